From an optimization exercise on the open Yosys and OpenROAD flow, aimed at small area and a short achievable clock period; shortcuts taken in it are not production practice. Where RTL was checked, it was by simulation tests only, not by an equivalence proof against the original. The runs stand in the order in which they began. Some may have run side by side, so a run need not build on the results above it, and the first need not be the original design. The series may have gaps, and a smaller design here may also do less where the tests do not look. For runs 4 to 8, 14 to 16, 22, 23, 30 and 31, only the layout was checked, not whether the RTL still works. No activity file was given, so power comes from the tool's default toggle rates.

**flow/run.sh**
```bash
#!/bin/bash
# synth_recipe.tcl (not shown) runs the flow's synth.tcl, then flattens the netlist and writes it again
# the make line also repeats each setting of config.mk as NAME=value (left out here)
make -C /OpenROAD-flow-scripts/flow DESIGN_CONFIG=/design/flow/config.mk WORK_HOME=/design/flow/orfs CLKGATE_MAP_FILE= SYNTH_SCRIPT=/design/flow/synth_recipe.tcl finish
```
**flow/config.mk**
```make
export PLATFORM = sky130hd
export DESIGN_NAME = chan_decim
export DESIGN_NICKNAME = chan_decim
export VERILOG_FILES = /design/flow/design.v
export SDC_FILE = /design/flow/constraint.sdc
export NUM_CORES = 4
export LEC_CHECK = 0
export CAP_MARGIN = 20
export CORE_MARGIN = 2
export CORE_UTILIZATION = 40
export SLEW_MARGIN = 20
```
**flow/constraint.sdc**
```tcl
create_clock -name core_clock -period 12.0 [get_ports {clk}]
set_input_delay 2.4000 -clock core_clock [delete_from_list [all_inputs] [get_ports {clk}]]
set_output_delay 2.4000 -clock core_clock [all_outputs]
set_load 0.01 [all_outputs]
```
**flow/design.v**
```verilog
module iron_coef_rom (
    input  wire        [6:0]  idx,
    output reg  signed [23:0] coef
);
    always @* begin
        case (idx)
            7'd0  : coef =  24'sd0;
            7'd1  : coef = -24'sd13;
            7'd2  : coef = -24'sd52;
            7'd3  : coef = -24'sd114;
            7'd4  : coef = -24'sd186;
            7'd5  : coef = -24'sd255;
            7'd6  : coef = -24'sd297;
            7'd7  : coef = -24'sd288;
            7'd8  : coef = -24'sd199;
            7'd9  : coef =  24'sd0;
            7'd10 : coef =  24'sd334;
            7'd11 : coef =  24'sd825;
            7'd12 : coef =  24'sd1486;
            7'd13 : coef =  24'sd2314;
            7'd14 : coef =  24'sd3295;
            7'd15 : coef =  24'sd4390;
            7'd16 : coef =  24'sd5544;
            7'd17 : coef =  24'sd6675;
            7'd18 : coef =  24'sd7681;
            7'd19 : coef =  24'sd8439;
            7'd20 : coef =  24'sd8811;
            7'd21 : coef =  24'sd8652;
            7'd22 : coef =  24'sd7813;
            7'd23 : coef =  24'sd6161;
            7'd24 : coef =  24'sd3582;
            7'd25 : coef =  24'sd0;
            7'd26 : coef = -24'sd4610;
            7'd27 : coef = -24'sd10211;
            7'd28 : coef = -24'sd16693;
            7'd29 : coef = -24'sd23863;
            7'd30 : coef = -24'sd31441;
            7'd31 : coef = -24'sd39060;
            7'd32 : coef = -24'sd46271;
            7'd33 : coef = -24'sd52553;
            7'd34 : coef = -24'sd57328;
            7'd35 : coef = -24'sd59986;
            7'd36 : coef = -24'sd59905;
            7'd37 : coef = -24'sd56487;
            7'd38 : coef = -24'sd49186;
            7'd39 : coef = -24'sd37541;
            7'd40 : coef = -24'sd21211;
            7'd41 : coef =  24'sd0;
            7'd42 : coef =  24'sd26115;
            7'd43 : coef =  24'sd56970;
            7'd44 : coef =  24'sd92202;
            7'd45 : coef =  24'sd131247;
            7'd46 : coef =  24'sd173352;
            7'd47 : coef =  24'sd217589;
            7'd48 : coef =  24'sd262886;
            7'd49 : coef =  24'sd308064;
            7'd50 : coef =  24'sd351875;
            7'd51 : coef =  24'sd393054;
            7'd52 : coef =  24'sd430369;
            7'd53 : coef =  24'sd462671;
            7'd54 : coef =  24'sd488943;
            7'd55 : coef =  24'sd508343;
            7'd56 : coef =  24'sd520243;
            7'd57 : coef =  24'sd524258;
            7'd58 : coef =  24'sd520243;
            7'd59 : coef =  24'sd508343;
            7'd60 : coef =  24'sd488943;
            7'd61 : coef =  24'sd462671;
            7'd62 : coef =  24'sd430369;
            7'd63 : coef =  24'sd393054;
            7'd64 : coef =  24'sd351875;
            7'd65 : coef =  24'sd308064;
            7'd66 : coef =  24'sd262886;
            7'd67 : coef =  24'sd217589;
            7'd68 : coef =  24'sd173352;
            7'd69 : coef =  24'sd131247;
            7'd70 : coef =  24'sd92202;
            7'd71 : coef =  24'sd56970;
            7'd72 : coef =  24'sd26115;
            7'd73 : coef =  24'sd0;
            7'd74 : coef = -24'sd21211;
            7'd75 : coef = -24'sd37541;
            7'd76 : coef = -24'sd49186;
            7'd77 : coef = -24'sd56487;
            7'd78 : coef = -24'sd59905;
            7'd79 : coef = -24'sd59986;
            7'd80 : coef = -24'sd57328;
            7'd81 : coef = -24'sd52553;
            7'd82 : coef = -24'sd46271;
            7'd83 : coef = -24'sd39060;
            7'd84 : coef = -24'sd31441;
            7'd85 : coef = -24'sd23863;
            7'd86 : coef = -24'sd16693;
            7'd87 : coef = -24'sd10211;
            7'd88 : coef = -24'sd4610;
            7'd89 : coef =  24'sd0;
            7'd90 : coef =  24'sd3582;
            7'd91 : coef =  24'sd6161;
            7'd92 : coef =  24'sd7813;
            7'd93 : coef =  24'sd8652;
            7'd94 : coef =  24'sd8811;
            7'd95 : coef =  24'sd8439;
            7'd96 : coef =  24'sd7681;
            7'd97 : coef =  24'sd6675;
            7'd98 : coef =  24'sd5544;
            7'd99 : coef =  24'sd4390;
            7'd100: coef =  24'sd3295;
            7'd101: coef =  24'sd2314;
            7'd102: coef =  24'sd1486;
            7'd103: coef =  24'sd825;
            7'd104: coef =  24'sd334;
            7'd105: coef =  24'sd0;
            7'd106: coef = -24'sd199;
            7'd107: coef = -24'sd288;
            7'd108: coef = -24'sd297;
            7'd109: coef = -24'sd255;
            7'd110: coef = -24'sd186;
            7'd111: coef = -24'sd114;
            7'd112: coef = -24'sd52;
            7'd113: coef = -24'sd13;
            7'd114: coef =  24'sd0;
            default: coef = 24'sd0;
        endcase
    end
endmodule
module cic5_dec32 (
    input  wire        clk,
    input  wire        rst,
    input  wire        bit_valid,
    input  wire        bit_in,
    output reg         x_valid,
    output reg  [22:0] x
);
    reg  [25:0] i1, i2, i3, i4, i5;
    reg  [4:0]  phase;
    reg         dflag, sflag;
    always @(posedge clk) begin
        if (rst) begin
            i1 <= 26'd0; i2 <= 26'd0; i3 <= 26'd0; i4 <= 26'd0; i5 <= 26'd0;
            phase <= 5'd0;
            dflag <= 1'b0;
            sflag <= 1'b0;
        end else begin
            i1 <= i1 + {25'd0, bit_valid & bit_in};
            i2 <= i2 + (bit_valid ? i1 : 26'd0);
            i3 <= i3 + (bit_valid ? i2 : 26'd0);
            i4 <= i4 + (bit_valid ? i3 : 26'd0);
            i5 <= i5 + (bit_valid ? i4 : 26'd0);
            if (bit_valid)
                phase <= phase + 5'd1;
            dflag <= bit_valid && (phase == 5'd31);
            sflag <= dflag;
        end
    end
    wire [25:0] o1 = i5;
    wire [25:0] o2 = {i4[23:0], 2'b00};
    wire [25:0] o3 = {i3[23:0], 2'b00};
    wire [25:0] o4 = {i3[24:0], 1'b0};
    wire [25:0] o5 = {i2[23:0], 2'b00};
    wire [25:0] o6 = i1;
    wire [25:0] s1 = o1 ^ o2 ^ o3;
    wire [25:0] c1 = {((o1 & o2) | (o1 & o3) | (o2 & o3)), 1'b0};
    wire [25:0] s2 = o4 ^ o5 ^ o6;
    wire [25:0] c2 = {((o4 & o5) | (o4 & o6) | (o5 & o6)), 1'b0};
    wire [25:0] s3 = s1 ^ c1 ^ s2;
    wire [25:0] c3 = {((s1 & c1) | (s1 & s2) | (c1 & s2)), 1'b0};
    wire [25:0] s4 = s3 ^ c3 ^ c2;
    wire [25:0] c4 = {((s3 & c3) | (s3 & c2) | (c3 & c2)), 1'b0};
    reg  [25:0] ss, sc;
    always @(posedge clk) begin
        ss <= s4;
        sc <= c4;
    end
    reg  [25:0] w0, w1, w2, w3, w4;
    reg  [2:0]  rp;
    reg  [25:0] acc;
    reg         busy, first;
    reg  [2:0]  sq;
    reg  [3:0]  cnt;
    wire        step  = busy && (sq == rp);         
    wire        rnd   = busy && (sq == 3'd5);
    reg  [25:0] zc;
    always @* begin
        case (rp)
            3'd1:    zc = 26'h0018950;
            3'd2:    zc = 26'h3c8e700;
            3'd3:    zc = 26'h1287000;
            3'd4:    zc = 26'h2100000;
            default: zc = 26'h0000000;
        endcase
    end
    wire [25:0] zw   = first ? zc : w0;
    wire [25:0] opa  = sflag ? ss : acc;
    wire [25:0] opb  = sflag ? sc : step ? ~zw : {25'd0, rnd & acc[2]};
    wire        cin  = step | rnd;
    wire [25:0] sum  = opa + opb + {25'd0, cin};
    always @(posedge clk) begin
        w0 <= w1; w1 <= w2; w2 <= w3; w3 <= w4;
        w4 <= step ? acc : w0;
        acc <= sum;
        if (rst) begin
            rp <= 3'd0;
            busy <= 1'b0;
            first <= 1'b1;
            sq <= 3'd0;
            cnt <= 4'd0;
            x_valid <= 1'b0;
        end else begin
            rp <= (rp == 3'd4) ? 3'd0 : rp + 3'd1;
            x_valid <= 1'b0;
            if (sflag) begin
                busy <= 1'b1;
                sq <= 3'd0;
                cnt <= 4'd0;
            end else if (busy) begin
                cnt <= cnt + 4'd1;
                if (step || rnd)
                    sq <= sq + 3'd1;
                if (cnt == 4'd10) begin
                    busy <= 1'b0;
                    first <= 1'b0;
                    x_valid <= 1'b1;
                end
            end
        end
        if (busy && cnt == 4'd10)
            x <= acc[25] ? 23'h7fffff : acc[24:2];
    end
endmodule
module fir_iron_mac (
    input  wire               clk,
    input  wire               rst,
    input  wire               x_valid,
    input  wire        [22:0] x,
    output reg                v_valid,
    output wire signed [39:0] v
);
    localparam integer NS = 29;
    localparam integer W  = 47;
    reg  [NS*W-1:0] ring;                
    wire [W-1:0]    r0  = ring[0 +: W];
    wire [W-1:0]    r1  = ring[W +: W];
    wire [W-1:0]    r27 = ring[27*W +: W];
    wire [W-1:0]    r28 = ring[28*W +: W];
    reg  [4:0]  dq;
    reg  [1:0]  p;
    reg  [4:0]  act;
    wire        active = (act != 5'd0);
    wire        minc   = x_valid && (p == 2'd3);
    wire [4:0]  dq1    = (dq == 5'd28) ? 5'd0 : dq + 5'd1;
    wire signed [23:0] coef;
    iron_coef_rom u_rom (.idx({dq, ~p}), .coef(coef));
    wire [19:0] h = coef[19:0];
    wire [20:0] he = {h, 1'b0};
    wire [9:0]  b_neg, b_one, b_two;
    genvar g;
    generate
        for (g = 0; g < 10; g = g + 1) begin : g_booth
            wire [2:0] t = he[2*g +: 3];
            assign b_neg[g] = t[2] & ~(t[1] & t[0]);
            assign b_one[g] = t[1] ^ t[0];
            assign b_two[g] = (t[2] & ~t[1] & ~t[0]) | (~t[2] & t[1] & t[0]);
        end
    endgenerate
    reg  [9:0]  m_neg, m_one, m_two;
    reg         fin_m, clr_m, fin_o, clr_o, fin_28, clr_28;
    reg  [4:0]  wipe;                    
    wire        fin_r = active && (dq == 5'd0) && (p == 2'd3);
    wire        clr_r = active && (dq == 5'd28) && (p == 2'd0);
    wire        inj = fin_m && (r1[7:0] == 8'hff);
    wire [W-1:0] ps, pc;
    mul_tree u_mul (.neg(m_neg), .one(m_one), .two(m_two), .x(x), .inj(inj),
                    .s(ps), .c(pc));
    reg  [W-1:0] s_q, c_q;
    wire [W-1:0] a_s = r0 ^ s_q ^ c_q;
    wire [W-1:0] a_c = {((r0 & s_q) | (r0 & c_q) | (s_q & c_q)), 1'b0};
    wire [W-1:0] a_n = a_s + a_c;
    wire         sat = fin_28 && r28[46] && !r28[45];
    wire         clr = clr_28 || (wipe != 5'd0);
    wire [W-1:0] n27 = clr ? 47'd63 :
                       sat ? {1'b0, {39{1'b1}}, r28[6:0]} : r28;
    always @(posedge clk) begin
        ring <= {a_n, n27, ring[2*W +: 26*W], r1};
        s_q <= ps;
        c_q <= pc;
        if (active) begin
            m_neg <= b_neg; m_one <= b_one; m_two <= b_two;
        end else begin
            m_neg <= 10'd0; m_one <= 10'd0; m_two <= 10'd0;
        end
        if (rst) begin
            dq <= 5'd3;
            p <= 2'd3;
            act <= 5'd0;
            fin_m <= 1'b0; clr_m <= 1'b0;
            fin_o <= 1'b0; clr_o <= 1'b0;
            fin_28 <= 1'b0; clr_28 <= 1'b0;
            v_valid <= 1'b0;
            wipe <= 5'd31;
        end else begin
            dq <= minc ? dq : dq1;
            if (x_valid) begin
                p <= p + 2'd1;
                act <= 5'd29;
            end else if (active)
                act <= act - 5'd1;
            fin_m <= fin_r; clr_m <= clr_r;
            fin_o <= fin_m; clr_o <= clr_m;
            fin_28 <= fin_o; clr_28 <= clr_o;
            v_valid <= fin_28;
            if (wipe != 5'd0)
                wipe <= wipe - 5'd1;
        end
    end
    assign v = r27[46:7];
endmodule
module mul_tree (
    input  wire [9:0]  neg, one, two,
    input  wire [22:0] x,
    input  wire        inj,
    output wire [46:0] s,
    output wire [46:0] c
);
  wire t1 = neg[8] ^ (((one[8] & x[0])) ^ neg[8]);
  wire t2 = neg[8] & (((one[8] & x[0])) ^ neg[8]);
  wire t3 = (((one[8] & x[1]) | (two[8] & x[0])) ^ neg[8]) ^ (((one[7] & x[3]) | (two[7] & x[2])) ^ neg[7]);
  wire t4 = (((one[8] & x[1]) | (two[8] & x[0])) ^ neg[8]) & (((one[7] & x[3]) | (two[7] & x[2])) ^ neg[7]);
  wire t5 = neg[9] ^ (((one[9] & x[0])) ^ neg[9]) ^ (((one[8] & x[2]) | (two[8] & x[1])) ^ neg[8]);
  wire t6 = (neg[9] & (((one[9] & x[0])) ^ neg[9])) | (neg[9] & (((one[8] & x[2]) | (two[8] & x[1])) ^ neg[8])) | ((((one[9] & x[0])) ^ neg[9]) & (((one[8] & x[2]) | (two[8] & x[1])) ^ neg[8]));
  wire t7 = (((one[7] & x[4]) | (two[7] & x[3])) ^ neg[7]) ^ (((one[6] & x[6]) | (two[6] & x[5])) ^ neg[6]);
  wire t8 = (((one[7] & x[4]) | (two[7] & x[3])) ^ neg[7]) & (((one[6] & x[6]) | (two[6] & x[5])) ^ neg[6]);
  wire t9 = (((one[9] & x[1]) | (two[9] & x[0])) ^ neg[9]) ^ (((one[8] & x[3]) | (two[8] & x[2])) ^ neg[8]) ^ (((one[7] & x[5]) | (two[7] & x[4])) ^ neg[7]);
  wire t10 = ((((one[9] & x[1]) | (two[9] & x[0])) ^ neg[9]) & (((one[8] & x[3]) | (two[8] & x[2])) ^ neg[8])) | ((((one[9] & x[1]) | (two[9] & x[0])) ^ neg[9]) & (((one[7] & x[5]) | (two[7] & x[4])) ^ neg[7])) | ((((one[8] & x[3]) | (two[8] & x[2])) ^ neg[8]) & (((one[7] & x[5]) | (two[7] & x[4])) ^ neg[7]));
  wire t11 = (((one[6] & x[7]) | (two[6] & x[6])) ^ neg[6]) ^ (((one[5] & x[9]) | (two[5] & x[8])) ^ neg[5]);
  wire t12 = (((one[6] & x[7]) | (two[6] & x[6])) ^ neg[6]) & (((one[5] & x[9]) | (two[5] & x[8])) ^ neg[5]);
  wire t13 = (((one[9] & x[2]) | (two[9] & x[1])) ^ neg[9]) ^ (((one[8] & x[4]) | (two[8] & x[3])) ^ neg[8]) ^ (((one[7] & x[6]) | (two[7] & x[5])) ^ neg[7]);
  wire t14 = ((((one[9] & x[2]) | (two[9] & x[1])) ^ neg[9]) & (((one[8] & x[4]) | (two[8] & x[3])) ^ neg[8])) | ((((one[9] & x[2]) | (two[9] & x[1])) ^ neg[9]) & (((one[7] & x[6]) | (two[7] & x[5])) ^ neg[7])) | ((((one[8] & x[4]) | (two[8] & x[3])) ^ neg[8]) & (((one[7] & x[6]) | (two[7] & x[5])) ^ neg[7]));
  wire t15 = (((one[6] & x[8]) | (two[6] & x[7])) ^ neg[6]) ^ (((one[5] & x[10]) | (two[5] & x[9])) ^ neg[5]);
  wire t16 = (((one[6] & x[8]) | (two[6] & x[7])) ^ neg[6]) & (((one[5] & x[10]) | (two[5] & x[9])) ^ neg[5]);
  wire t17 = (((one[9] & x[3]) | (two[9] & x[2])) ^ neg[9]) ^ (((one[8] & x[5]) | (two[8] & x[4])) ^ neg[8]) ^ (((one[7] & x[7]) | (two[7] & x[6])) ^ neg[7]);
  wire t18 = ((((one[9] & x[3]) | (two[9] & x[2])) ^ neg[9]) & (((one[8] & x[5]) | (two[8] & x[4])) ^ neg[8])) | ((((one[9] & x[3]) | (two[9] & x[2])) ^ neg[9]) & (((one[7] & x[7]) | (two[7] & x[6])) ^ neg[7])) | ((((one[8] & x[5]) | (two[8] & x[4])) ^ neg[8]) & (((one[7] & x[7]) | (two[7] & x[6])) ^ neg[7]));
  wire t19 = (((one[6] & x[9]) | (two[6] & x[8])) ^ neg[6]) ^ (((one[5] & x[11]) | (two[5] & x[10])) ^ neg[5]);
  wire t20 = (((one[6] & x[9]) | (two[6] & x[8])) ^ neg[6]) & (((one[5] & x[11]) | (two[5] & x[10])) ^ neg[5]);
  wire t21 = (((one[9] & x[4]) | (two[9] & x[3])) ^ neg[9]) ^ (((one[8] & x[6]) | (two[8] & x[5])) ^ neg[8]) ^ (((one[7] & x[8]) | (two[7] & x[7])) ^ neg[7]);
  wire t22 = ((((one[9] & x[4]) | (two[9] & x[3])) ^ neg[9]) & (((one[8] & x[6]) | (two[8] & x[5])) ^ neg[8])) | ((((one[9] & x[4]) | (two[9] & x[3])) ^ neg[9]) & (((one[7] & x[8]) | (two[7] & x[7])) ^ neg[7])) | ((((one[8] & x[6]) | (two[8] & x[5])) ^ neg[8]) & (((one[7] & x[8]) | (two[7] & x[7])) ^ neg[7]));
  wire t23 = (((one[6] & x[10]) | (two[6] & x[9])) ^ neg[6]) ^ (((one[5] & x[12]) | (two[5] & x[11])) ^ neg[5]);
  wire t24 = (((one[6] & x[10]) | (two[6] & x[9])) ^ neg[6]) & (((one[5] & x[12]) | (two[5] & x[11])) ^ neg[5]);
  wire t25 = (((one[9] & x[5]) | (two[9] & x[4])) ^ neg[9]) ^ (((one[8] & x[7]) | (two[8] & x[6])) ^ neg[8]) ^ (((one[7] & x[9]) | (two[7] & x[8])) ^ neg[7]);
  wire t26 = ((((one[9] & x[5]) | (two[9] & x[4])) ^ neg[9]) & (((one[8] & x[7]) | (two[8] & x[6])) ^ neg[8])) | ((((one[9] & x[5]) | (two[9] & x[4])) ^ neg[9]) & (((one[7] & x[9]) | (two[7] & x[8])) ^ neg[7])) | ((((one[8] & x[7]) | (two[8] & x[6])) ^ neg[8]) & (((one[7] & x[9]) | (two[7] & x[8])) ^ neg[7]));
  wire t27 = (((one[6] & x[11]) | (two[6] & x[10])) ^ neg[6]) ^ (((one[5] & x[13]) | (two[5] & x[12])) ^ neg[5]);
  wire t28 = (((one[6] & x[11]) | (two[6] & x[10])) ^ neg[6]) & (((one[5] & x[13]) | (two[5] & x[12])) ^ neg[5]);
  wire t29 = 1'b1 ^ (((one[9] & x[6]) | (two[9] & x[5])) ^ neg[9]) ^ (((one[8] & x[8]) | (two[8] & x[7])) ^ neg[8]);
  wire t30 = (1'b1 & (((one[9] & x[6]) | (two[9] & x[5])) ^ neg[9])) | (1'b1 & (((one[8] & x[8]) | (two[8] & x[7])) ^ neg[8])) | ((((one[9] & x[6]) | (two[9] & x[5])) ^ neg[9]) & (((one[8] & x[8]) | (two[8] & x[7])) ^ neg[8]));
  wire t31 = (((one[7] & x[10]) | (two[7] & x[9])) ^ neg[7]) ^ (((one[6] & x[12]) | (two[6] & x[11])) ^ neg[6]) ^ (((one[5] & x[14]) | (two[5] & x[13])) ^ neg[5]);
  wire t32 = ((((one[7] & x[10]) | (two[7] & x[9])) ^ neg[7]) & (((one[6] & x[12]) | (two[6] & x[11])) ^ neg[6])) | ((((one[7] & x[10]) | (two[7] & x[9])) ^ neg[7]) & (((one[5] & x[14]) | (two[5] & x[13])) ^ neg[5])) | ((((one[6] & x[12]) | (two[6] & x[11])) ^ neg[6]) & (((one[5] & x[14]) | (two[5] & x[13])) ^ neg[5]));
  wire t33 = 1'b1 ^ (((one[9] & x[7]) | (two[9] & x[6])) ^ neg[9]) ^ (((one[8] & x[9]) | (two[8] & x[8])) ^ neg[8]);
  wire t34 = (1'b1 & (((one[9] & x[7]) | (two[9] & x[6])) ^ neg[9])) | (1'b1 & (((one[8] & x[9]) | (two[8] & x[8])) ^ neg[8])) | ((((one[9] & x[7]) | (two[9] & x[6])) ^ neg[9]) & (((one[8] & x[9]) | (two[8] & x[8])) ^ neg[8]));
  wire t35 = (((one[7] & x[11]) | (two[7] & x[10])) ^ neg[7]) ^ (((one[6] & x[13]) | (two[6] & x[12])) ^ neg[6]);
  wire t36 = (((one[7] & x[11]) | (two[7] & x[10])) ^ neg[7]) & (((one[6] & x[13]) | (two[6] & x[12])) ^ neg[6]);
  wire t37 = (((one[9] & x[8]) | (two[9] & x[7])) ^ neg[9]) ^ (((one[8] & x[10]) | (two[8] & x[9])) ^ neg[8]) ^ (((one[7] & x[12]) | (two[7] & x[11])) ^ neg[7]);
  wire t38 = ((((one[9] & x[8]) | (two[9] & x[7])) ^ neg[9]) & (((one[8] & x[10]) | (two[8] & x[9])) ^ neg[8])) | ((((one[9] & x[8]) | (two[9] & x[7])) ^ neg[9]) & (((one[7] & x[12]) | (two[7] & x[11])) ^ neg[7])) | ((((one[8] & x[10]) | (two[8] & x[9])) ^ neg[8]) & (((one[7] & x[12]) | (two[7] & x[11])) ^ neg[7]));
  wire t39 = 1'b1 ^ (((one[9] & x[9]) | (two[9] & x[8])) ^ neg[9]);
  wire t40 = 1'b1 & (((one[9] & x[9]) | (two[9] & x[8])) ^ neg[9]);
  wire t41 = neg[5] ^ (((one[5] & x[0])) ^ neg[5]);
  wire t42 = neg[5] & (((one[5] & x[0])) ^ neg[5]);
  wire t43 = (((one[5] & x[1]) | (two[5] & x[0])) ^ neg[5]) ^ (((one[4] & x[3]) | (two[4] & x[2])) ^ neg[4]);
  wire t44 = (((one[5] & x[1]) | (two[5] & x[0])) ^ neg[5]) & (((one[4] & x[3]) | (two[4] & x[2])) ^ neg[4]);
  wire t45 = neg[6] ^ (((one[6] & x[0])) ^ neg[6]) ^ (((one[5] & x[2]) | (two[5] & x[1])) ^ neg[5]);
  wire t46 = (neg[6] & (((one[6] & x[0])) ^ neg[6])) | (neg[6] & (((one[5] & x[2]) | (two[5] & x[1])) ^ neg[5])) | ((((one[6] & x[0])) ^ neg[6]) & (((one[5] & x[2]) | (two[5] & x[1])) ^ neg[5]));
  wire t47 = (((one[4] & x[4]) | (two[4] & x[3])) ^ neg[4]) ^ (((one[3] & x[6]) | (two[3] & x[5])) ^ neg[3]);
  wire t48 = (((one[4] & x[4]) | (two[4] & x[3])) ^ neg[4]) & (((one[3] & x[6]) | (two[3] & x[5])) ^ neg[3]);
  wire t49 = (((one[6] & x[1]) | (two[6] & x[0])) ^ neg[6]) ^ (((one[5] & x[3]) | (two[5] & x[2])) ^ neg[5]) ^ (((one[4] & x[5]) | (two[4] & x[4])) ^ neg[4]);
  wire t50 = ((((one[6] & x[1]) | (two[6] & x[0])) ^ neg[6]) & (((one[5] & x[3]) | (two[5] & x[2])) ^ neg[5])) | ((((one[6] & x[1]) | (two[6] & x[0])) ^ neg[6]) & (((one[4] & x[5]) | (two[4] & x[4])) ^ neg[4])) | ((((one[5] & x[3]) | (two[5] & x[2])) ^ neg[5]) & (((one[4] & x[5]) | (two[4] & x[4])) ^ neg[4]));
  wire t51 = (((one[3] & x[7]) | (two[3] & x[6])) ^ neg[3]) ^ (((one[2] & x[9]) | (two[2] & x[8])) ^ neg[2]);
  wire t52 = (((one[3] & x[7]) | (two[3] & x[6])) ^ neg[3]) & (((one[2] & x[9]) | (two[2] & x[8])) ^ neg[2]);
  wire t53 = neg[7] ^ (((one[7] & x[0])) ^ neg[7]) ^ (((one[6] & x[2]) | (two[6] & x[1])) ^ neg[6]);
  wire t54 = (neg[7] & (((one[7] & x[0])) ^ neg[7])) | (neg[7] & (((one[6] & x[2]) | (two[6] & x[1])) ^ neg[6])) | ((((one[7] & x[0])) ^ neg[7]) & (((one[6] & x[2]) | (two[6] & x[1])) ^ neg[6]));
  wire t55 = (((one[5] & x[4]) | (two[5] & x[3])) ^ neg[5]) ^ (((one[4] & x[6]) | (two[4] & x[5])) ^ neg[4]) ^ (((one[3] & x[8]) | (two[3] & x[7])) ^ neg[3]);
  wire t56 = ((((one[5] & x[4]) | (two[5] & x[3])) ^ neg[5]) & (((one[4] & x[6]) | (two[4] & x[5])) ^ neg[4])) | ((((one[5] & x[4]) | (two[5] & x[3])) ^ neg[5]) & (((one[3] & x[8]) | (two[3] & x[7])) ^ neg[3])) | ((((one[4] & x[6]) | (two[4] & x[5])) ^ neg[4]) & (((one[3] & x[8]) | (two[3] & x[7])) ^ neg[3]));
  wire t57 = (((one[2] & x[10]) | (two[2] & x[9])) ^ neg[2]) ^ (((one[1] & x[12]) | (two[1] & x[11])) ^ neg[1]);
  wire t58 = (((one[2] & x[10]) | (two[2] & x[9])) ^ neg[2]) & (((one[1] & x[12]) | (two[1] & x[11])) ^ neg[1]);
  wire t59 = (((one[7] & x[1]) | (two[7] & x[0])) ^ neg[7]) ^ (((one[6] & x[3]) | (two[6] & x[2])) ^ neg[6]) ^ (((one[5] & x[5]) | (two[5] & x[4])) ^ neg[5]);
  wire t60 = ((((one[7] & x[1]) | (two[7] & x[0])) ^ neg[7]) & (((one[6] & x[3]) | (two[6] & x[2])) ^ neg[6])) | ((((one[7] & x[1]) | (two[7] & x[0])) ^ neg[7]) & (((one[5] & x[5]) | (two[5] & x[4])) ^ neg[5])) | ((((one[6] & x[3]) | (two[6] & x[2])) ^ neg[6]) & (((one[5] & x[5]) | (two[5] & x[4])) ^ neg[5]));
  wire t61 = (((one[4] & x[7]) | (two[4] & x[6])) ^ neg[4]) ^ (((one[3] & x[9]) | (two[3] & x[8])) ^ neg[3]) ^ (((one[2] & x[11]) | (two[2] & x[10])) ^ neg[2]);
  wire t62 = ((((one[4] & x[7]) | (two[4] & x[6])) ^ neg[4]) & (((one[3] & x[9]) | (two[3] & x[8])) ^ neg[3])) | ((((one[4] & x[7]) | (two[4] & x[6])) ^ neg[4]) & (((one[2] & x[11]) | (two[2] & x[10])) ^ neg[2])) | ((((one[3] & x[9]) | (two[3] & x[8])) ^ neg[3]) & (((one[2] & x[11]) | (two[2] & x[10])) ^ neg[2]));
  wire t63 = (((one[1] & x[13]) | (two[1] & x[12])) ^ neg[1]) ^ (((one[0] & x[15]) | (two[0] & x[14])) ^ neg[0]);
  wire t64 = (((one[1] & x[13]) | (two[1] & x[12])) ^ neg[1]) & (((one[0] & x[15]) | (two[0] & x[14])) ^ neg[0]);
  wire t65 = t1 ^ (((one[7] & x[2]) | (two[7] & x[1])) ^ neg[7]) ^ (((one[6] & x[4]) | (two[6] & x[3])) ^ neg[6]);
  wire t66 = (t1 & (((one[7] & x[2]) | (two[7] & x[1])) ^ neg[7])) | (t1 & (((one[6] & x[4]) | (two[6] & x[3])) ^ neg[6])) | ((((one[7] & x[2]) | (two[7] & x[1])) ^ neg[7]) & (((one[6] & x[4]) | (two[6] & x[3])) ^ neg[6]));
  wire t67 = (((one[5] & x[6]) | (two[5] & x[5])) ^ neg[5]) ^ (((one[4] & x[8]) | (two[4] & x[7])) ^ neg[4]) ^ (((one[3] & x[10]) | (two[3] & x[9])) ^ neg[3]);
  wire t68 = ((((one[5] & x[6]) | (two[5] & x[5])) ^ neg[5]) & (((one[4] & x[8]) | (two[4] & x[7])) ^ neg[4])) | ((((one[5] & x[6]) | (two[5] & x[5])) ^ neg[5]) & (((one[3] & x[10]) | (two[3] & x[9])) ^ neg[3])) | ((((one[4] & x[8]) | (two[4] & x[7])) ^ neg[4]) & (((one[3] & x[10]) | (two[3] & x[9])) ^ neg[3]));
  wire t69 = (((one[2] & x[12]) | (two[2] & x[11])) ^ neg[2]) ^ (((one[1] & x[14]) | (two[1] & x[13])) ^ neg[1]) ^ (((one[0] & x[16]) | (two[0] & x[15])) ^ neg[0]);
  wire t70 = ((((one[2] & x[12]) | (two[2] & x[11])) ^ neg[2]) & (((one[1] & x[14]) | (two[1] & x[13])) ^ neg[1])) | ((((one[2] & x[12]) | (two[2] & x[11])) ^ neg[2]) & (((one[0] & x[16]) | (two[0] & x[15])) ^ neg[0])) | ((((one[1] & x[14]) | (two[1] & x[13])) ^ neg[1]) & (((one[0] & x[16]) | (two[0] & x[15])) ^ neg[0]));
  wire t71 = t3 ^ t2 ^ (((one[6] & x[5]) | (two[6] & x[4])) ^ neg[6]);
  wire t72 = (t3 & t2) | (t3 & (((one[6] & x[5]) | (two[6] & x[4])) ^ neg[6])) | (t2 & (((one[6] & x[5]) | (two[6] & x[4])) ^ neg[6]));
  wire t73 = (((one[5] & x[7]) | (two[5] & x[6])) ^ neg[5]) ^ (((one[4] & x[9]) | (two[4] & x[8])) ^ neg[4]) ^ (((one[3] & x[11]) | (two[3] & x[10])) ^ neg[3]);
  wire t74 = ((((one[5] & x[7]) | (two[5] & x[6])) ^ neg[5]) & (((one[4] & x[9]) | (two[4] & x[8])) ^ neg[4])) | ((((one[5] & x[7]) | (two[5] & x[6])) ^ neg[5]) & (((one[3] & x[11]) | (two[3] & x[10])) ^ neg[3])) | ((((one[4] & x[9]) | (two[4] & x[8])) ^ neg[4]) & (((one[3] & x[11]) | (two[3] & x[10])) ^ neg[3]));
  wire t75 = (((one[2] & x[13]) | (two[2] & x[12])) ^ neg[2]) ^ (((one[1] & x[15]) | (two[1] & x[14])) ^ neg[1]) ^ (((one[0] & x[17]) | (two[0] & x[16])) ^ neg[0]);
  wire t76 = ((((one[2] & x[13]) | (two[2] & x[12])) ^ neg[2]) & (((one[1] & x[15]) | (two[1] & x[14])) ^ neg[1])) | ((((one[2] & x[13]) | (two[2] & x[12])) ^ neg[2]) & (((one[0] & x[17]) | (two[0] & x[16])) ^ neg[0])) | ((((one[1] & x[15]) | (two[1] & x[14])) ^ neg[1]) & (((one[0] & x[17]) | (two[0] & x[16])) ^ neg[0]));
  wire t77 = t7 ^ t5 ^ t4;
  wire t78 = (t7 & t5) | (t7 & t4) | (t5 & t4);
  wire t79 = (((one[5] & x[8]) | (two[5] & x[7])) ^ neg[5]) ^ (((one[4] & x[10]) | (two[4] & x[9])) ^ neg[4]) ^ (((one[3] & x[12]) | (two[3] & x[11])) ^ neg[3]);
  wire t80 = ((((one[5] & x[8]) | (two[5] & x[7])) ^ neg[5]) & (((one[4] & x[10]) | (two[4] & x[9])) ^ neg[4])) | ((((one[5] & x[8]) | (two[5] & x[7])) ^ neg[5]) & (((one[3] & x[12]) | (two[3] & x[11])) ^ neg[3])) | ((((one[4] & x[10]) | (two[4] & x[9])) ^ neg[4]) & (((one[3] & x[12]) | (two[3] & x[11])) ^ neg[3]));
  wire t81 = (((one[2] & x[14]) | (two[2] & x[13])) ^ neg[2]) ^ (((one[1] & x[16]) | (two[1] & x[15])) ^ neg[1]) ^ (((one[0] & x[18]) | (two[0] & x[17])) ^ neg[0]);
  wire t82 = ((((one[2] & x[14]) | (two[2] & x[13])) ^ neg[2]) & (((one[1] & x[16]) | (two[1] & x[15])) ^ neg[1])) | ((((one[2] & x[14]) | (two[2] & x[13])) ^ neg[2]) & (((one[0] & x[18]) | (two[0] & x[17])) ^ neg[0])) | ((((one[1] & x[16]) | (two[1] & x[15])) ^ neg[1]) & (((one[0] & x[18]) | (two[0] & x[17])) ^ neg[0]));
  wire t83 = t11 ^ t9 ^ t8;
  wire t84 = (t11 & t9) | (t11 & t8) | (t9 & t8);
  wire t85 = t6 ^ (((one[4] & x[11]) | (two[4] & x[10])) ^ neg[4]) ^ (((one[3] & x[13]) | (two[3] & x[12])) ^ neg[3]);
  wire t86 = (t6 & (((one[4] & x[11]) | (two[4] & x[10])) ^ neg[4])) | (t6 & (((one[3] & x[13]) | (two[3] & x[12])) ^ neg[3])) | ((((one[4] & x[11]) | (two[4] & x[10])) ^ neg[4]) & (((one[3] & x[13]) | (two[3] & x[12])) ^ neg[3]));
  wire t87 = (((one[2] & x[15]) | (two[2] & x[14])) ^ neg[2]) ^ (((one[1] & x[17]) | (two[1] & x[16])) ^ neg[1]) ^ (((one[0] & x[19]) | (two[0] & x[18])) ^ neg[0]);
  wire t88 = ((((one[2] & x[15]) | (two[2] & x[14])) ^ neg[2]) & (((one[1] & x[17]) | (two[1] & x[16])) ^ neg[1])) | ((((one[2] & x[15]) | (two[2] & x[14])) ^ neg[2]) & (((one[0] & x[19]) | (two[0] & x[18])) ^ neg[0])) | ((((one[1] & x[17]) | (two[1] & x[16])) ^ neg[1]) & (((one[0] & x[19]) | (two[0] & x[18])) ^ neg[0]));
  wire t89 = t15 ^ t13 ^ t12;
  wire t90 = (t15 & t13) | (t15 & t12) | (t13 & t12);
  wire t91 = t10 ^ (((one[4] & x[12]) | (two[4] & x[11])) ^ neg[4]) ^ (((one[3] & x[14]) | (two[3] & x[13])) ^ neg[3]);
  wire t92 = (t10 & (((one[4] & x[12]) | (two[4] & x[11])) ^ neg[4])) | (t10 & (((one[3] & x[14]) | (two[3] & x[13])) ^ neg[3])) | ((((one[4] & x[12]) | (two[4] & x[11])) ^ neg[4]) & (((one[3] & x[14]) | (two[3] & x[13])) ^ neg[3]));
  wire t93 = (((one[2] & x[16]) | (two[2] & x[15])) ^ neg[2]) ^ (((one[1] & x[18]) | (two[1] & x[17])) ^ neg[1]) ^ (((one[0] & x[20]) | (two[0] & x[19])) ^ neg[0]);
  wire t94 = ((((one[2] & x[16]) | (two[2] & x[15])) ^ neg[2]) & (((one[1] & x[18]) | (two[1] & x[17])) ^ neg[1])) | ((((one[2] & x[16]) | (two[2] & x[15])) ^ neg[2]) & (((one[0] & x[20]) | (two[0] & x[19])) ^ neg[0])) | ((((one[1] & x[18]) | (two[1] & x[17])) ^ neg[1]) & (((one[0] & x[20]) | (two[0] & x[19])) ^ neg[0]));
  wire t95 = t19 ^ t17 ^ t16;
  wire t96 = (t19 & t17) | (t19 & t16) | (t17 & t16);
  wire t97 = t14 ^ (((one[4] & x[13]) | (two[4] & x[12])) ^ neg[4]) ^ (((one[3] & x[15]) | (two[3] & x[14])) ^ neg[3]);
  wire t98 = (t14 & (((one[4] & x[13]) | (two[4] & x[12])) ^ neg[4])) | (t14 & (((one[3] & x[15]) | (two[3] & x[14])) ^ neg[3])) | ((((one[4] & x[13]) | (two[4] & x[12])) ^ neg[4]) & (((one[3] & x[15]) | (two[3] & x[14])) ^ neg[3]));
  wire t99 = (((one[2] & x[17]) | (two[2] & x[16])) ^ neg[2]) ^ (((one[1] & x[19]) | (two[1] & x[18])) ^ neg[1]) ^ (((one[0] & x[21]) | (two[0] & x[20])) ^ neg[0]);
  wire t100 = ((((one[2] & x[17]) | (two[2] & x[16])) ^ neg[2]) & (((one[1] & x[19]) | (two[1] & x[18])) ^ neg[1])) | ((((one[2] & x[17]) | (two[2] & x[16])) ^ neg[2]) & (((one[0] & x[21]) | (two[0] & x[20])) ^ neg[0])) | ((((one[1] & x[19]) | (two[1] & x[18])) ^ neg[1]) & (((one[0] & x[21]) | (two[0] & x[20])) ^ neg[0]));
  wire t101 = t23 ^ t21 ^ t20;
  wire t102 = (t23 & t21) | (t23 & t20) | (t21 & t20);
  wire t103 = t18 ^ (((one[4] & x[14]) | (two[4] & x[13])) ^ neg[4]) ^ (((one[3] & x[16]) | (two[3] & x[15])) ^ neg[3]);
  wire t104 = (t18 & (((one[4] & x[14]) | (two[4] & x[13])) ^ neg[4])) | (t18 & (((one[3] & x[16]) | (two[3] & x[15])) ^ neg[3])) | ((((one[4] & x[14]) | (two[4] & x[13])) ^ neg[4]) & (((one[3] & x[16]) | (two[3] & x[15])) ^ neg[3]));
  wire t105 = (((one[2] & x[18]) | (two[2] & x[17])) ^ neg[2]) ^ (((one[1] & x[20]) | (two[1] & x[19])) ^ neg[1]) ^ (((one[0] & x[22]) | (two[0] & x[21])) ^ neg[0]);
  wire t106 = ((((one[2] & x[18]) | (two[2] & x[17])) ^ neg[2]) & (((one[1] & x[20]) | (two[1] & x[19])) ^ neg[1])) | ((((one[2] & x[18]) | (two[2] & x[17])) ^ neg[2]) & (((one[0] & x[22]) | (two[0] & x[21])) ^ neg[0])) | ((((one[1] & x[20]) | (two[1] & x[19])) ^ neg[1]) & (((one[0] & x[22]) | (two[0] & x[21])) ^ neg[0]));
  wire t107 = t27 ^ t25 ^ t24;
  wire t108 = (t27 & t25) | (t27 & t24) | (t25 & t24);
  wire t109 = t22 ^ (((one[4] & x[15]) | (two[4] & x[14])) ^ neg[4]) ^ (((one[3] & x[17]) | (two[3] & x[16])) ^ neg[3]);
  wire t110 = (t22 & (((one[4] & x[15]) | (two[4] & x[14])) ^ neg[4])) | (t22 & (((one[3] & x[17]) | (two[3] & x[16])) ^ neg[3])) | ((((one[4] & x[15]) | (two[4] & x[14])) ^ neg[4]) & (((one[3] & x[17]) | (two[3] & x[16])) ^ neg[3]));
  wire t111 = (((one[2] & x[19]) | (two[2] & x[18])) ^ neg[2]) ^ (((one[1] & x[21]) | (two[1] & x[20])) ^ neg[1]) ^ (((two[0] & x[22])) ^ neg[0]);
  wire t112 = ((((one[2] & x[19]) | (two[2] & x[18])) ^ neg[2]) & (((one[1] & x[21]) | (two[1] & x[20])) ^ neg[1])) | ((((one[2] & x[19]) | (two[2] & x[18])) ^ neg[2]) & (((two[0] & x[22])) ^ neg[0])) | ((((one[1] & x[21]) | (two[1] & x[20])) ^ neg[1]) & (((two[0] & x[22])) ^ neg[0]));
  wire t113 = t31 ^ t29 ^ t28;
  wire t114 = (t31 & t29) | (t31 & t28) | (t29 & t28);
  wire t115 = t26 ^ (((one[4] & x[16]) | (two[4] & x[15])) ^ neg[4]) ^ (((one[3] & x[18]) | (two[3] & x[17])) ^ neg[3]);
  wire t116 = (t26 & (((one[4] & x[16]) | (two[4] & x[15])) ^ neg[4])) | (t26 & (((one[3] & x[18]) | (two[3] & x[17])) ^ neg[3])) | ((((one[4] & x[16]) | (two[4] & x[15])) ^ neg[4]) & (((one[3] & x[18]) | (two[3] & x[17])) ^ neg[3]));
  wire t117 = (((one[2] & x[20]) | (two[2] & x[19])) ^ neg[2]) ^ (((one[1] & x[22]) | (two[1] & x[21])) ^ neg[1]) ^ (~neg[0]);
  wire t118 = ((((one[2] & x[20]) | (two[2] & x[19])) ^ neg[2]) & (((one[1] & x[22]) | (two[1] & x[21])) ^ neg[1])) | ((((one[2] & x[20]) | (two[2] & x[19])) ^ neg[2]) & (~neg[0])) | ((((one[1] & x[22]) | (two[1] & x[21])) ^ neg[1]) & (~neg[0]));
  wire t119 = t35 ^ t33 ^ t32;
  wire t120 = (t35 & t33) | (t35 & t32) | (t33 & t32);
  wire t121 = t30 ^ (((one[5] & x[15]) | (two[5] & x[14])) ^ neg[5]) ^ (((one[4] & x[17]) | (two[4] & x[16])) ^ neg[4]);
  wire t122 = (t30 & (((one[5] & x[15]) | (two[5] & x[14])) ^ neg[5])) | (t30 & (((one[4] & x[17]) | (two[4] & x[16])) ^ neg[4])) | ((((one[5] & x[15]) | (two[5] & x[14])) ^ neg[5]) & (((one[4] & x[17]) | (two[4] & x[16])) ^ neg[4]));
  wire t123 = (((one[3] & x[19]) | (two[3] & x[18])) ^ neg[3]) ^ (((one[2] & x[21]) | (two[2] & x[20])) ^ neg[2]) ^ (((two[1] & x[22])) ^ neg[1]);
  wire t124 = ((((one[3] & x[19]) | (two[3] & x[18])) ^ neg[3]) & (((one[2] & x[21]) | (two[2] & x[20])) ^ neg[2])) | ((((one[3] & x[19]) | (two[3] & x[18])) ^ neg[3]) & (((two[1] & x[22])) ^ neg[1])) | ((((one[2] & x[21]) | (two[2] & x[20])) ^ neg[2]) & (((two[1] & x[22])) ^ neg[1]));
  wire t125 = t37 ^ t36 ^ t34;
  wire t126 = (t37 & t36) | (t37 & t34) | (t36 & t34);
  wire t127 = (((one[6] & x[14]) | (two[6] & x[13])) ^ neg[6]) ^ (((one[5] & x[16]) | (two[5] & x[15])) ^ neg[5]) ^ (((one[4] & x[18]) | (two[4] & x[17])) ^ neg[4]);
  wire t128 = ((((one[6] & x[14]) | (two[6] & x[13])) ^ neg[6]) & (((one[5] & x[16]) | (two[5] & x[15])) ^ neg[5])) | ((((one[6] & x[14]) | (two[6] & x[13])) ^ neg[6]) & (((one[4] & x[18]) | (two[4] & x[17])) ^ neg[4])) | ((((one[5] & x[16]) | (two[5] & x[15])) ^ neg[5]) & (((one[4] & x[18]) | (two[4] & x[17])) ^ neg[4]));
  wire t129 = (((one[3] & x[20]) | (two[3] & x[19])) ^ neg[3]) ^ (((one[2] & x[22]) | (two[2] & x[21])) ^ neg[2]) ^ (~neg[1]);
  wire t130 = ((((one[3] & x[20]) | (two[3] & x[19])) ^ neg[3]) & (((one[2] & x[22]) | (two[2] & x[21])) ^ neg[2])) | ((((one[3] & x[20]) | (two[3] & x[19])) ^ neg[3]) & (~neg[1])) | ((((one[2] & x[22]) | (two[2] & x[21])) ^ neg[2]) & (~neg[1]));
  wire t131 = t39 ^ t38 ^ (((one[8] & x[11]) | (two[8] & x[10])) ^ neg[8]);
  wire t132 = (t39 & t38) | (t39 & (((one[8] & x[11]) | (two[8] & x[10])) ^ neg[8])) | (t38 & (((one[8] & x[11]) | (two[8] & x[10])) ^ neg[8]));
  wire t133 = (((one[7] & x[13]) | (two[7] & x[12])) ^ neg[7]) ^ (((one[6] & x[15]) | (two[6] & x[14])) ^ neg[6]) ^ (((one[5] & x[17]) | (two[5] & x[16])) ^ neg[5]);
  wire t134 = ((((one[7] & x[13]) | (two[7] & x[12])) ^ neg[7]) & (((one[6] & x[15]) | (two[6] & x[14])) ^ neg[6])) | ((((one[7] & x[13]) | (two[7] & x[12])) ^ neg[7]) & (((one[5] & x[17]) | (two[5] & x[16])) ^ neg[5])) | ((((one[6] & x[15]) | (two[6] & x[14])) ^ neg[6]) & (((one[5] & x[17]) | (two[5] & x[16])) ^ neg[5]));
  wire t135 = (((one[4] & x[19]) | (two[4] & x[18])) ^ neg[4]) ^ (((one[3] & x[21]) | (two[3] & x[20])) ^ neg[3]) ^ (((two[2] & x[22])) ^ neg[2]);
  wire t136 = ((((one[4] & x[19]) | (two[4] & x[18])) ^ neg[4]) & (((one[3] & x[21]) | (two[3] & x[20])) ^ neg[3])) | ((((one[4] & x[19]) | (two[4] & x[18])) ^ neg[4]) & (((two[2] & x[22])) ^ neg[2])) | ((((one[3] & x[21]) | (two[3] & x[20])) ^ neg[3]) & (((two[2] & x[22])) ^ neg[2]));
  wire t137 = t40 ^ (((one[9] & x[10]) | (two[9] & x[9])) ^ neg[9]) ^ (((one[8] & x[12]) | (two[8] & x[11])) ^ neg[8]);
  wire t138 = (t40 & (((one[9] & x[10]) | (two[9] & x[9])) ^ neg[9])) | (t40 & (((one[8] & x[12]) | (two[8] & x[11])) ^ neg[8])) | ((((one[9] & x[10]) | (two[9] & x[9])) ^ neg[9]) & (((one[8] & x[12]) | (two[8] & x[11])) ^ neg[8]));
  wire t139 = (((one[7] & x[14]) | (two[7] & x[13])) ^ neg[7]) ^ (((one[6] & x[16]) | (two[6] & x[15])) ^ neg[6]) ^ (((one[5] & x[18]) | (two[5] & x[17])) ^ neg[5]);
  wire t140 = ((((one[7] & x[14]) | (two[7] & x[13])) ^ neg[7]) & (((one[6] & x[16]) | (two[6] & x[15])) ^ neg[6])) | ((((one[7] & x[14]) | (two[7] & x[13])) ^ neg[7]) & (((one[5] & x[18]) | (two[5] & x[17])) ^ neg[5])) | ((((one[6] & x[16]) | (two[6] & x[15])) ^ neg[6]) & (((one[5] & x[18]) | (two[5] & x[17])) ^ neg[5]));
  wire t141 = (((one[4] & x[20]) | (two[4] & x[19])) ^ neg[4]) ^ (((one[3] & x[22]) | (two[3] & x[21])) ^ neg[3]) ^ (~neg[2]);
  wire t142 = ((((one[4] & x[20]) | (two[4] & x[19])) ^ neg[4]) & (((one[3] & x[22]) | (two[3] & x[21])) ^ neg[3])) | ((((one[4] & x[20]) | (two[4] & x[19])) ^ neg[4]) & (~neg[2])) | ((((one[3] & x[22]) | (two[3] & x[21])) ^ neg[3]) & (~neg[2]));
  wire t143 = 1'b1 ^ (((one[9] & x[11]) | (two[9] & x[10])) ^ neg[9]) ^ (((one[8] & x[13]) | (two[8] & x[12])) ^ neg[8]);
  wire t144 = (1'b1 & (((one[9] & x[11]) | (two[9] & x[10])) ^ neg[9])) | (1'b1 & (((one[8] & x[13]) | (two[8] & x[12])) ^ neg[8])) | ((((one[9] & x[11]) | (two[9] & x[10])) ^ neg[9]) & (((one[8] & x[13]) | (two[8] & x[12])) ^ neg[8]));
  wire t145 = (((one[7] & x[15]) | (two[7] & x[14])) ^ neg[7]) ^ (((one[6] & x[17]) | (two[6] & x[16])) ^ neg[6]) ^ (((one[5] & x[19]) | (two[5] & x[18])) ^ neg[5]);
  wire t146 = ((((one[7] & x[15]) | (two[7] & x[14])) ^ neg[7]) & (((one[6] & x[17]) | (two[6] & x[16])) ^ neg[6])) | ((((one[7] & x[15]) | (two[7] & x[14])) ^ neg[7]) & (((one[5] & x[19]) | (two[5] & x[18])) ^ neg[5])) | ((((one[6] & x[17]) | (two[6] & x[16])) ^ neg[6]) & (((one[5] & x[19]) | (two[5] & x[18])) ^ neg[5]));
  wire t147 = (((one[4] & x[21]) | (two[4] & x[20])) ^ neg[4]) ^ (((two[3] & x[22])) ^ neg[3]);
  wire t148 = (((one[4] & x[21]) | (two[4] & x[20])) ^ neg[4]) & (((two[3] & x[22])) ^ neg[3]);
  wire t149 = (((one[9] & x[12]) | (two[9] & x[11])) ^ neg[9]) ^ (((one[8] & x[14]) | (two[8] & x[13])) ^ neg[8]) ^ (((one[7] & x[16]) | (two[7] & x[15])) ^ neg[7]);
  wire t150 = ((((one[9] & x[12]) | (two[9] & x[11])) ^ neg[9]) & (((one[8] & x[14]) | (two[8] & x[13])) ^ neg[8])) | ((((one[9] & x[12]) | (two[9] & x[11])) ^ neg[9]) & (((one[7] & x[16]) | (two[7] & x[15])) ^ neg[7])) | ((((one[8] & x[14]) | (two[8] & x[13])) ^ neg[8]) & (((one[7] & x[16]) | (two[7] & x[15])) ^ neg[7]));
  wire t151 = (((one[6] & x[18]) | (two[6] & x[17])) ^ neg[6]) ^ (((one[5] & x[20]) | (two[5] & x[19])) ^ neg[5]) ^ (((one[4] & x[22]) | (two[4] & x[21])) ^ neg[4]);
  wire t152 = ((((one[6] & x[18]) | (two[6] & x[17])) ^ neg[6]) & (((one[5] & x[20]) | (two[5] & x[19])) ^ neg[5])) | ((((one[6] & x[18]) | (two[6] & x[17])) ^ neg[6]) & (((one[4] & x[22]) | (two[4] & x[21])) ^ neg[4])) | ((((one[5] & x[20]) | (two[5] & x[19])) ^ neg[5]) & (((one[4] & x[22]) | (two[4] & x[21])) ^ neg[4]));
  wire t153 = 1'b1 ^ (((one[9] & x[13]) | (two[9] & x[12])) ^ neg[9]) ^ (((one[8] & x[15]) | (two[8] & x[14])) ^ neg[8]);
  wire t154 = (1'b1 & (((one[9] & x[13]) | (two[9] & x[12])) ^ neg[9])) | (1'b1 & (((one[8] & x[15]) | (two[8] & x[14])) ^ neg[8])) | ((((one[9] & x[13]) | (two[9] & x[12])) ^ neg[9]) & (((one[8] & x[15]) | (two[8] & x[14])) ^ neg[8]));
  wire t155 = (((one[7] & x[17]) | (two[7] & x[16])) ^ neg[7]) ^ (((one[6] & x[19]) | (two[6] & x[18])) ^ neg[6]);
  wire t156 = (((one[7] & x[17]) | (two[7] & x[16])) ^ neg[7]) & (((one[6] & x[19]) | (two[6] & x[18])) ^ neg[6]);
  wire t157 = (((one[9] & x[14]) | (two[9] & x[13])) ^ neg[9]) ^ (((one[8] & x[16]) | (two[8] & x[15])) ^ neg[8]) ^ (((one[7] & x[18]) | (two[7] & x[17])) ^ neg[7]);
  wire t158 = ((((one[9] & x[14]) | (two[9] & x[13])) ^ neg[9]) & (((one[8] & x[16]) | (two[8] & x[15])) ^ neg[8])) | ((((one[9] & x[14]) | (two[9] & x[13])) ^ neg[9]) & (((one[7] & x[18]) | (two[7] & x[17])) ^ neg[7])) | ((((one[8] & x[16]) | (two[8] & x[15])) ^ neg[8]) & (((one[7] & x[18]) | (two[7] & x[17])) ^ neg[7]));
  wire t159 = 1'b1 ^ (((one[9] & x[15]) | (two[9] & x[14])) ^ neg[9]);
  wire t160 = 1'b1 & (((one[9] & x[15]) | (two[9] & x[14])) ^ neg[9]);
  wire t161 = neg[3] ^ (((one[3] & x[0])) ^ neg[3]);
  wire t162 = neg[3] & (((one[3] & x[0])) ^ neg[3]);
  wire t163 = inj ^ (((one[3] & x[1]) | (two[3] & x[0])) ^ neg[3]) ^ (((one[2] & x[3]) | (two[2] & x[2])) ^ neg[2]);
  wire t164 = (inj & (((one[3] & x[1]) | (two[3] & x[0])) ^ neg[3])) | (inj & (((one[2] & x[3]) | (two[2] & x[2])) ^ neg[2])) | ((((one[3] & x[1]) | (two[3] & x[0])) ^ neg[3]) & (((one[2] & x[3]) | (two[2] & x[2])) ^ neg[2]));
  wire t165 = neg[4] ^ (((one[4] & x[0])) ^ neg[4]) ^ (((one[3] & x[2]) | (two[3] & x[1])) ^ neg[3]);
  wire t166 = (neg[4] & (((one[4] & x[0])) ^ neg[4])) | (neg[4] & (((one[3] & x[2]) | (two[3] & x[1])) ^ neg[3])) | ((((one[4] & x[0])) ^ neg[4]) & (((one[3] & x[2]) | (two[3] & x[1])) ^ neg[3]));
  wire t167 = (((one[2] & x[4]) | (two[2] & x[3])) ^ neg[2]) ^ (((one[1] & x[6]) | (two[1] & x[5])) ^ neg[1]);
  wire t168 = (((one[2] & x[4]) | (two[2] & x[3])) ^ neg[2]) & (((one[1] & x[6]) | (two[1] & x[5])) ^ neg[1]);
  wire t169 = (((one[4] & x[1]) | (two[4] & x[0])) ^ neg[4]) ^ (((one[3] & x[3]) | (two[3] & x[2])) ^ neg[3]) ^ (((one[2] & x[5]) | (two[2] & x[4])) ^ neg[2]);
  wire t170 = ((((one[4] & x[1]) | (two[4] & x[0])) ^ neg[4]) & (((one[3] & x[3]) | (two[3] & x[2])) ^ neg[3])) | ((((one[4] & x[1]) | (two[4] & x[0])) ^ neg[4]) & (((one[2] & x[5]) | (two[2] & x[4])) ^ neg[2])) | ((((one[3] & x[3]) | (two[3] & x[2])) ^ neg[3]) & (((one[2] & x[5]) | (two[2] & x[4])) ^ neg[2]));
  wire t171 = (((one[1] & x[7]) | (two[1] & x[6])) ^ neg[1]) ^ (((one[0] & x[9]) | (two[0] & x[8])) ^ neg[0]);
  wire t172 = (((one[1] & x[7]) | (two[1] & x[6])) ^ neg[1]) & (((one[0] & x[9]) | (two[0] & x[8])) ^ neg[0]);
  wire t173 = t41 ^ (((one[4] & x[2]) | (two[4] & x[1])) ^ neg[4]) ^ (((one[3] & x[4]) | (two[3] & x[3])) ^ neg[3]);
  wire t174 = (t41 & (((one[4] & x[2]) | (two[4] & x[1])) ^ neg[4])) | (t41 & (((one[3] & x[4]) | (two[3] & x[3])) ^ neg[3])) | ((((one[4] & x[2]) | (two[4] & x[1])) ^ neg[4]) & (((one[3] & x[4]) | (two[3] & x[3])) ^ neg[3]));
  wire t175 = (((one[2] & x[6]) | (two[2] & x[5])) ^ neg[2]) ^ (((one[1] & x[8]) | (two[1] & x[7])) ^ neg[1]) ^ (((one[0] & x[10]) | (two[0] & x[9])) ^ neg[0]);
  wire t176 = ((((one[2] & x[6]) | (two[2] & x[5])) ^ neg[2]) & (((one[1] & x[8]) | (two[1] & x[7])) ^ neg[1])) | ((((one[2] & x[6]) | (two[2] & x[5])) ^ neg[2]) & (((one[0] & x[10]) | (two[0] & x[9])) ^ neg[0])) | ((((one[1] & x[8]) | (two[1] & x[7])) ^ neg[1]) & (((one[0] & x[10]) | (two[0] & x[9])) ^ neg[0]));
  wire t177 = t43 ^ t42 ^ (((one[3] & x[5]) | (two[3] & x[4])) ^ neg[3]);
  wire t178 = (t43 & t42) | (t43 & (((one[3] & x[5]) | (two[3] & x[4])) ^ neg[3])) | (t42 & (((one[3] & x[5]) | (two[3] & x[4])) ^ neg[3]));
  wire t179 = (((one[2] & x[7]) | (two[2] & x[6])) ^ neg[2]) ^ (((one[1] & x[9]) | (two[1] & x[8])) ^ neg[1]) ^ (((one[0] & x[11]) | (two[0] & x[10])) ^ neg[0]);
  wire t180 = ((((one[2] & x[7]) | (two[2] & x[6])) ^ neg[2]) & (((one[1] & x[9]) | (two[1] & x[8])) ^ neg[1])) | ((((one[2] & x[7]) | (two[2] & x[6])) ^ neg[2]) & (((one[0] & x[11]) | (two[0] & x[10])) ^ neg[0])) | ((((one[1] & x[9]) | (two[1] & x[8])) ^ neg[1]) & (((one[0] & x[11]) | (two[0] & x[10])) ^ neg[0]));
  wire t181 = t47 ^ t45 ^ t44;
  wire t182 = (t47 & t45) | (t47 & t44) | (t45 & t44);
  wire t183 = (((one[2] & x[8]) | (two[2] & x[7])) ^ neg[2]) ^ (((one[1] & x[10]) | (two[1] & x[9])) ^ neg[1]) ^ (((one[0] & x[12]) | (two[0] & x[11])) ^ neg[0]);
  wire t184 = ((((one[2] & x[8]) | (two[2] & x[7])) ^ neg[2]) & (((one[1] & x[10]) | (two[1] & x[9])) ^ neg[1])) | ((((one[2] & x[8]) | (two[2] & x[7])) ^ neg[2]) & (((one[0] & x[12]) | (two[0] & x[11])) ^ neg[0])) | ((((one[1] & x[10]) | (two[1] & x[9])) ^ neg[1]) & (((one[0] & x[12]) | (two[0] & x[11])) ^ neg[0]));
  wire t185 = t51 ^ t49 ^ t48;
  wire t186 = (t51 & t49) | (t51 & t48) | (t49 & t48);
  wire t187 = t46 ^ (((one[1] & x[11]) | (two[1] & x[10])) ^ neg[1]) ^ (((one[0] & x[13]) | (two[0] & x[12])) ^ neg[0]);
  wire t188 = (t46 & (((one[1] & x[11]) | (two[1] & x[10])) ^ neg[1])) | (t46 & (((one[0] & x[13]) | (two[0] & x[12])) ^ neg[0])) | ((((one[1] & x[11]) | (two[1] & x[10])) ^ neg[1]) & (((one[0] & x[13]) | (two[0] & x[12])) ^ neg[0]));
  wire t189 = t57 ^ t55 ^ t53;
  wire t190 = (t57 & t55) | (t57 & t53) | (t55 & t53);
  wire t191 = t52 ^ t50 ^ (((one[0] & x[14]) | (two[0] & x[13])) ^ neg[0]);
  wire t192 = (t52 & t50) | (t52 & (((one[0] & x[14]) | (two[0] & x[13])) ^ neg[0])) | (t50 & (((one[0] & x[14]) | (two[0] & x[13])) ^ neg[0]));
  wire t193 = t63 ^ t61 ^ t59;
  wire t194 = (t63 & t61) | (t63 & t59) | (t61 & t59);
  wire t195 = t58 ^ t56 ^ t54;
  wire t196 = (t58 & t56) | (t58 & t54) | (t56 & t54);
  wire t197 = t69 ^ t67 ^ t65;
  wire t198 = (t69 & t67) | (t69 & t65) | (t67 & t65);
  wire t199 = t64 ^ t62 ^ t60;
  wire t200 = (t64 & t62) | (t64 & t60) | (t62 & t60);
  wire t201 = t75 ^ t73 ^ t71;
  wire t202 = (t75 & t73) | (t75 & t71) | (t73 & t71);
  wire t203 = t70 ^ t68 ^ t66;
  wire t204 = (t70 & t68) | (t70 & t66) | (t68 & t66);
  wire t205 = t81 ^ t79 ^ t77;
  wire t206 = (t81 & t79) | (t81 & t77) | (t79 & t77);
  wire t207 = t76 ^ t74 ^ t72;
  wire t208 = (t76 & t74) | (t76 & t72) | (t74 & t72);
  wire t209 = t87 ^ t85 ^ t83;
  wire t210 = (t87 & t85) | (t87 & t83) | (t85 & t83);
  wire t211 = t82 ^ t80 ^ t78;
  wire t212 = (t82 & t80) | (t82 & t78) | (t80 & t78);
  wire t213 = t93 ^ t91 ^ t89;
  wire t214 = (t93 & t91) | (t93 & t89) | (t91 & t89);
  wire t215 = t88 ^ t86 ^ t84;
  wire t216 = (t88 & t86) | (t88 & t84) | (t86 & t84);
  wire t217 = t99 ^ t97 ^ t95;
  wire t218 = (t99 & t97) | (t99 & t95) | (t97 & t95);
  wire t219 = t94 ^ t92 ^ t90;
  wire t220 = (t94 & t92) | (t94 & t90) | (t92 & t90);
  wire t221 = t105 ^ t103 ^ t101;
  wire t222 = (t105 & t103) | (t105 & t101) | (t103 & t101);
  wire t223 = t100 ^ t98 ^ t96;
  wire t224 = (t100 & t98) | (t100 & t96) | (t98 & t96);
  wire t225 = t111 ^ t109 ^ t107;
  wire t226 = (t111 & t109) | (t111 & t107) | (t109 & t107);
  wire t227 = t106 ^ t104 ^ t102;
  wire t228 = (t106 & t104) | (t106 & t102) | (t104 & t102);
  wire t229 = t117 ^ t115 ^ t113;
  wire t230 = (t117 & t115) | (t117 & t113) | (t115 & t113);
  wire t231 = t112 ^ t110 ^ t108;
  wire t232 = (t112 & t110) | (t112 & t108) | (t110 & t108);
  wire t233 = t123 ^ t121 ^ t119;
  wire t234 = (t123 & t121) | (t123 & t119) | (t121 & t119);
  wire t235 = t118 ^ t116 ^ t114;
  wire t236 = (t118 & t116) | (t118 & t114) | (t116 & t114);
  wire t237 = t129 ^ t127 ^ t125;
  wire t238 = (t129 & t127) | (t129 & t125) | (t127 & t125);
  wire t239 = t124 ^ t122 ^ t120;
  wire t240 = (t124 & t122) | (t124 & t120) | (t122 & t120);
  wire t241 = t135 ^ t133 ^ t131;
  wire t242 = (t135 & t133) | (t135 & t131) | (t133 & t131);
  wire t243 = t130 ^ t128 ^ t126;
  wire t244 = (t130 & t128) | (t130 & t126) | (t128 & t126);
  wire t245 = t141 ^ t139 ^ t137;
  wire t246 = (t141 & t139) | (t141 & t137) | (t139 & t137);
  wire t247 = t136 ^ t134 ^ t132;
  wire t248 = (t136 & t134) | (t136 & t132) | (t134 & t132);
  wire t249 = t147 ^ t145 ^ t143;
  wire t250 = (t147 & t145) | (t147 & t143) | (t145 & t143);
  wire t251 = t142 ^ t140 ^ t138;
  wire t252 = (t142 & t140) | (t142 & t138) | (t140 & t138);
  wire t253 = t151 ^ t149 ^ t148;
  wire t254 = (t151 & t149) | (t151 & t148) | (t149 & t148);
  wire t255 = t146 ^ t144 ^ (~neg[3]);
  wire t256 = (t146 & t144) | (t146 & (~neg[3])) | (t144 & (~neg[3]));
  wire t257 = t155 ^ t153 ^ t152;
  wire t258 = (t155 & t153) | (t155 & t152) | (t153 & t152);
  wire t259 = t150 ^ (((one[5] & x[21]) | (two[5] & x[20])) ^ neg[5]) ^ (((two[4] & x[22])) ^ neg[4]);
  wire t260 = (t150 & (((one[5] & x[21]) | (two[5] & x[20])) ^ neg[5])) | (t150 & (((two[4] & x[22])) ^ neg[4])) | ((((one[5] & x[21]) | (two[5] & x[20])) ^ neg[5]) & (((two[4] & x[22])) ^ neg[4]));
  wire t261 = t157 ^ t156 ^ t154;
  wire t262 = (t157 & t156) | (t157 & t154) | (t156 & t154);
  wire t263 = (((one[6] & x[20]) | (two[6] & x[19])) ^ neg[6]) ^ (((one[5] & x[22]) | (two[5] & x[21])) ^ neg[5]) ^ (~neg[4]);
  wire t264 = ((((one[6] & x[20]) | (two[6] & x[19])) ^ neg[6]) & (((one[5] & x[22]) | (two[5] & x[21])) ^ neg[5])) | ((((one[6] & x[20]) | (two[6] & x[19])) ^ neg[6]) & (~neg[4])) | ((((one[5] & x[22]) | (two[5] & x[21])) ^ neg[5]) & (~neg[4]));
  wire t265 = t159 ^ t158 ^ (((one[8] & x[17]) | (two[8] & x[16])) ^ neg[8]);
  wire t266 = (t159 & t158) | (t159 & (((one[8] & x[17]) | (two[8] & x[16])) ^ neg[8])) | (t158 & (((one[8] & x[17]) | (two[8] & x[16])) ^ neg[8]));
  wire t267 = (((one[7] & x[19]) | (two[7] & x[18])) ^ neg[7]) ^ (((one[6] & x[21]) | (two[6] & x[20])) ^ neg[6]) ^ (((two[5] & x[22])) ^ neg[5]);
  wire t268 = ((((one[7] & x[19]) | (two[7] & x[18])) ^ neg[7]) & (((one[6] & x[21]) | (two[6] & x[20])) ^ neg[6])) | ((((one[7] & x[19]) | (two[7] & x[18])) ^ neg[7]) & (((two[5] & x[22])) ^ neg[5])) | ((((one[6] & x[21]) | (two[6] & x[20])) ^ neg[6]) & (((two[5] & x[22])) ^ neg[5]));
  wire t269 = t160 ^ (((one[9] & x[16]) | (two[9] & x[15])) ^ neg[9]) ^ (((one[8] & x[18]) | (two[8] & x[17])) ^ neg[8]);
  wire t270 = (t160 & (((one[9] & x[16]) | (two[9] & x[15])) ^ neg[9])) | (t160 & (((one[8] & x[18]) | (two[8] & x[17])) ^ neg[8])) | ((((one[9] & x[16]) | (two[9] & x[15])) ^ neg[9]) & (((one[8] & x[18]) | (two[8] & x[17])) ^ neg[8]));
  wire t271 = (((one[7] & x[20]) | (two[7] & x[19])) ^ neg[7]) ^ (((one[6] & x[22]) | (two[6] & x[21])) ^ neg[6]) ^ (~neg[5]);
  wire t272 = ((((one[7] & x[20]) | (two[7] & x[19])) ^ neg[7]) & (((one[6] & x[22]) | (two[6] & x[21])) ^ neg[6])) | ((((one[7] & x[20]) | (two[7] & x[19])) ^ neg[7]) & (~neg[5])) | ((((one[6] & x[22]) | (two[6] & x[21])) ^ neg[6]) & (~neg[5]));
  wire t273 = 1'b1 ^ (((one[9] & x[17]) | (two[9] & x[16])) ^ neg[9]) ^ (((one[8] & x[19]) | (two[8] & x[18])) ^ neg[8]);
  wire t274 = (1'b1 & (((one[9] & x[17]) | (two[9] & x[16])) ^ neg[9])) | (1'b1 & (((one[8] & x[19]) | (two[8] & x[18])) ^ neg[8])) | ((((one[9] & x[17]) | (two[9] & x[16])) ^ neg[9]) & (((one[8] & x[19]) | (two[8] & x[18])) ^ neg[8]));
  wire t275 = (((one[7] & x[21]) | (two[7] & x[20])) ^ neg[7]) ^ (((two[6] & x[22])) ^ neg[6]);
  wire t276 = (((one[7] & x[21]) | (two[7] & x[20])) ^ neg[7]) & (((two[6] & x[22])) ^ neg[6]);
  wire t277 = (((one[9] & x[18]) | (two[9] & x[17])) ^ neg[9]) ^ (((one[8] & x[20]) | (two[8] & x[19])) ^ neg[8]) ^ (((one[7] & x[22]) | (two[7] & x[21])) ^ neg[7]);
  wire t278 = ((((one[9] & x[18]) | (two[9] & x[17])) ^ neg[9]) & (((one[8] & x[20]) | (two[8] & x[19])) ^ neg[8])) | ((((one[9] & x[18]) | (two[9] & x[17])) ^ neg[9]) & (((one[7] & x[22]) | (two[7] & x[21])) ^ neg[7])) | ((((one[8] & x[20]) | (two[8] & x[19])) ^ neg[8]) & (((one[7] & x[22]) | (two[7] & x[21])) ^ neg[7]));
  wire t279 = 1'b1 ^ (((one[9] & x[19]) | (two[9] & x[18])) ^ neg[9]);
  wire t280 = 1'b1 & (((one[9] & x[19]) | (two[9] & x[18])) ^ neg[9]);
  wire t281 = neg[2] ^ (((one[2] & x[0])) ^ neg[2]);
  wire t282 = neg[2] & (((one[2] & x[0])) ^ neg[2]);
  wire t283 = (((one[2] & x[1]) | (two[2] & x[0])) ^ neg[2]) ^ (((one[1] & x[3]) | (two[1] & x[2])) ^ neg[1]);
  wire t284 = (((one[2] & x[1]) | (two[2] & x[0])) ^ neg[2]) & (((one[1] & x[3]) | (two[1] & x[2])) ^ neg[1]);
  wire t285 = t161 ^ (((one[2] & x[2]) | (two[2] & x[1])) ^ neg[2]) ^ (((one[1] & x[4]) | (two[1] & x[3])) ^ neg[1]);
  wire t286 = (t161 & (((one[2] & x[2]) | (two[2] & x[1])) ^ neg[2])) | (t161 & (((one[1] & x[4]) | (two[1] & x[3])) ^ neg[1])) | ((((one[2] & x[2]) | (two[2] & x[1])) ^ neg[2]) & (((one[1] & x[4]) | (two[1] & x[3])) ^ neg[1]));
  wire t287 = t163 ^ t162 ^ (((one[1] & x[5]) | (two[1] & x[4])) ^ neg[1]);
  wire t288 = (t163 & t162) | (t163 & (((one[1] & x[5]) | (two[1] & x[4])) ^ neg[1])) | (t162 & (((one[1] & x[5]) | (two[1] & x[4])) ^ neg[1]));
  wire t289 = t167 ^ t165 ^ t164;
  wire t290 = (t167 & t165) | (t167 & t164) | (t165 & t164);
  wire t291 = t171 ^ t169 ^ t168;
  wire t292 = (t171 & t169) | (t171 & t168) | (t169 & t168);
  wire t293 = t175 ^ t173 ^ t172;
  wire t294 = (t175 & t173) | (t175 & t172) | (t173 & t172);
  wire t295 = t179 ^ t177 ^ t176;
  wire t296 = (t179 & t177) | (t179 & t176) | (t177 & t176);
  wire t297 = t183 ^ t181 ^ t180;
  wire t298 = (t183 & t181) | (t183 & t180) | (t181 & t180);
  wire t299 = t187 ^ t185 ^ t184;
  wire t300 = (t187 & t185) | (t187 & t184) | (t185 & t184);
  wire t301 = t191 ^ t189 ^ t188;
  wire t302 = (t191 & t189) | (t191 & t188) | (t189 & t188);
  wire t303 = t195 ^ t193 ^ t192;
  wire t304 = (t195 & t193) | (t195 & t192) | (t193 & t192);
  wire t305 = t199 ^ t197 ^ t196;
  wire t306 = (t199 & t197) | (t199 & t196) | (t197 & t196);
  wire t307 = t203 ^ t201 ^ t200;
  wire t308 = (t203 & t201) | (t203 & t200) | (t201 & t200);
  wire t309 = t207 ^ t205 ^ t204;
  wire t310 = (t207 & t205) | (t207 & t204) | (t205 & t204);
  wire t311 = t211 ^ t209 ^ t208;
  wire t312 = (t211 & t209) | (t211 & t208) | (t209 & t208);
  wire t313 = t215 ^ t213 ^ t212;
  wire t314 = (t215 & t213) | (t215 & t212) | (t213 & t212);
  wire t315 = t219 ^ t217 ^ t216;
  wire t316 = (t219 & t217) | (t219 & t216) | (t217 & t216);
  wire t317 = t223 ^ t221 ^ t220;
  wire t318 = (t223 & t221) | (t223 & t220) | (t221 & t220);
  wire t319 = t227 ^ t225 ^ t224;
  wire t320 = (t227 & t225) | (t227 & t224) | (t225 & t224);
  wire t321 = t231 ^ t229 ^ t228;
  wire t322 = (t231 & t229) | (t231 & t228) | (t229 & t228);
  wire t323 = t235 ^ t233 ^ t232;
  wire t324 = (t235 & t233) | (t235 & t232) | (t233 & t232);
  wire t325 = t239 ^ t237 ^ t236;
  wire t326 = (t239 & t237) | (t239 & t236) | (t237 & t236);
  wire t327 = t243 ^ t241 ^ t240;
  wire t328 = (t243 & t241) | (t243 & t240) | (t241 & t240);
  wire t329 = t247 ^ t245 ^ t244;
  wire t330 = (t247 & t245) | (t247 & t244) | (t245 & t244);
  wire t331 = t251 ^ t249 ^ t248;
  wire t332 = (t251 & t249) | (t251 & t248) | (t249 & t248);
  wire t333 = t255 ^ t253 ^ t252;
  wire t334 = (t255 & t253) | (t255 & t252) | (t253 & t252);
  wire t335 = t259 ^ t257 ^ t256;
  wire t336 = (t259 & t257) | (t259 & t256) | (t257 & t256);
  wire t337 = t263 ^ t261 ^ t260;
  wire t338 = (t263 & t261) | (t263 & t260) | (t261 & t260);
  wire t339 = t267 ^ t265 ^ t264;
  wire t340 = (t267 & t265) | (t267 & t264) | (t265 & t264);
  wire t341 = t271 ^ t269 ^ t268;
  wire t342 = (t271 & t269) | (t271 & t268) | (t269 & t268);
  wire t343 = t275 ^ t273 ^ t272;
  wire t344 = (t275 & t273) | (t275 & t272) | (t273 & t272);
  wire t345 = t277 ^ t276 ^ t274;
  wire t346 = (t277 & t276) | (t277 & t274) | (t276 & t274);
  wire t347 = t279 ^ t278 ^ (((one[8] & x[21]) | (two[8] & x[20])) ^ neg[8]);
  wire t348 = (t279 & t278) | (t279 & (((one[8] & x[21]) | (two[8] & x[20])) ^ neg[8])) | (t278 & (((one[8] & x[21]) | (two[8] & x[20])) ^ neg[8]));
  wire t349 = t280 ^ (((one[9] & x[20]) | (two[9] & x[19])) ^ neg[9]) ^ (((one[8] & x[22]) | (two[8] & x[21])) ^ neg[8]);
  wire t350 = (t280 & (((one[9] & x[20]) | (two[9] & x[19])) ^ neg[9])) | (t280 & (((one[8] & x[22]) | (two[8] & x[21])) ^ neg[8])) | ((((one[9] & x[20]) | (two[9] & x[19])) ^ neg[9]) & (((one[8] & x[22]) | (two[8] & x[21])) ^ neg[8]));
  wire t351 = 1'b1 ^ (((one[9] & x[21]) | (two[9] & x[20])) ^ neg[9]);
  wire t352 = 1'b1 & (((one[9] & x[21]) | (two[9] & x[20])) ^ neg[9]);
  wire t353 = neg[1] ^ (((one[1] & x[0])) ^ neg[1]);
  wire t354 = neg[1] & (((one[1] & x[0])) ^ neg[1]);
  wire t355 = (((one[1] & x[1]) | (two[1] & x[0])) ^ neg[1]) ^ (((one[0] & x[3]) | (two[0] & x[2])) ^ neg[0]);
  wire t356 = (((one[1] & x[1]) | (two[1] & x[0])) ^ neg[1]) & (((one[0] & x[3]) | (two[0] & x[2])) ^ neg[0]);
  wire t357 = t281 ^ (((one[1] & x[2]) | (two[1] & x[1])) ^ neg[1]) ^ (((one[0] & x[4]) | (two[0] & x[3])) ^ neg[0]);
  wire t358 = (t281 & (((one[1] & x[2]) | (two[1] & x[1])) ^ neg[1])) | (t281 & (((one[0] & x[4]) | (two[0] & x[3])) ^ neg[0])) | ((((one[1] & x[2]) | (two[1] & x[1])) ^ neg[1]) & (((one[0] & x[4]) | (two[0] & x[3])) ^ neg[0]));
  wire t359 = t283 ^ t282 ^ (((one[0] & x[5]) | (two[0] & x[4])) ^ neg[0]);
  wire t360 = (t283 & t282) | (t283 & (((one[0] & x[5]) | (two[0] & x[4])) ^ neg[0])) | (t282 & (((one[0] & x[5]) | (two[0] & x[4])) ^ neg[0]));
  wire t361 = t285 ^ t284 ^ (((one[0] & x[6]) | (two[0] & x[5])) ^ neg[0]);
  wire t362 = (t285 & t284) | (t285 & (((one[0] & x[6]) | (two[0] & x[5])) ^ neg[0])) | (t284 & (((one[0] & x[6]) | (two[0] & x[5])) ^ neg[0]));
  wire t363 = t287 ^ t286 ^ (((one[0] & x[7]) | (two[0] & x[6])) ^ neg[0]);
  wire t364 = (t287 & t286) | (t287 & (((one[0] & x[7]) | (two[0] & x[6])) ^ neg[0])) | (t286 & (((one[0] & x[7]) | (two[0] & x[6])) ^ neg[0]));
  wire t365 = t289 ^ t288 ^ (((one[0] & x[8]) | (two[0] & x[7])) ^ neg[0]);
  wire t366 = (t289 & t288) | (t289 & (((one[0] & x[8]) | (two[0] & x[7])) ^ neg[0])) | (t288 & (((one[0] & x[8]) | (two[0] & x[7])) ^ neg[0]));
  wire t367 = t291 ^ t290 ^ t166;
  wire t368 = (t291 & t290) | (t291 & t166) | (t290 & t166);
  wire t369 = t293 ^ t292 ^ t170;
  wire t370 = (t293 & t292) | (t293 & t170) | (t292 & t170);
  wire t371 = t295 ^ t294 ^ t174;
  wire t372 = (t295 & t294) | (t295 & t174) | (t294 & t174);
  wire t373 = t297 ^ t296 ^ t178;
  wire t374 = (t297 & t296) | (t297 & t178) | (t296 & t178);
  wire t375 = t299 ^ t298 ^ t182;
  wire t376 = (t299 & t298) | (t299 & t182) | (t298 & t182);
  wire t377 = t301 ^ t300 ^ t186;
  wire t378 = (t301 & t300) | (t301 & t186) | (t300 & t186);
  wire t379 = t303 ^ t302 ^ t190;
  wire t380 = (t303 & t302) | (t303 & t190) | (t302 & t190);
  wire t381 = t305 ^ t304 ^ t194;
  wire t382 = (t305 & t304) | (t305 & t194) | (t304 & t194);
  wire t383 = t307 ^ t306 ^ t198;
  wire t384 = (t307 & t306) | (t307 & t198) | (t306 & t198);
  wire t385 = t309 ^ t308 ^ t202;
  wire t386 = (t309 & t308) | (t309 & t202) | (t308 & t202);
  wire t387 = t311 ^ t310 ^ t206;
  wire t388 = (t311 & t310) | (t311 & t206) | (t310 & t206);
  wire t389 = t313 ^ t312 ^ t210;
  wire t390 = (t313 & t312) | (t313 & t210) | (t312 & t210);
  wire t391 = t315 ^ t314 ^ t214;
  wire t392 = (t315 & t314) | (t315 & t214) | (t314 & t214);
  wire t393 = t317 ^ t316 ^ t218;
  wire t394 = (t317 & t316) | (t317 & t218) | (t316 & t218);
  wire t395 = t319 ^ t318 ^ t222;
  wire t396 = (t319 & t318) | (t319 & t222) | (t318 & t222);
  wire t397 = t321 ^ t320 ^ t226;
  wire t398 = (t321 & t320) | (t321 & t226) | (t320 & t226);
  wire t399 = t323 ^ t322 ^ t230;
  wire t400 = (t323 & t322) | (t323 & t230) | (t322 & t230);
  wire t401 = t325 ^ t324 ^ t234;
  wire t402 = (t325 & t324) | (t325 & t234) | (t324 & t234);
  wire t403 = t327 ^ t326 ^ t238;
  wire t404 = (t327 & t326) | (t327 & t238) | (t326 & t238);
  wire t405 = t329 ^ t328 ^ t242;
  wire t406 = (t329 & t328) | (t329 & t242) | (t328 & t242);
  wire t407 = t331 ^ t330 ^ t246;
  wire t408 = (t331 & t330) | (t331 & t246) | (t330 & t246);
  wire t409 = t333 ^ t332 ^ t250;
  wire t410 = (t333 & t332) | (t333 & t250) | (t332 & t250);
  wire t411 = t335 ^ t334 ^ t254;
  wire t412 = (t335 & t334) | (t335 & t254) | (t334 & t254);
  wire t413 = t337 ^ t336 ^ t258;
  wire t414 = (t337 & t336) | (t337 & t258) | (t336 & t258);
  wire t415 = t339 ^ t338 ^ t262;
  wire t416 = (t339 & t338) | (t339 & t262) | (t338 & t262);
  wire t417 = t341 ^ t340 ^ t266;
  wire t418 = (t341 & t340) | (t341 & t266) | (t340 & t266);
  wire t419 = t343 ^ t342 ^ t270;
  wire t420 = (t343 & t342) | (t343 & t270) | (t342 & t270);
  wire t421 = t345 ^ t344 ^ (~neg[6]);
  wire t422 = (t345 & t344) | (t345 & (~neg[6])) | (t344 & (~neg[6]));
  wire t423 = t347 ^ t346 ^ (((two[7] & x[22])) ^ neg[7]);
  wire t424 = (t347 & t346) | (t347 & (((two[7] & x[22])) ^ neg[7])) | (t346 & (((two[7] & x[22])) ^ neg[7]));
  wire t425 = t349 ^ t348 ^ (~neg[7]);
  wire t426 = (t349 & t348) | (t349 & (~neg[7])) | (t348 & (~neg[7]));
  wire t427 = t351 ^ t350 ^ (((two[8] & x[22])) ^ neg[8]);
  wire t428 = (t351 & t350) | (t351 & (((two[8] & x[22])) ^ neg[8])) | (t350 & (((two[8] & x[22])) ^ neg[8]));
  wire t429 = t352 ^ (((one[9] & x[22]) | (two[9] & x[21])) ^ neg[9]) ^ (~neg[8]);
  wire t430 = (t352 & (((one[9] & x[22]) | (two[9] & x[21])) ^ neg[9])) | (t352 & (~neg[8])) | ((((one[9] & x[22]) | (two[9] & x[21])) ^ neg[9]) & (~neg[8]));
  wire t431 = 1'b1 ^ (((two[9] & x[22])) ^ neg[9]);
  wire t432 = 1'b1 & (((two[9] & x[22])) ^ neg[9]);
  assign s[0] = (((one[0] & x[0])) ^ neg[0]);
  assign c[0] = neg[0];
  assign s[1] = (((one[0] & x[1]) | (two[0] & x[0])) ^ neg[0]);
  assign c[1] = 1'b0;
  assign s[2] = (((one[0] & x[2]) | (two[0] & x[1])) ^ neg[0]);
  assign c[2] = t353;
  assign s[3] = t354;
  assign c[3] = t355;
  assign s[4] = t356;
  assign c[4] = t357;
  assign s[5] = t358;
  assign c[5] = t359;
  assign s[6] = t360;
  assign c[6] = t361;
  assign s[7] = t362;
  assign c[7] = t363;
  assign s[8] = t364;
  assign c[8] = t365;
  assign s[9] = t366;
  assign c[9] = t367;
  assign s[10] = t368;
  assign c[10] = t369;
  assign s[11] = t370;
  assign c[11] = t371;
  assign s[12] = t372;
  assign c[12] = t373;
  assign s[13] = t374;
  assign c[13] = t375;
  assign s[14] = t376;
  assign c[14] = t377;
  assign s[15] = t378;
  assign c[15] = t379;
  assign s[16] = t380;
  assign c[16] = t381;
  assign s[17] = t382;
  assign c[17] = t383;
  assign s[18] = t384;
  assign c[18] = t385;
  assign s[19] = t386;
  assign c[19] = t387;
  assign s[20] = t388;
  assign c[20] = t389;
  assign s[21] = t390;
  assign c[21] = t391;
  assign s[22] = t392;
  assign c[22] = t393;
  assign s[23] = t394;
  assign c[23] = t395;
  assign s[24] = t396;
  assign c[24] = t397;
  assign s[25] = t398;
  assign c[25] = t399;
  assign s[26] = t400;
  assign c[26] = t401;
  assign s[27] = t402;
  assign c[27] = t403;
  assign s[28] = t404;
  assign c[28] = t405;
  assign s[29] = t406;
  assign c[29] = t407;
  assign s[30] = t408;
  assign c[30] = t409;
  assign s[31] = t410;
  assign c[31] = t411;
  assign s[32] = t412;
  assign c[32] = t413;
  assign s[33] = t414;
  assign c[33] = t415;
  assign s[34] = t416;
  assign c[34] = t417;
  assign s[35] = t418;
  assign c[35] = t419;
  assign s[36] = t420;
  assign c[36] = t421;
  assign s[37] = t422;
  assign c[37] = t423;
  assign s[38] = t424;
  assign c[38] = t425;
  assign s[39] = t426;
  assign c[39] = t427;
  assign s[40] = t428;
  assign c[40] = t429;
  assign s[41] = t430;
  assign c[41] = t431;
  assign s[42] = (~neg[9]);
  assign c[42] = t432;
  assign s[43] = 1'b1;
  assign c[43] = 1'b0;
  assign s[44] = 1'b1;
  assign c[44] = 1'b0;
  assign s[45] = 1'b1;
  assign c[45] = 1'b0;
  assign s[46] = 1'b1;
  assign c[46] = 1'b0;
endmodule
module chan_decim (
    input  wire        clk,
    input  wire        rst,         
    input  wire        bit_valid,
    input  wire        bit_in,
    output wire        out_valid,
    output wire [39:0] out_v
);
    reg rst_r, bv_r, b_r;
    always @(posedge clk) begin
        rst_r <= rst;
        bv_r  <= bit_valid & ~rst;
        b_r   <= bit_in;
    end
    wire        x_valid;
    wire [22:0] x;
    cic5_dec32 u_cic (
        .clk(clk), .rst(rst_r),
        .bit_valid(bv_r), .bit_in(b_r),
        .x_valid(x_valid), .x(x)
    );
    fir_iron_mac u_fir (
        .clk(clk), .rst(rst_r),
        .x_valid(x_valid), .x(x),
        .v_valid(out_valid), .v(out_v)
    );
endmodule
```
==> flow_metrics.py, run 1 <==
metrics = {
    "sta": {
        "min_period_ps": 5100,
        "setup_viol_count_final": 0,
        "hold_viol": 0,
        "fmax_ghz": 0.196,
        "post-route-period-util_pct": 42.5,
        "relSlewSlack_pct": 23.8,
        "holdWs_ps": 289,
        "rsz0062_at_grt": "false",
        "clock_skew_ps": 41.0,
        "setup_tns_ps": 0,
        "tightest_slew_ps": 1140,
        "worst_slack_ps": 6900,
        "report.final.slew_viol_count": 0,
    },
    "layout": {
        "nNetsFinal": 6094,
        "areaGrowthSynthToFinish_pct": 12.8,
        "fill_cells": 14900,
        "instances_no_fill": 7863,
        "postLayoutCellArea_um2": 74800,
        "multi_input_area_um2": 26000,
        "seq_area_um2": 38000,
        "largest_reg_flops": 1363,
        "largest-register": "u_fir.ring",
        "layout-drive-gt1-share_pct": 8.36,
        "largest_registers": "u_fir.ring x1363, u_fir.s_q x43, u_fir.c_q x42",
    },
    "route": {
        "firstDrtPassIters": 5,
        "vias": 38600,
        "antenna_left": 0,
        "wl_um": 137000,
        "wl_per_cell_um": 17.4,
        "drt_iter0_markers": 2940,
        "vias_per_cell": 4.91,
        "drc_errors": 0,
    },
    "clock_network": {
        "clkSinkCount": 1884,
        "clkLatencyLatePin_ps": 800,
        "post_cts_buffers": 0,
        "cts_inserted_buffers": 179,
        "clockRootBuffer": "clkbuf_16",
        "clock_path_buffers": 3,
        "post_cts_resized": 0,
        "cts_tree": "done",
        "h-tree-depth": 4,
        "path_clk_slew_ps": 60,
        "hold_buffers": 0,
    },
    "yosys": {
        "synth_edf_count": 23,
        "synthesis.nets": 6135,
        "ys_seq_elements": 1884,
        "synth.distinct_cells": 88,
        "netlist_instances": 5563,
        "synth.yosys.seq_area_share_pct": 57.3,
        "yosysWarnings": 4,
        "ys.flop_type": "dfxtp_1",
        "synth_async_sr_flop_share_pct": 0,
        "syn-cell-area_um2": 66300,
        "synth.avg_cell_area_um2": 11.9,
    },
    "place": {
        "hpwl_um": 92600,
        "dpl_cell_area_um2": 68400,
        "port_buffers": 44,
        "dp_cells": 7527,
        "gp_congestion": 0.898,
        "place_ws_ps": 6960,
    },
    "floorplan": {
        "die_area_um2": 169000,
        "start_util_pct": 40.2,
        "pin_count": 45,
        "die_h_um": 411,
        "rows": 149,
        "core_um2": 165000,
        "die_w_um": 411,
    },
    "grt": {
        "antenna_found_initial": 1,
        "grt_max_degree": 85,
        "track_usage_pct": 16.2,
        "grt_pass1_wl_um": 218000,
        "grt_pass1_vias": 38500,
        "gr-total-overflow": 0,
    },
    "power": {
        "leakage_nw": 31.3,
        "ir_drop_v": 0.000374,
        "power.density_nw_per_um2": 297,
    },
    "worst_setup_path": {
        "startpoint_type": "flop",
        "endpoint_kind": "flop",
        "ff2ff_setup_slack_ps": 6900,
        "cp_max_fo": 24,
        "critical_path_arrival_ps": 5770,
        "required_ps": 12670,
        "critical_path_class": "reg -> reg",
    },
    "min_path": {
        "min-delay-path-class": "reg -> reg",
    },
    "flow_run": {
        "max-cap-violations": 0,
    },
    "run_status": {
        "outcome": "finished clean",
    },
}
[cell usage in the layout (no fill, tap or decap), drive strengths merged, types with 9 or more instances in the layout]
cell	synthesis	final
a211oi	41	41
a21o	102	102
a21oi	217	217
a22oi	222	222
a311oi	9	9
a31oi	40	40
and2	116	116
and3	30	30
buf	85	36
bufinv	0	15
clkbuf	217	248
clkdlybuf4s50	0	44
clkinv	2	44
clkinvlp	0	12
dfxtp	1861	1861
edfxtp	23	23
fa	319	319
ha	249	249
inv	283	296
mux2	62	62
mux2i	10	10
nand2	228	228
nand2b	39	39
nand3	60	60
nand4	36	36
nor2	257	257
nor2b	77	77
nor3	69	69
nor4	9	9
o211ai	25	25
o21a	63	63
o21ai	137	137
o21bai	26	26
o22ai	13	13
o311ai	13	13
o31ai	25	25
or2	40	40
or3	27	27
xnor2	295	295
xor2	124	124
[stage by stage]
stage	total power, mW	utilization (%)
after floorplan	14.2	-
after global placement	16.6	41.5
after detailed placement	16.7	41.5
after CTS	22.6	45.3
after global routing	24.3	45.4
final	22.2	45.4
[critical path, stage by stage (launching register included)]
cell and delay (ps):
dfxtp_1 430, xnor2_1 150, nand4_1 620, buf_4 510, a211oi_1 830, a22o_1 260
ha_1 220, and2_1 140, o21ai_0 90, a31oi_1 380, nand2_1 160, a311oi_1 540
a221oi_1 240, o21bai_1 180, a21oi_1 100, xnor2_1 130
[per-layer routing]
metal	part of all wire, %	wire, um	global-route usage (%)	vias to the layer above
met5	0	0	0	-
met4	3.0	4070	5.81	0
met3	5.2	7170	2.98	250
met2	44	60500	24.9	995
met1	48	65100	22.8	18800
li1	-	-	-	18600
[area by class of cell]
class,instances,area share (%)
clock buffers,248,6.85
flip-flops and latches,1884,50.8
clock inverters,82,1.50
multi-input cells,3092,34.8
repair buffers,80,1.01
diodes,3,0.0100
inverters,285,1.43
well taps,2189,3.66
[cell families after synthesis]
group	share of synthesized area (%)
flops	57.3
compound gates	10.4
simple gates	7.53
buf+inv	3.58
fa+ha+maj	14.3
xor+xnor	5.54
mux	1.34
[cells in the mapped netlist, types with 28 or more instances]
| master | number | share of area, % |
|---|---|---|
| a21o_1 | 101 | 1.1 |
| xor2_1 | 124 | 1.6 |
| ha_1 | 249 | 4.7 |
| xnor2_1 | 295 | 3.9 |
| nand3_1 | 60 | 0.45 |
| nor2_1 | 257 | 1.5 |
| and2_1 | 115 | 1.1 |
| inv_1 | 278 | 1.6 |
| nand4_1 | 36 | 0.34 |
| a211oi_1 | 40 | 0.45 |
| dfxtp_1 | 1861 | 56 |
| o21a_1 | 63 | 0.71 |
| nor3_1 | 69 | 0.52 |
| nand2b_1 | 39 | 0.37 |
| buf_4 | 40 | 0.45 |
| a21oi_1 | 216 | 1.6 |
| mux2_2 | 62 | 1.1 |
| a22oi_1 | 222 | 2.5 |
| or2_2 | 40 | 0.38 |
| buf_1 | 32 | 0.18 |
| clkbuf_1 | 217 | 1.2 |
| nand2_1 | 228 | 1.3 |
| and3_1 | 28 | 0.26 |
| nor2b_1 | 77 | 0.73 |
| a31oi_1 | 39 | 0.37 |
| fa_1 | 319 | 9.6 |
| o21ai_0 | 132 | 1.0 |
[worst paths after layout]
check                    from            end  depth (start not counted)
hold / removal    u_cic.w1[6]    u_cic.w0[6]                          0
setup reg to reg  u_cic.rp[2]  u_cic.acc[22]                         15
hold reg to reg   u_cic.w1[6]    u_cic.w0[6]                          0
setup / recovery  u_cic.rp[2]  u_cic.acc[22]                         15
[where the power goes]
group	leakage (nW)	total [mW]	switching (mW)	internal [mW]
combinational	13.0	9.14	5.26	3.89
sequential	15.3	7.27	0.387	6.88
clock	3.03	5.76	2.40	3.36
total	31.3	22.2	8.05	14.1
==> inputs of run 2 (changes only) <==
--- a/flow/config.mk
+++ b/flow/config.mk
@@ -6,6 +6,8 @@
 export NUM_CORES = 4
 export LEC_CHECK = 0
+export ABC_CLOCK_PERIOD_IN_PS = 3500
 export CAP_MARGIN = 20
 export CORE_MARGIN = 2
 export CORE_UTILIZATION = 40
+export CTS_BUF_LIST = sky130_fd_sc_hd__clkbuf_4 sky130_fd_sc_hd__clkbuf_8
 export SLEW_MARGIN = 20
==> run 2 against run 1 <==
Area after synthesis is the same. Combinational power is essentially flat. Total power shrank 0.63%. Fmax grew 1.2%. Hold slack lost 34 ps. Clock skew grew 77 ps. Synthesized cell count is the same. Critical path depth is the same. Sequential power is essentially flat. Non-clock buffer count shrank 1. Critical path type unchanged. Critical endpoint unchanged.
==> flow_metrics.py, run 2 <==
metrics = {
    "sta": {
        "rsz0062_at_grt": "false",
        "min_period_ps": 5040,
        "tightest_slew_ps": 1230,
        "report.final.slew_viol_count": 0,
        "hold_viol": 0,
        "post-route-period-util_pct": 42.0,
        "fmax_ghz": 0.198,
        "clock_skew_ps": 118,
        "setup_tns_ps": 0,
        "relSlewSlack_pct": 18.0,
        "setup_viol_count_final": 0,
    },
    "place": {
        "port_buffers": 44,
        "hpwl_um": 92600,
        "dpl_cell_area_um2": 68400,
        "gp_congestion": 0.898,
    },
    "worst_setup_path": {
        "cp_max_fo": 24,
        "cpPeakStageDelay_ps": 820,
        "critical_path_arrival_ps": 5900,
        "required_ps": 12860,
        "endpoint_kind": "flop",
        "worstPathCellList": "xnor2_1 -> nand4_1 -> buf_4 -> a211oi_1 -> a22o_1 -> ha_1 -> and2_1 -> o21ai_0 -> a31oi_1 -> nand2_1 -> a311oi_1 -> a221oi_1 -> o21bai_1 -> a21oi_1 -> xnor2_1",
        "startpoint_type": "flop",
        "critical_path_class": "reg -> reg",
        "cpMostUsedCell": "xnor2_1",
        "critPathSlowestCell": "a211oi_1",
    },
    "route": {
        "drt_iter0_markers": 2777,
        "firstDrtPassIters": 6,
        "vias_per_cell": 4.88,
        "wl_um": 138000,
        "vias": 39300,
        "wl_per_cell_um": 17.2,
        "antenna_left": 0,
        "drc_errors": 0,
    },
    "clock_network": {
        "hold_buffers": 0,
        "post_cts_buffers": 0,
        "clkLatencyLatePin_ps": 1020,
        "h-tree-depth": 5,
        "cts_inserted_buffers": 303,
        "clkSinkCount": 1884,
        "path_clk_slew_ps": 70,
        "post_cts_resized": 0,
        "clockRootBuffer": "clkbuf_8",
        "cts_tree": "done",
        "clock_path_buffers": 4,
    },
    "floorplan": {
        "die_area_um2": 169000,
        "die_h_um": 411,
        "core_um2": 165000,
        "die_w_um": 411,
        "pin_count": 45,
        "start_util_pct": 40.2,
        "rows": 149,
    },
    "yosys": {
        "yosys-top-cells-area": "dfxtp_1, fa_1, ha_1, xnor2_1, a22oi_1",
        "synth_async_sr_flop_share_pct": 0,
        "ys_seq_elements": 1884,
        "synth.distinct_cells": 88,
        "synth_edf_count": 23,
        "netlist_instances": 5563,
        "synth_top_cell_by_area": "dfxtp_1",
        "synthesis.nets": 6135,
        "yosysWarnings": 4,
        "syn-cell-area_um2": 66300,
        "yosysMostFrequentCell": "dfxtp_1",
        "ys.flop_type": "dfxtp_1",
        "synth_top_area_share_pct": 56.2,
        "synth.avg_cell_area_um2": 11.9,
        "synth.yosys.seq_area_share_pct": 57.3,
        "synthTopCellsByCount": "dfxtp_1, fa_1, xnor2_1, inv_1, nor2_1",
    },
    "grt": {
        "antenna_found_initial": 3,
        "grt_pass1_vias": 39600,
        "gr-total-overflow": 0,
        "grt_max_degree": 85,
        "grt_pass1_wl_um": 221000,
        "track_usage_pct": 16.4,
    },
    "power": {
        "p_comb_share_pct": 41.4,
        "seq_power_share_pct": 33.0,
        "clkPwrFrac_pct": 25.6,
        "p_sw_mw": 7.96,
        "ir_drop_v": 0.000374,
        "p_sw_share_pct": 36.1,
        "power.density_nw_per_um2": 294,
        "p_total_mw": 22.0,
        "p_int_mw": 14.1,
        "leakage_nw": 31.6,
    },
    "layout": {
        "areaGrowthSynthToFinish_pct": 13.0,
        "final_common_cell": "dfxtp_1",
        "postLayoutCellArea_um2": 74900,
        "largest_reg_flops": 1363,
        "largest_registers": "u_fir.ring x1363, u_fir.s_q x43, u_fir.c_q x42",
        "largest-register": "u_fir.ring",
        "fill_cells": 15000,
        "layout-drive-gt1-share_pct": 11.8,
        "mostFrequentLayoutCells": "dfxtp_1, clkbuf_8, fa_1",
        "nNetsFinal": 6217,
    },
    "run_status": {
        "outcome": "finished clean",
    },
    "min_path": {
        "min-delay-path-class": "reg -> reg",
    },
    "flow_run": {
        "max-cap-violations": 0,
    },
}
[run 2: logic make-up (layout without fill, tap and decap cells)]
logic type / after synthesis / after routing / synth area share [%]
xor gates and xnor gates: 419 / 419 / 5.54
buffers and inverters: 587 / 875 / 3.58
muxes: 76 / 76 / 1.34
adders and majority gates: 568 / 568 / 14.3
other: 0 / 9 / 0
AOI/OAI and AO/OA: 1020 / 1020 / 10.4
DFF: 1884 / 1884 / 57.3
and+or+nand+nor: 1009 / 1009 / 7.53
[run 2: power by group through the flow]
stage	clock network (mW)	registers [mW]	logic (mW)
detailed placement	0	7.40	9.33
global route	6.12	7.31	10.8
finish	5.64	7.28	9.11
global placement	0	7.40	9.17
floorplan	0	7.15	7.09
CTS	5.84	7.27	9.37
[run 2: worst max-delay path: cells and delay by family (launching register included)]
kind            cells  cell delay (ps)
compound gates      8             2570
simple gates        3              920
buf+inv             1              510
flops               1              430
xor+xnor            2              280
fa+ha+maj           1              220
[run 2: final timing paths]
kind / slack, ps / end / from / cells after the start
setup / recovery: 6960 / u_cic.acc[22] / u_cic.rp[2] / 15
hold reg to reg: 260 / u_fir.ring[1086] / u_fir.ring[1133] / 0
hold / removal: 260 / u_fir.ring[1086] / u_fir.ring[1133] / 0
setup reg to reg: 6960 / u_cic.acc[22] / u_cic.rp[2] / 15
[run 2: final cells by class]
cell class / instances / area, um2 / area share, %
Antenna cell: 9 / 22.5 / 0.0301
Clock buffer: 455 / 5710 / 7.62
Clock inverter: 56 / 649 / 0.867
Inverter: 285 / 1070 / 1.43
Multi-Input combinational cell: 3092 / 26000 / 34.7
Sequential cell: 1884 / 38000 / 50.7
Tap cell: 2189 / 2740 / 3.66
Timing Repair Buffer: 79 / 743 / 0.993
[run 2: routing by layer]
layer	GRT usage, %	vias up	wire length, um
met3	3.29	295	7130
met1	22.8	19100	65200
li1	-	18800	-
met2	25.0	1040	61400
met5	0	-	0
met4	6.69	0	4460
[run 2: metrics by stage]
stage / util, % / setup slack [ps] / hold slack [ps] / cells
3_5_place_dp: 41.5 / 6960 / 312 / 7527
2_1_floorplan: - / 8050 / 310 / 5563
4_1_cts: 45.4 / 6940 / 231 / 8038
3_3_place_gp: 41.5 / 7090 / 310 / 7527
5_1_grt: 45.4 / 6520 / 245 / 8047
6_report: 45.4 / 6960 / 255 / 8049
==> inputs of run 3 (changes only) <==
--- a/flow/config.mk
+++ b/flow/config.mk
@@ -6,8 +6,7 @@
 export NUM_CORES = 4
 export LEC_CHECK = 0
-export ABC_CLOCK_PERIOD_IN_PS = 3500
 export CAP_MARGIN = 20
 export CORE_MARGIN = 2
-export CORE_UTILIZATION = 40
+export CORE_UTILIZATION = 65
 export CTS_BUF_LIST = sky130_fd_sc_hd__clkbuf_4 sky130_fd_sc_hd__clkbuf_8
 export SLEW_MARGIN = 20
==> run 3 against run 2 <==
Highest routed layer is now met5. Critical path type unchanged. Cell area down 1.6%. Core utilization up 27 points. Via count grew 0.15%.
==> flow_metrics.py, run 3 <==
metrics = {
    "run_status": {
        "outcome": "finished clean",
    },
    "worst_setup_path": {
        "startpoint_type": "flop",
        "worst-path-buf-inv": 1,
        "cpPeakStageDelay_ps": 820,
        "endpoint_kind": "flop",
        "critical_path_class": "reg -> reg",
        "r2r_end": "u_cic.acc[22]",
        "critical_path_arrival_ps": 5790,
        "worstPathCellList": "xnor2_1 -> nand4_1 -> buf_4 -> a211oi_1 -> a22o_1 -> ha_1 -> and2_1 -> o21ai_0 -> a31oi_1 -> nand2_1 -> a311oi_1 -> a221oi_1 -> o21bai_1 -> a21oi_1 -> xnor2_1",
        "crit_family": "compound AO/OA/AOI/OAI gates",
        "reg2reg_depth": 15,
        "cpMostUsedCell": "xnor2_1",
        "r2r_start": "u_cic.rp[0]",
        "ff2ff_setup_slack_ps": 6990,
        "required_ps": 12780,
        "cp_max_fo": 25,
        "critPathSlowestCell": "a211oi_1",
    },
    "yosys": {
        "synthMuxAreaShare_pct": 1.34,
        "synth_comb_area_leader": "adder cells",
        "synth.distinct_cells": 88,
        "synth.yosys.seq_area_share_pct": 57.3,
        "yosysMostFrequentCell": "dfxtp_1",
        "synth_top_area_share_pct": 56.2,
        "yosys-top-cells-area": "dfxtp_1, fa_1, ha_1, xnor2_1, a22oi_1",
        "netlist_instances": 5563,
        "post_synth_and_or_nand_nor_area_fraction_pct": 7.53,
        "synth.avg_cell_area_um2": 11.9,
        "synthesis.nets": 6135,
        "synthTopCellsByCount": "dfxtp_1, fa_1, xnor2_1, inv_1, nor2_1",
        "synthAdderAreaFrac_pct": 14.3,
        "synth_top_cell_by_area": "dfxtp_1",
        "ys.flop_type": "dfxtp_1",
        "yosysWarnings": 4,
        "synth_xor_area_share_pct": 5.54,
        "synth_async_sr_flop_share_pct": 0,
        "synth_edf_count": 23,
        "ys_seq_elements": 1884,
        "synth_compound_area_share_pct": 10.4,
        "syn-cell-area_um2": 66300,
    },
    "layout": {
        "areaGrowthSynthToFinish_pct": 11.2,
        "nNetsFinal": 6211,
        "largest-register": "u_fir.ring",
        "layout-drive-gt1-share_pct": 11.7,
        "final_common_cell": "dfxtp_1",
        "multi_input_area_um2": 26000,
        "mostFrequentLayoutCells": "dfxtp_1, clkbuf_8, fa_1",
        "largest_registers": "u_fir.ring x1363, u_fir.s_q x43, u_fir.c_q x42",
        "fill_cells": 6863,
        "largest_reg_flops": 1363,
        "seq_area_um2": 38000,
    },
    "clock_network": {
        "clkSinkCount": 1884,
        "clockRootBuffer": "clkbuf_8",
        "h-tree-depth": 5,
        "clkLatencyLatePin_ps": 950,
        "path_clk_slew_ps": 70,
        "cts_tree": "done",
        "post_cts_resized": 0,
        "cts_inserted_buffers": 299,
        "post_cts_buffers": 0,
        "clock_path_buffers": 4,
        "hold_buffers": 0,
    },
    "min_path": {
        "min_path_cells": 0,
        "min-delay-path-class": "reg -> reg",
        "whs_endpoint": "u_fir.ring[1035]",
        "hold_path.startpoint": "u_fir.ring[1082]",
    },
    "sta": {
        "setup_tns_ps": 0,
        "rsz0062_at_grt": "false",
        "report.final.slew_viol_count": 0,
        "hold_viol": 0,
        "min_period_ps": 5010,
        "setup_viol_count_final": 0,
        "holdWs_ps": 256,
        "fmax_ghz": 0.200,
        "clock_skew_ps": 79.4,
        "relSlewSlack_pct": 19.4,
        "post-route-period-util_pct": 41.7,
        "tightest_slew_ps": 1210,
    },
    "route": {
        "wl_um": 134000,
        "vias_per_cell": 5.45,
        "drt_iter0_markers": 3225,
        "antenna_left": 0,
        "drc_errors": 0,
        "vias": 39400,
        "firstDrtPassIters": 9,
        "wl_per_cell_um": 18.6,
    },
    "grt": {
        "gr-total-overflow": 0,
        "antenna_found_initial": 2,
        "grt_pass1_vias": 39700,
        "use_met3_pct": 4.64,
        "grtUsageMet2_pct": 40.3,
        "grt_pass1_wl_um": 216000,
        "global_route.usage.met1_pct": 36.9,
        "track_usage_pct": 26.3,
        "grt_max_degree": 86,
        "busiest_layer": "met2",
    },
    "flow_run": {
        "max-cap-violations": 0,
    },
    "floorplan": {
        "start_util_pct": 65.3,
        "rows": 117,
        "die_h_um": 323,
        "core_um2": 101000,
        "die_area_um2": 105000,
        "die_w_um": 323,
        "pin_count": 45,
    },
    "place": {
        "gp_congestion": 0.924,
        "hpwl_um": 89600,
        "port_buffers": 44,
    },
    "power": {
        "leakage_nw": 31.5,
        "power.density_nw_per_um2": 297,
        "ir_drop_v": 0.000495,
    },
}
[run 3: per-stage QoR]
| step | utilization, % | setup slack [ps] | power, mW | instance area (um2) | cells |
|---|---|---|---|---|---|
| floorplan | - | 8050 | 14.2 | 66300 | 5563 |
| global placement | 66.4 | 7240 | 16.3 | 67400 | 6706 |
| detailed placement | 66.4 | 7150 | 16.6 | 67400 | 6706 |
| CTS | 72.6 | 7040 | 22.2 | 73700 | 7213 |
| global route | 72.6 | 6470 | 24.1 | 73700 | 7214 |
| finish | 72.7 | 6990 | 21.9 | 73700 | 7215 |
[run 3: power by group]
group	total [mW]	switching [mW]	internal, mW	leakage [nW]
clock	5.59	2.35	3.24	3.33
combinational	9.01	5.17	3.85	12.9
sequential	7.27	0.386	6.88	15.3
total	21.9	7.90	14.0	31.5
[run 3: worst max-delay path by stage]
stage                                to  cells past startpoint        start  slack, ps
final                     u_cic.acc[22]                     15  u_cic.rp[0]       6990
after global routing      u_cic.acc[22]                     14  u_cic.rp[2]       6470
after CTS                 u_cic.acc[25]                     15  u_cic.rp[2]       7040
after detailed placement  u_cic.acc[22]                     15  u_cic.rp[2]       7150
after global placement    u_cic.acc[22]                     15  u_cic.rp[2]       7240
after floorplan           u_cic.acc[22]                     16   u_cic.busy       8050
[run 3: worst register-to-register path: stages (launching register included)]
cell and delay [ps]:
dfxtp_1 430, xnor2_1 150, nand4_1 580, buf_4 500, a211oi_1 830, a22o_1 250
ha_1 220, and2_1 140, o21ai_0 100, a31oi_1 380, nand2_1 140, a311oi_1 520
a221oi_1 230, o21bai_1 180, a21oi_1 90, xnor2_1 130
[run 3: kinds of logic after synthesis]
| kind of cell | Yosys count |
|---|---|
| mux | 76 |
| flops | 1884 |
| fa+ha+maj | 568 |
| simple gates | 1009 |
| xor+xnor | 419 |
| compound gates | 1020 |
| buf+inv | 587 |
[run 3: per-layer routing]
metal,share of wire [%],vias up
met1,46,19000
met3,5.8,316
met2,44,1252
li1,-,18800
met4,3.6,2
met5,0.0097,-
[run 3: area by class of cell]
type                            instances  share of cell area (%)
Inverter                              285                    1.45
Sequential cell                      1884                    51.5
Timing Repair Buffer                   77                   0.934
Clock buffer                          439                    7.59
Tap cell                             1368                    2.32
Clock inverter                         68                   0.934
Multi-Input combinational cell       3092                    35.3
Antenna cell                            2                 0.00679
==> inputs of run 4 (changes only) <==
--- a/flow/design.v
+++ b/flow/design.v
@@ -1,124 +1,67 @@
 module iron_coef_rom (
     input  wire        [6:0]  idx,
-    output reg  signed [23:0] coef
+    output reg  signed [19:0] coef
 );
     always @* begin
         case (idx)
-            7'd0  : coef =  24'sd0;
-            7'd1  : coef = -24'sd13;
-            7'd2  : coef = -24'sd52;
-            7'd3  : coef = -24'sd114;
-            7'd4  : coef = -24'sd186;
-            7'd5  : coef = -24'sd255;
-            7'd6  : coef = -24'sd297;
-            7'd7  : coef = -24'sd288;
-            7'd8  : coef = -24'sd199;
-            7'd9  : coef =  24'sd0;
-            7'd10 : coef =  24'sd334;
-            7'd11 : coef =  24'sd825;
-            7'd12 : coef =  24'sd1486;
-            7'd13 : coef =  24'sd2314;
-            7'd14 : coef =  24'sd3295;
-            7'd15 : coef =  24'sd4390;
-            7'd16 : coef =  24'sd5544;
-            7'd17 : coef =  24'sd6675;
-            7'd18 : coef =  24'sd7681;
-            7'd19 : coef =  24'sd8439;
-            7'd20 : coef =  24'sd8811;
-            7'd21 : coef =  24'sd8652;
-            7'd22 : coef =  24'sd7813;
-            7'd23 : coef =  24'sd6161;
-            7'd24 : coef =  24'sd3582;
-            7'd25 : coef =  24'sd0;
-            7'd26 : coef = -24'sd4610;
-            7'd27 : coef = -24'sd10211;
-            7'd28 : coef = -24'sd16693;
-            7'd29 : coef = -24'sd23863;
-            7'd30 : coef = -24'sd31441;
-            7'd31 : coef = -24'sd39060;
-            7'd32 : coef = -24'sd46271;
-            7'd33 : coef = -24'sd52553;
-            7'd34 : coef = -24'sd57328;
-            7'd35 : coef = -24'sd59986;
-            7'd36 : coef = -24'sd59905;
-            7'd37 : coef = -24'sd56487;
-            7'd38 : coef = -24'sd49186;
-            7'd39 : coef = -24'sd37541;
-            7'd40 : coef = -24'sd21211;
-            7'd41 : coef =  24'sd0;
-            7'd42 : coef =  24'sd26115;
-            7'd43 : coef =  24'sd56970;
-            7'd44 : coef =  24'sd92202;
-            7'd45 : coef =  24'sd131247;
-            7'd46 : coef =  24'sd173352;
-            7'd47 : coef =  24'sd217589;
-            7'd48 : coef =  24'sd262886;
-            7'd49 : coef =  24'sd308064;
-            7'd50 : coef =  24'sd351875;
-            7'd51 : coef =  24'sd393054;
-            7'd52 : coef =  24'sd430369;
-            7'd53 : coef =  24'sd462671;
-            7'd54 : coef =  24'sd488943;
-            7'd55 : coef =  24'sd508343;
-            7'd56 : coef =  24'sd520243;
-            7'd57 : coef =  24'sd524258;
-            7'd58 : coef =  24'sd520243;
-            7'd59 : coef =  24'sd508343;
-            7'd60 : coef =  24'sd488943;
-            7'd61 : coef =  24'sd462671;
-            7'd62 : coef =  24'sd430369;
-            7'd63 : coef =  24'sd393054;
-            7'd64 : coef =  24'sd351875;
-            7'd65 : coef =  24'sd308064;
-            7'd66 : coef =  24'sd262886;
-            7'd67 : coef =  24'sd217589;
-            7'd68 : coef =  24'sd173352;
-            7'd69 : coef =  24'sd131247;
-            7'd70 : coef =  24'sd92202;
-            7'd71 : coef =  24'sd56970;
-            7'd72 : coef =  24'sd26115;
-            7'd73 : coef =  24'sd0;
-            7'd74 : coef = -24'sd21211;
-            7'd75 : coef = -24'sd37541;
-            7'd76 : coef = -24'sd49186;
-            7'd77 : coef = -24'sd56487;
-            7'd78 : coef = -24'sd59905;
-            7'd79 : coef = -24'sd59986;
-            7'd80 : coef = -24'sd57328;
-            7'd81 : coef = -24'sd52553;
-            7'd82 : coef = -24'sd46271;
-            7'd83 : coef = -24'sd39060;
-            7'd84 : coef = -24'sd31441;
-            7'd85 : coef = -24'sd23863;
-            7'd86 : coef = -24'sd16693;
-            7'd87 : coef = -24'sd10211;
-            7'd88 : coef = -24'sd4610;
-            7'd89 : coef =  24'sd0;
-            7'd90 : coef =  24'sd3582;
-            7'd91 : coef =  24'sd6161;
-            7'd92 : coef =  24'sd7813;
-            7'd93 : coef =  24'sd8652;
-            7'd94 : coef =  24'sd8811;
-            7'd95 : coef =  24'sd8439;
-            7'd96 : coef =  24'sd7681;
-            7'd97 : coef =  24'sd6675;
-            7'd98 : coef =  24'sd5544;
-            7'd99 : coef =  24'sd4390;
-            7'd100: coef =  24'sd3295;
-            7'd101: coef =  24'sd2314;
-            7'd102: coef =  24'sd1486;
-            7'd103: coef =  24'sd825;
-            7'd104: coef =  24'sd334;
-            7'd105: coef =  24'sd0;
-            7'd106: coef = -24'sd199;
-            7'd107: coef = -24'sd288;
-            7'd108: coef = -24'sd297;
-            7'd109: coef = -24'sd255;
-            7'd110: coef = -24'sd186;
-            7'd111: coef = -24'sd114;
-            7'd112: coef = -24'sd52;
-            7'd113: coef = -24'sd13;
-            7'd114: coef =  24'sd0;
-            default: coef = 24'sd0;
+            7'd0  : coef =  20'sd0;
+            7'd1  : coef = -20'sd13;
+            7'd2  : coef = -20'sd52;
+            7'd3  : coef = -20'sd114;
+            7'd4  : coef = -20'sd186;
+            7'd5  : coef = -20'sd255;
+            7'd6  : coef = -20'sd297;
+            7'd7  : coef = -20'sd288;
+            7'd8  : coef = -20'sd199;
+            7'd9  : coef =  20'sd0;
+            7'd10 : coef =  20'sd334;
+            7'd11 : coef =  20'sd825;
+            7'd12 : coef =  20'sd1486;
+            7'd13 : coef =  20'sd2314;
+            7'd14 : coef =  20'sd3295;
+            7'd15 : coef =  20'sd4390;
+            7'd16 : coef =  20'sd5544;
+            7'd17 : coef =  20'sd6675;
+            7'd18 : coef =  20'sd7681;
+            7'd19 : coef =  20'sd8439;
+            7'd20 : coef =  20'sd8811;
+            7'd21 : coef =  20'sd8652;
+            7'd22 : coef =  20'sd7813;
+            7'd23 : coef =  20'sd6161;
+            7'd24 : coef =  20'sd3582;
+            7'd25 : coef =  20'sd0;
+            7'd26 : coef = -20'sd4610;
+            7'd27 : coef = -20'sd10211;
+            7'd28 : coef = -20'sd16693;
+            7'd29 : coef = -20'sd23863;
+            7'd30 : coef = -20'sd31441;
+            7'd31 : coef = -20'sd39060;
+            7'd32 : coef = -20'sd46271;
+            7'd33 : coef = -20'sd52553;
+            7'd34 : coef = -20'sd57328;
+            7'd35 : coef = -20'sd59986;
+            7'd36 : coef = -20'sd59905;
+            7'd37 : coef = -20'sd56487;
+            7'd38 : coef = -20'sd49186;
+            7'd39 : coef = -20'sd37541;
+            7'd40 : coef = -20'sd21211;
+            7'd41 : coef =  20'sd0;
+            7'd42 : coef =  20'sd26115;
+            7'd43 : coef =  20'sd56970;
+            7'd44 : coef =  20'sd92202;
+            7'd45 : coef =  20'sd131247;
+            7'd46 : coef =  20'sd173352;
+            7'd47 : coef =  20'sd217589;
+            7'd48 : coef =  20'sd262886;
+            7'd49 : coef =  20'sd308064;
+            7'd50 : coef =  20'sd351875;
+            7'd51 : coef =  20'sd393054;
+            7'd52 : coef =  20'sd430369;
+            7'd53 : coef =  20'sd462671;
+            7'd54 : coef =  20'sd488943;
+            7'd55 : coef =  20'sd508343;
+            7'd56 : coef =  20'sd520243;
+            7'd57 : coef =  20'sd524258;
+            default: coef = 20'sd0;
         endcase
     end
@@ -132,52 +75,67 @@
     output reg  [22:0] x
 );
-    reg  [25:0] i1, i2, i3, i4, i5;
-    reg  [4:0]  phase;
-    reg         dflag, sflag;
+    localparam integer CW = 4;                   
+    localparam integer NC = 7;                   
+    localparam integer XW = NC * CW;
+    reg  [XW-1:0] i1, i2, i3, i4, i5;            
+    reg  [NC-1:1] vd;                            
+    wire [NC-1:0] vq = {vd, bit_valid};          
+    reg  [NC-1:0] lq;                            
+    reg  [NC-1:1] k1, k2, k3, k4, k5;            
+    reg  [4:0]    phase;
+    wire [XW-1:0] p1, p2, p3, p4, p5;
+    wire [NC:1]   o1, o2, o3, o4, o5;
+    genvar q;
+    generate
+        for (q = 0; q < NC; q = q + 1) begin : g_chunk
+            wire [CW-1:0] e0 = (q == 0) ? {{(CW-1){1'b0}}, bit_in} : {CW{1'b0}};
+            wire          c1 = (q == 0) ? 1'b0 : k1[q];
+            wire          c2 = (q == 0) ? 1'b0 : k2[q];
+            wire          c3 = (q == 0) ? 1'b0 : k3[q];
+            wire          c4 = (q == 0) ? 1'b0 : k4[q];
+            wire          c5 = (q == 0) ? 1'b0 : k5[q];
+            assign {o1[q+1], p1[q*CW +: CW]} = i1[q*CW +: CW] + e0 + c1;
+            assign {o2[q+1], p2[q*CW +: CW]} = i2[q*CW +: CW] + p1[q*CW +: CW] + c2;
+            assign {o3[q+1], p3[q*CW +: CW]} = i3[q*CW +: CW] + p2[q*CW +: CW] + c3;
+            assign {o4[q+1], p4[q*CW +: CW]} = i4[q*CW +: CW] + p3[q*CW +: CW] + c4;
+            assign {o5[q+1], p5[q*CW +: CW]} = i5[q*CW +: CW] + p4[q*CW +: CW] + c5;
+            always @(posedge clk) begin
+                if (rst) begin
+                    i1[q*CW +: CW] <= {CW{1'b0}};
+                    i2[q*CW +: CW] <= {CW{1'b0}};
+                    i3[q*CW +: CW] <= {CW{1'b0}};
+                    i4[q*CW +: CW] <= {CW{1'b0}};
+                    i5[q*CW +: CW] <= {CW{1'b0}};
+                end else if (vq[q]) begin
+                    i1[q*CW +: CW] <= p1[q*CW +: CW];
+                    i2[q*CW +: CW] <= p2[q*CW +: CW];
+                    i3[q*CW +: CW] <= p3[q*CW +: CW];
+                    i4[q*CW +: CW] <= p4[q*CW +: CW];
+                    i5[q*CW +: CW] <= p5[q*CW +: CW];
+                end
+            end
+        end
+    endgenerate
     always @(posedge clk) begin
+        k1 <= o1[NC-1:1]; k2 <= o2[NC-1:1]; k3 <= o3[NC-1:1];
+        k4 <= o4[NC-1:1]; k5 <= o5[NC-1:1];
         if (rst) begin
-            i1 <= 26'd0; i2 <= 26'd0; i3 <= 26'd0; i4 <= 26'd0; i5 <= 26'd0;
+            vd <= {(NC-1){1'b0}};
+            lq <= {NC{1'b0}};
             phase <= 5'd0;
-            dflag <= 1'b0;
-            sflag <= 1'b0;
         end else begin
-            i1 <= i1 + {25'd0, bit_valid & bit_in};
-            i2 <= i2 + (bit_valid ? i1 : 26'd0);
-            i3 <= i3 + (bit_valid ? i2 : 26'd0);
-            i4 <= i4 + (bit_valid ? i3 : 26'd0);
-            i5 <= i5 + (bit_valid ? i4 : 26'd0);
+            vd <= vq[NC-2:0];
+            lq <= {lq[NC-2:0], bit_valid && (phase == 5'd31)};
             if (bit_valid)
                 phase <= phase + 5'd1;
-            dflag <= bit_valid && (phase == 5'd31);
-            sflag <= dflag;
         end
     end
-    wire [25:0] o1 = i5;
-    wire [25:0] o2 = {i4[23:0], 2'b00};
-    wire [25:0] o3 = {i3[23:0], 2'b00};
-    wire [25:0] o4 = {i3[24:0], 1'b0};
-    wire [25:0] o5 = {i2[23:0], 2'b00};
-    wire [25:0] o6 = i1;
-    wire [25:0] s1 = o1 ^ o2 ^ o3;
-    wire [25:0] c1 = {((o1 & o2) | (o1 & o3) | (o2 & o3)), 1'b0};
-    wire [25:0] s2 = o4 ^ o5 ^ o6;
-    wire [25:0] c2 = {((o4 & o5) | (o4 & o6) | (o5 & o6)), 1'b0};
-    wire [25:0] s3 = s1 ^ c1 ^ s2;
-    wire [25:0] c3 = {((s1 & c1) | (s1 & s2) | (c1 & s2)), 1'b0};
-    wire [25:0] s4 = s3 ^ c3 ^ c2;
-    wire [25:0] c4 = {((s3 & c3) | (s3 & c2) | (c3 & c2)), 1'b0};
-    reg  [25:0] ss, sc;
-    always @(posedge clk) begin
-        ss <= s4;
-        sc <= c4;
-    end
     reg  [25:0] w0, w1, w2, w3, w4;
     reg  [2:0]  rp;
     reg  [25:0] acc;
-    reg         busy, first;
+    reg         busy, init;
     reg  [2:0]  sq;
     reg  [3:0]  cnt;
-    wire        step  = busy && (sq == rp);         
-    wire        rnd   = busy && (sq == 3'd5);
+    reg         step, rnd;                      
     reg  [25:0] zc;
     always @* begin
@@ -190,35 +148,50 @@
         endcase
     end
-    wire [25:0] zw   = first ? zc : w0;
-    wire [25:0] opa  = sflag ? ss : acc;
-    wire [25:0] opb  = sflag ? sc : step ? ~zw : {25'd0, rnd & acc[2]};
-    wire        cin  = step | rnd;
-    wire [25:0] sum  = opa + opb + {25'd0, cin};
+    wire [25:0] opb  = step ? ~w0 : {25'd0, rnd & acc[2]};
+    wire [25:0] sum  = acc + opb + {25'd0, step | rnd};
+    wire [2:0]  rp1  = (rp == 3'd4) ? 3'd0 : rp + 3'd1;
+    wire [2:0]  sq1  = (step || rnd) ? sq + 3'd1 : sq;
+    wire [XW-1:0] lmask;
+    generate
+        for (q = 0; q < NC; q = q + 1) begin : g_lmask
+            assign lmask[q*CW +: CW] = {CW{lq[q]}};
+        end
+    endgenerate
+    wire [25:0] accn = (lmask[25:0] & i5[25:0]) | (~lmask[25:0] & sum);
     always @(posedge clk) begin
         w0 <= w1; w1 <= w2; w2 <= w3; w3 <= w4;
-        w4 <= step ? acc : w0;
-        acc <= sum;
+        w4 <= step ? acc : init ? zc : w0;
+        acc <= accn;
         if (rst) begin
             rp <= 3'd0;
             busy <= 1'b0;
-            first <= 1'b1;
+            init <= 1'b1;
             sq <= 3'd0;
             cnt <= 4'd0;
+            step <= 1'b0;
+            rnd <= 1'b0;
             x_valid <= 1'b0;
         end else begin
-            rp <= (rp == 3'd4) ? 3'd0 : rp + 3'd1;
+            rp <= rp1;
+            if (rp == 3'd4)
+                init <= 1'b0;
             x_valid <= 1'b0;
-            if (sflag) begin
+            step <= 1'b0;
+            rnd <= 1'b0;
+            if (lq[NC-1]) begin
                 busy <= 1'b1;
                 sq <= 3'd0;
                 cnt <= 4'd0;
+                step <= (rp1 == 3'd0);
             end else if (busy) begin
                 cnt <= cnt + 4'd1;
-                if (step || rnd)
-                    sq <= sq + 3'd1;
+                sq <= sq1;
+                step <= (sq1 == rp1);
+                rnd <= (sq1 == 3'd5);
                 if (cnt == 4'd10) begin
                     busy <= 1'b0;
-                    first <= 1'b0;
                     x_valid <= 1'b1;
+                    step <= 1'b0;
+                    rnd <= 1'b0;
                 end
             end
@@ -249,7 +222,13 @@
     wire        minc   = x_valid && (p == 2'd3);
     wire [4:0]  dq1    = (dq == 5'd28) ? 5'd0 : dq + 5'd1;
-    wire signed [23:0] coef;
-    iron_coef_rom u_rom (.idx({dq, ~p}), .coef(coef));
-    wire [19:0] h = coef[19:0];
+    wire [4:0]  dqn   = minc ? dq : dq1;
+    wire [1:0]  pn    = x_valid ? p + 2'd1 : p;
+    wire        actn  = x_valid || (act > 5'd1);
+    wire [6:0]  in    = {dqn, ~pn};
+    wire [6:0]  inf   = (in > 7'd57) ? 7'd114 - in : in;
+    reg  [6:0]  ra;
+    wire signed [19:0] coef;
+    iron_coef_rom u_rom (.idx(ra), .coef(coef));
+    wire [19:0] h = coef;
     wire [20:0] he = {h, 1'b0};
     wire [9:0]  b_neg, b_one, b_two;
@@ -284,10 +263,7 @@
         s_q <= ps;
         c_q <= pc;
-        if (active) begin
-            m_neg <= b_neg; m_one <= b_one; m_two <= b_two;
-        end else begin
-            m_neg <= 10'd0; m_one <= 10'd0; m_two <= 10'd0;
-        end
+        m_neg <= b_neg; m_one <= b_one; m_two <= b_two;
         if (rst) begin
+            ra <= 7'h7f;
             dq <= 5'd3;
             p <= 2'd3;
@@ -299,5 +275,6 @@
             wipe <= 5'd31;
         end else begin
-            dq <= minc ? dq : dq1;
+            ra <= actn ? inf : 7'h7f;
+            dq <= dqn;
             if (x_valid) begin
                 p <= p + 2'd1;
--- a/flow/config.mk
+++ b/flow/config.mk
@@ -8,5 +8,4 @@
 export CAP_MARGIN = 20
 export CORE_MARGIN = 2
-export CORE_UTILIZATION = 65
-export CTS_BUF_LIST = sky130_fd_sc_hd__clkbuf_4 sky130_fd_sc_hd__clkbuf_8
+export CORE_UTILIZATION = 40
 export SLEW_MARGIN = 20
==> run 4 against run 3 <==
Still clean on timing, DRC and antenna. Via count down 13%. Cell area down 3.5%. Non-clock buffer count up 7. Global-route usage down 11 points. Die area up 53%. Critical path depth up 1. Flip-flop and latch count up 14. Fmax up 3.8%. Final cell count up 0.19%. Worst setup slack better by 180 ps.
==> flow_metrics.py, run 4 <==
metrics = {
    "power": {
        "clkPwrFrac_pct": 31.0,
        "p_int_mw": 12.8,
        "ir_drop_v": 0.000212,
        "p_sw_share_pct": 32.7,
        "p_comb_share_pct": 31.1,
        "p_sw_mw": 6.20,
        "leakage_nw": 29.6,
        "seq_power_share_pct": 37.9,
        "power.density_nw_per_um2": 267,
    },
    "grt": {
        "track_usage_pct": 15.1,
        "grt_pass1_wl_um": 191000,
        "grt_pass1_vias": 34800,
        "gr-total-overflow": 0,
        "grt_max_degree": 75,
        "antenna_found_initial": 4,
    },
    "layout": {
        "areaGrowthSynthToFinish_pct": 13.7,
        "nNetsFinal": 5507,
        "largest-register": "u_fir.ring",
        "largest_reg_flops": 1363,
        "fill_cells": 14100,
        "postLayoutCellArea_um2": 71100,
        "mostFrequentLayoutCells": "dfxtp_1, inv_1, xnor2_1",
        "instances_no_fill": 7229,
        "final_common_cell": "dfxtp_1",
        "utilization_pct": 45.7,
        "layout-drive-gt1-share_pct": 7.93,
        "largest_registers": "u_fir.ring x1363, u_fir.s_q x43, u_fir.c_q x42",
    },
    "yosys": {
        "yosysMostFrequentCell": "dfxtp_1",
        "synth.distinct_cells": 86,
        "yosysWarnings": 4,
        "yosys-top-cells-area": "dfxtp_1, fa_1, ha_1, xnor2_1, a22oi_1",
        "post_synth_and_or_nand_nor_area_fraction_pct": 5.32,
        "synth_top_area_share_pct": 60.0,
        "ys_seq_elements": 1898,
        "synth_async_sr_flop_share_pct": 0,
        "synthTopCellsByCount": "dfxtp_1, inv_1, xnor2_1, fa_1, nor2_1",
        "synth_compound_area_share_pct": 9.21,
        "netlist_instances": 5009,
        "syn-cell-area_um2": 62500,
        "synth_xor_area_share_pct": 5.60,
        "synth.yosys.seq_area_share_pct": 61.1,
        "synth_top_cell_by_area": "dfxtp_1",
        "synthAdderAreaFrac_pct": 13.0,
        "ys.flop_type": "dfxtp_1",
        "synth_edf_count": 23,
        "synth_comb_area_leader": "adder cells",
        "synthesis.nets": 5501,
        "synth.avg_cell_area_um2": 12.5,
        "synthMuxAreaShare_pct": 1.87,
    },
    "clock_network": {
        "post_cts_resized": 0,
        "clock_path_buffers": 3,
        "h-tree-depth": 4,
        "clockRootBuffer": "clkbuf_16",
        "cts_inserted_buffers": 180,
        "hold_buffers": 0,
        "post_cts_buffers": 0,
        "clkLatencyLatePin_ps": 820,
        "path_clk_slew_ps": 60,
        "clkSinkCount": 1898,
        "cts_tree": "done",
    },
    "route": {
        "wl_um": 118000,
        "antenna_left": 0,
        "vias": 34100,
        "vias_per_cell": 4.72,
        "firstDrtPassIters": 5,
        "drt_iter0_markers": 1901,
        "wl_per_cell_um": 16.4,
        "drc_errors": 0,
    },
    "sta": {
        "relSlewSlack_pct": 22.5,
        "hold_viol": 0,
        "fmax_ghz": 0.207,
        "setup_viol_count_final": 0,
        "setup_tns_ps": 0,
        "min_period_ps": 4830,
        "tightest_slew_ps": 1160,
        "worst_slack_ps": 7170,
        "clock_skew_ps": 79.2,
        "post-route-period-util_pct": 40.2,
        "report.final.slew_viol_count": 0,
        "rsz0062_at_grt": "false",
    },
    "floorplan": {
        "die_area_um2": 159000,
        "start_util_pct": 40.2,
        "die_h_um": 399,
        "pin_count": 45,
        "die_w_um": 399,
        "rows": 145,
        "core_um2": 156000,
    },
    "worst_setup_path": {
        "r2r_start": "u_cic.x_valid",
        "startpoint_type": "flop",
        "cp_max_fo": 17,
        "reg2reg_depth": 16,
        "required_ps": 12640,
        "critical_path_class": "reg -> reg",
        "critical_path_arrival_ps": 5470,
        "crit_path_start": "u_cic.x_valid",
        "ff2ff_setup_slack_ps": 7170,
        "endpoint_kind": "flop",
    },
    "min_path": {
        "min-delay-path-class": "reg -> reg",
    },
    "place": {
        "hpwl_um": 76900,
        "dpl_cell_area_um2": 64700,
        "gp_congestion": 0.861,
        "place_ws_ps": 7190,
        "dp_cells": 6891,
        "port_buffers": 44,
    },
    "flow_run": {
        "max-cap-violations": 0,
    },
    "run_status": {
        "outcome": "finished clean",
    },
}
run 4: cell count changes after synthesis, sizes merged, moves of 49 or more:
cell,before,now
mux2i,10,107
a21oi,217,137
mux2,62,8
nand2,228,149
fa,319,270
and2,116,14
run 4: layer usage:
metal  vias to the layer above  wire length (um)  global-route usage (%)  share of wire [%]
met3                       239              6240                    3.14                5.3
met1                     16500             56000                    20.6                 47
met2                       833             52500                    23.3                 44
met5                         -                13                       0              0.011
li1                      16600                 -                       -                  -
met4                         2              3640                    5.87                3.1
run 4: how the worst min path moves through the flow:
stage,depth (start not counted),to,from
3_5_place_dp,0,u_fir.ring[1175],u_fir.ring[1222]
2_1_floorplan,0,u_cic.w0[0],u_cic.w1[0]
6_report,0,u_fir.ring[132],u_fir.ring[179]
3_3_place_gp,0,u_fir.ring[783],u_fir.ring[830]
5_1_grt,0,u_fir.ring[132],u_fir.ring[179]
4_1_cts,0,u_fir.ring[132],u_fir.ring[179]
run 4: power groups by stage:
stage	logic, mW	registers [mW]	clock network (mW)
floorplan	4.44	7.09	0
global placement	5.93	7.31	0
detailed placement	6.01	7.32	0
CTS	6.02	7.18	6.04
global route	6.82	7.23	6.31
finish	5.90	7.18	5.87
run 4: metrics by stage:
step	power, mW	hold slack [ps]
finish	19.0	280
global route	20.4	286
CTS	19.3	277
detailed placement	13.3	312
global placement	13.2	310
floorplan	11.5	310
run 4: layout make-up:
cell class	count	area (um2)	area share, %
sequential	1898	38200	53.8
timing repair buffer	84	741	1.04
inverter	326	1220	1.72
clock buffer	252	5140	7.23
tap	2058	2570	3.62
clock inverter	82	1250	1.76
antenna	4	10.0	0.0141
multi-input combinational	2525	21900	30.8
run 4: worst max-delay path: stages (launching register included):
cell,delay (ps)
dfxtp_1,740
xor2_2,430
inv_2,210
ha_1,240
a311oi_1,410
nand2b_1,170
a31oi_1,140
mux2i_1,160
buf_4,210
nand2_1,150
inv_1,110
ha_1,590
inv_1,160
o21ai_0,350
a21oi_1,110
a2111oi_0,430
nor2_1,90
run 4: kinds of logic (layout without fill, tap and decap cells):
kind of cell	after synthesis	after routing
buf+inv	586	744
flops	1898	1898
xor+xnor	399	399
simple gates	692	692
fa+ha+maj	488	488
other cells	0	4
compound gates	831	831
mux	115	115
==> inputs of run 5 (changes only) <==
--- a/flow/config.mk
+++ b/flow/config.mk
@@ -8,4 +8,6 @@
 export CAP_MARGIN = 20
 export CORE_MARGIN = 2
-export CORE_UTILIZATION = 40
+export CORE_UTILIZATION = 55
+export CTS_CLUSTER_DIAMETER = 80
+export CTS_CLUSTER_SIZE = 30
 export SLEW_MARGIN = 20
==> run 5 against run 4 <==
Wire length down 5.1%. Critical path depth stayed put. Fmax shrank 2.5%. Via count decreased by 3.4%. Clock power fell by 44%. Count of clock-buffer cells in the layout decreased by 167. Hold slack better by 34 ps. Synthesized cell count is the same. Core utilization is 13 points higher. Critical path type unchanged. Largest power group unchanged. Highest routed layer is now met4.
==> flow_metrics.py, run 5 <==
metrics = {
    "run_status": {
        "outcome": "finished clean",
    },
    "yosys": {
        "synth.avg_cell_area_um2": 12.5,
        "yosysMostFrequentCell": "dfxtp_1",
        "yosys-top-cells-area": "dfxtp_1, fa_1, ha_1, xnor2_1, a22oi_1",
        "synth_top_cell_by_area": "dfxtp_1",
        "synth_edf_count": 23,
        "ys_seq_elements": 1898,
        "ys.flop_type": "dfxtp_1",
        "synth.distinct_cells": 86,
        "synthesis.nets": 5501,
        "netlist_instances": 5009,
        "yosysWarnings": 4,
        "syn-cell-area_um2": 62500,
        "synth_async_sr_flop_share_pct": 0,
        "synth.yosys.seq_area_share_pct": 61.1,
        "synth_top_area_share_pct": 60.0,
        "synthTopCellsByCount": "dfxtp_1, inv_1, xnor2_1, fa_1, nor2_1",
    },
    "clock_network": {
        "clkSinkCount": 1898,
        "cts_inserted_buffers": 80,
        "post_cts_buffers": 0,
        "post_cts_resized": 0,
        "cts_tree": "done",
        "h-tree-depth": 3,
        "clock_path_buffers": 3,
        "hold_buffers": 0,
        "clockRootBuffer": "clkbuf_16",
        "clkLatencyLatePin_ps": 720,
        "path_clk_slew_ps": 110,
    },
    "grt": {
        "use_met3_pct": 3.05,
        "gr-total-overflow": 0,
        "grt_pass1_vias": 33100,
        "track_usage_pct": 19.5,
        "grtUsageMet2_pct": 29.6,
        "busiest_layer": "met2",
        "global_route.usage.met1_pct": 28.9,
        "grt_pass1_wl_um": 182000,
        "antenna_found_initial": 1,
        "grt_max_degree": 79,
    },
    "sta": {
        "fmax_ghz": 0.202,
        "clock_skew_ps": 34.8,
        "post-route-period-util_pct": 41.2,
        "rsz0062_at_grt": "false",
        "worst_slack_ps": 7050,
        "tightest_slew_ps": 1200,
        "report.final.slew_viol_count": 0,
        "hold_viol": 0,
        "setup_tns_ps": 0,
        "min_period_ps": 4950,
        "relSlewSlack_pct": 19.7,
        "setup_viol_count_final": 0,
    },
    "power": {
        "power.density_nw_per_um2": 245,
        "leakage_nw": 27.8,
        "ir_drop_v": 0.000156,
    },
    "min_path": {
        "min-delay-path-class": "reg -> reg",
    },
    "route": {
        "vias": 33000,
        "firstDrtPassIters": 6,
        "vias_per_cell": 5.10,
        "wl_per_cell_um": 17.4,
        "wl_um": 112000,
        "drc_errors": 0,
        "antenna_left": 0,
        "drt_iter0_markers": 2073,
    },
    "layout": {
        "fill_cells": 9276,
        "largest_reg_flops": 1363,
        "final_common_cell": "dfxtp_1",
        "layout-drive-gt1-share_pct": 4.72,
        "seq_area_um2": 38200,
        "largest_registers": "u_fir.ring x1363, u_fir.s_q x43, u_fir.c_q x42",
        "mostFrequentLayoutCells": "dfxtp_1, inv_1, xnor2_1",
        "multi_input_area_um2": 21900,
        "postLayoutCellArea_um2": 66600,
        "nNetsFinal": 5422,
        "n_antenna_cell": 0,
        "areaGrowthSynthToFinish_pct": 6.53,
        "largest-register": "u_fir.ring",
    },
    "floorplan": {
        "die_w_um": 341,
        "die_area_um2": 116000,
        "pin_count": 45,
        "start_util_pct": 55.5,
        "die_h_um": 341,
        "rows": 123,
        "core_um2": 113000,
    },
    "worst_setup_path": {
        "critical_path_arrival_ps": 5530,
        "endpoint_kind": "flop",
        "critPathSlowestCell": "dfxtp_1",
        "worstPathCellList": "xor2_2 -> inv_2 -> ha_1 -> a311oi_1 -> nand2b_1 -> a31oi_1 -> mux2i_1 -> buf_4 -> nand2_1 -> inv_1 -> ha_1 -> inv_1 -> o21ai_0 -> a21oi_1 -> a2111oi_0 -> nor2_1",
        "worst-path-buf-inv": 4,
        "startpoint_type": "flop",
        "critical_path_class": "reg -> reg",
        "cpPeakStageDelay_ps": 780,
        "crit_family": "compound AO/OA/AOI/OAI gates",
        "cp_max_fo": 17,
        "required_ps": 12590,
    },
    "place": {
        "hpwl_um": 75400,
        "place_ws_ps": 7240,
        "gp_congestion": 0.845,
        "port_buffers": 44,
        "dpl_cell_area_um2": 64100,
    },
    "flow_run": {
        "max-cap-violations": 0,
    },
}
-- run 5: report_power, final --
part / internal (mW) / switching [mW]
logic: 2.48 / 3.43
registers: 6.80 / 0.298
clock network: 1.34 / 1.93
-- run 5: kinds of logic (layout without fill, tap and decap cells) --
group	Yosys count	count (layout)	share of synthesized area, %
buffers and inverters	586	537	3.84
XOR/XNOR	399	399	5.60
AO/OA/AOI/OAI	831	831	9.21
AND/OR/NAND/NOR	692	692	5.32
multiplexers	115	115	1.87
adder cells (fa/ha/maj)	488	488	13.0
flip-flops	1898	1898	61.1
-- run 5: final timing paths --
path,end,slack (ps),start,depth (start not counted)
max,flop,7050,u_cic.x_valid,16
min,u_cic.w2[23],310,u_cic.w3[23],0
max reg2reg,flop,7050,u_cic.x_valid,16
min reg2reg,u_cic.w2[23],310,u_cic.w3[23],0
-- run 5: layer usage --
layer | up-vias | part of all wire [%]
met2 | 611 | 43
met4 | 0 | 2.9
met3 | 175 | 4.5
met5 | - | 0
li1 | 16300 | -
met1 | 15900 | 50
-- run 5: stage by stage --
stage | hold WS (ps) | util [%] | power, mW | cells
floorplan | 310 | - | 11.5 | 5009
global placement | 310 | 56.9 | 13.1 | 6348
detailed placement | 312 | 56.9 | 13.2 | 6348
CTS | 314 | 59.1 | 16.5 | 6460
global route | 314 | 59.1 | 17.7 | 6460
finish | 314 | 59.1 | 16.3 | 6460
-- run 5: cell type report --
class / instances / share of cell area, %
clock buffers: 85 / 3.06
inverters: 326 / 1.84
flip-flops and latches: 1898 / 57.4
clock inverters: 27 / 0.680
multi-input cells: 2525 / 32.9
well taps: 1500 / 2.82
repair buffers: 99 / 1.28
==> inputs of run 6 (changes only) <==
--- a/flow/design.v
+++ b/flow/design.v
@@ -72,11 +72,16 @@
     input  wire        bit_valid,
     input  wire        bit_in,
+    output reg         x_pre,       
     output reg         x_valid,
     output reg  [22:0] x
 );
-    localparam integer CW = 4;                   
     localparam integer NC = 7;                   
-    localparam integer XW = NC * CW;
-    reg  [XW-1:0] i1, i2, i3, i4, i5;            
+    function integer WD(input integer q);
+        WD = (q < 5) ? 4 : 3;
+    endfunction
+    function integer LO(input integer q);
+        LO = (q < 5) ? 4 * q : 20 + 3 * (q - 5);
+    endfunction
+    reg  [25:0]   i1, i2, i3, i4, i5;
     reg  [NC-1:1] vd;                            
     wire [NC-1:0] vq = {vd, bit_valid};          
@@ -84,45 +89,42 @@
     reg  [NC-1:1] k1, k2, k3, k4, k5;            
     reg  [4:0]    phase;
-    wire [XW-1:0] p1, p2, p3, p4, p5;
+    wire [25:0]   p1, p2, p3, p4, p5;
     wire [NC:1]   o1, o2, o3, o4, o5;
     genvar q;
     generate
         for (q = 0; q < NC; q = q + 1) begin : g_chunk
-            wire [CW-1:0] e0 = (q == 0) ? {{(CW-1){1'b0}}, bit_in} : {CW{1'b0}};
-            wire          c1 = (q == 0) ? 1'b0 : k1[q];
-            wire          c2 = (q == 0) ? 1'b0 : k2[q];
-            wire          c3 = (q == 0) ? 1'b0 : k3[q];
-            wire          c4 = (q == 0) ? 1'b0 : k4[q];
-            wire          c5 = (q == 0) ? 1'b0 : k5[q];
-            assign {o1[q+1], p1[q*CW +: CW]} = i1[q*CW +: CW] + e0 + c1;
-            assign {o2[q+1], p2[q*CW +: CW]} = i2[q*CW +: CW] + p1[q*CW +: CW] + c2;
-            assign {o3[q+1], p3[q*CW +: CW]} = i3[q*CW +: CW] + p2[q*CW +: CW] + c3;
-            assign {o4[q+1], p4[q*CW +: CW]} = i4[q*CW +: CW] + p3[q*CW +: CW] + c4;
-            assign {o5[q+1], p5[q*CW +: CW]} = i5[q*CW +: CW] + p4[q*CW +: CW] + c5;
-            always @(posedge clk) begin
-                if (rst) begin
-                    i1[q*CW +: CW] <= {CW{1'b0}};
-                    i2[q*CW +: CW] <= {CW{1'b0}};
-                    i3[q*CW +: CW] <= {CW{1'b0}};
-                    i4[q*CW +: CW] <= {CW{1'b0}};
-                    i5[q*CW +: CW] <= {CW{1'b0}};
-                end else if (vq[q]) begin
-                    i1[q*CW +: CW] <= p1[q*CW +: CW];
-                    i2[q*CW +: CW] <= p2[q*CW +: CW];
-                    i3[q*CW +: CW] <= p3[q*CW +: CW];
-                    i4[q*CW +: CW] <= p4[q*CW +: CW];
-                    i5[q*CW +: CW] <= p5[q*CW +: CW];
-                end
-            end
+            localparam integer L = LO(q);
+            localparam integer N = WD(q);
+            wire [N-1:0] e0 = (q == 0) ? {{(N-1){1'b0}}, bit_valid & bit_in} : {N{1'b0}};
+            wire [N-1:0] g  = {N{vq[q]}};
+            wire         c1 = (q == 0) ? 1'b0 : k1[q];
+            wire         c2 = (q == 0) ? 1'b0 : k2[q];
+            wire         c3 = (q == 0) ? 1'b0 : k3[q];
+            wire         c4 = (q == 0) ? 1'b0 : k4[q];
+            wire         c5 = (q == 0) ? 1'b0 : k5[q];
+            assign {o1[q+1], p1[L +: N]} = i1[L +: N] + e0 + c1;
+            assign {o2[q+1], p2[L +: N]} = i2[L +: N] + (g & p1[L +: N]) + c2;
+            assign {o3[q+1], p3[L +: N]} = i3[L +: N] + (g & p2[L +: N]) + c3;
+            assign {o4[q+1], p4[L +: N]} = i4[L +: N] + (g & p3[L +: N]) + c4;
+            assign {o5[q+1], p5[L +: N]} = i5[L +: N] + (g & p4[L +: N]) + c5;
         end
     endgenerate
     always @(posedge clk) begin
-        k1 <= o1[NC-1:1]; k2 <= o2[NC-1:1]; k3 <= o3[NC-1:1];
-        k4 <= o4[NC-1:1]; k5 <= o5[NC-1:1];
         if (rst) begin
+            i1 <= 26'd0; i2 <= 26'd0; i3 <= 26'd0; i4 <= 26'd0; i5 <= 26'd0;
+        end else begin
+            i1 <= p1; i2 <= p2; i3 <= p3; i4 <= p4; i5 <= p5;
+        end
+    end
+    always @(posedge clk) begin
+        if (rst) begin
+            k1 <= {(NC-1){1'b0}}; k2 <= {(NC-1){1'b0}}; k3 <= {(NC-1){1'b0}};
+            k4 <= {(NC-1){1'b0}}; k5 <= {(NC-1){1'b0}};
             vd <= {(NC-1){1'b0}};
             lq <= {NC{1'b0}};
             phase <= 5'd0;
         end else begin
+            k1 <= o1[NC-1:1]; k2 <= o2[NC-1:1]; k3 <= o3[NC-1:1];
+            k4 <= o4[NC-1:1]; k5 <= o5[NC-1:1];
             vd <= vq[NC-2:0];
             lq <= {lq[NC-2:0], bit_valid && (phase == 5'd31)};
@@ -152,11 +154,11 @@
     wire [2:0]  rp1  = (rp == 3'd4) ? 3'd0 : rp + 3'd1;
     wire [2:0]  sq1  = (step || rnd) ? sq + 3'd1 : sq;
-    wire [XW-1:0] lmask;
+    wire [25:0] lmask;
     generate
         for (q = 0; q < NC; q = q + 1) begin : g_lmask
-            assign lmask[q*CW +: CW] = {CW{lq[q]}};
+            assign lmask[LO(q) +: WD(q)] = {WD(q){lq[q]}};
         end
     endgenerate
-    wire [25:0] accn = (lmask[25:0] & i5[25:0]) | (~lmask[25:0] & sum);
+    wire [25:0] accn = (lmask & i5) | (~lmask & sum);
     always @(posedge clk) begin
         w0 <= w1; w1 <= w2; w2 <= w3; w3 <= w4;
@@ -172,4 +174,5 @@
             rnd <= 1'b0;
             x_valid <= 1'b0;
+            x_pre <= 1'b0;
         end else begin
             rp <= rp1;
@@ -177,4 +180,5 @@
                 init <= 1'b0;
             x_valid <= 1'b0;
+            x_pre <= busy && (cnt == 4'd9);
             step <= 1'b0;
             rnd <= 1'b0;
@@ -204,5 +208,6 @@
     input  wire               clk,
     input  wire               rst,
-    input  wire               x_valid,
+    input  wire               x_pre,      
+    input  wire               x_valid,    
     input  wire        [22:0] x,
     output reg                v_valid,
@@ -216,14 +221,13 @@
     wire [W-1:0]    r27 = ring[27*W +: W];
     wire [W-1:0]    r28 = ring[28*W +: W];
-    reg  [4:0]  dq;
+    reg  [4:0]  dq, dn;
     reg  [1:0]  p;
     reg  [4:0]  act;
     wire        active = (act != 5'd0);
-    wire        minc   = x_valid && (p == 2'd3);
-    wire [4:0]  dq1    = (dq == 5'd28) ? 5'd0 : dq + 5'd1;
-    wire [4:0]  dqn   = minc ? dq : dq1;
-    wire [1:0]  pn    = x_valid ? p + 2'd1 : p;
+    wire        minc   = x_pre && (p == 2'd3);
+    wire [4:0]  dqn    = minc ? dq : dn;
+    wire [4:0]  dnn    = (dqn == 5'd28) ? 5'd0 : dqn + 5'd1;
     wire        actn  = x_valid || (act > 5'd1);
-    wire [6:0]  in    = {dqn, ~pn};
+    wire [6:0]  in    = {dn, ~p};
     wire [6:0]  inf   = (in > 7'd57) ? 7'd114 - in : in;
     reg  [6:0]  ra;
@@ -267,4 +271,5 @@
             ra <= 7'h7f;
             dq <= 5'd3;
+            dn <= 5'd4;
             p <= 2'd3;
             act <= 5'd0;
@@ -277,8 +282,10 @@
             ra <= actn ? inf : 7'h7f;
             dq <= dqn;
-            if (x_valid) begin
+            dn <= dnn;
+            if (x_pre)
                 p <= p + 2'd1;
+            if (x_valid)
                 act <= 5'd29;
-            end else if (active)
+            else if (active)
                 act <= act - 5'd1;
             fin_m <= fin_r; clr_m <= clr_r;
@@ -840,14 +847,14 @@
         b_r   <= bit_in;
     end
-    wire        x_valid;
+    wire        x_pre, x_valid;
     wire [22:0] x;
     cic5_dec32 u_cic (
         .clk(clk), .rst(rst_r),
         .bit_valid(bv_r), .bit_in(b_r),
-        .x_valid(x_valid), .x(x)
+        .x_pre(x_pre), .x_valid(x_valid), .x(x)
     );
     fir_iron_mac u_fir (
         .clk(clk), .rst(rst_r),
-        .x_valid(x_valid), .x(x),
+        .x_pre(x_pre), .x_valid(x_valid), .x(x),
         .v_valid(out_valid), .v(out_v)
     );
--- a/flow/config.mk
+++ b/flow/config.mk
@@ -9,5 +9,5 @@
 export CORE_MARGIN = 2
 export CORE_UTILIZATION = 55
-export CTS_CLUSTER_DIAMETER = 80
-export CTS_CLUSTER_SIZE = 30
+export CTS_CLUSTER_DIAMETER = 60
+export CTS_CLUSTER_SIZE = 24
 export SLEW_MARGIN = 20
==> run 6 against run 5 <==
Die area fell by 0.63%. Via count is 0.45% higher. Non-clock buffer count fell by 4. Combinational power fell by 3%. Critical path depth shrank 1. Largest power group unchanged. Core utilization grew 1.2 points. Flip-flop and latch count is 6 higher. Global-route usage rose by 0.65 points. Total power rose by 4.3%.
==> flow_metrics.py, run 6 <==
metrics = {
    "yosys": {
        "netlist_instances": 4993,
        "synth_async_sr_flop_share_pct": 0,
        "ys.flop_type": "dfxtp_1",
        "synth_top_cell_by_area": "dfxtp_1",
        "syn-cell-area_um2": 62100,
        "synthTopCellsByCount": "dfxtp_1, inv_1, xnor2_1, fa_1, a22oi_1",
        "synth_top_area_share_pct": 60.6,
        "synth.yosys.seq_area_share_pct": 61.7,
        "synthesis.nets": 5491,
        "ys_seq_elements": 1904,
        "synth_edf_count": 23,
        "synth.distinct_cells": 89,
        "yosysMostFrequentCell": "dfxtp_1",
        "yosysWarnings": 4,
        "yosys-top-cells-area": "dfxtp_1, fa_1, ha_1, xnor2_1, a22oi_1",
        "synth.avg_cell_area_um2": 12.4,
    },
    "grt": {
        "track_usage_pct": 20.2,
        "gr-total-overflow": 0,
        "grt_pass1_vias": 33300,
        "grt_max_degree": 133,
        "antenna_found_initial": 2,
        "grt_pass1_wl_um": 185000,
    },
    "route": {
        "top_layer": "met4",
        "vias": 33100,
        "firstDrtPassIters": 5,
        "antenna_left": 0,
        "met2_length_um": 49300,
        "wl_met1_um": 55700,
        "drt_iter0_markers": 2152,
        "wl_um": 115000,
        "met3_length_um": 6140,
        "wl_per_cell_um": 17.6,
        "vias_per_cell": 5.08,
        "drc_errors": 0,
    },
    "worst_setup_path": {
        "cpMostUsedCell": "and2_1",
        "cpPeakStageDelay_ps": 760,
        "worstPathCellList": "and2_1 -> ha_1 -> and2_1 -> ha_1 -> fa_1 -> and2_1 -> fa_1 -> and2_1 -> fa_1 -> and2_1 -> ha_1 -> a21o_1 -> a21oi_1 -> xor2_1 -> nor2_1",
        "required_ps": 12600,
        "reg2reg_depth": 15,
        "cp_max_fo": 23,
        "ff2ff_setup_slack_ps": 7340,
        "critPathSlowestCell": "dfxtp_1",
        "endpoint_kind": "flop",
        "r2r_start": "bv_r",
        "critical_path_class": "reg -> reg",
        "critical_path_arrival_ps": 5260,
        "r2r_end": "u_cic.i5[3]",
        "startpoint_type": "flop",
    },
    "clock_network": {
        "hold_buffers": 0,
        "clkLatencyLatePin_ps": 730,
        "h-tree-depth": 3,
        "clkSinkCount": 1904,
        "path_clk_slew_ps": 90,
        "post_cts_buffers": 0,
        "cts_inserted_buffers": 118,
        "clock_path_buffers": 3,
        "clockRootBuffer": "clkbuf_16",
        "cts_tree": "done",
        "post_cts_resized": 0,
    },
    "min_path": {
        "whs_endpoint": "u_cic.w0[10]",
        "min-delay-path-class": "reg -> reg",
        "hold_path.startpoint": "u_cic.w1[10]",
        "min_path_cells": 0,
    },
    "floorplan": {
        "start_util_pct": 55.4,
        "pin_count": 45,
        "die_area_um2": 116000,
        "die_h_um": 340,
        "die_w_um": 340,
        "core_um2": 112000,
        "rows": 123,
    },
    "layout": {
        "instances_no_fill": 6518,
        "layout-drive-gt1-share_pct": 6.16,
        "largest_registers": "u_fir.ring x1363, u_fir.s_q x43, u_fir.c_q x42",
        "largest_reg_flops": 1363,
        "final_common_cell": "dfxtp_1",
        "mostFrequentLayoutCells": "dfxtp_1, inv_1, xnor2_1",
        "areaGrowthSynthToFinish_pct": 8.88,
        "nNetsFinal": 5450,
        "largest-register": "u_fir.ring",
    },
    "place": {
        "port_buffers": 44,
        "hpwl_um": 75500,
        "gp_congestion": 0.876,
        "place_ws_ps": 7280,
        "dp_cells": 6332,
    },
    "sta": {
        "setup_viol_count_final": 0,
        "setup_tns_ps": 0,
        "min_period_ps": 4660,
        "rsz0062_at_grt": "false",
        "relSlewSlack_pct": 18.0,
        "hold_viol": 0,
        "clock_skew_ps": 28.5,
        "report.final.slew_viol_count": 0,
        "worst_slack_ps": 7340,
        "post-route-period-util_pct": 38.9,
        "fmax_ghz": 0.214,
        "tightest_slew_ps": 1230,
    },
    "power": {
        "leakage_nw": 28.1,
        "power.density_nw_per_um2": 251,
        "ir_drop_v": 0.000320,
    },
    "flow_run": {
        "max-cap-violations": 0,
    },
    "run_status": {
        "outcome": "finished clean",
    },
}
==> run 6: cell count changes after synthesis, moves of 10 or more <==
cell      delta
a211oi_1    -37
nor2_1      -50
o21ai_1     +10
o21ai_0     +17
xor2_1      -23
nand2_1     +32
and3_1      -13
nor2b_1     +60
a31oi_1     -16
a21o_1      -41
a21oi_1     +25
and2_1      +99
mux2i_1     -90
==> run 6: metal layers <==
layer	up-vias	track usage, %
met5	-	0
met4	0	6.73
met3	208	3.47
met2	779	30.5
met1	16000	29.6
li1	16100	-
==> run 6: cells by family (layout without fill, tap and decap cells) <==
kind of cell,after synthesis,in the layout,share of synthesized area (%)
buffers and inverters,579,603,3.79
AOI/OAI and AO/OA,800,800,8.86
muxes,20,20,0.330
adders and majority gates,494,494,13.3
other,0,1,0
DFF,1904,1904,61.7
xor gates and xnor gates,379,379,5.34
and+or+nand+nor,817,817,6.68
==> run 6: power breakdown <==
part	switching, mW	internal [mW]	total [mW]
combinational	3.43	2.31	5.74
clock	2.21	1.98	4.19
sequential	0.261	6.79	7.05
==> run 6: worst max-delay path by stage <==
stage	from	end	slack, ps	depth (start not counted)
final	bv_r	u_cic.i5[3]	7340	15
after global placement	bv_r	u_cic.i5[3]	7320	15
after floorplan	bv_r	u_cic.i5[3]	7800	16
after global routing	bv_r	u_cic.i5[3]	7000	15
after CTS	bv_r	u_cic.i5[3]	7270	15
after detailed placement	bv_r	u_cic.i5[3]	7280	15
==> run 6: critical path, delay by kind of cell, from the launching register on <==
kind	cells	cell delay, ps
xor+xnor	1	170
compound gates	2	370
simple gates	6	1070
flops	1	760
fa+ha+maj	6	2160
==> run 6: layout make-up <==
type                            instances  area (um2)
Tap cell                             1500        1880
Clock inverter                         63         937
Inverter                              323        1210
Multi-Input combinational cell       2510       21400
Fill cell                            9083       44600
Timing Repair Buffer                   95         836
Clock buffer                          122        2980
Antenna cell                            1        2.50
Sequential cell                      1904       38400
==> run 6: through the flow <==
| stage | util, % | instance area, um2 | hold WS (ps) | power, mW |
|---|---|---|---|---|
| global route | 60.3 | 67600 | 312 | 18.3 |
| floorplan | - | 62100 | 310 | 11.3 |
| finish | 60.3 | 67600 | 304 | 17.0 |
| global placement | 56.8 | 63700 | 310 | 12.8 |
| CTS | 60.3 | 67600 | 307 | 17.1 |
| detailed placement | 56.8 | 63700 | 312 | 12.9 |
==> inputs of run 7 (changes only) <==
==> flow/flow/run.sh (new file) <==
#!/bin/bash
# Standard layout (standard.sh, standard synthesis unchanged) with
# timing repair aimed at a setup slack margin, so the resizer also works on
# paths that already meet the 12 ns clock. Output goes to flow_make.log.
set -euo pipefail
export SETUP_SLACK_MARGIN=7.8
bash standard.sh > flow_make.log 2>&1
==> flow/standard.sh (new file) <==
#!/bin/bash
# synth_recipe.tcl (not shown) runs the flow's synth.tcl, then flattens the netlist and writes it again
# the make line also repeats each setting of config.mk as NAME=value (left out here)
make -C /OpenROAD-flow-scripts/flow DESIGN_CONFIG=/design/flow/config.mk WORK_HOME=/design/flow/orfs CLKGATE_MAP_FILE= SYNTH_SCRIPT=/design/flow/synth_recipe.tcl "${@:-finish}"
removed: flow/run.sh
==> run 7 against run 6 <==
Non-clock buffer count rose by 5. Global-route usage rose by 0.051 points. Synthesized cell count did not move. Worst setup slack improved by 530 ps. Largest cell class unchanged.
==> flow_metrics.py, run 7 <==
metrics = {
    "worst_setup_path": {
        "critical_path_class": "reg -> reg",
        "r2r_end": "u_cic.i5[3]",
        "reg2reg_depth": 15,
        "endpoint_kind": "flop",
        "critical_path_arrival_ps": 4740,
        "ff2ff_setup_slack_ps": 7860,
        "startpoint_type": "flop",
        "cp_max_fo": 4,
        "r2r_start": "bv_r",
        "required_ps": 12600,
    },
    "route": {
        "met3_length_um": 6190,
        "drc_errors": 0,
        "vias_per_cell": 5.08,
        "antenna_left": 0,
        "wl_met1_um": 55500,
        "wl_per_cell_um": 17.7,
        "drt_iter0_markers": 2096,
        "met2_length_um": 49800,
        "vias": 33100,
        "top_layer": "met4",
        "wl_um": 115000,
        "firstDrtPassIters": 6,
    },
    "place": {
        "hpwl_um": 75500,
        "gp_congestion": 0.876,
        "port_buffers": 44,
        "dp_cells": 6332,
    },
    "floorplan": {
        "start_util_pct": 55.4,
        "rows": 123,
        "die_w_um": 340,
        "die_h_um": 340,
        "core_um2": 112000,
        "die_area_um2": 116000,
        "pin_count": 45,
    },
    "grt": {
        "track_usage_pct": 20.3,
        "grt_max_degree": 133,
        "grt_pass1_vias": 33300,
        "antenna_found_initial": 2,
        "gr-total-overflow": 0,
        "grt_pass1_wl_um": 186000,
    },
    "sta": {
        "rsz0062_at_grt": "true",
        "relSlewSlack_pct": 19.1,
        "setup_viol_count_final": 0,
        "post-route-period-util_pct": 34.5,
        "report.final.slew_viol_count": 0,
        "setup_tns_ps": 0,
        "hold_viol": 0,
        "clock_skew_ps": 27.0,
        "min_period_ps": 4140,
        "fmax_ghz": 0.242,
        "tightest_slew_ps": 1210,
    },
    "power": {
        "ir_drop_v": 0.000311,
        "leakage_nw": 28.3,
        "power.density_nw_per_um2": 250,
    },
    "yosys": {
        "yosys-top-cells-area": "dfxtp_1, fa_1, ha_1, xnor2_1, a22oi_1",
        "yosysMostFrequentCell": "dfxtp_1",
        "ys_seq_elements": 1904,
        "netlist_instances": 4993,
        "syn-cell-area_um2": 62100,
        "synth_top_area_share_pct": 60.6,
        "synth_edf_count": 23,
        "synth.avg_cell_area_um2": 12.4,
        "ys.flop_type": "dfxtp_1",
        "synth_async_sr_flop_share_pct": 0,
        "synthesis.nets": 5491,
        "synth.distinct_cells": 89,
        "synthTopCellsByCount": "dfxtp_1, inv_1, xnor2_1, fa_1, a22oi_1",
        "yosysWarnings": 4,
        "synth.yosys.seq_area_share_pct": 61.7,
        "synth_top_cell_by_area": "dfxtp_1",
    },
    "layout": {
        "largest_registers": "u_fir.ring x1363, u_fir.s_q x43, u_fir.c_q x42",
        "largest-register": "u_fir.ring",
        "nNetsFinal": 5455,
        "largest_reg_flops": 1363,
        "final_common_cell": "dfxtp_1",
        "mostFrequentLayoutCells": "dfxtp_1, inv_1, xnor2_1",
        "instances_no_fill": 6523,
        "areaGrowthSynthToFinish_pct": 9.53,
        "layout-drive-gt1-share_pct": 7.98,
    },
    "clock_network": {
        "hold_buffers": 0,
        "clkLatencyLatePin_ps": 730,
        "h-tree-depth": 3,
        "clockRootBuffer": "clkbuf_16",
        "path_clk_slew_ps": 90,
        "cts_tree": "done",
        "clkSinkCount": 1904,
        "cts_inserted_buffers": 118,
        "clock_path_buffers": 3,
    },
    "min_path": {
        "hold_path.startpoint": "u_cic.w1[10]",
        "whs_endpoint": "u_cic.w0[10]",
        "min_path_cells": 0,
        "min-delay-path-class": "reg -> reg",
    },
    "run_status": {
        "outcome": "finished clean",
    },
    "flow_run": {
        "max-cap-violations": 0,
    },
}
## run 7: cell counts after synthesis
No cell type changed its count.
## run 7: power breakdown
| group | leakage, nW | internal (mW) | switching (mW) |
|---|---|---|---|
| clock network | 1.90 | 1.98 | 2.21 |
| registers | 15.4 | 6.79 | 0.260 |
| logic | 10.9 | 2.31 | 3.43 |
## run 7: worst max-delay path, stage by stage, from the launching register on
cell     delay [ps]
dfxtp_4         360
and2_1          140
ha_1            210
ha_1            310
and2_4          170
fa_2            560
and2_4          150
fa_2            420
and2_4          180
fa_2            560
and2_4          150
ha_1            230
a21o_1          200
a21oi_2         150
xor2_1          160
nor2_1           50
## run 7: kinds of logic (layout without fill, tap and decap cells)
logic type,Yosys count,in the layout,synth area share [%]
AOI/OAI and AO/OA,800,800,8.86
muxes,20,20,0.330
buffers and inverters,579,608,3.79
other,0,1,0
and+or+nand+nor,817,817,6.68
adders and majority gates,494,494,13.3
DFF,1904,1904,61.7
xor gates and xnor gates,379,379,5.34
## run 7: final cells by class
class                           instances  area (um2)
Antenna cell                            1        2.50
Clock buffer                          122        2980
Clock inverter                         63         937
Fill cell                            9028       44200
Inverter                              323        1220
Multi-Input combinational cell       2510       21800
Sequential cell                      1904       38400
Tap cell                             1500        1880
Timing Repair Buffer                  100         873
## run 7: timing repair
| item | in CTS | in global routing |
|---|---|---|
| gates cloned | 0 | 0 |
| gates resized for setup | 27 | 69 |
| endpoints found under the setup margin | 38 | 30 |
| pin swaps | 1 | 19 |
| setup buffers | 2 | 3 |
## run 7: worst max-delay path by stage
| stage | start | endpoint | slack (ps) |
|---|---|---|---|
| final | bv_r | u_cic.i5[3] | 7860 |
| after global routing | bv_r | u_cic.i5[3] | 7700 |
| after CTS | bv_r | u_cic.i5[3] | 7650 |
| after detailed placement | bv_r | u_cic.i5[3] | 7280 |
| after global placement | bv_r | u_cic.i5[3] | 7320 |
| after floorplan | bv_r | u_cic.i5[3] | 7800 |
## run 7: stage by stage
stage / total power, mW / hold WS (ps) / setup WS, ps / area, um2 / utilization [%]
floorplan: 11.3 / 310 / 7800 / 62100 / -
global placement: 12.8 / 310 / 7320 / 63700 / 56.8
detailed placement: 12.9 / 312 / 7280 / 63700 / 56.8
CTS: 17.1 / 307 / 7650 / 67700 / 60.4
global route: 18.3 / 312 / 7700 / 68000 / 60.6
finish: 17.0 / 305 / 7860 / 68000 / 60.6
## run 7: routing by layer
| metal | track usage, % | vias to the layer above |
|---|---|---|
| li1 | - | 16200 |
| met1 | 29.7 | 16000 |
| met2 | 30.6 | 777 |
| met3 | 3.41 | 211 |
| met4 | 6.66 | 0 |
| met5 | 0 | - |
==> inputs of run 8 (changes only) <==
--- a/flow/flow/run.sh
+++ b/flow/flow/run.sh
@@ -4,4 +4,4 @@
 # paths that already meet the 12 ns clock. Output goes to flow_make.log.
 set -euo pipefail
-export SETUP_SLACK_MARGIN=7.8
+export SETUP_SLACK_MARGIN=8.3
 bash standard.sh > flow_make.log 2>&1
==> run 8 against run 7 <==
Still clean. Combinational power is 3% higher. Critical path depth stayed put. Clock skew is 22 ps higher. Register-to-register slack better by 300 ps. Area after synthesis stayed put. Total power is 1.3% higher. Wire length is 4.6% higher. Non-clock buffer count is 81 higher. Fmax is 7.7% higher. Hold slack worse by 22 ps.
==> flow_metrics.py, run 8 <==
metrics = {
    "run_status": {
        "outcome": "finished clean",
    },
    "sta": {
        "report.final.slew_viol_count": 0,
        "rsz0062_at_grt": "true",
        "min_period_ps": 3840,
        "relSlewSlack_pct": 33.0,
        "post-route-period-util_pct": 32.0,
        "worst_slack_ps": 8160,
        "setup_viol_count_final": 0,
        "hold_viol": 0,
        "tightest_slew_ps": 998,
        "fmax_ghz": 0.260,
        "clock_skew_ps": 49.1,
        "setup_tns_ps": 0,
    },
    "clock_network": {
        "cts_inserted_buffers": 116,
        "clock_path_buffers": 3,
        "clkSinkCount": 1904,
        "clockRootBuffer": "clkbuf_16",
        "cts_tree": "done",
        "h-tree-depth": 3,
        "path_clk_slew_ps": 90,
        "hold_buffers": 0,
        "clkLatencyLatePin_ps": 750,
    },
    "yosys": {
        "netlist_instances": 4993,
        "synth_top_cell_by_area": "dfxtp_1",
        "yosys-top-cells-area": "dfxtp_1, fa_1, ha_1, xnor2_1, a22oi_1",
        "synth_async_sr_flop_share_pct": 0,
        "synth.distinct_cells": 89,
        "synth_top_area_share_pct": 60.6,
        "yosysWarnings": 4,
        "synth.avg_cell_area_um2": 12.4,
        "ys.flop_type": "dfxtp_1",
        "yosysMostFrequentCell": "dfxtp_1",
        "ys_seq_elements": 1904,
        "synthesis.nets": 5491,
        "synthTopCellsByCount": "dfxtp_1, inv_1, xnor2_1, fa_1, a22oi_1",
        "synth.yosys.seq_area_share_pct": 61.7,
        "syn-cell-area_um2": 62100,
        "synth_edf_count": 23,
    },
    "grt": {
        "grt_pass1_wl_um": 189000,
        "grt_pass1_vias": 33200,
        "global_route.usage.met1_pct": 30.1,
        "antenna_found_initial": 3,
        "use_met3_pct": 3.19,
        "gr-total-overflow": 0,
        "track_usage_pct": 20.8,
        "grt_max_degree": 67,
        "grtUsageMet2_pct": 31.9,
        "busiest_layer": "met2",
    },
    "layout": {
        "mostFrequentLayoutCells": "dfxtp_1, inv_1, xnor2_1",
        "layout-drive-gt1-share_pct": 15.0,
        "largest_reg_flops": 1363,
        "final_common_cell": "dfxtp_1",
        "largest-register": "u_fir.ring",
        "nNetsFinal": 5535,
        "areaGrowthSynthToFinish_pct": 12.3,
        "largest_registers": "u_fir.ring x1363, u_fir.s_q x43, u_fir.c_q x42",
    },
    "route": {
        "wl_per_cell_um": 18.3,
        "firstDrtPassIters": 6,
        "drc_errors": 0,
        "vias_per_cell": 5.07,
        "drt_iter0_markers": 2429,
        "vias": 33500,
        "antenna_left": 0,
        "wl_um": 120000,
    },
    "worst_setup_path": {
        "required_ps": 12610,
        "startpoint_type": "flop",
        "endpoint_kind": "flop",
        "cp_max_fo": 2,
        "critical_path_arrival_ps": 4450,
        "critical_path_class": "reg -> reg",
    },
    "flow_run": {
        "max-cap-violations": 0,
    },
    "min_path": {
        "min-delay-path-class": "reg -> reg",
    },
    "floorplan": {
        "core_um2": 112000,
        "rows": 123,
        "start_util_pct": 55.4,
        "die_area_um2": 116000,
        "die_w_um": 340,
        "die_h_um": 340,
        "pin_count": 45,
    },
    "power": {
        "p_total_mw": 17.2,
        "power.density_nw_per_um2": 247,
        "p_int_mw": 11.2,
        "seq_power_share_pct": 41.6,
        "p_comb_share_pct": 34.3,
        "p_sw_mw": 6.00,
        "ir_drop_v": 0.000157,
        "leakage_nw": 29.0,
        "clkPwrFrac_pct": 24.2,
        "p_sw_share_pct": 34.9,
    },
    "place": {
        "port_buffers": 44,
        "gp_congestion": 0.876,
        "place_ws_ps": 7600,
        "hpwl_um": 77300,
    },
}
run 8: metal layers:
metal | wire length, um | part of all wire [%]
met1 | 57900 | 48
met2 | 52300 | 43
met3 | 6100 | 5.1
met4 | 4170 | 3.5
met5 | 23 | 0.019
run 8: layout make-up:
type | instances | area, um2
well taps | 1500 | 1880
multi-input cells | 2510 | 22700
fillers | 8806 | 42400
inverters | 323 | 1230
clock buffers | 125 | 2980
flip-flops and latches | 1904 | 38500
repair buffers | 181 | 1570
diodes | 1 | 2.50
clock inverters | 57 | 850
repair inverters | 1 | 5.00
run 8: kinds of logic (layout without fill, tap and decap cells):
group	after synthesis	after routing	synth area share, %
DFF	1904	1904	61.7
and+or+nand+nor	817	817	6.68
other	0	1	0
muxes	20	20	0.330
buffers and inverters	579	687	3.79
xor gates and xnor gates	379	379	5.34
AOI/OAI and AO/OA	800	800	8.86
adders and majority gates	494	494	13.3
run 8: power by group through the flow:
| stage | sequential, mW | clock, mW | combinational [mW] |
|---|---|---|---|
| 2_1_floorplan | 7.07 | 0 | 4.23 |
| 3_3_place_gp | 7.28 | 0 | 5.65 |
| 3_5_place_dp | 7.29 | 0 | 5.77 |
| 4_1_cts | 7.15 | 4.29 | 5.82 |
| 5_1_grt | 7.19 | 4.52 | 6.72 |
| 6_report | 7.15 | 4.16 | 5.90 |
run 8: through the flow:
step	util (%)	cells	instance area [um2]	hold slack (ps)
global placement	57.0	6307	64000	309
detailed placement	57.0	6307	64000	312
floorplan	-	4993	62600	310
finish	62.2	6602	69800	283
global route	62.2	6601	69800	289
CTS	61.3	6562	68800	280
run 8: worst paths after layout:
path | start | slack (ps) | cells past startpoint | to
worst max-delay path | u_cic.i1[8] | 8160 | 15 | u_cic.i5[11]
worst min register to register | u_fir.ring[70] | 280 | 0 | u_fir.ring[23]
worst min-delay path | u_fir.ring[70] | 280 | 0 | u_fir.ring[23]
worst max register to register | u_cic.i1[8] | 8160 | 15 | u_cic.i5[11]
run 8: repair_timing:
item | CTS | global route
setup endpoints to repair | 132 | 85
pin swaps | 72 | 98
gates resized for setup | 319 | 137
cloned | 2 | 3
setup buffers | 71 | 36
run 8: critical path: stages, from the launching register on:
cell	delay [ps]
dfxtp_2	330
ha_4	260
nand2_2	50
fa_2	540
nand2b_4	130
fa_2	440
nand2b_4	160
fa_2	380
fa_2	560
nand2b_4	130
inv_2	40
ha_4	190
a21o_1	160
a21oi_2	140
xor2_1	150
nor2_1	60
==> inputs of run 9 (changes only) <==
--- a/flow/design.v
+++ b/flow/design.v
@@ -91,4 +91,5 @@
     wire [25:0]   p1, p2, p3, p4, p5;
     wire [NC:1]   o1, o2, o3, o4, o5;
+    wire [25:0]   en;
     genvar q;
     generate
@@ -96,6 +97,5 @@
             localparam integer L = LO(q);
             localparam integer N = WD(q);
-            wire [N-1:0] e0 = (q == 0) ? {{(N-1){1'b0}}, bit_valid & bit_in} : {N{1'b0}};
-            wire [N-1:0] g  = {N{vq[q]}};
+            wire [N-1:0] e0 = (q == 0) ? {{(N-1){1'b0}}, bit_in} : {N{1'b0}};
             wire         c1 = (q == 0) ? 1'b0 : k1[q];
             wire         c2 = (q == 0) ? 1'b0 : k2[q];
@@ -104,8 +104,9 @@
             wire         c5 = (q == 0) ? 1'b0 : k5[q];
             assign {o1[q+1], p1[L +: N]} = i1[L +: N] + e0 + c1;
-            assign {o2[q+1], p2[L +: N]} = i2[L +: N] + (g & p1[L +: N]) + c2;
-            assign {o3[q+1], p3[L +: N]} = i3[L +: N] + (g & p2[L +: N]) + c3;
-            assign {o4[q+1], p4[L +: N]} = i4[L +: N] + (g & p3[L +: N]) + c4;
-            assign {o5[q+1], p5[L +: N]} = i5[L +: N] + (g & p4[L +: N]) + c5;
+            assign {o2[q+1], p2[L +: N]} = i2[L +: N] + p1[L +: N] + c2;
+            assign {o3[q+1], p3[L +: N]} = i3[L +: N] + p2[L +: N] + c3;
+            assign {o4[q+1], p4[L +: N]} = i4[L +: N] + p3[L +: N] + c4;
+            assign {o5[q+1], p5[L +: N]} = i5[L +: N] + p4[L +: N] + c5;
+            assign en[L +: N] = {N{vq[q]}};
         end
     endgenerate
@@ -114,17 +115,19 @@
             i1 <= 26'd0; i2 <= 26'd0; i3 <= 26'd0; i4 <= 26'd0; i5 <= 26'd0;
         end else begin
-            i1 <= p1; i2 <= p2; i3 <= p3; i4 <= p4; i5 <= p5;
+            i1 <= (en & p1) | (~en & i1);
+            i2 <= (en & p2) | (~en & i2);
+            i3 <= (en & p3) | (~en & i3);
+            i4 <= (en & p4) | (~en & i4);
+            i5 <= (en & p5) | (~en & i5);
         end
     end
     always @(posedge clk) begin
+        k1 <= o1[NC-1:1]; k2 <= o2[NC-1:1]; k3 <= o3[NC-1:1];
+        k4 <= o4[NC-1:1]; k5 <= o5[NC-1:1];
         if (rst) begin
-            k1 <= {(NC-1){1'b0}}; k2 <= {(NC-1){1'b0}}; k3 <= {(NC-1){1'b0}};
-            k4 <= {(NC-1){1'b0}}; k5 <= {(NC-1){1'b0}};
             vd <= {(NC-1){1'b0}};
             lq <= {NC{1'b0}};
             phase <= 5'd0;
         end else begin
-            k1 <= o1[NC-1:1]; k2 <= o2[NC-1:1]; k3 <= o3[NC-1:1];
-            k4 <= o4[NC-1:1]; k5 <= o5[NC-1:1];
             vd <= vq[NC-2:0];
             lq <= {lq[NC-2:0], bit_valid && (phase == 5'd31)};
==> run 9 against run 8 <==
Hold slack gained 30 ps. Core utilization decreased by 0.22 points. Area after synthesis increased by 1.1%.
==> flow_metrics.py, run 9 <==
metrics = {
    "yosys": {
        "synth_top_area_share_pct": 60.0,
        "netlist_instances": 5076,
        "synth_top_cell_by_area": "dfxtp_1",
        "synth.yosys.seq_area_share_pct": 61.1,
        "synth.avg_cell_area_um2": 12.4,
        "synthTopCellsByCount": "dfxtp_1, inv_1, xnor2_1, nor2_1, fa_1",
        "ys_seq_elements": 1904,
        "yosys-top-cells-area": "dfxtp_1, fa_1, ha_1, xnor2_1, a22oi_1",
        "yosysMostFrequentCell": "dfxtp_1",
        "synth_async_sr_flop_share_pct": 0,
        "ys.flop_type": "dfxtp_1",
        "syn-cell-area_um2": 62800,
        "synth_edf_count": 23,
        "synth.distinct_cells": 77,
        "yosysWarnings": 4,
        "synthesis.nets": 5574,
    },
    "grt": {
        "grt_pass1_wl_um": 188000,
        "gr-total-overflow": 0,
        "grt_max_degree": 73,
        "track_usage_pct": 20.3,
        "grt_pass1_vias": 33700,
        "antenna_found_initial": 1,
    },
    "floorplan": {
        "rows": 123,
        "die_area_um2": 117000,
        "pin_count": 45,
        "die_w_um": 342,
        "core_um2": 113000,
        "die_h_um": 342,
        "start_util_pct": 55.7,
    },
    "route": {
        "wl_per_cell_um": 17.6,
        "vias_per_cell": 5.12,
        "wl_um": 118000,
        "drt_iter0_markers": 2494,
        "firstDrtPassIters": 5,
        "antenna_left": 0,
        "drc_errors": 0,
        "vias": 34200,
    },
    "sta": {
        "clock_skew_ps": 34.1,
        "rsz0062_at_grt": "true",
        "tightest_slew_ps": 1030,
        "setup_viol_count_final": 0,
        "report.final.slew_viol_count": 0,
        "post-route-period-util_pct": 31.0,
        "min_period_ps": 3720,
        "setup_tns_ps": 0,
        "relSlewSlack_pct": 31.2,
        "fmax_ghz": 0.269,
        "hold_viol": 0,
    },
    "layout": {
        "largest-register": "u_fir.ring",
        "largest_reg_flops": 1363,
        "mostFrequentLayoutCells": "dfxtp_1, inv_1, xnor2_1",
        "areaGrowthSynthToFinish_pct": 11.3,
        "instances_no_fill": 6678,
        "largest_registers": "u_fir.ring x1363, u_fir.s_q x43, u_fir.c_q x42",
        "final_common_cell": "dfxtp_1",
        "utilization_pct": 62.0,
        "layout-drive-gt1-share_pct": 12.3,
        "nNetsFinal": 5607,
    },
    "worst_setup_path": {
        "endpoint_kind": "flop",
        "critical_path_class": "reg -> reg",
        "required_ps": 12670,
        "critical_path_arrival_ps": 4390,
        "startpoint_type": "flop",
        "cp_max_fo": 7,
        "worstPathCellList": "buf_4 -> a22oi_2 -> xor2_1 -> fa_1 -> fa_1 -> fa_1 -> fa_1 -> inv_2 -> fa_2",
        "reg2reg_depth": 9,
        "critPathSlowestCell": "edfxtp_1",
        "crit_family": "adder cells",
        "r2r_start": "u_cic.x[9]",
        "ff2ff_setup_slack_ps": 8280,
        "cpMostUsedCell": "fa_1",
        "worst-path-buf-inv": 2,
        "r2r_end": "u_fir.c_q[24]",
        "cpPeakStageDelay_ps": 580,
    },
    "min_path": {
        "min_path_cells": 0,
        "min-delay-path-class": "reg -> reg",
        "whs_endpoint": "u_fir.ring[37]",
        "hold_path.startpoint": "u_fir.ring[84]",
    },
    "power": {
        "seq_power_share_pct": 39.4,
        "leakage_nw": 29.3,
        "p_int_mw": 11.8,
        "p_sw_share_pct": 36.1,
        "ir_drop_v": 0.000204,
        "p_comb_share_pct": 37.3,
        "power.density_nw_per_um2": 263,
        "clkPwrFrac_pct": 23.3,
        "p_sw_mw": 6.65,
    },
    "clock_network": {
        "clkLatencyLatePin_ps": 740,
        "h-tree-depth": 3,
        "cts_tree": "done",
        "clockRootBuffer": "clkbuf_16",
        "cts_inserted_buffers": 119,
        "path_clk_slew_ps": 90,
        "clkSinkCount": 1904,
        "hold_buffers": 0,
        "clock_path_buffers": 3,
    },
    "place": {
        "port_buffers": 44,
        "hpwl_um": 75800,
        "gp_congestion": 0.867,
        "dp_cells": 6394,
    },
    "flow_run": {
        "max-cap-violations": 0,
    },
    "run_status": {
        "outcome": "finished clean",
    },
}
run 9: area by class of cell:
class                   count  area (um2)
clock inverters            63        1030
diodes                      4        10.0
repair inverters            1        5.00
flip-flops and latches   1904       38500
repair buffers            175        1440
inverters                 339        1280
clock buffers             123        3010
multi-input cells        2569       22800
fillers                  9013       42900
well taps                1500        1880
run 9: logic make-up after synthesis:
logic type / after synthesis / share of synthesized area, %
XOR/XNOR: 393 / 5.48
buffers and inverters: 603 / 3.90
multiplexers: 108 / 1.73
adder cells (fa/ha/maj): 494 / 13.1
AO/OA/AOI/OAI: 831 / 9.14
flip-flops: 1904 / 61.1
AND/OR/NAND/NOR: 743 / 5.55
run 9: through the flow:
stage,hold WS (ps),setup WS (ps),total power [mW],cell area [um2]
after floorplan,310,8320,12.4,62800
final,313,8280,18.4,69900
after global placement,310,7780,14.1,64200
after global routing,315,8190,20.0,69900
after detailed placement,312,7680,14.2,64200
after CTS,312,8280,18.6,68700
run 9: repair_timing:
item	in CTS	in global routing
gates cloned	0	5
setup endpoints to repair	124	78
resized for setup	281	152
setup buffers	42	47
pin swaps	39	114
run 9: worst max path at each step:
stage | to | cells after the start | slack, ps | from
3_3_place_gp | u_fir.c_q[24] | 8 | 7780 | u_fir.m_neg[9]
5_1_grt | flop | 15 | 8190 | flop
2_1_floorplan | u_fir.c_q[20] | 11 | 8320 | u_cic.x[1]
3_5_place_dp | u_fir.c_q[24] | 8 | 7680 | u_fir.m_neg[9]
4_1_cts | u_fir.c_q[24] | 8 | 8280 | u_fir.m_two[6]
6_report | u_fir.c_q[24] | 9 | 8280 | u_cic.x[9]
run 9: metal layers:
metal	part of all wire, %	vias to the layer above	global-route usage, %
li1	-	16700	-
met1	49	16500	30.0
met4	3.7	0	7.01
met3	5.1	236	3.31
met5	0	-	0
met2	42	780	30.1
run 9: worst reg2reg max path, cell delays in order (launching register included):
cell and delay, ps:
edfxtp_1 580, buf_4 230, a22oi_2 140, xor2_1 190
fa_1 480, fa_1 520, fa_1 440, fa_1 510
inv_2 50, fa_2 550
run 9: power groups by stage:
stage          combinational (mW)  clock, mW  sequential [mW]
5_1_grt                      8.03       4.67             7.30
3_3_place_gp                 6.72          0             7.38
4_1_cts                      6.90       4.44             7.24
3_5_place_dp                 6.87          0             7.38
2_1_floorplan                5.19          0             7.16
6_report                     6.87       4.28             7.25
==> inputs of run 10 (changes only) <==
--- a/flow/flow/run.sh
+++ b/flow/flow/run.sh
@@ -4,4 +4,4 @@
 # paths that already meet the 12 ns clock. Output goes to flow_make.log.
 set -euo pipefail
-export SETUP_SLACK_MARGIN=8.3
+export SETUP_SLACK_MARGIN=8.6
 bash standard.sh > flow_make.log 2>&1
==> run 10 against run 9 <==
Still clean. Final cell count grew 0.57%. Critical path depth up 2. Area after synthesis unchanged. Critical path type unchanged. Critical endpoint is now u_fir.c_q[19].
==> flow_metrics.py, run 10 <==
metrics = {
    "run_status": {
        "outcome": "finished clean",
    },
    "grt": {
        "grt_pass1_vias": 34700,
        "gr-total-overflow": 0,
        "grt_max_degree": 80,
        "antenna_found_initial": 0,
        "grt_pass1_wl_um": 192000,
        "track_usage_pct": 20.8,
    },
    "floorplan": {
        "die_h_um": 342,
        "pin_count": 45,
        "die_w_um": 342,
        "rows": 123,
        "core_um2": 113000,
        "die_area_um2": 117000,
        "start_util_pct": 55.7,
    },
    "place": {
        "hpwl_um": 77200,
        "port_buffers": 44,
        "gp_congestion": 0.864,
    },
    "yosys": {
        "ys_seq_elements": 1904,
        "syn-cell-area_um2": 62800,
        "yosys-top-cells-area": "dfxtp_1, fa_1, ha_1, xnor2_1, a22oi_1",
        "synth_top_area_share_pct": 60.0,
        "synth.avg_cell_area_um2": 12.4,
        "synthTopCellsByCount": "dfxtp_1, inv_1, xnor2_1, nor2_1, fa_1",
        "yosysWarnings": 4,
        "ys.flop_type": "dfxtp_1",
        "synth.distinct_cells": 77,
        "netlist_instances": 5076,
        "synth_async_sr_flop_share_pct": 0,
        "yosysMostFrequentCell": "dfxtp_1",
        "synth_edf_count": 23,
        "synth.yosys.seq_area_share_pct": 61.1,
        "synthesis.nets": 5574,
        "synth_top_cell_by_area": "dfxtp_1",
    },
    "layout": {
        "largest-register": "u_fir.ring",
        "mostFrequentLayoutCells": "dfxtp_1, inv_1, nor2_1",
        "layout-drive-gt1-share_pct": 16.1,
        "fill_cells": 8839,
        "nNetsFinal": 5656,
        "largest_registers": "u_fir.ring x1363, u_fir.s_q x43, u_fir.c_q x42",
        "final_common_cell": "dfxtp_1",
        "largest_reg_flops": 1363,
        "areaGrowthSynthToFinish_pct": 13.1,
    },
    "worst_setup_path": {
        "crit_path_start": "u_cic.x[2]",
        "cpMostUsedCell": "fa_1",
        "endpoint_kind": "flop",
        "critPathSlowestCell": "fa_2",
        "r2r_end": "u_fir.c_q[19]",
        "critical_path_arrival_ps": 4290,
        "reg2reg_depth": 11,
        "worstPathCellList": "buf_12 -> buf_6 -> a22oi_2 -> xnor2_2 -> fa_2 -> inv_2 -> fa_1 -> fa_1 -> fa_1 -> inv_1 -> fa_2",
        "endpoint": "u_fir.c_q[19]",
        "required_ps": 12630,
        "worst-path-buf-inv": 4,
        "ff2ff_setup_slack_ps": 8340,
        "crit_family": "adder cells",
        "cpPeakStageDelay_ps": 550,
        "cp_max_fo": 3,
        "cp_num_cells": 11,
        "r2r_start": "u_cic.x[2]",
        "startpoint_type": "flop",
        "critical_path_class": "reg -> reg",
    },
    "route": {
        "vias": 34500,
        "top_layer": "met4",
        "vias_per_cell": 5.14,
        "met3_length_um": 6180,
        "met2_length_um": 52000,
        "wl_per_cell_um": 18.0,
        "wl_um": 121000,
        "firstDrtPassIters": 7,
        "drt_iter0_markers": 2384,
        "antenna_left": 0,
        "drc_errors": 0,
        "wl_met1_um": 58000,
    },
    "clock_network": {
        "clock_path_buffers": 3,
        "path_clk_slew_ps": 90,
        "hold_buffers": 0,
        "clockRootBuffer": "clkbuf_16",
        "cts_inserted_buffers": 112,
        "cts_tree": "done",
        "clkLatencyLatePin_ps": 710,
        "clkSinkCount": 1904,
        "h-tree-depth": 3,
    },
    "power": {
        "ir_drop_v": 0.000261,
        "p_comb_share_pct": 39.3,
        "p_sw_mw": 6.63,
        "power.density_nw_per_um2": 259,
        "clkPwrFrac_pct": 21.3,
        "p_sw_share_pct": 36.0,
        "leakage_nw": 29.6,
        "seq_power_share_pct": 39.4,
        "p_int_mw": 11.8,
    },
    "sta": {
        "holdWs_ps": 311,
        "post-route-period-util_pct": 30.5,
        "min_period_ps": 3660,
        "tightest_slew_ps": 1010,
        "clock_skew_ps": 36.8,
        "relSlewSlack_pct": 32.5,
        "report.final.slew_viol_count": 0,
        "rsz0062_at_grt": "true",
        "setup_tns_ps": 0,
        "fmax_ghz": 0.273,
        "setup_viol_count_final": 0,
        "hold_viol": 0,
    },
    "flow_run": {
        "max-cap-violations": 0,
    },
    "min_path": {
        "min-delay-path-class": "reg -> reg",
    },
}
## run 10: final cells by class
cell class,count,area (um2),area share [%]
flip-flops and latches,1904,38500,54.2
multi-input cells,2569,23400,33.0
clock buffers,122,2930,4.13
repair buffers,231,2420,3.41
well taps,1500,1880,2.64
inverters,339,1280,1.80
clock inverters,45,593,0.835
diodes,5,12.5,0.0176
repair inverters,1,5.00,0.00705
## run 10: worst register-to-register path: stages (launching register included)
cell and delay (ps):
edfxtp_1 440, buf_12 170, buf_6 120, a22oi_2 180
xnor2_2 110, fa_2 550, inv_2 40, fa_1 480
fa_1 430, fa_1 490, inv_1 50, fa_2 510
## run 10: worst min-delay path by stage
stage / startpoint / to / slack (ps) / cells after the start
final: u_fir.ring[1011] / u_fir.ring[964] / 310 / 0
after global routing: u_fir.ring[66] / u_fir.ring[19] / 320 / 0
after CTS: u_fir.ring[66] / u_fir.ring[19] / 300 / 0
after detailed placement: u_fir.ring[340] / u_fir.ring[293] / 310 / 0
after global placement: u_fir.ring[1247] / u_fir.ring[1200] / 310 / 0
after floorplan: u_cic.w1[0] / u_cic.w0[0] / 310 / 0
## run 10: logic make-up (layout without fill, tap and decap cells)
family                     after synthesis  after routing  synth area share (%)
AOI/OAI and AO/OA                      831            831                  9.14
xor gates and xnor gates               393            393                  5.48
adders and majority gates              494            494                  13.1
buffers and inverters                  603            738                  3.90
DFF                                   1904           1904                  61.1
muxes                                  108            108                  1.73
other                                    0              5                     0
and+or+nand+nor                        743            743                  5.55
## run 10: through the flow
| step | power [mW] | worst slack (ps) | cells | area [um2] | utilization, % |
|---|---|---|---|---|---|
| after floorplan | 12.4 | 8460 | 5076 | 63300 | - |
| after global placement | 14.2 | 7810 | 6391 | 64500 | 57.2 |
| after detailed placement | 14.3 | 7730 | 6391 | 64500 | 57.2 |
| after CTS | 18.4 | 8330 | 6667 | 69800 | 61.9 |
| after global routing | 20.0 | 8170 | 6711 | 71000 | 63.0 |
| final | 18.4 | 8340 | 6716 | 71000 | 63.0 |
## run 10: routing by layer
metal,vias up,global-route usage (%)
met4,0,7.76
met1,16700,29.8
met2,791,31.7
met3,239,3.35
met5,-,0
li1,16800,-
## run 10: power groups by stage
stage	logic (mW)	clock network [mW]	registers [mW]
CTS	7.09	4.07	7.25
finish	7.24	3.93	7.25
floorplan	5.20	0	7.16
global placement	6.78	0	7.38
detailed placement	6.88	0	7.39
global route	8.45	4.30	7.30
## run 10: timing repair
| action | 4_1_cts | 5_1_grt |
|---|---|---|
| pin swaps | 167 | 163 |
| setup buffers | 105 | 42 |
| gates resized for setup | 441 | 181 |
| cloned | 4 | 2 |
| endpoints found under the hold margin | 0 | 0 |
| endpoints found under the setup margin | 177 | 140 |
==> inputs of run 11 (changes only) <==
--- a/flow/flow/run.sh
+++ b/flow/flow/run.sh
@@ -4,4 +4,4 @@
 # paths that already meet the 12 ns clock. Output goes to flow_make.log.
 set -euo pipefail
-export SETUP_SLACK_MARGIN=8.6
+export SETUP_SLACK_MARGIN=8.3
 bash standard.sh > flow_make.log 2>&1
--- a/flow/config.mk
+++ b/flow/config.mk
@@ -9,5 +9,5 @@
 export CORE_MARGIN = 2
 export CORE_UTILIZATION = 55
-export CTS_CLUSTER_DIAMETER = 60
-export CTS_CLUSTER_SIZE = 24
+export CTS_CLUSTER_DIAMETER = 100
+export CTS_CLUSTER_SIZE = 32
 export SLEW_MARGIN = 20
==> run 11 against run 10 <==
Still clean on timing, DRC and antenna. Total power shrank 6.7%. Via count decreased by 2.1%. Area after synthesis is the same. Register-to-register slack worse by 50 ps. Count of clock-buffer cells in the layout fell by 46. Non-clock buffer count decreased by 55. Combinational power fell by 5.2%. Sequential power about the same. Wire length decreased by 3.5%. Final cell count down 1.9%. Sequential share of layout area is 2.4 points higher. Flip-flop and latch count is the same. Critical path type unchanged. Highest routed layer unchanged.
==> flow_metrics.py, run 11 <==
metrics = {
    "run_status": {
        "outcome": "finished clean",
    },
    "layout": {
        "largest_registers": "u_fir.ring x1363, u_fir.s_q x43, u_fir.c_q x42",
        "utilization_pct": 60.3,
        "mostFrequentLayoutCells": "dfxtp_1, inv_1, xnor2_1",
        "final_common_cell": "dfxtp_1",
        "largest_reg_flops": 1363,
        "areaGrowthSynthToFinish_pct": 8.31,
        "nNetsFinal": 5562,
        "postLayoutCellArea_um2": 68000,
        "layout-drive-gt1-share_pct": 10.6,
        "largest-register": "u_fir.ring",
    },
    "yosys": {
        "netlist_instances": 5076,
        "syn-cell-area_um2": 62800,
        "synth.distinct_cells": 77,
        "synthTopCellsByCount": "dfxtp_1, inv_1, xnor2_1, nor2_1, fa_1",
        "yosysMostFrequentCell": "dfxtp_1",
        "ys.flop_type": "dfxtp_1",
        "yosysWarnings": 4,
        "yosys-top-cells-area": "dfxtp_1, fa_1, ha_1, xnor2_1, a22oi_1",
        "synthesis.nets": 5574,
        "synth_top_area_share_pct": 60.0,
        "synth.avg_cell_area_um2": 12.4,
        "synth_async_sr_flop_share_pct": 0,
        "synth_top_cell_by_area": "dfxtp_1",
        "ys_seq_elements": 1904,
        "synth_edf_count": 23,
        "synth.yosys.seq_area_share_pct": 61.1,
    },
    "clock_network": {
        "hold_buffers": 0,
        "clkSinkCount": 1904,
        "path_clk_slew_ps": 120,
        "clockRootBuffer": "clkbuf_16",
        "cts_tree": "done",
        "clock_path_buffers": 3,
        "h-tree-depth": 3,
        "clkLatencyLatePin_ps": 700,
        "cts_inserted_buffers": 73,
    },
    "worst_setup_path": {
        "cpPeakStageDelay_ps": 660,
        "cpMostUsedCell": "fa_2",
        "required_ps": 12630,
        "startpoint_type": "flop",
        "endpoint_kind": "flop",
        "critical_path_class": "reg -> reg",
        "critPathSlowestCell": "fa_2",
        "cp_max_fo": 3,
        "critical_path_arrival_ps": 4340,
        "worstPathCellList": "ha_4 -> inv_2 -> fa_2 -> inv_2 -> fa_2 -> fa_2 -> fa_2 -> buf_4 -> fa_1 -> xnor2_1 -> a211oi_1",
    },
    "grt": {
        "grt_pass1_vias": 33100,
        "grt_pass1_wl_um": 185000,
        "gr-total-overflow": 0,
        "antenna_found_initial": 2,
        "grt_max_degree": 73,
        "track_usage_pct": 19.9,
    },
    "route": {
        "vias": 33800,
        "vias_per_cell": 5.13,
        "drt_iter0_markers": 2326,
        "wl_per_cell_um": 17.7,
        "wl_um": 116000,
        "firstDrtPassIters": 5,
        "drc_errors": 0,
        "antenna_left": 0,
    },
    "sta": {
        "relSlewSlack_pct": 33.6,
        "setup_tns_ps": 0,
        "holdWs_ps": 300,
        "clock_skew_ps": 44.7,
        "fmax_ghz": 0.270,
        "min_period_ps": 3710,
        "rsz0062_at_grt": "true",
        "setup_viol_count_final": 0,
        "report.final.slew_viol_count": 0,
        "hold_viol": 0,
        "tightest_slew_ps": 994,
        "post-route-period-util_pct": 30.9,
    },
    "place": {
        "dpl_cell_area_um2": 64200,
        "hpwl_um": 75800,
        "gp_congestion": 0.867,
        "port_buffers": 44,
    },
    "floorplan": {
        "pin_count": 45,
        "rows": 123,
        "core_um2": 113000,
        "start_util_pct": 55.7,
        "die_area_um2": 117000,
        "die_w_um": 342,
        "die_h_um": 342,
    },
    "min_path": {
        "min-delay-path-class": "reg -> reg",
    },
    "power": {
        "ir_drop_v": 0.000201,
        "power.density_nw_per_um2": 253,
        "leakage_nw": 28.5,
        "p_total_mw": 17.2,
    },
    "flow_run": {
        "max-cap-violations": 0,
    },
}
-- run 11: cell counts after synthesis --
No cell type changed its count.
-- run 11: path summary, 6_finish.rpt --
path                    from         endpoint  slack, ps  cells past startpoint
max reg2reg             flop             flop       8290                     11
min          u_fir.ring[223]  u_fir.ring[176]        300                      0
min reg2reg  u_fir.ring[223]  u_fir.ring[176]        300                      0
max                     flop             flop       8290                     11
-- run 11: cell type report --
cell class	count	area [um2]
tap	1500	1880
fill	9152	44800
sequential	1904	38500
antenna	2	5.00
clock inverter	19	363
clock buffer	76	1840
inverter	339	1280
timing repair inverter	1	5.00
multi-input combinational	2569	22700
timing repair buffer	176	1440
-- run 11: through the flow --
stage               setup slack (ps)  instances
floorplan                       8320       5076
global placement                7780       6394
detailed placement              7680       6394
CTS                             8290       6526
global route                    8180       6585
finish                          8290       6586
-- run 11: worst max-delay path, delay by kind of cell, from the launching register on --
| kind | cells | cell delay, ps |
|---|---|---|
| AO/OA/AOI/OAI | 1 | 210 |
| XOR/XNOR | 1 | 140 |
| adder cells (fa/ha/maj) | 6 | 2660 |
| buffers and inverters | 3 | 280 |
| flip-flops | 1 | 350 |
-- run 11: report_power, final --
part	total [mW]	internal (mW)	switching, mW	leakage, nW
Sequential	7.25	6.88	0.373	15.5
Clock	3.08	1.23	1.86	1.07
Combinational	6.86	2.85	4.02	11.9
-- run 11: cells by family (layout without fill, tap and decap cells) --
family | after synthesis | count (layout) | synth area share [%]
compound gates | 831 | 831 | 9.14
xor+xnor | 393 | 393 | 5.48
fa+ha+maj | 494 | 494 | 13.1
buf+inv | 603 | 611 | 3.90
flops | 1904 | 1904 | 61.1
mux | 108 | 108 | 1.73
other cells | 0 | 2 | 0
simple gates | 743 | 743 | 5.55
-- run 11: per-layer routing --
layer	GRT usage [%]	vias to the layer above	wire length [um]
met2	30.0	734	49900
met3	2.85	182	5450
met1	29.8	16300	57400
li1	-	16600	-
met4	6.05	0	3670
met5	0	-	0
-- run 11: repair_timing --
| action | in CTS | in global routing |
|---|---|---|
| setup buffers | 37 | 52 |
| resized for setup | 283 | 140 |
| endpoints found under the setup margin | 129 | 81 |
| pin swaps | 38 | 112 |
| cloned | 0 | 6 |
==> inputs of run 12 (changes only) <==
--- a/flow/config.mk
+++ b/flow/config.mk
@@ -8,6 +8,6 @@
 export CAP_MARGIN = 20
 export CORE_MARGIN = 2
-export CORE_UTILIZATION = 55
-export CTS_CLUSTER_DIAMETER = 100
-export CTS_CLUSTER_SIZE = 32
+export CORE_UTILIZATION = 70
+export CTS_CLUSTER_DIAMETER = 60
+export CTS_CLUSTER_SIZE = 24
 export SLEW_MARGIN = 20
==> run 12 against run 11 <==
Still clean on timing, DRC and antenna. Clock skew down 6.3 ps. Wire length up 2.2%. Core utilization grew 17 points. Via count rose by 2.6%. Clock power grew 18%. Sequential share of layout area down 0.27 points. Final cell count fell by 4.7%. Count of clock-buffer cells in the layout increased by 32. Cell area grew 0.48%. Critical path type unchanged. Highest routed layer unchanged.
==> flow_metrics.py, run 12 <==
metrics = {
    "yosys": {
        "yosys-top-cells-area": "dfxtp_1, fa_1, ha_1, xnor2_1, a22oi_1",
        "syn-cell-area_um2": 62800,
        "synth.avg_cell_area_um2": 12.4,
        "yosysMostFrequentCell": "dfxtp_1",
        "synth.yosys.seq_area_share_pct": 61.1,
        "synth_edf_count": 23,
        "ys_seq_elements": 1904,
        "synth.distinct_cells": 77,
        "synth_async_sr_flop_share_pct": 0,
        "synth_top_area_share_pct": 60.0,
        "synthesis.nets": 5574,
        "netlist_instances": 5076,
        "synthTopCellsByCount": "dfxtp_1, inv_1, xnor2_1, nor2_1, fa_1",
        "ys.flop_type": "dfxtp_1",
        "synth_top_cell_by_area": "dfxtp_1",
        "yosysWarnings": 4,
    },
    "min_path": {
        "min-delay-path-class": "reg -> reg",
        "min_path_cells": 0,
    },
    "worst_setup_path": {
        "ff2ff_setup_slack_ps": 8270,
        "reg2reg_depth": 10,
        "endpoint": "u_fir.c_q[26]",
        "cp_max_fo": 5,
        "r2r_end": "u_fir.c_q[26]",
        "startpoint_type": "flop",
        "r2r_start": "u_cic.x[11]",
        "critical_path_arrival_ps": 4300,
        "critical_path_class": "reg -> reg",
        "endpoint_kind": "flop",
        "required_ps": 12570,
        "crit_path_start": "u_cic.x[11]",
    },
    "grt": {
        "antenna_found_initial": 2,
        "grt_pass1_vias": 34500,
        "busiest_layer": "met2",
        "grt_max_degree": 68,
        "grt_pass1_wl_um": 187000,
        "use_met3_pct": 3.97,
        "track_usage_pct": 25.8,
        "global_route.usage.met1_pct": 36.2,
        "gr-total-overflow": 0,
        "grtUsageMet2_pct": 40.8,
    },
    "route": {
        "wl_um": 119000,
        "drt_iter0_markers": 3021,
        "wl_per_cell_um": 19.0,
        "antenna_left": 0,
        "drc_errors": 0,
        "firstDrtPassIters": 6,
        "vias_per_cell": 5.52,
        "vias": 34700,
    },
    "power": {
        "power.density_nw_per_um2": 259,
        "leakage_nw": 28.7,
        "ir_drop_v": 0.000277,
        "p_total_mw": 17.7,
    },
    "clock_network": {
        "clockRootBuffer": "clkbuf_16",
        "clkSinkCount": 1904,
        "path_clk_slew_ps": 90,
        "clkLatencyLatePin_ps": 720,
        "cts_inserted_buffers": 101,
        "h-tree-depth": 3,
        "clock_path_buffers": 3,
        "cts_tree": "done",
    },
    "sta": {
        "fmax_ghz": 0.268,
        "holdWs_ps": 321,
        "relSlewSlack_pct": 27.4,
        "post-route-period-util_pct": 31.1,
        "report.final.slew_viol_count": 0,
        "clock_skew_ps": 38.4,
        "tightest_slew_ps": 1090,
        "rsz0062_at_grt": "true",
        "hold_viol": 0,
        "min_period_ps": 3730,
        "setup_tns_ps": 0,
        "setup_viol_count_final": 0,
    },
    "layout": {
        "layout-drive-gt1-share_pct": 11.3,
        "largest_registers": "u_fir.ring x1363, u_fir.s_q x43, u_fir.c_q x42",
        "largest-register": "u_fir.ring",
        "nNetsFinal": 5572,
        "mostFrequentLayoutCells": "dfxtp_1, inv_1, xnor2_1",
        "postLayoutCellArea_um2": 68300,
        "largest_reg_flops": 1363,
        "areaGrowthSynthToFinish_pct": 8.83,
        "final_common_cell": "dfxtp_1",
    },
    "floorplan": {
        "core_um2": 88600,
        "pin_count": 45,
        "die_h_um": 303,
        "rows": 109,
        "start_util_pct": 70.8,
        "die_area_um2": 92100,
        "die_w_um": 303,
    },
    "place": {
        "hpwl_um": 75200,
        "dpl_cell_area_um2": 63800,
        "gp_congestion": 0.920,
        "port_buffers": 44,
    },
    "flow_run": {
        "max-cap-violations": 0,
    },
    "run_status": {
        "outcome": "finished clean",
    },
}
[run 12: cell counts after synthesis]
Identical to the previous run, type by type.
[run 12: stage by stage]
step	util, %	cells	worst slack, ps
3_3_place_gp	71.9	6051	7820
6_report	77.1	6277	8270
2_1_floorplan	-	5076	8320
5_1_grt	77.1	6275	8110
3_5_place_dp	71.9	6051	7730
4_1_cts	75.8	6226	8290
[run 12: how the worst min path moves through the flow]
stage                                 from          endpoint  slack [ps]
final                         u_cic.w3[19]      u_cic.w2[19]         320
after global routing      u_fir.ring[1096]  u_fir.ring[1049]         320
after CTS                     u_cic.w4[20]      u_cic.w3[20]         310
after detailed placement       u_cic.w1[9]       u_cic.w0[9]         310
after global placement     u_fir.ring[420]   u_fir.ring[373]         310
after floorplan                u_cic.w1[0]       u_cic.w0[0]         310
[run 12: per-layer routing]
layer / routed length [um] / share of wire [%]
met5: 0 / 0
met1: 53300 / 45
met4: 4440 / 3.7
met2: 54200 / 46
met3: 7000 / 5.9
[run 12: cell type report]
class,instances,area [um2]
Sequential cell,1904,38500
Timing Repair Buffer,158,1330
Timing Repair inverter,1,5.00
Clock inverter,31,412
Inverter,339,1280
Fill cell,5517,20300
Multi-Input combinational cell,2569,22800
Antenna cell,2,5.00
Tap cell,1165,1460
Clock buffer,108,2600
[run 12: worst max-delay path: stages, from the launching register on]
cell and delay (ps):
edfxtp_1 520, buf_4 200, a22oi_2 170, xnor2_2 100, fa_2 570, inv_1 50
fa_1 530, fa_1 440, fa_1 490, inv_1 50, fa_1 470
[run 12: power breakdown]
part	switching (mW)	internal, mW	leakage [nW]
combinational	4.00	2.84	11.8
clock	2.00	1.63	1.46
sequential	0.395	6.88	15.5
[run 12: cell families after synthesis]
kind of cell / synth area share, %
simple gates: 5.55
mux: 1.73
buf+inv: 3.90
compound gates: 9.14
flops: 61.1
fa+ha+maj: 13.1
xor+xnor: 5.48
[run 12: repair_timing]
| action | in CTS | in global routing |
|---|---|---|
| hold buffers | 0 | 0 |
| setup buffers | 36 | 43 |
| cloned | 0 | 6 |
| pin swaps | 41 | 111 |
| endpoints found under the setup margin | 121 | 85 |
| resized for setup | 276 | 143 |
==> inputs of run 13 (changes only) <==
--- a/flow/config.mk
+++ b/flow/config.mk
@@ -8,5 +8,5 @@
 export CAP_MARGIN = 20
 export CORE_MARGIN = 2
-export CORE_UTILIZATION = 70
+export CORE_UTILIZATION = 82
 export CTS_CLUSTER_DIAMETER = 60
 export CTS_CLUSTER_SIZE = 24
==> run 13 against run 12 <==
The run now fails in global routing (5_1_grt). Synthesized cell count is the same. Area after synthesis is the same.
==> flow_metrics.py, run 13 <==
metrics = {
    "place": {
        "port_buffers": 44,
        "dpl_cell_area_um2": 63500,
        "gp_congestion": 0.948,
        "hpwl_um": 96900,
    },
    "floorplan": {
        "pin_count": 45,
        "die_w_um": 281,
        "rows": 101,
        "start_util_pct": 82.8,
        "die_h_um": 281,
    },
    "yosys": {
        "synth_top_area_share_pct": 60.0,
        "synthesis.nets": 5574,
        "yosysMostFrequentCell": "dfxtp_1",
        "ys_seq_elements": 1904,
        "syn-cell-area_um2": 62800,
        "yosysWarnings": 4,
        "synth_async_sr_flop_share_pct": 0,
        "synth_top_cell_by_area": "dfxtp_1",
        "synth.distinct_cells": 77,
        "netlist_instances": 5076,
        "yosys-top-cells-area": "dfxtp_1, fa_1, ha_1, xnor2_1, a22oi_1",
        "synth.yosys.seq_area_share_pct": 61.1,
        "synthTopCellsByCount": "dfxtp_1, inv_1, xnor2_1, nor2_1, fa_1",
        "synth_edf_count": 23,
        "ys.flop_type": "dfxtp_1",
        "synth.avg_cell_area_um2": 12.4,
    },
    "clock_network": {
        "clock_path_buffers": 3,
        "cts_inserted_buffers": 98,
        "clockRootBuffer": "clkbuf_16",
        "clkSinkCount": 1904,
        "h-tree-depth": 3,
        "hold_buffers": 0,
    },
    "run_status": {
        "lastStage": "global routing (5_1_grt)",
        "outcome": "did not finish",
        "tool.error": "[ERROR GRT-0232] Routing congestion too high. Check the congestion heatmap in the GUI.",
    },
    "grt": {
        "gr-total-overflow": 24,
        "track_usage_pct": 71.9,
        "grt_max_degree": 99,
    },
}
[run 13: cells by family after synthesis]
kind of cell    count (synthesis)  share of synthesized area, %
compound gates                831                          9.14
xor+xnor                      393                          5.48
fa+ha+maj                     494                          13.1
buf+inv                       603                          3.90
flops                        1904                          61.1
mux                           108                          1.73
simple gates                  743                          5.55
[run 13: power groups by stage]
| stage | clock network, mW | logic (mW) | registers [mW] |
|---|---|---|---|
| 2_1_floorplan | 0 | 5.19 | 7.16 |
| 3_5_place_dp | 0 | 7.73 | 7.43 |
| 3_3_place_gp | 0 | 6.39 | 7.38 |
| 4_1_cts | 3.77 | 9.15 | 7.33 |
[run 13: worst min path at each step]
stage / cells after the start / slack [ps] / to / startpoint
after floorplan: 0 / 310 / u_cic.w0[0] / u_cic.w1[0]
after global placement: 0 / 310 / u_fir.ring[1136] / u_fir.ring[1183]
after detailed placement: 0 / 310 / u_fir.ring[334] / u_fir.ring[381]
after CTS: 0 / 310 / u_fir.ring[403] / u_fir.ring[450]
[run 13: timing repair]
item | in CTS
cloned | 2
pin swaps | 129
setup buffers | 83
gates resized for setup | 423
endpoints found under the setup margin | 161
[run 13: metal layers]
| metal | track usage [%] | GRT overflow |
|---|---|---|
| met2 | 85.5 | 10 |
| met4 | 66.2 | 10 |
| met3 | 60.6 | 1 |
| met1 | 72.0 | 2 |
| met5 | 46.3 | 1 |
[run 13: stage by stage]
step           power (mW)  hold slack [ps]  utilization (%)  std cells  worst slack [ps]
2_1_floorplan        12.4              310                -       5076              8320
3_5_place_dp         15.2              312             83.8       5864              7470
3_3_place_gp         13.8              310             83.8       5864              7760
4_1_cts              20.3              306             89.9       6087              8050
==> inputs of run 14 (changes only) <==
--- a/flow/design.v
+++ b/flow/design.v
@@ -92,4 +92,17 @@
     wire [NC:1]   o1, o2, o3, o4, o5;
     wire [25:0]   en;
+    function [4:0] rip(input [3:0] a, input [3:0] b, input ci, input integer n);
+        integer j;
+        reg c;
+        begin
+            c = ci;
+            rip = 5'd0;
+            for (j = 0; j < n; j = j + 1) begin
+                rip[j] = a[j] ^ b[j] ^ c;
+                c = (a[j] & b[j]) | (a[j] & c) | (b[j] & c);
+            end
+            rip[4] = c;
+        end
+    endfunction
     genvar q;
     generate
@@ -97,15 +110,22 @@
             localparam integer L = LO(q);
             localparam integer N = WD(q);
-            wire [N-1:0] e0 = (q == 0) ? {{(N-1){1'b0}}, bit_in} : {N{1'b0}};
-            wire         c1 = (q == 0) ? 1'b0 : k1[q];
-            wire         c2 = (q == 0) ? 1'b0 : k2[q];
-            wire         c3 = (q == 0) ? 1'b0 : k3[q];
-            wire         c4 = (q == 0) ? 1'b0 : k4[q];
-            wire         c5 = (q == 0) ? 1'b0 : k5[q];
-            assign {o1[q+1], p1[L +: N]} = i1[L +: N] + e0 + c1;
-            assign {o2[q+1], p2[L +: N]} = i2[L +: N] + p1[L +: N] + c2;
-            assign {o3[q+1], p3[L +: N]} = i3[L +: N] + p2[L +: N] + c3;
-            assign {o4[q+1], p4[L +: N]} = i4[L +: N] + p3[L +: N] + c4;
-            assign {o5[q+1], p5[L +: N]} = i5[L +: N] + p4[L +: N] + c5;
+            wire [3:0] e0 = (q == 0) ? {3'd0, bit_in} : 4'd0;
+            wire       c1 = (q == 0) ? 1'b0 : k1[q];
+            wire       c2 = (q == 0) ? 1'b0 : k2[q];
+            wire       c3 = (q == 0) ? 1'b0 : k3[q];
+            wire       c4 = (q == 0) ? 1'b0 : k4[q];
+            wire       c5 = (q == 0) ? 1'b0 : k5[q];
+            wire [3:0] a1 = i1[L +: N], a2 = i2[L +: N], a3 = i3[L +: N],
+                       a4 = i4[L +: N], a5 = i5[L +: N];
+            wire [4:0] r1 = rip(a1, e0, c1, N);
+            wire [4:0] r2 = rip(a2, r1[3:0], c2, N);
+            wire [4:0] r3 = rip(a3, r2[3:0], c3, N);
+            wire [4:0] r4 = rip(a4, r3[3:0], c4, N);
+            wire [4:0] r5 = rip(a5, r4[3:0], c5, N);
+            assign p1[L +: N] = r1[N-1:0]; assign o1[q+1] = r1[4];
+            assign p2[L +: N] = r2[N-1:0]; assign o2[q+1] = r2[4];
+            assign p3[L +: N] = r3[N-1:0]; assign o3[q+1] = r3[4];
+            assign p4[L +: N] = r4[N-1:0]; assign o4[q+1] = r4[4];
+            assign p5[L +: N] = r5[N-1:0]; assign o5[q+1] = r5[4];
             assign en[L +: N] = {N{vq[q]}};
         end
@@ -154,5 +174,6 @@
     end
     wire [25:0] opb  = step ? ~w0 : {25'd0, rnd & acc[2]};
-    wire [25:0] sum  = acc + opb + {25'd0, step | rnd};
+    wire [26:0] sm1  = {acc, 1'b1} + {opb, step | rnd};
+    wire [25:0] sum  = sm1[26:1];
     wire [2:0]  rp1  = (rp == 3'd4) ? 3'd0 : rp + 3'd1;
     wire [2:0]  sq1  = (step || rnd) ? sq + 3'd1 : sq;
--- a/flow/config.mk
+++ b/flow/config.mk
@@ -8,5 +8,5 @@
 export CAP_MARGIN = 20
 export CORE_MARGIN = 2
-export CORE_UTILIZATION = 82
+export CORE_UTILIZATION = 70
 export CTS_CLUSTER_DIAMETER = 60
 export CTS_CLUSTER_SIZE = 24
==> run 14 against run 13 <==
The run now finishes clean. Area after synthesis decreased by 1.5%. Synthesized cell count down 2.5%.
==> flow_metrics.py, run 14 <==
metrics = {
    "run_status": {
        "outcome": "finished clean",
    },
    "floorplan": {
        "start_util_pct": 70.3,
        "die_h_um": 301,
        "die_w_um": 301,
        "core_um2": 88000,
        "pin_count": 45,
        "rows": 109,
        "die_area_um2": 90800,
    },
    "worst_setup_path": {
        "cp_max_fo": 2,
        "required_ps": 12570,
        "cpMostUsedCell": "fa_2",
        "critical_path_class": "reg -> reg",
        "cpPeakStageDelay_ps": 610,
        "endpoint_kind": "flop",
        "critPathSlowestCell": "fa_2",
        "startpoint_type": "flop",
        "worst-path-buf-inv": 2,
        "crit_family": "adder cells",
        "critical_path_arrival_ps": 4690,
        "worstPathCellList": "ha_4 -> inv_2 -> fa_2 -> inv_2 -> fa_1 -> fa_2 -> fa_2 -> fa_2 -> fa_2 -> fa_2 -> mux2i_1 -> nor2_1",
    },
    "layout": {
        "largest-register": "u_fir.ring",
        "mostFrequentLayoutCells": "dfxtp_1, inv_1, nor2_1",
        "largest_reg_flops": 1363,
        "multi_input_area_um2": 21600,
        "nNetsFinal": 5410,
        "areaGrowthSynthToFinish_pct": 9.05,
        "layout-drive-gt1-share_pct": 11.9,
        "largest_registers": "u_fir.ring x1363, u_fir.s_q x43, u_fir.c_q x42",
        "fill_cells": 5245,
        "seq_area_um2": 38500,
        "final_common_cell": "dfxtp_1",
    },
    "route": {
        "drt_iter0_markers": 3332,
        "wl_per_cell_um": 20.4,
        "firstDrtPassIters": 8,
        "drc_errors": 0,
        "antenna_left": 0,
        "wl_um": 125000,
        "vias_per_cell": 5.60,
        "vias": 34400,
    },
    "sta": {
        "min_period_ps": 4130,
        "relSlewSlack_pct": 28.7,
        "hold_viol": 0,
        "clock_skew_ps": 36.0,
        "tightest_slew_ps": 1070,
        "setup_viol_count_final": 0,
        "rsz0062_at_grt": "true",
        "fmax_ghz": 0.242,
        "report.final.slew_viol_count": 0,
        "setup_tns_ps": 0,
        "post-route-period-util_pct": 34.4,
    },
    "yosys": {
        "yosys-top-cells-area": "dfxtp_1, fa_1, xnor2_1, ha_1, a22oi_1",
        "synth_top_area_share_pct": 60.9,
        "syn-cell-area_um2": 61900,
        "ys_seq_elements": 1904,
        "ys.flop_type": "dfxtp_1",
        "yosysMostFrequentCell": "dfxtp_1",
        "synthTopCellsByCount": "dfxtp_1, inv_1, fa_1, nor2_1, xnor2_1",
        "synth_async_sr_flop_share_pct": 0,
        "synth.yosys.seq_area_share_pct": 62.0,
        "synth.avg_cell_area_um2": 12.5,
        "yosysWarnings": 4,
        "synthesis.nets": 5432,
        "synth.distinct_cells": 82,
        "synth_edf_count": 23,
        "synth_top_cell_by_area": "dfxtp_1",
        "netlist_instances": 4948,
    },
    "place": {
        "hpwl_um": 73000,
        "port_buffers": 44,
        "gp_congestion": 0.902,
    },
    "clock_network": {
        "cts_tree": "done",
        "path_clk_slew_ps": 100,
        "clkLatencyLatePin_ps": 730,
        "clockRootBuffer": "clkbuf_16",
        "clkSinkCount": 1904,
        "clock_path_buffers": 3,
        "h-tree-depth": 3,
        "cts_inserted_buffers": 104,
        "hold_buffers": 0,
    },
    "grt": {
        "gr-total-overflow": 0,
        "antenna_found_initial": 6,
        "track_usage_pct": 26.9,
        "grt_pass1_vias": 34700,
        "grt_max_degree": 78,
        "grt_pass1_wl_um": 192000,
    },
    "flow_run": {
        "max-cap-violations": 0,
    },
    "power": {
        "leakage_nw": 27.5,
        "p_total_mw": 17.5,
        "power.density_nw_per_um2": 259,
        "ir_drop_v": 0.000220,
    },
    "min_path": {
        "min-delay-path-class": "reg -> reg",
    },
}
## run 14: changes by cell type after synthesis, sizes merged, moves of 13 or more
cell   previous run  this run
xnor2           296       245
xor2             97        84
nor2            276       295
ha              220       163
nor2b            85        62
o21ai            98       118
fa              274       317
inv             337       369
a21o            103        47
## run 14: layout make-up
cell class | count | share of cell area, %
Sequential cell | 1904 | 57.0
Tap cell | 1165 | 2.16
Multi-Input combinational cell | 2401 | 32.0
Inverter | 370 | 2.07
Antenna cell | 2 | 0.00742
Clock inverter | 41 | 0.916
Timing Repair Buffer | 145 | 1.86
Clock buffer | 110 | 3.94
## run 14: final timing paths
| path | start | to | slack, ps | depth (start not counted) |
|---|---|---|---|---|
| setup / recovery | flop | flop | 7870 | 12 |
| hold / removal | u_fir.ring[355] | u_fir.ring[308] | 310 | 0 |
| setup reg to reg | flop | flop | 7870 | 12 |
| hold reg to reg | u_fir.ring[355] | u_fir.ring[308] | 310 | 0 |
## run 14: cell families (layout without fill, tap and decap cells)
| group | count (synthesis) | count (layout) | synth area share, % |
|---|---|---|---|
| other | 0 | 2 | 0 |
| adders and majority gates | 480 | 480 | 13.6 |
| buffers and inverters | 643 | 666 | 4.19 |
| and+or+nand+nor | 717 | 717 | 5.26 |
| xor gates and xnor gates | 329 | 329 | 4.66 |
| AOI/OAI and AO/OA | 765 | 765 | 8.57 |
| DFF | 1904 | 1904 | 62.0 |
| muxes | 110 | 110 | 1.79 |
## run 14: layer usage
layer	vias to the layer above	routed length, um	track usage, %
li1	16000	-	-
met1	16700	53200	37.2
met2	1381	58300	43.0
met3	356	9060	4.34
met4	0	4850	10.3
met5	-	0	0
## run 14: metrics by stage
step / hold slack (ps) / area (um2) / std cells / util [%] / worst slack [ps]
2_1_floorplan: 310 / 62000 / 4948 / - / 8070
5_1_grt: 324 / 67500 / 6136 / 76.7 / 7730
4_1_cts: 310 / 66700 / 6099 / 75.8 / 7850
6_report: 315 / 67500 / 6138 / 76.7 / 7870
3_5_place_dp: 312 / 63000 / 5917 / 71.6 / 7850
3_3_place_gp: 310 / 63000 / 5916 / 71.6 / 7900
## run 14: repair_timing
item | CTS | global route
endpoints found under the setup margin | 122 | 87
cloned | 0 | 5
pin swaps | 23 | 82
setup buffers | 31 | 32
gates resized for setup | 266 | 119
## run 14: power by group
| group | leakage (nW) | total [mW] | switching (mW) | internal, mW |
|---|---|---|---|---|
| clock | 1.58 | 3.85 | 2.12 | 1.73 |
| combinational | 10.5 | 6.37 | 3.72 | 2.65 |
| sequential | 15.5 | 7.26 | 0.418 | 6.84 |
| total | 27.5 | 17.5 | 6.26 | 11.2 |
## run 14: worst register-to-register path, cell delays in order, from the launching register on
cell and delay, ps:
dfxtp_2 340, ha_4 270, inv_2 30, fa_2 330, inv_2 60, fa_1 440
fa_2 490, fa_2 390, fa_2 410, fa_2 610, fa_2 420, mux2i_1 160
nor2_1 60
==> inputs of run 15 (changes only) <==
--- a/flow/design.v
+++ b/flow/design.v
@@ -174,5 +174,6 @@
     end
     wire [25:0] opb  = step ? ~w0 : {25'd0, rnd & acc[2]};
-    wire [26:0] sm1  = {acc, 1'b1} + {opb, step | rnd};
+    wire [26:0] sm1;
+    add27 u_add (.a({acc, 1'b1}), .b({opb, step | rnd}), .s(sm1));
     wire [25:0] sum  = sm1[26:1];
     wire [2:0]  rp1  = (rp == 3'd4) ? 3'd0 : rp + 3'd1;
@@ -229,4 +230,115 @@
     end
 endmodule
+module add27 (
+    input  wire [26:0] a, b,
+    output wire [26:0] s
+);
+  wire [26:0] g0 = a & b, p0 = a ^ b;
+  wire g1_1 = g0[1] | (p0[1] & g0[0]);
+  wire p1_1 = p0[1] & p0[0];
+  wire g1_3 = g0[3] | (p0[3] & g0[2]);
+  wire p1_3 = p0[3] & p0[2];
+  wire g1_5 = g0[5] | (p0[5] & g0[4]);
+  wire p1_5 = p0[5] & p0[4];
+  wire g1_7 = g0[7] | (p0[7] & g0[6]);
+  wire p1_7 = p0[7] & p0[6];
+  wire g1_9 = g0[9] | (p0[9] & g0[8]);
+  wire p1_9 = p0[9] & p0[8];
+  wire g1_11 = g0[11] | (p0[11] & g0[10]);
+  wire p1_11 = p0[11] & p0[10];
+  wire g1_13 = g0[13] | (p0[13] & g0[12]);
+  wire p1_13 = p0[13] & p0[12];
+  wire g1_15 = g0[15] | (p0[15] & g0[14]);
+  wire p1_15 = p0[15] & p0[14];
+  wire g1_17 = g0[17] | (p0[17] & g0[16]);
+  wire p1_17 = p0[17] & p0[16];
+  wire g1_19 = g0[19] | (p0[19] & g0[18]);
+  wire p1_19 = p0[19] & p0[18];
+  wire g1_21 = g0[21] | (p0[21] & g0[20]);
+  wire p1_21 = p0[21] & p0[20];
+  wire g1_23 = g0[23] | (p0[23] & g0[22]);
+  wire p1_23 = p0[23] & p0[22];
+  wire g1_25 = g0[25] | (p0[25] & g0[24]);
+  wire p1_25 = p0[25] & p0[24];
+  wire g2_2 = g0[2] | (p0[2] & g1_1);
+  wire p2_2 = p0[2] & p1_1;
+  wire g2_3 = g1_3 | (p1_3 & g1_1);
+  wire p2_3 = p1_3 & p1_1;
+  wire g2_6 = g0[6] | (p0[6] & g1_5);
+  wire p2_6 = p0[6] & p1_5;
+  wire g2_7 = g1_7 | (p1_7 & g1_5);
+  wire p2_7 = p1_7 & p1_5;
+  wire g2_10 = g0[10] | (p0[10] & g1_9);
+  wire p2_10 = p0[10] & p1_9;
+  wire g2_11 = g1_11 | (p1_11 & g1_9);
+  wire p2_11 = p1_11 & p1_9;
+  wire g2_14 = g0[14] | (p0[14] & g1_13);
+  wire p2_14 = p0[14] & p1_13;
+  wire g2_15 = g1_15 | (p1_15 & g1_13);
+  wire p2_15 = p1_15 & p1_13;
+  wire g2_18 = g0[18] | (p0[18] & g1_17);
+  wire p2_18 = p0[18] & p1_17;
+  wire g2_19 = g1_19 | (p1_19 & g1_17);
+  wire p2_19 = p1_19 & p1_17;
+  wire g2_22 = g0[22] | (p0[22] & g1_21);
+  wire p2_22 = p0[22] & p1_21;
+  wire g2_23 = g1_23 | (p1_23 & g1_21);
+  wire p2_23 = p1_23 & p1_21;
+  wire g3_4 = g0[4] | (p0[4] & g2_3);
+  wire p3_4 = p0[4] & p2_3;
+  wire g3_5 = g1_5 | (p1_5 & g2_3);
+  wire p3_5 = p1_5 & p2_3;
+  wire g3_6 = g2_6 | (p2_6 & g2_3);
+  wire p3_6 = p2_6 & p2_3;
+  wire g3_7 = g2_7 | (p2_7 & g2_3);
+  wire p3_7 = p2_7 & p2_3;
+  wire g3_12 = g0[12] | (p0[12] & g2_11);
+  wire p3_12 = p0[12] & p2_11;
+  wire g3_13 = g1_13 | (p1_13 & g2_11);
+  wire p3_13 = p1_13 & p2_11;
+  wire g3_14 = g2_14 | (p2_14 & g2_11);
+  wire p3_14 = p2_14 & p2_11;
+  wire g3_15 = g2_15 | (p2_15 & g2_11);
+  wire p3_15 = p2_15 & p2_11;
+  wire g3_20 = g0[20] | (p0[20] & g2_19);
+  wire p3_20 = p0[20] & p2_19;
+  wire g3_21 = g1_21 | (p1_21 & g2_19);
+  wire p3_21 = p1_21 & p2_19;
+  wire g3_22 = g2_22 | (p2_22 & g2_19);
+  wire p3_22 = p2_22 & p2_19;
+  wire g3_23 = g2_23 | (p2_23 & g2_19);
+  wire p3_23 = p2_23 & p2_19;
+  wire g4_8 = g0[8] | (p0[8] & g3_7);
+  wire p4_8 = p0[8] & p3_7;
+  wire g4_9 = g1_9 | (p1_9 & g3_7);
+  wire p4_9 = p1_9 & p3_7;
+  wire g4_10 = g2_10 | (p2_10 & g3_7);
+  wire p4_10 = p2_10 & p3_7;
+  wire g4_11 = g2_11 | (p2_11 & g3_7);
+  wire p4_11 = p2_11 & p3_7;
+  wire g4_12 = g3_12 | (p3_12 & g3_7);
+  wire p4_12 = p3_12 & p3_7;
+  wire g4_13 = g3_13 | (p3_13 & g3_7);
+  wire p4_13 = p3_13 & p3_7;
+  wire g4_14 = g3_14 | (p3_14 & g3_7);
+  wire p4_14 = p3_14 & p3_7;
+  wire g4_15 = g3_15 | (p3_15 & g3_7);
+  wire p4_15 = p3_15 & p3_7;
+  wire g4_24 = g0[24] | (p0[24] & g3_23);
+  wire p4_24 = p0[24] & p3_23;
+  wire g4_25 = g1_25 | (p1_25 & g3_23);
+  wire p4_25 = p1_25 & p3_23;
+  wire g5_16 = g0[16] | (p0[16] & g4_15);
+  wire g5_17 = g1_17 | (p1_17 & g4_15);
+  wire g5_18 = g2_18 | (p2_18 & g4_15);
+  wire g5_19 = g2_19 | (p2_19 & g4_15);
+  wire g5_20 = g3_20 | (p3_20 & g4_15);
+  wire g5_21 = g3_21 | (p3_21 & g4_15);
+  wire g5_22 = g3_22 | (p3_22 & g4_15);
+  wire g5_23 = g3_23 | (p3_23 & g4_15);
+  wire g5_24 = g4_24 | (p4_24 & g4_15);
+  wire g5_25 = g4_25 | (p4_25 & g4_15);
+  assign s = p0 ^ {g5_25, g5_24, g5_23, g5_22, g5_21, g5_20, g5_19, g5_18, g5_17, g5_16, g4_15, g4_14, g4_13, g4_12, g4_11, g4_10, g4_9, g4_8, g3_7, g3_6, g3_5, g3_4, g2_3, g2_2, g1_1, g0[0], 1'b0};
+endmodule
 module fir_iron_mac (
     input  wire               clk,
@@ -282,5 +394,6 @@
     wire [W-1:0] a_s = r0 ^ s_q ^ c_q;
     wire [W-1:0] a_c = {((r0 & s_q) | (r0 & c_q) | (s_q & c_q)), 1'b0};
-    wire [W-1:0] a_n = a_s + a_c;
+    wire [W-1:0] a_n;
+    add47 u_add (.a(a_s), .b(a_c), .s(a_n));
     wire         sat = fin_28 && r28[46] && !r28[45];
     wire         clr = clr_28 || (wipe != 5'd0);
@@ -857,4 +970,235 @@
   assign c[46] = 1'b0;
 endmodule
+module add47 (
+    input  wire [46:0] a, b,
+    output wire [46:0] s
+);
+  wire [46:0] g0 = a & b, p0 = a ^ b;
+  wire g1_1 = g0[1] | (p0[1] & g0[0]);
+  wire p1_1 = p0[1] & p0[0];
+  wire g1_3 = g0[3] | (p0[3] & g0[2]);
+  wire p1_3 = p0[3] & p0[2];
+  wire g1_5 = g0[5] | (p0[5] & g0[4]);
+  wire p1_5 = p0[5] & p0[4];
+  wire g1_7 = g0[7] | (p0[7] & g0[6]);
+  wire p1_7 = p0[7] & p0[6];
+  wire g1_9 = g0[9] | (p0[9] & g0[8]);
+  wire p1_9 = p0[9] & p0[8];
+  wire g1_11 = g0[11] | (p0[11] & g0[10]);
+  wire p1_11 = p0[11] & p0[10];
+  wire g1_13 = g0[13] | (p0[13] & g0[12]);
+  wire p1_13 = p0[13] & p0[12];
+  wire g1_15 = g0[15] | (p0[15] & g0[14]);
+  wire p1_15 = p0[15] & p0[14];
+  wire g1_17 = g0[17] | (p0[17] & g0[16]);
+  wire p1_17 = p0[17] & p0[16];
+  wire g1_19 = g0[19] | (p0[19] & g0[18]);
+  wire p1_19 = p0[19] & p0[18];
+  wire g1_21 = g0[21] | (p0[21] & g0[20]);
+  wire p1_21 = p0[21] & p0[20];
+  wire g1_23 = g0[23] | (p0[23] & g0[22]);
+  wire p1_23 = p0[23] & p0[22];
+  wire g1_25 = g0[25] | (p0[25] & g0[24]);
+  wire p1_25 = p0[25] & p0[24];
+  wire g1_27 = g0[27] | (p0[27] & g0[26]);
+  wire p1_27 = p0[27] & p0[26];
+  wire g1_29 = g0[29] | (p0[29] & g0[28]);
+  wire p1_29 = p0[29] & p0[28];
+  wire g1_31 = g0[31] | (p0[31] & g0[30]);
+  wire p1_31 = p0[31] & p0[30];
+  wire g1_33 = g0[33] | (p0[33] & g0[32]);
+  wire p1_33 = p0[33] & p0[32];
+  wire g1_35 = g0[35] | (p0[35] & g0[34]);
+  wire p1_35 = p0[35] & p0[34];
+  wire g1_37 = g0[37] | (p0[37] & g0[36]);
+  wire p1_37 = p0[37] & p0[36];
+  wire g1_39 = g0[39] | (p0[39] & g0[38]);
+  wire p1_39 = p0[39] & p0[38];
+  wire g1_41 = g0[41] | (p0[41] & g0[40]);
+  wire p1_41 = p0[41] & p0[40];
+  wire g1_43 = g0[43] | (p0[43] & g0[42]);
+  wire p1_43 = p0[43] & p0[42];
+  wire g1_45 = g0[45] | (p0[45] & g0[44]);
+  wire p1_45 = p0[45] & p0[44];
+  wire g2_2 = g0[2] | (p0[2] & g1_1);
+  wire p2_2 = p0[2] & p1_1;
+  wire g2_3 = g1_3 | (p1_3 & g1_1);
+  wire p2_3 = p1_3 & p1_1;
+  wire g2_6 = g0[6] | (p0[6] & g1_5);
+  wire p2_6 = p0[6] & p1_5;
+  wire g2_7 = g1_7 | (p1_7 & g1_5);
+  wire p2_7 = p1_7 & p1_5;
+  wire g2_10 = g0[10] | (p0[10] & g1_9);
+  wire p2_10 = p0[10] & p1_9;
+  wire g2_11 = g1_11 | (p1_11 & g1_9);
+  wire p2_11 = p1_11 & p1_9;
+  wire g2_14 = g0[14] | (p0[14] & g1_13);
+  wire p2_14 = p0[14] & p1_13;
+  wire g2_15 = g1_15 | (p1_15 & g1_13);
+  wire p2_15 = p1_15 & p1_13;
+  wire g2_18 = g0[18] | (p0[18] & g1_17);
+  wire p2_18 = p0[18] & p1_17;
+  wire g2_19 = g1_19 | (p1_19 & g1_17);
+  wire p2_19 = p1_19 & p1_17;
+  wire g2_22 = g0[22] | (p0[22] & g1_21);
+  wire p2_22 = p0[22] & p1_21;
+  wire g2_23 = g1_23 | (p1_23 & g1_21);
+  wire p2_23 = p1_23 & p1_21;
+  wire g2_26 = g0[26] | (p0[26] & g1_25);
+  wire p2_26 = p0[26] & p1_25;
+  wire g2_27 = g1_27 | (p1_27 & g1_25);
+  wire p2_27 = p1_27 & p1_25;
+  wire g2_30 = g0[30] | (p0[30] & g1_29);
+  wire p2_30 = p0[30] & p1_29;
+  wire g2_31 = g1_31 | (p1_31 & g1_29);
+  wire p2_31 = p1_31 & p1_29;
+  wire g2_34 = g0[34] | (p0[34] & g1_33);
+  wire p2_34 = p0[34] & p1_33;
+  wire g2_35 = g1_35 | (p1_35 & g1_33);
+  wire p2_35 = p1_35 & p1_33;
+  wire g2_38 = g0[38] | (p0[38] & g1_37);
+  wire p2_38 = p0[38] & p1_37;
+  wire g2_39 = g1_39 | (p1_39 & g1_37);
+  wire p2_39 = p1_39 & p1_37;
+  wire g2_42 = g0[42] | (p0[42] & g1_41);
+  wire p2_42 = p0[42] & p1_41;
+  wire g2_43 = g1_43 | (p1_43 & g1_41);
+  wire p2_43 = p1_43 & p1_41;
+  wire g3_4 = g0[4] | (p0[4] & g2_3);
+  wire p3_4 = p0[4] & p2_3;
+  wire g3_5 = g1_5 | (p1_5 & g2_3);
+  wire p3_5 = p1_5 & p2_3;
+  wire g3_6 = g2_6 | (p2_6 & g2_3);
+  wire p3_6 = p2_6 & p2_3;
+  wire g3_7 = g2_7 | (p2_7 & g2_3);
+  wire p3_7 = p2_7 & p2_3;
+  wire g3_12 = g0[12] | (p0[12] & g2_11);
+  wire p3_12 = p0[12] & p2_11;
+  wire g3_13 = g1_13 | (p1_13 & g2_11);
+  wire p3_13 = p1_13 & p2_11;
+  wire g3_14 = g2_14 | (p2_14 & g2_11);
+  wire p3_14 = p2_14 & p2_11;
+  wire g3_15 = g2_15 | (p2_15 & g2_11);
+  wire p3_15 = p2_15 & p2_11;
+  wire g3_20 = g0[20] | (p0[20] & g2_19);
+  wire p3_20 = p0[20] & p2_19;
+  wire g3_21 = g1_21 | (p1_21 & g2_19);
+  wire p3_21 = p1_21 & p2_19;
+  wire g3_22 = g2_22 | (p2_22 & g2_19);
+  wire p3_22 = p2_22 & p2_19;
+  wire g3_23 = g2_23 | (p2_23 & g2_19);
+  wire p3_23 = p2_23 & p2_19;
+  wire g3_28 = g0[28] | (p0[28] & g2_27);
+  wire p3_28 = p0[28] & p2_27;
+  wire g3_29 = g1_29 | (p1_29 & g2_27);
+  wire p3_29 = p1_29 & p2_27;
+  wire g3_30 = g2_30 | (p2_30 & g2_27);
+  wire p3_30 = p2_30 & p2_27;
+  wire g3_31 = g2_31 | (p2_31 & g2_27);
+  wire p3_31 = p2_31 & p2_27;
+  wire g3_36 = g0[36] | (p0[36] & g2_35);
+  wire p3_36 = p0[36] & p2_35;
+  wire g3_37 = g1_37 | (p1_37 & g2_35);
+  wire p3_37 = p1_37 & p2_35;
+  wire g3_38 = g2_38 | (p2_38 & g2_35);
+  wire p3_38 = p2_38 & p2_35;
+  wire g3_39 = g2_39 | (p2_39 & g2_35);
+  wire p3_39 = p2_39 & p2_35;
+  wire g3_44 = g0[44] | (p0[44] & g2_43);
+  wire p3_44 = p0[44] & p2_43;
+  wire g3_45 = g1_45 | (p1_45 & g2_43);
+  wire p3_45 = p1_45 & p2_43;
+  wire g4_8 = g0[8] | (p0[8] & g3_7);
+  wire p4_8 = p0[8] & p3_7;
+  wire g4_9 = g1_9 | (p1_9 & g3_7);
+  wire p4_9 = p1_9 & p3_7;
+  wire g4_10 = g2_10 | (p2_10 & g3_7);
+  wire p4_10 = p2_10 & p3_7;
+  wire g4_11 = g2_11 | (p2_11 & g3_7);
+  wire p4_11 = p2_11 & p3_7;
+  wire g4_12 = g3_12 | (p3_12 & g3_7);
+  wire p4_12 = p3_12 & p3_7;
+  wire g4_13 = g3_13 | (p3_13 & g3_7);
+  wire p4_13 = p3_13 & p3_7;
+  wire g4_14 = g3_14 | (p3_14 & g3_7);
+  wire p4_14 = p3_14 & p3_7;
+  wire g4_15 = g3_15 | (p3_15 & g3_7);
+  wire p4_15 = p3_15 & p3_7;
+  wire g4_24 = g0[24] | (p0[24] & g3_23);
+  wire p4_24 = p0[24] & p3_23;
+  wire g4_25 = g1_25 | (p1_25 & g3_23);
+  wire p4_25 = p1_25 & p3_23;
+  wire g4_26 = g2_26 | (p2_26 & g3_23);
+  wire p4_26 = p2_26 & p3_23;
+  wire g4_27 = g2_27 | (p2_27 & g3_23);
+  wire p4_27 = p2_27 & p3_23;
+  wire g4_28 = g3_28 | (p3_28 & g3_23);
+  wire p4_28 = p3_28 & p3_23;
+  wire g4_29 = g3_29 | (p3_29 & g3_23);
+  wire p4_29 = p3_29 & p3_23;
+  wire g4_30 = g3_30 | (p3_30 & g3_23);
+  wire p4_30 = p3_30 & p3_23;
+  wire g4_31 = g3_31 | (p3_31 & g3_23);
+  wire p4_31 = p3_31 & p3_23;
+  wire g4_40 = g0[40] | (p0[40] & g3_39);
+  wire p4_40 = p0[40] & p3_39;
+  wire g4_41 = g1_41 | (p1_41 & g3_39);
+  wire p4_41 = p1_41 & p3_39;
+  wire g4_42 = g2_42 | (p2_42 & g3_39);
+  wire p4_42 = p2_42 & p3_39;
+  wire g4_43 = g2_43 | (p2_43 & g3_39);
+  wire p4_43 = p2_43 & p3_39;
+  wire g4_44 = g3_44 | (p3_44 & g3_39);
+  wire p4_44 = p3_44 & p3_39;
+  wire g4_45 = g3_45 | (p3_45 & g3_39);
+  wire p4_45 = p3_45 & p3_39;
+  wire g5_16 = g0[16] | (p0[16] & g4_15);
+  wire p5_16 = p0[16] & p4_15;
+  wire g5_17 = g1_17 | (p1_17 & g4_15);
+  wire p5_17 = p1_17 & p4_15;
+  wire g5_18 = g2_18 | (p2_18 & g4_15);
+  wire p5_18 = p2_18 & p4_15;
+  wire g5_19 = g2_19 | (p2_19 & g4_15);
+  wire p5_19 = p2_19 & p4_15;
+  wire g5_20 = g3_20 | (p3_20 & g4_15);
+  wire p5_20 = p3_20 & p4_15;
+  wire g5_21 = g3_21 | (p3_21 & g4_15);
+  wire p5_21 = p3_21 & p4_15;
+  wire g5_22 = g3_22 | (p3_22 & g4_15);
+  wire p5_22 = p3_22 & p4_15;
+  wire g5_23 = g3_23 | (p3_23 & g4_15);
+  wire p5_23 = p3_23 & p4_15;
+  wire g5_24 = g4_24 | (p4_24 & g4_15);
+  wire p5_24 = p4_24 & p4_15;
+  wire g5_25 = g4_25 | (p4_25 & g4_15);
+  wire p5_25 = p4_25 & p4_15;
+  wire g5_26 = g4_26 | (p4_26 & g4_15);
+  wire p5_26 = p4_26 & p4_15;
+  wire g5_27 = g4_27 | (p4_27 & g4_15);
+  wire p5_27 = p4_27 & p4_15;
+  wire g5_28 = g4_28 | (p4_28 & g4_15);
+  wire p5_28 = p4_28 & p4_15;
+  wire g5_29 = g4_29 | (p4_29 & g4_15);
+  wire p5_29 = p4_29 & p4_15;
+  wire g5_30 = g4_30 | (p4_30 & g4_15);
+  wire p5_30 = p4_30 & p4_15;
+  wire g5_31 = g4_31 | (p4_31 & g4_15);
+  wire p5_31 = p4_31 & p4_15;
+  wire g6_32 = g0[32] | (p0[32] & g5_31);
+  wire g6_33 = g1_33 | (p1_33 & g5_31);
+  wire g6_34 = g2_34 | (p2_34 & g5_31);
+  wire g6_35 = g2_35 | (p2_35 & g5_31);
+  wire g6_36 = g3_36 | (p3_36 & g5_31);
+  wire g6_37 = g3_37 | (p3_37 & g5_31);
+  wire g6_38 = g3_38 | (p3_38 & g5_31);
+  wire g6_39 = g3_39 | (p3_39 & g5_31);
+  wire g6_40 = g4_40 | (p4_40 & g5_31);
+  wire g6_41 = g4_41 | (p4_41 & g5_31);
+  wire g6_42 = g4_42 | (p4_42 & g5_31);
+  wire g6_43 = g4_43 | (p4_43 & g5_31);
+  wire g6_44 = g4_44 | (p4_44 & g5_31);
+  wire g6_45 = g4_45 | (p4_45 & g5_31);
+  assign s = p0 ^ {g6_45, g6_44, g6_43, g6_42, g6_41, g6_40, g6_39, g6_38, g6_37, g6_36, g6_35, g6_34, g6_33, g6_32, g5_31, g5_30, g5_29, g5_28, g5_27, g5_26, g5_25, g5_24, g5_23, g5_22, g5_21, g5_20, g5_19, g5_18, g5_17, g5_16, g4_15, g4_14, g4_13, g4_12, g4_11, g4_10, g4_9, g4_8, g3_7, g3_6, g3_5, g3_4, g2_3, g2_2, g1_1, g0[0], 1'b0};
+endmodule
 module chan_decim (
     input  wire        clk,
==> run 15 against run 14 <==
Still clean. Sequential power is 0.6% lower. Register-to-register slack got worse by 20 ps. Core utilization up 1.1 points. Fmax down 0.43%. Count of clock-buffer cells in the layout fell by 1. Cell area decreased by 1.5%. Largest power group unchanged. Highest routed layer unchanged.
==> flow_metrics.py, run 15 <==
metrics = {
    "run_status": {
        "outcome": "finished clean",
    },
    "sta": {
        "setup_tns_ps": 0,
        "tightest_slew_ps": 1120,
        "hold_viol": 0,
        "relSlewSlack_pct": 25.1,
        "fmax_ghz": 0.241,
        "min_period_ps": 4150,
        "rsz0062_at_grt": "true",
        "post-route-period-util_pct": 34.5,
        "report.final.slew_viol_count": 0,
        "clock_skew_ps": 44.9,
        "worst_slack_ps": 7850,
        "setup_viol_count_final": 0,
    },
    "yosys": {
        "synth_top_area_share_pct": 62.1,
        "synthTopCellsByCount": "dfxtp_1, inv_1, fa_1, nor2_1, xnor2_1",
        "ys_seq_elements": 1904,
        "synth.avg_cell_area_um2": 12.9,
        "synth_async_sr_flop_share_pct": 0,
        "syn-cell-area_um2": 60600,
        "synth_top_cell_by_area": "dfxtp_1",
        "synth_edf_count": 23,
        "synth.yosys.seq_area_share_pct": 63.3,
        "synthesis.nets": 5182,
        "ys.flop_type": "dfxtp_1",
        "synth.distinct_cells": 69,
        "yosysMostFrequentCell": "dfxtp_1",
        "netlist_instances": 4691,
        "yosysWarnings": 4,
        "yosys-top-cells-area": "dfxtp_1, fa_1, xnor2_1, ha_1, a22oi_1",
    },
    "worst_setup_path": {
        "cp_max_fo": 2,
        "endpoint_kind": "flop",
        "startpoint_type": "flop",
        "cpPeakStageDelay_ps": 600,
        "cpMostUsedCell": "fa_2",
        "required_ps": 12590,
        "worstPathCellList": "ha_4 -> inv_2 -> fa_2 -> inv_2 -> fa_2 -> fa_2 -> fa_2 -> fa_2 -> fa_1 -> fa_2 -> mux2i_1 -> nor2_1",
        "critical_path_class": "reg -> reg",
        "critPathSlowestCell": "fa_1",
        "reg2reg_depth": 12,
        "ff2ff_setup_slack_ps": 7850,
        "critical_path_arrival_ps": 4730,
    },
    "grt": {
        "grt_pass1_vias": 33300,
        "grt_max_degree": 79,
        "grt_pass1_wl_um": 183000,
        "track_usage_pct": 26.0,
        "gr-total-overflow": 0,
        "antenna_found_initial": 0,
    },
    "layout": {
        "largest_reg_flops": 1363,
        "layout-drive-gt1-share_pct": 12.6,
        "postLayoutCellArea_um2": 66400,
        "areaGrowthSynthToFinish_pct": 9.67,
        "fill_cells": 5119,
        "largest-register": "u_fir.ring",
        "final_common_cell": "dfxtp_1",
        "nNetsFinal": 5207,
        "mostFrequentLayoutCells": "dfxtp_1, inv_1, nor2_1",
        "largest_registers": "u_fir.ring x1363, u_fir.s_q x43, u_fir.c_q x42",
    },
    "power": {
        "leakage_nw": 27.3,
        "p_total_mw": 16.7,
        "power.density_nw_per_um2": 252,
        "ir_drop_v": 0.000203,
    },
    "floorplan": {
        "die_h_um": 298,
        "core_um2": 85400,
        "pin_count": 45,
        "die_area_um2": 88900,
        "start_util_pct": 70.9,
        "die_w_um": 298,
        "rows": 107,
    },
    "clock_network": {
        "path_clk_slew_ps": 90,
        "clock_path_buffers": 3,
        "cts_tree": "done",
        "clkSinkCount": 1904,
        "cts_inserted_buffers": 104,
        "h-tree-depth": 3,
        "clockRootBuffer": "clkbuf_16",
        "clkLatencyLatePin_ps": 730,
    },
    "route": {
        "firstDrtPassIters": 8,
        "wl_per_cell_um": 19.6,
        "antenna_left": 0,
        "drt_iter0_markers": 2415,
        "vias_per_cell": 5.44,
        "wl_um": 116000,
        "vias": 32100,
        "drc_errors": 0,
    },
    "place": {
        "dpl_cell_area_um2": 61800,
        "place_ws_ps": 7560,
        "hpwl_um": 68200,
        "gp_congestion": 0.865,
        "port_buffers": 44,
    },
    "flow_run": {
        "max-cap-violations": 0,
    },
    "min_path": {
        "min-delay-path-class": "reg -> reg",
    },
}
-- run 15: cell types whose count changed after synthesis, sizes merged, moves of 13 or more --
cell,before,now
nand3,33,20
nand2,178,147
o21ai,118,83
a21oi,135,89
nor2,295,261
xnor2,245,232
a21o,47,32
clkbuf,186,168
-- run 15: repair_timing --
item                       in CTS  in global routing
pin swaps                      34                 72
setup buffers                  22                 46
gates cloned                    3                 11
gates resized for setup       262                119
setup endpoints to repair     118                 81
hold buffers                    0                  0
-- run 15: stage by stage --
step | utilization [%] | hold slack (ps) | std cells
final | 77.8 | 319 | 5905
after global routing | 77.8 | 315 | 5904
after CTS | 76.6 | 321 | 5847
after detailed placement | 72.4 | 312 | 5672
after global placement | 72.4 | 310 | 5672
after floorplan | - | 310 | 4691
-- run 15: worst max-delay path, delay by kind of cell, from the launching register on --
family        cells  cell delay [ps]
fa+ha+maj         8             3330
simple gates      1               60
mux               1              180
flops             1              340
buf+inv           2               90
-- run 15: how the worst min path moves through the flow --
stage                     startpoint          endpoint  slack (ps)  cells past startpoint
finish               u_fir.ring[453]   u_fir.ring[406]         320                      0
global route             u_cic.w1[9]       u_cic.w0[9]         320                      0
CTS                  u_fir.ring[187]   u_fir.ring[140]         320                      0
detailed placement  u_fir.ring[1176]  u_fir.ring[1129]         310                      0
global placement     u_fir.ring[754]   u_fir.ring[707]         310                      0
floorplan                u_cic.w1[0]       u_cic.w0[0]         310                      0
-- run 15: final cells by class --
type	count	area, um2	share of cell area (%)
multi-input cells	2172	20300	30.6
clock buffers	109	2670	4.02
inverters	367	1390	2.08
well taps	1144	1430	2.15
repair buffers	165	1520	2.28
flip-flops and latches	1904	38500	57.9
repair inverters	2	15.0	0.0226
diodes	1	2.50	0.00377
clock inverters	41	632	0.951
-- run 15: cells by family after synthesis --
family / synth area share [%]
AO/OA/AOI/OAI: 7.57
multiplexers: 1.85
buffers and inverters: 4.08
XOR/XNOR: 4.68
adder cells (fa/ha/maj): 14.1
flip-flops: 63.3
AND/OR/NAND/NOR: 4.44
-- run 15: per-layer routing --
layer	vias up	track usage [%]	wire length [um]
met2	1001	42.5	54700
li1	15200	-	-
met4	0	7.05	3280
met5	-	0	0
met1	15700	36.4	51200
met3	233	3.86	6470
-- run 15: power breakdown --
part           leakage (nW)  switching [mW]  total (mW)  internal, mW
sequential             15.5           0.382        7.22          6.83
clock                  1.60            2.10        3.83          1.73
combinational          10.3            3.23        5.66          2.43
==> inputs of run 16 (changes only) <==
--- a/flow/design.v
+++ b/flow/design.v
@@ -76,10 +76,10 @@
     output reg  [22:0] x
 );
-    localparam integer NC = 7;                   
+    localparam integer NC = 9;                   
     function integer WD(input integer q);
-        WD = (q < 5) ? 4 : 3;
+        WD = (q < 8) ? 3 : 2;
     endfunction
     function integer LO(input integer q);
-        LO = (q < 5) ? 4 * q : 20 + 3 * (q - 5);
+        LO = 3 * q;
     endfunction
     reg  [25:0]   i1, i2, i3, i4, i5;
==> run 16 against run 15 <==
Still clean. Clock power fell by 1%. Wire length rose by 3.5%. Worst setup slack better by 260 ps. Critical path type unchanged. Largest power group unchanged.
==> flow_metrics.py, run 16 <==
metrics = {
    "run_status": {
        "outcome": "finished clean",
    },
    "layout": {
        "areaGrowthSynthToFinish_pct": 8.90,
        "largest-register": "u_fir.ring",
        "fill_cells": 5071,
        "largest_registers": "u_fir.ring x1363, u_fir.s_q x43, u_fir.c_q x42",
        "largest_reg_flops": 1363,
        "layout-drive-gt1-share_pct": 11.6,
        "postLayoutCellArea_um2": 66900,
        "nNetsFinal": 5361,
        "final_common_cell": "dfxtp_1",
        "utilization_pct": 77.1,
        "instances_no_fill": 6069,
        "mostFrequentLayoutCells": "dfxtp_1, inv_1, fa_1",
    },
    "sta": {
        "setup_viol_count_final": 0,
        "holdWs_ps": 316,
        "fmax_ghz": 0.257,
        "hold_viol": 0,
        "relSlewSlack_pct": 31.9,
        "worst_slack_ps": 8110,
        "report.final.slew_viol_count": 0,
        "setup_tns_ps": 0,
        "rsz0062_at_grt": "true",
        "tightest_slew_ps": 1010,
        "clock_skew_ps": 27.4,
        "post-route-period-util_pct": 32.4,
        "min_period_ps": 3890,
    },
    "route": {
        "firstDrtPassIters": 7,
        "antenna_left": 0,
        "met3_length_um": 6540,
        "top_layer": "met4",
        "met2_length_um": 57800,
        "vias_per_cell": 5.46,
        "vias": 33100,
        "wl_met1_um": 50500,
        "wl_per_cell_um": 19.7,
        "drc_errors": 0,
        "drt_iter0_markers": 2761,
        "wl_um": 120000,
    },
    "grt": {
        "grt_pass1_vias": 34300,
        "track_usage_pct": 26.9,
        "gr-total-overflow": 0,
        "grt_pass1_wl_um": 189000,
        "grt_max_degree": 87,
        "antenna_found_initial": 4,
    },
    "min_path": {
        "whs_endpoint": "u_fir.ring[288]",
        "min-delay-path-class": "reg -> reg",
        "min_path_cells": 0,
        "hold_path.startpoint": "u_fir.ring[335]",
    },
    "worst_setup_path": {
        "critical_path_arrival_ps": 4450,
        "crit_family": "adder cells",
        "required_ps": 12560,
        "cpPeakStageDelay_ps": 590,
        "startpoint_type": "flop",
        "ff2ff_setup_slack_ps": 8110,
        "reg2reg_depth": 13,
        "cp_num_cells": 13,
        "worstPathCellList": "ha_4 -> inv_2 -> fa_2 -> inv_2 -> fa_2 -> fa_1 -> inv_2 -> fa_2 -> inv_2 -> fa_2 -> fa_1 -> mux2i_1 -> nor2_1",
        "endpoint_kind": "flop",
        "worst-path-buf-inv": 4,
        "critPathSlowestCell": "fa_1",
        "critical_path_class": "reg -> reg",
        "cp_max_fo": 2,
    },
    "yosys": {
        "netlist_instances": 4839,
        "yosys-top-cells-area": "dfxtp_1, fa_1, xnor2_1, ha_1, a22oi_1",
        "ys.flop_type": "dfxtp_1",
        "synth_top_cell_by_area": "dfxtp_1",
        "synth.yosys.seq_area_share_pct": 62.8,
        "synthTopCellsByCount": "dfxtp_1, inv_1, fa_1, xnor2_1, nor2_1",
        "synth_async_sr_flop_share_pct": 0,
        "syn-cell-area_um2": 61500,
        "synth.distinct_cells": 75,
        "ys_seq_elements": 1918,
        "synth_top_area_share_pct": 61.7,
        "synthesis.nets": 5331,
        "synth.avg_cell_area_um2": 12.7,
        "yosysWarnings": 4,
        "synth_edf_count": 23,
        "yosysMostFrequentCell": "dfxtp_1",
    },
    "clock_network": {
        "path_clk_slew_ps": 100,
        "clkLatencyLatePin_ps": 720,
        "clock_path_buffers": 3,
        "clkSinkCount": 1918,
        "cts_tree": "done",
        "h-tree-depth": 3,
        "clockRootBuffer": "clkbuf_16",
        "cts_inserted_buffers": 103,
    },
    "floorplan": {
        "die_h_um": 300,
        "die_area_um2": 90200,
        "core_um2": 86900,
        "die_w_um": 300,
        "rows": 108,
        "start_util_pct": 70.8,
        "pin_count": 45,
    },
    "power": {
        "p_sw_mw": 6.50,
        "ir_drop_v": 0.000222,
        "p_int_mw": 11.5,
        "p_comb_share_pct": 38.4,
        "clkPwrFrac_pct": 21.0,
        "p_sw_share_pct": 36.1,
        "leakage_nw": 27.3,
        "power.density_nw_per_um2": 269,
        "seq_power_share_pct": 40.6,
        "p_total_mw": 18.0,
    },
    "place": {
        "gp_congestion": 0.891,
        "dpl_cell_area_um2": 62600,
        "dp_cells": 5814,
        "hpwl_um": 71900,
        "port_buffers": 44,
        "place_ws_ps": 7760,
    },
    "flow_run": {
        "max-cap-violations": 0,
    },
}
-- run 16: cell count changes after synthesis, moves of 17 or more --
cell / before / now
mux2i_1: 102 / 85
a211oi_1: 50 / 78
nor2b_1: 54 / 87
o21ai_1: 3 / 27
xor2_1: 92 / 59
inv_1: 362 / 436
xnor2_1: 232 / 259
-- run 16: how the worst max path moves through the flow --
stage | startpoint | endpoint
CTS | u_cic.k1[3] | flop
detailed placement | u_fir.m_neg[9] | u_fir.c_q[24]
global placement | u_fir.m_neg[9] | u_fir.c_q[24]
global route | flop | flop
floorplan | flop | flop
finish | flop | flop
-- run 16: cells by family after synthesis --
family	after synthesis	share of synthesized area (%)
AND/OR/NAND/NOR	649	4.99
XOR/XNOR	318	4.53
flip-flops	1918	62.8
AO/OA/AOI/OAI	678	7.71
multiplexers	92	1.51
adder cells (fa/ha/maj)	488	13.9
buffers and inverters	696	4.53
-- run 16: power groups by stage --
stage          combinational, mW  clock, mW  sequential [mW]
4_1_cts                     6.84       3.86             7.30
5_1_grt                     7.83       4.09             7.35
3_3_place_gp                6.22          0             7.42
6_report                    6.92       3.78             7.31
3_5_place_dp                6.56          0             7.42
2_1_floorplan               4.92          0             7.22
-- run 16: final cells by class --
class                           instances  area, um2  area share, %
Antenna cell                            2       5.00        0.00748
Clock buffer                          120       2810           4.19
Clock inverter                         28        418          0.624
Inverter                              445       1670           2.50
Multi-Input combinational cell       2225      20500           30.6
Sequential cell                      1918      38800           57.9
Tap cell                             1155       1450           2.16
Timing Repair Buffer                  176       1350           2.02
-- run 16: repair_timing --
item / CTS / global route
hold buffers: 0 / 0
pin swaps: 40 / 98
setup buffers: 54 / 49
setup endpoints to repair: 86 / 73
cloned: 0 / 2
resized for setup: 244 / 79
-- run 16: routing by layer --
layer  global-route usage [%]  vias to the layer above
met5                        0                        -
met4                     10.8                        0
met3                     4.56                      319
met2                     44.8                     1022
met1                     35.3                    16200
li1                         -                    15600
==> inputs of run 17 (changes only) <==
--- a/flow/design.v
+++ b/flow/design.v
@@ -1,67 +1,69 @@
 module iron_coef_rom (
-    input  wire        [6:0]  idx,
-    output reg  signed [19:0] coef
+    input  wire [6:0] idx,
+    output reg  [9:0] neg,
+    output reg  [9:0] one,
+    output reg  [9:0] two
 );
     always @* begin
         case (idx)
-            7'd0  : coef =  20'sd0;
-            7'd1  : coef = -20'sd13;
-            7'd2  : coef = -20'sd52;
-            7'd3  : coef = -20'sd114;
-            7'd4  : coef = -20'sd186;
-            7'd5  : coef = -20'sd255;
-            7'd6  : coef = -20'sd297;
-            7'd7  : coef = -20'sd288;
-            7'd8  : coef = -20'sd199;
-            7'd9  : coef =  20'sd0;
-            7'd10 : coef =  20'sd334;
-            7'd11 : coef =  20'sd825;
-            7'd12 : coef =  20'sd1486;
-            7'd13 : coef =  20'sd2314;
-            7'd14 : coef =  20'sd3295;
-            7'd15 : coef =  20'sd4390;
-            7'd16 : coef =  20'sd5544;
-            7'd17 : coef =  20'sd6675;
-            7'd18 : coef =  20'sd7681;
-            7'd19 : coef =  20'sd8439;
-            7'd20 : coef =  20'sd8811;
-            7'd21 : coef =  20'sd8652;
-            7'd22 : coef =  20'sd7813;
-            7'd23 : coef =  20'sd6161;
-            7'd24 : coef =  20'sd3582;
-            7'd25 : coef =  20'sd0;
-            7'd26 : coef = -20'sd4610;
-            7'd27 : coef = -20'sd10211;
-            7'd28 : coef = -20'sd16693;
-            7'd29 : coef = -20'sd23863;
-            7'd30 : coef = -20'sd31441;
-            7'd31 : coef = -20'sd39060;
-            7'd32 : coef = -20'sd46271;
-            7'd33 : coef = -20'sd52553;
-            7'd34 : coef = -20'sd57328;
-            7'd35 : coef = -20'sd59986;
-            7'd36 : coef = -20'sd59905;
-            7'd37 : coef = -20'sd56487;
-            7'd38 : coef = -20'sd49186;
-            7'd39 : coef = -20'sd37541;
-            7'd40 : coef = -20'sd21211;
-            7'd41 : coef =  20'sd0;
-            7'd42 : coef =  20'sd26115;
-            7'd43 : coef =  20'sd56970;
-            7'd44 : coef =  20'sd92202;
-            7'd45 : coef =  20'sd131247;
-            7'd46 : coef =  20'sd173352;
-            7'd47 : coef =  20'sd217589;
-            7'd48 : coef =  20'sd262886;
-            7'd49 : coef =  20'sd308064;
-            7'd50 : coef =  20'sd351875;
-            7'd51 : coef =  20'sd393054;
-            7'd52 : coef =  20'sd430369;
-            7'd53 : coef =  20'sd462671;
-            7'd54 : coef =  20'sd488943;
-            7'd55 : coef =  20'sd508343;
-            7'd56 : coef =  20'sd520243;
-            7'd57 : coef =  20'sd524258;
-            default: coef = 20'sd0;
+            7'd0  : begin neg = 10'h000; one = 10'h000; two = 10'h000; end   
+            7'd1  : begin neg = 10'h005; one = 10'h007; two = 10'h000; end   
+            7'd2  : begin neg = 10'h00a; one = 10'h00e; two = 10'h000; end   
+            7'd3  : begin neg = 10'h009; one = 10'h004; two = 10'h009; end   
+            7'd4  : begin neg = 10'h011; one = 10'h018; two = 10'h003; end   
+            7'd5  : begin neg = 10'h010; one = 10'h011; two = 10'h000; end   
+            7'd6  : begin neg = 10'h019; one = 10'h01d; two = 10'h002; end   
+            7'd7  : begin neg = 10'h014; one = 10'h010; two = 10'h004; end   
+            7'd8  : begin neg = 10'h012; one = 10'h019; two = 10'h002; end   
+            7'd9  : begin neg = 10'h000; one = 10'h000; two = 10'h000; end   
+            7'd10 : begin neg = 10'h001; one = 10'h01c; two = 10'h001; end   
+            7'd11 : begin neg = 10'h012; one = 10'h039; two = 10'h002; end   
+            7'd12 : begin neg = 10'h009; one = 10'h02c; two = 10'h011; end   
+            7'd13 : begin neg = 10'h023; one = 10'h056; two = 10'h021; end   
+            7'd14 : begin neg = 10'h029; one = 10'h079; two = 10'h004; end   
+            7'd15 : begin neg = 10'h005; one = 10'h058; two = 10'h007; end   
+            7'd16 : begin neg = 10'h00e; one = 10'h06c; two = 10'h012; end   
+            7'd17 : begin neg = 10'h031; one = 10'h027; two = 10'h050; end   
+            7'd18 : begin neg = 10'h010; one = 10'h001; two = 10'h050; end   
+            7'd19 : begin neg = 10'h045; one = 10'h095; two = 10'h042; end   
+            7'd20 : begin neg = 10'h057; one = 10'h0a7; two = 10'h058; end   
+            7'd21 : begin neg = 10'h04a; one = 10'h08e; two = 10'h050; end   
+            7'd22 : begin neg = 10'h018; one = 10'h013; two = 10'h048; end   
+            7'd23 : begin neg = 10'h020; one = 10'h005; two = 10'h060; end   
+            7'd24 : begin neg = 10'h021; one = 10'h060; two = 10'h011; end   
+            7'd25 : begin neg = 10'h000; one = 10'h000; two = 10'h000; end   
+            7'd26 : begin neg = 10'h061; one = 10'h060; two = 10'h011; end   
+            7'd27 : begin neg = 10'h0a2; one = 10'h083; two = 10'h064; end   
+            7'd28 : begin neg = 10'h09b; one = 10'h09f; two = 10'h000; end   
+            7'd29 : begin neg = 10'h0da; one = 10'h0bd; two = 10'h042; end   
+            7'd30 : begin neg = 10'h085; one = 10'h03d; two = 10'h080; end   
+            7'd31 : begin neg = 10'h156; one = 10'h116; two = 10'h0e8; end   
+            7'd32 : begin neg = 10'h130; one = 10'h1f9; two = 10'h000; end   
+            7'd33 : begin neg = 10'h15d; one = 10'h1fd; two = 10'h002; end   
+            7'd34 : begin neg = 10'h140; one = 10'h184; two = 10'h040; end   
+            7'd35 : begin neg = 10'h10d; one = 10'h16c; two = 10'h011; end   
+            7'd36 : begin neg = 10'h101; one = 10'h161; two = 10'h010; end   
+            7'd37 : begin neg = 10'h152; one = 10'h1b9; two = 10'h046; end   
+            7'd38 : begin neg = 10'h109; one = 10'h188; two = 10'h005; end   
+            7'd39 : begin neg = 10'h163; one = 10'h17b; two = 10'h084; end   
+            7'd40 : begin neg = 10'h0e4; one = 10'h0fb; two = 10'h004; end   
+            7'd41 : begin neg = 10'h000; one = 10'h000; two = 10'h000; end   
+            7'd42 : begin neg = 10'h051; one = 10'h003; two = 10'h0f0; end   
+            7'd43 : begin neg = 10'h09b; one = 10'h196; two = 10'h049; end   
+            7'd44 : begin neg = 10'h067; one = 10'h14e; two = 10'h0a1; end   
+            7'd45 : begin neg = 10'h10d; one = 10'h21d; two = 10'h100; end   
+            7'd46 : begin neg = 10'h1c6; one = 10'h3bc; two = 10'h042; end   
+            7'd47 : begin neg = 10'h104; one = 10'h3c7; two = 10'h010; end   
+            7'd48 : begin neg = 10'h015; one = 10'h230; two = 10'h007; end   
+            7'd49 : begin neg = 10'h0d4; one = 10'h3f0; two = 10'h00c; end   
+            7'd50 : begin neg = 10'h019; one = 10'h393; two = 10'h048; end   
+            7'd51 : begin neg = 10'h011; one = 10'h218; two = 10'h105; end   
+            7'd52 : begin neg = 10'h184; one = 10'h159; two = 10'h284; end   
+            7'd53 : begin neg = 10'h111; one = 10'h15d; two = 10'h200; end   
+            7'd54 : begin neg = 10'h145; one = 10'h165; two = 10'h290; end   
+            7'd55 : begin neg = 10'h08d; one = 10'h08d; two = 10'h212; end   
+            7'd56 : begin neg = 10'h045; one = 10'h04f; two = 10'h200; end   
+            7'd57 : begin neg = 10'h005; one = 10'h002; two = 10'h205; end   
+            default: begin neg = 10'h000; one = 10'h000; two = 10'h000; end
         endcase
     end
@@ -76,33 +78,33 @@
     output reg  [22:0] x
 );
-    localparam integer NC = 9;                   
+    localparam integer NC = 4;                   
+    localparam integer NS = NC + 4;              
     function integer WD(input integer q);
-        WD = (q < 8) ? 3 : 2;
+        WD = (q < 2) ? 7 : 6;
     endfunction
     function integer LO(input integer q);
-        LO = 3 * q;
+        LO = (q < 2) ? 7 * q : 14 + 6 * (q - 2);
     endfunction
     reg  [25:0]   i1, i2, i3, i4, i5;
-    reg  [NC-1:1] vd;                            
-    wire [NC-1:0] vq = {vd, bit_valid};          
-    reg  [NC-1:0] lq;                            
+    reg  [NS-1:1] vd;                            
+    wire [NS-1:0] vq = {vd, bit_valid};          
+    reg  [NS-1:0] lq;                            
     reg  [NC-1:1] k1, k2, k3, k4, k5;            
     reg  [4:0]    phase;
-    wire [25:0]   p1, p2, p3, p4, p5;
-    wire [NC:1]   o1, o2, o3, o4, o5;
-    wire [25:0]   en;
-    function [4:0] rip(input [3:0] a, input [3:0] b, input ci, input integer n);
+    function [7:0] rip(input [6:0] a, input [6:0] b, input ci, input integer n);
         integer j;
         reg c;
         begin
             c = ci;
-            rip = 5'd0;
+            rip = 8'd0;
             for (j = 0; j < n; j = j + 1) begin
                 rip[j] = a[j] ^ b[j] ^ c;
                 c = (a[j] & b[j]) | (a[j] & c) | (b[j] & c);
             end
-            rip[4] = c;
+            rip[7] = c;
         end
     endfunction
+    wire [25:0] p1, p2, p3, p4, p5;
+    wire [NC:1] o1, o2, o3, o4, o5;
     genvar q;
     generate
@@ -110,5 +112,9 @@
             localparam integer L = LO(q);
             localparam integer N = WD(q);
-            wire [3:0] e0 = (q == 0) ? {3'd0, bit_in} : 4'd0;
+            wire [6:0] e1 = (q == 0) ? {6'd0, vq[0] & bit_in} : 7'd0;
+            wire [6:0] e2 = vq[q + 1] ? i1[L +: N] : 7'd0;
+            wire [6:0] e3 = vq[q + 2] ? i2[L +: N] : 7'd0;
+            wire [6:0] e4 = vq[q + 3] ? i3[L +: N] : 7'd0;
+            wire [6:0] e5 = vq[q + 4] ? i4[L +: N] : 7'd0;
             wire       c1 = (q == 0) ? 1'b0 : k1[q];
             wire       c2 = (q == 0) ? 1'b0 : k2[q];
@@ -116,17 +122,14 @@
             wire       c4 = (q == 0) ? 1'b0 : k4[q];
             wire       c5 = (q == 0) ? 1'b0 : k5[q];
-            wire [3:0] a1 = i1[L +: N], a2 = i2[L +: N], a3 = i3[L +: N],
-                       a4 = i4[L +: N], a5 = i5[L +: N];
-            wire [4:0] r1 = rip(a1, e0, c1, N);
-            wire [4:0] r2 = rip(a2, r1[3:0], c2, N);
-            wire [4:0] r3 = rip(a3, r2[3:0], c3, N);
-            wire [4:0] r4 = rip(a4, r3[3:0], c4, N);
-            wire [4:0] r5 = rip(a5, r4[3:0], c5, N);
-            assign p1[L +: N] = r1[N-1:0]; assign o1[q+1] = r1[4];
-            assign p2[L +: N] = r2[N-1:0]; assign o2[q+1] = r2[4];
-            assign p3[L +: N] = r3[N-1:0]; assign o3[q+1] = r3[4];
-            assign p4[L +: N] = r4[N-1:0]; assign o4[q+1] = r4[4];
-            assign p5[L +: N] = r5[N-1:0]; assign o5[q+1] = r5[4];
-            assign en[L +: N] = {N{vq[q]}};
+            wire [7:0] r1 = rip(i1[L +: N], e1, c1, N);
+            wire [7:0] r2 = rip(i2[L +: N], e2, c2, N);
+            wire [7:0] r3 = rip(i3[L +: N], e3, c3, N);
+            wire [7:0] r4 = rip(i4[L +: N], e4, c4, N);
+            wire [7:0] r5 = rip(i5[L +: N], e5, c5, N);
+            assign p1[L +: N] = r1[N-1:0]; assign o1[q+1] = r1[7];
+            assign p2[L +: N] = r2[N-1:0]; assign o2[q+1] = r2[7];
+            assign p3[L +: N] = r3[N-1:0]; assign o3[q+1] = r3[7];
+            assign p4[L +: N] = r4[N-1:0]; assign o4[q+1] = r4[7];
+            assign p5[L +: N] = r5[N-1:0]; assign o5[q+1] = r5[7];
         end
     endgenerate
@@ -134,22 +137,15 @@
         if (rst) begin
             i1 <= 26'd0; i2 <= 26'd0; i3 <= 26'd0; i4 <= 26'd0; i5 <= 26'd0;
-        end else begin
-            i1 <= (en & p1) | (~en & i1);
-            i2 <= (en & p2) | (~en & i2);
-            i3 <= (en & p3) | (~en & i3);
-            i4 <= (en & p4) | (~en & i4);
-            i5 <= (en & p5) | (~en & i5);
-        end
-    end
-    always @(posedge clk) begin
-        k1 <= o1[NC-1:1]; k2 <= o2[NC-1:1]; k3 <= o3[NC-1:1];
-        k4 <= o4[NC-1:1]; k5 <= o5[NC-1:1];
-        if (rst) begin
-            vd <= {(NC-1){1'b0}};
-            lq <= {NC{1'b0}};
+            k1 <= {(NC-1){1'b0}}; k2 <= {(NC-1){1'b0}}; k3 <= {(NC-1){1'b0}};
+            k4 <= {(NC-1){1'b0}}; k5 <= {(NC-1){1'b0}};
+            vd <= {(NS-1){1'b0}};
+            lq <= {NS{1'b0}};
             phase <= 5'd0;
         end else begin
-            vd <= vq[NC-2:0];
-            lq <= {lq[NC-2:0], bit_valid && (phase == 5'd31)};
+            i1 <= p1; i2 <= p2; i3 <= p3; i4 <= p4; i5 <= p5;
+            k1 <= o1[NC-1:1]; k2 <= o2[NC-1:1]; k3 <= o3[NC-1:1];
+            k4 <= o4[NC-1:1]; k5 <= o5[NC-1:1];
+            vd <= vq[NS-2:0];
+            lq <= {lq[NS-2:0], bit_valid && (phase == 5'd31)};
             if (bit_valid)
                 phase <= phase + 5'd1;
@@ -182,5 +178,5 @@
     generate
         for (q = 0; q < NC; q = q + 1) begin : g_lmask
-            assign lmask[LO(q) +: WD(q)] = {WD(q){lq[q]}};
+            assign lmask[LO(q) +: WD(q)] = {WD(q){lq[4 + q]}};
         end
     endgenerate
@@ -208,5 +204,5 @@
             step <= 1'b0;
             rnd <= 1'b0;
-            if (lq[NC-1]) begin
+            if (lq[NS-1]) begin
                 busy <= 1'b1;
                 sq <= 3'd0;
@@ -368,18 +364,6 @@
     wire [6:0]  inf   = (in > 7'd57) ? 7'd114 - in : in;
     reg  [6:0]  ra;
-    wire signed [19:0] coef;
-    iron_coef_rom u_rom (.idx(ra), .coef(coef));
-    wire [19:0] h = coef;
-    wire [20:0] he = {h, 1'b0};
-    wire [9:0]  b_neg, b_one, b_two;
-    genvar g;
-    generate
-        for (g = 0; g < 10; g = g + 1) begin : g_booth
-            wire [2:0] t = he[2*g +: 3];
-            assign b_neg[g] = t[2] & ~(t[1] & t[0]);
-            assign b_one[g] = t[1] ^ t[0];
-            assign b_two[g] = (t[2] & ~t[1] & ~t[0]) | (~t[2] & t[1] & t[0]);
-        end
-    endgenerate
+    wire [9:0]  b_neg, b_one, b_two;     
+    iron_coef_rom u_rom (.idx(ra), .neg(b_neg), .one(b_one), .two(b_two));
     reg  [9:0]  m_neg, m_one, m_two;
     reg         fin_m, clr_m, fin_o, clr_o, fin_28, clr_28;
==> run 17 against run 16 <==
Still clean. First-iteration DRC count decreased by 13%. Non-clock buffer count decreased by 46. Flip-flop and latch count decreased by 43. Core utilization decreased by 0.43 points. Clock skew increased by 23 ps. Worst setup slack improved by 180 ps. Wire length decreased by 3.4%. Clock power decreased by 1%.
==> flow_metrics.py, run 17 <==
metrics = {
    "run_status": {
        "outcome": "finished clean",
    },
    "worst_setup_path": {
        "endpoint_kind": "flop",
        "crit_family": "adder cells",
        "critPathSlowestCell": "edfxtp_1",
        "startpoint_type": "flop",
        "critical_path_arrival_ps": 4250,
        "critical_path_class": "reg -> reg",
        "cpPeakStageDelay_ps": 560,
        "cpMostUsedCell": "fa_1",
        "required_ps": 12550,
        "r2r_start": "u_cic.x[5]",
        "worst-path-buf-inv": 3,
        "worstPathCellList": "a22oi_2 -> xor2_1 -> fa_1 -> inv_2 -> fa_1 -> inv_1 -> fa_1 -> inv_1 -> fa_1 -> fa_1",
        "crit_path_start": "u_cic.x[5]",
        "cp_max_fo": 8,
    },
    "place": {
        "hpwl_um": 69300,
        "port_buffers": 44,
        "gp_congestion": 0.910,
    },
    "route": {
        "drt_iter0_markers": 2415,
        "vias": 31100,
        "vias_per_cell": 5.46,
        "antenna_left": 0,
        "wl_per_cell_um": 20.3,
        "wl_um": 116000,
        "drc_errors": 0,
        "firstDrtPassIters": 6,
    },
    "grt": {
        "grt_pass1_wl_um": 182000,
        "gr-total-overflow": 0,
        "track_usage_pct": 27.1,
        "grt_max_degree": 185,
        "grt_pass1_vias": 32700,
        "antenna_found_initial": 1,
    },
    "yosys": {
        "ys.flop_type": "dfxtp_1",
        "yosysWarnings": 4,
        "synth_async_sr_flop_share_pct": 0,
        "synth.avg_cell_area_um2": 13.1,
        "synth_top_area_share_pct": 62.6,
        "syn-cell-area_um2": 59200,
        "synth.yosys.seq_area_share_pct": 63.8,
        "synthesis.nets": 5025,
        "synth.distinct_cells": 77,
        "yosysMostFrequentCell": "dfxtp_1",
        "synthTopCellsByCount": "dfxtp_1, fa_1, inv_1, xnor2_1, a22oi_1",
        "synth_top_cell_by_area": "dfxtp_1",
        "ys_seq_elements": 1875,
        "yosys-top-cells-area": "dfxtp_1, fa_1, ha_1, xnor2_1, a22oi_1",
        "synth_edf_count": 23,
        "netlist_instances": 4536,
    },
    "clock_network": {
        "cts_tree": "done",
        "clockRootBuffer": "clkbuf_16",
        "hold_buffers": 0,
        "clkLatencyLatePin_ps": 710,
        "h-tree-depth": 3,
        "cts_inserted_buffers": 101,
        "path_clk_slew_ps": 90,
        "clock_path_buffers": 3,
        "clkSinkCount": 1875,
    },
    "floorplan": {
        "die_h_um": 295,
        "die_w_um": 295,
        "die_area_um2": 86900,
        "core_um2": 83700,
        "start_util_pct": 70.7,
        "rows": 106,
        "pin_count": 45,
    },
    "sta": {
        "min_period_ps": 3710,
        "rsz0062_at_grt": "true",
        "fmax_ghz": 0.270,
        "tightest_slew_ps": 988,
        "relSlewSlack_pct": 34.1,
        "report.final.slew_viol_count": 0,
        "post-route-period-util_pct": 30.9,
        "setup_viol_count_final": 0,
        "clock_skew_ps": 50.5,
        "hold_viol": 0,
        "setup_tns_ps": 0,
    },
    "power": {
        "leakage_nw": 26.4,
        "ir_drop_v": 0.000181,
        "power.density_nw_per_um2": 249,
    },
    "layout": {
        "utilization_pct": 76.6,
        "largest_registers": "u_fir.ring x1363, u_fir.c_q x42, u_fir.s_q x42",
        "layout-drive-gt1-share_pct": 9.81,
        "largest_reg_flops": 1363,
        "nNetsFinal": 5013,
        "largest-register": "u_fir.ring",
        "areaGrowthSynthToFinish_pct": 8.32,
        "final_common_cell": "dfxtp_1",
        "mostFrequentLayoutCells": "dfxtp_1, fa_1, inv_1",
    },
    "min_path": {
        "hold_path.startpoint": "u_cic.w4[20]",
        "min-delay-path-class": "reg -> reg",
    },
    "flow_run": {
        "max-cap-violations": 0,
    },
}
## run 17: cells by family (layout without fill, tap and decap cells)
kind of cell,Yosys count,after routing,synth area share (%)
flops,1875,1875,63.8
simple gates,723,723,6.29
compound gates,626,626,7.34
buf+inv,517,549,3.53
fa+ha+maj,485,485,14.4
xor+xnor,290,290,4.29
mux,20,20,0.395
other cells,0,1,0
## run 17: worst paths after layout
kind | to | slack (ps) | cells past startpoint
max | u_fir.c_q[19] | 8290 | 10
min | u_cic.w3[20] | 300 | 0
max reg2reg | u_fir.c_q[19] | 8290 | 10
min reg2reg | u_cic.w3[20] | 300 | 0
## run 17: through the flow
step                      cell area [um2]  setup WS, ps  hold slack (ps)  total power [mW]  cells
after floorplan                     59200          8330              310              10.8   4536
after global placement              60200          7660              310              11.9   5485
after detailed placement            60200          7580              312              12.1   5485
after CTS                           63800          8300              299              16.0   5683
after global routing                64100          8170              294              17.0   5702
final                               64100          8290              298              15.9   5703
## run 17: metal layers
layer | up-vias | GRT usage [%] | wire length [um]
li1 | 14600 | - | -
met1 | 15400 | 35.5 | 49100
met2 | 877 | 46.6 | 57000
met3 | 258 | 3.66 | 5510
met4 | 0 | 9.25 | 4080
met5 | - | 0 | 0
## run 17: timing repair
action / CTS / global route
endpoints found under the setup margin: 108 / 53
pin swaps: 2 / 18
setup buffers: 51 / 19
gates resized for setup: 234 / 55
## run 17: area by class of cell
class,instances,area [um2]
Timing Repair Buffer,130,1020
Clock buffer,112,2630
Sequential cell,1875,37900
Clock inverter,35,579
Fill cell,4925,19600
Antenna cell,1,2.50
Tap cell,1134,1420
Inverter,272,1030
Multi-Input combinational cell,2144,19600
## run 17: power by group
group	leakage [nW]	total, mW	switching [mW]	internal [mW]
sequential	15.2	7.02	0.346	6.67
clock	1.56	3.74	2.05	1.69
combinational	9.63	5.18	3.03	2.15
total	26.4	15.9	5.43	10.5
==> inputs of run 18 (changes only) <==
--- a/flow/flow/run.sh
+++ b/flow/flow/run.sh
@@ -4,4 +4,4 @@
 # paths that already meet the 12 ns clock. Output goes to flow_make.log.
 set -euo pipefail
-export SETUP_SLACK_MARGIN=8.3
+export SETUP_SLACK_MARGIN=8.6
 bash standard.sh > flow_make.log 2>&1
==> run 18 against run 17 <==
Cell area rose by 2.1%. Still clean on timing, DRC and antenna. Hold slack barely moved. Final cell count rose by 1.0%. Clock power rose by 1%. Largest power group unchanged. Fmax rose by 0.71%. Clock skew rose by 4.8 ps. Via count rose by 0.63%. Core utilization rose by 1.6 points. First-iteration DRC count fell by 0.25%. Area after synthesis did not move.
==> flow_metrics.py, run 18 <==
metrics = {
    "clock_network": {
        "clkSinkCount": 1875,
        "clock_path_buffers": 3,
        "clkLatencyLatePin_ps": 710,
        "clockRootBuffer": "clkbuf_16",
        "path_clk_slew_ps": 100,
        "cts_tree": "done",
        "h-tree-depth": 3,
        "cts_inserted_buffers": 101,
    },
    "worst_setup_path": {
        "critical_path_arrival_ps": 4220,
        "cp_max_fo": 3,
        "ff2ff_setup_slack_ps": 8320,
        "endpoint_kind": "flop",
        "reg2reg_depth": 11,
        "critical_path_class": "reg -> reg",
        "r2r_start": "u_cic.x[3]",
        "crit_path_start": "u_cic.x[3]",
        "r2r_end": "u_fir.c_q[19]",
        "startpoint_type": "flop",
        "required_ps": 12540,
        "endpoint": "u_fir.c_q[19]",
    },
    "floorplan": {
        "rows": 106,
        "core_um2": 83700,
        "pin_count": 45,
        "start_util_pct": 70.7,
        "die_area_um2": 86900,
        "die_h_um": 295,
        "die_w_um": 295,
    },
    "grt": {
        "grt_pass1_wl_um": 187000,
        "antenna_found_initial": 1,
        "use_met3_pct": 3.58,
        "gr-total-overflow": 0,
        "global_route.usage.met1_pct": 36.2,
        "grtUsageMet2_pct": 48.7,
        "grt_pass1_vias": 32900,
        "grt_max_degree": 76,
        "busiest_layer": "met2",
        "track_usage_pct": 27.9,
    },
    "sta": {
        "fmax_ghz": 0.272,
        "hold_viol": 0,
        "setup_tns_ps": 0,
        "report.final.slew_viol_count": 0,
        "relSlewSlack_pct": 37.2,
        "setup_viol_count_final": 0,
        "tightest_slew_ps": 941,
        "min_period_ps": 3680,
        "post-route-period-util_pct": 30.7,
        "clock_skew_ps": 55.3,
        "rsz0062_at_grt": "true",
    },
    "layout": {
        "largest_reg_flops": 1363,
        "areaGrowthSynthToFinish_pct": 10.6,
        "layout-drive-gt1-share_pct": 13.6,
        "largest_registers": "u_fir.ring x1363, u_fir.c_q x42, u_fir.s_q x42",
        "largest-register": "u_fir.ring",
        "n_antenna_cell": 0,
        "postLayoutCellArea_um2": 65500,
        "final_common_cell": "dfxtp_1",
        "nNetsFinal": 5067,
        "fill_cells": 4672,
        "mostFrequentLayoutCells": "dfxtp_1, fa_1, inv_1",
    },
    "route": {
        "wl_um": 120000,
        "vias": 31300,
        "drc_errors": 0,
        "drt_iter0_markers": 2409,
        "wl_per_cell_um": 20.8,
        "vias_per_cell": 5.44,
        "firstDrtPassIters": 6,
        "antenna_left": 0,
    },
    "power": {
        "power.density_nw_per_um2": 248,
        "clkPwrFrac_pct": 23.3,
        "p_sw_share_pct": 34.2,
        "seq_power_share_pct": 43.2,
        "p_int_mw": 10.7,
        "p_total_mw": 16.3,
        "ir_drop_v": 0.000210,
        "leakage_nw": 26.8,
        "p_sw_mw": 5.56,
        "p_comb_share_pct": 33.5,
    },
    "yosys": {
        "synth_edf_count": 23,
        "ys.flop_type": "dfxtp_1",
        "ys_seq_elements": 1875,
        "synthTopCellsByCount": "dfxtp_1, fa_1, inv_1, xnor2_1, a22oi_1",
        "synth.distinct_cells": 77,
        "synthesis.nets": 5025,
        "synth.yosys.seq_area_share_pct": 63.8,
        "yosys-top-cells-area": "dfxtp_1, fa_1, ha_1, xnor2_1, a22oi_1",
        "netlist_instances": 4536,
        "synth.avg_cell_area_um2": 13.1,
        "synth_top_area_share_pct": 62.6,
        "synth_top_cell_by_area": "dfxtp_1",
        "yosysMostFrequentCell": "dfxtp_1",
        "syn-cell-area_um2": 59200,
        "synth_async_sr_flop_share_pct": 0,
        "yosysWarnings": 4,
    },
    "min_path": {
        "min-delay-path-class": "reg -> reg",
    },
    "place": {
        "port_buffers": 44,
        "hpwl_um": 68500,
        "dpl_cell_area_um2": 60300,
        "gp_congestion": 0.906,
    },
    "flow_run": {
        "max-cap-violations": 0,
    },
    "run_status": {
        "outcome": "finished clean",
    },
}
## run 18: cell counts after synthesis
No cell type changed its count.
## run 18: worst min path at each step
stage	startpoint	end	slack [ps]	depth (start not counted)
floorplan	u_cic.w1[0]	u_cic.w0[0]	310	0
global placement	u_fir.ring[312]	u_fir.ring[265]	310	0
detailed placement	u_fir.ring[784]	u_fir.ring[737]	310	0
CTS	u_fir.ring[339]	u_fir.ring[292]	290	0
global route	u_fir.ring[339]	u_fir.ring[292]	300	0
finish	u_fir.ring[1232]	u_fir.ring[1185]	300	0
## run 18: kinds of logic after synthesis
kind of cell               Yosys count  share of synthesized area (%)
AOI/OAI and AO/OA                  626                           7.34
xor gates and xnor gates           290                           4.29
adders and majority gates          485                           14.4
buffers and inverters              517                           3.53
DFF                               1875                           63.8
muxes                               20                          0.395
and+or+nand+nor                    723                           6.29
## run 18: power groups by stage
stage                     sequential, mW  combinational (mW)  clock (mW)
after floorplan                     6.93                3.85           0
after global placement              7.13                4.76           0
after detailed placement            7.14                4.94           0
after CTS                           7.01                5.28        3.83
after global routing                7.06                6.09        4.07
final                               7.03                5.44        3.79
## run 18: stage by stage
step / hold slack, ps / cells / setup WS, ps / util, %
final: 297 / 5761 / 8320 / 78.2
after global routing: 304 / 5761 / 8230 / 78.2
after CTS: 294 / 5733 / 8340 / 77.5
after detailed placement: 312 / 5491 / 7680 / 72.1
after global placement: 310 / 5491 / 7710 / 72.1
after floorplan: 310 / 4536 / 8560 / -
## run 18: repair_timing
action                     4_1_cts  5_1_grt
setup endpoints to repair      131      115
resized for setup              375      108
cloned                           0        2
pin swaps                       41       75
hold buffers                     0        0
setup buffers                   90       26
## run 18: critical path, stage by stage (launching register included)
cell and delay [ps]:
edfxtp_1 470, buf_4 170, a22oi_2 150, xor2_1 110
fa_1 570, inv_2 60, fa_1 490, inv_2 50
fa_1 490, inv_2 40, fa_1 520, fa_2 440
## run 18: cell type report
cell class | count | area, um2 | share of cell area (%)
clock inverters | 40 | 617 | 0.942
multi-input cells | 2144 | 20000 | 30.6
inverters | 272 | 1030 | 1.58
well taps | 1134 | 1420 | 2.17
repair buffers | 184 | 1810 | 2.76
clock buffers | 112 | 2640 | 4.03
flip-flops and latches | 1875 | 37900 | 57.9
## run 18: per-layer routing
layer,vias up,share of wire [%]
li1,14700,-
met1,15400,41
met2,972,50
met3,230,5.2
met4,0,3.2
met5,-,0
==> inputs of run 19 (changes only) <==
--- a/flow/flow/run.sh
+++ b/flow/flow/run.sh
@@ -4,4 +4,4 @@
 # paths that already meet the 12 ns clock. Output goes to flow_make.log.
 set -euo pipefail
-export SETUP_SLACK_MARGIN=8.6
+export SETUP_SLACK_MARGIN=8.3
 bash standard.sh > flow_make.log 2>&1
--- a/flow/config.mk
+++ b/flow/config.mk
@@ -10,4 +10,4 @@
 export CORE_UTILIZATION = 70
 export CTS_CLUSTER_DIAMETER = 60
-export CTS_CLUSTER_SIZE = 24
+export CTS_CLUSTER_SIZE = 28
 export SLEW_MARGIN = 20
==> run 19 against run 18 <==
Critical path type unchanged. Clock skew rose by 6.8 ps. Largest power group unchanged. Sequential power is essentially flat. Non-clock buffer count decreased by 49. Still clean on timing, DRC and antenna. Cell area is 1.8% lower. Die area did not move. Highest routed layer is now met5. Via count down 0.59%. Worst setup slack lost 51 ps.
==> flow_metrics.py, run 19 <==
metrics = {
    "yosys": {
        "synth_top_cell_by_area": "dfxtp_1",
        "synthTopCellsByCount": "dfxtp_1, fa_1, inv_1, xnor2_1, a22oi_1",
        "netlist_instances": 4536,
        "synth.yosys.seq_area_share_pct": 63.8,
        "yosys-top-cells-area": "dfxtp_1, fa_1, ha_1, xnor2_1, a22oi_1",
        "synth_compound_area_share_pct": 7.34,
        "synth.distinct_cells": 77,
        "ys.flop_type": "dfxtp_1",
        "yosysMostFrequentCell": "dfxtp_1",
        "post_synth_and_or_nand_nor_area_fraction_pct": 6.29,
        "synthMuxAreaShare_pct": 0.395,
        "yosysWarnings": 4,
        "synth_edf_count": 23,
        "synth_xor_area_share_pct": 4.29,
        "syn-cell-area_um2": 59200,
        "synthAdderAreaFrac_pct": 14.4,
        "synthesis.nets": 5025,
        "synth_async_sr_flop_share_pct": 0,
        "ys_seq_elements": 1875,
        "synth.avg_cell_area_um2": 13.1,
        "synth_comb_area_leader": "adder cells",
        "synth_top_area_share_pct": 62.6,
    },
    "floorplan": {
        "die_area_um2": 86900,
        "die_h_um": 295,
        "core_um2": 83700,
        "pin_count": 45,
        "rows": 106,
        "die_w_um": 295,
        "start_util_pct": 70.7,
    },
    "flow_run": {
        "max-cap-violations": 0,
    },
    "layout": {
        "nNetsFinal": 5012,
        "areaGrowthSynthToFinish_pct": 8.55,
        "largest_registers": "u_fir.ring x1363, u_fir.c_q x42, u_fir.s_q x42",
        "mostFrequentLayoutCells": "dfxtp_1, fa_1, inv_1",
        "fill_cells": 4918,
        "largest-register": "u_fir.ring",
        "layout-drive-gt1-share_pct": 10.0,
        "largest_reg_flops": 1363,
        "postLayoutCellArea_um2": 64300,
        "final_common_cell": "dfxtp_1",
    },
    "sta": {
        "tightest_slew_ps": 1020,
        "setup_viol_count_final": 0,
        "report.final.slew_viol_count": 0,
        "rsz0062_at_grt": "true",
        "hold_viol": 0,
        "setup_tns_ps": 0,
        "relSlewSlack_pct": 31.7,
        "post-route-period-util_pct": 31.1,
        "clock_skew_ps": 62.1,
        "worst_slack_ps": 8270,
        "min_period_ps": 3730,
        "fmax_ghz": 0.268,
    },
    "place": {
        "port_buffers": 44,
        "place_ws_ps": 7580,
        "hpwl_um": 69300,
        "dpl_cell_area_um2": 60200,
        "gp_congestion": 0.910,
    },
    "route": {
        "vias": 31100,
        "drt_iter0_markers": 2366,
        "drc_errors": 0,
        "antenna_left": 0,
        "firstDrtPassIters": 7,
        "wl_um": 116000,
        "wl_per_cell_um": 20.3,
        "vias_per_cell": 5.45,
    },
    "clock_network": {
        "cts_tree": "done",
        "path_clk_slew_ps": 100,
        "cts_inserted_buffers": 95,
        "clock_path_buffers": 3,
        "h-tree-depth": 3,
        "clkLatencyLatePin_ps": 700,
        "clockRootBuffer": "clkbuf_16",
        "clkSinkCount": 1875,
        "hold_buffers": 0,
    },
    "grt": {
        "antenna_found_initial": 2,
        "track_usage_pct": 27.0,
        "gr-total-overflow": 0,
        "grt_pass1_vias": 32600,
        "grt_max_degree": 185,
        "grt_pass1_wl_um": 182000,
    },
    "worst_setup_path": {
        "endpoint_kind": "flop",
        "worstPathCellList": "buf_6 -> a22oi_2 -> xor2_1 -> fa_2 -> inv_1 -> fa_1 -> inv_1 -> fa_1 -> inv_1 -> fa_1 -> fa_2",
        "critPathSlowestCell": "fa_2",
        "startpoint_type": "flop",
        "worst-path-buf-inv": 4,
        "critical_path_class": "reg -> reg",
        "cpPeakStageDelay_ps": 570,
        "critical_path_arrival_ps": 4340,
        "cp_max_fo": 4,
        "crit_family": "adder cells",
        "required_ps": 12600,
    },
    "power": {
        "power.density_nw_per_um2": 250,
        "leakage_nw": 26.5,
        "ir_drop_v": 0.000181,
        "p_total_mw": 16.0,
    },
    "min_path": {
        "min-delay-path-class": "reg -> reg",
    },
    "run_status": {
        "outcome": "finished clean",
    },
}
==> run 19: power breakdown <==
group          internal (mW)  switching, mW  leakage, nW  total, mW
clock                   1.70           2.12         1.59       3.81
sequential              6.67          0.344         15.2       7.02
combinational           2.16           3.05         9.68       5.22
==> run 19: final timing paths <==
kind	start	end	slack (ps)	cells past startpoint
max	u_cic.x[6]	u_fir.c_q[23]	8270	11
min	u_fir.ring[1245]	u_fir.ring[1198]	300	0
max reg2reg	u_cic.x[6]	u_fir.c_q[23]	8270	11
min reg2reg	u_fir.ring[1245]	u_fir.ring[1198]	300	0
==> run 19: stage by stage <==
stage | utilization (%) | hold slack [ps] | cells
after global placement | 71.9 | 310 | 5485
after floorplan | - | 310 | 4536
after CTS | 76.4 | 289 | 5692
after detailed placement | 71.9 | 312 | 5485
after global routing | 76.8 | 311 | 5716
final | 76.8 | 296 | 5718
==> run 19: layout make-up <==
type                       instances  area, um2  share of cell area [%]
antenna                            2       5.00                 0.00779
clock buffer                     107       2480                    3.86
clock inverter                    49        843                    1.31
inverter                         272       1030                    1.60
multi-input combinational       2144      19600                    30.5
sequential                      1875      37900                    59.0
tap                             1134       1420                    2.21
timing repair buffer             135       1020                    1.59
==> run 19: what timing repair did <==
action | CTS | global route
endpoints found under the setup margin | 102 | 58
resized for setup | 230 | 61
hold endpoints to repair | 0 | 0
pin swaps | 5 | 27
setup buffers | 51 | 24
==> run 19: logic make-up after synthesis <==
kind of cell / Yosys count
DFF: 1875
AOI/OAI and AO/OA: 626
buffers and inverters: 517
and+or+nand+nor: 723
xor gates and xnor gates: 290
muxes: 20
adders and majority gates: 485
==> run 19: per-layer routing <==
metal  track usage, %  vias up  share of wire [%]
li1                 -    14600                  -
met3             3.54      254                4.7
met4             9.15        2                3.5
met5                0        -              0.011
met1             35.3    15400                 42
met2             46.7      860                 49
==> inputs of run 20 (changes only) <==
--- a/flow/config.mk
+++ b/flow/config.mk
@@ -8,6 +8,6 @@
 export CAP_MARGIN = 20
 export CORE_MARGIN = 2
-export CORE_UTILIZATION = 70
+export CORE_UTILIZATION = 65
 export CTS_CLUSTER_DIAMETER = 60
-export CTS_CLUSTER_SIZE = 28
+export CTS_CLUSTER_SIZE = 24
 export SLEW_MARGIN = 20
==> run 20 against run 19 <==
Count of clock-buffer cells in the layout grew 4. Combinational power shrank 5.4%. Core utilization shrank 5.5 points. Total power shrank 1.5%. Hold slack gained 12 ps.
==> flow_metrics.py, run 20 <==
metrics = {
    "yosys": {
        "synth.avg_cell_area_um2": 13.1,
        "ys.flop_type": "dfxtp_1",
        "synth_top_cell_by_area": "dfxtp_1",
        "synth_async_sr_flop_share_pct": 0,
        "synthTopCellsByCount": "dfxtp_1, fa_1, inv_1, xnor2_1, a22oi_1",
        "synth.distinct_cells": 77,
        "yosysWarnings": 4,
        "synth_top_area_share_pct": 62.6,
        "yosys-top-cells-area": "dfxtp_1, fa_1, ha_1, xnor2_1, a22oi_1",
        "synth.yosys.seq_area_share_pct": 63.8,
        "yosysMostFrequentCell": "dfxtp_1",
        "synth_edf_count": 23,
        "syn-cell-area_um2": 59200,
        "netlist_instances": 4536,
        "synthesis.nets": 5025,
        "ys_seq_elements": 1875,
    },
    "grt": {
        "grt_max_degree": 99,
        "grt_pass1_wl_um": 166000,
        "antenna_found_initial": 0,
        "grt_pass1_vias": 30600,
        "track_usage_pct": 22.3,
        "gr-total-overflow": 0,
    },
    "clock_network": {
        "cts_inserted_buffers": 106,
        "clock_path_buffers": 3,
        "clkLatencyLatePin_ps": 730,
        "clkSinkCount": 1875,
        "cts_tree": "done",
        "clockRootBuffer": "clkbuf_16",
        "hold_buffers": 0,
        "path_clk_slew_ps": 80,
        "h-tree-depth": 3,
    },
    "sta": {
        "tightest_slew_ps": 977,
        "clock_skew_ps": 47.2,
        "hold_viol": 0,
        "setup_viol_count_final": 0,
        "rsz0062_at_grt": "true",
        "post-route-period-util_pct": 30.8,
        "fmax_ghz": 0.270,
        "min_period_ps": 3700,
        "report.final.slew_viol_count": 0,
        "relSlewSlack_pct": 34.8,
        "setup_tns_ps": 0,
    },
    "min_path": {
        "min_path_cells": 0,
        "min-delay-path-class": "reg -> reg",
        "whs_endpoint": "u_fir.ring[560]",
        "hold_path.startpoint": "u_fir.ring[607]",
    },
    "floorplan": {
        "start_util_pct": 65.7,
        "pin_count": 45,
        "die_w_um": 306,
        "core_um2": 90100,
        "rows": 110,
        "die_h_um": 306,
        "die_area_um2": 93500,
    },
    "layout": {
        "fill_cells": 6204,
        "multi_input_area_um2": 19500,
        "areaGrowthSynthToFinish_pct": 8.51,
        "final_common_cell": "dfxtp_1",
        "largest-register": "u_fir.ring",
        "nNetsFinal": 5015,
        "seq_area_um2": 37900,
        "layout-drive-gt1-share_pct": 9.72,
        "largest_reg_flops": 1363,
        "utilization_pct": 71.3,
        "mostFrequentLayoutCells": "dfxtp_1, fa_1, inv_1",
        "largest_registers": "u_fir.ring x1363, u_fir.c_q x42, u_fir.s_q x42",
    },
    "worst_setup_path": {
        "r2r_end": "u_fir.c_q[19]",
        "startpoint_type": "flop",
        "ff2ff_setup_slack_ps": 8300,
        "cp_max_fo": 6,
        "cpMostUsedCell": "fa_1",
        "required_ps": 12570,
        "critical_path_class": "reg -> reg",
        "reg2reg_depth": 10,
        "critPathSlowestCell": "fa_1",
        "cpPeakStageDelay_ps": 580,
        "endpoint_kind": "flop",
        "critical_path_arrival_ps": 4270,
        "worst-path-buf-inv": 3,
        "r2r_start": "u_cic.x[5]",
        "worstPathCellList": "a22oi_2 -> xor2_1 -> fa_1 -> inv_2 -> fa_1 -> inv_2 -> fa_1 -> inv_1 -> fa_1 -> fa_2",
        "crit_family": "adder cells",
    },
    "place": {
        "hpwl_um": 66000,
        "gp_congestion": 0.921,
        "port_buffers": 44,
    },
    "run_status": {
        "outcome": "finished clean",
    },
    "route": {
        "wl_per_cell_um": 17.9,
        "drt_iter0_markers": 2278,
        "wl_um": 103000,
        "vias_per_cell": 5.25,
        "antenna_left": 0,
        "drc_errors": 0,
        "vias": 30200,
        "firstDrtPassIters": 6,
    },
    "flow_run": {
        "max-cap-violations": 0,
    },
    "power": {
        "leakage_nw": 26.5,
        "ir_drop_v": 0.000172,
        "p_total_mw": 15.8,
        "power.density_nw_per_um2": 246,
    },
}
-- run 20: cell type report --
type	count	area share, %
Inverter	272	1.60
Antenna cell	2	0.00779
Multi-Input combinational cell	2144	30.4
Clock buffer	111	4.17
Timing Repair Buffer	127	1.41
Clock inverter	48	1.17
Sequential cell	1875	58.9
Tap cell	1176	2.29
-- run 20: logic make-up after synthesis --
group | count (synthesis) | synth area share [%]
flops | 1875 | 63.8
fa+ha+maj | 485 | 14.4
mux | 20 | 0.395
xor+xnor | 290 | 4.29
buf+inv | 517 | 3.53
compound gates | 626 | 7.34
simple gates | 723 | 6.29
-- run 20: stage by stage --
| step | std cells | setup WS (ps) | hold WS (ps) | cell area (um2) |
|---|---|---|---|---|
| finish | 5755 | 8300 | 308 | 64200 |
| global route | 5753 | 8190 | 323 | 64200 |
| CTS | 5737 | 8290 | 307 | 64000 |
| detailed placement | 5534 | 7700 | 312 | 60200 |
| global placement | 5534 | 7700 | 310 | 60200 |
| floorplan | 4536 | 8330 | 310 | 59200 |
-- run 20: report_power, final --
part | internal, mW | leakage [nW] | switching (mW)
Sequential | 6.67 | 15.2 | 0.347
Clock | 1.76 | 1.66 | 2.08
Combinational | 2.09 | 9.62 | 2.85
Total | 10.5 | 26.5 | 5.28
-- run 20: layer usage --
layer / share of wire, % / wire (um) / GRT usage, %
met5: 0 / 0 / 0
met1: 46 / 47100 / 31.2
met4: 3.3 / 3360 / 7.43
met3: 5.3 / 5420 / 3.58
met2: 46 / 47200 / 35.8
-- run 20: worst register-to-register path, cell delays in order (launching register included) --
cell	delay, ps
edfxtp_1	540
a22oi_2	260
xor2_1	100
fa_1	510
inv_2	50
fa_1	580
inv_2	60
fa_1	490
inv_1	50
fa_1	490
fa_2	420
-- run 20: worst max-delay path by stage --
stage / to / startpoint / cells past startpoint / slack [ps]
after global placement: u_fir.c_q[27] / u_fir.m_neg[4] / 7 / 7700
after detailed placement: u_fir.c_q[27] / u_fir.m_neg[4] / 7 / 7700
after CTS: u_fir.c_q[23] / u_cic.x[6] / 10 / 8290
after global routing: u_fir.c_q[19] / u_cic.x[5] / 10 / 8190
final: u_fir.c_q[19] / u_cic.x[5] / 10 / 8300
after floorplan: u_fir.c_q[26] / u_fir.m_neg[8] / 10 / 8330
-- run 20: what timing repair did --
item / CTS / global route
setup buffers: 44 / 16
endpoints found under the setup margin: 95 / 51
resized for setup: 239 / 50
pin swaps: 2 / 36
==> inputs of run 21 (changes only) <==
--- a/flow/config.mk
+++ b/flow/config.mk
@@ -8,6 +8,6 @@
 export CAP_MARGIN = 20
 export CORE_MARGIN = 2
-export CORE_UTILIZATION = 65
-export CTS_CLUSTER_DIAMETER = 60
-export CTS_CLUSTER_SIZE = 24
+export CORE_UTILIZATION = 70
+export CTS_CLUSTER_DIAMETER = 50
+export CTS_CLUSTER_SIZE = 20
 export SLEW_MARGIN = 20
==> run 21 against run 20 <==
Fmax down 2.3%. Worst setup slack worse by 85 ps. Flip-flop and latch count unchanged. Register-to-register slack worse by 90 ps. Hold slack better by 2.7 ps. Core utilization up 6.5 points. Clock power up 14%. Combinational power up 8.7%. Critical endpoint is now u_fir.c_q[21].
==> flow_metrics.py, run 21 <==
metrics = {
    "layout": {
        "mostFrequentLayoutCells": "dfxtp_1, fa_1, inv_1",
        "final_common_cell": "dfxtp_1",
        "seq_area_um2": 37900,
        "largest_registers": "u_fir.ring x1363, u_fir.c_q x42, u_fir.s_q x42",
        "multi_input_area_um2": 19600,
        "fill_cells": 4781,
        "nNetsFinal": 5050,
        "postLayoutCellArea_um2": 65100,
        "areaGrowthSynthToFinish_pct": 9.89,
        "largest_reg_flops": 1363,
        "largest-register": "u_fir.ring",
        "layout-drive-gt1-share_pct": 11.0,
    },
    "floorplan": {
        "core_um2": 83700,
        "start_util_pct": 70.7,
        "pin_count": 45,
        "die_area_um2": 86900,
        "die_h_um": 295,
        "rows": 106,
        "die_w_um": 295,
    },
    "sta": {
        "setup_tns_ps": 0,
        "tightest_slew_ps": 1010,
        "fmax_ghz": 0.264,
        "worst_slack_ps": 8210,
        "hold_viol": 0,
        "clock_skew_ps": 35.1,
        "post-route-period-util_pct": 31.6,
        "report.final.slew_viol_count": 0,
        "relSlewSlack_pct": 32.9,
        "rsz0062_at_grt": "true",
        "setup_viol_count_final": 0,
        "holdWs_ps": 311,
        "min_period_ps": 3790,
    },
    "yosys": {
        "synthTopCellsByCount": "dfxtp_1, fa_1, inv_1, xnor2_1, a22oi_1",
        "synth_edf_count": 23,
        "synthesis.nets": 5025,
        "synth_xor_area_share_pct": 4.29,
        "synth.distinct_cells": 77,
        "synthMuxAreaShare_pct": 0.395,
        "syn-cell-area_um2": 59200,
        "ys.flop_type": "dfxtp_1",
        "netlist_instances": 4536,
        "post_synth_and_or_nand_nor_area_fraction_pct": 6.29,
        "yosysMostFrequentCell": "dfxtp_1",
        "synth_async_sr_flop_share_pct": 0,
        "ys_seq_elements": 1875,
        "synth.avg_cell_area_um2": 13.1,
        "synth_compound_area_share_pct": 7.34,
        "yosysWarnings": 4,
        "yosys-top-cells-area": "dfxtp_1, fa_1, ha_1, xnor2_1, a22oi_1",
        "synth_top_area_share_pct": 62.6,
        "synthAdderAreaFrac_pct": 14.4,
        "synth.yosys.seq_area_share_pct": 63.8,
        "synth_top_cell_by_area": "dfxtp_1",
        "synth_comb_area_leader": "adder cells",
    },
    "worst_setup_path": {
        "crit_family": "adder cells",
        "r2r_end": "u_fir.c_q[21]",
        "cpMostUsedCell": "fa_1",
        "required_ps": 12630,
        "critical_path_arrival_ps": 4410,
        "critical_path_class": "reg -> reg",
        "startpoint_type": "flop",
        "r2r_start": "u_cic.x[5]",
        "cpPeakStageDelay_ps": 530,
        "worstPathCellList": "buf_4 -> a22oi_2 -> xor2_1 -> fa_1 -> inv_2 -> fa_1 -> inv_1 -> fa_1 -> inv_2 -> fa_2 -> fa_1",
        "endpoint_kind": "flop",
        "reg2reg_depth": 11,
        "ff2ff_setup_slack_ps": 8210,
        "cp_max_fo": 5,
        "worst-path-buf-inv": 4,
        "critPathSlowestCell": "fa_1",
    },
    "flow_run": {
        "max-cap-violations": 0,
    },
    "power": {
        "ir_drop_v": 0.000185,
        "p_total_mw": 16.8,
        "leakage_nw": 26.9,
        "power.density_nw_per_um2": 258,
    },
    "clock_network": {
        "cts_inserted_buffers": 130,
        "clkSinkCount": 1875,
        "clockRootBuffer": "clkbuf_16",
        "clkLatencyLatePin_ps": 760,
        "path_clk_slew_ps": 80,
        "cts_tree": "done",
        "h-tree-depth": 4,
        "clock_path_buffers": 3,
    },
    "grt": {
        "grt_max_degree": 185,
        "grt_pass1_vias": 33400,
        "antenna_found_initial": 1,
        "grt_pass1_wl_um": 190000,
        "track_usage_pct": 28.6,
        "gr-total-overflow": 0,
    },
    "route": {
        "drc_errors": 0,
        "antenna_left": 0,
        "wl_um": 123000,
        "wl_per_cell_um": 21.3,
        "vias_per_cell": 5.50,
        "drt_iter0_markers": 2694,
        "vias": 31700,
        "firstDrtPassIters": 6,
    },
    "place": {
        "place_ws_ps": 7580,
        "gp_congestion": 0.910,
        "port_buffers": 44,
        "dpl_cell_area_um2": 60200,
        "hpwl_um": 69300,
    },
    "min_path": {
        "min-delay-path-class": "reg -> reg",
        "hold_path.startpoint": "u_fir.ring[800]",
        "whs_endpoint": "u_fir.ring[753]",
        "min_path_cells": 0,
    },
    "run_status": {
        "outcome": "finished clean",
    },
}
[run 21: cell counts after synthesis]
No cell type changed its count.
[run 21: layout make-up]
class                           instances  share of cell area, %
Multi-Input combinational cell       2144                   30.1
Inverter                              272                   1.58
Timing Repair Buffer                  138                   1.64
Clock buffer                          140                   5.27
Antenna cell                            2                0.00769
Clock inverter                         49                  0.956
Sequential cell                      1875                   58.2
Tap cell                             1134                   2.18
[run 21: cell families after synthesis]
group,Yosys count
buffers and inverters,517
adders and majority gates,485
AOI/OAI and AO/OA,626
xor gates and xnor gates,290
and+or+nand+nor,723
muxes,20
DFF,1875
[run 21: through the flow]
| stage | util, % | instances |
|---|---|---|
| floorplan | - | 4536 |
| finish | 77.7 | 5754 |
| CTS | 77.3 | 5732 |
| global placement | 71.9 | 5485 |
| detailed placement | 71.9 | 5485 |
| global route | 77.7 | 5752 |
[run 21: worst max-delay path by stage]
stage,from,endpoint,depth (start not counted)
after floorplan,u_fir.m_neg[8],u_fir.c_q[26],10
after global placement,u_fir.m_neg[4],u_fir.c_q[27],7
after detailed placement,u_fir.m_neg[4],u_fir.c_q[17],7
after CTS,u_cic.x[5],u_fir.c_q[20],11
after global routing,u_cic.x[5],u_fir.c_q[21],11
final,u_cic.x[5],u_fir.c_q[21],11
[run 21: repair_timing]
action,in CTS,in global routing
gates resized for setup,267,64
setup buffers,58,20
pin swaps,7,34
hold buffers,0,0
setup endpoints to repair,102,53
[run 21: per-layer routing]
metal	GRT usage (%)	part of all wire, %	up-vias
li1	-	-	14700
met3	4.62	5.2	261
met4	10.3	3.3	0
met2	49.2	50	947
met5	0	0	-
met1	36.8	41	15800
[run 21: worst reg2reg max path: cells and delay by family, from the launching register on]
family | cells | cell delay [ps]
adder cells (fa/ha/maj) | 5 | 2530
flip-flops | 1 | 510
buffers and inverters | 4 | 360
AO/OA/AOI/OAI | 1 | 150
XOR/XNOR | 1 | 110
[run 21: power by group]
group | internal [mW] | switching (mW)
logic | 2.21 | 3.15
clock network | 2.18 | 2.20
registers | 6.67 | 0.350
total | 11.1 | 5.71
==> inputs of run 22 (changes only) <==
--- a/flow/design.v
+++ b/flow/design.v
@@ -159,4 +159,6 @@
     reg  [3:0]  cnt;
     reg         step, rnd;                      
+    reg  [NC-1:1] stq, rnq;                     
+    reg  [NC-1:1] ak;                           
     reg  [25:0] zc;
     always @* begin
@@ -169,21 +171,32 @@
         endcase
     end
-    wire [25:0] opb  = step ? ~w0 : {25'd0, rnd & acc[2]};
-    wire [26:0] sm1;
-    add27 u_add (.a({acc, 1'b1}), .b({opb, step | rnd}), .s(sm1));
-    wire [25:0] sum  = sm1[26:1];
-    wire [2:0]  rp1  = (rp == 3'd4) ? 3'd0 : rp + 3'd1;
-    wire [2:0]  sq1  = (step || rnd) ? sq + 3'd1 : sq;
-    wire [25:0] lmask;
+    wire [NC-1:0] st  = {stq, step};
+    wire [NC-1:0] rn  = {rnq, rnd};
+    wire [25:0] zq  = {w2[25:20], w3[19:14], w4[13:7], w0[6:0]};   
+    wire [25:0] accn;
+    wire [NC:1] ao;
     generate
-        for (q = 0; q < NC; q = q + 1) begin : g_lmask
-            assign lmask[LO(q) +: WD(q)] = {WD(q){lq[4 + q]}};
+        for (q = 0; q < NC; q = q + 1) begin : g_comb
+            localparam integer L = LO(q);
+            localparam integer N = WD(q);
+            wire [6:0] ob = st[q] ? ~zq[L +: N] :
+                            {6'd0, (q == 0) & rn[q] & acc[2]};
+            wire       ci = (q == 0) ? (st[q] | rn[q]) : ak[q];
+            wire [7:0] r  = rip(acc[L +: N], ob, ci, N);
+            assign ao[q+1] = r[7];
+            assign accn[L +: N] = lq[4 + q] ? i5[L +: N] : r[N-1:0];
         end
     endgenerate
-    wire [25:0] accn = (lmask & i5) | (~lmask & sum);
+    wire [2:0]  rp1  = (rp == 3'd4) ? 3'd0 : rp + 3'd1;
+    wire [2:0]  sq1  = (step || rnd) ? sq + 3'd1 : sq;
     always @(posedge clk) begin
-        w0 <= w1; w1 <= w2; w2 <= w3; w3 <= w4;
-        w4 <= step ? acc : init ? zc : w0;
+        w0 <= w1;
+        w1 <= {st[3] ? acc[25:20] : w2[25:20], w2[19:0]};
+        w2 <= {w3[25:20], st[2] ? acc[19:14] : w3[19:14], w3[13:0]};
+        w3 <= {w4[25:14], st[1] ? acc[13:7] : w4[13:7], w4[6:0]};
+        w4 <= {init ? zc[25:7] : w0[25:7],
+               st[0] ? acc[6:0] : init ? zc[6:0] : w0[6:0]};
         acc <= accn;
+        ak <= ao[NC-1:1];
         if (rst) begin
             rp <= 3'd0;
@@ -194,4 +207,6 @@
             step <= 1'b0;
             rnd <= 1'b0;
+            stq <= {(NC-1){1'b0}};
+            rnq <= {(NC-1){1'b0}};
             x_valid <= 1'b0;
             x_pre <= 1'b0;
@@ -200,9 +215,11 @@
             if (rp == 3'd4)
                 init <= 1'b0;
+            stq <= st[NC-2:0];
+            rnq <= rn[NC-2:0];
             x_valid <= 1'b0;
-            x_pre <= busy && (cnt == 4'd9);
+            x_pre <= busy && (cnt == 4'd12);
             step <= 1'b0;
             rnd <= 1'b0;
-            if (lq[NS-1]) begin
+            if (lq[4]) begin
                 busy <= 1'b1;
                 sq <= 3'd0;
@@ -214,5 +231,5 @@
                 step <= (sq1 == rp1);
                 rnd <= (sq1 == 3'd5);
-                if (cnt == 4'd10) begin
+                if (cnt == 4'd13) begin
                     busy <= 1'b0;
                     x_valid <= 1'b1;
@@ -222,119 +239,8 @@
             end
         end
-        if (busy && cnt == 4'd10)
+        if (busy && cnt == 4'd13)
             x <= acc[25] ? 23'h7fffff : acc[24:2];
     end
 endmodule
-module add27 (
-    input  wire [26:0] a, b,
-    output wire [26:0] s
-);
-  wire [26:0] g0 = a & b, p0 = a ^ b;
-  wire g1_1 = g0[1] | (p0[1] & g0[0]);
-  wire p1_1 = p0[1] & p0[0];
-  wire g1_3 = g0[3] | (p0[3] & g0[2]);
-  wire p1_3 = p0[3] & p0[2];
-  wire g1_5 = g0[5] | (p0[5] & g0[4]);
-  wire p1_5 = p0[5] & p0[4];
-  wire g1_7 = g0[7] | (p0[7] & g0[6]);
-  wire p1_7 = p0[7] & p0[6];
-  wire g1_9 = g0[9] | (p0[9] & g0[8]);
-  wire p1_9 = p0[9] & p0[8];
-  wire g1_11 = g0[11] | (p0[11] & g0[10]);
-  wire p1_11 = p0[11] & p0[10];
-  wire g1_13 = g0[13] | (p0[13] & g0[12]);
-  wire p1_13 = p0[13] & p0[12];
-  wire g1_15 = g0[15] | (p0[15] & g0[14]);
-  wire p1_15 = p0[15] & p0[14];
-  wire g1_17 = g0[17] | (p0[17] & g0[16]);
-  wire p1_17 = p0[17] & p0[16];
-  wire g1_19 = g0[19] | (p0[19] & g0[18]);
-  wire p1_19 = p0[19] & p0[18];
-  wire g1_21 = g0[21] | (p0[21] & g0[20]);
-  wire p1_21 = p0[21] & p0[20];
-  wire g1_23 = g0[23] | (p0[23] & g0[22]);
-  wire p1_23 = p0[23] & p0[22];
-  wire g1_25 = g0[25] | (p0[25] & g0[24]);
-  wire p1_25 = p0[25] & p0[24];
-  wire g2_2 = g0[2] | (p0[2] & g1_1);
-  wire p2_2 = p0[2] & p1_1;
-  wire g2_3 = g1_3 | (p1_3 & g1_1);
-  wire p2_3 = p1_3 & p1_1;
-  wire g2_6 = g0[6] | (p0[6] & g1_5);
-  wire p2_6 = p0[6] & p1_5;
-  wire g2_7 = g1_7 | (p1_7 & g1_5);
-  wire p2_7 = p1_7 & p1_5;
-  wire g2_10 = g0[10] | (p0[10] & g1_9);
-  wire p2_10 = p0[10] & p1_9;
-  wire g2_11 = g1_11 | (p1_11 & g1_9);
-  wire p2_11 = p1_11 & p1_9;
-  wire g2_14 = g0[14] | (p0[14] & g1_13);
-  wire p2_14 = p0[14] & p1_13;
-  wire g2_15 = g1_15 | (p1_15 & g1_13);
-  wire p2_15 = p1_15 & p1_13;
-  wire g2_18 = g0[18] | (p0[18] & g1_17);
-  wire p2_18 = p0[18] & p1_17;
-  wire g2_19 = g1_19 | (p1_19 & g1_17);
-  wire p2_19 = p1_19 & p1_17;
-  wire g2_22 = g0[22] | (p0[22] & g1_21);
-  wire p2_22 = p0[22] & p1_21;
-  wire g2_23 = g1_23 | (p1_23 & g1_21);
-  wire p2_23 = p1_23 & p1_21;
-  wire g3_4 = g0[4] | (p0[4] & g2_3);
-  wire p3_4 = p0[4] & p2_3;
-  wire g3_5 = g1_5 | (p1_5 & g2_3);
-  wire p3_5 = p1_5 & p2_3;
-  wire g3_6 = g2_6 | (p2_6 & g2_3);
-  wire p3_6 = p2_6 & p2_3;
-  wire g3_7 = g2_7 | (p2_7 & g2_3);
-  wire p3_7 = p2_7 & p2_3;
-  wire g3_12 = g0[12] | (p0[12] & g2_11);
-  wire p3_12 = p0[12] & p2_11;
-  wire g3_13 = g1_13 | (p1_13 & g2_11);
-  wire p3_13 = p1_13 & p2_11;
-  wire g3_14 = g2_14 | (p2_14 & g2_11);
-  wire p3_14 = p2_14 & p2_11;
-  wire g3_15 = g2_15 | (p2_15 & g2_11);
-  wire p3_15 = p2_15 & p2_11;
-  wire g3_20 = g0[20] | (p0[20] & g2_19);
-  wire p3_20 = p0[20] & p2_19;
-  wire g3_21 = g1_21 | (p1_21 & g2_19);
-  wire p3_21 = p1_21 & p2_19;
-  wire g3_22 = g2_22 | (p2_22 & g2_19);
-  wire p3_22 = p2_22 & p2_19;
-  wire g3_23 = g2_23 | (p2_23 & g2_19);
-  wire p3_23 = p2_23 & p2_19;
-  wire g4_8 = g0[8] | (p0[8] & g3_7);
-  wire p4_8 = p0[8] & p3_7;
-  wire g4_9 = g1_9 | (p1_9 & g3_7);
-  wire p4_9 = p1_9 & p3_7;
-  wire g4_10 = g2_10 | (p2_10 & g3_7);
-  wire p4_10 = p2_10 & p3_7;
-  wire g4_11 = g2_11 | (p2_11 & g3_7);
-  wire p4_11 = p2_11 & p3_7;
-  wire g4_12 = g3_12 | (p3_12 & g3_7);
-  wire p4_12 = p3_12 & p3_7;
-  wire g4_13 = g3_13 | (p3_13 & g3_7);
-  wire p4_13 = p3_13 & p3_7;
-  wire g4_14 = g3_14 | (p3_14 & g3_7);
-  wire p4_14 = p3_14 & p3_7;
-  wire g4_15 = g3_15 | (p3_15 & g3_7);
-  wire p4_15 = p3_15 & p3_7;
-  wire g4_24 = g0[24] | (p0[24] & g3_23);
-  wire p4_24 = p0[24] & p3_23;
-  wire g4_25 = g1_25 | (p1_25 & g3_23);
-  wire p4_25 = p1_25 & p3_23;
-  wire g5_16 = g0[16] | (p0[16] & g4_15);
-  wire g5_17 = g1_17 | (p1_17 & g4_15);
-  wire g5_18 = g2_18 | (p2_18 & g4_15);
-  wire g5_19 = g2_19 | (p2_19 & g4_15);
-  wire g5_20 = g3_20 | (p3_20 & g4_15);
-  wire g5_21 = g3_21 | (p3_21 & g4_15);
-  wire g5_22 = g3_22 | (p3_22 & g4_15);
-  wire g5_23 = g3_23 | (p3_23 & g4_15);
-  wire g5_24 = g4_24 | (p4_24 & g4_15);
-  wire g5_25 = g4_25 | (p4_25 & g4_15);
-  assign s = p0 ^ {g5_25, g5_24, g5_23, g5_22, g5_21, g5_20, g5_19, g5_18, g5_17, g5_16, g4_15, g4_14, g4_13, g4_12, g4_11, g4_10, g4_9, g4_8, g3_7, g3_6, g3_5, g3_4, g2_3, g2_2, g1_1, g0[0], 1'b0};
-endmodule
 module fir_iron_mac (
     input  wire               clk,
--- a/flow/config.mk
+++ b/flow/config.mk
@@ -9,5 +9,5 @@
 export CORE_MARGIN = 2
 export CORE_UTILIZATION = 70
-export CTS_CLUSTER_DIAMETER = 50
-export CTS_CLUSTER_SIZE = 20
+export CTS_CLUSTER_DIAMETER = 60
+export CTS_CLUSTER_SIZE = 24
 export SLEW_MARGIN = 20
==> run 22 against run 21 <==
Still clean. Flip-flop and latch count is 6 higher. Sequential share of layout area is 0.89 points higher. Final cell count fell by 1.5%. Count of clock-buffer cells in the layout is 30 lower. Global-route usage shrank 1.9 points. Sequential power about the same. Core utilization fell by 0.91 points. Total power shrank 3.8%. Critical endpoint is now u_fir.c_q[26]. Largest cell class unchanged. Largest power group unchanged.
==> flow_metrics.py, run 22 <==
metrics = {
    "layout": {
        "nNetsFinal": 4980,
        "largest_reg_flops": 1363,
        "n_antenna_cell": 0,
        "largest_registers": "u_fir.ring x1363, u_fir.c_q x42, u_fir.s_q x42",
        "layout-drive-gt1-share_pct": 11.1,
        "largest-register": "u_fir.ring",
        "mostFrequentLayoutCells": "dfxtp_1, fa_1, inv_1",
        "final_common_cell": "dfxtp_1",
        "utilization_pct": 76.8,
        "areaGrowthSynthToFinish_pct": 8.71,
    },
    "sta": {
        "hold_viol": 0,
        "fmax_ghz": 0.264,
        "relSlewSlack_pct": 40.4,
        "report.final.slew_viol_count": 0,
        "post-route-period-util_pct": 31.6,
        "min_period_ps": 3790,
        "setup_tns_ps": 0,
        "clock_skew_ps": 55.3,
        "tightest_slew_ps": 893,
        "setup_viol_count_final": 0,
        "rsz0062_at_grt": "true",
        "worst_slack_ps": 8210,
    },
    "worst_setup_path": {
        "required_ps": 12610,
        "critical_path_class": "reg -> reg",
        "ff2ff_setup_slack_ps": 8210,
        "critical_path_arrival_ps": 4410,
        "endpoint_kind": "flop",
        "cp_max_fo": 5,
        "startpoint_type": "flop",
    },
    "grt": {
        "grt_max_degree": 84,
        "gr-total-overflow": 0,
        "grt_pass1_wl_um": 179000,
        "track_usage_pct": 26.8,
        "antenna_found_initial": 4,
        "grt_pass1_vias": 31900,
    },
    "clock_network": {
        "hold_buffers": 0,
        "clkLatencyLatePin_ps": 710,
        "cts_tree": "done",
        "h-tree-depth": 3,
        "clkSinkCount": 1881,
        "clock_path_buffers": 3,
        "path_clk_slew_ps": 90,
        "clockRootBuffer": "clkbuf_16",
        "cts_inserted_buffers": 103,
    },
    "yosys": {
        "yosysMostFrequentCell": "dfxtp_1",
        "synth_top_area_share_pct": 62.9,
        "post_synth_and_or_nand_nor_area_fraction_pct": 5.92,
        "synth_edf_count": 23,
        "yosysWarnings": 4,
        "syn-cell-area_um2": 59100,
        "synth_comb_area_leader": "adder cells",
        "synth_compound_area_share_pct": 6.24,
        "synth_async_sr_flop_share_pct": 0,
        "synth_xor_area_share_pct": 4.18,
        "synthTopCellsByCount": "dfxtp_1, fa_1, inv_1, xnor2_1, a22oi_1",
        "synth.yosys.seq_area_share_pct": 64.1,
        "synth_top_cell_by_area": "dfxtp_1",
        "synthMuxAreaShare_pct": 1.24,
        "ys.flop_type": "dfxtp_1",
        "synthAdderAreaFrac_pct": 14.6,
        "yosys-top-cells-area": "dfxtp_1, fa_1, xnor2_1, ha_1, a22oi_1",
        "synth.distinct_cells": 69,
        "synth.avg_cell_area_um2": 13.2,
        "synthesis.nets": 4966,
        "ys_seq_elements": 1881,
        "netlist_instances": 4479,
    },
    "power": {
        "power.density_nw_per_um2": 251,
        "p_total_mw": 16.1,
        "ir_drop_v": 0.000214,
        "leakage_nw": 26.7,
    },
    "floorplan": {
        "start_util_pct": 70.7,
        "die_w_um": 295,
        "core_um2": 83700,
        "pin_count": 45,
        "die_area_um2": 86800,
        "die_h_um": 295,
        "rows": 106,
    },
    "route": {
        "vias_per_cell": 5.36,
        "antenna_left": 0,
        "wl_um": 114000,
        "wl_per_cell_um": 20.1,
        "firstDrtPassIters": 6,
        "vias": 30400,
        "drt_iter0_markers": 2271,
        "drc_errors": 0,
    },
    "flow_run": {
        "max-cap-violations": 0,
    },
    "min_path": {
        "min-delay-path-class": "reg -> reg",
    },
    "place": {
        "port_buffers": 44,
        "hpwl_um": 68400,
        "gp_congestion": 0.914,
        "place_ws_ps": 7580,
    },
    "run_status": {
        "outcome": "finished clean",
    },
}
-- run 22: layout make-up --
type	instances	area [um2]
sequential	1881	38000
tap	1134	1420
clock buffer	110	2620
clock inverter	38	569
inverter	316	1190
fill	4890	19400
multi-input combinational	2042	19300
timing repair buffer	149	1170
-- run 22: worst max-delay path: stages (launching register included) --
cell and delay [ps]:
edfxtp_1 550, buf_6 190, a22oi_2 230, xnor2_2 160
fa_2 460, fa_1 500, inv_2 40, fa_1 490
inv_1 50, fa_1 470, fa_2 570
-- run 22: final timing paths --
kind	from	end	cells after the start
worst max-delay path	u_cic.x[10]	u_fir.c_q[26]	10
worst min-delay path	u_fir.ring[1099]	u_fir.ring[1052]	0
worst max register to register	u_cic.x[10]	u_fir.c_q[26]	10
worst min register to register	u_fir.ring[1099]	u_fir.ring[1052]	0
-- run 22: kinds of logic after synthesis --
| kind of cell | count (synthesis) |
|---|---|
| adders and majority gates | 483 |
| DFF | 1881 |
| AOI/OAI and AO/OA | 524 |
| and+or+nand+nor | 689 |
| buffers and inverters | 556 |
| xor gates and xnor gates | 282 |
| muxes | 64 |
-- run 22: stage by stage --
step	std cells	hold WS [ps]	cell area, um2
after floorplan	4479	310	59200
after global placement	5438	310	60100
after detailed placement	5438	312	60100
after CTS	5637	299	63800
after global routing	5670	299	64300
final	5670	295	64300
-- run 22: report_power, final --
part	internal, mW	switching (mW)
Combinational	2.26	3.19
Sequential	6.68	0.305
Clock	1.67	2.05
-- run 22: per-layer routing --
layer  global-route usage [%]  vias up  part of all wire, %
met1                     35.4    15000                   42
met5                        0        -                    0
met2                     44.7      895                   49
li1                         -    14200                    -
met4                     10.6        0                  3.9
met3                     3.99      265                  5.0
-- run 22: what timing repair did --
item	4_1_cts	5_1_grt
endpoints found under the hold margin	0	0
setup buffers	51	33
gates resized for setup	240	71
pin swaps	6	41
endpoints found under the setup margin	101	57
==> inputs of run 23 (changes only) <==
--- a/flow/flow/run.sh
+++ b/flow/flow/run.sh
@@ -4,4 +4,4 @@
 # paths that already meet the 12 ns clock. Output goes to flow_make.log.
 set -euo pipefail
-export SETUP_SLACK_MARGIN=8.3
+export SETUP_SLACK_MARGIN=8.1
 bash standard.sh > flow_make.log 2>&1
==> run 23 against run 22 <==
Still clean. Area after synthesis did not move. Hold slack improved by 3.3 ps. Worst setup slack lost 39 ps. Die area unchanged. Global-route usage down 0.85 points. First-iteration DRC count is 3.7% lower. Synthesized cell count unchanged. Final cell count shrank 0.63%. Clock skew rose by 2.4 ps. Wire length down 3.7%. Highest routed layer unchanged.
==> flow_metrics.py, run 23 <==
metrics = {
    "run_status": {
        "outcome": "finished clean",
    },
    "sta": {
        "report.final.slew_viol_count": 0,
        "setup_viol_count_final": 0,
        "holdWs_ps": 298,
        "setup_tns_ps": 0,
        "min_period_ps": 3830,
        "clock_skew_ps": 57.8,
        "relSlewSlack_pct": 18.2,
        "rsz0062_at_grt": "true",
        "tightest_slew_ps": 1220,
        "fmax_ghz": 0.261,
        "hold_viol": 0,
        "post-route-period-util_pct": 31.9,
    },
    "yosys": {
        "yosysWarnings": 4,
        "ys.flop_type": "dfxtp_1",
        "ys_seq_elements": 1881,
        "synthesis.nets": 4966,
        "synth_async_sr_flop_share_pct": 0,
        "synth.distinct_cells": 69,
        "synth_top_area_share_pct": 62.9,
        "netlist_instances": 4479,
        "synthTopCellsByCount": "dfxtp_1, fa_1, inv_1, xnor2_1, a22oi_1",
        "syn-cell-area_um2": 59100,
        "synth.yosys.seq_area_share_pct": 64.1,
        "yosys-top-cells-area": "dfxtp_1, fa_1, xnor2_1, ha_1, a22oi_1",
        "synth_top_cell_by_area": "dfxtp_1",
        "synth.avg_cell_area_um2": 13.2,
        "synth_edf_count": 23,
        "yosysMostFrequentCell": "dfxtp_1",
    },
    "floorplan": {
        "rows": 106,
        "core_um2": 83700,
        "start_util_pct": 70.7,
        "die_w_um": 295,
        "pin_count": 45,
        "die_area_um2": 86800,
        "die_h_um": 295,
    },
    "worst_setup_path": {
        "worstPathCellList": "a22oi_1 -> xnor2_1 -> fa_1 -> inv_1 -> fa_1 -> inv_1 -> fa_1 -> fa_1",
        "r2r_end": "u_fir.c_q[24]",
        "endpoint": "u_fir.c_q[24]",
        "critPathSlowestCell": "dfxtp_1",
        "ff2ff_setup_slack_ps": 8170,
        "r2r_start": "u_fir.m_one[2]",
        "crit_path_start": "u_fir.m_one[2]",
        "startpoint_type": "flop",
        "critical_path_arrival_ps": 4390,
        "endpoint_kind": "flop",
        "cpMostUsedCell": "fa_1",
        "reg2reg_depth": 8,
        "required_ps": 12560,
        "cp_max_fo": 23,
        "critical_path_class": "reg -> reg",
        "cpPeakStageDelay_ps": 1140,
    },
    "clock_network": {
        "clkLatencyLatePin_ps": 720,
        "cts_tree": "done",
        "clock_path_buffers": 3,
        "cts_inserted_buffers": 103,
        "h-tree-depth": 3,
        "clkSinkCount": 1881,
        "clockRootBuffer": "clkbuf_16",
        "path_clk_slew_ps": 90,
        "hold_buffers": 0,
    },
    "power": {
        "leakage_nw": 26.6,
        "seq_power_share_pct": 43.7,
        "power.density_nw_per_um2": 250,
        "p_int_mw": 10.6,
        "p_sw_share_pct": 33.9,
        "p_comb_share_pct": 32.1,
        "p_sw_mw": 5.41,
        "clkPwrFrac_pct": 24.1,
        "ir_drop_v": 0.000197,
    },
    "route": {
        "firstDrtPassIters": 6,
        "drt_iter0_markers": 2188,
        "wl_um": 110000,
        "vias": 30200,
        "drc_errors": 0,
        "wl_per_cell_um": 19.5,
        "antenna_left": 0,
        "vias_per_cell": 5.36,
    },
    "layout": {
        "layout-drive-gt1-share_pct": 7.56,
        "n_antenna_cell": 0,
        "mostFrequentLayoutCells": "dfxtp_1, fa_1, inv_1",
        "areaGrowthSynthToFinish_pct": 7.95,
        "largest_reg_flops": 1363,
        "nNetsFinal": 4939,
        "final_common_cell": "dfxtp_1",
        "largest-register": "u_fir.ring",
        "largest_registers": "u_fir.ring x1363, u_fir.c_q x42, u_fir.s_q x42",
    },
    "grt": {
        "antenna_found_initial": 3,
        "track_usage_pct": 25.9,
        "grt_pass1_wl_um": 175000,
        "grt_max_degree": 85,
        "gr-total-overflow": 0,
        "grt_pass1_vias": 32000,
    },
    "flow_run": {
        "max-cap-violations": 0,
    },
    "place": {
        "port_buffers": 44,
        "gp_congestion": 0.945,
        "hpwl_um": 66700,
    },
    "min_path": {
        "min-delay-path-class": "reg -> reg",
        "hold_path.startpoint": "u_fir.ring[129]",
    },
}
run 23: layer usage:
layer  track usage (%)  vias up  share of wire, %
met3              3.22      232               4.5
met4              9.66        0               3.8
met1              34.6    15000                43
met2              43.7      795                49
li1                  -    14200                 -
met5                 0        -                 0
run 23: stage by stage:
| step | instances | instance area [um2] | setup WS (ps) | total power, mW | util [%] |
|---|---|---|---|---|---|
| 2_1_floorplan | 4479 | 59100 | 8120 | 10.8 | - |
| 3_3_place_gp | 5436 | 60100 | 7620 | 12.0 | 71.8 |
| 3_5_place_dp | 5436 | 60100 | 7540 | 12.2 | 71.8 |
| 4_1_cts | 5603 | 63600 | 8100 | 16.1 | 76.0 |
| 5_1_grt | 5634 | 63800 | 8050 | 17.1 | 76.3 |
| 6_report | 5634 | 63800 | 8170 | 16.0 | 76.3 |
run 23: power by group through the flow:
stage	registers [mW]	logic, mW	clock network (mW)
2_1_floorplan	6.94	3.87	0
3_3_place_gp	7.10	4.87	0
3_5_place_dp	7.11	5.06	0
4_1_cts	6.98	5.19	3.93
5_1_grt	7.02	5.91	4.14
6_report	6.99	5.13	3.86
run 23: what timing repair did:
item                       4_1_cts  5_1_grt
setup endpoints to repair       83       28
pin swaps                        0        0
setup buffers                   14       31
resized for setup               59       20
run 23: logic make-up after synthesis:
kind of cell	share of synthesized area, %
buf+inv	3.78
fa+ha+maj	14.6
simple gates	5.92
xor+xnor	4.18
compound gates	6.24
flops	64.1
mux	1.24
run 23: cell type report:
| cell class | count | area, um2 |
|---|---|---|
| sequential | 1881 | 37900 |
| fill | 5003 | 19800 |
| multi-input combinational | 2042 | 19100 |
| clock buffer | 111 | 2660 |
| tap | 1134 | 1420 |
| inverter | 316 | 1190 |
| timing repair buffer | 108 | 872 |
| clock inverter | 42 | 707 |
run 23: worst min-delay path by stage:
stage / to / cells after the start
6_report: u_fir.ring[82] / 0
5_1_grt: u_fir.ring[82] / 0
4_1_cts: u_fir.ring[82] / 0
3_5_place_dp: u_fir.ring[1186] / 0
3_3_place_gp: u_cic.w0[23] / 0
2_1_floorplan: u_cic.w0[0] / 0
run 23: worst max-delay path, delay by kind of cell (launching register included):
| kind | cells | cell delay (ps) |
|---|---|---|
| buf+inv | 2 | 120 |
| fa+ha+maj | 4 | 2030 |
| compound gates | 1 | 220 |
| flops | 1 | 1140 |
| xor+xnor | 1 | 210 |
==> inputs of run 24 (changes only) <==
--- a/flow/design.v
+++ b/flow/design.v
@@ -277,7 +277,8 @@
     wire        fin_r = active && (dq == 5'd0) && (p == 2'd3);
     wire        clr_r = active && (dq == 5'd28) && (p == 2'd0);
+    reg  [22:0] xr;
     wire        inj = fin_m && (r1[7:0] == 8'hff);
     wire [W-1:0] ps, pc;
-    mul_tree u_mul (.neg(m_neg), .one(m_one), .two(m_two), .x(x), .inj(inj),
+    mul_tree u_mul (.neg(m_neg), .one(m_one), .two(m_two), .x(xr), .inj(inj),
                     .s(ps), .c(pc));
     reg  [W-1:0] s_q, c_q;
@@ -292,4 +293,5 @@
     always @(posedge clk) begin
         ring <= {a_n, n27, ring[2*W +: 26*W], r1};
+        xr <= x;
         s_q <= ps;
         c_q <= pc;
--- a/flow/flow/run.sh
+++ b/flow/flow/run.sh
@@ -4,4 +4,4 @@
 # paths that already meet the 12 ns clock. Output goes to flow_make.log.
 set -euo pipefail
-export SETUP_SLACK_MARGIN=8.1
+export SETUP_SLACK_MARGIN=8.6
 bash standard.sh > flow_make.log 2>&1
==> run 24 against run 23 <==
Still clean. Clock power is 3% lower. Synthesized cell count is 0.36% higher. Sequential share of layout area is 0.60 points lower. Core utilization is 1.9 points higher. Register-to-register slack better by 250 ps. Global-route usage is 0.26 points lower. Critical path depth is 7 lower. Die area is 0.72% higher. Worst setup slack better by 240 ps. Hold slack worse by 14 ps. Non-clock buffer count is 62 higher. Highest routed layer unchanged.
==> flow_metrics.py, run 24 <==
metrics = {
    "grt": {
        "track_usage_pct": 25.7,
        "grt_pass1_wl_um": 174000,
        "grt_pass1_vias": 32200,
        "antenna_found_initial": 0,
        "gr-total-overflow": 0,
        "grt_max_degree": 115,
    },
    "worst_setup_path": {
        "critical_path_class": "reg -> out",
        "cp_max_fo": 2,
        "worstPathCellList": "buf_6",
        "critPathSlowestCell": "dfxtp_4",
        "critical_path_arrival_ps": 1190,
        "required_ps": 9600,
        "cpPeakStageDelay_ps": 360,
        "crit_family": "flip-flops",
        "worst-path-buf-inv": 1,
        "startpoint_type": "flop",
        "endpoint_kind": "output pin",
    },
    "clock_network": {
        "cts_inserted_buffers": 102,
        "clock_path_buffers": 3,
        "clkSinkCount": 1904,
        "clockRootBuffer": "clkbuf_16",
        "cts_tree": "done",
        "clkLatencyLatePin_ps": 720,
        "hold_buffers": 0,
        "path_clk_slew_ps": 90,
        "h-tree-depth": 3,
    },
    "sta": {
        "hold_viol": 0,
        "post-route-period-util_pct": 29.9,
        "min_period_ps": 3590,
        "clock_skew_ps": 48.4,
        "setup_tns_ps": 0,
        "setup_viol_count_final": 0,
        "tightest_slew_ps": 934,
        "rsz0062_at_grt": "true",
        "report.final.slew_viol_count": 0,
        "relSlewSlack_pct": 37.7,
        "fmax_ghz": 0.278,
    },
    "place": {
        "port_buffers": 44,
        "dp_cells": 5457,
        "hpwl_um": 65800,
        "gp_congestion": 0.918,
    },
    "route": {
        "antenna_left": 0,
        "wl_um": 111000,
        "drt_iter0_markers": 2176,
        "firstDrtPassIters": 6,
        "vias_per_cell": 5.35,
        "vias": 30500,
        "wl_per_cell_um": 19.5,
        "drc_errors": 0,
    },
    "power": {
        "p_sw_mw": 5.35,
        "leakage_nw": 26.9,
        "p_sw_share_pct": 33.4,
        "clkPwrFrac_pct": 23.4,
        "p_int_mw": 10.7,
        "p_comb_share_pct": 32.9,
        "ir_drop_v": 0.000205,
        "seq_power_share_pct": 43.6,
        "power.density_nw_per_um2": 244,
    },
    "floorplan": {
        "pin_count": 45,
        "rows": 106,
        "die_w_um": 296,
        "die_area_um2": 87500,
        "die_h_um": 296,
        "start_util_pct": 71.0,
        "core_um2": 84000,
    },
    "yosys": {
        "synth.avg_cell_area_um2": 13.3,
        "ys.flop_type": "dfxtp_1",
        "synthesis.nets": 4982,
        "synth_top_area_share_pct": 63.2,
        "ys_seq_elements": 1904,
        "synth.yosys.seq_area_share_pct": 64.4,
        "synth_edf_count": 23,
        "synthTopCellsByCount": "dfxtp_1, fa_1, inv_1, a22oi_1, xnor2_1",
        "synth.distinct_cells": 74,
        "yosysMostFrequentCell": "dfxtp_1",
        "yosys-top-cells-area": "dfxtp_1, fa_1, xnor2_1, ha_1, a22oi_1",
        "synth_async_sr_flop_share_pct": 0,
        "synth_top_cell_by_area": "dfxtp_1",
        "netlist_instances": 4495,
        "syn-cell-area_um2": 59600,
        "yosysWarnings": 4,
    },
    "layout": {
        "mostFrequentLayoutCells": "dfxtp_1, inv_1, fa_1",
        "fill_cells": 4792,
        "nNetsFinal": 5018,
        "largest-register": "u_fir.ring",
        "final_common_cell": "dfxtp_1",
        "largest_reg_flops": 1363,
        "areaGrowthSynthToFinish_pct": 10.1,
        "largest_registers": "u_fir.ring x1363, u_fir.c_q x42, u_fir.s_q x42",
        "layout-drive-gt1-share_pct": 14.5,
        "instances_no_fill": 5708,
    },
    "min_path": {
        "min-delay-path-class": "reg -> reg",
    },
    "flow_run": {
        "max-cap-violations": 0,
    },
    "run_status": {
        "outcome": "finished clean",
    },
}
[run 24: cell count changes in the layout (fill, tap and decap cells not counted), moves of 21 or more]
cell           before   now
buf_4              59   107
fa_2                1    75
fa_1              343   269
inv_1             308   287
a22oi_1           217   184
a22oi_2             0    32
dfxtp_1          1833  1782
buf_6               2    50
dfxtp_2            18    50
dfxtp_4             7    49
dlygate4sd2_1      41     0
[run 24: metrics by stage]
step / power, mW / worst slack, ps / hold WS, ps / util, % / cell area (um2)
finish: 16.0 / 8410 / 284 / 78.2 / 65600
global route: 17.1 / 8340 / 300 / 78.1 / 65600
CTS: 16.0 / 8360 / 297 / 77.7 / 65200
detailed placement: 12.0 / 7660 / 312 / 72.3 / 60700
global placement: 11.8 / 7710 / 310 / 72.3 / 60700
floorplan: 10.8 / 8500 / 310 / - / 60000
[run 24: logic make-up after synthesis]
| kind of cell | synth area share [%] |
|---|---|
| buffers and inverters | 3.76 |
| AO/OA/AOI/OAI | 6.12 |
| multiplexers | 1.37 |
| flip-flops | 64.4 |
| AND/OR/NAND/NOR | 5.83 |
| XOR/XNOR | 4.07 |
| adder cells (fa/ha/maj) | 14.5 |
[run 24: what timing repair did]
action,in CTS,in global routing
cloned,3,0
pin swaps,54,51
setup buffers,87,14
setup endpoints to repair,117,106
gates resized for setup,413,100
[run 24: power by group through the flow]
stage | combinational [mW] | sequential [mW] | clock (mW)
floorplan | 3.74 | 7.01 | 0
global placement | 4.68 | 7.15 | 0
detailed placement | 4.86 | 7.16 | 0
CTS | 5.17 | 6.98 | 3.81
global route | 6.00 | 7.02 | 4.04
finish | 5.27 | 6.98 | 3.75
[run 24: area by class of cell]
cell class / instances / area (um2) / area share, %
timing repair buffer: 170 / 1600 / 2.44
antenna: 1 / 2.50 / 0.00381
multi-input combinational: 2035 / 19600 / 29.8
inverter: 318 / 1220 / 1.86
tap: 1134 / 1420 / 2.16
clock inverter: 39 / 619 / 0.944
sequential: 1904 / 38600 / 58.8
clock buffer: 107 / 2570 / 3.92
[run 24: path summary, 6_finish.rpt]
| path | from | end | slack (ps) | cells past startpoint |
|---|---|---|---|---|
| setup / recovery | u_fir.ring[1297] | out_v[21] | 8410 | 1 |
| hold / removal | u_fir.ring[586] | u_fir.ring[539] | 280 | 0 |
| setup reg to reg | u_fir.m_one[7] | u_fir.c_q[23] | 8420 | 11 |
| hold reg to reg | u_fir.ring[586] | u_fir.ring[539] | 280 | 0 |
[run 24: worst register-to-register path, cell delays in order, from the launching register on]
cell and delay, ps:
dfxtp_4 390, buf_12 140, a22oi_2 190, xor2_1 100, fa_1 530, inv_2 50
fa_1 510, inv_2 40, fa_1 490, inv_2 40, fa_2 530, fa_2 430
[run 24: metal layers]
| layer | global-route usage [%] | routed length, um | vias up |
|---|---|---|---|
| li1 | - | - | 14300 |
| met1 | 33.5 | 47300 | 15100 |
| met2 | 44.0 | 55100 | 851 |
| met3 | 4.09 | 5400 | 267 |
| met4 | 8.26 | 3500 | 0 |
| met5 | 0 | 0 | - |
==> inputs of run 25 (changes only) <==
--- a/flow/flow/run.sh
+++ b/flow/flow/run.sh
@@ -4,4 +4,4 @@
 # paths that already meet the 12 ns clock. Output goes to flow_make.log.
 set -euo pipefail
-export SETUP_SLACK_MARGIN=8.6
+export SETUP_SLACK_MARGIN=8.3
 bash standard.sh > flow_make.log 2>&1
==> run 25 against run 24 <==
Still clean. Cell area shrank 2.1%. Via count shrank 1.8%. First-iteration DRC count shrank 2.7%. Final cell count shrank 1.1%. Clock skew shrank 23 ps. Critical path depth is the same. Total power shrank 2.1%. Largest cell class unchanged. Highest routed layer unchanged.
==> flow_metrics.py, run 25 <==
metrics = {
    "floorplan": {
        "start_util_pct": 71.0,
        "die_area_um2": 87500,
        "die_w_um": 296,
        "die_h_um": 296,
        "core_um2": 84000,
        "rows": 106,
        "pin_count": 45,
    },
    "worst_setup_path": {
        "cpPeakStageDelay_ps": 330,
        "endpoint_kind": "output pin",
        "startpoint_type": "flop",
        "r2r_start": "u_fir.m_one[7]",
        "worstPathCellList": "clkdlybuf4s15_2",
        "worst-path-buf-inv": 1,
        "crit_family": "flip-flops",
        "required_ps": 9600,
        "cp_max_fo": 2,
        "critPathSlowestCell": "dfxtp_2",
        "critical_path_class": "reg -> out",
        "crit_path_start": "u_fir.ring[1293]",
        "critical_path_arrival_ps": 1240,
    },
    "layout": {
        "largest_reg_flops": 1363,
        "n_antenna_cell": 0,
        "largest-register": "u_fir.ring",
        "areaGrowthSynthToFinish_pct": 7.85,
        "postLayoutCellArea_um2": 64200,
        "fill_cells": 5010,
        "final_common_cell": "dfxtp_1",
        "layout-drive-gt1-share_pct": 9.87,
        "mostFrequentLayoutCells": "dfxtp_1, fa_1, inv_1",
        "largest_registers": "u_fir.ring x1363, u_fir.c_q x42, u_fir.s_q x42",
        "utilization_pct": 76.5,
        "nNetsFinal": 4954,
    },
    "sta": {
        "min_period_ps": 3640,
        "relSlewSlack_pct": 37.7,
        "holdWs_ps": 314,
        "clock_skew_ps": 25.6,
        "post-route-period-util_pct": 30.3,
        "worst_slack_ps": 8360,
        "tightest_slew_ps": 935,
        "setup_tns_ps": 0,
        "report.final.slew_viol_count": 0,
        "setup_viol_count_final": 0,
        "rsz0062_at_grt": "false",
        "hold_viol": 0,
        "fmax_ghz": 0.275,
    },
    "grt": {
        "antenna_found_initial": 1,
        "track_usage_pct": 24.8,
        "grt_pass1_vias": 31500,
        "grt_pass1_wl_um": 169000,
        "grt_max_degree": 96,
        "gr-total-overflow": 0,
    },
    "yosys": {
        "synth_top_area_share_pct": 63.2,
        "yosysWarnings": 4,
        "yosys-top-cells-area": "dfxtp_1, fa_1, xnor2_1, ha_1, a22oi_1",
        "synth.avg_cell_area_um2": 13.3,
        "netlist_instances": 4495,
        "yosysMostFrequentCell": "dfxtp_1",
        "synth.yosys.seq_area_share_pct": 64.4,
        "synth.distinct_cells": 74,
        "synth_async_sr_flop_share_pct": 0,
        "synth_top_cell_by_area": "dfxtp_1",
        "ys_seq_elements": 1904,
        "syn-cell-area_um2": 59600,
        "synthTopCellsByCount": "dfxtp_1, fa_1, inv_1, a22oi_1, xnor2_1",
        "synth_edf_count": 23,
        "synthesis.nets": 4982,
        "ys.flop_type": "dfxtp_1",
    },
    "run_status": {
        "outcome": "finished clean",
    },
    "route": {
        "vias_per_cell": 5.31,
        "firstDrtPassIters": 6,
        "drc_errors": 0,
        "antenna_left": 0,
        "wl_um": 107000,
        "drt_iter0_markers": 2118,
        "wl_per_cell_um": 18.9,
        "vias": 30000,
    },
    "clock_network": {
        "hold_buffers": 0,
        "h-tree-depth": 3,
        "cts_tree": "done",
        "clkLatencyLatePin_ps": 710,
        "cts_inserted_buffers": 103,
        "path_clk_slew_ps": 90,
        "clock_path_buffers": 3,
        "clockRootBuffer": "clkbuf_16",
        "clkSinkCount": 1904,
    },
    "place": {
        "place_ws_ps": 7520,
        "gp_congestion": 0.904,
        "dpl_cell_area_um2": 60600,
        "port_buffers": 44,
        "hpwl_um": 65900,
    },
    "power": {
        "power.density_nw_per_um2": 244,
        "leakage_nw": 26.6,
        "ir_drop_v": 0.000198,
    },
    "min_path": {
        "min-delay-path-class": "reg -> reg",
        "hold_path.startpoint": "u_fir.ring[56]",
    },
    "flow_run": {
        "max-cap-violations": 0,
    },
}
[run 25: cell types whose count changed in the layout (fill, tap and decap cells not counted), moves of 19 or more]
cell | previous run | this run
fa_1 | 269 | 332
fa_2 | 75 | 12
buf_4 | 107 | 50
buf_6 | 50 | 2
buf_2 | 2 | 39
a22oi_1 | 184 | 214
a22oi_2 | 32 | 2
inv_1 | 287 | 309
inv_2 | 23 | 4
[run 25: logic make-up after synthesis]
logic type / Yosys count / share of synthesized area [%]
and+or+nand+nor: 687 / 5.83
xor gates and xnor gates: 277 / 4.07
AOI/OAI and AO/OA: 519 / 6.12
DFF: 1904 / 64.4
buffers and inverters: 556 / 3.76
adders and majority gates: 483 / 14.5
muxes: 69 / 1.37
[run 25: worst paths after layout]
kind                                      end  slack [ps]  cells after the start
worst max-delay path                out_v[17]        8360                      1
worst min-delay path            u_fir.ring[9]         310                      0
worst min register to register  u_fir.ring[9]         310                      0
worst max register to register  u_fir.c_q[24]        8420                     10
[run 25: routing by layer]
layer	global-route usage, %	vias to the layer above	share of wire [%]
met3	3.78	219	4.7
met2	42.6	748	49
li1	-	14200	-
met5	0	-	0
met1	32.4	14800	43
met4	7.94	0	2.8
[run 25: metrics by stage]
stage | std cells | power, mW
after global placement | 5456 | 11.8
after detailed placement | 5456 | 12.0
after floorplan | 4495 | 10.7
after CTS | 5613 | 15.8
after global routing | 5644 | 16.8
final | 5644 | 15.7
[run 25: cell type report]
type | count | area [um2] | area share, %
well taps | 1134 | 1420 | 2.21
clock buffers | 109 | 2620 | 4.08
clock inverters | 39 | 618 | 0.962
inverters | 318 | 1210 | 1.88
multi-input cells | 2035 | 19100 | 29.7
flip-flops and latches | 1904 | 38500 | 60.0
repair buffers | 105 | 795 | 1.24
[run 25: power by group]
part | switching [mW] | total [mW] | internal [mW]
logic | 2.83 | 4.89 | 2.06
registers | 0.273 | 7.02 | 6.74
clock network | 2.06 | 3.75 | 1.69
[run 25: repair_timing]
item,in CTS,in global routing
setup buffers,9,30
resized for setup,260,52
endpoints found under the hold margin,0,0
gates cloned,0,1
endpoints found under the setup margin,93,47
[run 25: worst reg2reg max path, delay by kind of cell, from the launching register on]
kind	cells	cell delay, ps
AO/OA/AOI/OAI	1	230
XOR/XNOR	1	130
adder cells (fa/ha/maj)	5	2590
buffers and inverters	3	170
flip-flops	1	410
==> inputs of run 26 (changes only) <==
==> flow/flow/run.sh (replaced) <==
#!/bin/bash
# Standard layout (standard.sh, standard synthesis unchanged) with
# timing repair aimed at a setup slack margin, so the resizer also works on
# paths that already meet the 12 ns clock, and with buf_4 port buffers.
# Output goes to flow_make.log; each tool also logs under orfs/logs.
set -euo pipefail
export SETUP_SLACK_MARGIN=8.3
export BUFFER_PORTS_ARGS="-buffer_cell sky130_fd_sc_hd__buf_4"
bash standard.sh > flow_make.log 2>&1
==> run 26 against run 25 <==
Synthesized cell count unchanged. Flip-flop and latch count unchanged. Register-to-register slack worse by 30 ps. Non-clock buffer count down 18. Critical endpoint is now out_v[29].
==> flow_metrics.py, run 26 <==
metrics = {
    "grt": {
        "gr-total-overflow": 0,
        "track_usage_pct": 24.1,
        "grt_pass1_wl_um": 166000,
        "grt_pass1_vias": 30900,
        "grt_max_degree": 86,
        "antenna_found_initial": 1,
    },
    "worst_setup_path": {
        "required_ps": 9600,
        "cp_num_cells": 1,
        "crit_family": "flip-flops",
        "endpoint": "out_v[29]",
        "worstPathCellList": "buf_4",
        "critPathSlowestCell": "dfxtp_2",
        "worst-path-buf-inv": 1,
        "startpoint_type": "flop",
        "critical_path_arrival_ps": 1230,
        "critical_path_class": "reg -> out",
        "ff2ff_setup_slack_ps": 8390,
        "r2r_start": "u_fir.xr[10]",
        "cp_max_fo": 2,
        "endpoint_kind": "output pin",
        "crit_path_start": "u_fir.ring[1305]",
        "cpPeakStageDelay_ps": 380,
        "reg2reg_depth": 10,
        "r2r_end": "u_fir.c_q[24]",
    },
    "route": {
        "firstDrtPassIters": 7,
        "wl_um": 104000,
        "vias_per_cell": 5.28,
        "vias": 29700,
        "drc_errors": 0,
        "antenna_left": 0,
        "wl_per_cell_um": 18.5,
        "drt_iter0_markers": 2000,
    },
    "floorplan": {
        "rows": 106,
        "core_um2": 84000,
        "pin_count": 45,
        "die_h_um": 296,
        "die_w_um": 296,
        "start_util_pct": 71.0,
        "die_area_um2": 87500,
    },
    "clock_network": {
        "path_clk_slew_ps": 90,
        "cts_inserted_buffers": 101,
        "cts_tree": "done",
        "clkSinkCount": 1904,
        "h-tree-depth": 3,
        "clockRootBuffer": "clkbuf_16",
        "hold_buffers": 0,
        "clkLatencyLatePin_ps": 720,
        "clock_path_buffers": 3,
    },
    "yosys": {
        "synth.distinct_cells": 74,
        "syn-cell-area_um2": 59600,
        "yosysWarnings": 4,
        "synthTopCellsByCount": "dfxtp_1, fa_1, inv_1, a22oi_1, xnor2_1",
        "synthesis.nets": 4982,
        "synth_top_cell_by_area": "dfxtp_1",
        "netlist_instances": 4495,
        "synth_top_area_share_pct": 63.2,
        "ys.flop_type": "dfxtp_1",
        "synth_edf_count": 23,
        "synth_async_sr_flop_share_pct": 0,
        "yosysMostFrequentCell": "dfxtp_1",
        "yosys-top-cells-area": "dfxtp_1, fa_1, xnor2_1, ha_1, a22oi_1",
        "synth.avg_cell_area_um2": 13.3,
        "ys_seq_elements": 1904,
        "synth.yosys.seq_area_share_pct": 64.4,
    },
    "power": {
        "clkPwrFrac_pct": 23.7,
        "p_int_mw": 10.4,
        "p_sw_mw": 5.15,
        "p_sw_share_pct": 33.1,
        "ir_drop_v": 0.000172,
        "seq_power_share_pct": 45.1,
        "leakage_nw": 26.4,
        "p_total_mw": 15.6,
        "power.density_nw_per_um2": 243,
        "p_comb_share_pct": 31.3,
    },
    "sta": {
        "report.final.slew_viol_count": 0,
        "worst_slack_ps": 8370,
        "clock_skew_ps": 55.2,
        "rsz0062_at_grt": "true",
        "fmax_ghz": 0.275,
        "tightest_slew_ps": 882,
        "setup_viol_count_final": 0,
        "relSlewSlack_pct": 41.2,
        "setup_tns_ps": 0,
        "post-route-period-util_pct": 30.3,
        "min_period_ps": 3630,
        "hold_viol": 0,
    },
    "place": {
        "hpwl_um": 63900,
        "port_buffers": 44,
        "place_ws_ps": 7470,
        "gp_congestion": 0.918,
    },
    "min_path": {
        "min_path_cells": 0,
        "min-delay-path-class": "reg -> reg",
    },
    "layout": {
        "areaGrowthSynthToFinish_pct": 7.39,
        "largest-register": "u_fir.ring",
        "largest_registers": "u_fir.ring x1363, u_fir.c_q x42, u_fir.s_q x42",
        "utilization_pct": 76.2,
        "mostFrequentLayoutCells": "dfxtp_1, fa_1, inv_1",
        "fill_cells": 5066,
        "nNetsFinal": 4934,
        "layout-drive-gt1-share_pct": 8.51,
        "final_common_cell": "dfxtp_1",
        "largest_reg_flops": 1363,
    },
    "run_status": {
        "outcome": "finished clean",
    },
    "flow_run": {
        "max-cap-violations": 0,
    },
}
==> run 26: worst min path at each step <==
stage                                 from                to
after floorplan                u_cic.w1[0]       u_cic.w0[0]
after global placement        u_cic.w1[24]      u_cic.w0[24]
after detailed placement   u_fir.ring[206]   u_fir.ring[159]
after CTS                 u_fir.ring[1245]  u_fir.ring[1198]
after global routing       u_fir.ring[774]   u_fir.ring[727]
final                      u_fir.ring[774]   u_fir.ring[727]
==> run 26: layout make-up <==
class	count	area (um2)	area share (%)
sequential	1904	38500	60.2
multi-input combinational	2035	19000	29.8
clock buffer	110	2590	4.05
tap	1134	1420	2.22
inverter	318	1200	1.88
timing repair buffer	87	711	1.11
clock inverter	35	528	0.825
antenna	2	5.00	0.00782
==> run 26: layer usage <==
| layer | track usage, % | share of wire (%) | up-vias |
|---|---|---|---|
| met1 | 32.7 | 44 | 14600 |
| met2 | 40.8 | 48 | 724 |
| met5 | 0 | 0 | - |
| li1 | - | - | 14200 |
| met3 | 3.14 | 4.6 | 211 |
| met4 | 7.50 | 2.9 | 0 |
==> run 26: power by group through the flow <==
stage	clock network (mW)	logic [mW]	registers [mW]
after floorplan	0	3.74	7.01
after global placement	0	4.63	7.15
after detailed placement	0	4.84	7.16
after CTS	3.76	4.93	7.02
after global routing	3.98	5.63	7.05
final	3.68	4.87	7.01
==> run 26: repair_timing <==
action,4_1_cts,5_1_grt
pin swaps,0,1
setup endpoints to repair,52,41
resized for setup,63,36
setup buffers,1,19
==> run 26: per-stage QoR <==
stage / cells / area [um2] / hold slack, ps
floorplan: 4495 / 59600 / 310
global placement: 5458 / 60500 / 310
detailed placement: 5458 / 60500 / 312
CTS: 5604 / 63700 / 304
global route: 5623 / 64000 / 311
finish: 5625 / 64000 / 302
==> run 26: kinds of logic (layout without fill, tap and decap cells) <==
| kind of cell | count (synthesis) | count (layout) | share of synthesized area, % |
|---|---|---|---|
| buffers and inverters | 556 | 550 | 3.76 |
| multiplexers | 69 | 69 | 1.37 |
| adder cells (fa/ha/maj) | 483 | 483 | 14.5 |
| other | 0 | 2 | 0 |
| XOR/XNOR | 277 | 277 | 4.07 |
| flip-flops | 1904 | 1904 | 64.4 |
| AO/OA/AOI/OAI | 519 | 519 | 6.12 |
| AND/OR/NAND/NOR | 687 | 687 | 5.83 |
==> inputs of run 27 (changes only) <==
--- a/flow/flow/run.sh
+++ b/flow/flow/run.sh
@@ -5,5 +5,5 @@
 # Output goes to flow_make.log; each tool also logs under orfs/logs.
 set -euo pipefail
-export SETUP_SLACK_MARGIN=8.3
+export SETUP_SLACK_MARGIN=8.6
 export BUFFER_PORTS_ARGS="-buffer_cell sky130_fd_sc_hd__buf_4"
 bash standard.sh > flow_make.log 2>&1
==> run 27 against run 26 <==
Still clean. Combinational power rose by 7.8%. Register-to-register slack barely moved. Sequential power barely moved. Fmax rose by 0.95%. Sequential share of layout area fell by 1.4 points. Wire length rose by 7.0%. Flip-flop and latch count did not move. Synthesized cell count did not move. Total power rose by 2.6%. Non-clock buffer count rose by 83.
==> flow_metrics.py, run 27 <==
metrics = {
    "run_status": {
        "outcome": "finished clean",
    },
    "yosys": {
        "synthTopCellsByCount": "dfxtp_1, fa_1, inv_1, a22oi_1, xnor2_1",
        "yosysMostFrequentCell": "dfxtp_1",
        "ys.flop_type": "dfxtp_1",
        "synth_compound_area_share_pct": 6.12,
        "synth_xor_area_share_pct": 4.07,
        "synth.distinct_cells": 74,
        "synth_top_cell_by_area": "dfxtp_1",
        "synth_async_sr_flop_share_pct": 0,
        "post_synth_and_or_nand_nor_area_fraction_pct": 5.83,
        "synth.avg_cell_area_um2": 13.3,
        "syn-cell-area_um2": 59600,
        "synth.yosys.seq_area_share_pct": 64.4,
        "synth_edf_count": 23,
        "ys_seq_elements": 1904,
        "yosysWarnings": 4,
        "synthesis.nets": 4982,
        "synthAdderAreaFrac_pct": 14.5,
        "synth_comb_area_leader": "adder cells",
        "synthMuxAreaShare_pct": 1.37,
        "yosys-top-cells-area": "dfxtp_1, fa_1, xnor2_1, ha_1, a22oi_1",
        "synth_top_area_share_pct": 63.2,
        "netlist_instances": 4495,
    },
    "layout": {
        "layout-drive-gt1-share_pct": 14.8,
        "nNetsFinal": 5018,
        "largest_reg_flops": 1363,
        "n_antenna_cell": 0,
        "final_common_cell": "dfxtp_1",
        "largest-register": "u_fir.ring",
        "utilization_pct": 78.2,
        "mostFrequentLayoutCells": "dfxtp_1, inv_1, fa_1",
        "postLayoutCellArea_um2": 65600,
        "areaGrowthSynthToFinish_pct": 10.2,
        "largest_registers": "u_fir.ring x1363, u_fir.c_q x42, u_fir.s_q x42",
    },
    "clock_network": {
        "cts_inserted_buffers": 102,
        "clkLatencyLatePin_ps": 700,
        "clock_path_buffers": 3,
        "path_clk_slew_ps": 90,
        "h-tree-depth": 3,
        "clockRootBuffer": "clkbuf_16",
        "cts_tree": "done",
        "clkSinkCount": 1904,
    },
    "power": {
        "ir_drop_v": 0.000179,
        "seq_power_share_pct": 43.9,
        "leakage_nw": 26.9,
        "p_sw_share_pct": 33.3,
        "p_sw_mw": 5.32,
        "p_total_mw": 16.0,
        "p_comb_share_pct": 32.9,
        "power.density_nw_per_um2": 243,
        "p_int_mw": 10.6,
        "clkPwrFrac_pct": 23.2,
    },
    "worst_setup_path": {
        "startpoint_type": "flop",
        "required_ps": 12550,
        "endpoint_kind": "flop",
        "cpMostUsedCell": "fa_1",
        "critical_path_class": "reg -> reg",
        "cpPeakStageDelay_ps": 550,
        "critical_path_arrival_ps": 4150,
        "critPathSlowestCell": "fa_2",
        "worstPathCellList": "buf_12 -> a22oi_2 -> xor2_1 -> fa_1 -> inv_2 -> fa_1 -> inv_1 -> fa_1 -> inv_2 -> fa_2 -> fa_2",
        "cp_max_fo": 3,
    },
    "route": {
        "vias_per_cell": 5.32,
        "drt_iter0_markers": 2150,
        "drc_errors": 0,
        "antenna_left": 0,
        "wl_per_cell_um": 19.5,
        "wl_um": 111000,
        "vias": 30400,
        "firstDrtPassIters": 6,
    },
    "sta": {
        "min_period_ps": 3600,
        "rsz0062_at_grt": "true",
        "report.final.slew_viol_count": 0,
        "tightest_slew_ps": 894,
        "hold_viol": 0,
        "worst_slack_ps": 8400,
        "relSlewSlack_pct": 40.4,
        "clock_skew_ps": 44.8,
        "post-route-period-util_pct": 30.0,
        "setup_tns_ps": 0,
        "fmax_ghz": 0.278,
        "setup_viol_count_final": 0,
    },
    "grt": {
        "grt_pass1_vias": 32100,
        "antenna_found_initial": 3,
        "grt_pass1_wl_um": 175000,
        "grt_max_degree": 88,
        "gr-total-overflow": 0,
        "track_usage_pct": 25.9,
        "global_route.usage.met1_pct": 33.2,
        "use_met3_pct": 3.75,
        "busiest_layer": "met2",
        "grtUsageMet2_pct": 45.4,
    },
    "min_path": {
        "min-delay-path-class": "reg -> reg",
    },
    "floorplan": {
        "die_h_um": 296,
        "pin_count": 45,
        "start_util_pct": 71.0,
        "die_area_um2": 87500,
        "rows": 106,
        "die_w_um": 296,
        "core_um2": 84000,
    },
    "place": {
        "port_buffers": 44,
        "dpl_cell_area_um2": 60600,
        "hpwl_um": 65800,
        "place_ws_ps": 7650,
        "gp_congestion": 0.894,
    },
    "flow_run": {
        "max-cap-violations": 0,
    },
}
[run 27: cell families after synthesis]
| kind of cell | count (synthesis) |
|---|---|
| flip-flops | 1904 |
| buffers and inverters | 556 |
| AO/OA/AOI/OAI | 519 |
| AND/OR/NAND/NOR | 687 |
| XOR/XNOR | 277 |
| adder cells (fa/ha/maj) | 483 |
| multiplexers | 69 |
[run 27: path summary, 6_finish.rpt]
path,endpoint,slack (ps),cells after the start,from
hold reg to reg,u_fir.ring[1111],300,0,u_fir.ring[1158]
hold / removal,u_fir.ring[1111],300,0,u_fir.ring[1158]
setup / recovery,u_fir.c_q[24],8400,11,u_fir.m_one[6]
setup reg to reg,u_fir.c_q[24],8400,11,u_fir.m_one[6]
[run 27: critical path, delay by kind of cell (launching register included)]
kind                     cells  cell delay (ps)
AO/OA/AOI/OAI                1              160
adder cells (fa/ha/maj)      5             2560
buffers and inverters        4              280
flip-flops                   1              360
XOR/XNOR                     1              100
[run 27: per-stage QoR]
step           hold slack (ps)  cells
4_1_cts                    295   5679
5_1_grt                    301   5707
3_5_place_dp               312   5457
3_3_place_gp               310   5457
2_1_floorplan              310   4495
6_report                   298   5707
[run 27: cell type report]
class	count	area, um2
sequential	1904	38600
inverter	318	1210
timing repair buffer	170	1620
tap	1134	1420
multi-input combinational	2035	19600
fill	4736	18300
clock inverter	37	534
clock buffer	109	2640
[run 27: power groups by stage]
stage	Sequential (mW)	Clock, mW	Combinational, mW
finish	7.02	3.71	5.25
global route	7.06	4.00	6.02
CTS	7.02	3.78	5.18
detailed placement	7.18	0	4.84
global placement	7.17	0	4.65
floorplan	7.01	0	3.74
[run 27: per-layer routing]
| layer | up-vias | part of all wire, % |
|---|---|---|
| li1 | 14400 | - |
| met1 | 14900 | 42 |
| met2 | 811 | 50 |
| met3 | 263 | 4.9 |
| met4 | 0 | 3.2 |
| met5 | - | 0 |
[run 27: timing repair]
action,CTS,global route
setup endpoints to repair,118,108
pin swaps,52,72
gates resized for setup,254,115
setup buffers,74,27
cloned,2,1
hold buffers,0,0
==> inputs of run 28 (changes only) <==
==> flow/flow/run.sh (replaced) <==
#!/bin/bash
# Standard layout (standard.sh, standard synthesis unchanged) with
# timing repair aimed at a setup slack margin, so the resizer also works on
# paths that already meet the 12 ns clock. Output goes to flow_make.log.
set -euo pipefail
export SETUP_SLACK_MARGIN=8.3
bash standard.sh > flow_make.log 2>&1
--- a/flow/config.mk
+++ b/flow/config.mk
@@ -11,3 +11,4 @@
 export CTS_CLUSTER_DIAMETER = 60
 export CTS_CLUSTER_SIZE = 24
+export GPL_ROUTABILITY_DRIVEN = 0
 export SLEW_MARGIN = 20
==> run 28 against run 27 <==
Still clean on timing, DRC and antenna. Sequential share of layout area increased by 1.3 points. Critical path depth decreased by 10. Total power decreased by 3.0%. Largest power group unchanged.
==> flow_metrics.py, run 28 <==
metrics = {
    "run_status": {
        "outcome": "finished clean",
    },
    "worst_setup_path": {
        "critical_path_class": "reg -> out",
        "worst-path-buf-inv": 1,
        "startpoint_type": "flop",
        "required_ps": 9600,
        "critical_path_arrival_ps": 1250,
        "crit_family": "flip-flops",
        "cpPeakStageDelay_ps": 340,
        "endpoint_kind": "output pin",
        "cp_max_fo": 2,
        "critPathSlowestCell": "dfxtp_2",
        "worstPathCellList": "clkdlybuf4s15_2",
    },
    "clock_network": {
        "clock_path_buffers": 3,
        "clkLatencyLatePin_ps": 720,
        "cts_tree": "done",
        "clockRootBuffer": "clkbuf_16",
        "hold_buffers": 0,
        "clkSinkCount": 1904,
        "cts_inserted_buffers": 102,
        "h-tree-depth": 3,
        "path_clk_slew_ps": 90,
    },
    "route": {
        "antenna_left": 0,
        "vias_per_cell": 5.22,
        "drt_iter0_markers": 2331,
        "wl_per_cell_um": 17.1,
        "drc_errors": 0,
        "vias": 29400,
        "wl_um": 96300,
        "firstDrtPassIters": 7,
    },
    "layout": {
        "nNetsFinal": 4936,
        "largest_reg_flops": 1363,
        "largest-register": "u_fir.ring",
        "utilization_pct": 76.4,
        "areaGrowthSynthToFinish_pct": 7.69,
        "layout-drive-gt1-share_pct": 9.44,
        "n_antenna_cell": 0,
        "final_common_cell": "dfxtp_1",
        "mostFrequentLayoutCells": "dfxtp_1, fa_1, inv_1",
        "largest_registers": "u_fir.ring x1363, u_fir.c_q x42, u_fir.s_q x42",
    },
    "sta": {
        "tightest_slew_ps": 891,
        "post-route-period-util_pct": 30.4,
        "setup_viol_count_final": 0,
        "min_period_ps": 3650,
        "setup_tns_ps": 0,
        "clock_skew_ps": 80.0,
        "relSlewSlack_pct": 40.6,
        "holdWs_ps": 294,
        "hold_viol": 0,
        "rsz0062_at_grt": "false",
        "fmax_ghz": 0.274,
        "report.final.slew_viol_count": 0,
    },
    "floorplan": {
        "core_um2": 84000,
        "pin_count": 45,
        "die_h_um": 296,
        "die_w_um": 296,
        "start_util_pct": 71.0,
        "die_area_um2": 87500,
        "rows": 106,
    },
    "power": {
        "ir_drop_v": 0.000192,
        "power.density_nw_per_um2": 241,
        "leakage_nw": 26.5,
        "p_total_mw": 15.5,
    },
    "yosys": {
        "yosysMostFrequentCell": "dfxtp_1",
        "synthesis.nets": 4982,
        "ys_seq_elements": 1904,
        "synthTopCellsByCount": "dfxtp_1, fa_1, inv_1, a22oi_1, xnor2_1",
        "synth_edf_count": 23,
        "synth.distinct_cells": 74,
        "syn-cell-area_um2": 59600,
        "netlist_instances": 4495,
        "synth_top_area_share_pct": 63.2,
        "synth.avg_cell_area_um2": 13.3,
        "yosysWarnings": 4,
        "synth.yosys.seq_area_share_pct": 64.4,
        "synth_top_cell_by_area": "dfxtp_1",
        "yosys-top-cells-area": "dfxtp_1, fa_1, xnor2_1, ha_1, a22oi_1",
        "ys.flop_type": "dfxtp_1",
        "synth_async_sr_flop_share_pct": 0,
    },
    "grt": {
        "antenna_found_initial": 2,
        "gr-total-overflow": 0,
        "grt_pass1_vias": 30200,
        "track_usage_pct": 22.6,
        "grt_max_degree": 90,
        "grt_pass1_wl_um": 157000,
    },
    "min_path": {
        "min-delay-path-class": "reg -> reg",
    },
    "place": {
        "port_buffers": 44,
        "hpwl_um": 61200,
    },
    "flow_run": {
        "max-cap-violations": 0,
    },
}
## run 28: area by class of cell
cell class                      instances  area, um2
Inverter                              318       1210
Tap cell                             1134       1420
Clock inverter                         38        694
Timing Repair Buffer                   88        658
Multi-Input combinational cell       2035      19000
Clock buffer                          107       2600
Fill cell                            5137      19800
Sequential cell                      1904      38500
## run 28: cells by family (layout without fill, tap and decap cells)
logic type                 Yosys count  in the layout  synth area share [%]
xor gates and xnor gates           277            277                  4.07
muxes                               69             69                  1.37
and+or+nand+nor                    687            687                  5.83
buffers and inverters              556            551                  3.76
adders and majority gates          483            483                  14.5
AOI/OAI and AO/OA                  519            519                  6.12
DFF                               1904           1904                  64.4
## run 28: worst register-to-register path, delay by kind of cell (launching register included)
| family | cells | cell delay, ps |
|---|---|---|
| XOR/XNOR | 1 | 110 |
| AO/OA/AOI/OAI | 1 | 210 |
| adder cells (fa/ha/maj) | 5 | 2440 |
| buffers and inverters | 4 | 320 |
| flip-flops | 1 | 400 |
## run 28: routing by layer
layer / vias up / part of all wire, % / GRT usage, %
met5: - / 0 / 0
met3: 208 / 5.5 / 3.31
met1: 14200 / 45 / 31.4
li1: 14200 / - / -
met4: 0 / 3.2 / 7.40
met2: 765 / 46 / 36.8
## run 28: worst paths after layout
check	to	cells past startpoint	slack (ps)	startpoint
min reg2reg	u_fir.ring[1198]	0	290	u_fir.ring[1245]
min	u_fir.ring[1198]	0	290	u_fir.ring[1245]
max	out_v[38]	1	8350	u_fir.ring[1314]
max reg2reg	u_fir.c_q[19]	11	8400	u_fir.m_one[7]
## run 28: through the flow
step           cell area [um2]  worst slack (ps)  std cells
4_1_cts                  63900              8260       5606
5_1_grt                  64200              8300       5624
2_1_floorplan            59600              8270       4495
3_5_place_dp             60600              7600       5457
6_report                 64200              8350       5624
3_3_place_gp             60600              7640       5457
## run 28: what timing repair did
item,in CTS,in global routing
endpoints found under the setup margin,92,57
gates resized for setup,241,55
endpoints found under the hold margin,0,0
pin swaps,0,1
setup buffers,4,18
## run 28: where the power goes
part | internal (mW) | switching, mW | total, mW | leakage, nW
logic | 2.01 | 2.72 | 4.73 | 9.47
registers | 6.74 | 0.259 | 7.00 | 15.5
clock network | 1.73 | 2.03 | 3.76 | 1.59
==> inputs of run 29 (changes only) <==
--- a/flow/config.mk
+++ b/flow/config.mk
@@ -8,7 +8,6 @@
 export CAP_MARGIN = 20
 export CORE_MARGIN = 2
-export CORE_UTILIZATION = 70
+export CORE_UTILIZATION = 72
 export CTS_CLUSTER_DIAMETER = 60
 export CTS_CLUSTER_SIZE = 24
-export GPL_ROUTABILITY_DRIVEN = 0
 export SLEW_MARGIN = 20
==> run 29 against run 28 <==
Still clean. Register-to-register slack barely moved. Global-route usage rose by 3.6 points. Clock skew fell by 32 ps. Core utilization rose by 1.7 points. Count of clock-buffer cells in the layout rose by 2. Via count rose by 2.6%. Sequential power barely moved. Final cell count fell by 1.1%. Non-clock buffer count rose by 5. Flip-flop and latch count did not move. Largest power group unchanged. Highest routed layer unchanged.
==> flow_metrics.py, run 29 <==
metrics = {
    "run_status": {
        "outcome": "finished clean",
    },
    "flow_run": {
        "max-cap-violations": 0,
    },
    "worst_setup_path": {
        "ff2ff_setup_slack_ps": 8390,
        "cp_num_cells": 1,
        "reg2reg_depth": 10,
        "r2r_end": "u_fir.c_q[21]",
        "r2r_start": "u_fir.xr[5]",
        "critPathSlowestCell": "dfxtp_2",
        "critical_path_class": "reg -> out",
        "cpPeakStageDelay_ps": 340,
        "startpoint_type": "flop",
        "endpoint_kind": "output pin",
        "crit_family": "flip-flops",
        "critical_path_arrival_ps": 1260,
        "required_ps": 9600,
        "worst-path-buf-inv": 1,
        "cp_max_fo": 2,
        "worstPathCellList": "clkdlybuf4s15_2",
    },
    "grt": {
        "grt_max_degree": 95,
        "antenna_found_initial": 0,
        "grt_pass1_wl_um": 175000,
        "gr-total-overflow": 0,
        "track_usage_pct": 26.2,
        "grt_pass1_vias": 32000,
    },
    "yosys": {
        "synth_edf_count": 23,
        "ys.flop_type": "dfxtp_1",
        "synth_top_cell_by_area": "dfxtp_1",
        "syn-cell-area_um2": 59600,
        "ys_seq_elements": 1904,
        "synth.yosys.seq_area_share_pct": 64.4,
        "synth_async_sr_flop_share_pct": 0,
        "synth.distinct_cells": 74,
        "yosysWarnings": 4,
        "yosysMostFrequentCell": "dfxtp_1",
        "synth.avg_cell_area_um2": 13.3,
        "synth_top_area_share_pct": 63.2,
        "netlist_instances": 4495,
        "synthesis.nets": 4982,
        "yosys-top-cells-area": "dfxtp_1, fa_1, xnor2_1, ha_1, a22oi_1",
        "synthTopCellsByCount": "dfxtp_1, fa_1, inv_1, a22oi_1, xnor2_1",
    },
    "floorplan": {
        "die_h_um": 292,
        "pin_count": 45,
        "die_area_um2": 85100,
        "die_w_um": 292,
        "core_um2": 82000,
        "rows": 105,
        "start_util_pct": 72.7,
    },
    "layout": {
        "layout-drive-gt1-share_pct": 9.40,
        "seq_area_um2": 38500,
        "nNetsFinal": 4938,
        "largest-register": "u_fir.ring",
        "utilization_pct": 78.1,
        "final_common_cell": "dfxtp_1",
        "mostFrequentLayoutCells": "dfxtp_1, fa_1, inv_1",
        "largest_reg_flops": 1363,
        "areaGrowthSynthToFinish_pct": 7.47,
        "largest_registers": "u_fir.ring x1363, u_fir.c_q x42, u_fir.s_q x42",
        "multi_input_area_um2": 19100,
        "fill_cells": 4723,
    },
    "power": {
        "p_sw_share_pct": 33.1,
        "p_sw_mw": 5.17,
        "seq_power_share_pct": 44.9,
        "leakage_nw": 26.5,
        "p_total_mw": 15.6,
        "power.density_nw_per_um2": 244,
        "p_int_mw": 10.5,
        "p_comb_share_pct": 31.5,
        "ir_drop_v": 0.000193,
        "clkPwrFrac_pct": 23.6,
    },
    "sta": {
        "setup_tns_ps": 0,
        "report.final.slew_viol_count": 0,
        "setup_viol_count_final": 0,
        "clock_skew_ps": 48.0,
        "hold_viol": 0,
        "relSlewSlack_pct": 36.5,
        "min_period_ps": 3660,
        "fmax_ghz": 0.273,
        "post-route-period-util_pct": 30.5,
        "rsz0062_at_grt": "false",
        "tightest_slew_ps": 953,
    },
    "clock_network": {
        "hold_buffers": 0,
        "cts_tree": "done",
        "path_clk_slew_ps": 90,
        "clkSinkCount": 1904,
        "cts_inserted_buffers": 99,
        "clockRootBuffer": "clkbuf_16",
        "clock_path_buffers": 3,
        "clkLatencyLatePin_ps": 700,
        "h-tree-depth": 3,
    },
    "route": {
        "antenna_left": 0,
        "vias": 30100,
        "drc_errors": 0,
        "wl_um": 110000,
        "wl_per_cell_um": 19.8,
        "firstDrtPassIters": 6,
        "drt_iter0_markers": 2114,
        "vias_per_cell": 5.42,
    },
    "min_path": {
        "whs_endpoint": "u_fir.ring[118]",
        "hold_path.startpoint": "u_fir.ring[165]",
        "min-delay-path-class": "reg -> reg",
        "min_path_cells": 0,
    },
    "place": {
        "port_buffers": 44,
        "hpwl_um": 66600,
        "gp_congestion": 0.918,
    },
}
run 29: changes by cell type in the layout (fill, tap and decap cells not counted), moves of 3 or more:
cell / change
buf_2: -12
clkdlybuf4s15_2: +10
clkbuf_8: +8
dfxtp_2: -6
clkinv_16: -4
clkinv_2: +4
clkinv_8: -4
dfxtp_1: +4
fa_1: -4
fa_2: +4
inv_16: +4
inv_8: -4
clkbuf_16: -3
run 29: final cells by class:
class,count,area share [%]
sequential,1904,60.2
multi-input combinational,2035,29.8
clock buffer,109,4.05
tap,1070,2.09
inverter,318,1.89
timing repair buffer,93,1.22
clock inverter,32,0.793
antenna,1,0.00391
run 29: metal layers:
| metal | part of all wire, % | GRT usage, % | vias up |
|---|---|---|---|
| met4 | 3.5 | 9.10 | 0 |
| li1 | - | - | 14200 |
| met5 | 0 | 0 | - |
| met2 | 51 | 46.1 | 794 |
| met3 | 4.3 | 3.05 | 244 |
| met1 | 41 | 33.8 | 14900 |
run 29: power by group through the flow:
stage	sequential, mW	clock [mW]	combinational (mW)
floorplan	7.01	0	3.74
global placement	7.15	0	4.64
finish	7.02	3.68	4.93
CTS	7.03	3.75	4.98
global route	7.06	3.97	5.68
detailed placement	7.16	0	4.85
run 29: worst register-to-register path, stage by stage, from the launching register on:
cell,delay (ps)
dfxtp_4,510
a22oi_1,150
xor2_1,170
fa_1,510
inv_1,50
fa_1,530
inv_1,60
fa_1,480
inv_1,60
fa_1,480
fa_1,540
run 29: worst max path at each step:
stage	startpoint	end	slack, ps
after global routing	u_fir.ring[1297]	out_v[21]	8290
after CTS	u_fir.ring[1311]	out_v[35]	8300
final	u_fir.ring[1312]	out_v[36]	8340
after global placement	u_fir.m_neg[4]	u_fir.c_q[27]	7590
after detailed placement	u_fir.m_neg[4]	u_fir.c_q[14]	7560
after floorplan	u_fir.m_neg[5]	u_fir.c_q[24]	8270
run 29: kinds of logic after synthesis:
logic type / synth area share (%)
flip-flops: 64.4
AND/OR/NAND/NOR: 5.83
buffers and inverters: 3.76
AO/OA/AOI/OAI: 6.12
adder cells (fa/ha/maj): 14.5
XOR/XNOR: 4.07
multiplexers: 1.37
run 29: per-stage QoR:
stage / instance area [um2] / instances / worst slack (ps) / hold slack, ps
after CTS: 63800 / 5540 / 8300 / 294
final: 64000 / 5562 / 8340 / 300
after global placement: 60500 / 5394 / 7590 / 310
after global routing: 64000 / 5561 / 8290 / 313
after floorplan: 59600 / 4495 / 8270 / 310
after detailed placement: 60500 / 5394 / 7560 / 312
run 29: repair_timing:
item                                    4_1_cts  5_1_grt
pin swaps                                     0        0
gates resized for setup                     236       46
endpoints found under the setup margin       93       53
setup buffers                                 5       21
## Run 30: large edit since run 29, in outline
flow/design.v: 1121 -> 1153 lines; modules unchanged: 3
  fir_iron_mac: edited, 85 -> 82 lines
  mul_tree: edited, 534 -> 629 lines, shown in part
  add47: edited, 231 -> 171 lines
==> module fir_iron_mac, changes in run 30 <==
@@ -10,6 +10,5 @@
     localparam integer NS = 29;
     localparam integer W  = 47;
-    reg  [NS*W-1:0] ring;                
-    wire [W-1:0]    r0  = ring[0 +: W];
+    reg  [NS*W-1:W] ring;
     wire [W-1:0]    r1  = ring[W +: W];
     wire [W-1:0]    r27 = ring[27*W +: W];
@@ -36,11 +35,9 @@
     wire        inj = fin_m && (r1[7:0] == 8'hff);
     wire [W-1:0] ps, pc;
-    mul_tree u_mul (.neg(m_neg), .one(m_one), .two(m_two), .x(xr), .inj(inj),
+    mul_tree u_mul (.neg(m_neg), .one(m_one), .two(m_two), .x(xr), .inj(inj), .a(r1),
                     .s(ps), .c(pc));
     reg  [W-1:0] s_q, c_q;
-    wire [W-1:0] a_s = r0 ^ s_q ^ c_q;
-    wire [W-1:0] a_c = {((r0 & s_q) | (r0 & c_q) | (s_q & c_q)), 1'b0};
     wire [W-1:0] a_n;
-    add47 u_add (.a(a_s), .b(a_c), .s(a_n));
+    add47 u_add (.a(s_q), .b(c_q), .s(a_n));
     wire         sat = fin_28 && r28[46] && !r28[45];
     wire         clr = clr_28 || (wipe != 5'd0);
@@ -48,5 +45,5 @@
                        sat ? {1'b0, {39{1'b1}}, r28[6:0]} : r28;
     always @(posedge clk) begin
-        ring <= {a_n, n27, ring[2*W +: 26*W], r1};
+        ring <= {a_n, n27, ring[2*W +: 26*W]};
         xr <= x;
         s_q <= ps;
==> module mul_tree as of run 30, first 23 of 629 lines <==
module mul_tree (
    input  wire [9:0]  neg, one, two,
    input  wire [22:0] x,
    input  wire        inj,
    input  wire [46:0] a,
    output wire [46:0] s,
    output wire [46:0] c
);
  wire t1 = a[14] ^ neg[7];
  wire t2 = a[14] & neg[7];
  wire t3 = a[15] ^ (((one[7] & x[1]) | (two[7] & x[0])) ^ neg[7]);
  wire t4 = a[15] & (((one[7] & x[1]) | (two[7] & x[0])) ^ neg[7]);
  wire t5 = a[16] ^ neg[8] ^ (((one[8] & x[0])) ^ neg[8]);
  wire t6 = (a[16] & neg[8]) | (a[16] & (((one[8] & x[0])) ^ neg[8])) | (neg[8] & (((one[8] & x[0])) ^ neg[8]));
  wire t7 = (((one[7] & x[2]) | (two[7] & x[1])) ^ neg[7]) ^ (((one[6] & x[4]) | (two[6] & x[3])) ^ neg[6]);
  wire t8 = (((one[7] & x[2]) | (two[7] & x[1])) ^ neg[7]) & (((one[6] & x[4]) | (two[6] & x[3])) ^ neg[6]);
  wire t9 = a[17] ^ (((one[8] & x[1]) | (two[8] & x[0])) ^ neg[8]) ^ (((one[7] & x[3]) | (two[7] & x[2])) ^ neg[7]);
  wire t10 = (a[17] & (((one[8] & x[1]) | (two[8] & x[0])) ^ neg[8])) | (a[17] & (((one[7] & x[3]) | (two[7] & x[2])) ^ neg[7])) | ((((one[8] & x[1]) | (two[8] & x[0])) ^ neg[8]) & (((one[7] & x[3]) | (two[7] & x[2])) ^ neg[7]));
  wire t11 = (((one[6] & x[5]) | (two[6] & x[4])) ^ neg[6]) ^ (((one[5] & x[7]) | (two[5] & x[6])) ^ neg[5]);
  wire t12 = (((one[6] & x[5]) | (two[6] & x[4])) ^ neg[6]) & (((one[5] & x[7]) | (two[5] & x[6])) ^ neg[5]);
  wire t13 = a[18] ^ neg[9] ^ (((one[9] & x[0])) ^ neg[9]);
  wire t14 = (a[18] & neg[9]) | (a[18] & (((one[9] & x[0])) ^ neg[9])) | (neg[9] & (((one[9] & x[0])) ^ neg[9]));
  wire t15 = (((one[8] & x[2]) | (two[8] & x[1])) ^ neg[8]) ^ (((one[7] & x[4]) | (two[7] & x[3])) ^ neg[7]) ^ (((one[6] & x[6]) | (two[6] & x[5])) ^ neg[6]);
==> module add47 as of run 30 <==
module add47 (
    input  wire [46:0] a, b,
    output wire [46:0] s
);
  wire [46:0] g0 = a & b, p0 = a ^ b;
  wire gx1 = g0[1] | (p0[1] & g0[0]);
  wire px1 = p0[1] & p0[0];
  wire gx2 = g0[3] | (p0[3] & g0[2]);
  wire px2 = p0[3] & p0[2];
  wire gx3 = g0[5] | (p0[5] & g0[4]);
  wire px3 = p0[5] & p0[4];
  wire gx4 = g0[7] | (p0[7] & g0[6]);
  wire px4 = p0[7] & p0[6];
  wire gx5 = g0[9] | (p0[9] & g0[8]);
  wire px5 = p0[9] & p0[8];
  wire gx6 = g0[11] | (p0[11] & g0[10]);
  wire px6 = p0[11] & p0[10];
  wire gx7 = g0[13] | (p0[13] & g0[12]);
  wire px7 = p0[13] & p0[12];
  wire gx8 = g0[15] | (p0[15] & g0[14]);
  wire px8 = p0[15] & p0[14];
  wire gx9 = g0[17] | (p0[17] & g0[16]);
  wire px9 = p0[17] & p0[16];
  wire gx10 = g0[19] | (p0[19] & g0[18]);
  wire px10 = p0[19] & p0[18];
  wire gx11 = g0[21] | (p0[21] & g0[20]);
  wire px11 = p0[21] & p0[20];
  wire gx12 = g0[23] | (p0[23] & g0[22]);
  wire px12 = p0[23] & p0[22];
  wire gx13 = g0[25] | (p0[25] & g0[24]);
  wire px13 = p0[25] & p0[24];
  wire gx14 = g0[27] | (p0[27] & g0[26]);
  wire px14 = p0[27] & p0[26];
  wire gx15 = g0[29] | (p0[29] & g0[28]);
  wire px15 = p0[29] & p0[28];
  wire gx16 = g0[31] | (p0[31] & g0[30]);
  wire px16 = p0[31] & p0[30];
  wire gx17 = g0[33] | (p0[33] & g0[32]);
  wire px17 = p0[33] & p0[32];
  wire gx18 = g0[35] | (p0[35] & g0[34]);
  wire px18 = p0[35] & p0[34];
  wire gx19 = g0[37] | (p0[37] & g0[36]);
  wire px19 = p0[37] & p0[36];
  wire gx20 = g0[39] | (p0[39] & g0[38]);
  wire px20 = p0[39] & p0[38];
  wire gx21 = g0[41] | (p0[41] & g0[40]);
  wire px21 = p0[41] & p0[40];
  wire gx22 = g0[43] | (p0[43] & g0[42]);
  wire px22 = p0[43] & p0[42];
  wire gx23 = g0[45] | (p0[45] & g0[44]);
  wire px23 = p0[45] & p0[44];
  wire gx24 = gx2 | (px2 & gx1);
  wire px24 = px2 & px1;
  wire gx25 = gx4 | (px4 & gx3);
  wire px25 = px4 & px3;
  wire gx26 = gx6 | (px6 & gx5);
  wire px26 = px6 & px5;
  wire gx27 = gx8 | (px8 & gx7);
  wire px27 = px8 & px7;
  wire gx28 = gx10 | (px10 & gx9);
  wire px28 = px10 & px9;
  wire gx29 = gx12 | (px12 & gx11);
  wire px29 = px12 & px11;
  wire gx30 = gx14 | (px14 & gx13);
  wire px30 = px14 & px13;
  wire gx31 = gx16 | (px16 & gx15);
  wire px31 = px16 & px15;
  wire gx32 = gx18 | (px18 & gx17);
  wire px32 = px18 & px17;
  wire gx33 = gx20 | (px20 & gx19);
  wire px33 = px20 & px19;
  wire gx34 = gx22 | (px22 & gx21);
  wire px34 = px22 & px21;
  wire gx35 = gx25 | (px25 & gx24);
  wire px35 = px25 & px24;
  wire gx36 = gx27 | (px27 & gx26);
  wire px36 = px27 & px26;
  wire gx37 = gx29 | (px29 & gx28);
  wire px37 = px29 & px28;
  wire gx38 = gx31 | (px31 & gx30);
  wire px38 = px31 & px30;
  wire gx39 = gx33 | (px33 & gx32);
  wire px39 = px33 & px32;
  wire gx40 = gx36 | (px36 & gx35);
  wire px40 = px36 & px35;
  wire gx41 = gx38 | (px38 & gx37);
  wire px41 = px38 & px37;
  wire gx42 = gx41 | (px41 & gx40);
  wire px42 = px41 & px40;
  wire gx43 = gx37 | (px37 & gx40);
  wire px43 = px37 & px40;
  wire gx44 = gx39 | (px39 & gx42);
  wire px44 = px39 & px42;
  wire gx45 = gx26 | (px26 & gx35);
  wire px45 = px26 & px35;
  wire gx46 = gx28 | (px28 & gx40);
  wire px46 = px28 & px40;
  wire gx47 = gx30 | (px30 & gx43);
  wire px47 = px30 & px43;
  wire gx48 = gx32 | (px32 & gx42);
  wire px48 = px32 & px42;
  wire gx49 = gx34 | (px34 & gx44);
  wire px49 = px34 & px44;
  wire gx50 = gx3 | (px3 & gx24);
  wire px50 = px3 & px24;
  wire gx51 = gx5 | (px5 & gx35);
  wire px51 = px5 & px35;
  wire gx52 = gx7 | (px7 & gx45);
  wire px52 = px7 & px45;
  wire gx53 = gx9 | (px9 & gx40);
  wire px53 = px9 & px40;
  wire gx54 = gx11 | (px11 & gx46);
  wire px54 = px11 & px46;
  wire gx55 = gx13 | (px13 & gx43);
  wire px55 = px13 & px43;
  wire gx56 = gx15 | (px15 & gx47);
  wire px56 = px15 & px47;
  wire gx57 = gx17 | (px17 & gx42);
  wire px57 = px17 & px42;
  wire gx58 = gx19 | (px19 & gx48);
  wire px58 = px19 & px48;
  wire gx59 = gx21 | (px21 & gx44);
  wire px59 = px21 & px44;
  wire gx60 = gx23 | (px23 & gx49);
  wire px60 = px23 & px49;
  wire gx61 = g0[2] | (p0[2] & gx1);
  wire px61 = p0[2] & px1;
  wire gx62 = g0[4] | (p0[4] & gx24);
  wire px62 = p0[4] & px24;
  wire gx63 = g0[6] | (p0[6] & gx50);
  wire px63 = p0[6] & px50;
  wire gx64 = g0[8] | (p0[8] & gx35);
  wire px64 = p0[8] & px35;
  wire gx65 = g0[10] | (p0[10] & gx51);
  wire px65 = p0[10] & px51;
  wire gx66 = g0[12] | (p0[12] & gx45);
  wire px66 = p0[12] & px45;
  wire gx67 = g0[14] | (p0[14] & gx52);
  wire px67 = p0[14] & px52;
  wire gx68 = g0[16] | (p0[16] & gx40);
  wire px68 = p0[16] & px40;
  wire gx69 = g0[18] | (p0[18] & gx53);
  wire px69 = p0[18] & px53;
  wire gx70 = g0[20] | (p0[20] & gx46);
  wire px70 = p0[20] & px46;
  wire gx71 = g0[22] | (p0[22] & gx54);
  wire px71 = p0[22] & px54;
  wire gx72 = g0[24] | (p0[24] & gx43);
  wire px72 = p0[24] & px43;
  wire gx73 = g0[26] | (p0[26] & gx55);
  wire px73 = p0[26] & px55;
  wire gx74 = g0[28] | (p0[28] & gx47);
  wire px74 = p0[28] & px47;
  wire gx75 = g0[30] | (p0[30] & gx56);
  wire px75 = p0[30] & px56;
  wire gx76 = g0[32] | (p0[32] & gx42);
  wire px76 = p0[32] & px42;
  wire gx77 = g0[34] | (p0[34] & gx57);
  wire px77 = p0[34] & px57;
  wire gx78 = g0[36] | (p0[36] & gx48);
  wire px78 = p0[36] & px48;
  wire gx79 = g0[38] | (p0[38] & gx58);
  wire px79 = p0[38] & px58;
  wire gx80 = g0[40] | (p0[40] & gx44);
  wire px80 = p0[40] & px44;
  wire gx81 = g0[42] | (p0[42] & gx59);
  wire px81 = p0[42] & px59;
  wire gx82 = g0[44] | (p0[44] & gx49);
  wire px82 = p0[44] & px49;
  assign s = p0 ^ {gx60, gx82, gx49, gx81, gx59, gx80, gx44, gx79, gx58, gx78, gx48, gx77, gx57, gx76, gx42, gx75, gx56, gx74, gx47, gx73, gx55, gx72, gx43, gx71, gx54, gx70, gx46, gx69, gx53, gx68, gx40, gx67, gx52, gx66, gx45, gx65, gx51, gx64, gx35, gx63, gx50, gx62, gx24, gx61, gx1, g0[0], 1'b0};
endmodule
--- a/flow/config.mk
+++ b/flow/config.mk
@@ -8,5 +8,5 @@
 export CAP_MARGIN = 20
 export CORE_MARGIN = 2
-export CORE_UTILIZATION = 72
+export CORE_UTILIZATION = 70
 export CTS_CLUSTER_DIAMETER = 60
 export CTS_CLUSTER_SIZE = 24
==> run 30 against run 29 <==
Still clean on timing, DRC and antenna. Worst setup slack improved by 9.5 ps. Non-clock buffer count rose by 12. Count of clock-buffer cells in the layout fell by 1. Core utilization fell by 1.8 points. Area after synthesis fell by 0.61%. Clock skew barely moved. Wire length rose by 5.7%. Final cell count rose by 1.4%. Critical endpoint is now out_valid. Largest cell class unchanged.
==> flow_metrics.py, run 30 <==
metrics = {
    "sta": {
        "hold_viol": 0,
        "tightest_slew_ps": 1130,
        "clock_skew_ps": 47.7,
        "worst_slack_ps": 8350,
        "relSlewSlack_pct": 24.8,
        "setup_viol_count_final": 0,
        "rsz0062_at_grt": "true",
        "setup_tns_ps": 0,
        "report.final.slew_viol_count": 0,
        "holdWs_ps": 299,
        "post-route-period-util_pct": 30.4,
        "fmax_ghz": 0.274,
        "min_period_ps": 3650,
    },
    "floorplan": {
        "pin_count": 45,
        "core_um2": 83700,
        "rows": 106,
        "start_util_pct": 70.7,
        "die_w_um": 295,
        "die_area_um2": 86900,
        "die_h_um": 295,
    },
    "yosys": {
        "synth_compound_area_share_pct": 6.32,
        "synth.yosys.seq_area_share_pct": 63.5,
        "synth.distinct_cells": 63,
        "synthAdderAreaFrac_pct": 15.2,
        "synth_edf_count": 23,
        "yosysMostFrequentCell": "dfxtp_1",
        "yosysWarnings": 4,
        "synth_xor_area_share_pct": 4.02,
        "synthMuxAreaShare_pct": 1.25,
        "synthTopCellsByCount": "dfxtp_1, fa_1, inv_1, a22oi_1, xnor2_1",
        "synth.avg_cell_area_um2": 13.1,
        "syn-cell-area_um2": 59200,
        "ys.flop_type": "dfxtp_1",
        "synth_comb_area_leader": "adder cells",
        "synth_top_cell_by_area": "dfxtp_1",
        "synth_top_area_share_pct": 62.3,
        "yosys-top-cells-area": "dfxtp_1, fa_1, xnor2_1, ha_1, a22oi_1",
        "synth_async_sr_flop_share_pct": 0,
        "ys_seq_elements": 1867,
        "post_synth_and_or_nand_nor_area_fraction_pct": 5.60,
        "netlist_instances": 4504,
        "synthesis.nets": 5011,
    },
    "place": {
        "port_buffers": 44,
        "place_ws_ps": 7780,
        "dp_cells": 5457,
        "hpwl_um": 71700,
        "gp_congestion": 0.900,
        "dpl_cell_area_um2": 60200,
    },
    "layout": {
        "instances_no_fill": 5640,
        "utilization_pct": 76.3,
        "fill_cells": 5010,
        "largest-register": "u_fir.ring",
        "nNetsFinal": 4968,
        "layout-drive-gt1-share_pct": 9.94,
        "multi_input_area_um2": 19300,
        "seq_area_um2": 37800,
        "mostFrequentLayoutCells": "dfxtp_1, inv_1, fa_1",
        "final_common_cell": "dfxtp_1",
        "n_antenna_cell": 0,
        "postLayoutCellArea_um2": 63800,
        "largest_reg_flops": 1316,
        "largest_registers": "u_fir.ring x1316, u_fir.c_q x47, u_fir.s_q x47",
        "areaGrowthSynthToFinish_pct": 7.80,
    },
    "route": {
        "vias": 30200,
        "wl_per_cell_um": 20.6,
        "drt_iter0_markers": 2524,
        "wl_um": 116000,
        "firstDrtPassIters": 6,
        "drc_errors": 0,
        "antenna_left": 0,
        "vias_per_cell": 5.36,
    },
    "worst_setup_path": {
        "r2r_end": "u_fir.c_q[20]",
        "endpoint_kind": "output pin",
        "ff2ff_setup_slack_ps": 8380,
        "critical_path_class": "reg -> out",
        "cp_max_fo": 1,
        "critical_path_arrival_ps": 1250,
        "r2r_start": "u_fir.xr[6]",
        "startpoint_type": "flop",
        "cpPeakStageDelay_ps": 310,
        "critPathSlowestCell": "dfxtp_1",
        "crit_family": "flip-flops",
        "worst-path-buf-inv": 1,
        "worstPathCellList": "clkdlybuf4s15_1",
        "reg2reg_depth": 8,
        "required_ps": 9600,
    },
    "clock_network": {
        "cts_tree": "done",
        "clockRootBuffer": "clkbuf_16",
        "hold_buffers": 0,
        "h-tree-depth": 3,
        "clkSinkCount": 1867,
        "path_clk_slew_ps": 90,
        "clkLatencyLatePin_ps": 710,
        "cts_inserted_buffers": 99,
        "clock_path_buffers": 3,
    },
    "grt": {
        "grt_pass1_vias": 31400,
        "track_usage_pct": 27.2,
        "antenna_found_initial": 4,
        "gr-total-overflow": 0,
        "grt_pass1_wl_um": 181000,
        "grt_max_degree": 84,
    },
    "power": {
        "power.density_nw_per_um2": 227,
        "leakage_nw": 26.5,
        "p_total_mw": 14.5,
        "ir_drop_v": 0.000225,
    },
    "run_status": {
        "outcome": "finished clean",
    },
    "flow_run": {
        "max-cap-violations": 0,
    },
    "min_path": {
        "hold_path.startpoint": "u_fir.ring[877]",
        "min-delay-path-class": "reg -> reg",
        "whs_endpoint": "u_fir.ring[830]",
        "min_path_cells": 0,
    },
}
## run 30: worst max-delay path by stage
stage / from / endpoint / slack [ps] / cells after the start
after floorplan: u_fir.m_neg[7] / u_fir.c_q[26] / 8260 / 11
after global placement: u_fir.m_neg[6] / u_fir.c_q[26] / 7880 / 10
after detailed placement: u_fir.m_one[7] / u_fir.c_q[26] / 7780 / 10
after CTS: u_fir.c_q[0] / u_fir.ring[1351] / 8280 / 15
after global routing: u_fir.c_q[9] / u_fir.ring[1351] / 8250 / 13
final: u_fir.v_valid / out_valid / 8350 / 1
## run 30: layout make-up
cell class	instances	area share, %
inverters	359	2.13
flip-flops and latches	1867	59.2
multi-input cells	2029	30.2
repair buffers	105	1.30
clock buffers	108	4.03
well taps	1134	2.22
clock inverters	38	0.851
## run 30: where the power goes
part / leakage, nW / total [mW] / switching (mW) / internal, mW
registers: 15.2 / 6.82 / 0.255 / 6.57
logic: 9.78 / 3.95 / 2.32 / 1.63
clock network: 1.52 / 3.69 / 2.05 / 1.63
total: 26.5 / 14.5 / 4.63 / 9.83
## run 30: repair_timing
action / in CTS / in global routing
setup buffers: 7 / 29
pin swaps: 1 / 13
resized for setup: 253 / 74
endpoints found under the setup margin: 92 / 59
cloned: 0 / 1
## run 30: cells by family (layout without fill, tap and decap cells)
| group | after synthesis | after routing |
|---|---|---|
| AO/OA/AOI/OAI | 539 | 539 |
| XOR/XNOR | 272 | 272 |
| adder cells (fa/ha/maj) | 503 | 503 |
| buffers and inverters | 608 | 610 |
| flip-flops | 1867 | 1867 |
| multiplexers | 66 | 66 |
| AND/OR/NAND/NOR | 649 | 649 |
## run 30: metal layers
metal | global-route usage (%) | part of all wire (%)
met5 | 0 | 0
met1 | 37.7 | 43
met4 | 7.39 | 2.8
met2 | 44.8 | 48
met3 | 4.20 | 6.2
==> inputs of run 31 (changes only) <==
--- a/flow/flow/run.sh
+++ b/flow/flow/run.sh
@@ -4,4 +4,4 @@
 # paths that already meet the 12 ns clock. Output goes to flow_make.log.
 set -euo pipefail
-export SETUP_SLACK_MARGIN=8.3
+export SETUP_SLACK_MARGIN=8.5
 bash standard.sh > flow_make.log 2>&1
==> run 31 against run 30 <==
Clock power shrank 1%. Synthesized cell count is the same. Still clean on timing, DRC and antenna. Clock skew grew 2.9 ps. Area after synthesis is the same.
==> flow_metrics.py, run 31 <==
metrics = {
    "run_status": {
        "outcome": "finished clean",
    },
    "power": {
        "ir_drop_v": 0.000171,
        "power.density_nw_per_um2": 224,
        "leakage_nw": 26.9,
    },
    "yosys": {
        "yosysWarnings": 4,
        "synth.avg_cell_area_um2": 13.1,
        "synthesis.nets": 5011,
        "synth.distinct_cells": 63,
        "ys_seq_elements": 1867,
        "synth_top_cell_by_area": "dfxtp_1",
        "syn-cell-area_um2": 59200,
        "synth_top_area_share_pct": 62.3,
        "netlist_instances": 4504,
        "ys.flop_type": "dfxtp_1",
        "synth.yosys.seq_area_share_pct": 63.5,
        "synthTopCellsByCount": "dfxtp_1, fa_1, inv_1, a22oi_1, xnor2_1",
        "synth_async_sr_flop_share_pct": 0,
        "yosysMostFrequentCell": "dfxtp_1",
        "synth_edf_count": 23,
        "yosys-top-cells-area": "dfxtp_1, fa_1, xnor2_1, ha_1, a22oi_1",
    },
    "place": {
        "port_buffers": 44,
        "dpl_cell_area_um2": 60200,
        "hpwl_um": 73200,
        "gp_congestion": 0.904,
        "place_ws_ps": 7860,
    },
    "floorplan": {
        "rows": 106,
        "core_um2": 83700,
        "die_h_um": 295,
        "die_area_um2": 86900,
        "die_w_um": 295,
        "start_util_pct": 70.7,
        "pin_count": 45,
    },
    "sta": {
        "relSlewSlack_pct": 30.7,
        "fmax_ghz": 0.277,
        "report.final.slew_viol_count": 0,
        "post-route-period-util_pct": 30.1,
        "tightest_slew_ps": 1040,
        "rsz0062_at_grt": "true",
        "min_period_ps": 3610,
        "hold_viol": 0,
        "setup_viol_count_final": 0,
        "clock_skew_ps": 50.6,
        "worst_slack_ps": 8390,
        "setup_tns_ps": 0,
    },
    "clock_network": {
        "cts_inserted_buffers": 100,
        "clock_path_buffers": 3,
        "clkLatencyLatePin_ps": 720,
        "h-tree-depth": 3,
        "hold_buffers": 0,
        "clockRootBuffer": "clkbuf_16",
        "cts_tree": "done",
        "path_clk_slew_ps": 90,
        "clkSinkCount": 1867,
    },
    "layout": {
        "final_common_cell": "dfxtp_1",
        "postLayoutCellArea_um2": 65100,
        "areaGrowthSynthToFinish_pct": 9.93,
        "fill_cells": 4822,
        "n_antenna_cell": 0,
        "nNetsFinal": 5021,
        "layout-drive-gt1-share_pct": 13.8,
        "largest-register": "u_fir.ring",
        "mostFrequentLayoutCells": "dfxtp_1, inv_1, fa_1",
        "largest_reg_flops": 1316,
        "largest_registers": "u_fir.ring x1316, u_fir.c_q x47, u_fir.s_q x47",
    },
    "grt": {
        "grt_max_degree": 103,
        "antenna_found_initial": 3,
        "track_usage_pct": 27.8,
        "gr-total-overflow": 0,
        "grt_pass1_vias": 31800,
        "grt_pass1_wl_um": 183000,
    },
    "worst_setup_path": {
        "critical_path_arrival_ps": 4180,
        "critical_path_class": "reg -> reg",
        "startpoint_type": "flop",
        "cp_max_fo": 6,
        "endpoint_kind": "flop",
        "required_ps": 12570,
    },
    "route": {
        "antenna_left": 0,
        "firstDrtPassIters": 6,
        "wl_per_cell_um": 20.8,
        "drt_iter0_markers": 2439,
        "vias": 30700,
        "drc_errors": 0,
        "vias_per_cell": 5.40,
        "wl_um": 119000,
    },
    "flow_run": {
        "max-cap-violations": 0,
    },
    "min_path": {
        "min-delay-path-class": "reg -> reg",
    },
}
run 31: cell families (layout without fill, tap and decap cells):
kind of cell	count (synthesis)	after routing	synth area share, %
flops	1867	1867	63.5
simple gates	649	649	5.60
buf+inv	608	658	4.11
compound gates	539	539	6.32
fa+ha+maj	503	503	15.2
xor+xnor	272	272	4.02
mux	66	66	1.25
run 31: layer usage:
metal  vias up  wire, um  track usage [%]
li1      14300         -                -
met1     15100     51300             38.5
met2      1028     55800             44.8
met3       260      7600             4.91
met4         0      3940             8.82
met5         -         0                0
run 31: layout make-up:
type | instances | area (um2) | share of cell area [%]
flip-flops and latches | 1867 | 37900 | 58.2
multi-input cells | 2029 | 19800 | 30.4
well taps | 1134 | 1420 | 2.18
clock inverters | 34 | 507 | 0.779
clock buffers | 108 | 2570 | 3.95
repair buffers | 157 | 1590 | 2.44
inverters | 359 | 1370 | 2.10
run 31: worst paths after layout:
path	start	to	slack, ps	cells after the start
hold / removal	u_fir.ring[1255]	u_fir.ring[1208]	290	0
setup reg to reg	u_fir.xr[13]	u_fir.c_q[21]	8390	10
setup / recovery	u_fir.xr[13]	u_fir.c_q[21]	8390	10
hold reg to reg	u_fir.ring[1255]	u_fir.ring[1208]	290	0
run 31: power by group:
| group | leakage, nW | internal (mW) | switching [mW] | total (mW) |
|---|---|---|---|---|
| registers | 15.2 | 6.57 | 0.248 | 6.82 |
| logic | 10.2 | 1.73 | 2.40 | 4.14 |
| clock network | 1.50 | 1.62 | 2.03 | 3.65 |
| total | 26.9 | 9.92 | 4.68 | 14.6 |
run 31: per-stage QoR:
step / std cells / power (mW) / util, % / hold WS, ps
after floorplan: 4504 / 9.68 / - / 310
after global placement: 5456 / 10.6 / 71.9 / 310
after detailed placement: 5456 / 10.8 / 71.9 / 312
after CTS: 5664 / 14.5 / 77.0 / 291
after global routing: 5688 / 15.4 / 77.8 / 306
final: 5688 / 14.6 / 77.8 / 292
run 31: repair_timing:
action	4_1_cts	5_1_grt
setup endpoints to repair	118	99
cloned	4	1
pin swaps	50	75
resized for setup	419	128
setup buffers	62	23
run 31: critical path, cell delays in order, from the launching register on:
cell and delay, ps:
dfxtp_4 420, clkbuf_4 220, a22oi_1 100, xnor2_1 340, ha_1 300, inv_1 80
fa_1 430, fa_1 510, inv_1 70, fa_2 610, fa_1 390
==> inputs of run 32 (changes only) <==
--- a/flow/design.v
+++ b/flow/design.v
@@ -245,5 +245,6 @@
 module fir_iron_mac (
     input  wire               clk,
-    input  wire               rst,
+    input  wire               rst,        
+    input  wire               rst_in,     
     input  wire               x_pre,      
     input  wire               x_valid,    
@@ -318,5 +319,5 @@
             fin_o <= fin_m; clr_o <= clr_m;
             fin_28 <= fin_o; clr_28 <= clr_o;
-            v_valid <= fin_28;
+            v_valid <= fin_28 & ~rst_in;
             if (wipe != 5'd0)
                 wipe <= wipe - 5'd1;
@@ -1147,5 +1148,5 @@
     );
     fir_iron_mac u_fir (
-        .clk(clk), .rst(rst_r),
+        .clk(clk), .rst(rst_r), .rst_in(rst),
         .x_pre(x_pre), .x_valid(x_valid), .x(x),
         .v_valid(out_valid), .v(out_v)
--- a/flow/flow/run.sh
+++ b/flow/flow/run.sh
@@ -4,4 +4,4 @@
 # paths that already meet the 12 ns clock. Output goes to flow_make.log.
 set -euo pipefail
-export SETUP_SLACK_MARGIN=8.5
+export SETUP_SLACK_MARGIN=8.3
 bash standard.sh > flow_make.log 2>&1
==> run 32 against run 31 <==
Still clean. Clock skew up 3.5 ps. Final cell count down 0.74%. Core utilization down 1.1 points. Via count up 0.44%. Critical path type is now reg -> out. Largest cell class unchanged. Largest power group unchanged.
==> flow_metrics.py, run 32 <==
metrics = {
    "floorplan": {
        "core_um2": 83700,
        "die_h_um": 295,
        "die_w_um": 295,
        "rows": 106,
        "die_area_um2": 86800,
        "start_util_pct": 70.6,
        "pin_count": 45,
    },
    "grt": {
        "grt_pass1_wl_um": 184000,
        "track_usage_pct": 27.7,
        "gr-total-overflow": 0,
        "antenna_found_initial": 3,
        "grt_max_degree": 102,
        "grt_pass1_vias": 31800,
    },
    "clock_network": {
        "cts_inserted_buffers": 98,
        "clockRootBuffer": "clkbuf_16",
        "clkSinkCount": 1867,
        "path_clk_slew_ps": 90,
        "cts_tree": "done",
        "clkLatencyLatePin_ps": 710,
        "clock_path_buffers": 3,
        "h-tree-depth": 3,
    },
    "worst_setup_path": {
        "required_ps": 9600,
        "cpPeakStageDelay_ps": 350,
        "worstPathCellList": "clkdlybuf4s15_2",
        "crit_family": "flip-flops",
        "cp_max_fo": 2,
        "endpoint_kind": "output pin",
        "critPathSlowestCell": "dfxtp_2",
        "worst-path-buf-inv": 1,
        "startpoint_type": "flop",
        "critical_path_arrival_ps": 1260,
        "critical_path_class": "reg -> out",
    },
    "sta": {
        "holdWs_ps": 305,
        "report.final.slew_viol_count": 0,
        "tightest_slew_ps": 981,
        "hold_viol": 0,
        "min_period_ps": 3660,
        "setup_viol_count_final": 0,
        "setup_tns_ps": 0,
        "clock_skew_ps": 54.0,
        "worst_slack_ps": 8340,
        "rsz0062_at_grt": "true",
        "fmax_ghz": 0.273,
        "post-route-period-util_pct": 30.5,
        "relSlewSlack_pct": 34.6,
    },
    "place": {
        "port_buffers": 44,
        "dpl_cell_area_um2": 60100,
        "place_ws_ps": 7720,
        "hpwl_um": 73200,
        "gp_congestion": 0.918,
    },
    "yosys": {
        "synth.avg_cell_area_um2": 13.2,
        "synth_compound_area_share_pct": 6.26,
        "synth.distinct_cells": 62,
        "synthTopCellsByCount": "dfxtp_1, fa_1, inv_1, a22oi_1, xnor2_1",
        "synthAdderAreaFrac_pct": 15.2,
        "synthesis.nets": 5001,
        "synth_comb_area_leader": "adder cells",
        "ys.flop_type": "dfxtp_1",
        "synth_async_sr_flop_share_pct": 0,
        "synth_xor_area_share_pct": 4.04,
        "yosysWarnings": 4,
        "yosysMostFrequentCell": "dfxtp_1",
        "ys_seq_elements": 1867,
        "synth.yosys.seq_area_share_pct": 63.6,
        "synth_top_area_share_pct": 62.4,
        "syn-cell-area_um2": 59100,
        "synthMuxAreaShare_pct": 1.14,
        "netlist_instances": 4493,
        "synth_edf_count": 23,
        "post_synth_and_or_nand_nor_area_fraction_pct": 5.65,
        "yosys-top-cells-area": "dfxtp_1, fa_1, xnor2_1, ha_1, a22oi_1",
        "synth_top_cell_by_area": "dfxtp_1",
    },
    "run_status": {
        "outcome": "finished clean",
    },
    "power": {
        "leakage_nw": 26.6,
        "seq_power_share_pct": 44.4,
        "power.density_nw_per_um2": 243,
        "p_sw_share_pct": 33.8,
        "clkPwrFrac_pct": 23.4,
        "p_total_mw": 15.6,
        "p_sw_mw": 5.27,
        "ir_drop_v": 0.000205,
        "p_comb_share_pct": 32.3,
        "p_int_mw": 10.3,
    },
    "layout": {
        "areaGrowthSynthToFinish_pct": 8.47,
        "largest_reg_flops": 1316,
        "postLayoutCellArea_um2": 64100,
        "fill_cells": 4950,
        "final_common_cell": "dfxtp_1",
        "nNetsFinal": 4976,
        "seq_area_um2": 37800,
        "largest-register": "u_fir.ring",
        "largest_registers": "u_fir.ring x1316, u_fir.c_q x47, u_fir.s_q x47",
        "multi_input_area_um2": 19300,
        "mostFrequentLayoutCells": "dfxtp_1, fa_1, inv_1",
        "layout-drive-gt1-share_pct": 10.0,
    },
    "route": {
        "wl_per_cell_um": 21.3,
        "drc_errors": 0,
        "antenna_left": 0,
        "wl_um": 120000,
        "drt_iter0_markers": 2716,
        "vias_per_cell": 5.46,
        "vias": 30800,
        "firstDrtPassIters": 7,
    },
    "min_path": {
        "min-delay-path-class": "reg -> reg",
    },
    "flow_run": {
        "max-cap-violations": 0,
    },
}
## run 32: area by class of cell
type / instances / share of cell area [%]
diodes: 1 / 0.00390
clock buffers: 105 / 3.90
clock inverters: 38 / 0.936
inverters: 354 / 2.09
multi-input cells: 2026 / 30.1
flip-flops and latches: 1867 / 59.0
well taps: 1134 / 2.21
repair buffers: 121 / 1.81
## run 32: repair_timing
item	CTS	global route
gates cloned	0	4
hold endpoints to repair	0	0
gates resized for setup	261	72
pin swaps	2	23
hold buffers	0	0
setup buffers	15	32
endpoints found under the setup margin	103	44
## run 32: worst reg2reg max path: cells and delay by family (launching register included)
family	cells	cell delay, ps
adder cells (fa/ha/maj)	5	2500
XOR/XNOR	1	210
flip-flops	1	380
buffers and inverters	2	210
AO/OA/AOI/OAI	1	220
## run 32: metrics by stage
step,util (%),cells
6_report,76.6,5646
5_1_grt,76.6,5645
4_1_cts,75.9,5609
3_5_place_dp,71.8,5451
3_3_place_gp,71.8,5451
2_1_floorplan,-,4493
## run 32: cell families (layout without fill, tap and decap cells)
| kind of cell | count (synthesis) | after routing |
|---|---|---|
| DFF | 1867 | 1867 |
| other | 0 | 1 |
| xor gates and xnor gates | 273 | 273 |
| adders and majority gates | 504 | 504 |
| AOI/OAI and AO/OA | 540 | 540 |
| buffers and inverters | 600 | 618 |
| muxes | 61 | 61 |
| and+or+nand+nor | 648 | 648 |
## run 32: per-layer routing
layer	global-route usage (%)	share of wire (%)
met1	38.6	43
met5	0	0
met2	45.7	48
met4	8.29	3.5
met3	3.85	6.2
## run 32: final timing paths
check,from,endpoint,slack (ps),cells after the start
setup / recovery,u_fir.ring[1294],out_v[18],8340,1
hold reg to reg,u_fir.ring[414],u_fir.ring[367],300,0
hold / removal,u_fir.ring[414],u_fir.ring[367],300,0
setup reg to reg,u_fir.xr[7],u_fir.c_q[22],8340,9
## run 32: power by group through the flow
stage | Clock, mW | Combinational (mW) | Sequential (mW)
after global routing | 3.92 | 5.66 | 6.95
after global placement | 0 | 4.64 | 7.05
after floorplan | 0 | 3.49 | 6.87
final | 3.65 | 5.04 | 6.93
after CTS | 3.71 | 4.94 | 6.94
after detailed placement | 0 | 4.73 | 7.07

[afterwards: timing with drivers on the ports]
The flow's constraints put no driver on any port. The routed layouts listed below were extracted and timed again, unchanged, in two steps. Step 1 (the two cells are an assumption about what drives the block):
set clk [get_ports {clk}]
set_driving_cell -lib_cell sky130_fd_sc_hd__clkbuf_16 $clk
set_driving_cell -lib_cell sky130_fd_sc_hd__buf_2 [delete_from_list [all_inputs] $clk]
Step 2, shift: input delay + t, output delay - t, t = (earliest + latest rising clock arrival at the registers) / 2. This alone moves slack from input paths to output paths. Three values: ideal, step 1, step 2; two values: the first two.
| run | t, ns | setup WS [ns] | slew at the worst register clock pin (ns) | cell pins on the clock port's net |
|---|---|---|---|---|
| run 1 | 0.859 | 6.902 / 6.902 / 6.902 | 0.07 / 0.07 | 1 |
| run 2 | 1.031 | 6.962 / 6.962 / 6.962 | 0.10 / 0.10 | 1 |
| run 3 | 0.978 | 6.991 / 6.991 / 6.991 | 0.08 / 0.08 | 1 |
| run 4 | 0.854 | 7.174 / 7.174 / 7.174 | 0.07 / 0.07 | 1 |
| run 5 | 0.770 | 7.051 / 7.051 / 7.051 | 0.11 / 0.11 | 1 |
| run 6 | 0.791 | 7.335 / 7.335 / 7.335 | 0.09 / 0.09 | 1 |
| run 7 | 0.792 | 7.862 / 7.815 / 7.862 | 0.09 / 0.09 | 1 |
| run 8 | 0.798 | 8.159 / 8.159 / 8.159 | 0.09 / 0.09 | 1 |
| run 9 | 0.794 | 8.279 / 8.279 / 8.279 | 0.09 / 0.09 | 1 |
| run 10 | 0.768 | 8.336 / 8.336 / 8.336 | 0.09 / 0.09 | 1 |
| run 11 | 0.752 | 8.290 / 8.290 / 8.290 | 0.12 / 0.12 | 1 |
| run 12 | 0.772 | 8.269 / 8.269 / 8.269 | 0.09 / 0.09 | 1 |
| run 14 | 0.784 | 7.872 / 7.872 / 7.872 | 0.10 / 0.10 | 1 |
| run 15 | 0.777 | 7.854 / 7.854 / 7.854 | 0.10 / 0.10 | 1 |
| run 16 | 0.776 | 8.111 / 8.111 / 8.111 | 0.10 / 0.10 | 1 |
| run 17 | 0.755 | 8.292 / 8.272 / 8.292 | 0.10 / 0.10 | 1 |
| run 18 | 0.748 | 8.319 / 8.319 / 8.319 | 0.10 / 0.10 | 1 |
| run 19 | 0.743 | 8.268 / 8.268 / 8.268 | 0.11 / 0.11 | 1 |
| run 20 | 0.773 | 8.299 / 8.299 / 8.299 | 0.09 / 0.09 | 1 |
| run 21 | 0.814 | 8.214 / 8.214 / 8.214 | 0.10 / 0.10 | 1 |
| run 22 | 0.758 | 8.206 / 8.206 / 8.206 | 0.10 / 0.10 | 1 |
| run 23 | 0.764 | 8.167 / 8.125 / 8.167 | 0.11 / 0.11 | 1 |
| run 24 | 0.766 | 8.407 / 8.336 / 8.424 | 0.10 / 0.10 | 1 |
| run 25 | 0.768 | 8.359 / 8.292 / 8.420 | 0.09 / 0.09 | 1 |
| run 26 | 0.758 | 8.368 / 8.302 / 8.388 | 0.09 / 0.09 | 1 |
| run 27 | 0.754 | 8.402 / 8.354 / 8.402 | 0.10 / 0.10 | 1 |
| run 28 | 0.756 | 8.355 / 8.285 / 8.405 | 0.10 / 0.10 | 1 |
| run 29 | 0.745 | 8.340 / 8.272 / 8.390 | 0.09 / 0.09 | 1 |
| run 30 | 0.756 | 8.349 / 8.277 / 8.377 | 0.10 / 0.10 | 1 |
| run 31 | 0.765 | 8.389 / 8.327 / 8.389 | 0.11 / 0.11 | 1 |
| run 32 | 0.758 | 8.343 / 8.271 / 8.343 | 0.10 / 0.10 | 1 |
After both steps every run listed still meets setup and hold.
